This design comes from an exercise in tuning for small area, a short achievable clock period and few clock cycles on the open sky130 flow, not from production work.
Where RTL was checked, it was by simulation tests only, not by an equivalence proof against the original.
Order is by start time. A run may have started before the one above it ended, and the first run may already hold edits.
Not every run is shown, and edits may drop behaviour that the tests do not exercise.
The RTL of runs 2, 3, 6 and 7 was laid out without a check of its function.

**flow/run.sh**
```bash
#!/bin/bash
# synth_recipe.tcl (not shown) runs the flow's synth.tcl, then flattens the netlist and writes it again
# the make line also repeats each setting of config.mk as NAME=value (left out here)
make -C /OpenROAD-flow-scripts/flow DESIGN_CONFIG=/design/flow/config.mk WORK_HOME=/design/flow/orfs CLKGATE_MAP_FILE= SYNTH_SCRIPT=/design/flow/synth_recipe.tcl finish
```
**flow/config.mk**
```make
export PLATFORM = sky130hd
export DESIGN_NAME = modfront
export DESIGN_NICKNAME = modfront
export VERILOG_FILES = /design/flow/design.v
export SDC_FILE = /design/flow/constraint.sdc
export NUM_CORES = 4
export LEC_CHECK = 0
export CAP_MARGIN = 20
export CORE_MARGIN = 2
export CORE_UTILIZATION = 40
export SLEW_MARGIN = 20
```
**flow/constraint.sdc**
```tcl
create_clock -name core_clock -period 24.0 [get_ports {clk}]
set_input_delay 4.8000 -clock core_clock [delete_from_list [all_inputs] [get_ports {clk}]]
set_output_delay 4.8000 -clock core_clock [all_outputs]
set_load 0.01 [all_outputs]
```
**flow/design.v**
```verilog
module fp_round (
    input  wire               sign,
    input  wire signed [10:0] exp,
    input  wire        [23:0] mant,
    input  wire               guard,
    input  wire               sticky,
    output reg         [31:0] y
);
    wire               up    = guard & (sticky | mant[0]);
    wire        [24:0] msum  = {1'b0, mant} + {24'd0, up};
    wire        [22:0] frac  = msum[24] ? msum[23:1] : msum[22:0];
    wire signed [10:0] exp_r = msum[24] ? exp + 11'sd1 : exp;
    always @* begin
        if (exp_r >= 11'sd255)
            y = {sign, 8'hFF, 23'd0};
        else if (exp_r <= 11'sd0)
            y = {sign, 31'd0};
        else
            y = {sign, exp_r[7:0], frac};
    end
endmodule
module fp_add (
    input  wire [31:0] a,
    input  wire [31:0] b,
    output reg  [31:0] y
);
    wire       sa = a[31];
    wire       sb = b[31];
    wire [7:0] ea = a[30:23];
    wire [7:0] eb = b[30:23];
    wire       za = (ea == 8'd0);
    wire       zb = (eb == 8'd0);
    wire       infa = (ea == 8'hFF) && (a[22:0] == 23'd0);
    wire       infb = (eb == 8'hFF) && (b[22:0] == 23'd0);
    wire       nana = (ea == 8'hFF) && (a[22:0] != 23'd0);
    wire       nanb = (eb == 8'hFF) && (b[22:0] != 23'd0);
    wire        a_big   = (a[30:0] >= b[30:0]);
    wire        s_big   = a_big ? sa : sb;
    wire [7:0]  e_big   = a_big ? ea : eb;
    wire [7:0]  e_small = a_big ? eb : ea;
    wire [23:0] m_big   = a_big ? {1'b1, a[22:0]} : {1'b1, b[22:0]};
    wire [23:0] m_small = a_big ? {1'b1, b[22:0]} : {1'b1, a[22:0]};
    wire [7:0]  diff    = e_big - e_small;
    wire [4:0]  sh      = (diff > 8'd31) ? 5'd31 : diff[4:0];
    wire [53:0] shifted = {m_small, 3'b000, 27'd0} >> sh;
    wire [26:0] al_small = {shifted[53:28], shifted[27] | (|shifted[26:0])};
    wire [26:0] al_big   = {m_big, 3'b000};
    wire        eff_sub = sa ^ sb;
    wire [27:0] sum = eff_sub ? ({1'b0, al_big} - {1'b0, al_small})
                              : ({1'b0, al_big} + {1'b0, al_small});
    reg [4:0] lz;
    integer i;
    always @* begin
        lz = 5'd27;
        for (i = 0; i <= 26; i = i + 1)
            if (sum[i]) lz = 5'd26 - i[4:0];
    end
    wire [26:0] norm = sum[26:0] << lz;
    reg               r_sign;
    reg signed [10:0] r_exp;
    reg        [23:0] r_mant;
    reg               r_g;
    reg               r_st;
    always @* begin
        r_sign = s_big;
        if (sum[27]) begin
            r_exp  = $signed({3'b000, e_big}) + 11'sd1;
            r_mant = sum[27:4];
            r_g    = sum[3];
            r_st   = |sum[2:0];
        end else begin
            r_exp  = $signed({3'b000, e_big}) - $signed({6'd0, lz});
            r_mant = norm[26:3];
            r_g    = norm[2];
            r_st   = |norm[1:0];
        end
    end
    wire [31:0] rounded;
    fp_round u_round (
        .sign(r_sign), .exp(r_exp), .mant(r_mant),
        .guard(r_g), .sticky(r_st), .y(rounded)
    );
    always @* begin
        if (nana || nanb || (infa && infb && (sa != sb)))
            y = 32'h7FC0_0000;
        else if (infa)
            y = {sa, 8'hFF, 23'd0};
        else if (infb)
            y = {sb, 8'hFF, 23'd0};
        else if (za && zb)
            y = {sa & sb, 31'd0};
        else if (za)
            y = b;
        else if (zb)
            y = a;
        else if (sum == 28'd0)
            y = 32'd0;
        else
            y = rounded;
    end
endmodule
module fp_mul (
    input  wire [31:0] a,
    input  wire [31:0] b,
    output reg  [31:0] y
);
    wire       s  = a[31] ^ b[31];
    wire [7:0] ea = a[30:23];
    wire [7:0] eb = b[30:23];
    wire       za = (ea == 8'd0);
    wire       zb = (eb == 8'd0);
    wire       infa = (ea == 8'hFF) && (a[22:0] == 23'd0);
    wire       infb = (eb == 8'hFF) && (b[22:0] == 23'd0);
    wire       nana = (ea == 8'hFF) && (a[22:0] != 23'd0);
    wire       nanb = (eb == 8'hFF) && (b[22:0] != 23'd0);
    wire [47:0] prod = {1'b1, a[22:0]} * {1'b1, b[22:0]};
    wire signed [10:0] e_sum = $signed({3'b000, ea}) + $signed({3'b000, eb}) - 11'sd127;
    reg signed [10:0] r_exp;
    reg        [23:0] r_mant;
    reg               r_g;
    reg               r_st;
    always @* begin
        if (prod[47]) begin
            r_exp  = e_sum + 11'sd1;
            r_mant = prod[47:24];
            r_g    = prod[23];
            r_st   = |prod[22:0];
        end else begin
            r_exp  = e_sum;
            r_mant = prod[46:23];
            r_g    = prod[22];
            r_st   = |prod[21:0];
        end
    end
    wire [31:0] rounded;
    fp_round u_round (
        .sign(s), .exp(r_exp), .mant(r_mant),
        .guard(r_g), .sticky(r_st), .y(rounded)
    );
    always @* begin
        if (nana || nanb || (infa && zb) || (infb && za))
            y = 32'h7FC0_0000;
        else if (infa || infb)
            y = {s, 8'hFF, 23'd0};
        else if (za || zb)
            y = {s, 31'd0};
        else
            y = rounded;
    end
endmodule
module fp_cmp (
    input  wire [31:0] a,
    input  wire [31:0] b,
    output wire        lt,
    output wire        eq,
    output wire        un
);
    wire [30:0] ma = (a[30:23] == 8'd0) ? 31'd0 : a[30:0];
    wire [30:0] mb = (b[30:23] == 8'd0) ? 31'd0 : b[30:0];
    wire        sa = a[31] && (ma != 31'd0);
    wire        sb = b[31] && (mb != 31'd0);
    wire        nana = (a[30:23] == 8'hFF) && (a[22:0] != 23'd0);
    wire        nanb = (b[30:23] == 8'hFF) && (b[22:0] != 23'd0);
    assign un = nana | nanb;
    assign eq = !un && (sa == sb) && (ma == mb);
    assign lt = !un && ((sa && !sb) ||
                        (!sa && !sb && (ma < mb)) ||
                        (sa && sb && (ma > mb)));
endmodule
module fp_div (
    input  wire        clk,
    input  wire        rst,
    input  wire        start,
    input  wire [31:0] a,
    input  wire [31:0] b,
    output reg         done,
    output reg  [31:0] y
);
    wire       s  = a[31] ^ b[31];
    wire [7:0] ea = a[30:23];
    wire [7:0] eb = b[30:23];
    wire       za = (ea == 8'd0);
    wire       zb = (eb == 8'd0);
    wire       infa = (ea == 8'hFF) && (a[22:0] == 23'd0);
    wire       infb = (eb == 8'hFF) && (b[22:0] == 23'd0);
    wire       nana = (ea == 8'hFF) && (a[22:0] != 23'd0);
    wire       nanb = (eb == 8'hFF) && (b[22:0] != 23'd0);
    wire [23:0] ma = {1'b1, a[22:0]};
    wire [23:0] mb = {1'b1, b[22:0]};
    reg               busy;
    reg         [4:0] count;
    reg               q_sign;
    reg signed [10:0] q_exp;
    reg        [25:0] rem;
    reg        [23:0] divisor;
    reg        [24:0] q;
    wire [25:0] diff   = rem - {2'b00, divisor};
    wire        ge     = (rem >= {2'b00, divisor});
    wire [31:0] rounded;
    fp_round u_round (
        .sign(q_sign), .exp(q_exp), .mant(q[24:1]),
        .guard(q[0]), .sticky(rem != 26'd0), .y(rounded)
    );
    always @(posedge clk) begin
        if (rst) begin
            busy <= 1'b0;
            done <= 1'b0;
            count <= 5'd0;
        end else begin
            done <= 1'b0;
            if (start) begin
                if (nana || nanb || (infa && infb) || (za && zb)) begin
                    y <= 32'h7FC0_0000;
                    done <= 1'b1;
                end else if (infa || zb) begin
                    y <= {s, 8'hFF, 23'd0};
                    done <= 1'b1;
                end else if (infb || za) begin
                    y <= {s, 31'd0};
                    done <= 1'b1;
                end else begin
                    busy    <= 1'b1;
                    count   <= 5'd25;
                    q_sign  <= s;
                    divisor <= mb;
                    q       <= 25'd0;
                    if (ma < mb) begin
                        q_exp <= $signed({3'b000, ea}) - $signed({3'b000, eb}) + 11'sd126;
                        rem   <= {1'b0, ma, 1'b0};
                    end else begin
                        q_exp <= $signed({3'b000, ea}) - $signed({3'b000, eb}) + 11'sd127;
                        rem   <= {2'b00, ma};
                    end
                end
            end else if (busy) begin
                if (count == 5'd0) begin
                    y    <= rounded;
                    busy <= 1'b0;
                    done <= 1'b1;
                end else begin
                    if (ge) begin
                        q   <= {q[23:0], 1'b1};
                        rem <= {diff[24:0], 1'b0};
                    end else begin
                        q   <= {q[23:0], 1'b0};
                        rem <= {rem[24:0], 1'b0};
                    end
                    count <= count - 5'd1;
                end
            end
        end
    end
endmodule
module modfront (
    input  wire         clk,
    input  wire         rst,
    input  wire         start,
    input  wire [31:0]  v0,
    input  wire [31:0]  v1,
    input  wire [31:0]  v2,
    input  wire [31:0]  vdc,
    input  wire [31:0]  vdc_min,
    input  wire [23:0]  per,
    input  wire         inject,
    input  wire         three_level,
    output wire         ready,
    output reg          done,
    output reg  [167:0] code_o,
    output reg  [5:0]   zero_o,
    output reg          sat,
    output reg          vdc_low
);
    localparam [31:0] F_HALF = 32'h3F00_0000;    
    localparam [31:0] F_ONE  = 32'h3F80_0000;    
    localparam [31:0] F_TWO  = 32'h4000_0000;    
    localparam [31:0] F_ZERO = 32'h0000_0000;    
    localparam [3:0] S_IDLE = 4'd0,
                     S_CHK  = 4'd1,
                     S_DIV  = 4'd2,
                     S_SUM  = 4'd3,
                     S_HALF = 4'd4,
                     S_SUB  = 4'd5,
                     S_D2   = 4'd6,
                     S_C2   = 4'd7,
                     S_U    = 4'd8,
                     S_CA   = 4'd9,
                     S_DB   = 4'd10,
                     S_CB   = 4'd11,
                     S_FIN  = 4'd12;
    reg [3:0] state;
    reg [1:0] ph;
    reg [31:0] r_v [0:2];
    reg [31:0] r_vdc;
    reg [31:0] r_vmin;
    reg [23:0] r_per;
    reg        r_inject;
    reg        r_three;
    reg [31:0] m [0:2];
    reg [31:0] acc;       
    reg [31:0] u;
    reg [31:0] d;
    reg [27:0] p_code [0:5];
    reg [5:0]  p_zero;
    reg        p_sat;
    assign ready = (state == S_IDLE);
    reg [4:0] per_lz;
    integer i;
    always @* begin
        per_lz = 5'd0;
        for (i = 0; i <= 23; i = i + 1)
            if (r_per[i]) per_lz = 5'd23 - i[4:0];
    end
    wire [23:0] per_norm = r_per << per_lz;
    wire [7:0]  per_exp  = 8'd154 - {3'd0, per_lz};    
    wire [31:0] f_per16  = (r_per == 24'd0) ? F_ZERO : {1'b0, per_exp, per_norm[22:0]};
    wire vdc_lt, vdc_eq, vdc_un;
    fp_cmp u_cmp_vdc (.a(r_vdc), .b(r_vmin), .lt(vdc_lt), .eq(vdc_eq), .un(vdc_un));
    wire vdc_ok = !vdc_lt && !vdc_eq && !vdc_un;
    wire c01_lt, c01_eq, c01_un;
    fp_cmp u_cmp01 (.a(m[0]), .b(m[1]), .lt(c01_lt), .eq(c01_eq), .un(c01_un));
    wire [31:0] mx01 = (!c01_lt && !c01_un) ? m[0] : m[1];    
    wire [31:0] mn01 = (c01_lt || c01_eq)    ? m[0] : m[1];    
    wire cx_lt, cx_eq, cx_un;
    fp_cmp u_cmpx (.a(mx01), .b(m[2]), .lt(cx_lt), .eq(cx_eq), .un(cx_un));
    wire [31:0] mx = (!cx_lt && !cx_un) ? mx01 : m[2];
    wire cn_lt, cn_eq, cn_un;
    fp_cmp u_cmpn (.a(mn01), .b(m[2]), .lt(cn_lt), .eq(cn_eq), .un(cn_un));
    wire [31:0] mn = (cn_lt || cn_eq) ? mn01 : m[2];
    wire cu_lt, cu_eq, cu_un;
    fp_cmp u_cmpu (.a(u), .b(F_ZERO), .lt(cu_lt), .eq(cu_eq), .un(cu_un));
    wire [31:0] u_max0 = (!cu_lt && !cu_un) ? u : F_ZERO;
    wire [31:0] u_min0 = (cu_lt || cu_eq)    ? u : F_ZERO;
    wire [31:0] duty = (state == S_CA) ? u_max0 : d;
    wire cz_lt, cz_eq, cz_un;
    fp_cmp u_cmpz (.a(duty), .b(F_ZERO), .lt(cz_lt), .eq(cz_eq), .un(cz_un));
    wire c1_lt, c1_eq, c1_un;
    fp_cmp u_cmp1 (.a(duty), .b(F_ONE), .lt(c1_lt), .eq(c1_eq), .un(c1_un));
    wire duty_zero = cz_lt || cz_eq || cz_un;    
    wire duty_full = !c1_lt && !c1_un;           
    reg [31:0] add_a, add_b;
    wire [31:0] add_y;
    always @* begin
        case (state)
            S_SUM:   begin add_a = mx;     add_b = mn;                 end
            S_SUB:   begin add_a = m[ph];  add_b = {~acc[31], acc[30:0]}; end
            S_D2:    begin add_a = F_HALF; add_b = m[ph];              end
            default: begin add_a = F_ONE;  add_b = u_min0;             end
        endcase
    end
    fp_add u_add (.a(add_a), .b(add_b), .y(add_y));
    reg [31:0] mul_a, mul_b;
    wire [31:0] mul_y;
    always @* begin
        case (state)
            S_HALF:  begin mul_a = acc;   mul_b = F_HALF;  end
            S_U:     begin mul_a = F_TWO; mul_b = m[ph];   end
            default: begin mul_a = duty;  mul_b = f_per16; end
        endcase
    end
    fp_mul u_mul (.a(mul_a), .b(mul_b), .y(mul_y));
    wire [7:0]  k_exp  = mul_y[30:23];
    wire [23:0] k_mant = {1'b1, mul_y[22:0]};
    wire [7:0]  k_rsh  = 8'd150 - k_exp;                  
    wire [47:0] k_wide = {k_mant, 24'd0} >> k_rsh;
    wire [23:0] k_int  = k_wide[47:24];
    wire        k_up   = k_wide[23] & ((|k_wide[22:0]) | k_int[0]);
    reg  [27:0] k;
    always @* begin
        if (k_exp < 8'd126)
            k = 28'd0;
        else if (k_exp <= 8'd150)
            k = {4'd0, k_int} + {27'd0, k_up};
        else
            k = {4'd0, k_mant} << (k_exp - 8'd150);
    end
    wire [27:0] code_val  = duty_zero ? 28'd0 : duty_full ? {24'hFF_FFFF, 4'd0} : k;
    wire        code_zero = duty_zero;
    wire        code_sat  = duty_zero || duty_full;
    reg         div_start;
    wire        div_done;
    wire [31:0] div_y;
    fp_div u_div (
        .clk(clk), .rst(rst), .start(div_start),
        .a(r_v[ph]), .b(r_vdc), .done(div_done), .y(div_y)
    );
    integer j;
    always @(posedge clk) begin
        if (rst) begin
            state     <= S_IDLE;
            ph        <= 2'd0;
            div_start <= 1'b0;
            done      <= 1'b0;
            code_o    <= 168'd0;
            zero_o    <= 6'b111111;
            sat       <= 1'b0;
            vdc_low   <= 1'b0;
        end else begin
            done      <= 1'b0;
            div_start <= 1'b0;
            case (state)
                S_IDLE: begin
                    if (start) begin
                        r_v[0]   <= v0;
                        r_v[1]   <= v1;
                        r_v[2]   <= v2;
                        r_vdc    <= vdc;
                        r_vmin   <= vdc_min;
                        r_per    <= per;
                        r_inject <= inject;
                        r_three  <= three_level;
                        for (j = 0; j < 6; j = j + 1)
                            p_code[j] <= code_o[28*j +: 28];
                        p_zero   <= zero_o;
                        p_sat    <= 1'b0;
                        state    <= S_CHK;
                    end
                end
                S_CHK: begin
                    if (!vdc_ok) begin
                        vdc_low <= 1'b1;
                        done    <= 1'b1;
                        state   <= S_IDLE;
                    end else begin
                        ph        <= 2'd0;
                        div_start <= 1'b1;
                        state     <= S_DIV;
                    end
                end
                S_DIV: begin
                    if (div_done) begin
                        m[ph] <= div_y;
                        if (ph == 2'd2) begin
                            ph    <= 2'd0;
                            state <= r_inject ? S_SUM : (r_three ? S_U : S_D2);
                        end else begin
                            ph        <= ph + 2'd1;
                            div_start <= 1'b1;
                        end
                    end
                end
                S_SUM: begin
                    acc   <= add_y;
                    state <= S_HALF;
                end
                S_HALF: begin
                    acc   <= mul_y;
                    state <= S_SUB;
                end
                S_SUB: begin
                    m[ph] <= add_y;
                    if (ph == 2'd2) begin
                        ph    <= 2'd0;
                        state <= r_three ? S_U : S_D2;
                    end else begin
                        ph <= ph + 2'd1;
                    end
                end
                S_D2: begin
                    d     <= add_y;
                    state <= S_C2;
                end
                S_C2: begin
                    p_code[ph]   <= code_val;
                    p_zero[ph]   <= code_zero;
                    p_sat        <= p_sat | code_sat;
                    if (ph == 2'd2) begin
                        state <= S_FIN;
                    end else begin
                        ph    <= ph + 2'd1;
                        state <= S_D2;
                    end
                end
                S_U: begin
                    u     <= mul_y;
                    state <= S_CA;
                end
                S_CA: begin
                    p_code[{ph, 1'b0}] <= code_val;
                    p_zero[{ph, 1'b0}] <= code_zero;
                    p_sat              <= p_sat | code_sat;
                    state              <= S_DB;
                end
                S_DB: begin
                    d     <= add_y;
                    state <= S_CB;
                end
                S_CB: begin
                    p_code[{ph, 1'b1}] <= code_val;
                    p_zero[{ph, 1'b1}] <= code_zero;
                    p_sat              <= p_sat | code_sat;
                    if (ph == 2'd2) begin
                        state <= S_FIN;
                    end else begin
                        ph    <= ph + 2'd1;
                        state <= S_U;
                    end
                end
                S_FIN: begin
                    for (j = 0; j < 6; j = j + 1)
                        code_o[28*j +: 28] <= p_code[j];
                    zero_o  <= p_zero;
                    sat     <= p_sat;
                    vdc_low <= 1'b0;
                    done    <= 1'b1;
                    state   <= S_IDLE;
                end
                default: state <= S_IDLE;
            endcase
        end
    end
endmodule
```
==> run summary, run 1 <==
share of synthesized flip-flops with an asynchronous set or reset=0%; Clock Skews=63.48 ps; worst skew pair latency=about 740 ps; vias post-DR=between 80000 and 90000; CTS tree=done; FF+latch count, synth=just under 900; Crit-path slowest cell=ha_1; sequential cell area fraction in the yosys report=approximately 29%; Syn Area/Cell=~8.6 um^2; CP max stage delay=960 ps; worst-margin pin slew=roughly 1300 ps; most frequent CP cell=a21o_1; Post-synth EDFFs=between 700 and 800; Antenna Nets Post-Route=0; CP Capture Type=register; CP Launch Type=register; Synth Warn #=7; Critical Path AT=about 23000 ps; worst path required time=approximately 24000 ps; largest net degree at the start of global routing=~180; DR DRC count=0; minimum clock period=roughly 23000 ps; fin crit share=94.88%; H-tree levels=3; multi-input logic area=roughly 55000 um^2; vias per cell=roughly 6; GR Overflow Total=0; WP buf/inv=11; Ports=between 300 and 400; die height=between 400 and 500 um; Hold Path Class=reg2reg; Setup Fix Bufs, Post-CTS=0; Syn Inst Count=9919; worst-path maximum fanout=30; gr usage total=a little under a third; drt total wl=about 360000 um; wire per inst=around 26 um; DIE AREA=between 200000 and 250000 um^2; Num CTS Buffers=94; Initial Utilization=roughly two fifths; Sum Neg Setup Slack=0 ps; share of layout cells above drive strength 1=around an eighth; global-route wire length before repair=roughly 530000 um; CTS Sinks=895; CTS Hold Bufs=0; Storage cell area=approximately 25000 um^2; slew margin rel.=between 10% and 20%; HPWL Detailed=about 280000 um; most common cell after layout, fill and taps aside=nand2_1; unrepaired setup endpoints after global routing=false; Longest Clk Path Bufs=3; Most used DFF post-synth=edfxtp_1; Synth cell types=~130; number of global-route vias before repair=about 81000; Final Max Slew Viols=0; final hold viol count=0; Max-Cap Viols=0; post-CTS resize count=0; critical path type=reg2reg; outcome=complete, no violations; cell row count=169; 1st-pass router iterations=9; initial antenna violation count=13; DR iter-0 viols=just under 10000; Fillers=20397; RD Place Congestion=1.081; Die W=around 460 um; root buf cell=clkbuf_16; final setup vio count=0; Core Region=~210000 um^2; fmax=43.91 MHz; Layout Nets=between 10000 and 15000; commonest cells after routing, fill and taps aside=1570 x nand2_1, 934 x buf_4, 855 x nor2_1, 808 x inv_1, 702 x edfxtp_1; Port Buffers=~370; synth-to-layout area growth=18.81%; Reg clk slew, reported paths=70 ps; Mapped Area=between 80000 and 90000 um^2; Top delay family on crit path=compound AO/OA/AOI/OAI gates
## worst paths after layout
| kind | slack [ps] | depth (start not counted) | to | from |
|---|---|---|---|---|
| min | 460 | 2 | sat | sat |
| max reg2reg | 1230 | 70 | p_code[3][16] | r_per[0] |
| max | 1230 | 70 | p_code[3][16] | r_per[0] |
| min reg2reg | 460 | 2 | sat | sat |
## layer usage
layer / vias to the layer above / share of wire [%] / global-route usage, %
met1: 40487 / 40 / 42.39
met2: 4565 / 44 / 48.72
met5: - / 0.048 / 0
li1: 36955 / - / -
met3: 907 / 10 / 7.485
met4: 20 / 5.8 / 16.08
## metrics by stage
step / cell area [um^2] / utilization (%) / setup slack [ps] / hold WS (ps) / std cells
floorplan: 84960 / - / 3000 / 444.8 / 9919
global placement: 97730 / 46.17 / 320.4 / 441.9 / 13504
detailed placement: 97750 / 46.18 / 752.9 / 453.7 / 13505
CTS: 100900 / 47.66 / 657.5 / 463.4 / 13679
global route: 100900 / 47.69 / 45.21 / 484.6 / 13681
finish: 100900 / 47.69 / 1228 / 464.3 / 13684
## layout make-up
type | count | area share, %
repair inverters | 1 | 0.004958
repair buffers | 1322 | 11.01
flip-flops and latches | 895 | 24.71
well taps | 2821 | 3.497
clock inverters | 56 | 0.6371
inverters | 828 | 3.090
diodes | 3 | 0.007437
multi-input cells | 7640 | 54.58
clock buffers | 118 | 2.460
## cells in the mapped netlist (25+ instances only)
cell | instances | area [um^2]
clkbuf_1 | 472 | 1772
a21o_1 | 114 | 855.8
xnor2_1 | 137 | 1200
and2_1 | 115 | 719.4
ha_1 | 476 | 5956
a211o_1 | 29 | 254.0
o21bai_1 | 43 | 322.8
nand2_1 | 1571 | 5897
mux4_2 | 40 | 900.9
nand2b_1 | 100 | 625.6
nor4_1 | 141 | 882.1
o21ai_1 | 52 | 260.3
and4_1 | 32 | 280.3
a32oi_1 | 26 | 227.7
a21oi_1 | 669 | 3348
o31ai_1 | 92 | 690.7
inv_1 | 810 | 3040
nor2b_1 | 77 | 481.7
buf_1 | 49 | 183.9
and3_1 | 71 | 444.2
or2_2 | 41 | 256.5
fa_1 | 487 | 9749
o211ai_1 | 58 | 435.4
a221oi_1 | 25 | 219.0
buf_2 | 26 | 130.1
mux2_2 | 102 | 1149
a211oi_1 | 116 | 870.8
a31oi_1 | 80 | 500.5
o21a_1 | 66 | 495.5
o21ai_0 | 419 | 2097
edfxtp_1 | 702 | 21080
or3_1 | 56 | 350.3
xor2_1 | 82 | 718.2
o22ai_1 | 43 | 269.0
nor2_1 | 863 | 3239
nand4_1 | 119 | 744.5
nor3_1 | 234 | 1171
mux2i_1 | 256 | 2562
dfxtp_1 | 193 | 3864
a22oi_1 | 102 | 765.7
a222oi_1 | 29 | 290.3
nand3_1 | 196 | 980.9
## state kept, by name (all words and copies together) (netlist names), 10 cells and up, named ones only
| name | cells |
|---|---|
| code_o | 168 |
| p_code | 168 |
| m | 128 |
| r_v | 96 |
| acc | 32 |
| d | 32 |
| r_vdc | 32 |
| r_vmin | 32 |
| u | 32 |
| u_div.y | 32 |
| u_div.rem | 26 |
| u_div.q | 25 |
| r_per | 24 |
| u_div.divisor | 23 |
| u_div.q_exp | 10 |
## kinds of logic (layout without fill, tap and decap cells)
group / count (synthesis) / in the layout / synth area share, %
adder cells (fa/ha/maj): 963 / 963 / 18.48
AND/OR/NAND/NOR: 3716 / 3716 / 19.93
buffers and inverters: 1384 / 2325 / 6.213
AO/OA/AOI/OAI: 2339 / 2339 / 18.25
multiplexers: 403 / 403 / 5.514
flip-flops: 895 / 895 / 29.36
XOR/XNOR: 219 / 219 / 2.258
other: 0 / 3 / 0
## worst register-to-register path: cells and delay by family, from the launching register on
family | cells | cell delay, ps
adders and majority gates | 7 | 3280
DFF | 1 | 520
AOI/OAI and AO/OA | 30 | 8430
and+or+nand+nor | 22 | 7480
buffers and inverters | 11 | 2750
Testbench counts, summed over its fixed seeds: cycles 157,797.
Power of run 1 is not shown: default switching activity piles up to over one toggle a cycle in this logic, so the estimate is an artifact.
==> run 2, diff against run 1 <==
==> flow/design.v (replaced) <==
module fp_round (
    input  wire               sign,
    input  wire signed [10:0] exp,
    input  wire        [23:0] mant,
    input  wire               guard,
    input  wire               sticky,
    output reg         [31:0] y
);
    wire               up    = guard & (sticky | mant[0]);
    wire        [24:0] msum  = {1'b0, mant} + {24'd0, up};
    wire        [22:0] frac  = msum[24] ? msum[23:1] : msum[22:0];
    wire signed [10:0] exp_r = msum[24] ? exp + 11'sd1 : exp;
    always @* begin
        if (exp_r >= 11'sd255)
            y = {sign, 8'hFF, 23'd0};
        else if (exp_r <= 11'sd0)
            y = {sign, 31'd0};
        else
            y = {sign, exp_r[7:0], frac};
    end
endmodule
module fp_add (
    input  wire [31:0] a,
    input  wire [31:0] b,
    output reg  [31:0] y
);
    wire       sa = a[31];
    wire       sb = b[31];
    wire [7:0] ea = a[30:23];
    wire [7:0] eb = b[30:23];
    wire       za = (ea == 8'd0);
    wire       zb = (eb == 8'd0);
    wire       infa = (ea == 8'hFF) && (a[22:0] == 23'd0);
    wire       infb = (eb == 8'hFF) && (b[22:0] == 23'd0);
    wire       nana = (ea == 8'hFF) && (a[22:0] != 23'd0);
    wire       nanb = (eb == 8'hFF) && (b[22:0] != 23'd0);
    wire        a_big   = (a[30:0] >= b[30:0]);
    wire        s_big   = a_big ? sa : sb;
    wire [7:0]  e_big   = a_big ? ea : eb;
    wire [7:0]  e_small = a_big ? eb : ea;
    wire [23:0] m_big   = a_big ? {1'b1, a[22:0]} : {1'b1, b[22:0]};
    wire [23:0] m_small = a_big ? {1'b1, b[22:0]} : {1'b1, a[22:0]};
    wire [7:0]  diff    = e_big - e_small;
    wire [4:0]  sh      = (diff > 8'd31) ? 5'd31 : diff[4:0];
    wire [53:0] shifted = {m_small, 3'b000, 27'd0} >> sh;
    wire [26:0] al_small = {shifted[53:28], shifted[27] | (|shifted[26:0])};
    wire [26:0] al_big   = {m_big, 3'b000};
    wire        eff_sub = sa ^ sb;
    wire [27:0] sum = eff_sub ? ({1'b0, al_big} - {1'b0, al_small})
                              : ({1'b0, al_big} + {1'b0, al_small});
    reg [4:0] lz;
    integer i;
    always @* begin
        lz = 5'd27;
        for (i = 0; i <= 26; i = i + 1)
            if (sum[i]) lz = 5'd26 - i[4:0];
    end
    wire [26:0] norm = sum[26:0] << lz;
    reg               r_sign;
    reg signed [10:0] r_exp;
    reg        [23:0] r_mant;
    reg               r_g;
    reg               r_st;
    always @* begin
        r_sign = s_big;
        if (sum[27]) begin
            r_exp  = $signed({3'b000, e_big}) + 11'sd1;
            r_mant = sum[27:4];
            r_g    = sum[3];
            r_st   = |sum[2:0];
        end else begin
            r_exp  = $signed({3'b000, e_big}) - $signed({6'd0, lz});
            r_mant = norm[26:3];
            r_g    = norm[2];
            r_st   = |norm[1:0];
        end
    end
    wire [31:0] rounded;
    fp_round u_round (
        .sign(r_sign), .exp(r_exp), .mant(r_mant),
        .guard(r_g), .sticky(r_st), .y(rounded)
    );
    always @* begin
        if (nana || nanb || (infa && infb && (sa != sb)))
            y = 32'h7FC0_0000;
        else if (infa)
            y = {sa, 8'hFF, 23'd0};
        else if (infb)
            y = {sb, 8'hFF, 23'd0};
        else if (za && zb)
            y = {sa & sb, 31'd0};
        else if (za)
            y = b;
        else if (zb)
            y = a;
        else if (sum == 28'd0)
            y = 32'd0;
        else
            y = rounded;
    end
endmodule
module fp_cmp (
    input  wire [31:0] a,
    input  wire [31:0] b,
    output wire        lt,
    output wire        eq,
    output wire        un
);
    wire [30:0] ma = (a[30:23] == 8'd0) ? 31'd0 : a[30:0];
    wire [30:0] mb = (b[30:23] == 8'd0) ? 31'd0 : b[30:0];
    wire        sa = a[31] && (ma != 31'd0);
    wire        sb = b[31] && (mb != 31'd0);
    wire        nana = (a[30:23] == 8'hFF) && (a[22:0] != 23'd0);
    wire        nanb = (b[30:23] == 8'hFF) && (b[22:0] != 23'd0);
    assign un = nana | nanb;
    assign eq = !un && (sa == sb) && (ma == mb);
    assign lt = !un && ((sa && !sb) ||
                        (!sa && !sb && (ma < mb)) ||
                        (sa && sb && (ma > mb)));
endmodule
module div_lane #(
    parameter S0 = 2,
    parameter R  = 5,
    parameter L  = 3
) (
    input  wire        clk,
    input  wire        load,
    input  wire        step,
    input  wire [31:0] a,
    input  wire [31:0] b,
    input  wire [22:0] dfrac,
    output reg  [31:0] y
);
    wire       s  = a[31] ^ b[31];
    wire [7:0] ea = a[30:23];
    wire [7:0] eb = b[30:23];
    wire       za = (ea == 8'd0);
    wire       zb = (eb == 8'd0);
    wire       infa = (ea == 8'hFF) && (a[22:0] == 23'd0);
    wire       infb = (eb == 8'hFF) && (b[22:0] == 23'd0);
    wire       nana = (ea == 8'hFF) && (a[22:0] != 23'd0);
    wire       nanb = (eb == 8'hFF) && (b[22:0] != 23'd0);
    wire [23:0] ma = {1'b1, a[22:0]};
    wire [23:0] mb = {1'b1, b[22:0]};
    reg [1:0] cls_in;
    always @* begin
        if (nana || nanb || (infa && infb) || (za && zb)) cls_in = 2'd1;
        else if (infa || zb)                             cls_in = 2'd2;
        else if (infb || za)                             cls_in = 2'd3;
        else                                             cls_in = 2'd0;
    end
    wire              lt_in  = (ma < mb);
    wire signed [10:0] exp_in = $signed({3'b000, ea}) - $signed({3'b000, eb})
                                + (lt_in ? 11'sd126 : 11'sd127);
    wire       [24:0] rem_in = lt_in ? {ma, 1'b0} : {1'b0, ma};
    reg               q_sign;
    reg        [1:0]  cls;
    reg signed [10:0] q_exp;
    reg        [24:0] rem;
    reg        [24:0] q;
    reg [24:0] r0, q0;
    reg [25:0] t0;
    integer i;
    always @* begin
        r0 = rem_in;
        q0 = 25'd0;
        for (i = 0; i < S0; i = i + 1) begin
            t0 = {1'b0, r0} - {2'b00, mb};
            q0 = {q0[23:0], !t0[25]};
            r0 = (t0[25] ? r0 : t0[24:0]) << 1;
        end
    end
    wire [23:0] db = {1'b1, dfrac};
    reg [24:0] r1, q1, rl, ql;
    reg [25:0] t1;
    integer j;
    always @* begin
        r1 = rem;
        q1 = q;
        rl = rem;
        ql = q;
        for (j = 0; j < R; j = j + 1) begin
            t1 = {1'b0, r1} - {2'b00, db};
            q1 = {q1[23:0], !t1[25]};
            r1 = (t1[25] ? r1 : t1[24:0]) << 1;
            if (j == L - 1) begin
                rl = r1;
                ql = q1;
            end
        end
    end
    wire [31:0] rounded;
    fp_round u_round (
        .sign(q_sign), .exp(q_exp), .mant(ql[24:1]),
        .guard(ql[0]), .sticky(rl != 25'd0), .y(rounded)
    );
    always @* begin
        case (cls)
            2'd1:    y = 32'h7FC0_0000;
            2'd2:    y = {q_sign, 8'hFF, 23'd0};
            2'd3:    y = {q_sign, 31'd0};
            default: y = rounded;
        endcase
    end
    always @(posedge clk) begin
        if (load) begin
            q_sign <= s;
            cls    <= cls_in;
            q_exp  <= exp_in;
            rem    <= r0;
            q      <= q0;
        end else if (step) begin
            rem <= r1;
            q   <= q1;
        end
    end
endmodule
module modfront (
    input  wire         clk,
    input  wire         rst,
    input  wire         start,
    input  wire [31:0]  v0,
    input  wire [31:0]  v1,
    input  wire [31:0]  v2,
    input  wire [31:0]  vdc,
    input  wire [31:0]  vdc_min,
    input  wire [23:0]  per,
    input  wire         inject,
    input  wire         three_level,
    output wire         ready,
    output reg          done,
    output reg  [167:0] code_o,
    output reg  [5:0]   zero_o,
    output reg          sat,
    output reg          vdc_low
);
    localparam [31:0] F_HALF = 32'h3F00_0000;    
    localparam [31:0] F_ZERO = 32'h0000_0000;    
    localparam integer S0 = 2;
    localparam integer R  = 5;
    localparam integer L  = 3;
    localparam integer NSTEP = (25 - S0 - L) / R;
    localparam [2:0] S_IDLE = 3'd0,
                     S_DIV  = 3'd1,
                     S_SUM  = 3'd2,
                     S_SUB  = 3'd3,
                     S_ADD  = 3'd4,
                     S_MUL  = 3'd5;
    reg [2:0] state;
    reg [2:0] cnt;
    reg        r_inject;
    reg        r_three;
    reg [22:0] r_dfrac;       
    reg [23:0] r_pm;          
    reg [7:0]  r_pe;          
    reg        r_pz;          
    reg [31:0] m [0:2];
    reg [31:0] acc;           
    reg [31:0] d;             
    reg        d_neg;         
    reg [27:0] b_code [0:1];
    reg [1:0]  b_zero;
    reg [1:0]  b_sat;
    reg [1:0]  b_neg;
    assign ready = (state == S_IDLE);
    wire accept = (state == S_IDLE) && start;
    wire vdc_lt, vdc_eq, vdc_un;
    fp_cmp u_cmp_vdc (.a(vdc), .b(vdc_min), .lt(vdc_lt), .eq(vdc_eq), .un(vdc_un));
    wire vdc_ok = !vdc_lt && !vdc_eq && !vdc_un;
    reg [4:0] per_lz;
    integer i;
    always @* begin
        per_lz = 5'd0;
        for (i = 0; i <= 23; i = i + 1)
            if (per[i]) per_lz = 5'd23 - i[4:0];
    end
    wire div_load = accept && vdc_ok;
    wire div_step = (state == S_DIV) && (cnt != NSTEP);
    wire [31:0] q0, q1, q2;
    div_lane #(.S0(S0), .R(R), .L(L)) u_div0 (
        .clk(clk), .load(div_load), .step(div_step), .a(v0), .b(vdc),
        .dfrac(r_dfrac), .y(q0));
    div_lane #(.S0(S0), .R(R), .L(L)) u_div1 (
        .clk(clk), .load(div_load), .step(div_step), .a(v1), .b(vdc),
        .dfrac(r_dfrac), .y(q1));
    div_lane #(.S0(S0), .R(R), .L(L)) u_div2 (
        .clk(clk), .load(div_load), .step(div_step), .a(v2), .b(vdc),
        .dfrac(r_dfrac), .y(q2));
    wire c01_lt, c01_eq, c01_un;
    fp_cmp u_cmp01 (.a(m[0]), .b(m[1]), .lt(c01_lt), .eq(c01_eq), .un(c01_un));
    wire [31:0] mx01 = (!c01_lt && !c01_un) ? m[0] : m[1];
    wire [31:0] mn01 = (c01_lt || c01_eq)    ? m[0] : m[1];
    wire cx_lt, cx_eq, cx_un;
    fp_cmp u_cmpx (.a(mx01), .b(m[2]), .lt(cx_lt), .eq(cx_eq), .un(cx_un));
    wire [31:0] mx = (!cx_lt && !cx_un) ? mx01 : m[2];
    wire cn_lt, cn_eq, cn_un;
    fp_cmp u_cmpn (.a(mn01), .b(m[2]), .lt(cn_lt), .eq(cn_eq), .un(cn_un));
    wire [31:0] mn = (cn_lt || cn_eq) ? mn01 : m[2];
    wire [31:0] m_cur = m[cnt[1:0]];
    reg  [31:0] add_a, add_b;
    wire [31:0] add_y;
    always @* begin
        case (state)
            S_SUM:   begin add_a = mx;     add_b = mn;                        end
            S_SUB:   begin add_a = m_cur;  add_b = {~acc[31], acc[30:0]};     end
            default: begin add_a = F_HALF; add_b = m_cur;                     end
        endcase
    end
    fp_add u_add (.a(add_a), .b(add_b), .y(add_y));
    wire [7:0]  s_exp = add_y[30:23];
    wire [31:0] half_y = (s_exp == 8'hFF) ? add_y :
                         (s_exp <= 8'd1)  ? {add_y[31], 31'd0} :
                                            {add_y[31], s_exp - 8'd1, add_y[22:0]};
    function [31:0] dbl;     
        input [31:0] x;
        begin
            if (x[30:23] == 8'd0 || x[30:23] == 8'hFF)
                dbl = x;
            else if (x[30:23] == 8'hFE)
                dbl = {x[31], 8'hFF, 23'd0};
            else
                dbl = {x[31], x[30:23] + 8'd1, x[22:0]};
        end
    endfunction
    wire        m_neg  = m_cur[31] && (m_cur[30:23] != 8'd0) &&
                         !((m_cur[30:23] == 8'hFF) && (m_cur[22:0] != 23'd0));
    wire [31:0] duty_n = !r_three ? add_y : m_neg ? dbl(add_y) : dbl(m_cur);
    wire [7:0]  de     = d[30:23];
    wire        d_zero = d[31] || (de == 8'd0) || ((de == 8'hFF) && (d[22:0] != 23'd0));
    wire        d_full = (de >= 8'd127);
    wire [47:0] prod   = {1'b1, d[22:0]} * r_pm;
    wire [8:0]  e_sum  = {1'b0, de} + {1'b0, r_pe} - 9'd127;    
    reg  [8:0]  p_exp;
    reg  [23:0] p_mant;
    reg         p_g, p_st;
    always @* begin
        if (prod[47]) begin
            p_exp  = e_sum + 9'd1;
            p_mant = prod[47:24];
            p_g    = prod[23];
            p_st   = |prod[22:0];
        end else begin
            p_exp  = e_sum;
            p_mant = prod[46:23];
            p_g    = prod[22];
            p_st   = |prod[21:0];
        end
    end
    wire        p_up   = p_g & (p_st | p_mant[0]);
    wire [24:0] p_sum  = {1'b0, p_mant} + {24'd0, p_up};
    wire [7:0]  k_exp  = p_sum[24] ? p_exp[7:0] + 8'd1 : p_exp[7:0];
    wire [23:0] k_mant = p_sum[24] ? 24'h80_0000 : p_sum[23:0];
    wire [7:0]  k_rsh  = 8'd150 - k_exp;
    wire [47:0] k_wide = {k_mant, 24'd0} >> k_rsh;
    wire [23:0] k_int  = k_wide[47:24];
    wire        k_up   = k_wide[23] & ((|k_wide[22:0]) | k_int[0]);
    reg  [27:0] k;
    always @* begin
        if (r_pz || k_exp < 8'd126)
            k = 28'd0;
        else if (k_exp <= 8'd150)
            k = {4'd0, k_int} + {27'd0, k_up};
        else
            k = {4'd0, k_mant} << (k_exp - 8'd150);
    end
    wire [27:0] code_val = d_zero ? 28'd0 : d_full ? {24'hFF_FFFF, 4'd0} : k;
    wire        code_sat = d_zero || d_full;
    localparam [27:0] C_FULL = {24'hFF_FFFF, 4'd0};
    integer j;
    always @(posedge clk) begin
        if (rst) begin
            state   <= S_IDLE;
            cnt     <= 3'd0;
            done    <= 1'b0;
            code_o  <= 168'd0;
            zero_o  <= 6'b111111;
            sat     <= 1'b0;
            vdc_low <= 1'b0;
        end else begin
            done <= 1'b0;
            case (state)
                S_IDLE: begin
                    if (start) begin
                        if (!vdc_ok) begin
                            vdc_low <= 1'b1;
                            done    <= 1'b1;
                        end else begin
                            state <= S_DIV;
                        end
                        cnt      <= 3'd0;
                        r_inject <= inject;
                        r_three  <= three_level;
                        r_dfrac  <= vdc[22:0];
                        r_pm     <= per << per_lz;
                        r_pe     <= 8'd154 - {3'd0, per_lz};
                        r_pz     <= (per == 24'd0);
                    end
                end
                S_DIV: begin
                    if (cnt == NSTEP) begin
                        m[0]  <= q0;
                        m[1]  <= q1;
                        m[2]  <= q2;
                        cnt   <= 3'd0;
                        state <= r_inject ? S_SUM : S_ADD;
                    end else begin
                        cnt <= cnt + 3'd1;
                    end
                end
                S_SUM: begin
                    acc   <= half_y;
                    state <= S_SUB;
                end
                S_SUB: begin
                    m[cnt[1:0]] <= add_y;
                    if (cnt == 3'd2) begin
                        cnt   <= 3'd0;
                        state <= S_ADD;
                    end else begin
                        cnt <= cnt + 3'd1;
                    end
                end
                S_ADD: begin
                    d     <= duty_n;
                    d_neg <= m_neg;
                    if (cnt != 3'd0) begin
                        b_code[cnt[0] ^ 1'b1] <= code_val;
                        b_zero[cnt[0] ^ 1'b1] <= d_zero;
                        b_sat[cnt[0] ^ 1'b1]  <= code_sat;
                        b_neg[cnt[0] ^ 1'b1]  <= d_neg;
                    end
                    if (cnt == 3'd2) begin
                        state <= S_MUL;
                    end
                    cnt <= cnt + 3'd1;
                end
                S_MUL: begin
                    if (!r_three) begin
                        code_o[0 +: 28]  <= b_code[0];
                        code_o[28 +: 28] <= b_code[1];
                        code_o[56 +: 28] <= code_val;
                        zero_o[2:0]      <= {d_zero, b_zero};
                        sat              <= code_sat | (|b_sat);
                    end else begin
                        for (j = 0; j < 2; j = j + 1) begin
                            code_o[56*j +: 28]      <= b_neg[j] ? 28'd0 : b_code[j];
                            code_o[56*j + 28 +: 28] <= b_neg[j] ? b_code[j] : C_FULL;
                            zero_o[2*j]             <= b_neg[j] ? 1'b1 : b_zero[j];
                            zero_o[2*j + 1]         <= b_neg[j] ? b_zero[j] : 1'b0;
                        end
                        code_o[112 +: 28] <= d_neg ? 28'd0 : code_val;
                        code_o[140 +: 28] <= d_neg ? code_val : C_FULL;
                        zero_o[4]         <= d_neg ? 1'b1 : d_zero;
                        zero_o[5]         <= d_neg ? d_zero : 1'b0;
                        sat               <= 1'b1;
                    end
                    vdc_low <= 1'b0;
                    done    <= 1'b1;
                    cnt     <= 3'd0;
                    state   <= S_IDLE;
                end
                default: state <= S_IDLE;
            endcase
        end
    end
endmodule
==> run 2 against run 1 <==
Effect of this change: wire length rose by 15%; sequential share of layout area fell by 9.8 points; setup slack got worse by 32 ps; via count rose by 24%; first-iteration DRC count rose by 1.4%; cell area rose by 19%; critical endpoint is now d[21]; highest routed layer unchanged.
==> run summary, run 2 <==
worst-margin pin slew=1183 ps (was 1255 ps); commonest cells after routing, fill and taps aside=1634 x nand2_1, 1306 x buf_4, 1040 x inv_1, 999 x ha_1, 962 x nor2_1 (was 1570 x nand2_1, 934 x buf_4, 855 x nor2_1, 808 x inv_1, 702 x edfxtp_1); Max-Cap Viols=0 (unchanged); CTS tree=done (unchanged); Mapped Area=100600 um^2 (was 84960 um^2); Hold Path Stages=2 (unchanged); sequential cell area fraction in the yosys report=17.81% (was 29.36%); Ports=367 (unchanged); FF+latch count, synth=678 (was 895); hold worst-path end=code_o[85] (was sat); cells on worst reg2reg path=91 (was 70); DR DRC count=0 (unchanged); vias post-DR=102789 (was 82934); Critical Path AT=23220 ps (was 23230 ps); Reg clk slew, reported paths=70 ps (about the same); final setup vio count=0 (unchanged); die height=505.4 um (was 464.9 um); global-route wire length before repair=612200 um (was 527200 um); worst-path maximum fanout=24 (was 30); hold wc startpoint=code_o[85] (was sat); fin crit share=95.02% (was 94.88%); CP Capture Type=register (unchanged); vias per cell=5.900 (was 6.061); R2R Path End=d[21] (was p_code[3][16]); global routing usage on met1=38.54% (was 42.39%); Post-synth EDFFs=433 (was 702); Syn Area/Cell=7.840 um^2 (was 8.566 um^2); Worst R2R Start=m[1][25] (was r_per[0]); initial antenna violation count=16 (was 13); fmax=43.85 MHz (was 43.91 MHz); DIE AREA=255400 um^2 (was 216100 um^2); number of global-route vias before repair=97929 (was 81032); CP Launch Type=register (unchanged); HPWL Detailed=324400 um (was 276900 um); outcome=complete, no violations (unchanged); cell row count=184 (was 169); share of the synthesized area in the top cell type=12.93% (was 24.81%); grt met2 use=50.98% (was 48.72%); Die W=505.4 um (was 464.9 um); Synth Warn #=4 (was 7); worst skew pair latency=800 ps (was 740 ps); met3 Track Usage GR=5.365% (was 7.485%); Crit-path slowest cell=o311ai_0 (was ha_1); Syn Inst Count=12825 (was 9919); gr busiest metal=met2 (unchanged); max reg flops=~170; Synth top cells by count=1637 x nand2_1, 1043 x inv_1, 1005 x ha_1 (was 1571 x nand2_1, 863 x nor2_1, 810 x inv_1); Num CTS Buffers=82 (was 94); final hold viol count=0 (unchanged); Synth cell types=131 (was 126); Clock Skews=69.10 ps (was 63.48 ps); CTS Sinks=678 (was 895); Hold Path Class=reg2reg (unchanged); root buf cell=clkbuf_16 (unchanged); drt total wl=411200 um (was 356800 um); most frequent CP cell=a21oi_1 (was a21o_1); wire per inst=23.60 um (was 26.07 um); CP max stage delay=650 ps (was 960 ps); critical path type=reg2reg (unchanged); DP Area=116200 um^2 (was 97750 um^2); synth-to-layout area growth=19.75% (was 18.81%); Longest Clk Path Bufs=3 (unchanged); Core Region=250700 um^2 (was 211700 um^2); Final Max Slew Viols=0 (unchanged); 1st-pass router iterations=6 (was 9); reg2reg setup slack=1200 ps (was 1230 ps); most common cell after layout, fill and taps aside=nand2_1 (unchanged); fin area=120400 um^2 (was 100900 um^2); Sum Neg Setup Slack=0 ps (unchanged); Most used DFF post-synth=edfxtp_1 (unchanged); slew margin rel.=20.66% (was 15.72%); worst path required time=24410 ps (was 24450 ps); Min Hold Slack=452.1 ps (was 464.3 ps); Finished Core Util=48.03% (was 47.69%); Initial Utilization=40.11% (was 40.14%); DR iter-0 viols=10027 (was 9888); Reg with most FFs=code_o; Port Buffers=366 (unchanged); Layout Nets=15679 (was 11934); RD Place Congestion=1.071 (was 1.081); share of synthesized flip-flops with an asynchronous set or reset=0% (unchanged); top cells by area, synth=edfxtp_1 13%, ha_1 13%, fa_1 9.9% (was edfxtp_1 25%, fa_1 11%, ha_1 7.0%); dominant cell by count in the synthesized netlist=nand2_1 (unchanged); share of layout cells above drive strength 1=14.78% (was 13.20%); GR Overflow Total=0 (unchanged); minimum clock period=22800 ps (was 22770 ps); Antenna Nets Post-Route=0 (unchanged); gr usage total=31.03% (was 31.98%); largest net degree at the start of global routing=98 (was 177); H-tree levels=3 (unchanged); Yosys top cell by area=edfxtp_1 (unchanged)
[run 2: changes by cell type after synthesis, sizes merged, moves of 114 or more]
cell | before | now
a21o | 114 | 228
and2 | 116 | 356
edfxtp | 702 | 433
ha | 476 | 1005
inv | 816 | 1050
nand2b | 100 | 223
nand3 | 197 | 350
nor2 | 866 | 984
nor3 | 237 | 408
o21a | 66 | 251
o21ai | 471 | 781
o31ai | 96 | 220
xnor2 | 137 | 295
[run 2: worst max path at each step]
stage,start,to,slack (ps),depth (start not counted)
6_report,m[1][25],d[21],1200,91
5_1_grt,r_dfrac[1],u_div0.rem[2],-300,149
4_1_cts,r_dfrac[1],u_div0.rem[2],10,146
3_5_place_dp,r_dfrac[1],u_div1.rem[22],-1760,148
3_3_place_gp,r_dfrac[1],u_div1.rem[2],-1700,148
2_1_floorplan,r_dfrac[1],u_div1.rem[10],10,157
[run 2: cells by family after synthesis]
group                    after synthesis  share of synthesized area [%]
other                                  2                       0.007469
buffers and inverters               1683                          6.396
multiplexers                         488                          5.644
flip-flops                           678                          17.81
AND/OR/NAND/NOR                     4696                          22.18
AO/OA/AOI/OAI                       3345                          21.78
adder cells (fa/ha/maj)             1502                          22.40
XOR/XNOR                             431                          3.782
[run 2: layer usage]
metal | wire length (um) | share of wire (%) | vias to the layer above
met4 | 26450 | 6.4 | 12
met5 | 79 | 0.019 | -
met1 | 162400 | 39 | 49230
met3 | 33160 | 8.1 | 968
met2 | 189200 | 46 | 4323
li1 | - | - | 48256
[run 2: final cells by class]
cell class,instances,area [um^2]
fillers,24799,130300
multi-input cells,10465,77310
flip-flops and latches,678,17910
repair buffers,1707,14160
well taps,3348,4189
inverters,1054,3968
clock buffers,100,2241
clock inverters,53,603.1
diodes,16,40.04
[run 2: critical path, delay by kind of cell, from the launching register on]
family,cells,cell delay (ps)
AOI/OAI and AO/OA,50,10820
and+or+nand+nor,22,5970
buffers and inverters,9,1960
adders and majority gates,6,1720
muxes,3,1030
DFF,1,620
xor gates and xnor gates,1,220
[run 2: through the flow]
step	worst slack [ps]	std cells
after global routing	-295.2	17412
after floorplan	10.05	12826
after CTS	12.74	17345
final	1196	17421
after global placement	-1704	17186
after detailed placement	-1758	17186
[run 2: timing repair]
item	in CTS	in global routing
setup buffers	6	56
setup endpoints to repair	75	227
hold buffers	0	0
hold endpoints to repair	0	0
pin swaps	32	154
cloned	0	4
resized for setup	107	255
Power of run 2 is left out for the same reason.
==> run 3, diff against run 2 <==
==> flow/design.v (replaced) <==
module fp_round (
    input  wire               sign,
    input  wire signed [10:0] exp,
    input  wire        [23:0] mant,
    input  wire               guard,
    input  wire               sticky,
    output reg         [31:0] y
);
    wire               up    = guard & (sticky | mant[0]);
    wire        [24:0] msum  = {1'b0, mant} + {24'd0, up};
    wire        [22:0] frac  = msum[24] ? msum[23:1] : msum[22:0];
    wire signed [10:0] exp_r = msum[24] ? exp + 11'sd1 : exp;
    always @* begin
        if (exp_r >= 11'sd255)
            y = {sign, 8'hFF, 23'd0};
        else if (exp_r <= 11'sd0)
            y = {sign, 31'd0};
        else
            y = {sign, exp_r[7:0], frac};
    end
endmodule
module fp_add (
    input  wire [31:0] a,
    input  wire [31:0] b,
    output reg  [31:0] y
);
    wire       sa = a[31];
    wire       sb = b[31];
    wire [7:0] ea = a[30:23];
    wire [7:0] eb = b[30:23];
    wire       za = (ea == 8'd0);
    wire       zb = (eb == 8'd0);
    wire       infa = (ea == 8'hFF) && (a[22:0] == 23'd0);
    wire       infb = (eb == 8'hFF) && (b[22:0] == 23'd0);
    wire       nana = (ea == 8'hFF) && (a[22:0] != 23'd0);
    wire       nanb = (eb == 8'hFF) && (b[22:0] != 23'd0);
    wire [23:0] ma = {1'b1, a[22:0]};
    wire [23:0] mb = {1'b1, b[22:0]};
    wire        eff_sub = sa ^ sb;
    wire [8:0]  dab     = {1'b0, ea} - {1'b0, eb};
    wire [8:0]  dba     = {1'b0, eb} - {1'b0, ea};
    wire        a_ge    = !dab[8];
    wire [7:0]  diff    = a_ge ? dab[7:0] : dba[7:0];
    wire [7:0]  e_big   = a_ge ? ea : eb;
    wire        s_big   = a_ge ? sa : sb;
    wire        s_small = a_ge ? sb : sa;
    wire [23:0] m_big   = a_ge ? ma : mb;
    wire [23:0] m_small = a_ge ? mb : ma;
    wire [4:0] sh = (diff > 8'd31) ? 5'd31 : diff[4:0];
    reg [25:0] al_v;
    reg        al_st;
    always @* begin
        al_v  = {m_small, 2'b00};
        al_st = 1'b0;
        if (sh[4]) begin al_st = al_st | (|al_v[15:0]); al_v = al_v >> 16; end
        if (sh[3]) begin al_st = al_st | (|al_v[7:0]);  al_v = al_v >> 8;  end
        if (sh[2]) begin al_st = al_st | (|al_v[3:0]);  al_v = al_v >> 4;  end
        if (sh[1]) begin al_st = al_st | (|al_v[1:0]);  al_v = al_v >> 2;  end
        if (sh[0]) begin al_st = al_st | al_v[0];       al_v = al_v >> 1;  end
    end
    wire [26:0] al_small = {al_v, al_st};
    wire [26:0] al_big   = {m_big, 3'b000};
    wire [27:0] fsum = eff_sub ? ({1'b0, al_big} - {1'b0, al_small})
                               : ({1'b0, al_big} + {1'b0, al_small});
    reg signed [10:0] f_exp;
    reg        [23:0] f_mant;
    reg               f_g, f_st;
    always @* begin
        if (fsum[27]) begin
            f_exp  = $signed({3'b000, e_big}) + 11'sd1;
            f_mant = fsum[27:4];
            f_g    = fsum[3];
            f_st   = |fsum[2:0];
        end else if (fsum[26]) begin
            f_exp  = $signed({3'b000, e_big});
            f_mant = fsum[26:3];
            f_g    = fsum[2];
            f_st   = |fsum[1:0];
        end else begin
            f_exp  = $signed({3'b000, e_big}) - 11'sd1;
            f_mant = fsum[25:2];
            f_g    = fsum[1];
            f_st   = fsum[0];
        end
    end
    wire [31:0] far_y;
    fp_round u_round (
        .sign(s_big), .exp(f_exp), .mant(f_mant),
        .guard(f_g), .sticky(f_st), .y(far_y)
    );
    wire [24:0] cx  = {m_big, 1'b0};
    wire [24:0] cy  = diff[0] ? {1'b0, m_small} : {m_small, 1'b0};
    wire [25:0] cd1 = {1'b0, cx} - {1'b0, cy};
    wire [25:0] cd2 = {1'b0, cy} - {1'b0, cx};
    wire        c_neg  = cd1[25];
    wire [24:0] cd     = c_neg ? cd2[24:0] : cd1[24:0];
    wire        c_sign = c_neg ? s_small : s_big;
    reg [31:0] cn;
    reg [4:0]  clz;
    always @* begin
        cn = {cd, 7'd0};
        clz[4] = (cn[31:16] == 16'd0); if (clz[4]) cn = cn << 16;
        clz[3] = (cn[31:24] == 8'd0);  if (clz[3]) cn = cn << 8;
        clz[2] = (cn[31:28] == 4'd0);  if (clz[2]) cn = cn << 4;
        clz[1] = (cn[31:30] == 2'd0);  if (clz[1]) cn = cn << 2;
        clz[0] = !cn[31];              if (clz[0]) cn = cn << 1;
    end
    wire [8:0]  c_exp  = {1'b0, e_big} - {4'd0, clz};
    wire        c_zero = !cn[31];                      
    wire [31:0] close_y = c_zero ? 32'd0 :
                          (c_exp[8] || c_exp == 9'd0) ? {c_sign, 31'd0} :
                          {c_sign, c_exp[7:0], cn[30:8]};
    wire use_close = eff_sub && ((diff == 8'd0) || ((diff == 8'd1) && !cd1[24]));
    always @* begin
        if (nana || nanb || (infa && infb && (sa != sb)))
            y = 32'h7FC0_0000;
        else if (infa)
            y = {sa, 8'hFF, 23'd0};
        else if (infb)
            y = {sb, 8'hFF, 23'd0};
        else if (za && zb)
            y = {sa & sb, 31'd0};
        else if (za)
            y = b;
        else if (zb)
            y = a;
        else if (use_close)
            y = close_y;
        else
            y = far_y;
    end
endmodule
module fp_cmp (
    input  wire [31:0] a,
    input  wire [31:0] b,
    output wire        lt,
    output wire        eq,
    output wire        un
);
    wire [30:0] ma = (a[30:23] == 8'd0) ? 31'd0 : a[30:0];
    wire [30:0] mb = (b[30:23] == 8'd0) ? 31'd0 : b[30:0];
    wire        sa = a[31] && (ma != 31'd0);
    wire        sb = b[31] && (mb != 31'd0);
    wire        nana = (a[30:23] == 8'hFF) && (a[22:0] != 23'd0);
    wire        nanb = (b[30:23] == 8'hFF) && (b[22:0] != 23'd0);
    assign un = nana | nanb;
    assign eq = !un && (sa == sb) && (ma == mb);
    assign lt = !un && ((sa && !sb) ||
                        (!sa && !sb && (ma < mb)) ||
                        (sa && sb && (ma > mb)));
endmodule
module div_init #(
    parameter S0 = 2
) (
    input  wire [31:0]        a,
    input  wire [31:0]        b,
    output reg  [1:0]         cls,      
    output wire               sign,
    output wire signed [10:0] exp,
    output reg  [24:0]        rem,
    output reg  [24:0]        q
);
    wire [7:0] ea = a[30:23];
    wire [7:0] eb = b[30:23];
    wire       za = (ea == 8'd0);
    wire       zb = (eb == 8'd0);
    wire       infa = (ea == 8'hFF) && (a[22:0] == 23'd0);
    wire       infb = (eb == 8'hFF) && (b[22:0] == 23'd0);
    wire       nana = (ea == 8'hFF) && (a[22:0] != 23'd0);
    wire       nanb = (eb == 8'hFF) && (b[22:0] != 23'd0);
    wire [23:0] ma = {1'b1, a[22:0]};
    wire [23:0] mb = {1'b1, b[22:0]};
    always @* begin
        if (nana || nanb || (infa && infb) || (za && zb)) cls = 2'd1;
        else if (infa || zb)                             cls = 2'd2;
        else if (infb || za)                             cls = 2'd3;
        else                                             cls = 2'd0;
    end
    wire lt = (ma < mb);
    assign sign = a[31] ^ b[31];
    assign exp  = $signed({3'b000, ea}) - $signed({3'b000, eb}) + (lt ? 11'sd126 : 11'sd127);
    reg [25:0] t;
    integer i;
    always @* begin
        rem = lt ? {ma, 1'b0} : {1'b0, ma};
        q   = 25'd0;
        for (i = 0; i < S0; i = i + 1) begin
            t   = {1'b0, rem} - {2'b00, mb};
            q   = {q[23:0], !t[25]};
            rem = (t[25] ? rem : t[24:0]) << 1;
        end
    end
endmodule
module div_steps #(
    parameter R = 5,
    parameter L = 3
) (
    input  wire [24:0]        rem,
    input  wire [24:0]        q,
    input  wire [22:0]        dfrac,
    input  wire [1:0]         cls,
    input  wire               sign,
    input  wire signed [10:0] exp,
    output reg  [24:0]        rem_o,
    output reg  [24:0]        q_o,
    output reg  [31:0]        y
);
    wire [23:0] db = {1'b1, dfrac};
    reg  [24:0] rl, ql;
    reg  [25:0] t;
    integer j;
    always @* begin
        rem_o = rem;
        q_o   = q;
        rl    = rem;
        ql    = q;
        for (j = 0; j < R; j = j + 1) begin
            t     = {1'b0, rem_o} - {2'b00, db};
            q_o   = {q_o[23:0], !t[25]};
            rem_o = (t[25] ? rem_o : t[24:0]) << 1;
            if (j == L - 1) begin
                rl = rem_o;
                ql = q_o;
            end
        end
    end
    wire [31:0] rounded;
    fp_round u_round (
        .sign(sign), .exp(exp), .mant(ql[24:1]),
        .guard(ql[0]), .sticky(rl != 25'd0), .y(rounded)
    );
    always @* begin
        case (cls)
            2'd1:    y = 32'h7FC0_0000;
            2'd2:    y = {sign, 8'hFF, 23'd0};
            2'd3:    y = {sign, 31'd0};
            default: y = rounded;
        endcase
    end
endmodule
module fp_minmax3 (
    input  wire [31:0] a,
    input  wire [31:0] b,
    input  wire [31:0] c,
    output wire [31:0] mx,
    output wire [31:0] mn
);
    wire ab_lt, ab_eq, ab_un, ac_lt, ac_eq, ac_un, bc_lt, bc_eq, bc_un;
    fp_cmp u_ab (.a(a), .b(b), .lt(ab_lt), .eq(ab_eq), .un(ab_un));
    fp_cmp u_ac (.a(a), .b(c), .lt(ac_lt), .eq(ac_eq), .un(ac_un));
    fp_cmp u_bc (.a(b), .b(c), .lt(bc_lt), .eq(bc_eq), .un(bc_un));
    wire ab_ge = !ab_lt && !ab_un;
    wire ac_ge = !ac_lt && !ac_un;
    wire bc_ge = !bc_lt && !bc_un;
    wire ab_le = ab_lt || ab_eq;
    wire ac_le = ac_lt || ac_eq;
    wire bc_le = bc_lt || bc_eq;
    assign mx = ab_ge ? (ac_ge ? a : c) : (bc_ge ? b : c);
    assign mn = ab_le ? (ac_le ? a : c) : (bc_le ? b : c);
endmodule
module duty_code (
    input  wire [31:0] d,
    input  wire [23:0] pm,
    input  wire [7:0]  pe,
    input  wire        pz,
    output wire [27:0] code,
    output wire        zero,
    output wire        sat
);
    wire [7:0]  de     = d[30:23];
    wire        d_zero = d[31] || (de == 8'd0) || ((de == 8'hFF) && (d[22:0] != 23'd0));
    wire        d_full = (de >= 8'd127);
    wire [47:0] prod   = {1'b1, d[22:0]} * pm;
    wire [9:0]  t_full = 10'd300 - {2'd0, de} - {2'd0, pe};      
    wire [5:0]  t      = (t_full > 10'd63) ? 6'd63 : t_full[5:0];
    wire        j24   = prod[47];
    wire        g1    = j24 ? prod[23] : prod[22];
    wire        st1   = j24 ? (|prod[22:0]) : (|prod[21:0]);
    wire        lsb1  = j24 ? prod[24] : prod[23];
    wire        up1   = g1 & (st1 | lsb1);
    wire [23:0] m0    = j24 ? prod[47:24] : prod[46:23];
    wire [24:0] m1    = {1'b0, m0} + {24'd0, up1};
    wire [5:0]  lsh_w = (j24 ? 6'd24 : 6'd23) - t;
    wire [2:0]  lsh   = lsh_w[2:0];
    wire        t_le  = j24 ? (t <= 6'd24) : (t <= 6'd23);
    wire [27:0] k_lo  = {3'd0, m1} << lsh;
    wire [5:0]  t1    = t - 6'd1;
    wire [47:0] w_all = prod >> t1;
    wire [24:0] w     = w_all[24:0];
    wire [47:0] m_t1  = (48'd1 << t1) - 48'd1;              
    wire [47:0] m_j   = j24 ? 48'hFF_FFFF : 48'h7F_FFFF;    
    wire [47:0] mid   = m_t1 & ~m_j;
    wire        lo_nz = |(prod & mid);
    wire        lo_all = &(prod | ~mid);
    wire        c     = up1 ? (w[0] | (lo_all & w[1])) : (w[0] & (lo_nz | w[1]));
    wire [27:0] k_hi  = {4'd0, w[24:1]} + {27'd0, c};
    wire [27:0] k = pz ? 28'd0 : t_le ? k_lo : k_hi;
    assign code = d_zero ? 28'd0 : d_full ? {24'hFF_FFFF, 4'd0} : k;
    assign zero = d_zero;
    assign sat  = d_zero || d_full;
endmodule
module modfront (
    input  wire         clk,
    input  wire         rst,
    input  wire         start,
    input  wire [31:0]  v0,
    input  wire [31:0]  v1,
    input  wire [31:0]  v2,
    input  wire [31:0]  vdc,
    input  wire [31:0]  vdc_min,
    input  wire [23:0]  per,
    input  wire         inject,
    input  wire         three_level,
    output wire         ready,
    output reg          done,
    output reg  [167:0] code_o,
    output reg  [5:0]   zero_o,
    output reg          sat,
    output reg          vdc_low
);
    localparam [31:0] F_HALF = 32'h3F00_0000;    
    localparam [31:0] F_ZERO = 32'h0000_0000;    
    localparam integer S0 = 2;
    localparam integer R  = 5;
    localparam integer L  = 3;
    localparam integer NSTEP = (25 - S0 - L) / R;
    localparam [2:0] S_IDLE = 3'd0,
                     S_DIV  = 3'd1,
                     S_SUM  = 3'd2,
                     S_SUB  = 3'd3,
                     S_ADD  = 3'd4,
                     S_MUL  = 3'd5;
    reg [2:0] state;
    reg [2:0] cnt;
    reg        r_inject;
    reg        r_three;
    reg [22:0] r_dfrac;       
    reg [23:0] r_pm;          
    reg [7:0]  r_pe;          
    reg        r_pz;          
    reg [31:0] m [0:2];
    reg [31:0] acc;           
    reg [31:0] d;             
    reg        d_neg;         
    reg [27:0] b_code [0:1];
    reg [1:0]  b_zero;
    reg [1:0]  b_sat;
    reg [1:0]  b_neg;
    assign ready = (state == S_IDLE);
    wire accept = (state == S_IDLE) && start;
    wire vdc_lt, vdc_eq, vdc_un;
    fp_cmp u_cmp_vdc (.a(vdc), .b(vdc_min), .lt(vdc_lt), .eq(vdc_eq), .un(vdc_un));
    wire vdc_ok = !vdc_lt && !vdc_eq && !vdc_un;
    reg [4:0] per_lz;
    integer i;
    always @* begin
        per_lz = 5'd0;
        for (i = 0; i <= 23; i = i + 1)
            if (per[i]) per_lz = 5'd23 - i[4:0];
    end
    reg  [1:0]         dv_cls  [0:2];
    reg                dv_sign [0:2];
    reg  signed [10:0] dv_exp  [0:2];
    reg  [24:0]        dv_rem  [0:2];
    reg  [24:0]        dv_q    [0:2];
    wire [1:0]         in_cls  [0:2];
    wire               in_sign [0:2];
    wire signed [10:0] in_exp  [0:2];
    wire [24:0]        in_rem  [0:2];
    wire [24:0]        in_q    [0:2];
    wire [24:0]        st_rem  [0:2];
    wire [24:0]        st_q    [0:2];
    wire [31:0]        quo     [0:2];
    wire [31:0]        v_in    [0:2];
    assign v_in[0] = v0;
    assign v_in[1] = v1;
    assign v_in[2] = v2;
    genvar g;
    generate
        for (g = 0; g < 3; g = g + 1) begin : lane
            div_init #(.S0(S0)) u_init (
                .a(v_in[g]), .b(vdc), .cls(in_cls[g]), .sign(in_sign[g]),
                .exp(in_exp[g]), .rem(in_rem[g]), .q(in_q[g]));
            div_steps #(.R(R), .L(L)) u_steps (
                .rem(dv_rem[g]), .q(dv_q[g]), .dfrac(r_dfrac), .cls(dv_cls[g]),
                .sign(dv_sign[g]), .exp(dv_exp[g]),
                .rem_o(st_rem[g]), .q_o(st_q[g]), .y(quo[g]));
        end
    endgenerate
    wire [31:0] mx, mn;
    fp_minmax3 u_mm (.a(m[0]), .b(m[1]), .c(m[2]), .mx(mx), .mn(mn));
    wire [31:0] m_cur = m[cnt[1:0]];
    reg  [31:0] add_a, add_b;
    wire [31:0] add_y;
    always @* begin
        case (state)
            S_SUM:   begin add_a = mx;     add_b = mn;                        end
            S_SUB:   begin add_a = m_cur;  add_b = {~z[31], z[30:0]};         end
            default: begin add_a = F_HALF; add_b = m_cur;                     end
        endcase
    end
    fp_add u_add (.a(add_a), .b(add_b), .y(add_y));
    wire [7:0]  s_exp = acc[30:23];
    wire [31:0] z = (s_exp == 8'hFF) ? acc :
                    (s_exp <= 8'd1)  ? {acc[31], 31'd0} :
                                       {acc[31], s_exp - 8'd1, acc[22:0]};
    function [31:0] dbl;     
        input [31:0] x;
        begin
            if (x[30:23] == 8'd0 || x[30:23] == 8'hFF)
                dbl = x;
            else if (x[30:23] == 8'hFE)
                dbl = {x[31], 8'hFF, 23'd0};
            else
                dbl = {x[31], x[30:23] + 8'd1, x[22:0]};
        end
    endfunction
    wire        m_neg  = m_cur[31] && (m_cur[30:23] != 8'd0) &&
                         !((m_cur[30:23] == 8'hFF) && (m_cur[22:0] != 23'd0));
    wire [31:0] duty_n = !r_three ? add_y : m_neg ? dbl(add_y) : dbl(m_cur);
    wire [27:0] code_val;
    wire        d_zero, code_sat;
    duty_code u_code (.d(d), .pm(r_pm), .pe(r_pe), .pz(r_pz),
                      .code(code_val), .zero(d_zero), .sat(code_sat));
    localparam [27:0] C_FULL = {24'hFF_FFFF, 4'd0};
    integer j;
    always @(posedge clk) begin
        if (rst) begin
            state   <= S_IDLE;
            cnt     <= 3'd0;
            done    <= 1'b0;
            code_o  <= 168'd0;
            zero_o  <= 6'b111111;
            sat     <= 1'b0;
            vdc_low <= 1'b0;
        end else begin
            done <= 1'b0;
            case (state)
                S_IDLE: begin
                    if (start) begin
                        if (!vdc_ok) begin
                            vdc_low <= 1'b1;
                            done    <= 1'b1;
                        end else begin
                            state <= S_DIV;
                        end
                        for (j = 0; j < 3; j = j + 1) begin
                            dv_cls[j]  <= in_cls[j];
                            dv_sign[j] <= in_sign[j];
                            dv_exp[j]  <= in_exp[j];
                            dv_rem[j]  <= in_rem[j];
                            dv_q[j]    <= in_q[j];
                        end
                        cnt      <= 3'd0;
                        r_inject <= inject;
                        r_three  <= three_level;
                        r_dfrac  <= vdc[22:0];
                        r_pm     <= per << per_lz;
                        r_pe     <= 8'd154 - {3'd0, per_lz};
                        r_pz     <= (per == 24'd0);
                    end
                end
                S_DIV: begin
                    for (j = 0; j < 3; j = j + 1) begin
                        dv_rem[j] <= st_rem[j];
                        dv_q[j]   <= st_q[j];
                    end
                    if (cnt == NSTEP) begin
                        m[0]  <= quo[0];
                        m[1]  <= quo[1];
                        m[2]  <= quo[2];
                        cnt   <= 3'd0;
                        state <= r_inject ? S_SUM : S_ADD;
                    end else begin
                        cnt <= cnt + 3'd1;
                    end
                end
                S_SUM: begin
                    acc   <= add_y;
                    state <= S_SUB;
                end
                S_SUB: begin
                    m[cnt[1:0]] <= add_y;
                    if (cnt == 3'd2) begin
                        cnt   <= 3'd0;
                        state <= S_ADD;
                    end else begin
                        cnt <= cnt + 3'd1;
                    end
                end
                S_ADD: begin
                    d     <= duty_n;
                    d_neg <= m_neg;
                    if (cnt != 3'd0) begin
                        b_code[cnt[0] ^ 1'b1] <= code_val;
                        b_zero[cnt[0] ^ 1'b1] <= d_zero;
                        b_sat[cnt[0] ^ 1'b1]  <= code_sat;
                        b_neg[cnt[0] ^ 1'b1]  <= d_neg;
                    end
                    if (cnt == 3'd2) begin
                        state <= S_MUL;
                    end
                    cnt <= cnt + 3'd1;
                end
                S_MUL: begin
                    if (!r_three) begin
                        code_o[0 +: 28]  <= b_code[0];
                        code_o[28 +: 28] <= b_code[1];
                        code_o[56 +: 28] <= code_val;
                        zero_o[2:0]      <= {d_zero, b_zero};
                        sat              <= code_sat | (|b_sat);
                    end else begin
                        for (j = 0; j < 2; j = j + 1) begin
                            code_o[56*j +: 28]      <= b_neg[j] ? 28'd0 : b_code[j];
                            code_o[56*j + 28 +: 28] <= b_neg[j] ? b_code[j] : C_FULL;
                            zero_o[2*j]             <= b_neg[j] ? 1'b1 : b_zero[j];
                            zero_o[2*j + 1]         <= b_neg[j] ? b_zero[j] : 1'b0;
                        end
                        code_o[112 +: 28] <= d_neg ? 28'd0 : code_val;
                        code_o[140 +: 28] <= d_neg ? code_val : C_FULL;
                        zero_o[4]         <= d_neg ? 1'b1 : d_zero;
                        zero_o[5]         <= d_neg ? d_zero : 1'b0;
                        sat               <= 1'b1;
                    end
                    vdc_low <= 1'b0;
                    done    <= 1'b1;
                    cnt     <= 3'd0;
                    state   <= S_IDLE;
                end
                default: state <= S_IDLE;
            endcase
        end
    end
endmodule
--- a/flow/config.mk
+++ b/flow/config.mk
@@ -9,3 +9,4 @@
 export CORE_MARGIN = 2
 export CORE_UTILIZATION = 40
 export SLEW_MARGIN = 20
+export SYNTH_HIERARCHICAL = 1
==> run 3 against run 2 <==
Effect of this change: still clean on timing, DRC and antenna; setup slack better by 2600 ps; clock skew is 11 ps higher; worst hold slack about the same; fmax is 13% higher; die area up 18%; via count rose by 9.3%; non-clock buffer count down 1096; cell count is 6.3% higher; global-route usage is 2.1 points lower; core utilization down 4.6 points; sequential share of layout area decreased by 0.43 points.
==> run summary, run 3 <==
Syn Inst Count=14601 (was 12825); cells on worst reg2reg path=58 (was 91); root buf cell=clkbuf_16 (unchanged); outcome=complete, no violations (unchanged); R2R Path End=d[15] (was d[21]); Sum Neg Setup Slack=0 ps (unchanged); Reg clk slew, reported paths=60 ps (was 70 ps); Critical Path Start=m[0][30] (was m[1][25]); number of global-route vias before repair=107308 (was 97929); CTS tree=done (unchanged); Max-Cap Viols=0 (unchanged); DR DRC count=0 (unchanged); drt total wl=451800 um (was 411200 um); slew margin rel.=20.93% (was 20.66%); Clock Skews=79.95 ps (was 69.10 ps); Fillers=30070 (was 24799); Die W=549.8 um (was 505.4 um); worst skew pair latency=780 ps (was 800 ps); fin area=128800 um^2 (was 120400 um^2); H-tree levels=3 (unchanged); Port Buffers=366 (unchanged); Synth Warn #=21 (was 4); Hold Path Class=reg2reg (unchanged); WP buf/inv=6 (was 9); DR iter-0 viols=10732 (was 10027); Syn Area/Cell=8.162 um^2 (was 7.840 um^2); fin crit share=84.03% (was 95.02%); gr usage total=28.97% (was 31.03%); 1st-pass router iterations=8 (was 6); post-CTS resize count=0 (was 107); placed cells=18345 (was 17186); GR Overflow Total=0 (unchanged); synth-to-layout area growth=8.053% (was 19.75%); DIE AREA=302300 um^2 (was 255400 um^2); CP Capture Type=register (unchanged); Mapped Area=119200 um^2 (was 100600 um^2); vias post-DR=112384 (was 102789); grt met2 use=46.49% (was 50.98%); HPWL Detailed=355400 um (was 324400 um); wire per inst=24.40 um (was 23.60 um); largest net degree at the start of global routing=92 (was 98); Layout Nets=16236 (was 15679); Final Non-Filler Cells=18518 (was 17421); RD Place Congestion=1.007 (was 1.071); worst path required time=24460 ps (was 24410 ps); Setup Fix Bufs, Post-CTS=0 (was 6); initial antenna violation count=18 (was 16); hold worst-path end=code_o[51] (was code_o[85]); Top delay family on crit path=compound AO/OA/AOI/OAI gates (unchanged); Final Max Slew Viols=0 (unchanged); cell row count=200 (was 184); Ports=367 (unchanged); DP Area=125600 um^2 (was 116200 um^2); vias per cell=6.069 (was 5.900); gr busiest metal=met2 (unchanged); Reg with most FFs=code_o (unchanged); global routing usage on met1=39.22% (was 38.54%); most frequent CP cell=ha_1 (was a21oi_1); max reg flops=168 (unchanged); Longest Clk Path Bufs=3 (unchanged); CTS Sinks=681 (was 678); Num CTS Buffers=88 (was 82); Initial Utilization=40.19% (was 40.11%); most common cell after layout, fill and taps aside=nand2_1 (unchanged); CP Launch Type=register (unchanged); Antenna Nets Post-Route=0 (unchanged); Crit-path slowest cell=o221ai_1 (was o311ai_0); unrepaired setup endpoints after global routing=false; hold wc startpoint=code_o[51] (was code_o[85]); minimum clock period=20170 ps (was 22800 ps); die height=549.8 um (was 505.4 um); worst-margin pin slew=1177 ps (was 1183 ps); Critical Path AT=20630 ps (was 23220 ps); Worst R2R Start=m[0][30] (was m[1][25]); worst-path maximum fanout=34 (was 24); commonest cells after routing, fill and taps aside=1442 x nand2_1, 1140 x inv_1, 1045 x ha_1, 1020 x nor2_1, 998 x a21oi_1 (was 1634 x nand2_1, 1306 x buf_4, 1040 x inv_1, 999 x ha_1, 962 x nor2_1); global-route wire length before repair=679300 um (was 612200 um); fmax=49.59 MHz (was 43.85 MHz); share of layout cells above drive strength 1=10.23% (was 14.78%); CP max stage delay=770 ps (was 650 ps); final setup vio count=0 (unchanged); critical path type=reg2reg (unchanged); Hold Path Stages=2 (unchanged); met3 Track Usage GR=4.003% (was 5.365%); Core Region=296500 um^2 (was 250700 um^2); final hold viol count=0 (unchanged); CTS Hold Bufs=0 (unchanged); reg2reg setup slack=3830 ps (was 1200 ps)
run 3: layout make-up:
| cell class | count | area, um^2 | share of cell area [%] |
|---|---|---|---|
| diodes | 9 | 22.52 | 0.01749 |
| clock inverters | 60 | 793.3 | 0.6160 |
| multi-input cells | 11963 | 92270 | 71.66 |
| repair buffers | 611 | 5498 | 4.270 |
| clock buffers | 103 | 2318 | 1.801 |
| well taps | 3939 | 4928 | 3.827 |
| flip-flops and latches | 681 | 18600 | 14.45 |
| inverters | 1152 | 4329 | 3.362 |
run 3: routing by layer:
metal  vias up  wire (um)
met1     54489     198400
met3       889      31600
li1      52574          -
met4        14      19840
met2      4418     201800
met5         -        115
run 3: worst max-delay path by stage:
stage / to / slack [ps] / cells past startpoint
final: d[15] / 3830 / 58
after global routing: d[15] / 2640 / 61
after CTS: d[15] / 4280 / 58
after detailed placement: d[7] / 4400 / 58
after global placement: d[5] / 4460 / 61
after floorplan: dv_q[0][0] / 4520 / 3
run 3: worst min-delay path, stage by stage, from the launching register on:
cell     delay, ps
dfxtp_1        310
nand2_1         50
a21oi_1         50
run 3: through the flow:
step	worst slack, ps	hold slack (ps)	util (%)
6_report	3834	451.9	43.42
3_5_place_dp	4398	445.2	42.36
5_1_grt	2645	465.1	43.42
3_3_place_gp	4458	438.0	42.36
2_1_floorplan	4517	451.5	-
4_1_cts	4280	453.2	43.41
Power of run 3 is left out for the same reason.
==> run 4, diff against run 3 <==
--- a/flow/design.v
+++ b/flow/design.v
@@ -260,6 +260,7 @@
 endmodule
 module duty_code (
     input  wire [31:0] d,
+    input  wire        x2,       
     input  wire [23:0] pm,
     input  wire [7:0]  pe,
     input  wire        pz,
@@ -269,9 +270,9 @@
 );
     wire [7:0]  de     = d[30:23];
     wire        d_zero = d[31] || (de == 8'd0) || ((de == 8'hFF) && (d[22:0] != 23'd0));
-    wire        d_full = (de >= 8'd127);
+    wire        d_full = x2 ? (de >= 8'd126) : (de >= 8'd127);
     wire [47:0] prod   = {1'b1, d[22:0]} * pm;
-    wire [9:0]  t_full = 10'd300 - {2'd0, de} - {2'd0, pe};      
+    wire [9:0]  t_full = 10'd300 - {2'd0, de} - {2'd0, pe} - {9'd0, x2};    
     wire [5:0]  t      = (t_full > 10'd63) ? 6'd63 : t_full[5:0];
     wire        j24   = prod[47];
     wire        g1    = j24 ? prod[23] : prod[22];
@@ -284,14 +285,13 @@
     wire [2:0]  lsh   = lsh_w[2:0];
     wire        t_le  = j24 ? (t <= 6'd24) : (t <= 6'd23);
     wire [27:0] k_lo  = {3'd0, m1} << lsh;
-    wire [5:0]  t1    = t - 6'd1;
-    wire [47:0] w_all = prod >> t1;
-    wire [24:0] w     = w_all[24:0];
-    wire [47:0] m_t1  = (48'd1 << t1) - 48'd1;              
-    wire [47:0] m_j   = j24 ? 48'hFF_FFFF : 48'h7F_FFFF;    
-    wire [47:0] mid   = m_t1 & ~m_j;
-    wire        lo_nz = |(prod & mid);
-    wire        lo_all = &(prod | ~mid);
+    wire [24:0] ph    = prod[47:23];
+    wire [5:0]  t2    = t - 6'd24;                           
+    wire [24:0] w     = ph >> t2;
+    wire [24:0] m_t2  = (25'd1 << t2) - 25'd1;               
+    wire [24:0] mid   = j24 ? (m_t2 & ~25'd1) : m_t2;        
+    wire        lo_nz = |(ph & mid);
+    wire        lo_all = &(ph | ~mid);
     wire        c     = up1 ? (w[0] | (lo_all & w[1])) : (w[0] & (lo_nz | w[1]));
     wire [27:0] k_hi  = {4'd0, w[24:1]} + {27'd0, c};
     wire [27:0] k = pz ? 28'd0 : t_le ? k_lo : k_hi;
@@ -321,15 +321,16 @@
     localparam [31:0] F_HALF = 32'h3F00_0000;    
     localparam [31:0] F_ZERO = 32'h0000_0000;    
     localparam integer S0 = 2;
-    localparam integer R  = 5;
+    localparam integer R  = 4;
     localparam integer L  = 3;
     localparam integer NSTEP = (25 - S0 - L) / R;
     localparam [2:0] S_IDLE = 3'd0,
                      S_DIV  = 3'd1,
-                     S_SUM  = 3'd2,
-                     S_SUB  = 3'd3,
-                     S_ADD  = 3'd4,
-                     S_MUL  = 3'd5;
+                     S_MM   = 3'd2,
+                     S_SUM  = 3'd3,
+                     S_SUB  = 3'd4,
+                     S_ADD  = 3'd5,
+                     S_MUL  = 3'd6;
     reg [2:0] state;
     reg [2:0] cnt;
     reg        r_inject;
@@ -339,8 +340,9 @@
     reg [7:0]  r_pe;          
     reg        r_pz;          
     reg [31:0] m [0:2];
-    reg [31:0] acc;           
+    reg [31:0] opa, opb;      
     reg [31:0] d;             
+    reg        d_x2;
     reg        d_neg;         
     reg [27:0] b_code [0:1];
     reg [1:0]  b_zero;
@@ -389,38 +391,19 @@
     endgenerate
     wire [31:0] mx, mn;
     fp_minmax3 u_mm (.a(m[0]), .b(m[1]), .c(m[2]), .mx(mx), .mn(mn));
-    wire [31:0] m_cur = m[cnt[1:0]];
-    reg  [31:0] add_a, add_b;
+    wire [31:0] add_a = opa;
+    wire [31:0] add_b = opb;
     wire [31:0] add_y;
-    always @* begin
-        case (state)
-            S_SUM:   begin add_a = mx;     add_b = mn;                        end
-            S_SUB:   begin add_a = m_cur;  add_b = {~z[31], z[30:0]};         end
-            default: begin add_a = F_HALF; add_b = m_cur;                     end
-        endcase
-    end
     fp_add u_add (.a(add_a), .b(add_b), .y(add_y));
-    wire [7:0]  s_exp = acc[30:23];
-    wire [31:0] z = (s_exp == 8'hFF) ? acc :
-                    (s_exp <= 8'd1)  ? {acc[31], 31'd0} :
-                                       {acc[31], s_exp - 8'd1, acc[22:0]};
-    function [31:0] dbl;     
-        input [31:0] x;
-        begin
-            if (x[30:23] == 8'd0 || x[30:23] == 8'hFF)
-                dbl = x;
-            else if (x[30:23] == 8'hFE)
-                dbl = {x[31], 8'hFF, 23'd0};
-            else
-                dbl = {x[31], x[30:23] + 8'd1, x[22:0]};
-        end
-    endfunction
-    wire        m_neg  = m_cur[31] && (m_cur[30:23] != 8'd0) &&
-                         !((m_cur[30:23] == 8'hFF) && (m_cur[22:0] != 23'd0));
-    wire [31:0] duty_n = !r_three ? add_y : m_neg ? dbl(add_y) : dbl(m_cur);
+    wire [7:0]  s_exp = add_y[30:23];
+    wire [31:0] neg_z = (s_exp == 8'hFF) ? {~add_y[31], add_y[30:0]} :
+                        (s_exp <= 8'd1)  ? {~add_y[31], 31'd0} :
+                                           {~add_y[31], s_exp - 8'd1, add_y[22:0]};
+    wire m_neg = opb[31] && (opb[30:23] != 8'd0) &&
+                 !((opb[30:23] == 8'hFF) && (opb[22:0] != 23'd0));
     wire [27:0] code_val;
     wire        d_zero, code_sat;
-    duty_code u_code (.d(d), .pm(r_pm), .pe(r_pe), .pz(r_pz),
+    duty_code u_code (.d(d), .x2(d_x2), .pm(r_pm), .pe(r_pe), .pz(r_pz),
                       .code(code_val), .zero(d_zero), .sat(code_sat));
     localparam [27:0] C_FULL = {24'hFF_FFFF, 4'd0};
     integer j;
@@ -466,31 +449,44 @@
                         dv_q[j]   <= st_q[j];
                     end
                     if (cnt == NSTEP) begin
-                        m[0]  <= quo[0];
-                        m[1]  <= quo[1];
-                        m[2]  <= quo[2];
-                        cnt   <= 3'd0;
-                        state <= r_inject ? S_SUM : S_ADD;
+                        m[0]   <= quo[0];
+                        m[1]   <= quo[1];
+                        m[2]   <= quo[2];
+                        opa    <= F_HALF;
+                        opb    <= quo[0];
+                        cnt    <= 3'd0;
+                        state  <= r_inject ? S_MM : S_ADD;
                     end else begin
                         cnt <= cnt + 3'd1;
                     end
                 end
+                S_MM: begin
+                    opa    <= mx;
+                    opb    <= mn;
+                    state  <= S_SUM;
+                end
                 S_SUM: begin
-                    acc   <= add_y;
-                    state <= S_SUB;
+                    opa    <= m[0];
+                    opb    <= neg_z;
+                    state  <= S_SUB;
                 end
                 S_SUB: begin
                     m[cnt[1:0]] <= add_y;
                     if (cnt == 3'd2) begin
+                        opa   <= F_HALF;
+                        opb   <= m[0];
                         cnt   <= 3'd0;
                         state <= S_ADD;
                     end else begin
+                        opa <= m[cnt[1:0] + 2'd1];
                         cnt <= cnt + 3'd1;
                     end
                 end
                 S_ADD: begin
-                    d     <= duty_n;
+                    d     <= (r_three && !m_neg) ? opb : add_y;
+                    d_x2  <= r_three;
                     d_neg <= m_neg;
+                    opb   <= m[cnt[1:0] + 2'd1];
                     if (cnt != 3'd0) begin
                         b_code[cnt[0] ^ 1'b1] <= code_val;
                         b_zero[cnt[0] ^ 1'b1] <= d_zero;
--- a/flow/config.mk
+++ b/flow/config.mk
@@ -7,6 +7,6 @@
 export LEC_CHECK = 0
 export CAP_MARGIN = 20
 export CORE_MARGIN = 2
-export CORE_UTILIZATION = 40
+export CORE_UTILIZATION = 45
 export SLEW_MARGIN = 20
 export SYNTH_HIERARCHICAL = 1
==> run 4 against run 3 <==
Effect of this change: setup slack improved by 4000 ps; die area decreased by 14%; largest cell class unchanged; non-clock buffer count is 50 lower; count of clock-buffer cells in the layout is 4 higher; fmax up 25%; still clean on timing, DRC and antenna; worst hold slack got worse by 0.75 ps.
==> run summary, run 4 <==
outcome=complete, no violations (unchanged); commonest cells after routing, fill and taps aside=1821 x nand2_1, 1154 x inv_1, 978 x ha_1, 960 x nor2_1, 929 x a21oi_1 (was 1442 x nand2_1, 1140 x inv_1, 1045 x ha_1, 1020 x nor2_1, 998 x a21oi_1); Hold Path Stages=2 (unchanged); met2 WL=196100 um (was 201800 um); Top delay family on crit path=compound AO/OA/AOI/OAI gates (unchanged); Critical Path AT=16680 ps (was 20630 ps); minimum clock period=16130 ps (was 20170 ps); CP max stage delay=790 ps (was 770 ps); worst-margin pin slew=1231 ps (was 1177 ps); CTS Hold Bufs=0 (unchanged); Antenna Nets Post-Route=0 (unchanged); CP Capture Type=register (unchanged); Critical Path Start=opa[23] (was m[0][30]); Ports=367 (unchanged); DIE AREA=259000 um^2 (was 302300 um^2); Sum Neg Setup Slack=0 ps (unchanged); Port Buffers=366 (unchanged); vias post-DR=109698 (was 112384); gr usage total=32.91% (was 28.97%); hold worst-path end=code_o[140] (was code_o[51]); CTS tree=done (unchanged); Setup Fix Bufs, Post-CTS=0 (unchanged); Syn Area/Cell=8.035 um^2 (was 8.162 um^2); root buf cell=clkbuf_16 (unchanged); Crit-path slowest cell=o311a_2 (was o221ai_1); Syn Inst Count=14277 (was 14601); cell row count=185 (was 200); placed cells=17429 (was 18345); fin crit share=67.23% (was 84.03%); Clock Skews=68.18 ps (was 79.95 ps); number of global-route vias before repair=104051 (was 107308); Die W=508.9 um (was 549.8 um); reg2reg setup slack=7870 ps (was 3830 ps); R2R Path End=opb[8] (was d[15]); Reg with most FFs=code_o (unchanged); routed wl met3=33050 um (was 31600 um); hold wc startpoint=code_o[140] (was code_o[51]); die height=508.9 um (was 549.8 um); Final Non-Filler Cells=17598 (was 18518); most common cell after layout, fill and taps aside=nand2_1 (unchanged); DR iter-0 viols=11501 (was 10732); Final Max Slew Viols=0 (unchanged); Mapped Area=114700 um^2 (was 119200 um^2); critical path type=reg2reg (unchanged); Core Region=253700 um^2 (was 296500 um^2); Top Layer Used=met5 (unchanged); drt total wl=441400 um (was 451800 um); worst path required time=24540 ps (was 24460 ps); HPWL Detailed=345000 um (was 355400 um); Num CTS Buffers=83 (was 88); slew margin rel.=17.75% (was 20.93%); Met1 Wirelength=183200 um (was 198400 um); initial antenna violation count=24 (was 18); RD Place Congestion=1.003 (was 1.007); unrepaired setup endpoints after global routing=false (unchanged); GR Overflow Total=0 (unchanged); final hold viol count=0 (unchanged); max reg flops=168 (unchanged); Synth Warn #=21 (unchanged); CP Launch Type=register (unchanged); vias per cell=6.234 (was 6.069); worst skew pair latency=750 ps (was 780 ps); fmax=61.98 MHz (was 49.59 MHz); most frequent CP cell=ha_1 (unchanged); synth-to-layout area growth=7.484% (was 8.053%); share of layout cells above drive strength 1=8.242% (was 10.23%); global-route wire length before repair=660500 um (was 679300 um); Reg clk slew, reported paths=60 ps (about the same); Worst R2R Start=opa[23] (was m[0][30]); 1st-pass router iterations=8 (unchanged); Longest Clk Path Bufs=3 (unchanged); Initial Utilization=45.22% (was 40.19%); WP buf/inv=7 (was 6); Max-Cap Viols=0 (unchanged); worst-path maximum fanout=63 (was 34); Hold Path Class=reg2reg (unchanged); post-CTS resize count=0 (unchanged); CP Depth=44 (was 58); wire per inst=25.08 um (was 24.40 um); Layout Nets=15823 (was 16236); DR DRC count=0 (unchanged); cells on worst reg2reg path=44 (was 58); CTS Sinks=712 (was 681); largest net degree at the start of global routing=141 (was 92); final setup vio count=0 (unchanged); H-tree levels=3 (unchanged)
## run 4: cell type report
cell class / instances / area (um^2)
diodes: 13 / 32.53
clock buffers: 107 / 2290
clock inverters: 46 / 605.6
fillers: 25138 / 130400
inverters: 1174 / 4409
multi-input cells: 11619 / 87040
flip-flops and latches: 712 / 19550
well taps: 3366 / 4212
repair buffers: 561 / 5161
## run 4: stage by stage
step / util, % / instance area, um^2 / hold slack [ps] / setup WS [ps]
floorplan: - / 115000 / 451.5 / 11320
global placement: 47.43 / 120300 / 438.0 / 8642
detailed placement: 47.43 / 120300 / 444.8 / 8448
CTS: 48.57 / 123200 / 453.5 / 8370
global route: 48.60 / 123300 / 465.8 / 7000
finish: 48.60 / 123300 / 451.2 / 7866
## run 4: worst max path at each step
stage | to | slack (ps)
final | opb[8] | 7870
after global routing | opb[8] | 7000
after CTS | opb[4] | 8370
after detailed placement | opb[4] | 8450
after global placement | opb[16] | 8640
after floorplan | dv_q[0][0] | 11320
## run 4: metal layers
layer  global-route usage, %  vias up
met3                   4.483     1132
met5                       0        -
met4                   18.41       14
li1                        -    50949
met1                   42.94    52594
met2                   52.32     5009
## run 4: worst min-delay path: cells and delay by family, from the launching register on
| family | cells | cell delay [ps] |
|---|---|---|
| flops | 1 | 310 |
| compound gates | 1 | 50 |
| simple gates | 1 | 50 |
Testbench counts for the RTL of run 4, summed over its fixed seeds: cycles 21,785.
Power of run 4 is left out for the same reason.
==> run 5, diff against run 4 <==
--- a/flow/design.v
+++ b/flow/design.v
@@ -260,7 +260,6 @@
 endmodule
 module duty_code (
     input  wire [31:0] d,
-    input  wire        x2,       
     input  wire [23:0] pm,
     input  wire [7:0]  pe,
     input  wire        pz,
@@ -270,9 +269,9 @@
 );
     wire [7:0]  de     = d[30:23];
     wire        d_zero = d[31] || (de == 8'd0) || ((de == 8'hFF) && (d[22:0] != 23'd0));
-    wire        d_full = x2 ? (de >= 8'd126) : (de >= 8'd127);
+    wire        d_full = (de >= 8'd127);
     wire [47:0] prod   = {1'b1, d[22:0]} * pm;
-    wire [9:0]  t_full = 10'd300 - {2'd0, de} - {2'd0, pe} - {9'd0, x2};    
+    wire [9:0]  t_full = 10'd300 - {2'd0, de} - {2'd0, pe};      
     wire [5:0]  t      = (t_full > 10'd63) ? 6'd63 : t_full[5:0];
     wire        j24   = prod[47];
     wire        g1    = j24 ? prod[23] : prod[22];
@@ -285,13 +284,14 @@
     wire [2:0]  lsh   = lsh_w[2:0];
     wire        t_le  = j24 ? (t <= 6'd24) : (t <= 6'd23);
     wire [27:0] k_lo  = {3'd0, m1} << lsh;
-    wire [24:0] ph    = prod[47:23];
-    wire [5:0]  t2    = t - 6'd24;                           
-    wire [24:0] w     = ph >> t2;
-    wire [24:0] m_t2  = (25'd1 << t2) - 25'd1;               
-    wire [24:0] mid   = j24 ? (m_t2 & ~25'd1) : m_t2;        
-    wire        lo_nz = |(ph & mid);
-    wire        lo_all = &(ph | ~mid);
+    wire [5:0]  t1    = t - 6'd1;
+    wire [47:0] w_all = prod >> t1;
+    wire [24:0] w     = w_all[24:0];
+    wire [47:0] m_t1  = (48'd1 << t1) - 48'd1;              
+    wire [47:0] m_j   = j24 ? 48'hFF_FFFF : 48'h7F_FFFF;    
+    wire [47:0] mid   = m_t1 & ~m_j;
+    wire        lo_nz = |(prod & mid);
+    wire        lo_all = &(prod | ~mid);
     wire        c     = up1 ? (w[0] | (lo_all & w[1])) : (w[0] & (lo_nz | w[1]));
     wire [27:0] k_hi  = {4'd0, w[24:1]} + {27'd0, c};
     wire [27:0] k = pz ? 28'd0 : t_le ? k_lo : k_hi;
@@ -321,7 +321,7 @@
     localparam [31:0] F_HALF = 32'h3F00_0000;    
     localparam [31:0] F_ZERO = 32'h0000_0000;    
     localparam integer S0 = 2;
-    localparam integer R  = 4;
+    localparam integer R  = 5;
     localparam integer L  = 3;
     localparam integer NSTEP = (25 - S0 - L) / R;
     localparam [2:0] S_IDLE = 3'd0,
@@ -340,9 +340,8 @@
     reg [7:0]  r_pe;          
     reg        r_pz;          
     reg [31:0] m [0:2];
-    reg [31:0] opa, opb;      
+    reg [31:0] acc;           
     reg [31:0] d;             
-    reg        d_x2;
     reg        d_neg;         
     reg [27:0] b_code [0:1];
     reg [1:0]  b_zero;
@@ -391,19 +390,38 @@
     endgenerate
     wire [31:0] mx, mn;
     fp_minmax3 u_mm (.a(m[0]), .b(m[1]), .c(m[2]), .mx(mx), .mn(mn));
-    wire [31:0] add_a = opa;
-    wire [31:0] add_b = opb;
+    wire [31:0] m_cur = m[cnt[1:0]];
+    reg  [31:0] add_a, add_b;
     wire [31:0] add_y;
+    always @* begin
+        case (state)
+            S_SUM:   begin add_a = acc;    add_b = d;                         end
+            S_SUB:   begin add_a = m_cur;  add_b = {~acc[31], acc[30:0]};     end
+            default: begin add_a = F_HALF; add_b = m_cur;                     end
+        endcase
+    end
     fp_add u_add (.a(add_a), .b(add_b), .y(add_y));
     wire [7:0]  s_exp = add_y[30:23];
-    wire [31:0] neg_z = (s_exp == 8'hFF) ? {~add_y[31], add_y[30:0]} :
-                        (s_exp <= 8'd1)  ? {~add_y[31], 31'd0} :
-                                           {~add_y[31], s_exp - 8'd1, add_y[22:0]};
-    wire m_neg = opb[31] && (opb[30:23] != 8'd0) &&
-                 !((opb[30:23] == 8'hFF) && (opb[22:0] != 23'd0));
+    wire [31:0] half_y = (s_exp == 8'hFF) ? add_y :
+                         (s_exp <= 8'd1)  ? {add_y[31], 31'd0} :
+                                            {add_y[31], s_exp - 8'd1, add_y[22:0]};
+    function [31:0] dbl;     
+        input [31:0] x;
+        begin
+            if (x[30:23] == 8'd0 || x[30:23] == 8'hFF)
+                dbl = x;
+            else if (x[30:23] == 8'hFE)
+                dbl = {x[31], 8'hFF, 23'd0};
+            else
+                dbl = {x[31], x[30:23] + 8'd1, x[22:0]};
+        end
+    endfunction
+    wire        m_neg  = m_cur[31] && (m_cur[30:23] != 8'd0) &&
+                         !((m_cur[30:23] == 8'hFF) && (m_cur[22:0] != 23'd0));
+    wire [31:0] duty_n = !r_three ? add_y : m_neg ? dbl(add_y) : dbl(m_cur);
     wire [27:0] code_val;
     wire        d_zero, code_sat;
-    duty_code u_code (.d(d), .x2(d_x2), .pm(r_pm), .pe(r_pe), .pz(r_pz),
+    duty_code u_code (.d(d), .pm(r_pm), .pe(r_pe), .pz(r_pz),
                       .code(code_val), .zero(d_zero), .sat(code_sat));
     localparam [27:0] C_FULL = {24'hFF_FFFF, 4'd0};
     integer j;
@@ -449,44 +467,36 @@
                         dv_q[j]   <= st_q[j];
                     end
                     if (cnt == NSTEP) begin
-                        m[0]   <= quo[0];
-                        m[1]   <= quo[1];
-                        m[2]   <= quo[2];
-                        opa    <= F_HALF;
-                        opb    <= quo[0];
-                        cnt    <= 3'd0;
-                        state  <= r_inject ? S_MM : S_ADD;
+                        m[0]  <= quo[0];
+                        m[1]  <= quo[1];
+                        m[2]  <= quo[2];
+                        cnt   <= 3'd0;
+                        state <= r_inject ? S_MM : S_ADD;
                     end else begin
                         cnt <= cnt + 3'd1;
                     end
                 end
                 S_MM: begin
-                    opa    <= mx;
-                    opb    <= mn;
-                    state  <= S_SUM;
+                    acc   <= mx;
+                    d     <= mn;
+                    state <= S_SUM;
                 end
                 S_SUM: begin
-                    opa    <= m[0];
-                    opb    <= neg_z;
-                    state  <= S_SUB;
+                    acc   <= half_y;
+                    state <= S_SUB;
                 end
                 S_SUB: begin
                     m[cnt[1:0]] <= add_y;
                     if (cnt == 3'd2) begin
-                        opa   <= F_HALF;
-                        opb   <= m[0];
                         cnt   <= 3'd0;
                         state <= S_ADD;
                     end else begin
-                        opa <= m[cnt[1:0] + 2'd1];
                         cnt <= cnt + 3'd1;
                     end
                 end
                 S_ADD: begin
-                    d     <= (r_three && !m_neg) ? opb : add_y;
-                    d_x2  <= r_three;
+                    d     <= duty_n;
                     d_neg <= m_neg;
-                    opb   <= m[cnt[1:0] + 2'd1];
                     if (cnt != 3'd0) begin
                         b_code[cnt[0] ^ 1'b1] <= code_val;
                         b_zero[cnt[0] ^ 1'b1] <= d_zero;
--- a/flow/config.mk
+++ b/flow/config.mk
@@ -7,6 +7,6 @@
 export LEC_CHECK = 0
 export CAP_MARGIN = 20
 export CORE_MARGIN = 2
-export CORE_UTILIZATION = 45
+export CORE_UTILIZATION = 40
 export SLEW_MARGIN = 20
 export SYNTH_HIERARCHICAL = 1
==> run 5 against run 4 <==
Effect of this change: still clean; non-clock buffer count increased by 38; synthesized cell count rose by 3.4%; cell count increased by 5.9%; core utilization shrank 5.3 points; global-route usage is 4.3 points lower; die area up 17%; wire length is 1.5% higher; sequential cell count down 31; sequential share of layout area fell by 1.4 points; critical path depth is 15 higher; count of clock-buffer cells in the layout is 11 lower; critical endpoint is now dv_rem[2][10]; largest cell class unchanged; highest routed layer unchanged.
==> run summary, run 5 <==
WP buf/inv=4 (was 7); CP Launch Type=register (unchanged); minimum clock period=17870 ps (was 16130 ps); unrepaired setup endpoints after global routing=false (unchanged); gr usage total=28.61% (was 32.91%); Ports=367 (unchanged); Mapped Area=119300 um^2 (was 114700 um^2); CTS Sinks=681 (was 712); DR iter-0 viols=11157 (was 11501); worst skew pair latency=740 ps (was 750 ps); critical path type=reg2reg (unchanged); Syn Inst Count=14764 (was 14277); most common cell after layout, fill and taps aside=nand2_1 (unchanged); Final Non-Filler Cells=18628 (was 17598); Core Region=296800 um^2 (was 253700 um^2); Reg clk slew, reported paths=60 ps (about the same); initial antenna violation count=22 (was 24); Reg with most FFs=code_o (unchanged); RD Place Congestion=1.034 (was 1.003); GR Overflow Total=0 (unchanged); DIE AREA=302600 um^2 (was 259000 um^2); Longest Clk Path Bufs=3 (unchanged); share of layout cells above drive strength 1=9.689% (was 8.242%); Syn Area/Cell=8.081 um^2 (was 8.035 um^2); vias post-DR=113055 (was 109698); Port Buffers=366 (unchanged); worst-path maximum fanout=36 (was 63); outcome=complete, no violations (unchanged); Initial Utilization=40.20% (was 45.22%); Met1 Wirelength=187800 um (was 183200 um); CTS tree=done (unchanged); Num CTS Buffers=81 (was 83); met2 WL=203400 um (was 196100 um); CP Capture Type=register (unchanged); drt total wl=448100 um (was 441400 um); Crit-path slowest cell=edfxtp_1 (was o311a_2); vias per cell=6.069 (was 6.234); CTS Hold Bufs=0 (unchanged); Top Layer Used=met5 (unchanged); post-CTS resize count=0 (unchanged); Max-Cap Viols=0 (unchanged); final setup vio count=0 (unchanged); root buf cell=clkbuf_16 (unchanged); final hold viol count=0 (unchanged); Clock Skews=63.90 ps (was 68.18 ps); Critical Path AT=18310 ps (was 16680 ps); global-route wire length before repair=674800 um (was 660500 um); worst-margin pin slew=1178 ps (was 1231 ps); Hold Path Class=reg2reg (unchanged); commonest cells after routing, fill and taps aside=1511 x nand2_1, 1162 x inv_1, 1072 x a21oi_1, 1044 x ha_1, 1022 x nor2_1 (was 1821 x nand2_1, 1154 x inv_1, 978 x ha_1, 960 x nor2_1, 929 x a21oi_1); wire per inst=24.05 um (was 25.08 um); Sum Neg Setup Slack=0 ps (unchanged); number of global-route vias before repair=107841 (was 104051); cell row count=200 (was 185); Die W=550.1 um (was 508.9 um); H-tree levels=3 (unchanged); worst path required time=24440 ps (was 24540 ps); slew margin rel.=21.29% (was 17.75%); Antenna Nets Post-Route=0 (unchanged); fmax=55.95 MHz (was 61.98 MHz); Layout Nets=16352 (was 15823); Top delay family on crit path=compound AO/OA/AOI/OAI gates (unchanged); fin crit share=74.47% (was 67.23%); DR DRC count=0 (unchanged); placed cells=18468 (was 17429); max reg flops=168 (unchanged); 1st-pass router iterations=9 (was 8); largest net degree at the start of global routing=86 (was 141); routed wl met3=30740 um (was 33050 um); synth-to-layout area growth=7.716% (was 7.484%); Synth Warn #=21 (unchanged); die height=550.1 um (was 508.9 um); HPWL Detailed=351900 um (was 345000 um); Final Max Slew Viols=0 (unchanged); Setup Fix Bufs, Post-CTS=0 (unchanged); CP max stage delay=850 ps (was 790 ps)
## run 5: cell type report
type | instances | area (um^2)
Inverter | 1173 | 4409
Multi-Input combinational cell | 12078 | 92230
Clock buffer | 96 | 2186
Sequential cell | 681 | 18600
Fill cell | 30049 | 168300
Clock inverter | 50 | 688.2
Antenna cell | 12 | 30.03
Tap cell | 3939 | 4928
Timing Repair Buffer | 599 | 5434
## run 5: worst paths after layout
path / slack [ps] / to / from / cells past startpoint
setup / recovery: 6130 / dv_rem[2][10] / r_dfrac[0] / 59
hold / removal: 460 / vdc_low / vdc_low / 2
setup reg to reg: 6130 / dv_rem[2][10] / r_dfrac[0] / 59
hold reg to reg: 460 / vdc_low / vdc_low / 2
## run 5: routing by layer
metal / global-route usage (%) / vias to the layer above
met1: 37.17 / 54479
met5: 0 / -
met4: 14.62 / 6
met3: 3.481 / 1024
met2: 46.62 / 4661
li1: - / 52885
## run 5: metrics by stage
| stage | area, um^2 | util, % | hold slack, ps | setup slack [ps] |
|---|---|---|---|---|
| after global routing | 128500 | 43.30 | 480.5 | 4816 |
| after global placement | 125500 | 42.30 | 439.2 | 6113 |
| after floorplan | 119500 | - | 451.5 | 4555 |
| after CTS | 128400 | 43.28 | 453.3 | 6331 |
| after detailed placement | 125600 | 42.31 | 445.2 | 6349 |
| final | 128500 | 43.30 | 456.3 | 6127 |
## run 5: worst register-to-register path: cells and delay by family (launching register included)
family | cells | cell delay [ps]
compound gates | 35 | 9420
simple gates | 11 | 2360
buf+inv | 4 | 1870
fa+ha+maj | 5 | 1580
mux | 4 | 1560
flops | 1 | 850
Testbench counts for the RTL of run 5, summed over its fixed seeds: cycles 20,185.
Power of run 5 is left out for the same reason.
==> run 6, diff against run 5 <==
--- a/flow/design.v
+++ b/flow/design.v
@@ -260,6 +260,7 @@
 endmodule
 module duty_code (
     input  wire [31:0] d,
+    input  wire        x2,       
     input  wire [23:0] pm,
     input  wire [7:0]  pe,
     input  wire        pz,
@@ -269,9 +270,9 @@
 );
     wire [7:0]  de     = d[30:23];
     wire        d_zero = d[31] || (de == 8'd0) || ((de == 8'hFF) && (d[22:0] != 23'd0));
-    wire        d_full = (de >= 8'd127);
+    wire        d_full = x2 ? (de >= 8'd126) : (de >= 8'd127);
     wire [47:0] prod   = {1'b1, d[22:0]} * pm;
-    wire [9:0]  t_full = 10'd300 - {2'd0, de} - {2'd0, pe};      
+    wire [9:0]  t_full = 10'd300 - {2'd0, de} - {2'd0, pe} - {9'd0, x2};    
     wire [5:0]  t      = (t_full > 10'd63) ? 6'd63 : t_full[5:0];
     wire        j24   = prod[47];
     wire        g1    = j24 ? prod[23] : prod[22];
@@ -284,14 +285,13 @@
     wire [2:0]  lsh   = lsh_w[2:0];
     wire        t_le  = j24 ? (t <= 6'd24) : (t <= 6'd23);
     wire [27:0] k_lo  = {3'd0, m1} << lsh;
-    wire [5:0]  t1    = t - 6'd1;
-    wire [47:0] w_all = prod >> t1;
-    wire [24:0] w     = w_all[24:0];
-    wire [47:0] m_t1  = (48'd1 << t1) - 48'd1;              
-    wire [47:0] m_j   = j24 ? 48'hFF_FFFF : 48'h7F_FFFF;    
-    wire [47:0] mid   = m_t1 & ~m_j;
-    wire        lo_nz = |(prod & mid);
-    wire        lo_all = &(prod | ~mid);
+    wire [24:0] ph    = prod[47:23];
+    wire [5:0]  t2    = t - 6'd24;                           
+    wire [24:0] w     = ph >> t2;
+    wire [24:0] m_t2  = (25'd1 << t2) - 25'd1;               
+    wire [24:0] mid   = j24 ? (m_t2 & ~25'd1) : m_t2;        
+    wire        lo_nz = |(ph & mid);
+    wire        lo_all = &(ph | ~mid);
     wire        c     = up1 ? (w[0] | (lo_all & w[1])) : (w[0] & (lo_nz | w[1]));
     wire [27:0] k_hi  = {4'd0, w[24:1]} + {27'd0, c};
     wire [27:0] k = pz ? 28'd0 : t_le ? k_lo : k_hi;
@@ -321,7 +321,7 @@
     localparam [31:0] F_HALF = 32'h3F00_0000;    
     localparam [31:0] F_ZERO = 32'h0000_0000;    
     localparam integer S0 = 2;
-    localparam integer R  = 5;
+    localparam integer R  = 4;
     localparam integer L  = 3;
     localparam integer NSTEP = (25 - S0 - L) / R;
     localparam [2:0] S_IDLE = 3'd0,
@@ -340,13 +340,10 @@
     reg [7:0]  r_pe;          
     reg        r_pz;          
     reg [31:0] m [0:2];
-    reg [31:0] acc;           
+    reg [31:0] opa, opb;      
     reg [31:0] d;             
+    reg        d_x2;
     reg        d_neg;         
-    reg [27:0] b_code [0:1];
-    reg [1:0]  b_zero;
-    reg [1:0]  b_sat;
-    reg [1:0]  b_neg;
     assign ready = (state == S_IDLE);
     wire accept = (state == S_IDLE) && start;
     wire vdc_lt, vdc_eq, vdc_un;
@@ -390,38 +387,19 @@
     endgenerate
     wire [31:0] mx, mn;
     fp_minmax3 u_mm (.a(m[0]), .b(m[1]), .c(m[2]), .mx(mx), .mn(mn));
-    wire [31:0] m_cur = m[cnt[1:0]];
-    reg  [31:0] add_a, add_b;
+    wire [31:0] add_a = opa;
+    wire [31:0] add_b = opb;
     wire [31:0] add_y;
-    always @* begin
-        case (state)
-            S_SUM:   begin add_a = acc;    add_b = d;                         end
-            S_SUB:   begin add_a = m_cur;  add_b = {~acc[31], acc[30:0]};     end
-            default: begin add_a = F_HALF; add_b = m_cur;                     end
-        endcase
-    end
     fp_add u_add (.a(add_a), .b(add_b), .y(add_y));
     wire [7:0]  s_exp = add_y[30:23];
-    wire [31:0] half_y = (s_exp == 8'hFF) ? add_y :
-                         (s_exp <= 8'd1)  ? {add_y[31], 31'd0} :
-                                            {add_y[31], s_exp - 8'd1, add_y[22:0]};
-    function [31:0] dbl;     
-        input [31:0] x;
-        begin
-            if (x[30:23] == 8'd0 || x[30:23] == 8'hFF)
-                dbl = x;
-            else if (x[30:23] == 8'hFE)
-                dbl = {x[31], 8'hFF, 23'd0};
-            else
-                dbl = {x[31], x[30:23] + 8'd1, x[22:0]};
-        end
-    endfunction
-    wire        m_neg  = m_cur[31] && (m_cur[30:23] != 8'd0) &&
-                         !((m_cur[30:23] == 8'hFF) && (m_cur[22:0] != 23'd0));
-    wire [31:0] duty_n = !r_three ? add_y : m_neg ? dbl(add_y) : dbl(m_cur);
+    wire [31:0] neg_z = (s_exp == 8'hFF) ? {~add_y[31], add_y[30:0]} :
+                        (s_exp <= 8'd1)  ? {~add_y[31], 31'd0} :
+                                           {~add_y[31], s_exp - 8'd1, add_y[22:0]};
+    wire m_neg = opb[31] && (opb[30:23] != 8'd0) &&
+                 !((opb[30:23] == 8'hFF) && (opb[22:0] != 23'd0));
     wire [27:0] code_val;
     wire        d_zero, code_sat;
-    duty_code u_code (.d(d), .pm(r_pm), .pe(r_pe), .pz(r_pz),
+    duty_code u_code (.d(d), .x2(d_x2), .pm(r_pm), .pe(r_pe), .pz(r_pz),
                       .code(code_val), .zero(d_zero), .sat(code_sat));
     localparam [27:0] C_FULL = {24'hFF_FFFF, 4'd0};
     integer j;
@@ -467,42 +445,47 @@
                         dv_q[j]   <= st_q[j];
                     end
                     if (cnt == NSTEP) begin
-                        m[0]  <= quo[0];
-                        m[1]  <= quo[1];
-                        m[2]  <= quo[2];
-                        cnt   <= 3'd0;
-                        state <= r_inject ? S_MM : S_ADD;
+                        m[0]   <= quo[0];
+                        m[1]   <= quo[1];
+                        m[2]   <= quo[2];
+                        opa    <= F_HALF;
+                        opb    <= quo[0];
+                        cnt    <= 3'd0;
+                        state  <= r_inject ? S_MM : S_ADD;
                     end else begin
                         cnt <= cnt + 3'd1;
                     end
                 end
                 S_MM: begin
-                    acc   <= mx;
-                    d     <= mn;
-                    state <= S_SUM;
+                    opa    <= mx;
+                    opb    <= mn;
+                    state  <= S_SUM;
                 end
                 S_SUM: begin
-                    acc   <= half_y;
-                    state <= S_SUB;
+                    opa    <= m[0];
+                    opb    <= neg_z;
+                    state  <= S_SUB;
                 end
                 S_SUB: begin
                     m[cnt[1:0]] <= add_y;
                     if (cnt == 3'd2) begin
+                        opa   <= F_HALF;
+                        opb   <= m[0];
                         cnt   <= 3'd0;
                         state <= S_ADD;
                     end else begin
+                        opa <= m[cnt[1:0] + 2'd1];
                         cnt <= cnt + 3'd1;
                     end
                 end
                 S_ADD: begin
-                    d     <= duty_n;
+                    d     <= (r_three && !m_neg) ? opb : add_y;
+                    d_x2  <= r_three;
                     d_neg <= m_neg;
-                    if (cnt != 3'd0) begin
-                        b_code[cnt[0] ^ 1'b1] <= code_val;
-                        b_zero[cnt[0] ^ 1'b1] <= d_zero;
-                        b_sat[cnt[0] ^ 1'b1]  <= code_sat;
-                        b_neg[cnt[0] ^ 1'b1]  <= d_neg;
-                    end
+                    if (cnt != 3'd2)
+                        opb <= m[cnt[1:0] + 2'd1];
+                    if (cnt != 3'd0)
+                        m[cnt[1:0] - 2'd1] <= {code_val, d_zero, code_sat, d_neg, 1'b0};
                     if (cnt == 3'd2) begin
                         state <= S_MUL;
                     end
@@ -510,17 +493,17 @@
                 end
                 S_MUL: begin
                     if (!r_three) begin
-                        code_o[0 +: 28]  <= b_code[0];
-                        code_o[28 +: 28] <= b_code[1];
+                        code_o[0 +: 28]  <= m[0][31:4];
+                        code_o[28 +: 28] <= m[1][31:4];
                         code_o[56 +: 28] <= code_val;
-                        zero_o[2:0]      <= {d_zero, b_zero};
-                        sat              <= code_sat | (|b_sat);
+                        zero_o[2:0]      <= {d_zero, m[1][3], m[0][3]};
+                        sat              <= code_sat | m[1][2] | m[0][2];
                     end else begin
                         for (j = 0; j < 2; j = j + 1) begin
-                            code_o[56*j +: 28]      <= b_neg[j] ? 28'd0 : b_code[j];
-                            code_o[56*j + 28 +: 28] <= b_neg[j] ? b_code[j] : C_FULL;
-                            zero_o[2*j]             <= b_neg[j] ? 1'b1 : b_zero[j];
-                            zero_o[2*j + 1]         <= b_neg[j] ? b_zero[j] : 1'b0;
+                            code_o[56*j +: 28]      <= m[j][1] ? 28'd0 : m[j][31:4];
+                            code_o[56*j + 28 +: 28] <= m[j][1] ? m[j][31:4] : C_FULL;
+                            zero_o[2*j]             <= m[j][1] ? 1'b1 : m[j][3];
+                            zero_o[2*j + 1]         <= m[j][1] ? m[j][3] : 1'b0;
                         end
                         code_o[112 +: 28] <= d_neg ? 28'd0 : code_val;
                         code_o[140 +: 28] <= d_neg ? code_val : C_FULL;
==> flow/flow/run.sh (new file) <==
#!/bin/bash
# The standard layout (standard.sh: the standard flow's synthesis and ORFS steps, unchanged
# clock period and constraints), with timing repair aiming at a larger setup
# slack, so that repair_timing also shortens paths that already meet the clock.
set -euo pipefail
export SETUP_SLACK_MARGIN=14
bash standard.sh > flow_standard.log 2>&1
==> flow/standard.sh (new file) <==
#!/bin/bash
# synth_recipe.tcl (not shown) runs the flow's synth.tcl, then flattens the netlist and writes it again
# the make line also repeats each setting of config.mk as NAME=value (left out here)
make -C /OpenROAD-flow-scripts/flow DESIGN_CONFIG=/design/flow/config.mk WORK_HOME=/design/flow/orfs CLKGATE_MAP_FILE= SYNTH_SCRIPT=/design/flow/synth_recipe.tcl "${@:-finish}"
--- a/flow/config.mk
+++ b/flow/config.mk
@@ -7,6 +7,6 @@
 export LEC_CHECK = 0
 export CAP_MARGIN = 20
 export CORE_MARGIN = 2
-export CORE_UTILIZATION = 40
+export CORE_UTILIZATION = 45
 export SLEW_MARGIN = 20
 export SYNTH_HIERARCHICAL = 1
removed: flow/run.sh
==> run 6 against run 5 <==
Effect of this change: non-clock buffer count increased by 1289; setup slack improved by 6600 ps; first-iteration DRC count increased by 25%; fmax increased by 59%; sequential cell count decreased by 31; via count increased by 5.2%; synthesized cell count decreased by 3.8%; synthesized area decreased by 5.3%; cell count increased by 1.1%; die area decreased by 16%; cell area increased by 15%; wire length increased by 11%; critical endpoint is now dv_rem[0][23]; highest routed layer unchanged.
==> run summary, run 6 <==
Longest Clk Path Bufs=3 (unchanged); worst path required time=24480 ps (was 24440 ps); most common cell after layout, fill and taps aside=nand2_1 (unchanged); vias per cell=6.312 (was 6.069); share of layout cells above drive strength 1=27.93% (was 9.689%); Worst R2R Start=r_dfrac[1] (was r_dfrac[0]); cell row count=183 (was 200); Initial Utilization=45.35% (was 40.20%); Clock Skews=80.15 ps (was 63.90 ps); DIE AREA=255100 um^2 (was 302600 um^2); Num CTS Buffers=81 (unchanged); Max-Cap Viols=0 (unchanged); GR Overflow Total=0 (unchanged); hold wc startpoint=code_o[143] (was vdc_low); Syn Area/Cell=7.953 um^2 (was 8.081 um^2); CP Launch Type=primary input (was register); reg2reg setup slack=12940 ps (was 6130 ps); 1st-pass router iterations=7 (was 9); Layout Nets=17100 (was 16352); cells on worst reg2reg path=51 (was 59); die height=505.1 um (was 550.1 um); wire per inst=26.49 um (was 24.05 um); HPWL Detailed=352800 um (was 351900 um); Sum Neg Setup Slack=0 ps (unchanged); fmax=88.99 MHz (was 55.95 MHz); Critical Path AT=11720 ps (was 18310 ps); Die W=505.1 um (was 550.1 um); synth-to-layout area growth=30.57% (was 7.716%); final setup vio count=0 (unchanged); Mapped Area=113000 um^2 (was 119300 um^2); Reg clk slew, reported paths=70 ps (was 60 ps); outcome=complete, no violations (unchanged); max reg flops=168 (unchanged); initial antenna violation count=18 (was 22); Synth Warn #=21 (unchanged); final hold viol count=0 (unchanged); worst-path maximum fanout=8 (was 36); DR iter-0 viols=13930 (was 11157); worst-margin pin slew=1250 ps (was 1178 ps); Core Region=249100 um^2 (was 296800 um^2); critical path type=in2reg (was reg2reg); Ports=367 (unchanged); largest net degree at the start of global routing=145 (was 86); vias post-DR=118884 (was 113055); unrepaired setup endpoints after global routing=true (was false); CTS tree=done (unchanged); DR DRC count=0 (unchanged); slew margin rel.=15.34% (was 21.29%); most frequent CP cell=buf_12; number of global-route vias before repair=111363 (was 107841); worst skew pair latency=790 ps (was 740 ps); global-route wire length before repair=722400 um (was 674800 um); gr usage total=36.75% (was 28.61%); minimum clock period=11240 ps (was 17870 ps); Crit-path slowest cell=a2111oi_4 (was edfxtp_1); commonest cells after routing, fill and taps aside=1419 x nand2_1, 1099 x buf_4, 1028 x nor2_1, 996 x inv_1, 716 x ha_1 (was 1511 x nand2_1, 1162 x inv_1, 1072 x a21oi_1, 1044 x ha_1, 1022 x nor2_1); H-tree levels=3 (unchanged); CTS Hold Bufs=0 (unchanged); Fillers=21934 (was 30049); drt total wl=498900 um (was 448100 um); CP max stage delay=530 ps (was 850 ps); CP Capture Type=register (unchanged); Syn Inst Count=14206 (was 14764); Port Buffers=366 (unchanged); R2R Path End=dv_rem[0][7] (was dv_rem[2][10]); Hold Path Stages=2 (unchanged); fin crit share=46.82% (was 74.47%); Final Max Slew Viols=0 (unchanged); Hold Path Class=reg2reg (unchanged); CTS Sinks=650 (was 681); hold worst-path end=code_o[143] (was vdc_low); RD Place Congestion=1.050 (was 1.034); Antenna Nets Post-Route=0 (unchanged); root buf cell=clkbuf_16 (unchanged); Reg with most FFs=code_o (unchanged)
==> run 6: cell count changes in the layout (fill, tap and decap cells not counted), moves of 146 or more <==
cell / delta
a21oi_2: +215
ha_1: -328
mux2_2: -197
ha_4: +197
o21ai_0: -201
a21oi_1: -360
buf_4: +867
buf_6: +218
buf_12: +146
inv_1: -166
==> run 6: worst max-delay path by stage <==
stage / startpoint / endpoint / cells past startpoint
floorplan: vdc[13] / dv_rem[0][10] / 33
global placement: vdc[5] / dv_rem[0][4] / 29
detailed placement: vdc[14] / dv_rem[2][3] / 29
CTS: vdc[13] / dv_rem[2][6] / 36
global route: vdc[13] / dv_rem[0][13] / 35
finish: vdc[13] / dv_rem[0][23] / 34
==> run 6: metal layers <==
metal	vias up	track usage, %	routed length (um)
li1	53228	-	-
met1	57452	48.40	197600
met2	6694	55.97	214400
met3	1506	6.977	49700
met4	4	21.53	37210
met5	-	0	27
==> run 6: layout make-up <==
class / instances / area, um^2 / area share (%)
antenna: 9 / 22.52 / 0.01527
clock buffer: 95 / 2120 / 1.437
clock inverter: 55 / 630.6 / 0.4275
inverter: 1195 / 4890 / 3.315
multi-input combinational: 11600 / 99270 / 67.29
sequential: 650 / 17690 / 11.99
tap: 3330 / 4167 / 2.824
timing repair buffer: 1888 / 18640 / 12.63
timing repair inverter: 12 / 92.59 / 0.06276
==> run 6: per-stage QoR <==
stage	cell area [um^2]	instances	utilization [%]	setup WS [ps]	hold WS, ps
2_1_floorplan	114800	14267	-	12640	476.1
3_3_place_gp	120000	17344	48.18	9875	439.5
3_5_place_dp	120100	17347	48.20	9787	442.9
4_1_cts	139200	18380	55.88	12810	450.2
5_1_grt	147500	18830	59.21	12580	476.1
6_report	147500	18834	59.22	12760	450.6
==> run 6: critical path, delay by kind of cell <==
| kind | cells | cell delay, ps |
|---|---|---|
| AOI/OAI and AO/OA | 16 | 3550 |
| muxes | 4 | 1100 |
| buffers and inverters | 8 | 880 |
| adders and majority gates | 3 | 710 |
| and+or+nand+nor | 3 | 660 |
==> run 6: repair_timing <==
| item | 4_1_cts | 5_1_grt |
|---|---|---|
| hold endpoints to repair | 0 | 0 |
| setup buffers | 812 | 433 |
| pin swaps | 520 | 637 |
| cloned | 71 | 10 |
| resized for setup | 1933 | 1070 |
| endpoints found under the setup margin | 354 | 349 |
Power of run 6 is left out for the same reason.
==> run 7, diff against run 6 <==
--- a/flow/design.v
+++ b/flow/design.v
@@ -262,6 +262,7 @@
     input  wire [31:0] d,
     input  wire        x2,       
     input  wire [23:0] pm,
+    input  wire [25:0] pm3,      
     input  wire [7:0]  pe,
     input  wire        pz,
     output wire [27:0] code,
@@ -271,7 +272,8 @@
     wire [7:0]  de     = d[30:23];
     wire        d_zero = d[31] || (de == 8'd0) || ((de == 8'hFF) && (d[22:0] != 23'd0));
     wire        d_full = x2 ? (de >= 8'd126) : (de >= 8'd127);
-    wire [47:0] prod   = {1'b1, d[22:0]} * pm;
+    wire [47:0] prod;
+    mul_r8 u_mul (.a(pm), .a3(pm3), .b({1'b1, d[22:0]}), .p(prod));
     wire [9:0]  t_full = 10'd300 - {2'd0, de} - {2'd0, pe} - {9'd0, x2};    
     wire [5:0]  t      = (t_full > 10'd63) ? 6'd63 : t_full[5:0];
     wire        j24   = prod[47];
@@ -299,6 +301,726 @@
     assign zero = d_zero;
     assign sat  = d_zero || d_full;
 endmodule
+module mul_r8 (
+    input  wire [23:0] a,
+    input  wire [25:0] a3,
+    input  wire [23:0] b,
+    output wire [47:0] p
+);
+    wire [27:0] bx = {3'b000, b, 1'b0};
+    wire [3:0] g0 = bx[3:0];
+    wire s1_0 = (g0 == 4'b0001) | (g0 == 4'b0010) | (g0 == 4'b1101) | (g0 == 4'b1110);
+    wire s2_0 = (g0 == 4'b0011) | (g0 == 4'b0100) | (g0 == 4'b1011) | (g0 == 4'b1100);
+    wire s3_0 = (g0 == 4'b0101) | (g0 == 4'b0110) | (g0 == 4'b1001) | (g0 == 4'b1010);
+    wire s4_0 = (g0 == 4'b0111) | (g0 == 4'b1000);
+    wire n_0  = g0[3] & ~(g0[2] & g0[1] & g0[0]);
+    wire [25:0] pp0;
+    assign pp0[0] = ((s1_0 & a[0]) | (s3_0 & a3[0])) ^ n_0;
+    assign pp0[1] = ((s1_0 & a[1]) | (s2_0 & a[0]) | (s3_0 & a3[1])) ^ n_0;
+    assign pp0[2] = ((s1_0 & a[2]) | (s2_0 & a[1]) | (s3_0 & a3[2]) | (s4_0 & a[0])) ^ n_0;
+    assign pp0[3] = ((s1_0 & a[3]) | (s2_0 & a[2]) | (s3_0 & a3[3]) | (s4_0 & a[1])) ^ n_0;
+    assign pp0[4] = ((s1_0 & a[4]) | (s2_0 & a[3]) | (s3_0 & a3[4]) | (s4_0 & a[2])) ^ n_0;
+    assign pp0[5] = ((s1_0 & a[5]) | (s2_0 & a[4]) | (s3_0 & a3[5]) | (s4_0 & a[3])) ^ n_0;
+    assign pp0[6] = ((s1_0 & a[6]) | (s2_0 & a[5]) | (s3_0 & a3[6]) | (s4_0 & a[4])) ^ n_0;
+    assign pp0[7] = ((s1_0 & a[7]) | (s2_0 & a[6]) | (s3_0 & a3[7]) | (s4_0 & a[5])) ^ n_0;
+    assign pp0[8] = ((s1_0 & a[8]) | (s2_0 & a[7]) | (s3_0 & a3[8]) | (s4_0 & a[6])) ^ n_0;
+    assign pp0[9] = ((s1_0 & a[9]) | (s2_0 & a[8]) | (s3_0 & a3[9]) | (s4_0 & a[7])) ^ n_0;
+    assign pp0[10] = ((s1_0 & a[10]) | (s2_0 & a[9]) | (s3_0 & a3[10]) | (s4_0 & a[8])) ^ n_0;
+    assign pp0[11] = ((s1_0 & a[11]) | (s2_0 & a[10]) | (s3_0 & a3[11]) | (s4_0 & a[9])) ^ n_0;
+    assign pp0[12] = ((s1_0 & a[12]) | (s2_0 & a[11]) | (s3_0 & a3[12]) | (s4_0 & a[10])) ^ n_0;
+    assign pp0[13] = ((s1_0 & a[13]) | (s2_0 & a[12]) | (s3_0 & a3[13]) | (s4_0 & a[11])) ^ n_0;
+    assign pp0[14] = ((s1_0 & a[14]) | (s2_0 & a[13]) | (s3_0 & a3[14]) | (s4_0 & a[12])) ^ n_0;
+    assign pp0[15] = ((s1_0 & a[15]) | (s2_0 & a[14]) | (s3_0 & a3[15]) | (s4_0 & a[13])) ^ n_0;
+    assign pp0[16] = ((s1_0 & a[16]) | (s2_0 & a[15]) | (s3_0 & a3[16]) | (s4_0 & a[14])) ^ n_0;
+    assign pp0[17] = ((s1_0 & a[17]) | (s2_0 & a[16]) | (s3_0 & a3[17]) | (s4_0 & a[15])) ^ n_0;
+    assign pp0[18] = ((s1_0 & a[18]) | (s2_0 & a[17]) | (s3_0 & a3[18]) | (s4_0 & a[16])) ^ n_0;
+    assign pp0[19] = ((s1_0 & a[19]) | (s2_0 & a[18]) | (s3_0 & a3[19]) | (s4_0 & a[17])) ^ n_0;
+    assign pp0[20] = ((s1_0 & a[20]) | (s2_0 & a[19]) | (s3_0 & a3[20]) | (s4_0 & a[18])) ^ n_0;
+    assign pp0[21] = ((s1_0 & a[21]) | (s2_0 & a[20]) | (s3_0 & a3[21]) | (s4_0 & a[19])) ^ n_0;
+    assign pp0[22] = ((s1_0 & a[22]) | (s2_0 & a[21]) | (s3_0 & a3[22]) | (s4_0 & a[20])) ^ n_0;
+    assign pp0[23] = ((s1_0 & a[23]) | (s2_0 & a[22]) | (s3_0 & a3[23]) | (s4_0 & a[21])) ^ n_0;
+    assign pp0[24] = ((s2_0 & a[23]) | (s3_0 & a3[24]) | (s4_0 & a[22])) ^ n_0;
+    assign pp0[25] = ((s3_0 & a3[25]) | (s4_0 & a[23])) ^ n_0;
+    wire [3:0] g1 = bx[6:3];
+    wire s1_1 = (g1 == 4'b0001) | (g1 == 4'b0010) | (g1 == 4'b1101) | (g1 == 4'b1110);
+    wire s2_1 = (g1 == 4'b0011) | (g1 == 4'b0100) | (g1 == 4'b1011) | (g1 == 4'b1100);
+    wire s3_1 = (g1 == 4'b0101) | (g1 == 4'b0110) | (g1 == 4'b1001) | (g1 == 4'b1010);
+    wire s4_1 = (g1 == 4'b0111) | (g1 == 4'b1000);
+    wire n_1  = g1[3] & ~(g1[2] & g1[1] & g1[0]);
+    wire [25:0] pp1;
+    assign pp1[0] = ((s1_1 & a[0]) | (s3_1 & a3[0])) ^ n_1;
+    assign pp1[1] = ((s1_1 & a[1]) | (s2_1 & a[0]) | (s3_1 & a3[1])) ^ n_1;
+    assign pp1[2] = ((s1_1 & a[2]) | (s2_1 & a[1]) | (s3_1 & a3[2]) | (s4_1 & a[0])) ^ n_1;
+    assign pp1[3] = ((s1_1 & a[3]) | (s2_1 & a[2]) | (s3_1 & a3[3]) | (s4_1 & a[1])) ^ n_1;
+    assign pp1[4] = ((s1_1 & a[4]) | (s2_1 & a[3]) | (s3_1 & a3[4]) | (s4_1 & a[2])) ^ n_1;
+    assign pp1[5] = ((s1_1 & a[5]) | (s2_1 & a[4]) | (s3_1 & a3[5]) | (s4_1 & a[3])) ^ n_1;
+    assign pp1[6] = ((s1_1 & a[6]) | (s2_1 & a[5]) | (s3_1 & a3[6]) | (s4_1 & a[4])) ^ n_1;
+    assign pp1[7] = ((s1_1 & a[7]) | (s2_1 & a[6]) | (s3_1 & a3[7]) | (s4_1 & a[5])) ^ n_1;
+    assign pp1[8] = ((s1_1 & a[8]) | (s2_1 & a[7]) | (s3_1 & a3[8]) | (s4_1 & a[6])) ^ n_1;
+    assign pp1[9] = ((s1_1 & a[9]) | (s2_1 & a[8]) | (s3_1 & a3[9]) | (s4_1 & a[7])) ^ n_1;
+    assign pp1[10] = ((s1_1 & a[10]) | (s2_1 & a[9]) | (s3_1 & a3[10]) | (s4_1 & a[8])) ^ n_1;
+    assign pp1[11] = ((s1_1 & a[11]) | (s2_1 & a[10]) | (s3_1 & a3[11]) | (s4_1 & a[9])) ^ n_1;
+    assign pp1[12] = ((s1_1 & a[12]) | (s2_1 & a[11]) | (s3_1 & a3[12]) | (s4_1 & a[10])) ^ n_1;
+    assign pp1[13] = ((s1_1 & a[13]) | (s2_1 & a[12]) | (s3_1 & a3[13]) | (s4_1 & a[11])) ^ n_1;
+    assign pp1[14] = ((s1_1 & a[14]) | (s2_1 & a[13]) | (s3_1 & a3[14]) | (s4_1 & a[12])) ^ n_1;
+    assign pp1[15] = ((s1_1 & a[15]) | (s2_1 & a[14]) | (s3_1 & a3[15]) | (s4_1 & a[13])) ^ n_1;
+    assign pp1[16] = ((s1_1 & a[16]) | (s2_1 & a[15]) | (s3_1 & a3[16]) | (s4_1 & a[14])) ^ n_1;
+    assign pp1[17] = ((s1_1 & a[17]) | (s2_1 & a[16]) | (s3_1 & a3[17]) | (s4_1 & a[15])) ^ n_1;
+    assign pp1[18] = ((s1_1 & a[18]) | (s2_1 & a[17]) | (s3_1 & a3[18]) | (s4_1 & a[16])) ^ n_1;
+    assign pp1[19] = ((s1_1 & a[19]) | (s2_1 & a[18]) | (s3_1 & a3[19]) | (s4_1 & a[17])) ^ n_1;
+    assign pp1[20] = ((s1_1 & a[20]) | (s2_1 & a[19]) | (s3_1 & a3[20]) | (s4_1 & a[18])) ^ n_1;
+    assign pp1[21] = ((s1_1 & a[21]) | (s2_1 & a[20]) | (s3_1 & a3[21]) | (s4_1 & a[19])) ^ n_1;
+    assign pp1[22] = ((s1_1 & a[22]) | (s2_1 & a[21]) | (s3_1 & a3[22]) | (s4_1 & a[20])) ^ n_1;
+    assign pp1[23] = ((s1_1 & a[23]) | (s2_1 & a[22]) | (s3_1 & a3[23]) | (s4_1 & a[21])) ^ n_1;
+    assign pp1[24] = ((s2_1 & a[23]) | (s3_1 & a3[24]) | (s4_1 & a[22])) ^ n_1;
+    assign pp1[25] = ((s3_1 & a3[25]) | (s4_1 & a[23])) ^ n_1;
+    wire [3:0] g2 = bx[9:6];
+    wire s1_2 = (g2 == 4'b0001) | (g2 == 4'b0010) | (g2 == 4'b1101) | (g2 == 4'b1110);
+    wire s2_2 = (g2 == 4'b0011) | (g2 == 4'b0100) | (g2 == 4'b1011) | (g2 == 4'b1100);
+    wire s3_2 = (g2 == 4'b0101) | (g2 == 4'b0110) | (g2 == 4'b1001) | (g2 == 4'b1010);
+    wire s4_2 = (g2 == 4'b0111) | (g2 == 4'b1000);
+    wire n_2  = g2[3] & ~(g2[2] & g2[1] & g2[0]);
+    wire [25:0] pp2;
+    assign pp2[0] = ((s1_2 & a[0]) | (s3_2 & a3[0])) ^ n_2;
+    assign pp2[1] = ((s1_2 & a[1]) | (s2_2 & a[0]) | (s3_2 & a3[1])) ^ n_2;
+    assign pp2[2] = ((s1_2 & a[2]) | (s2_2 & a[1]) | (s3_2 & a3[2]) | (s4_2 & a[0])) ^ n_2;
+    assign pp2[3] = ((s1_2 & a[3]) | (s2_2 & a[2]) | (s3_2 & a3[3]) | (s4_2 & a[1])) ^ n_2;
+    assign pp2[4] = ((s1_2 & a[4]) | (s2_2 & a[3]) | (s3_2 & a3[4]) | (s4_2 & a[2])) ^ n_2;
+    assign pp2[5] = ((s1_2 & a[5]) | (s2_2 & a[4]) | (s3_2 & a3[5]) | (s4_2 & a[3])) ^ n_2;
+    assign pp2[6] = ((s1_2 & a[6]) | (s2_2 & a[5]) | (s3_2 & a3[6]) | (s4_2 & a[4])) ^ n_2;
+    assign pp2[7] = ((s1_2 & a[7]) | (s2_2 & a[6]) | (s3_2 & a3[7]) | (s4_2 & a[5])) ^ n_2;
+    assign pp2[8] = ((s1_2 & a[8]) | (s2_2 & a[7]) | (s3_2 & a3[8]) | (s4_2 & a[6])) ^ n_2;
+    assign pp2[9] = ((s1_2 & a[9]) | (s2_2 & a[8]) | (s3_2 & a3[9]) | (s4_2 & a[7])) ^ n_2;
+    assign pp2[10] = ((s1_2 & a[10]) | (s2_2 & a[9]) | (s3_2 & a3[10]) | (s4_2 & a[8])) ^ n_2;
+    assign pp2[11] = ((s1_2 & a[11]) | (s2_2 & a[10]) | (s3_2 & a3[11]) | (s4_2 & a[9])) ^ n_2;
+    assign pp2[12] = ((s1_2 & a[12]) | (s2_2 & a[11]) | (s3_2 & a3[12]) | (s4_2 & a[10])) ^ n_2;
+    assign pp2[13] = ((s1_2 & a[13]) | (s2_2 & a[12]) | (s3_2 & a3[13]) | (s4_2 & a[11])) ^ n_2;
+    assign pp2[14] = ((s1_2 & a[14]) | (s2_2 & a[13]) | (s3_2 & a3[14]) | (s4_2 & a[12])) ^ n_2;
+    assign pp2[15] = ((s1_2 & a[15]) | (s2_2 & a[14]) | (s3_2 & a3[15]) | (s4_2 & a[13])) ^ n_2;
+    assign pp2[16] = ((s1_2 & a[16]) | (s2_2 & a[15]) | (s3_2 & a3[16]) | (s4_2 & a[14])) ^ n_2;
+    assign pp2[17] = ((s1_2 & a[17]) | (s2_2 & a[16]) | (s3_2 & a3[17]) | (s4_2 & a[15])) ^ n_2;
+    assign pp2[18] = ((s1_2 & a[18]) | (s2_2 & a[17]) | (s3_2 & a3[18]) | (s4_2 & a[16])) ^ n_2;
+    assign pp2[19] = ((s1_2 & a[19]) | (s2_2 & a[18]) | (s3_2 & a3[19]) | (s4_2 & a[17])) ^ n_2;
+    assign pp2[20] = ((s1_2 & a[20]) | (s2_2 & a[19]) | (s3_2 & a3[20]) | (s4_2 & a[18])) ^ n_2;
+    assign pp2[21] = ((s1_2 & a[21]) | (s2_2 & a[20]) | (s3_2 & a3[21]) | (s4_2 & a[19])) ^ n_2;
+    assign pp2[22] = ((s1_2 & a[22]) | (s2_2 & a[21]) | (s3_2 & a3[22]) | (s4_2 & a[20])) ^ n_2;
+    assign pp2[23] = ((s1_2 & a[23]) | (s2_2 & a[22]) | (s3_2 & a3[23]) | (s4_2 & a[21])) ^ n_2;
+    assign pp2[24] = ((s2_2 & a[23]) | (s3_2 & a3[24]) | (s4_2 & a[22])) ^ n_2;
+    assign pp2[25] = ((s3_2 & a3[25]) | (s4_2 & a[23])) ^ n_2;
+    wire [3:0] g3 = bx[12:9];
+    wire s1_3 = (g3 == 4'b0001) | (g3 == 4'b0010) | (g3 == 4'b1101) | (g3 == 4'b1110);
+    wire s2_3 = (g3 == 4'b0011) | (g3 == 4'b0100) | (g3 == 4'b1011) | (g3 == 4'b1100);
+    wire s3_3 = (g3 == 4'b0101) | (g3 == 4'b0110) | (g3 == 4'b1001) | (g3 == 4'b1010);
+    wire s4_3 = (g3 == 4'b0111) | (g3 == 4'b1000);
+    wire n_3  = g3[3] & ~(g3[2] & g3[1] & g3[0]);
+    wire [25:0] pp3;
+    assign pp3[0] = ((s1_3 & a[0]) | (s3_3 & a3[0])) ^ n_3;
+    assign pp3[1] = ((s1_3 & a[1]) | (s2_3 & a[0]) | (s3_3 & a3[1])) ^ n_3;
+    assign pp3[2] = ((s1_3 & a[2]) | (s2_3 & a[1]) | (s3_3 & a3[2]) | (s4_3 & a[0])) ^ n_3;
+    assign pp3[3] = ((s1_3 & a[3]) | (s2_3 & a[2]) | (s3_3 & a3[3]) | (s4_3 & a[1])) ^ n_3;
+    assign pp3[4] = ((s1_3 & a[4]) | (s2_3 & a[3]) | (s3_3 & a3[4]) | (s4_3 & a[2])) ^ n_3;
+    assign pp3[5] = ((s1_3 & a[5]) | (s2_3 & a[4]) | (s3_3 & a3[5]) | (s4_3 & a[3])) ^ n_3;
+    assign pp3[6] = ((s1_3 & a[6]) | (s2_3 & a[5]) | (s3_3 & a3[6]) | (s4_3 & a[4])) ^ n_3;
+    assign pp3[7] = ((s1_3 & a[7]) | (s2_3 & a[6]) | (s3_3 & a3[7]) | (s4_3 & a[5])) ^ n_3;
+    assign pp3[8] = ((s1_3 & a[8]) | (s2_3 & a[7]) | (s3_3 & a3[8]) | (s4_3 & a[6])) ^ n_3;
+    assign pp3[9] = ((s1_3 & a[9]) | (s2_3 & a[8]) | (s3_3 & a3[9]) | (s4_3 & a[7])) ^ n_3;
+    assign pp3[10] = ((s1_3 & a[10]) | (s2_3 & a[9]) | (s3_3 & a3[10]) | (s4_3 & a[8])) ^ n_3;
+    assign pp3[11] = ((s1_3 & a[11]) | (s2_3 & a[10]) | (s3_3 & a3[11]) | (s4_3 & a[9])) ^ n_3;
+    assign pp3[12] = ((s1_3 & a[12]) | (s2_3 & a[11]) | (s3_3 & a3[12]) | (s4_3 & a[10])) ^ n_3;
+    assign pp3[13] = ((s1_3 & a[13]) | (s2_3 & a[12]) | (s3_3 & a3[13]) | (s4_3 & a[11])) ^ n_3;
+    assign pp3[14] = ((s1_3 & a[14]) | (s2_3 & a[13]) | (s3_3 & a3[14]) | (s4_3 & a[12])) ^ n_3;
+    assign pp3[15] = ((s1_3 & a[15]) | (s2_3 & a[14]) | (s3_3 & a3[15]) | (s4_3 & a[13])) ^ n_3;
+    assign pp3[16] = ((s1_3 & a[16]) | (s2_3 & a[15]) | (s3_3 & a3[16]) | (s4_3 & a[14])) ^ n_3;
+    assign pp3[17] = ((s1_3 & a[17]) | (s2_3 & a[16]) | (s3_3 & a3[17]) | (s4_3 & a[15])) ^ n_3;
+    assign pp3[18] = ((s1_3 & a[18]) | (s2_3 & a[17]) | (s3_3 & a3[18]) | (s4_3 & a[16])) ^ n_3;
+    assign pp3[19] = ((s1_3 & a[19]) | (s2_3 & a[18]) | (s3_3 & a3[19]) | (s4_3 & a[17])) ^ n_3;
+    assign pp3[20] = ((s1_3 & a[20]) | (s2_3 & a[19]) | (s3_3 & a3[20]) | (s4_3 & a[18])) ^ n_3;
+    assign pp3[21] = ((s1_3 & a[21]) | (s2_3 & a[20]) | (s3_3 & a3[21]) | (s4_3 & a[19])) ^ n_3;
+    assign pp3[22] = ((s1_3 & a[22]) | (s2_3 & a[21]) | (s3_3 & a3[22]) | (s4_3 & a[20])) ^ n_3;
+    assign pp3[23] = ((s1_3 & a[23]) | (s2_3 & a[22]) | (s3_3 & a3[23]) | (s4_3 & a[21])) ^ n_3;
+    assign pp3[24] = ((s2_3 & a[23]) | (s3_3 & a3[24]) | (s4_3 & a[22])) ^ n_3;
+    assign pp3[25] = ((s3_3 & a3[25]) | (s4_3 & a[23])) ^ n_3;
+    wire [3:0] g4 = bx[15:12];
+    wire s1_4 = (g4 == 4'b0001) | (g4 == 4'b0010) | (g4 == 4'b1101) | (g4 == 4'b1110);
+    wire s2_4 = (g4 == 4'b0011) | (g4 == 4'b0100) | (g4 == 4'b1011) | (g4 == 4'b1100);
+    wire s3_4 = (g4 == 4'b0101) | (g4 == 4'b0110) | (g4 == 4'b1001) | (g4 == 4'b1010);
+    wire s4_4 = (g4 == 4'b0111) | (g4 == 4'b1000);
+    wire n_4  = g4[3] & ~(g4[2] & g4[1] & g4[0]);
+    wire [25:0] pp4;
+    assign pp4[0] = ((s1_4 & a[0]) | (s3_4 & a3[0])) ^ n_4;
+    assign pp4[1] = ((s1_4 & a[1]) | (s2_4 & a[0]) | (s3_4 & a3[1])) ^ n_4;
+    assign pp4[2] = ((s1_4 & a[2]) | (s2_4 & a[1]) | (s3_4 & a3[2]) | (s4_4 & a[0])) ^ n_4;
+    assign pp4[3] = ((s1_4 & a[3]) | (s2_4 & a[2]) | (s3_4 & a3[3]) | (s4_4 & a[1])) ^ n_4;
+    assign pp4[4] = ((s1_4 & a[4]) | (s2_4 & a[3]) | (s3_4 & a3[4]) | (s4_4 & a[2])) ^ n_4;
+    assign pp4[5] = ((s1_4 & a[5]) | (s2_4 & a[4]) | (s3_4 & a3[5]) | (s4_4 & a[3])) ^ n_4;
+    assign pp4[6] = ((s1_4 & a[6]) | (s2_4 & a[5]) | (s3_4 & a3[6]) | (s4_4 & a[4])) ^ n_4;
+    assign pp4[7] = ((s1_4 & a[7]) | (s2_4 & a[6]) | (s3_4 & a3[7]) | (s4_4 & a[5])) ^ n_4;
+    assign pp4[8] = ((s1_4 & a[8]) | (s2_4 & a[7]) | (s3_4 & a3[8]) | (s4_4 & a[6])) ^ n_4;
+    assign pp4[9] = ((s1_4 & a[9]) | (s2_4 & a[8]) | (s3_4 & a3[9]) | (s4_4 & a[7])) ^ n_4;
+    assign pp4[10] = ((s1_4 & a[10]) | (s2_4 & a[9]) | (s3_4 & a3[10]) | (s4_4 & a[8])) ^ n_4;
+    assign pp4[11] = ((s1_4 & a[11]) | (s2_4 & a[10]) | (s3_4 & a3[11]) | (s4_4 & a[9])) ^ n_4;
+    assign pp4[12] = ((s1_4 & a[12]) | (s2_4 & a[11]) | (s3_4 & a3[12]) | (s4_4 & a[10])) ^ n_4;
+    assign pp4[13] = ((s1_4 & a[13]) | (s2_4 & a[12]) | (s3_4 & a3[13]) | (s4_4 & a[11])) ^ n_4;
+    assign pp4[14] = ((s1_4 & a[14]) | (s2_4 & a[13]) | (s3_4 & a3[14]) | (s4_4 & a[12])) ^ n_4;
+    assign pp4[15] = ((s1_4 & a[15]) | (s2_4 & a[14]) | (s3_4 & a3[15]) | (s4_4 & a[13])) ^ n_4;
+    assign pp4[16] = ((s1_4 & a[16]) | (s2_4 & a[15]) | (s3_4 & a3[16]) | (s4_4 & a[14])) ^ n_4;
+    assign pp4[17] = ((s1_4 & a[17]) | (s2_4 & a[16]) | (s3_4 & a3[17]) | (s4_4 & a[15])) ^ n_4;
+    assign pp4[18] = ((s1_4 & a[18]) | (s2_4 & a[17]) | (s3_4 & a3[18]) | (s4_4 & a[16])) ^ n_4;
+    assign pp4[19] = ((s1_4 & a[19]) | (s2_4 & a[18]) | (s3_4 & a3[19]) | (s4_4 & a[17])) ^ n_4;
+    assign pp4[20] = ((s1_4 & a[20]) | (s2_4 & a[19]) | (s3_4 & a3[20]) | (s4_4 & a[18])) ^ n_4;
+    assign pp4[21] = ((s1_4 & a[21]) | (s2_4 & a[20]) | (s3_4 & a3[21]) | (s4_4 & a[19])) ^ n_4;
+    assign pp4[22] = ((s1_4 & a[22]) | (s2_4 & a[21]) | (s3_4 & a3[22]) | (s4_4 & a[20])) ^ n_4;
+    assign pp4[23] = ((s1_4 & a[23]) | (s2_4 & a[22]) | (s3_4 & a3[23]) | (s4_4 & a[21])) ^ n_4;
+    assign pp4[24] = ((s2_4 & a[23]) | (s3_4 & a3[24]) | (s4_4 & a[22])) ^ n_4;
+    assign pp4[25] = ((s3_4 & a3[25]) | (s4_4 & a[23])) ^ n_4;
+    wire [3:0] g5 = bx[18:15];
+    wire s1_5 = (g5 == 4'b0001) | (g5 == 4'b0010) | (g5 == 4'b1101) | (g5 == 4'b1110);
+    wire s2_5 = (g5 == 4'b0011) | (g5 == 4'b0100) | (g5 == 4'b1011) | (g5 == 4'b1100);
+    wire s3_5 = (g5 == 4'b0101) | (g5 == 4'b0110) | (g5 == 4'b1001) | (g5 == 4'b1010);
+    wire s4_5 = (g5 == 4'b0111) | (g5 == 4'b1000);
+    wire n_5  = g5[3] & ~(g5[2] & g5[1] & g5[0]);
+    wire [25:0] pp5;
+    assign pp5[0] = ((s1_5 & a[0]) | (s3_5 & a3[0])) ^ n_5;
+    assign pp5[1] = ((s1_5 & a[1]) | (s2_5 & a[0]) | (s3_5 & a3[1])) ^ n_5;
+    assign pp5[2] = ((s1_5 & a[2]) | (s2_5 & a[1]) | (s3_5 & a3[2]) | (s4_5 & a[0])) ^ n_5;
+    assign pp5[3] = ((s1_5 & a[3]) | (s2_5 & a[2]) | (s3_5 & a3[3]) | (s4_5 & a[1])) ^ n_5;
+    assign pp5[4] = ((s1_5 & a[4]) | (s2_5 & a[3]) | (s3_5 & a3[4]) | (s4_5 & a[2])) ^ n_5;
+    assign pp5[5] = ((s1_5 & a[5]) | (s2_5 & a[4]) | (s3_5 & a3[5]) | (s4_5 & a[3])) ^ n_5;
+    assign pp5[6] = ((s1_5 & a[6]) | (s2_5 & a[5]) | (s3_5 & a3[6]) | (s4_5 & a[4])) ^ n_5;
+    assign pp5[7] = ((s1_5 & a[7]) | (s2_5 & a[6]) | (s3_5 & a3[7]) | (s4_5 & a[5])) ^ n_5;
+    assign pp5[8] = ((s1_5 & a[8]) | (s2_5 & a[7]) | (s3_5 & a3[8]) | (s4_5 & a[6])) ^ n_5;
+    assign pp5[9] = ((s1_5 & a[9]) | (s2_5 & a[8]) | (s3_5 & a3[9]) | (s4_5 & a[7])) ^ n_5;
+    assign pp5[10] = ((s1_5 & a[10]) | (s2_5 & a[9]) | (s3_5 & a3[10]) | (s4_5 & a[8])) ^ n_5;
+    assign pp5[11] = ((s1_5 & a[11]) | (s2_5 & a[10]) | (s3_5 & a3[11]) | (s4_5 & a[9])) ^ n_5;
+    assign pp5[12] = ((s1_5 & a[12]) | (s2_5 & a[11]) | (s3_5 & a3[12]) | (s4_5 & a[10])) ^ n_5;
+    assign pp5[13] = ((s1_5 & a[13]) | (s2_5 & a[12]) | (s3_5 & a3[13]) | (s4_5 & a[11])) ^ n_5;
+    assign pp5[14] = ((s1_5 & a[14]) | (s2_5 & a[13]) | (s3_5 & a3[14]) | (s4_5 & a[12])) ^ n_5;
+    assign pp5[15] = ((s1_5 & a[15]) | (s2_5 & a[14]) | (s3_5 & a3[15]) | (s4_5 & a[13])) ^ n_5;
+    assign pp5[16] = ((s1_5 & a[16]) | (s2_5 & a[15]) | (s3_5 & a3[16]) | (s4_5 & a[14])) ^ n_5;
+    assign pp5[17] = ((s1_5 & a[17]) | (s2_5 & a[16]) | (s3_5 & a3[17]) | (s4_5 & a[15])) ^ n_5;
+    assign pp5[18] = ((s1_5 & a[18]) | (s2_5 & a[17]) | (s3_5 & a3[18]) | (s4_5 & a[16])) ^ n_5;
+    assign pp5[19] = ((s1_5 & a[19]) | (s2_5 & a[18]) | (s3_5 & a3[19]) | (s4_5 & a[17])) ^ n_5;
+    assign pp5[20] = ((s1_5 & a[20]) | (s2_5 & a[19]) | (s3_5 & a3[20]) | (s4_5 & a[18])) ^ n_5;
+    assign pp5[21] = ((s1_5 & a[21]) | (s2_5 & a[20]) | (s3_5 & a3[21]) | (s4_5 & a[19])) ^ n_5;
+    assign pp5[22] = ((s1_5 & a[22]) | (s2_5 & a[21]) | (s3_5 & a3[22]) | (s4_5 & a[20])) ^ n_5;
+    assign pp5[23] = ((s1_5 & a[23]) | (s2_5 & a[22]) | (s3_5 & a3[23]) | (s4_5 & a[21])) ^ n_5;
+    assign pp5[24] = ((s2_5 & a[23]) | (s3_5 & a3[24]) | (s4_5 & a[22])) ^ n_5;
+    assign pp5[25] = ((s3_5 & a3[25]) | (s4_5 & a[23])) ^ n_5;
+    wire [3:0] g6 = bx[21:18];
+    wire s1_6 = (g6 == 4'b0001) | (g6 == 4'b0010) | (g6 == 4'b1101) | (g6 == 4'b1110);
+    wire s2_6 = (g6 == 4'b0011) | (g6 == 4'b0100) | (g6 == 4'b1011) | (g6 == 4'b1100);
+    wire s3_6 = (g6 == 4'b0101) | (g6 == 4'b0110) | (g6 == 4'b1001) | (g6 == 4'b1010);
+    wire s4_6 = (g6 == 4'b0111) | (g6 == 4'b1000);
+    wire n_6  = g6[3] & ~(g6[2] & g6[1] & g6[0]);
+    wire [25:0] pp6;
+    assign pp6[0] = ((s1_6 & a[0]) | (s3_6 & a3[0])) ^ n_6;
+    assign pp6[1] = ((s1_6 & a[1]) | (s2_6 & a[0]) | (s3_6 & a3[1])) ^ n_6;
+    assign pp6[2] = ((s1_6 & a[2]) | (s2_6 & a[1]) | (s3_6 & a3[2]) | (s4_6 & a[0])) ^ n_6;
+    assign pp6[3] = ((s1_6 & a[3]) | (s2_6 & a[2]) | (s3_6 & a3[3]) | (s4_6 & a[1])) ^ n_6;
+    assign pp6[4] = ((s1_6 & a[4]) | (s2_6 & a[3]) | (s3_6 & a3[4]) | (s4_6 & a[2])) ^ n_6;
+    assign pp6[5] = ((s1_6 & a[5]) | (s2_6 & a[4]) | (s3_6 & a3[5]) | (s4_6 & a[3])) ^ n_6;
+    assign pp6[6] = ((s1_6 & a[6]) | (s2_6 & a[5]) | (s3_6 & a3[6]) | (s4_6 & a[4])) ^ n_6;
+    assign pp6[7] = ((s1_6 & a[7]) | (s2_6 & a[6]) | (s3_6 & a3[7]) | (s4_6 & a[5])) ^ n_6;
+    assign pp6[8] = ((s1_6 & a[8]) | (s2_6 & a[7]) | (s3_6 & a3[8]) | (s4_6 & a[6])) ^ n_6;
+    assign pp6[9] = ((s1_6 & a[9]) | (s2_6 & a[8]) | (s3_6 & a3[9]) | (s4_6 & a[7])) ^ n_6;
+    assign pp6[10] = ((s1_6 & a[10]) | (s2_6 & a[9]) | (s3_6 & a3[10]) | (s4_6 & a[8])) ^ n_6;
+    assign pp6[11] = ((s1_6 & a[11]) | (s2_6 & a[10]) | (s3_6 & a3[11]) | (s4_6 & a[9])) ^ n_6;
+    assign pp6[12] = ((s1_6 & a[12]) | (s2_6 & a[11]) | (s3_6 & a3[12]) | (s4_6 & a[10])) ^ n_6;
+    assign pp6[13] = ((s1_6 & a[13]) | (s2_6 & a[12]) | (s3_6 & a3[13]) | (s4_6 & a[11])) ^ n_6;
+    assign pp6[14] = ((s1_6 & a[14]) | (s2_6 & a[13]) | (s3_6 & a3[14]) | (s4_6 & a[12])) ^ n_6;
+    assign pp6[15] = ((s1_6 & a[15]) | (s2_6 & a[14]) | (s3_6 & a3[15]) | (s4_6 & a[13])) ^ n_6;
+    assign pp6[16] = ((s1_6 & a[16]) | (s2_6 & a[15]) | (s3_6 & a3[16]) | (s4_6 & a[14])) ^ n_6;
+    assign pp6[17] = ((s1_6 & a[17]) | (s2_6 & a[16]) | (s3_6 & a3[17]) | (s4_6 & a[15])) ^ n_6;
+    assign pp6[18] = ((s1_6 & a[18]) | (s2_6 & a[17]) | (s3_6 & a3[18]) | (s4_6 & a[16])) ^ n_6;
+    assign pp6[19] = ((s1_6 & a[19]) | (s2_6 & a[18]) | (s3_6 & a3[19]) | (s4_6 & a[17])) ^ n_6;
+    assign pp6[20] = ((s1_6 & a[20]) | (s2_6 & a[19]) | (s3_6 & a3[20]) | (s4_6 & a[18])) ^ n_6;
+    assign pp6[21] = ((s1_6 & a[21]) | (s2_6 & a[20]) | (s3_6 & a3[21]) | (s4_6 & a[19])) ^ n_6;
+    assign pp6[22] = ((s1_6 & a[22]) | (s2_6 & a[21]) | (s3_6 & a3[22]) | (s4_6 & a[20])) ^ n_6;
+    assign pp6[23] = ((s1_6 & a[23]) | (s2_6 & a[22]) | (s3_6 & a3[23]) | (s4_6 & a[21])) ^ n_6;
+    assign pp6[24] = ((s2_6 & a[23]) | (s3_6 & a3[24]) | (s4_6 & a[22])) ^ n_6;
+    assign pp6[25] = ((s3_6 & a3[25]) | (s4_6 & a[23])) ^ n_6;
+    wire [3:0] g7 = bx[24:21];
+    wire s1_7 = (g7 == 4'b0001) | (g7 == 4'b0010) | (g7 == 4'b1101) | (g7 == 4'b1110);
+    wire s2_7 = (g7 == 4'b0011) | (g7 == 4'b0100) | (g7 == 4'b1011) | (g7 == 4'b1100);
+    wire s3_7 = (g7 == 4'b0101) | (g7 == 4'b0110) | (g7 == 4'b1001) | (g7 == 4'b1010);
+    wire s4_7 = (g7 == 4'b0111) | (g7 == 4'b1000);
+    wire n_7  = g7[3] & ~(g7[2] & g7[1] & g7[0]);
+    wire [25:0] pp7;
+    assign pp7[0] = ((s1_7 & a[0]) | (s3_7 & a3[0])) ^ n_7;
+    assign pp7[1] = ((s1_7 & a[1]) | (s2_7 & a[0]) | (s3_7 & a3[1])) ^ n_7;
+    assign pp7[2] = ((s1_7 & a[2]) | (s2_7 & a[1]) | (s3_7 & a3[2]) | (s4_7 & a[0])) ^ n_7;
+    assign pp7[3] = ((s1_7 & a[3]) | (s2_7 & a[2]) | (s3_7 & a3[3]) | (s4_7 & a[1])) ^ n_7;
+    assign pp7[4] = ((s1_7 & a[4]) | (s2_7 & a[3]) | (s3_7 & a3[4]) | (s4_7 & a[2])) ^ n_7;
+    assign pp7[5] = ((s1_7 & a[5]) | (s2_7 & a[4]) | (s3_7 & a3[5]) | (s4_7 & a[3])) ^ n_7;
+    assign pp7[6] = ((s1_7 & a[6]) | (s2_7 & a[5]) | (s3_7 & a3[6]) | (s4_7 & a[4])) ^ n_7;
+    assign pp7[7] = ((s1_7 & a[7]) | (s2_7 & a[6]) | (s3_7 & a3[7]) | (s4_7 & a[5])) ^ n_7;
+    assign pp7[8] = ((s1_7 & a[8]) | (s2_7 & a[7]) | (s3_7 & a3[8]) | (s4_7 & a[6])) ^ n_7;
+    assign pp7[9] = ((s1_7 & a[9]) | (s2_7 & a[8]) | (s3_7 & a3[9]) | (s4_7 & a[7])) ^ n_7;
+    assign pp7[10] = ((s1_7 & a[10]) | (s2_7 & a[9]) | (s3_7 & a3[10]) | (s4_7 & a[8])) ^ n_7;
+    assign pp7[11] = ((s1_7 & a[11]) | (s2_7 & a[10]) | (s3_7 & a3[11]) | (s4_7 & a[9])) ^ n_7;
+    assign pp7[12] = ((s1_7 & a[12]) | (s2_7 & a[11]) | (s3_7 & a3[12]) | (s4_7 & a[10])) ^ n_7;
+    assign pp7[13] = ((s1_7 & a[13]) | (s2_7 & a[12]) | (s3_7 & a3[13]) | (s4_7 & a[11])) ^ n_7;
+    assign pp7[14] = ((s1_7 & a[14]) | (s2_7 & a[13]) | (s3_7 & a3[14]) | (s4_7 & a[12])) ^ n_7;
+    assign pp7[15] = ((s1_7 & a[15]) | (s2_7 & a[14]) | (s3_7 & a3[15]) | (s4_7 & a[13])) ^ n_7;
+    assign pp7[16] = ((s1_7 & a[16]) | (s2_7 & a[15]) | (s3_7 & a3[16]) | (s4_7 & a[14])) ^ n_7;
+    assign pp7[17] = ((s1_7 & a[17]) | (s2_7 & a[16]) | (s3_7 & a3[17]) | (s4_7 & a[15])) ^ n_7;
+    assign pp7[18] = ((s1_7 & a[18]) | (s2_7 & a[17]) | (s3_7 & a3[18]) | (s4_7 & a[16])) ^ n_7;
+    assign pp7[19] = ((s1_7 & a[19]) | (s2_7 & a[18]) | (s3_7 & a3[19]) | (s4_7 & a[17])) ^ n_7;
+    assign pp7[20] = ((s1_7 & a[20]) | (s2_7 & a[19]) | (s3_7 & a3[20]) | (s4_7 & a[18])) ^ n_7;
+    assign pp7[21] = ((s1_7 & a[21]) | (s2_7 & a[20]) | (s3_7 & a3[21]) | (s4_7 & a[19])) ^ n_7;
+    assign pp7[22] = ((s1_7 & a[22]) | (s2_7 & a[21]) | (s3_7 & a3[22]) | (s4_7 & a[20])) ^ n_7;
+    assign pp7[23] = ((s1_7 & a[23]) | (s2_7 & a[22]) | (s3_7 & a3[23]) | (s4_7 & a[21])) ^ n_7;
+    assign pp7[24] = ((s2_7 & a[23]) | (s3_7 & a3[24]) | (s4_7 & a[22])) ^ n_7;
+    assign pp7[25] = ((s3_7 & a3[25]) | (s4_7 & a[23])) ^ n_7;
+    wire [3:0] g8 = bx[27:24];
+    wire s1_8 = (g8 == 4'b0001) | (g8 == 4'b0010) | (g8 == 4'b1101) | (g8 == 4'b1110);
+    wire s2_8 = (g8 == 4'b0011) | (g8 == 4'b0100) | (g8 == 4'b1011) | (g8 == 4'b1100);
+    wire s3_8 = (g8 == 4'b0101) | (g8 == 4'b0110) | (g8 == 4'b1001) | (g8 == 4'b1010);
+    wire s4_8 = (g8 == 4'b0111) | (g8 == 4'b1000);
+    wire n_8  = g8[3] & ~(g8[2] & g8[1] & g8[0]);
+    wire [25:0] pp8;
+    assign pp8[0] = ((s1_8 & a[0]) | (s3_8 & a3[0])) ^ n_8;
+    assign pp8[1] = ((s1_8 & a[1]) | (s2_8 & a[0]) | (s3_8 & a3[1])) ^ n_8;
+    assign pp8[2] = ((s1_8 & a[2]) | (s2_8 & a[1]) | (s3_8 & a3[2]) | (s4_8 & a[0])) ^ n_8;
+    assign pp8[3] = ((s1_8 & a[3]) | (s2_8 & a[2]) | (s3_8 & a3[3]) | (s4_8 & a[1])) ^ n_8;
+    assign pp8[4] = ((s1_8 & a[4]) | (s2_8 & a[3]) | (s3_8 & a3[4]) | (s4_8 & a[2])) ^ n_8;
+    assign pp8[5] = ((s1_8 & a[5]) | (s2_8 & a[4]) | (s3_8 & a3[5]) | (s4_8 & a[3])) ^ n_8;
+    assign pp8[6] = ((s1_8 & a[6]) | (s2_8 & a[5]) | (s3_8 & a3[6]) | (s4_8 & a[4])) ^ n_8;
+    assign pp8[7] = ((s1_8 & a[7]) | (s2_8 & a[6]) | (s3_8 & a3[7]) | (s4_8 & a[5])) ^ n_8;
+    assign pp8[8] = ((s1_8 & a[8]) | (s2_8 & a[7]) | (s3_8 & a3[8]) | (s4_8 & a[6])) ^ n_8;
+    assign pp8[9] = ((s1_8 & a[9]) | (s2_8 & a[8]) | (s3_8 & a3[9]) | (s4_8 & a[7])) ^ n_8;
+    assign pp8[10] = ((s1_8 & a[10]) | (s2_8 & a[9]) | (s3_8 & a3[10]) | (s4_8 & a[8])) ^ n_8;
+    assign pp8[11] = ((s1_8 & a[11]) | (s2_8 & a[10]) | (s3_8 & a3[11]) | (s4_8 & a[9])) ^ n_8;
+    assign pp8[12] = ((s1_8 & a[12]) | (s2_8 & a[11]) | (s3_8 & a3[12]) | (s4_8 & a[10])) ^ n_8;
+    assign pp8[13] = ((s1_8 & a[13]) | (s2_8 & a[12]) | (s3_8 & a3[13]) | (s4_8 & a[11])) ^ n_8;
+    assign pp8[14] = ((s1_8 & a[14]) | (s2_8 & a[13]) | (s3_8 & a3[14]) | (s4_8 & a[12])) ^ n_8;
+    assign pp8[15] = ((s1_8 & a[15]) | (s2_8 & a[14]) | (s3_8 & a3[15]) | (s4_8 & a[13])) ^ n_8;
+    assign pp8[16] = ((s1_8 & a[16]) | (s2_8 & a[15]) | (s3_8 & a3[16]) | (s4_8 & a[14])) ^ n_8;
+    assign pp8[17] = ((s1_8 & a[17]) | (s2_8 & a[16]) | (s3_8 & a3[17]) | (s4_8 & a[15])) ^ n_8;
+    assign pp8[18] = ((s1_8 & a[18]) | (s2_8 & a[17]) | (s3_8 & a3[18]) | (s4_8 & a[16])) ^ n_8;
+    assign pp8[19] = ((s1_8 & a[19]) | (s2_8 & a[18]) | (s3_8 & a3[19]) | (s4_8 & a[17])) ^ n_8;
+    assign pp8[20] = ((s1_8 & a[20]) | (s2_8 & a[19]) | (s3_8 & a3[20]) | (s4_8 & a[18])) ^ n_8;
+    assign pp8[21] = ((s1_8 & a[21]) | (s2_8 & a[20]) | (s3_8 & a3[21]) | (s4_8 & a[19])) ^ n_8;
+    assign pp8[22] = ((s1_8 & a[22]) | (s2_8 & a[21]) | (s3_8 & a3[22]) | (s4_8 & a[20])) ^ n_8;
+    assign pp8[23] = ((s1_8 & a[23]) | (s2_8 & a[22]) | (s3_8 & a3[23]) | (s4_8 & a[21])) ^ n_8;
+    assign pp8[24] = ((s2_8 & a[23]) | (s3_8 & a3[24]) | (s4_8 & a[22])) ^ n_8;
+    assign pp8[25] = ((s3_8 & a3[25]) | (s4_8 & a[23])) ^ n_8;
+    wire t1 = pp0[24] ^ pp1[21];
+    wire t2 = pp0[24] & pp1[21];
+    wire t3 = pp0[25] ^ pp1[22];
+    wire t4 = pp0[25] & pp1[22];
+    wire t5 = ~n_0 ^ pp1[23] ^ pp2[20];
+    wire t6 = (~n_0 & pp1[23]) | (~n_0 & pp2[20]) | (pp1[23] & pp2[20]);
+    wire t7 = pp1[24] ^ pp2[21];
+    wire t8 = pp1[24] & pp2[21];
+    wire t9 = pp1[25] ^ pp2[22];
+    wire t10 = pp1[25] & pp2[22];
+    wire t11 = pp0[15] ^ pp1[12];
+    wire t12 = pp0[15] & pp1[12];
+    wire t13 = pp0[16] ^ pp1[13];
+    wire t14 = pp0[16] & pp1[13];
+    wire t15 = pp0[17] ^ pp1[14];
+    wire t16 = pp0[17] & pp1[14];
+    wire t17 = pp0[18] ^ pp1[15] ^ pp2[12];
+    wire t18 = (pp0[18] & pp1[15]) | (pp0[18] & pp2[12]) | (pp1[15] & pp2[12]);
+    wire t19 = pp3[9] ^ pp4[6];
+    wire t20 = pp3[9] & pp4[6];
+    wire t21 = pp0[19] ^ pp1[16] ^ pp2[13];
+    wire t22 = (pp0[19] & pp1[16]) | (pp0[19] & pp2[13]) | (pp1[16] & pp2[13]);
+    wire t23 = pp3[10] ^ pp4[7];
+    wire t24 = pp3[10] & pp4[7];
+    wire t25 = pp0[20] ^ pp1[17] ^ pp2[14];
+    wire t26 = (pp0[20] & pp1[17]) | (pp0[20] & pp2[14]) | (pp1[17] & pp2[14]);
+    wire t27 = pp3[11] ^ pp4[8];
+    wire t28 = pp3[11] & pp4[8];
+    wire t29 = pp0[21] ^ pp1[18] ^ pp2[15];
+    wire t30 = (pp0[21] & pp1[18]) | (pp0[21] & pp2[15]) | (pp1[18] & pp2[15]);
+    wire t31 = pp3[12] ^ pp4[9] ^ pp5[6];
+    wire t32 = (pp3[12] & pp4[9]) | (pp3[12] & pp5[6]) | (pp4[9] & pp5[6]);
+    wire t33 = pp6[3] ^ pp7[0];
+    wire t34 = pp6[3] & pp7[0];
+    wire t35 = pp0[22] ^ pp1[19] ^ pp2[16];
+    wire t36 = (pp0[22] & pp1[19]) | (pp0[22] & pp2[16]) | (pp1[19] & pp2[16]);
+    wire t37 = pp3[13] ^ pp4[10] ^ pp5[7];
+    wire t38 = (pp3[13] & pp4[10]) | (pp3[13] & pp5[7]) | (pp4[10] & pp5[7]);
+    wire t39 = pp6[4] ^ pp7[1];
+    wire t40 = pp6[4] & pp7[1];
+    wire t41 = pp0[23] ^ pp1[20] ^ pp2[17];
+    wire t42 = (pp0[23] & pp1[20]) | (pp0[23] & pp2[17]) | (pp1[20] & pp2[17]);
+    wire t43 = pp3[14] ^ pp4[11] ^ pp5[8];
+    wire t44 = (pp3[14] & pp4[11]) | (pp3[14] & pp5[8]) | (pp4[11] & pp5[8]);
+    wire t45 = pp6[5] ^ pp7[2];
+    wire t46 = pp6[5] & pp7[2];
+    wire t47 = pp2[18] ^ pp3[15] ^ pp4[12];
+    wire t48 = (pp2[18] & pp3[15]) | (pp2[18] & pp4[12]) | (pp3[15] & pp4[12]);
+    wire t49 = pp5[9] ^ pp6[6] ^ pp7[3];
+    wire t50 = (pp5[9] & pp6[6]) | (pp5[9] & pp7[3]) | (pp6[6] & pp7[3]);
+    wire t51 = pp8[0] ^ n_8 ^ t1;
+    wire t52 = (pp8[0] & n_8) | (pp8[0] & t1) | (n_8 & t1);
+    wire t53 = pp2[19] ^ pp3[16] ^ pp4[13];
+    wire t54 = (pp2[19] & pp3[16]) | (pp2[19] & pp4[13]) | (pp3[16] & pp4[13]);
+    wire t55 = pp5[10] ^ pp6[7] ^ pp7[4];
+    wire t56 = (pp5[10] & pp6[7]) | (pp5[10] & pp7[4]) | (pp6[7] & pp7[4]);
+    wire t57 = pp8[1] ^ t3 ^ t2;
+    wire t58 = (pp8[1] & t3) | (pp8[1] & t2) | (t3 & t2);
+    wire t59 = pp3[17] ^ pp4[14] ^ pp5[11];
+    wire t60 = (pp3[17] & pp4[14]) | (pp3[17] & pp5[11]) | (pp4[14] & pp5[11]);
+    wire t61 = pp6[8] ^ pp7[5] ^ pp8[2];
+    wire t62 = (pp6[8] & pp7[5]) | (pp6[8] & pp8[2]) | (pp7[5] & pp8[2]);
+    wire t63 = 1'b1 ^ t5 ^ t4;
+    wire t64 = (1'b1 & t5) | (1'b1 & t4) | (t5 & t4);
+    wire t65 = pp3[18] ^ pp4[15] ^ pp5[12];
+    wire t66 = (pp3[18] & pp4[15]) | (pp3[18] & pp5[12]) | (pp4[15] & pp5[12]);
+    wire t67 = pp6[9] ^ pp7[6] ^ pp8[3];
+    wire t68 = (pp6[9] & pp7[6]) | (pp6[9] & pp8[3]) | (pp7[6] & pp8[3]);
+    wire t69 = 1'b1 ^ t7 ^ t6;
+    wire t70 = (1'b1 & t7) | (1'b1 & t6) | (t7 & t6);
+    wire t71 = pp3[19] ^ pp4[16] ^ pp5[13];
+    wire t72 = (pp3[19] & pp4[16]) | (pp3[19] & pp5[13]) | (pp4[16] & pp5[13]);
+    wire t73 = pp6[10] ^ pp7[7] ^ pp8[4];
+    wire t74 = (pp6[10] & pp7[7]) | (pp6[10] & pp8[4]) | (pp7[7] & pp8[4]);
+    wire t75 = 1'b1 ^ t9 ^ t8;
+    wire t76 = (1'b1 & t9) | (1'b1 & t8) | (t9 & t8);
+    wire t77 = ~n_1 ^ pp2[23] ^ pp3[20];
+    wire t78 = (~n_1 & pp2[23]) | (~n_1 & pp3[20]) | (pp2[23] & pp3[20]);
+    wire t79 = pp4[17] ^ pp5[14] ^ pp6[11];
+    wire t80 = (pp4[17] & pp5[14]) | (pp4[17] & pp6[11]) | (pp5[14] & pp6[11]);
+    wire t81 = pp7[8] ^ pp8[5] ^ t10;
+    wire t82 = (pp7[8] & pp8[5]) | (pp7[8] & t10) | (pp8[5] & t10);
+    wire t83 = pp2[24] ^ pp3[21] ^ pp4[18];
+    wire t84 = (pp2[24] & pp3[21]) | (pp2[24] & pp4[18]) | (pp3[21] & pp4[18]);
+    wire t85 = pp5[15] ^ pp6[12] ^ pp7[9];
+    wire t86 = (pp5[15] & pp6[12]) | (pp5[15] & pp7[9]) | (pp6[12] & pp7[9]);
+    wire t87 = pp8[6] ^ 1'b1;
+    wire t88 = pp8[6] & 1'b1;
+    wire t89 = pp2[25] ^ pp3[22] ^ pp4[19];
+    wire t90 = (pp2[25] & pp3[22]) | (pp2[25] & pp4[19]) | (pp3[22] & pp4[19]);
+    wire t91 = pp5[16] ^ pp6[13] ^ pp7[10];
+    wire t92 = (pp5[16] & pp6[13]) | (pp5[16] & pp7[10]) | (pp6[13] & pp7[10]);
+    wire t93 = pp8[7] ^ 1'b1;
+    wire t94 = pp8[7] & 1'b1;
+    wire t95 = ~n_2 ^ pp3[23] ^ pp4[20];
+    wire t96 = (~n_2 & pp3[23]) | (~n_2 & pp4[20]) | (pp3[23] & pp4[20]);
+    wire t97 = pp5[17] ^ pp6[14] ^ pp7[11];
+    wire t98 = (pp5[17] & pp6[14]) | (pp5[17] & pp7[11]) | (pp6[14] & pp7[11]);
+    wire t99 = pp3[24] ^ pp4[21] ^ pp5[18];
+    wire t100 = (pp3[24] & pp4[21]) | (pp3[24] & pp5[18]) | (pp4[21] & pp5[18]);
+    wire t101 = pp6[15] ^ pp7[12];
+    wire t102 = pp6[15] & pp7[12];
+    wire t103 = pp3[25] ^ pp4[22] ^ pp5[19];
+    wire t104 = (pp3[25] & pp4[22]) | (pp3[25] & pp5[19]) | (pp4[22] & pp5[19]);
+    wire t105 = pp6[16] ^ pp7[13];
+    wire t106 = pp6[16] & pp7[13];
+    wire t107 = ~n_3 ^ pp4[23] ^ pp5[20];
+    wire t108 = (~n_3 & pp4[23]) | (~n_3 & pp5[20]) | (pp4[23] & pp5[20]);
+    wire t109 = pp4[24] ^ pp5[21];
+    wire t110 = pp4[24] & pp5[21];
+    wire t111 = pp4[25] ^ pp5[22];
+    wire t112 = pp4[25] & pp5[22];
+    wire t113 = pp0[9] ^ pp1[6];
+    wire t114 = pp0[9] & pp1[6];
+    wire t115 = pp0[10] ^ pp1[7];
+    wire t116 = pp0[10] & pp1[7];
+    wire t117 = pp0[11] ^ pp1[8];
+    wire t118 = pp0[11] & pp1[8];
+    wire t119 = pp0[12] ^ pp1[9] ^ pp2[6];
+    wire t120 = (pp0[12] & pp1[9]) | (pp0[12] & pp2[6]) | (pp1[9] & pp2[6]);
+    wire t121 = pp3[3] ^ pp4[0];
+    wire t122 = pp3[3] & pp4[0];
+    wire t123 = pp0[13] ^ pp1[10] ^ pp2[7];
+    wire t124 = (pp0[13] & pp1[10]) | (pp0[13] & pp2[7]) | (pp1[10] & pp2[7]);
+    wire t125 = pp3[4] ^ pp4[1];
+    wire t126 = pp3[4] & pp4[1];
+    wire t127 = pp0[14] ^ pp1[11] ^ pp2[8];
+    wire t128 = (pp0[14] & pp1[11]) | (pp0[14] & pp2[8]) | (pp1[11] & pp2[8]);
+    wire t129 = pp3[5] ^ pp4[2];
+    wire t130 = pp3[5] & pp4[2];
+    wire t131 = pp2[9] ^ pp3[6] ^ pp4[3];
+    wire t132 = (pp2[9] & pp3[6]) | (pp2[9] & pp4[3]) | (pp3[6] & pp4[3]);
+    wire t133 = pp5[0] ^ n_5 ^ t11;
+    wire t134 = (pp5[0] & n_5) | (pp5[0] & t11) | (n_5 & t11);
+    wire t135 = pp2[10] ^ pp3[7] ^ pp4[4];
+    wire t136 = (pp2[10] & pp3[7]) | (pp2[10] & pp4[4]) | (pp3[7] & pp4[4]);
+    wire t137 = pp5[1] ^ t13 ^ t12;
+    wire t138 = (pp5[1] & t13) | (pp5[1] & t12) | (t13 & t12);
+    wire t139 = pp2[11] ^ pp3[8] ^ pp4[5];
+    wire t140 = (pp2[11] & pp3[8]) | (pp2[11] & pp4[5]) | (pp3[8] & pp4[5]);
+    wire t141 = pp5[2] ^ t15 ^ t14;
+    wire t142 = (pp5[2] & t15) | (pp5[2] & t14) | (t15 & t14);
+    wire t143 = pp5[3] ^ pp6[0] ^ n_6;
+    wire t144 = (pp5[3] & pp6[0]) | (pp5[3] & n_6) | (pp6[0] & n_6);
+    wire t145 = t17 ^ t19 ^ t16;
+    wire t146 = (t17 & t19) | (t17 & t16) | (t19 & t16);
+    wire t147 = pp5[4] ^ pp6[1] ^ t21;
+    wire t148 = (pp5[4] & pp6[1]) | (pp5[4] & t21) | (pp6[1] & t21);
+    wire t149 = t23 ^ t18 ^ t20;
+    wire t150 = (t23 & t18) | (t23 & t20) | (t18 & t20);
+    wire t151 = pp5[5] ^ pp6[2] ^ t25;
+    wire t152 = (pp5[5] & pp6[2]) | (pp5[5] & t25) | (pp6[2] & t25);
+    wire t153 = t27 ^ t22 ^ t24;
+    wire t154 = (t27 & t22) | (t27 & t24) | (t22 & t24);
+    wire t155 = n_7 ^ t29 ^ t31;
+    wire t156 = (n_7 & t29) | (n_7 & t31) | (t29 & t31);
+    wire t157 = t33 ^ t26 ^ t28;
+    wire t158 = (t33 & t26) | (t33 & t28) | (t26 & t28);
+    wire t159 = t35 ^ t37 ^ t39;
+    wire t160 = (t35 & t37) | (t35 & t39) | (t37 & t39);
+    wire t161 = t30 ^ t32 ^ t34;
+    wire t162 = (t30 & t32) | (t30 & t34) | (t32 & t34);
+    wire t163 = t41 ^ t43 ^ t45;
+    wire t164 = (t41 & t43) | (t41 & t45) | (t43 & t45);
+    wire t165 = t36 ^ t38 ^ t40;
+    wire t166 = (t36 & t38) | (t36 & t40) | (t38 & t40);
+    wire t167 = t47 ^ t49 ^ t51;
+    wire t168 = (t47 & t49) | (t47 & t51) | (t49 & t51);
+    wire t169 = t42 ^ t44 ^ t46;
+    wire t170 = (t42 & t44) | (t42 & t46) | (t44 & t46);
+    wire t171 = t53 ^ t55 ^ t57;
+    wire t172 = (t53 & t55) | (t53 & t57) | (t55 & t57);
+    wire t173 = t48 ^ t50 ^ t52;
+    wire t174 = (t48 & t50) | (t48 & t52) | (t50 & t52);
+    wire t175 = t59 ^ t61 ^ t63;
+    wire t176 = (t59 & t61) | (t59 & t63) | (t61 & t63);
+    wire t177 = t54 ^ t56 ^ t58;
+    wire t178 = (t54 & t56) | (t54 & t58) | (t56 & t58);
+    wire t179 = t65 ^ t67 ^ t69;
+    wire t180 = (t65 & t67) | (t65 & t69) | (t67 & t69);
+    wire t181 = t60 ^ t62 ^ t64;
+    wire t182 = (t60 & t62) | (t60 & t64) | (t62 & t64);
+    wire t183 = t71 ^ t73 ^ t75;
+    wire t184 = (t71 & t73) | (t71 & t75) | (t73 & t75);
+    wire t185 = t66 ^ t68 ^ t70;
+    wire t186 = (t66 & t68) | (t66 & t70) | (t68 & t70);
+    wire t187 = t77 ^ t79 ^ t81;
+    wire t188 = (t77 & t79) | (t77 & t81) | (t79 & t81);
+    wire t189 = t72 ^ t74 ^ t76;
+    wire t190 = (t72 & t74) | (t72 & t76) | (t74 & t76);
+    wire t191 = t83 ^ t85 ^ t87;
+    wire t192 = (t83 & t85) | (t83 & t87) | (t85 & t87);
+    wire t193 = t78 ^ t80 ^ t82;
+    wire t194 = (t78 & t80) | (t78 & t82) | (t80 & t82);
+    wire t195 = t89 ^ t91 ^ t93;
+    wire t196 = (t89 & t91) | (t89 & t93) | (t91 & t93);
+    wire t197 = t84 ^ t86 ^ t88;
+    wire t198 = (t84 & t86) | (t84 & t88) | (t86 & t88);
+    wire t199 = pp8[8] ^ t95 ^ t97;
+    wire t200 = (pp8[8] & t95) | (pp8[8] & t97) | (t95 & t97);
+    wire t201 = t90 ^ t92 ^ t94;
+    wire t202 = (t90 & t92) | (t90 & t94) | (t92 & t94);
+    wire t203 = pp8[9] ^ 1'b1 ^ t99;
+    wire t204 = (pp8[9] & 1'b1) | (pp8[9] & t99) | (1'b1 & t99);
+    wire t205 = t101 ^ t96 ^ t98;
+    wire t206 = (t101 & t96) | (t101 & t98) | (t96 & t98);
+    wire t207 = pp8[10] ^ 1'b1 ^ t103;
+    wire t208 = (pp8[10] & 1'b1) | (pp8[10] & t103) | (1'b1 & t103);
+    wire t209 = t105 ^ t100 ^ t102;
+    wire t210 = (t105 & t100) | (t105 & t102) | (t100 & t102);
+    wire t211 = pp6[17] ^ pp7[14] ^ pp8[11];
+    wire t212 = (pp6[17] & pp7[14]) | (pp6[17] & pp8[11]) | (pp7[14] & pp8[11]);
+    wire t213 = t107 ^ t104 ^ t106;
+    wire t214 = (t107 & t104) | (t107 & t106) | (t104 & t106);
+    wire t215 = pp6[18] ^ pp7[15] ^ pp8[12];
+    wire t216 = (pp6[18] & pp7[15]) | (pp6[18] & pp8[12]) | (pp7[15] & pp8[12]);
+    wire t217 = 1'b1 ^ t109 ^ t108;
+    wire t218 = (1'b1 & t109) | (1'b1 & t108) | (t109 & t108);
+    wire t219 = pp6[19] ^ pp7[16] ^ pp8[13];
+    wire t220 = (pp6[19] & pp7[16]) | (pp6[19] & pp8[13]) | (pp7[16] & pp8[13]);
+    wire t221 = 1'b1 ^ t111 ^ t110;
+    wire t222 = (1'b1 & t111) | (1'b1 & t110) | (t111 & t110);
+    wire t223 = ~n_4 ^ pp5[23] ^ pp6[20];
+    wire t224 = (~n_4 & pp5[23]) | (~n_4 & pp6[20]) | (pp5[23] & pp6[20]);
+    wire t225 = pp7[17] ^ pp8[14] ^ t112;
+    wire t226 = (pp7[17] & pp8[14]) | (pp7[17] & t112) | (pp8[14] & t112);
+    wire t227 = pp5[24] ^ pp6[21] ^ pp7[18];
+    wire t228 = (pp5[24] & pp6[21]) | (pp5[24] & pp7[18]) | (pp6[21] & pp7[18]);
+    wire t229 = pp8[15] ^ 1'b1;
+    wire t230 = pp8[15] & 1'b1;
+    wire t231 = pp5[25] ^ pp6[22] ^ pp7[19];
+    wire t232 = (pp5[25] & pp6[22]) | (pp5[25] & pp7[19]) | (pp6[22] & pp7[19]);
+    wire t233 = pp8[16] ^ 1'b1;
+    wire t234 = pp8[16] & 1'b1;
+    wire t235 = ~n_5 ^ pp6[23] ^ pp7[20];
+    wire t236 = (~n_5 & pp6[23]) | (~n_5 & pp7[20]) | (pp6[23] & pp7[20]);
+    wire t237 = pp6[24] ^ pp7[21];
+    wire t238 = pp6[24] & pp7[21];
+    wire t239 = pp6[25] ^ pp7[22];
+    wire t240 = pp6[25] & pp7[22];
+    wire t241 = pp0[6] ^ pp1[3];
+    wire t242 = pp0[6] & pp1[3];
+    wire t243 = pp0[7] ^ pp1[4];
+    wire t244 = pp0[7] & pp1[4];
+    wire t245 = pp0[8] ^ pp1[5];
+    wire t246 = pp0[8] & pp1[5];
+    wire t247 = pp2[3] ^ pp3[0] ^ n_3;
+    wire t248 = (pp2[3] & pp3[0]) | (pp2[3] & n_3) | (pp3[0] & n_3);
+    wire t249 = pp2[4] ^ pp3[1] ^ t115;
+    wire t250 = (pp2[4] & pp3[1]) | (pp2[4] & t115) | (pp3[1] & t115);
+    wire t251 = pp2[5] ^ pp3[2] ^ t117;
+    wire t252 = (pp2[5] & pp3[2]) | (pp2[5] & t117) | (pp3[2] & t117);
+    wire t253 = n_4 ^ t119 ^ t121;
+    wire t254 = (n_4 & t119) | (n_4 & t121) | (t119 & t121);
+    wire t255 = t123 ^ t125 ^ t120;
+    wire t256 = (t123 & t125) | (t123 & t120) | (t125 & t120);
+    wire t257 = t127 ^ t129 ^ t124;
+    wire t258 = (t127 & t129) | (t127 & t124) | (t129 & t124);
+    wire t259 = t131 ^ t133 ^ t128;
+    wire t260 = (t131 & t133) | (t131 & t128) | (t133 & t128);
+    wire t261 = t135 ^ t137 ^ t132;
+    wire t262 = (t135 & t137) | (t135 & t132) | (t137 & t132);
+    wire t263 = t139 ^ t141 ^ t136;
+    wire t264 = (t139 & t141) | (t139 & t136) | (t141 & t136);
+    wire t265 = t143 ^ t145 ^ t140;
+    wire t266 = (t143 & t145) | (t143 & t140) | (t145 & t140);
+    wire t267 = t147 ^ t149 ^ t144;
+    wire t268 = (t147 & t149) | (t147 & t144) | (t149 & t144);
+    wire t269 = t151 ^ t153 ^ t148;
+    wire t270 = (t151 & t153) | (t151 & t148) | (t153 & t148);
+    wire t271 = t155 ^ t157 ^ t152;
+    wire t272 = (t155 & t157) | (t155 & t152) | (t157 & t152);
+    wire t273 = t159 ^ t161 ^ t156;
+    wire t274 = (t159 & t161) | (t159 & t156) | (t161 & t156);
+    wire t275 = t163 ^ t165 ^ t160;
+    wire t276 = (t163 & t165) | (t163 & t160) | (t165 & t160);
+    wire t277 = t167 ^ t169 ^ t164;
+    wire t278 = (t167 & t169) | (t167 & t164) | (t169 & t164);
+    wire t279 = t171 ^ t173 ^ t168;
+    wire t280 = (t171 & t173) | (t171 & t168) | (t173 & t168);
+    wire t281 = t175 ^ t177 ^ t172;
+    wire t282 = (t175 & t177) | (t175 & t172) | (t177 & t172);
+    wire t283 = t179 ^ t181 ^ t176;
+    wire t284 = (t179 & t181) | (t179 & t176) | (t181 & t176);
+    wire t285 = t183 ^ t185 ^ t180;
+    wire t286 = (t183 & t185) | (t183 & t180) | (t185 & t180);
+    wire t287 = t187 ^ t189 ^ t184;
+    wire t288 = (t187 & t189) | (t187 & t184) | (t189 & t184);
+    wire t289 = t191 ^ t193 ^ t188;
+    wire t290 = (t191 & t193) | (t191 & t188) | (t193 & t188);
+    wire t291 = t195 ^ t197 ^ t192;
+    wire t292 = (t195 & t197) | (t195 & t192) | (t197 & t192);
+    wire t293 = t199 ^ t201 ^ t196;
+    wire t294 = (t199 & t201) | (t199 & t196) | (t201 & t196);
+    wire t295 = t203 ^ t205 ^ t200;
+    wire t296 = (t203 & t205) | (t203 & t200) | (t205 & t200);
+    wire t297 = t207 ^ t209 ^ t204;
+    wire t298 = (t207 & t209) | (t207 & t204) | (t209 & t204);
+    wire t299 = t211 ^ t213 ^ t208;
+    wire t300 = (t211 & t213) | (t211 & t208) | (t213 & t208);
+    wire t301 = t215 ^ t217 ^ t212;
+    wire t302 = (t215 & t217) | (t215 & t212) | (t217 & t212);
+    wire t303 = t219 ^ t221 ^ t216;
+    wire t304 = (t219 & t221) | (t219 & t216) | (t221 & t216);
+    wire t305 = t223 ^ t225 ^ t220;
+    wire t306 = (t223 & t225) | (t223 & t220) | (t225 & t220);
+    wire t307 = t227 ^ t229 ^ t224;
+    wire t308 = (t227 & t229) | (t227 & t224) | (t229 & t224);
+    wire t309 = t231 ^ t233 ^ t228;
+    wire t310 = (t231 & t233) | (t231 & t228) | (t233 & t228);
+    wire t311 = pp8[17] ^ t235 ^ t232;
+    wire t312 = (pp8[17] & t235) | (pp8[17] & t232) | (t235 & t232);
+    wire t313 = pp8[18] ^ 1'b1 ^ t237;
+    wire t314 = (pp8[18] & 1'b1) | (pp8[18] & t237) | (1'b1 & t237);
+    wire t315 = pp8[19] ^ 1'b1 ^ t239;
+    wire t316 = (pp8[19] & 1'b1) | (pp8[19] & t239) | (1'b1 & t239);
+    wire t317 = ~n_6 ^ pp7[23] ^ pp8[20];
+    wire t318 = (~n_6 & pp7[23]) | (~n_6 & pp8[20]) | (pp7[23] & pp8[20]);
+    wire t319 = pp7[24] ^ pp8[21];
+    wire t320 = pp7[24] & pp8[21];
+    wire t321 = pp7[25] ^ pp8[22];
+    wire t322 = pp7[25] & pp8[22];
+    wire t323 = pp0[3] ^ pp1[0];
+    wire t324 = pp0[3] & pp1[0];
+    wire t325 = pp0[4] ^ pp1[1];
+    wire t326 = pp0[4] & pp1[1];
+    wire t327 = pp0[5] ^ pp1[2];
+    wire t328 = pp0[5] & pp1[2];
+    wire t329 = pp2[0] ^ n_2 ^ t241;
+    wire t330 = (pp2[0] & n_2) | (pp2[0] & t241) | (n_2 & t241);
+    wire t331 = pp2[1] ^ t243 ^ t242;
+    wire t332 = (pp2[1] & t243) | (pp2[1] & t242) | (t243 & t242);
+    wire t333 = pp2[2] ^ t245 ^ t244;
+    wire t334 = (pp2[2] & t245) | (pp2[2] & t244) | (t245 & t244);
+    wire t335 = t113 ^ t247 ^ t246;
+    wire t336 = (t113 & t247) | (t113 & t246) | (t247 & t246);
+    wire t337 = t114 ^ t249 ^ t248;
+    wire t338 = (t114 & t249) | (t114 & t248) | (t249 & t248);
+    wire t339 = t116 ^ t251 ^ t250;
+    wire t340 = (t116 & t251) | (t116 & t250) | (t251 & t250);
+    wire t341 = t118 ^ t253 ^ t252;
+    wire t342 = (t118 & t253) | (t118 & t252) | (t253 & t252);
+    wire t343 = t122 ^ t255 ^ t254;
+    wire t344 = (t122 & t255) | (t122 & t254) | (t255 & t254);
+    wire t345 = t126 ^ t257 ^ t256;
+    wire t346 = (t126 & t257) | (t126 & t256) | (t257 & t256);
+    wire t347 = t130 ^ t259 ^ t258;
+    wire t348 = (t130 & t259) | (t130 & t258) | (t259 & t258);
+    wire t349 = t134 ^ t261 ^ t260;
+    wire t350 = (t134 & t261) | (t134 & t260) | (t261 & t260);
+    wire t351 = t138 ^ t263 ^ t262;
+    wire t352 = (t138 & t263) | (t138 & t262) | (t263 & t262);
+    wire t353 = t142 ^ t265 ^ t264;
+    wire t354 = (t142 & t265) | (t142 & t264) | (t265 & t264);
+    wire t355 = t146 ^ t267 ^ t266;
+    wire t356 = (t146 & t267) | (t146 & t266) | (t267 & t266);
+    wire t357 = t150 ^ t269 ^ t268;
+    wire t358 = (t150 & t269) | (t150 & t268) | (t269 & t268);
+    wire t359 = t154 ^ t271 ^ t270;
+    wire t360 = (t154 & t271) | (t154 & t270) | (t271 & t270);
+    wire t361 = t158 ^ t273 ^ t272;
+    wire t362 = (t158 & t273) | (t158 & t272) | (t273 & t272);
+    wire t363 = t162 ^ t275 ^ t274;
+    wire t364 = (t162 & t275) | (t162 & t274) | (t275 & t274);
+    wire t365 = t166 ^ t277 ^ t276;
+    wire t366 = (t166 & t277) | (t166 & t276) | (t277 & t276);
+    wire t367 = t170 ^ t279 ^ t278;
+    wire t368 = (t170 & t279) | (t170 & t278) | (t279 & t278);
+    wire t369 = t174 ^ t281 ^ t280;
+    wire t370 = (t174 & t281) | (t174 & t280) | (t281 & t280);
+    wire t371 = t178 ^ t283 ^ t282;
+    wire t372 = (t178 & t283) | (t178 & t282) | (t283 & t282);
+    wire t373 = t182 ^ t285 ^ t284;
+    wire t374 = (t182 & t285) | (t182 & t284) | (t285 & t284);
+    wire t375 = t186 ^ t287 ^ t286;
+    wire t376 = (t186 & t287) | (t186 & t286) | (t287 & t286);
+    wire t377 = t190 ^ t289 ^ t288;
+    wire t378 = (t190 & t289) | (t190 & t288) | (t289 & t288);
+    wire t379 = t194 ^ t291 ^ t290;
+    wire t380 = (t194 & t291) | (t194 & t290) | (t291 & t290);
+    wire t381 = t198 ^ t293 ^ t292;
+    wire t382 = (t198 & t293) | (t198 & t292) | (t293 & t292);
+    wire t383 = t202 ^ t295 ^ t294;
+    wire t384 = (t202 & t295) | (t202 & t294) | (t295 & t294);
+    wire t385 = t206 ^ t297 ^ t296;
+    wire t386 = (t206 & t297) | (t206 & t296) | (t297 & t296);
+    wire t387 = t210 ^ t299 ^ t298;
+    wire t388 = (t210 & t299) | (t210 & t298) | (t299 & t298);
+    wire t389 = t214 ^ t301 ^ t300;
+    wire t390 = (t214 & t301) | (t214 & t300) | (t301 & t300);
+    wire t391 = t218 ^ t303 ^ t302;
+    wire t392 = (t218 & t303) | (t218 & t302) | (t303 & t302);
+    wire t393 = t222 ^ t305 ^ t304;
+    wire t394 = (t222 & t305) | (t222 & t304) | (t305 & t304);
+    wire t395 = t226 ^ t307 ^ t306;
+    wire t396 = (t226 & t307) | (t226 & t306) | (t307 & t306);
+    wire t397 = t230 ^ t309 ^ t308;
+    wire t398 = (t230 & t309) | (t230 & t308) | (t309 & t308);
+    wire t399 = t234 ^ t311 ^ t310;
+    wire t400 = (t234 & t311) | (t234 & t310) | (t311 & t310);
+    wire t401 = t236 ^ t313 ^ t312;
+    wire t402 = (t236 & t313) | (t236 & t312) | (t313 & t312);
+    wire t403 = t238 ^ t315 ^ t314;
+    wire t404 = (t238 & t315) | (t238 & t314) | (t315 & t314);
+    wire t405 = t240 ^ t317 ^ t316;
+    wire t406 = (t240 & t317) | (t240 & t316) | (t317 & t316);
+    wire t407 = 1'b1 ^ t319 ^ t318;
+    wire t408 = (1'b1 & t319) | (1'b1 & t318) | (t319 & t318);
+    wire t409 = 1'b1 ^ t321 ^ t320;
+    wire t410 = (1'b1 & t321) | (1'b1 & t320) | (t321 & t320);
+    wire t411 = ~n_7 ^ pp8[23] ^ t322;
+    wire t412 = (~n_7 & pp8[23]) | (~n_7 & t322) | (pp8[23] & t322);
+    wire [47:0] r0 = {t411, t409, t407, t405, t403, t401, t399, t397, t395, t393, t391, t389, t387, t385, t383, t381, t379, t377, t375, t373, t371, t369, t367, t365, t363, t361, t359, t357, t355, t353, t351, t349, t347, t345, t343, t341, t339, t337, t335, t333, t331, t329, t327, t325, n_1, pp0[2], pp0[1], pp0[0]};
+    wire [47:0] r1 = {t410, t408, t406, t404, t402, t400, t398, t396, t394, t392, t390, t388, t386, t384, t382, t380, t378, t376, t374, t372, t370, t368, t366, t364, t362, t360, t358, t356, t354, t352, t350, t348, t346, t344, t342, t340, t338, t336, t334, t332, t330, t328, t326, t324, t323, 1'b0, 1'b0, n_0};
+    assign p = r0 + r1;
+endmodule
 module modfront (
     input  wire         clk,
     input  wire         rst,
@@ -337,6 +1059,7 @@
     reg        r_three;
     reg [22:0] r_dfrac;       
     reg [23:0] r_pm;          
+    reg [25:0] r_pm3;         
     reg [7:0]  r_pe;          
     reg        r_pz;          
     reg [31:0] m [0:2];
@@ -356,6 +1079,7 @@
         for (i = 0; i <= 23; i = i + 1)
             if (per[i]) per_lz = 5'd23 - i[4:0];
     end
+    wire [23:0] per_norm = per << per_lz;
     reg  [1:0]         dv_cls  [0:2];
     reg                dv_sign [0:2];
     reg  signed [10:0] dv_exp  [0:2];
@@ -399,7 +1123,7 @@
                  !((opb[30:23] == 8'hFF) && (opb[22:0] != 23'd0));
     wire [27:0] code_val;
     wire        d_zero, code_sat;
-    duty_code u_code (.d(d), .x2(d_x2), .pm(r_pm), .pe(r_pe), .pz(r_pz),
+    duty_code u_code (.d(d), .x2(d_x2), .pm(r_pm), .pm3(r_pm3), .pe(r_pe), .pz(r_pz),
                       .code(code_val), .zero(d_zero), .sat(code_sat));
     localparam [27:0] C_FULL = {24'hFF_FFFF, 4'd0};
     integer j;
@@ -434,7 +1158,8 @@
                         r_inject <= inject;
                         r_three  <= three_level;
                         r_dfrac  <= vdc[22:0];
-                        r_pm     <= per << per_lz;
+                        r_pm     <= per_norm;
+                        r_pm3    <= {1'b0, per_norm, 1'b0} + {2'b00, per_norm};
                         r_pe     <= 8'd154 - {3'd0, per_lz};
                         r_pz     <= (per == 24'd0);
                     end
--- a/flow/flow/run.sh
+++ b/flow/flow/run.sh
@@ -3,5 +3,5 @@
 # clock period and constraints), with timing repair aiming at a larger setup
 # slack, so that repair_timing also shortens paths that already meet the clock.
 set -euo pipefail
-export SETUP_SLACK_MARGIN=14
+export SETUP_SLACK_MARGIN=12
 bash standard.sh > flow_standard.log 2>&1
==> run 7 against run 6 <==
Effect of this change: global-route usage up 1.2 points; setup slack worse by 640 ps; fmax down 5.4%; critical path depth down 1; register-to-register slack worse by 810 ps; largest cell class unchanged.
==> run summary, run 7 <==
outcome=complete, no violations (unchanged); worst-margin pin slew=1439 ps (was 1250 ps); vias per cell=6.649 (was 6.312); H-tree levels=3 (unchanged); most common cell after layout, fill and taps aside=nand2_1 (unchanged); share of layout cells above drive strength 1=14.69% (was 27.93%); wire per inst=28.64 um (was 26.49 um); max reg flops=168 (unchanged); CP Capture Type=register (unchanged); capture point of the worst path=dv_rem[1][24] (was dv_rem[0][23]); RD Place Congestion=1.057 (was 1.050); final worst setup slack=12120 ps (was 12760 ps); Hold Path Class=reg2reg (unchanged); Critical Path Start=v1[11] (was vdc[13]); drt total wl=500200 um (was 498900 um); Max-Cap Viols=0 (unchanged); Ports=367 (unchanged); Synth Warn #=21 (unchanged); Num CTS Buffers=83 (was 81); commonest cells after routing, fill and taps aside=1492 x nand2_1, 990 x a21oi_1, 952 x nor2_1, 862 x ha_1, 759 x inv_1 (was 1419 x nand2_1, 1099 x buf_4, 1028 x nor2_1, 996 x inv_1, 716 x ha_1); CP Launch Type=primary input (unchanged); Final Max Slew Viols=0 (unchanged); Layout Nets=15464 (was 17100); Worst R2R Start=opb[29] (was r_dfrac[1]); Core Region=243000 um^2 (was 249100 um^2); R2R Path End=opb[29] (was dv_rem[0][7]); cell row count=181 (was 183); Antenna Nets Post-Route=0 (unchanged); 1st-pass router iterations=15 (was 7); Critical Path AT=12330 ps (was 11720 ps); cells on worst reg2reg path=43 (was 51); Reg clk slew, reported paths=60 ps (was 70 ps); minimum clock period=11880 ps (was 11240 ps); Port Buffers=366 (unchanged); worst path required time=24450 ps (was 24480 ps); Syn Area/Cell=7.809 um^2 (was 7.953 um^2); initial antenna violation count=34 (was 18); DR DRC count=0 (unchanged); CP max stage delay=570 ps (was 530 ps); synth-to-layout area growth=13.66% (was 30.57%); Die W=498.1 um (was 505.1 um); CTS Sinks=675 (was 650); fin crit share=49.49% (was 46.82%); final setup vio count=0 (unchanged); DR iter-0 viols=15769 (was 13930); fmax=84.19 MHz (was 88.99 MHz); unrepaired setup endpoints after global routing=true (unchanged); die height=498.1 um (was 505.1 um); vias post-DR=116127 (was 118884); largest net degree at the start of global routing=88 (was 145); Fillers=23319 (was 21934); Mapped Area=109900 um^2 (was 113000 um^2); pre-CTS setup slack=8715 ps (was 9787 ps); GR Overflow Total=0 (unchanged); worst-path maximum fanout=9 (was 8); final hold viol count=0 (unchanged); critical path type=in2reg (unchanged); CTS tree=done (unchanged); CTS Hold Bufs=0 (unchanged); Storage cell area=18440 um^2 (was 17690 um^2); Sum Neg Setup Slack=0 ps (unchanged); Reg with most FFs=code_o (unchanged); gr usage total=37.98% (was 36.75%); multi-input logic area=87350 um^2 (was 99270 um^2); number of global-route vias before repair=107535 (was 111363); slew margin rel.=3.396% (was 15.34%); global-route wire length before repair=719500 um (was 722400 um); Syn Inst Count=14068 (was 14206); Initial Utilization=45.21% (was 45.35%); most frequent CP cell=buf_4 (was buf_12); HPWL Detailed=376100 um (was 352800 um); Crit-path slowest cell=clkdlybuf4s50_1 (was a2111oi_4); root buf cell=clkbuf_16 (unchanged); Longest Clk Path Bufs=3 (unchanged); reg2reg setup slack=12130 ps (was 12940 ps); worst skew pair latency=780 ps (was 790 ps); DIE AREA=248100 um^2 (was 255100 um^2); Clock Skews=95.66 ps (was 80.15 ps)
run 7: cell count changes in the layout (fill, tap and decap cells not counted), sizes merged, moves of 49 or more:
cell,delta
clkdlybuf4s50,+80
nor2,-191
nor3,+76
fa,-329
a222oi,+167
ha,-58
and2,-231
xor2,+52
o21ai,+49
xnor2,+212
inv,-368
buf,-949
run 7: area by class of cell:
| type | count | share of cell area, % |
|---|---|---|
| multi-input cells | 11665 | 69.95 |
| flip-flops and latches | 675 | 14.77 |
| repair buffers | 955 | 7.267 |
| well taps | 3202 | 3.209 |
| inverters | 798 | 2.488 |
| clock buffers | 99 | 1.786 |
| clock inverters | 52 | 0.4820 |
| diodes | 19 | 0.03808 |
| repair inverters | 1 | 0.007014 |
run 7: timing repair:
item	4_1_cts	5_1_grt
setup buffers	105	178
gates cloned	22	20
pin swaps	54	113
setup endpoints to repair	349	324
resized for setup	331	415
run 7: per-stage QoR:
stage / cell area, um^2 / hold slack (ps) / cells / util (%)
after global placement: 115400 / 441.8 / 16966 / 47.47
after floorplan: 110100 / 476.1 / 14129 / -
after global routing: 124800 / 479.7 / 17455 / 51.37
after detailed placement: 115400 / 444.8 / 16969 / 47.49
final: 124900 / 450.1 / 17466 / 51.38
after CTS: 121000 / 453.9 / 17247 / 49.79
run 7: worst min path at each step:
stage | cells after the start | slack, ps | from | end
final | 2 | 450 | code_o[34] | code_o[34]
after global routing | 2 | 480 | code_o[35] | code_o[35]
after CTS | 2 | 450 | code_o[47] | code_o[47]
after detailed placement | 2 | 440 | code_o[47] | code_o[47]
after global placement | 2 | 440 | code_o[47] | code_o[47]
after floorplan | 2 | 480 | code_o[140] | code_o[140]
run 7: routing by layer:
layer / global-route usage [%] / vias up / part of all wire [%]
li1: - / 51954 / -
met1: 49.60 / 55995 / 40
met2: 57.55 / 6778 / 43
met3: 7.516 / 1384 / 10
met4: 23.24 / 16 / 7.4
met5: 0 / - / 0.020
run 7: worst max-delay path, delay by kind of cell:
kind | cells | cell delay [ps]
muxes | 3 | 1020
adders and majority gates | 3 | 1070
buffers and inverters | 8 | 1560
AOI/OAI and AO/OA | 14 | 3040
and+or+nand+nor | 5 | 820
Power of run 7 is left out for the same reason.
==> run 8, diff against run 7 <==
==> flow/design.v: back to that of run 4 <==
--- a/flow/flow/run.sh
+++ b/flow/flow/run.sh
@@ -3,5 +3,5 @@
 # clock period and constraints), with timing repair aiming at a larger setup
 # slack, so that repair_timing also shortens paths that already meet the clock.
 set -euo pipefail
-export SETUP_SLACK_MARGIN=12
+export SETUP_SLACK_MARGIN=11
 bash standard.sh > flow_standard.log 2>&1
==> run 8 against run 7 <==
Effect of this change: via count decreased by 4.4%; sequential cell count increased by 37; cell area increased by 0.90%; register-to-register slack got worse by 770 ps; still clean; die area increased by 4.4%; core utilization decreased by 1.7 points; wire length decreased by 10%; critical path depth decreased by 5; global-route usage decreased by 4.8 points; clock skew decreased by 28 ps; sequential share of layout area increased by 0.75 points; synthesized cell count increased by 1.5%.
==> run summary, run 8 <==
CP max stage delay=680 ps (was 570 ps); gr usage total=33.15% (was 37.98%); fmax=77.59 MHz (was 84.19 MHz); CTS Hold Bufs=0 (unchanged); Syn Inst Count=14277 (was 14068); CP Capture Type=register (unchanged); Clock Skews=67.36 ps (was 95.66 ps); worst-margin pin slew=1212 ps (was 1439 ps); HPWL Detailed=345000 um (was 376100 um); fin crit share=53.70% (was 49.49%); Synth Warn #=21 (unchanged); wire per inst=25.27 um (was 28.64 um); share of layout cells above drive strength 1=10.71% (was 14.69%); critical path type=in2reg (unchanged); number of global-route vias before repair=104606 (was 107535); minimum clock period=12890 ps (was 11880 ps); Sum Neg Setup Slack=0 ps (unchanged); Layout Nets=15974 (was 15464); Longest Clk Path Bufs=3 (unchanged); Critical Path AT=13340 ps (was 12330 ps); Finished Core Util=49.66% (was 51.38%); unrepaired setup endpoints after global routing=true (unchanged); worst-path maximum fanout=21 (was 9); Ports=367 (unchanged); DP Area=120300 um^2 (was 115400 um^2); Antenna Nets Post-Route=0 (unchanged); outcome=complete, no violations (unchanged); Worst R2R Start=r_dfrac[12] (was opb[29]); Hold Path Class=reg2reg (unchanged); CTS Sinks=712 (was 675); Core Region=253700 um^2 (was 243000 um^2); RD Place Congestion=1.003 (was 1.057); CTS tree=done (unchanged); root buf cell=clkbuf_16 (unchanged); Final Max Slew Viols=0 (unchanged); DR iter-0 viols=12075 (was 15769); Num CTS Buffers=83 (unchanged); drt total wl=448700 um (was 500200 um); cells on worst reg2reg path=51 (was 43); worst skew pair latency=750 ps (was 780 ps); Mapped Area=114700 um^2 (was 109900 um^2); Fillers=24958 (was 23319); reg2reg setup slack=11360 ps (was 12130 ps); vias per cell=6.255 (was 6.649); global-route wire length before repair=664900 um (was 719500 um); R2R Path End=dv_rem[2][7] (was opb[29]); worst path required time=24450 ps (about the same); commonest cells after routing, fill and taps aside=1813 x nand2_1, 1134 x inv_1, 954 x ha_1, 951 x nor2_1, 908 x a21oi_1 (was 1492 x nand2_1, 990 x a21oi_1, 952 x nor2_1, 862 x ha_1, 759 x inv_1); Storage cell area=19550 um^2 (was 18440 um^2); final setup vio count=0 (unchanged); multi-input logic area=88400 um^2 (was 87350 um^2); H-tree levels=3 (unchanged); most common cell after layout, fill and taps aside=nand2_1 (unchanged); Reg with most FFs=code_o (unchanged); fin area=126000 um^2 (was 124900 um^2); hold worst-path end=code_o[87] (was code_o[34]); max reg flops=168 (unchanged); 1st-pass router iterations=9 (was 15); vias post-DR=111049 (was 116127); Initial Utilization=45.22% (was 45.21%); largest net degree at the start of global routing=141 (was 88); cell row count=185 (was 181); initial antenna violation count=26 (was 34); slew margin rel.=18.99% (was 3.396%); Hold Path Stages=2 (unchanged); die height=508.9 um (was 498.1 um); hold wc startpoint=code_o[87] (was code_o[34]); Crit-path slowest cell=clkdlybuf4s15_1 (was clkdlybuf4s50_1); Port Buffers=366 (unchanged); final hold viol count=0 (unchanged); synth-to-layout area growth=9.817% (was 13.66%); GR Overflow Total=0 (unchanged); Reg clk slew, reported paths=60 ps (about the same); DR DRC count=0 (unchanged); Die W=508.9 um (was 498.1 um); CP Launch Type=primary input (unchanged); Syn Area/Cell=8.035 um^2 (was 7.809 um^2); most frequent CP cell=ha_1 (was buf_4); Max-Cap Viols=0 (unchanged); DIE AREA=259000 um^2 (was 248100 um^2)
[run 8: worst max-delay path by stage]
stage | start | endpoint | slack, ps | cells past startpoint
after CTS | r_dfrac[1] | dv_rem[0][10] | 10990 | 52
after floorplan | rst | dv_q[0][0] | 11320 | 3
after global routing | r_dfrac[12] | dv_rem[2][12] | 10940 | 52
after detailed placement | opa[23] | opb[4] | 8450 | 44
final | vdc[18] | dv_rem[1][24] | 11110 | 28
after global placement | opa[23] | opb[16] | 8640 | 46
[run 8: cell type report]
type | count | share of cell area [%]
Timing Repair Buffer | 693 | 5.032
Timing Repair inverter | 2 | 0.01192
Multi-Input combinational cell | 11636 | 70.17
Clock buffer | 107 | 1.817
Tap cell | 3366 | 3.343
Antenna cell | 19 | 0.03774
Clock inverter | 46 | 0.4807
Inverter | 1174 | 3.585
Sequential cell | 712 | 15.52
[run 8: critical path: cells and delay by family]
family	cells	cell delay, ps
fa+ha+maj	3	1120
buf+inv	4	1350
simple gates	5	880
compound gates	13	4060
mux	3	1080
[run 8: routing by layer]
layer	track usage [%]	share of wire (%)	vias up
li1	-	-	51287
met1	43.17	41	53247
met2	52.72	45	5325
met3	4.538	7.9	1182
met4	18.66	6.4	8
met5	0	0.013	-
[run 8: what timing repair did]
action                                  in CTS  in global routing
gates resized for setup                    150                214
pin swaps                                   16                 47
cloned                                      12                  9
endpoints found under the hold margin        0                  0
setup buffers                               23                107
endpoints found under the setup margin     261                247
[run 8: metrics by stage]
step                cells  hold slack, ps  setup slack, ps
finish              17755           451.0            11110
global route        17748           465.8            10940
CTS                 17617           453.5            10990
floorplan           14338           451.5            11320
detailed placement  17429           444.8             8448
global placement    17429           438.0             8642
Testbench counts for the RTL of run 8, summed over its fixed seeds: cycles 21,785.
Power of run 8 is left out for the same reason.
==> run 9, diff against run 8 <==
--- a/flow/design.v
+++ b/flow/design.v
@@ -262,6 +262,7 @@
     input  wire [31:0] d,
     input  wire        x2,       
     input  wire [23:0] pm,
+    input  wire [25:0] pm3,      
     input  wire [7:0]  pe,
     input  wire        pz,
     output wire [27:0] code,
@@ -271,7 +272,8 @@
     wire [7:0]  de     = d[30:23];
     wire        d_zero = d[31] || (de == 8'd0) || ((de == 8'hFF) && (d[22:0] != 23'd0));
     wire        d_full = x2 ? (de >= 8'd126) : (de >= 8'd127);
-    wire [47:0] prod   = {1'b1, d[22:0]} * pm;
+    wire [47:0] prod;
+    mul_r8 u_mul (.a(pm), .a3(pm3), .b({1'b1, d[22:0]}), .p(prod));
     wire [9:0]  t_full = 10'd300 - {2'd0, de} - {2'd0, pe} - {9'd0, x2};    
     wire [5:0]  t      = (t_full > 10'd63) ? 6'd63 : t_full[5:0];
     wire        j24   = prod[47];
@@ -299,6 +301,726 @@
     assign zero = d_zero;
     assign sat  = d_zero || d_full;
 endmodule
+module mul_r8 (
+    input  wire [23:0] a,
+    input  wire [25:0] a3,
+    input  wire [23:0] b,
+    output wire [47:0] p
+);
+    wire [27:0] bx = {3'b000, b, 1'b0};
+    wire [3:0] g0 = bx[3:0];
+    wire s1_0 = (g0 == 4'b0001) | (g0 == 4'b0010) | (g0 == 4'b1101) | (g0 == 4'b1110);
+    wire s2_0 = (g0 == 4'b0011) | (g0 == 4'b0100) | (g0 == 4'b1011) | (g0 == 4'b1100);
+    wire s3_0 = (g0 == 4'b0101) | (g0 == 4'b0110) | (g0 == 4'b1001) | (g0 == 4'b1010);
+    wire s4_0 = (g0 == 4'b0111) | (g0 == 4'b1000);
+    wire n_0  = g0[3] & ~(g0[2] & g0[1] & g0[0]);
+    wire [25:0] pp0;
+    assign pp0[0] = ((s1_0 & a[0]) | (s3_0 & a3[0])) ^ n_0;
+    assign pp0[1] = ((s1_0 & a[1]) | (s2_0 & a[0]) | (s3_0 & a3[1])) ^ n_0;
+    assign pp0[2] = ((s1_0 & a[2]) | (s2_0 & a[1]) | (s3_0 & a3[2]) | (s4_0 & a[0])) ^ n_0;
+    assign pp0[3] = ((s1_0 & a[3]) | (s2_0 & a[2]) | (s3_0 & a3[3]) | (s4_0 & a[1])) ^ n_0;
+    assign pp0[4] = ((s1_0 & a[4]) | (s2_0 & a[3]) | (s3_0 & a3[4]) | (s4_0 & a[2])) ^ n_0;
+    assign pp0[5] = ((s1_0 & a[5]) | (s2_0 & a[4]) | (s3_0 & a3[5]) | (s4_0 & a[3])) ^ n_0;
+    assign pp0[6] = ((s1_0 & a[6]) | (s2_0 & a[5]) | (s3_0 & a3[6]) | (s4_0 & a[4])) ^ n_0;
+    assign pp0[7] = ((s1_0 & a[7]) | (s2_0 & a[6]) | (s3_0 & a3[7]) | (s4_0 & a[5])) ^ n_0;
+    assign pp0[8] = ((s1_0 & a[8]) | (s2_0 & a[7]) | (s3_0 & a3[8]) | (s4_0 & a[6])) ^ n_0;
+    assign pp0[9] = ((s1_0 & a[9]) | (s2_0 & a[8]) | (s3_0 & a3[9]) | (s4_0 & a[7])) ^ n_0;
+    assign pp0[10] = ((s1_0 & a[10]) | (s2_0 & a[9]) | (s3_0 & a3[10]) | (s4_0 & a[8])) ^ n_0;
+    assign pp0[11] = ((s1_0 & a[11]) | (s2_0 & a[10]) | (s3_0 & a3[11]) | (s4_0 & a[9])) ^ n_0;
+    assign pp0[12] = ((s1_0 & a[12]) | (s2_0 & a[11]) | (s3_0 & a3[12]) | (s4_0 & a[10])) ^ n_0;
+    assign pp0[13] = ((s1_0 & a[13]) | (s2_0 & a[12]) | (s3_0 & a3[13]) | (s4_0 & a[11])) ^ n_0;
+    assign pp0[14] = ((s1_0 & a[14]) | (s2_0 & a[13]) | (s3_0 & a3[14]) | (s4_0 & a[12])) ^ n_0;
+    assign pp0[15] = ((s1_0 & a[15]) | (s2_0 & a[14]) | (s3_0 & a3[15]) | (s4_0 & a[13])) ^ n_0;
+    assign pp0[16] = ((s1_0 & a[16]) | (s2_0 & a[15]) | (s3_0 & a3[16]) | (s4_0 & a[14])) ^ n_0;
+    assign pp0[17] = ((s1_0 & a[17]) | (s2_0 & a[16]) | (s3_0 & a3[17]) | (s4_0 & a[15])) ^ n_0;
+    assign pp0[18] = ((s1_0 & a[18]) | (s2_0 & a[17]) | (s3_0 & a3[18]) | (s4_0 & a[16])) ^ n_0;
+    assign pp0[19] = ((s1_0 & a[19]) | (s2_0 & a[18]) | (s3_0 & a3[19]) | (s4_0 & a[17])) ^ n_0;
+    assign pp0[20] = ((s1_0 & a[20]) | (s2_0 & a[19]) | (s3_0 & a3[20]) | (s4_0 & a[18])) ^ n_0;
+    assign pp0[21] = ((s1_0 & a[21]) | (s2_0 & a[20]) | (s3_0 & a3[21]) | (s4_0 & a[19])) ^ n_0;
+    assign pp0[22] = ((s1_0 & a[22]) | (s2_0 & a[21]) | (s3_0 & a3[22]) | (s4_0 & a[20])) ^ n_0;
+    assign pp0[23] = ((s1_0 & a[23]) | (s2_0 & a[22]) | (s3_0 & a3[23]) | (s4_0 & a[21])) ^ n_0;
+    assign pp0[24] = ((s2_0 & a[23]) | (s3_0 & a3[24]) | (s4_0 & a[22])) ^ n_0;
+    assign pp0[25] = ((s3_0 & a3[25]) | (s4_0 & a[23])) ^ n_0;
+    wire [3:0] g1 = bx[6:3];
+    wire s1_1 = (g1 == 4'b0001) | (g1 == 4'b0010) | (g1 == 4'b1101) | (g1 == 4'b1110);
+    wire s2_1 = (g1 == 4'b0011) | (g1 == 4'b0100) | (g1 == 4'b1011) | (g1 == 4'b1100);
+    wire s3_1 = (g1 == 4'b0101) | (g1 == 4'b0110) | (g1 == 4'b1001) | (g1 == 4'b1010);
+    wire s4_1 = (g1 == 4'b0111) | (g1 == 4'b1000);
+    wire n_1  = g1[3] & ~(g1[2] & g1[1] & g1[0]);
+    wire [25:0] pp1;
+    assign pp1[0] = ((s1_1 & a[0]) | (s3_1 & a3[0])) ^ n_1;
+    assign pp1[1] = ((s1_1 & a[1]) | (s2_1 & a[0]) | (s3_1 & a3[1])) ^ n_1;
+    assign pp1[2] = ((s1_1 & a[2]) | (s2_1 & a[1]) | (s3_1 & a3[2]) | (s4_1 & a[0])) ^ n_1;
+    assign pp1[3] = ((s1_1 & a[3]) | (s2_1 & a[2]) | (s3_1 & a3[3]) | (s4_1 & a[1])) ^ n_1;
+    assign pp1[4] = ((s1_1 & a[4]) | (s2_1 & a[3]) | (s3_1 & a3[4]) | (s4_1 & a[2])) ^ n_1;
+    assign pp1[5] = ((s1_1 & a[5]) | (s2_1 & a[4]) | (s3_1 & a3[5]) | (s4_1 & a[3])) ^ n_1;
+    assign pp1[6] = ((s1_1 & a[6]) | (s2_1 & a[5]) | (s3_1 & a3[6]) | (s4_1 & a[4])) ^ n_1;
+    assign pp1[7] = ((s1_1 & a[7]) | (s2_1 & a[6]) | (s3_1 & a3[7]) | (s4_1 & a[5])) ^ n_1;
+    assign pp1[8] = ((s1_1 & a[8]) | (s2_1 & a[7]) | (s3_1 & a3[8]) | (s4_1 & a[6])) ^ n_1;
+    assign pp1[9] = ((s1_1 & a[9]) | (s2_1 & a[8]) | (s3_1 & a3[9]) | (s4_1 & a[7])) ^ n_1;
+    assign pp1[10] = ((s1_1 & a[10]) | (s2_1 & a[9]) | (s3_1 & a3[10]) | (s4_1 & a[8])) ^ n_1;
+    assign pp1[11] = ((s1_1 & a[11]) | (s2_1 & a[10]) | (s3_1 & a3[11]) | (s4_1 & a[9])) ^ n_1;
+    assign pp1[12] = ((s1_1 & a[12]) | (s2_1 & a[11]) | (s3_1 & a3[12]) | (s4_1 & a[10])) ^ n_1;
+    assign pp1[13] = ((s1_1 & a[13]) | (s2_1 & a[12]) | (s3_1 & a3[13]) | (s4_1 & a[11])) ^ n_1;
+    assign pp1[14] = ((s1_1 & a[14]) | (s2_1 & a[13]) | (s3_1 & a3[14]) | (s4_1 & a[12])) ^ n_1;
+    assign pp1[15] = ((s1_1 & a[15]) | (s2_1 & a[14]) | (s3_1 & a3[15]) | (s4_1 & a[13])) ^ n_1;
+    assign pp1[16] = ((s1_1 & a[16]) | (s2_1 & a[15]) | (s3_1 & a3[16]) | (s4_1 & a[14])) ^ n_1;
+    assign pp1[17] = ((s1_1 & a[17]) | (s2_1 & a[16]) | (s3_1 & a3[17]) | (s4_1 & a[15])) ^ n_1;
+    assign pp1[18] = ((s1_1 & a[18]) | (s2_1 & a[17]) | (s3_1 & a3[18]) | (s4_1 & a[16])) ^ n_1;
+    assign pp1[19] = ((s1_1 & a[19]) | (s2_1 & a[18]) | (s3_1 & a3[19]) | (s4_1 & a[17])) ^ n_1;
+    assign pp1[20] = ((s1_1 & a[20]) | (s2_1 & a[19]) | (s3_1 & a3[20]) | (s4_1 & a[18])) ^ n_1;
+    assign pp1[21] = ((s1_1 & a[21]) | (s2_1 & a[20]) | (s3_1 & a3[21]) | (s4_1 & a[19])) ^ n_1;
+    assign pp1[22] = ((s1_1 & a[22]) | (s2_1 & a[21]) | (s3_1 & a3[22]) | (s4_1 & a[20])) ^ n_1;
+    assign pp1[23] = ((s1_1 & a[23]) | (s2_1 & a[22]) | (s3_1 & a3[23]) | (s4_1 & a[21])) ^ n_1;
+    assign pp1[24] = ((s2_1 & a[23]) | (s3_1 & a3[24]) | (s4_1 & a[22])) ^ n_1;
+    assign pp1[25] = ((s3_1 & a3[25]) | (s4_1 & a[23])) ^ n_1;
+    wire [3:0] g2 = bx[9:6];
+    wire s1_2 = (g2 == 4'b0001) | (g2 == 4'b0010) | (g2 == 4'b1101) | (g2 == 4'b1110);
+    wire s2_2 = (g2 == 4'b0011) | (g2 == 4'b0100) | (g2 == 4'b1011) | (g2 == 4'b1100);
+    wire s3_2 = (g2 == 4'b0101) | (g2 == 4'b0110) | (g2 == 4'b1001) | (g2 == 4'b1010);
+    wire s4_2 = (g2 == 4'b0111) | (g2 == 4'b1000);
+    wire n_2  = g2[3] & ~(g2[2] & g2[1] & g2[0]);
+    wire [25:0] pp2;
+    assign pp2[0] = ((s1_2 & a[0]) | (s3_2 & a3[0])) ^ n_2;
+    assign pp2[1] = ((s1_2 & a[1]) | (s2_2 & a[0]) | (s3_2 & a3[1])) ^ n_2;
+    assign pp2[2] = ((s1_2 & a[2]) | (s2_2 & a[1]) | (s3_2 & a3[2]) | (s4_2 & a[0])) ^ n_2;
+    assign pp2[3] = ((s1_2 & a[3]) | (s2_2 & a[2]) | (s3_2 & a3[3]) | (s4_2 & a[1])) ^ n_2;
+    assign pp2[4] = ((s1_2 & a[4]) | (s2_2 & a[3]) | (s3_2 & a3[4]) | (s4_2 & a[2])) ^ n_2;
+    assign pp2[5] = ((s1_2 & a[5]) | (s2_2 & a[4]) | (s3_2 & a3[5]) | (s4_2 & a[3])) ^ n_2;
+    assign pp2[6] = ((s1_2 & a[6]) | (s2_2 & a[5]) | (s3_2 & a3[6]) | (s4_2 & a[4])) ^ n_2;
+    assign pp2[7] = ((s1_2 & a[7]) | (s2_2 & a[6]) | (s3_2 & a3[7]) | (s4_2 & a[5])) ^ n_2;
+    assign pp2[8] = ((s1_2 & a[8]) | (s2_2 & a[7]) | (s3_2 & a3[8]) | (s4_2 & a[6])) ^ n_2;
+    assign pp2[9] = ((s1_2 & a[9]) | (s2_2 & a[8]) | (s3_2 & a3[9]) | (s4_2 & a[7])) ^ n_2;
+    assign pp2[10] = ((s1_2 & a[10]) | (s2_2 & a[9]) | (s3_2 & a3[10]) | (s4_2 & a[8])) ^ n_2;
+    assign pp2[11] = ((s1_2 & a[11]) | (s2_2 & a[10]) | (s3_2 & a3[11]) | (s4_2 & a[9])) ^ n_2;
+    assign pp2[12] = ((s1_2 & a[12]) | (s2_2 & a[11]) | (s3_2 & a3[12]) | (s4_2 & a[10])) ^ n_2;
+    assign pp2[13] = ((s1_2 & a[13]) | (s2_2 & a[12]) | (s3_2 & a3[13]) | (s4_2 & a[11])) ^ n_2;
+    assign pp2[14] = ((s1_2 & a[14]) | (s2_2 & a[13]) | (s3_2 & a3[14]) | (s4_2 & a[12])) ^ n_2;
+    assign pp2[15] = ((s1_2 & a[15]) | (s2_2 & a[14]) | (s3_2 & a3[15]) | (s4_2 & a[13])) ^ n_2;
+    assign pp2[16] = ((s1_2 & a[16]) | (s2_2 & a[15]) | (s3_2 & a3[16]) | (s4_2 & a[14])) ^ n_2;
+    assign pp2[17] = ((s1_2 & a[17]) | (s2_2 & a[16]) | (s3_2 & a3[17]) | (s4_2 & a[15])) ^ n_2;
+    assign pp2[18] = ((s1_2 & a[18]) | (s2_2 & a[17]) | (s3_2 & a3[18]) | (s4_2 & a[16])) ^ n_2;
+    assign pp2[19] = ((s1_2 & a[19]) | (s2_2 & a[18]) | (s3_2 & a3[19]) | (s4_2 & a[17])) ^ n_2;
+    assign pp2[20] = ((s1_2 & a[20]) | (s2_2 & a[19]) | (s3_2 & a3[20]) | (s4_2 & a[18])) ^ n_2;
+    assign pp2[21] = ((s1_2 & a[21]) | (s2_2 & a[20]) | (s3_2 & a3[21]) | (s4_2 & a[19])) ^ n_2;
+    assign pp2[22] = ((s1_2 & a[22]) | (s2_2 & a[21]) | (s3_2 & a3[22]) | (s4_2 & a[20])) ^ n_2;
+    assign pp2[23] = ((s1_2 & a[23]) | (s2_2 & a[22]) | (s3_2 & a3[23]) | (s4_2 & a[21])) ^ n_2;
+    assign pp2[24] = ((s2_2 & a[23]) | (s3_2 & a3[24]) | (s4_2 & a[22])) ^ n_2;
+    assign pp2[25] = ((s3_2 & a3[25]) | (s4_2 & a[23])) ^ n_2;
+    wire [3:0] g3 = bx[12:9];
+    wire s1_3 = (g3 == 4'b0001) | (g3 == 4'b0010) | (g3 == 4'b1101) | (g3 == 4'b1110);
+    wire s2_3 = (g3 == 4'b0011) | (g3 == 4'b0100) | (g3 == 4'b1011) | (g3 == 4'b1100);
+    wire s3_3 = (g3 == 4'b0101) | (g3 == 4'b0110) | (g3 == 4'b1001) | (g3 == 4'b1010);
+    wire s4_3 = (g3 == 4'b0111) | (g3 == 4'b1000);
+    wire n_3  = g3[3] & ~(g3[2] & g3[1] & g3[0]);
+    wire [25:0] pp3;
+    assign pp3[0] = ((s1_3 & a[0]) | (s3_3 & a3[0])) ^ n_3;
+    assign pp3[1] = ((s1_3 & a[1]) | (s2_3 & a[0]) | (s3_3 & a3[1])) ^ n_3;
+    assign pp3[2] = ((s1_3 & a[2]) | (s2_3 & a[1]) | (s3_3 & a3[2]) | (s4_3 & a[0])) ^ n_3;
+    assign pp3[3] = ((s1_3 & a[3]) | (s2_3 & a[2]) | (s3_3 & a3[3]) | (s4_3 & a[1])) ^ n_3;
+    assign pp3[4] = ((s1_3 & a[4]) | (s2_3 & a[3]) | (s3_3 & a3[4]) | (s4_3 & a[2])) ^ n_3;
+    assign pp3[5] = ((s1_3 & a[5]) | (s2_3 & a[4]) | (s3_3 & a3[5]) | (s4_3 & a[3])) ^ n_3;
+    assign pp3[6] = ((s1_3 & a[6]) | (s2_3 & a[5]) | (s3_3 & a3[6]) | (s4_3 & a[4])) ^ n_3;
+    assign pp3[7] = ((s1_3 & a[7]) | (s2_3 & a[6]) | (s3_3 & a3[7]) | (s4_3 & a[5])) ^ n_3;
+    assign pp3[8] = ((s1_3 & a[8]) | (s2_3 & a[7]) | (s3_3 & a3[8]) | (s4_3 & a[6])) ^ n_3;
+    assign pp3[9] = ((s1_3 & a[9]) | (s2_3 & a[8]) | (s3_3 & a3[9]) | (s4_3 & a[7])) ^ n_3;
+    assign pp3[10] = ((s1_3 & a[10]) | (s2_3 & a[9]) | (s3_3 & a3[10]) | (s4_3 & a[8])) ^ n_3;
+    assign pp3[11] = ((s1_3 & a[11]) | (s2_3 & a[10]) | (s3_3 & a3[11]) | (s4_3 & a[9])) ^ n_3;
+    assign pp3[12] = ((s1_3 & a[12]) | (s2_3 & a[11]) | (s3_3 & a3[12]) | (s4_3 & a[10])) ^ n_3;
+    assign pp3[13] = ((s1_3 & a[13]) | (s2_3 & a[12]) | (s3_3 & a3[13]) | (s4_3 & a[11])) ^ n_3;
+    assign pp3[14] = ((s1_3 & a[14]) | (s2_3 & a[13]) | (s3_3 & a3[14]) | (s4_3 & a[12])) ^ n_3;
+    assign pp3[15] = ((s1_3 & a[15]) | (s2_3 & a[14]) | (s3_3 & a3[15]) | (s4_3 & a[13])) ^ n_3;
+    assign pp3[16] = ((s1_3 & a[16]) | (s2_3 & a[15]) | (s3_3 & a3[16]) | (s4_3 & a[14])) ^ n_3;
+    assign pp3[17] = ((s1_3 & a[17]) | (s2_3 & a[16]) | (s3_3 & a3[17]) | (s4_3 & a[15])) ^ n_3;
+    assign pp3[18] = ((s1_3 & a[18]) | (s2_3 & a[17]) | (s3_3 & a3[18]) | (s4_3 & a[16])) ^ n_3;
+    assign pp3[19] = ((s1_3 & a[19]) | (s2_3 & a[18]) | (s3_3 & a3[19]) | (s4_3 & a[17])) ^ n_3;
+    assign pp3[20] = ((s1_3 & a[20]) | (s2_3 & a[19]) | (s3_3 & a3[20]) | (s4_3 & a[18])) ^ n_3;
+    assign pp3[21] = ((s1_3 & a[21]) | (s2_3 & a[20]) | (s3_3 & a3[21]) | (s4_3 & a[19])) ^ n_3;
+    assign pp3[22] = ((s1_3 & a[22]) | (s2_3 & a[21]) | (s3_3 & a3[22]) | (s4_3 & a[20])) ^ n_3;
+    assign pp3[23] = ((s1_3 & a[23]) | (s2_3 & a[22]) | (s3_3 & a3[23]) | (s4_3 & a[21])) ^ n_3;
+    assign pp3[24] = ((s2_3 & a[23]) | (s3_3 & a3[24]) | (s4_3 & a[22])) ^ n_3;
+    assign pp3[25] = ((s3_3 & a3[25]) | (s4_3 & a[23])) ^ n_3;
+    wire [3:0] g4 = bx[15:12];
+    wire s1_4 = (g4 == 4'b0001) | (g4 == 4'b0010) | (g4 == 4'b1101) | (g4 == 4'b1110);
+    wire s2_4 = (g4 == 4'b0011) | (g4 == 4'b0100) | (g4 == 4'b1011) | (g4 == 4'b1100);
+    wire s3_4 = (g4 == 4'b0101) | (g4 == 4'b0110) | (g4 == 4'b1001) | (g4 == 4'b1010);
+    wire s4_4 = (g4 == 4'b0111) | (g4 == 4'b1000);
+    wire n_4  = g4[3] & ~(g4[2] & g4[1] & g4[0]);
+    wire [25:0] pp4;
+    assign pp4[0] = ((s1_4 & a[0]) | (s3_4 & a3[0])) ^ n_4;
+    assign pp4[1] = ((s1_4 & a[1]) | (s2_4 & a[0]) | (s3_4 & a3[1])) ^ n_4;
+    assign pp4[2] = ((s1_4 & a[2]) | (s2_4 & a[1]) | (s3_4 & a3[2]) | (s4_4 & a[0])) ^ n_4;
+    assign pp4[3] = ((s1_4 & a[3]) | (s2_4 & a[2]) | (s3_4 & a3[3]) | (s4_4 & a[1])) ^ n_4;
+    assign pp4[4] = ((s1_4 & a[4]) | (s2_4 & a[3]) | (s3_4 & a3[4]) | (s4_4 & a[2])) ^ n_4;
+    assign pp4[5] = ((s1_4 & a[5]) | (s2_4 & a[4]) | (s3_4 & a3[5]) | (s4_4 & a[3])) ^ n_4;
+    assign pp4[6] = ((s1_4 & a[6]) | (s2_4 & a[5]) | (s3_4 & a3[6]) | (s4_4 & a[4])) ^ n_4;
+    assign pp4[7] = ((s1_4 & a[7]) | (s2_4 & a[6]) | (s3_4 & a3[7]) | (s4_4 & a[5])) ^ n_4;
+    assign pp4[8] = ((s1_4 & a[8]) | (s2_4 & a[7]) | (s3_4 & a3[8]) | (s4_4 & a[6])) ^ n_4;
+    assign pp4[9] = ((s1_4 & a[9]) | (s2_4 & a[8]) | (s3_4 & a3[9]) | (s4_4 & a[7])) ^ n_4;
+    assign pp4[10] = ((s1_4 & a[10]) | (s2_4 & a[9]) | (s3_4 & a3[10]) | (s4_4 & a[8])) ^ n_4;
+    assign pp4[11] = ((s1_4 & a[11]) | (s2_4 & a[10]) | (s3_4 & a3[11]) | (s4_4 & a[9])) ^ n_4;
+    assign pp4[12] = ((s1_4 & a[12]) | (s2_4 & a[11]) | (s3_4 & a3[12]) | (s4_4 & a[10])) ^ n_4;
+    assign pp4[13] = ((s1_4 & a[13]) | (s2_4 & a[12]) | (s3_4 & a3[13]) | (s4_4 & a[11])) ^ n_4;
+    assign pp4[14] = ((s1_4 & a[14]) | (s2_4 & a[13]) | (s3_4 & a3[14]) | (s4_4 & a[12])) ^ n_4;
+    assign pp4[15] = ((s1_4 & a[15]) | (s2_4 & a[14]) | (s3_4 & a3[15]) | (s4_4 & a[13])) ^ n_4;
+    assign pp4[16] = ((s1_4 & a[16]) | (s2_4 & a[15]) | (s3_4 & a3[16]) | (s4_4 & a[14])) ^ n_4;
+    assign pp4[17] = ((s1_4 & a[17]) | (s2_4 & a[16]) | (s3_4 & a3[17]) | (s4_4 & a[15])) ^ n_4;
+    assign pp4[18] = ((s1_4 & a[18]) | (s2_4 & a[17]) | (s3_4 & a3[18]) | (s4_4 & a[16])) ^ n_4;
+    assign pp4[19] = ((s1_4 & a[19]) | (s2_4 & a[18]) | (s3_4 & a3[19]) | (s4_4 & a[17])) ^ n_4;
+    assign pp4[20] = ((s1_4 & a[20]) | (s2_4 & a[19]) | (s3_4 & a3[20]) | (s4_4 & a[18])) ^ n_4;
+    assign pp4[21] = ((s1_4 & a[21]) | (s2_4 & a[20]) | (s3_4 & a3[21]) | (s4_4 & a[19])) ^ n_4;
+    assign pp4[22] = ((s1_4 & a[22]) | (s2_4 & a[21]) | (s3_4 & a3[22]) | (s4_4 & a[20])) ^ n_4;
+    assign pp4[23] = ((s1_4 & a[23]) | (s2_4 & a[22]) | (s3_4 & a3[23]) | (s4_4 & a[21])) ^ n_4;
+    assign pp4[24] = ((s2_4 & a[23]) | (s3_4 & a3[24]) | (s4_4 & a[22])) ^ n_4;
+    assign pp4[25] = ((s3_4 & a3[25]) | (s4_4 & a[23])) ^ n_4;
+    wire [3:0] g5 = bx[18:15];
+    wire s1_5 = (g5 == 4'b0001) | (g5 == 4'b0010) | (g5 == 4'b1101) | (g5 == 4'b1110);
+    wire s2_5 = (g5 == 4'b0011) | (g5 == 4'b0100) | (g5 == 4'b1011) | (g5 == 4'b1100);
+    wire s3_5 = (g5 == 4'b0101) | (g5 == 4'b0110) | (g5 == 4'b1001) | (g5 == 4'b1010);
+    wire s4_5 = (g5 == 4'b0111) | (g5 == 4'b1000);
+    wire n_5  = g5[3] & ~(g5[2] & g5[1] & g5[0]);
+    wire [25:0] pp5;
+    assign pp5[0] = ((s1_5 & a[0]) | (s3_5 & a3[0])) ^ n_5;
+    assign pp5[1] = ((s1_5 & a[1]) | (s2_5 & a[0]) | (s3_5 & a3[1])) ^ n_5;
+    assign pp5[2] = ((s1_5 & a[2]) | (s2_5 & a[1]) | (s3_5 & a3[2]) | (s4_5 & a[0])) ^ n_5;
+    assign pp5[3] = ((s1_5 & a[3]) | (s2_5 & a[2]) | (s3_5 & a3[3]) | (s4_5 & a[1])) ^ n_5;
+    assign pp5[4] = ((s1_5 & a[4]) | (s2_5 & a[3]) | (s3_5 & a3[4]) | (s4_5 & a[2])) ^ n_5;
+    assign pp5[5] = ((s1_5 & a[5]) | (s2_5 & a[4]) | (s3_5 & a3[5]) | (s4_5 & a[3])) ^ n_5;
+    assign pp5[6] = ((s1_5 & a[6]) | (s2_5 & a[5]) | (s3_5 & a3[6]) | (s4_5 & a[4])) ^ n_5;
+    assign pp5[7] = ((s1_5 & a[7]) | (s2_5 & a[6]) | (s3_5 & a3[7]) | (s4_5 & a[5])) ^ n_5;
+    assign pp5[8] = ((s1_5 & a[8]) | (s2_5 & a[7]) | (s3_5 & a3[8]) | (s4_5 & a[6])) ^ n_5;
+    assign pp5[9] = ((s1_5 & a[9]) | (s2_5 & a[8]) | (s3_5 & a3[9]) | (s4_5 & a[7])) ^ n_5;
+    assign pp5[10] = ((s1_5 & a[10]) | (s2_5 & a[9]) | (s3_5 & a3[10]) | (s4_5 & a[8])) ^ n_5;
+    assign pp5[11] = ((s1_5 & a[11]) | (s2_5 & a[10]) | (s3_5 & a3[11]) | (s4_5 & a[9])) ^ n_5;
+    assign pp5[12] = ((s1_5 & a[12]) | (s2_5 & a[11]) | (s3_5 & a3[12]) | (s4_5 & a[10])) ^ n_5;
+    assign pp5[13] = ((s1_5 & a[13]) | (s2_5 & a[12]) | (s3_5 & a3[13]) | (s4_5 & a[11])) ^ n_5;
+    assign pp5[14] = ((s1_5 & a[14]) | (s2_5 & a[13]) | (s3_5 & a3[14]) | (s4_5 & a[12])) ^ n_5;
+    assign pp5[15] = ((s1_5 & a[15]) | (s2_5 & a[14]) | (s3_5 & a3[15]) | (s4_5 & a[13])) ^ n_5;
+    assign pp5[16] = ((s1_5 & a[16]) | (s2_5 & a[15]) | (s3_5 & a3[16]) | (s4_5 & a[14])) ^ n_5;
+    assign pp5[17] = ((s1_5 & a[17]) | (s2_5 & a[16]) | (s3_5 & a3[17]) | (s4_5 & a[15])) ^ n_5;
+    assign pp5[18] = ((s1_5 & a[18]) | (s2_5 & a[17]) | (s3_5 & a3[18]) | (s4_5 & a[16])) ^ n_5;
+    assign pp5[19] = ((s1_5 & a[19]) | (s2_5 & a[18]) | (s3_5 & a3[19]) | (s4_5 & a[17])) ^ n_5;
+    assign pp5[20] = ((s1_5 & a[20]) | (s2_5 & a[19]) | (s3_5 & a3[20]) | (s4_5 & a[18])) ^ n_5;
+    assign pp5[21] = ((s1_5 & a[21]) | (s2_5 & a[20]) | (s3_5 & a3[21]) | (s4_5 & a[19])) ^ n_5;
+    assign pp5[22] = ((s1_5 & a[22]) | (s2_5 & a[21]) | (s3_5 & a3[22]) | (s4_5 & a[20])) ^ n_5;
+    assign pp5[23] = ((s1_5 & a[23]) | (s2_5 & a[22]) | (s3_5 & a3[23]) | (s4_5 & a[21])) ^ n_5;
+    assign pp5[24] = ((s2_5 & a[23]) | (s3_5 & a3[24]) | (s4_5 & a[22])) ^ n_5;
+    assign pp5[25] = ((s3_5 & a3[25]) | (s4_5 & a[23])) ^ n_5;
+    wire [3:0] g6 = bx[21:18];
+    wire s1_6 = (g6 == 4'b0001) | (g6 == 4'b0010) | (g6 == 4'b1101) | (g6 == 4'b1110);
+    wire s2_6 = (g6 == 4'b0011) | (g6 == 4'b0100) | (g6 == 4'b1011) | (g6 == 4'b1100);
+    wire s3_6 = (g6 == 4'b0101) | (g6 == 4'b0110) | (g6 == 4'b1001) | (g6 == 4'b1010);
+    wire s4_6 = (g6 == 4'b0111) | (g6 == 4'b1000);
+    wire n_6  = g6[3] & ~(g6[2] & g6[1] & g6[0]);
+    wire [25:0] pp6;
+    assign pp6[0] = ((s1_6 & a[0]) | (s3_6 & a3[0])) ^ n_6;
+    assign pp6[1] = ((s1_6 & a[1]) | (s2_6 & a[0]) | (s3_6 & a3[1])) ^ n_6;
+    assign pp6[2] = ((s1_6 & a[2]) | (s2_6 & a[1]) | (s3_6 & a3[2]) | (s4_6 & a[0])) ^ n_6;
+    assign pp6[3] = ((s1_6 & a[3]) | (s2_6 & a[2]) | (s3_6 & a3[3]) | (s4_6 & a[1])) ^ n_6;
+    assign pp6[4] = ((s1_6 & a[4]) | (s2_6 & a[3]) | (s3_6 & a3[4]) | (s4_6 & a[2])) ^ n_6;
+    assign pp6[5] = ((s1_6 & a[5]) | (s2_6 & a[4]) | (s3_6 & a3[5]) | (s4_6 & a[3])) ^ n_6;
+    assign pp6[6] = ((s1_6 & a[6]) | (s2_6 & a[5]) | (s3_6 & a3[6]) | (s4_6 & a[4])) ^ n_6;
+    assign pp6[7] = ((s1_6 & a[7]) | (s2_6 & a[6]) | (s3_6 & a3[7]) | (s4_6 & a[5])) ^ n_6;
+    assign pp6[8] = ((s1_6 & a[8]) | (s2_6 & a[7]) | (s3_6 & a3[8]) | (s4_6 & a[6])) ^ n_6;
+    assign pp6[9] = ((s1_6 & a[9]) | (s2_6 & a[8]) | (s3_6 & a3[9]) | (s4_6 & a[7])) ^ n_6;
+    assign pp6[10] = ((s1_6 & a[10]) | (s2_6 & a[9]) | (s3_6 & a3[10]) | (s4_6 & a[8])) ^ n_6;
+    assign pp6[11] = ((s1_6 & a[11]) | (s2_6 & a[10]) | (s3_6 & a3[11]) | (s4_6 & a[9])) ^ n_6;
+    assign pp6[12] = ((s1_6 & a[12]) | (s2_6 & a[11]) | (s3_6 & a3[12]) | (s4_6 & a[10])) ^ n_6;
+    assign pp6[13] = ((s1_6 & a[13]) | (s2_6 & a[12]) | (s3_6 & a3[13]) | (s4_6 & a[11])) ^ n_6;
+    assign pp6[14] = ((s1_6 & a[14]) | (s2_6 & a[13]) | (s3_6 & a3[14]) | (s4_6 & a[12])) ^ n_6;
+    assign pp6[15] = ((s1_6 & a[15]) | (s2_6 & a[14]) | (s3_6 & a3[15]) | (s4_6 & a[13])) ^ n_6;
+    assign pp6[16] = ((s1_6 & a[16]) | (s2_6 & a[15]) | (s3_6 & a3[16]) | (s4_6 & a[14])) ^ n_6;
+    assign pp6[17] = ((s1_6 & a[17]) | (s2_6 & a[16]) | (s3_6 & a3[17]) | (s4_6 & a[15])) ^ n_6;
+    assign pp6[18] = ((s1_6 & a[18]) | (s2_6 & a[17]) | (s3_6 & a3[18]) | (s4_6 & a[16])) ^ n_6;
+    assign pp6[19] = ((s1_6 & a[19]) | (s2_6 & a[18]) | (s3_6 & a3[19]) | (s4_6 & a[17])) ^ n_6;
+    assign pp6[20] = ((s1_6 & a[20]) | (s2_6 & a[19]) | (s3_6 & a3[20]) | (s4_6 & a[18])) ^ n_6;
+    assign pp6[21] = ((s1_6 & a[21]) | (s2_6 & a[20]) | (s3_6 & a3[21]) | (s4_6 & a[19])) ^ n_6;
+    assign pp6[22] = ((s1_6 & a[22]) | (s2_6 & a[21]) | (s3_6 & a3[22]) | (s4_6 & a[20])) ^ n_6;
+    assign pp6[23] = ((s1_6 & a[23]) | (s2_6 & a[22]) | (s3_6 & a3[23]) | (s4_6 & a[21])) ^ n_6;
+    assign pp6[24] = ((s2_6 & a[23]) | (s3_6 & a3[24]) | (s4_6 & a[22])) ^ n_6;
+    assign pp6[25] = ((s3_6 & a3[25]) | (s4_6 & a[23])) ^ n_6;
+    wire [3:0] g7 = bx[24:21];
+    wire s1_7 = (g7 == 4'b0001) | (g7 == 4'b0010) | (g7 == 4'b1101) | (g7 == 4'b1110);
+    wire s2_7 = (g7 == 4'b0011) | (g7 == 4'b0100) | (g7 == 4'b1011) | (g7 == 4'b1100);
+    wire s3_7 = (g7 == 4'b0101) | (g7 == 4'b0110) | (g7 == 4'b1001) | (g7 == 4'b1010);
+    wire s4_7 = (g7 == 4'b0111) | (g7 == 4'b1000);
+    wire n_7  = g7[3] & ~(g7[2] & g7[1] & g7[0]);
+    wire [25:0] pp7;
+    assign pp7[0] = ((s1_7 & a[0]) | (s3_7 & a3[0])) ^ n_7;
+    assign pp7[1] = ((s1_7 & a[1]) | (s2_7 & a[0]) | (s3_7 & a3[1])) ^ n_7;
+    assign pp7[2] = ((s1_7 & a[2]) | (s2_7 & a[1]) | (s3_7 & a3[2]) | (s4_7 & a[0])) ^ n_7;
+    assign pp7[3] = ((s1_7 & a[3]) | (s2_7 & a[2]) | (s3_7 & a3[3]) | (s4_7 & a[1])) ^ n_7;
+    assign pp7[4] = ((s1_7 & a[4]) | (s2_7 & a[3]) | (s3_7 & a3[4]) | (s4_7 & a[2])) ^ n_7;
+    assign pp7[5] = ((s1_7 & a[5]) | (s2_7 & a[4]) | (s3_7 & a3[5]) | (s4_7 & a[3])) ^ n_7;
+    assign pp7[6] = ((s1_7 & a[6]) | (s2_7 & a[5]) | (s3_7 & a3[6]) | (s4_7 & a[4])) ^ n_7;
+    assign pp7[7] = ((s1_7 & a[7]) | (s2_7 & a[6]) | (s3_7 & a3[7]) | (s4_7 & a[5])) ^ n_7;
+    assign pp7[8] = ((s1_7 & a[8]) | (s2_7 & a[7]) | (s3_7 & a3[8]) | (s4_7 & a[6])) ^ n_7;
+    assign pp7[9] = ((s1_7 & a[9]) | (s2_7 & a[8]) | (s3_7 & a3[9]) | (s4_7 & a[7])) ^ n_7;
+    assign pp7[10] = ((s1_7 & a[10]) | (s2_7 & a[9]) | (s3_7 & a3[10]) | (s4_7 & a[8])) ^ n_7;
+    assign pp7[11] = ((s1_7 & a[11]) | (s2_7 & a[10]) | (s3_7 & a3[11]) | (s4_7 & a[9])) ^ n_7;
+    assign pp7[12] = ((s1_7 & a[12]) | (s2_7 & a[11]) | (s3_7 & a3[12]) | (s4_7 & a[10])) ^ n_7;
+    assign pp7[13] = ((s1_7 & a[13]) | (s2_7 & a[12]) | (s3_7 & a3[13]) | (s4_7 & a[11])) ^ n_7;
+    assign pp7[14] = ((s1_7 & a[14]) | (s2_7 & a[13]) | (s3_7 & a3[14]) | (s4_7 & a[12])) ^ n_7;
+    assign pp7[15] = ((s1_7 & a[15]) | (s2_7 & a[14]) | (s3_7 & a3[15]) | (s4_7 & a[13])) ^ n_7;
+    assign pp7[16] = ((s1_7 & a[16]) | (s2_7 & a[15]) | (s3_7 & a3[16]) | (s4_7 & a[14])) ^ n_7;
+    assign pp7[17] = ((s1_7 & a[17]) | (s2_7 & a[16]) | (s3_7 & a3[17]) | (s4_7 & a[15])) ^ n_7;
+    assign pp7[18] = ((s1_7 & a[18]) | (s2_7 & a[17]) | (s3_7 & a3[18]) | (s4_7 & a[16])) ^ n_7;
+    assign pp7[19] = ((s1_7 & a[19]) | (s2_7 & a[18]) | (s3_7 & a3[19]) | (s4_7 & a[17])) ^ n_7;
+    assign pp7[20] = ((s1_7 & a[20]) | (s2_7 & a[19]) | (s3_7 & a3[20]) | (s4_7 & a[18])) ^ n_7;
+    assign pp7[21] = ((s1_7 & a[21]) | (s2_7 & a[20]) | (s3_7 & a3[21]) | (s4_7 & a[19])) ^ n_7;
+    assign pp7[22] = ((s1_7 & a[22]) | (s2_7 & a[21]) | (s3_7 & a3[22]) | (s4_7 & a[20])) ^ n_7;
+    assign pp7[23] = ((s1_7 & a[23]) | (s2_7 & a[22]) | (s3_7 & a3[23]) | (s4_7 & a[21])) ^ n_7;
+    assign pp7[24] = ((s2_7 & a[23]) | (s3_7 & a3[24]) | (s4_7 & a[22])) ^ n_7;
+    assign pp7[25] = ((s3_7 & a3[25]) | (s4_7 & a[23])) ^ n_7;
+    wire [3:0] g8 = bx[27:24];
+    wire s1_8 = (g8 == 4'b0001) | (g8 == 4'b0010) | (g8 == 4'b1101) | (g8 == 4'b1110);
+    wire s2_8 = (g8 == 4'b0011) | (g8 == 4'b0100) | (g8 == 4'b1011) | (g8 == 4'b1100);
+    wire s3_8 = (g8 == 4'b0101) | (g8 == 4'b0110) | (g8 == 4'b1001) | (g8 == 4'b1010);
+    wire s4_8 = (g8 == 4'b0111) | (g8 == 4'b1000);
+    wire n_8  = g8[3] & ~(g8[2] & g8[1] & g8[0]);
+    wire [25:0] pp8;
+    assign pp8[0] = ((s1_8 & a[0]) | (s3_8 & a3[0])) ^ n_8;
+    assign pp8[1] = ((s1_8 & a[1]) | (s2_8 & a[0]) | (s3_8 & a3[1])) ^ n_8;
+    assign pp8[2] = ((s1_8 & a[2]) | (s2_8 & a[1]) | (s3_8 & a3[2]) | (s4_8 & a[0])) ^ n_8;
+    assign pp8[3] = ((s1_8 & a[3]) | (s2_8 & a[2]) | (s3_8 & a3[3]) | (s4_8 & a[1])) ^ n_8;
+    assign pp8[4] = ((s1_8 & a[4]) | (s2_8 & a[3]) | (s3_8 & a3[4]) | (s4_8 & a[2])) ^ n_8;
+    assign pp8[5] = ((s1_8 & a[5]) | (s2_8 & a[4]) | (s3_8 & a3[5]) | (s4_8 & a[3])) ^ n_8;
+    assign pp8[6] = ((s1_8 & a[6]) | (s2_8 & a[5]) | (s3_8 & a3[6]) | (s4_8 & a[4])) ^ n_8;
+    assign pp8[7] = ((s1_8 & a[7]) | (s2_8 & a[6]) | (s3_8 & a3[7]) | (s4_8 & a[5])) ^ n_8;
+    assign pp8[8] = ((s1_8 & a[8]) | (s2_8 & a[7]) | (s3_8 & a3[8]) | (s4_8 & a[6])) ^ n_8;
+    assign pp8[9] = ((s1_8 & a[9]) | (s2_8 & a[8]) | (s3_8 & a3[9]) | (s4_8 & a[7])) ^ n_8;
+    assign pp8[10] = ((s1_8 & a[10]) | (s2_8 & a[9]) | (s3_8 & a3[10]) | (s4_8 & a[8])) ^ n_8;
+    assign pp8[11] = ((s1_8 & a[11]) | (s2_8 & a[10]) | (s3_8 & a3[11]) | (s4_8 & a[9])) ^ n_8;
+    assign pp8[12] = ((s1_8 & a[12]) | (s2_8 & a[11]) | (s3_8 & a3[12]) | (s4_8 & a[10])) ^ n_8;
+    assign pp8[13] = ((s1_8 & a[13]) | (s2_8 & a[12]) | (s3_8 & a3[13]) | (s4_8 & a[11])) ^ n_8;
+    assign pp8[14] = ((s1_8 & a[14]) | (s2_8 & a[13]) | (s3_8 & a3[14]) | (s4_8 & a[12])) ^ n_8;
+    assign pp8[15] = ((s1_8 & a[15]) | (s2_8 & a[14]) | (s3_8 & a3[15]) | (s4_8 & a[13])) ^ n_8;
+    assign pp8[16] = ((s1_8 & a[16]) | (s2_8 & a[15]) | (s3_8 & a3[16]) | (s4_8 & a[14])) ^ n_8;
+    assign pp8[17] = ((s1_8 & a[17]) | (s2_8 & a[16]) | (s3_8 & a3[17]) | (s4_8 & a[15])) ^ n_8;
+    assign pp8[18] = ((s1_8 & a[18]) | (s2_8 & a[17]) | (s3_8 & a3[18]) | (s4_8 & a[16])) ^ n_8;
+    assign pp8[19] = ((s1_8 & a[19]) | (s2_8 & a[18]) | (s3_8 & a3[19]) | (s4_8 & a[17])) ^ n_8;
+    assign pp8[20] = ((s1_8 & a[20]) | (s2_8 & a[19]) | (s3_8 & a3[20]) | (s4_8 & a[18])) ^ n_8;
+    assign pp8[21] = ((s1_8 & a[21]) | (s2_8 & a[20]) | (s3_8 & a3[21]) | (s4_8 & a[19])) ^ n_8;
+    assign pp8[22] = ((s1_8 & a[22]) | (s2_8 & a[21]) | (s3_8 & a3[22]) | (s4_8 & a[20])) ^ n_8;
+    assign pp8[23] = ((s1_8 & a[23]) | (s2_8 & a[22]) | (s3_8 & a3[23]) | (s4_8 & a[21])) ^ n_8;
+    assign pp8[24] = ((s2_8 & a[23]) | (s3_8 & a3[24]) | (s4_8 & a[22])) ^ n_8;
+    assign pp8[25] = ((s3_8 & a3[25]) | (s4_8 & a[23])) ^ n_8;
+    wire t1 = pp0[24] ^ pp1[21];
+    wire t2 = pp0[24] & pp1[21];
+    wire t3 = pp0[25] ^ pp1[22];
+    wire t4 = pp0[25] & pp1[22];
+    wire t5 = ~n_0 ^ pp1[23] ^ pp2[20];
+    wire t6 = (~n_0 & pp1[23]) | (~n_0 & pp2[20]) | (pp1[23] & pp2[20]);
+    wire t7 = pp1[24] ^ pp2[21];
+    wire t8 = pp1[24] & pp2[21];
+    wire t9 = pp1[25] ^ pp2[22];
+    wire t10 = pp1[25] & pp2[22];
+    wire t11 = pp0[15] ^ pp1[12];
+    wire t12 = pp0[15] & pp1[12];
+    wire t13 = pp0[16] ^ pp1[13];
+    wire t14 = pp0[16] & pp1[13];
+    wire t15 = pp0[17] ^ pp1[14];
+    wire t16 = pp0[17] & pp1[14];
+    wire t17 = pp0[18] ^ pp1[15] ^ pp2[12];
+    wire t18 = (pp0[18] & pp1[15]) | (pp0[18] & pp2[12]) | (pp1[15] & pp2[12]);
+    wire t19 = pp3[9] ^ pp4[6];
+    wire t20 = pp3[9] & pp4[6];
+    wire t21 = pp0[19] ^ pp1[16] ^ pp2[13];
+    wire t22 = (pp0[19] & pp1[16]) | (pp0[19] & pp2[13]) | (pp1[16] & pp2[13]);
+    wire t23 = pp3[10] ^ pp4[7];
+    wire t24 = pp3[10] & pp4[7];
+    wire t25 = pp0[20] ^ pp1[17] ^ pp2[14];
+    wire t26 = (pp0[20] & pp1[17]) | (pp0[20] & pp2[14]) | (pp1[17] & pp2[14]);
+    wire t27 = pp3[11] ^ pp4[8];
+    wire t28 = pp3[11] & pp4[8];
+    wire t29 = pp0[21] ^ pp1[18] ^ pp2[15];
+    wire t30 = (pp0[21] & pp1[18]) | (pp0[21] & pp2[15]) | (pp1[18] & pp2[15]);
+    wire t31 = pp3[12] ^ pp4[9] ^ pp5[6];
+    wire t32 = (pp3[12] & pp4[9]) | (pp3[12] & pp5[6]) | (pp4[9] & pp5[6]);
+    wire t33 = pp6[3] ^ pp7[0];
+    wire t34 = pp6[3] & pp7[0];
+    wire t35 = pp0[22] ^ pp1[19] ^ pp2[16];
+    wire t36 = (pp0[22] & pp1[19]) | (pp0[22] & pp2[16]) | (pp1[19] & pp2[16]);
+    wire t37 = pp3[13] ^ pp4[10] ^ pp5[7];
+    wire t38 = (pp3[13] & pp4[10]) | (pp3[13] & pp5[7]) | (pp4[10] & pp5[7]);
+    wire t39 = pp6[4] ^ pp7[1];
+    wire t40 = pp6[4] & pp7[1];
+    wire t41 = pp0[23] ^ pp1[20] ^ pp2[17];
+    wire t42 = (pp0[23] & pp1[20]) | (pp0[23] & pp2[17]) | (pp1[20] & pp2[17]);
+    wire t43 = pp3[14] ^ pp4[11] ^ pp5[8];
+    wire t44 = (pp3[14] & pp4[11]) | (pp3[14] & pp5[8]) | (pp4[11] & pp5[8]);
+    wire t45 = pp6[5] ^ pp7[2];
+    wire t46 = pp6[5] & pp7[2];
+    wire t47 = pp2[18] ^ pp3[15] ^ pp4[12];
+    wire t48 = (pp2[18] & pp3[15]) | (pp2[18] & pp4[12]) | (pp3[15] & pp4[12]);
+    wire t49 = pp5[9] ^ pp6[6] ^ pp7[3];
+    wire t50 = (pp5[9] & pp6[6]) | (pp5[9] & pp7[3]) | (pp6[6] & pp7[3]);
+    wire t51 = pp8[0] ^ n_8 ^ t1;
+    wire t52 = (pp8[0] & n_8) | (pp8[0] & t1) | (n_8 & t1);
+    wire t53 = pp2[19] ^ pp3[16] ^ pp4[13];
+    wire t54 = (pp2[19] & pp3[16]) | (pp2[19] & pp4[13]) | (pp3[16] & pp4[13]);
+    wire t55 = pp5[10] ^ pp6[7] ^ pp7[4];
+    wire t56 = (pp5[10] & pp6[7]) | (pp5[10] & pp7[4]) | (pp6[7] & pp7[4]);
+    wire t57 = pp8[1] ^ t3 ^ t2;
+    wire t58 = (pp8[1] & t3) | (pp8[1] & t2) | (t3 & t2);
+    wire t59 = pp3[17] ^ pp4[14] ^ pp5[11];
+    wire t60 = (pp3[17] & pp4[14]) | (pp3[17] & pp5[11]) | (pp4[14] & pp5[11]);
+    wire t61 = pp6[8] ^ pp7[5] ^ pp8[2];
+    wire t62 = (pp6[8] & pp7[5]) | (pp6[8] & pp8[2]) | (pp7[5] & pp8[2]);
+    wire t63 = 1'b1 ^ t5 ^ t4;
+    wire t64 = (1'b1 & t5) | (1'b1 & t4) | (t5 & t4);
+    wire t65 = pp3[18] ^ pp4[15] ^ pp5[12];
+    wire t66 = (pp3[18] & pp4[15]) | (pp3[18] & pp5[12]) | (pp4[15] & pp5[12]);
+    wire t67 = pp6[9] ^ pp7[6] ^ pp8[3];
+    wire t68 = (pp6[9] & pp7[6]) | (pp6[9] & pp8[3]) | (pp7[6] & pp8[3]);
+    wire t69 = 1'b1 ^ t7 ^ t6;
+    wire t70 = (1'b1 & t7) | (1'b1 & t6) | (t7 & t6);
+    wire t71 = pp3[19] ^ pp4[16] ^ pp5[13];
+    wire t72 = (pp3[19] & pp4[16]) | (pp3[19] & pp5[13]) | (pp4[16] & pp5[13]);
+    wire t73 = pp6[10] ^ pp7[7] ^ pp8[4];
+    wire t74 = (pp6[10] & pp7[7]) | (pp6[10] & pp8[4]) | (pp7[7] & pp8[4]);
+    wire t75 = 1'b1 ^ t9 ^ t8;
+    wire t76 = (1'b1 & t9) | (1'b1 & t8) | (t9 & t8);
+    wire t77 = ~n_1 ^ pp2[23] ^ pp3[20];
+    wire t78 = (~n_1 & pp2[23]) | (~n_1 & pp3[20]) | (pp2[23] & pp3[20]);
+    wire t79 = pp4[17] ^ pp5[14] ^ pp6[11];
+    wire t80 = (pp4[17] & pp5[14]) | (pp4[17] & pp6[11]) | (pp5[14] & pp6[11]);
+    wire t81 = pp7[8] ^ pp8[5] ^ t10;
+    wire t82 = (pp7[8] & pp8[5]) | (pp7[8] & t10) | (pp8[5] & t10);
+    wire t83 = pp2[24] ^ pp3[21] ^ pp4[18];
+    wire t84 = (pp2[24] & pp3[21]) | (pp2[24] & pp4[18]) | (pp3[21] & pp4[18]);
+    wire t85 = pp5[15] ^ pp6[12] ^ pp7[9];
+    wire t86 = (pp5[15] & pp6[12]) | (pp5[15] & pp7[9]) | (pp6[12] & pp7[9]);
+    wire t87 = pp8[6] ^ 1'b1;
+    wire t88 = pp8[6] & 1'b1;
+    wire t89 = pp2[25] ^ pp3[22] ^ pp4[19];
+    wire t90 = (pp2[25] & pp3[22]) | (pp2[25] & pp4[19]) | (pp3[22] & pp4[19]);
+    wire t91 = pp5[16] ^ pp6[13] ^ pp7[10];
+    wire t92 = (pp5[16] & pp6[13]) | (pp5[16] & pp7[10]) | (pp6[13] & pp7[10]);
+    wire t93 = pp8[7] ^ 1'b1;
+    wire t94 = pp8[7] & 1'b1;
+    wire t95 = ~n_2 ^ pp3[23] ^ pp4[20];
+    wire t96 = (~n_2 & pp3[23]) | (~n_2 & pp4[20]) | (pp3[23] & pp4[20]);
+    wire t97 = pp5[17] ^ pp6[14] ^ pp7[11];
+    wire t98 = (pp5[17] & pp6[14]) | (pp5[17] & pp7[11]) | (pp6[14] & pp7[11]);
+    wire t99 = pp3[24] ^ pp4[21] ^ pp5[18];
+    wire t100 = (pp3[24] & pp4[21]) | (pp3[24] & pp5[18]) | (pp4[21] & pp5[18]);
+    wire t101 = pp6[15] ^ pp7[12];
+    wire t102 = pp6[15] & pp7[12];
+    wire t103 = pp3[25] ^ pp4[22] ^ pp5[19];
+    wire t104 = (pp3[25] & pp4[22]) | (pp3[25] & pp5[19]) | (pp4[22] & pp5[19]);
+    wire t105 = pp6[16] ^ pp7[13];
+    wire t106 = pp6[16] & pp7[13];
+    wire t107 = ~n_3 ^ pp4[23] ^ pp5[20];
+    wire t108 = (~n_3 & pp4[23]) | (~n_3 & pp5[20]) | (pp4[23] & pp5[20]);
+    wire t109 = pp4[24] ^ pp5[21];
+    wire t110 = pp4[24] & pp5[21];
+    wire t111 = pp4[25] ^ pp5[22];
+    wire t112 = pp4[25] & pp5[22];
+    wire t113 = pp0[9] ^ pp1[6];
+    wire t114 = pp0[9] & pp1[6];
+    wire t115 = pp0[10] ^ pp1[7];
+    wire t116 = pp0[10] & pp1[7];
+    wire t117 = pp0[11] ^ pp1[8];
+    wire t118 = pp0[11] & pp1[8];
+    wire t119 = pp0[12] ^ pp1[9] ^ pp2[6];
+    wire t120 = (pp0[12] & pp1[9]) | (pp0[12] & pp2[6]) | (pp1[9] & pp2[6]);
+    wire t121 = pp3[3] ^ pp4[0];
+    wire t122 = pp3[3] & pp4[0];
+    wire t123 = pp0[13] ^ pp1[10] ^ pp2[7];
+    wire t124 = (pp0[13] & pp1[10]) | (pp0[13] & pp2[7]) | (pp1[10] & pp2[7]);
+    wire t125 = pp3[4] ^ pp4[1];
+    wire t126 = pp3[4] & pp4[1];
+    wire t127 = pp0[14] ^ pp1[11] ^ pp2[8];
+    wire t128 = (pp0[14] & pp1[11]) | (pp0[14] & pp2[8]) | (pp1[11] & pp2[8]);
+    wire t129 = pp3[5] ^ pp4[2];
+    wire t130 = pp3[5] & pp4[2];
+    wire t131 = pp2[9] ^ pp3[6] ^ pp4[3];
+    wire t132 = (pp2[9] & pp3[6]) | (pp2[9] & pp4[3]) | (pp3[6] & pp4[3]);
+    wire t133 = pp5[0] ^ n_5 ^ t11;
+    wire t134 = (pp5[0] & n_5) | (pp5[0] & t11) | (n_5 & t11);
+    wire t135 = pp2[10] ^ pp3[7] ^ pp4[4];
+    wire t136 = (pp2[10] & pp3[7]) | (pp2[10] & pp4[4]) | (pp3[7] & pp4[4]);
+    wire t137 = pp5[1] ^ t13 ^ t12;
+    wire t138 = (pp5[1] & t13) | (pp5[1] & t12) | (t13 & t12);
+    wire t139 = pp2[11] ^ pp3[8] ^ pp4[5];
+    wire t140 = (pp2[11] & pp3[8]) | (pp2[11] & pp4[5]) | (pp3[8] & pp4[5]);
+    wire t141 = pp5[2] ^ t15 ^ t14;
+    wire t142 = (pp5[2] & t15) | (pp5[2] & t14) | (t15 & t14);
+    wire t143 = pp5[3] ^ pp6[0] ^ n_6;
+    wire t144 = (pp5[3] & pp6[0]) | (pp5[3] & n_6) | (pp6[0] & n_6);
+    wire t145 = t17 ^ t19 ^ t16;
+    wire t146 = (t17 & t19) | (t17 & t16) | (t19 & t16);
+    wire t147 = pp5[4] ^ pp6[1] ^ t21;
+    wire t148 = (pp5[4] & pp6[1]) | (pp5[4] & t21) | (pp6[1] & t21);
+    wire t149 = t23 ^ t18 ^ t20;
+    wire t150 = (t23 & t18) | (t23 & t20) | (t18 & t20);
+    wire t151 = pp5[5] ^ pp6[2] ^ t25;
+    wire t152 = (pp5[5] & pp6[2]) | (pp5[5] & t25) | (pp6[2] & t25);
+    wire t153 = t27 ^ t22 ^ t24;
+    wire t154 = (t27 & t22) | (t27 & t24) | (t22 & t24);
+    wire t155 = n_7 ^ t29 ^ t31;
+    wire t156 = (n_7 & t29) | (n_7 & t31) | (t29 & t31);
+    wire t157 = t33 ^ t26 ^ t28;
+    wire t158 = (t33 & t26) | (t33 & t28) | (t26 & t28);
+    wire t159 = t35 ^ t37 ^ t39;
+    wire t160 = (t35 & t37) | (t35 & t39) | (t37 & t39);
+    wire t161 = t30 ^ t32 ^ t34;
+    wire t162 = (t30 & t32) | (t30 & t34) | (t32 & t34);
+    wire t163 = t41 ^ t43 ^ t45;
+    wire t164 = (t41 & t43) | (t41 & t45) | (t43 & t45);
+    wire t165 = t36 ^ t38 ^ t40;
+    wire t166 = (t36 & t38) | (t36 & t40) | (t38 & t40);
+    wire t167 = t47 ^ t49 ^ t51;
+    wire t168 = (t47 & t49) | (t47 & t51) | (t49 & t51);
+    wire t169 = t42 ^ t44 ^ t46;
+    wire t170 = (t42 & t44) | (t42 & t46) | (t44 & t46);
+    wire t171 = t53 ^ t55 ^ t57;
+    wire t172 = (t53 & t55) | (t53 & t57) | (t55 & t57);
+    wire t173 = t48 ^ t50 ^ t52;
+    wire t174 = (t48 & t50) | (t48 & t52) | (t50 & t52);
+    wire t175 = t59 ^ t61 ^ t63;
+    wire t176 = (t59 & t61) | (t59 & t63) | (t61 & t63);
+    wire t177 = t54 ^ t56 ^ t58;
+    wire t178 = (t54 & t56) | (t54 & t58) | (t56 & t58);
+    wire t179 = t65 ^ t67 ^ t69;
+    wire t180 = (t65 & t67) | (t65 & t69) | (t67 & t69);
+    wire t181 = t60 ^ t62 ^ t64;
+    wire t182 = (t60 & t62) | (t60 & t64) | (t62 & t64);
+    wire t183 = t71 ^ t73 ^ t75;
+    wire t184 = (t71 & t73) | (t71 & t75) | (t73 & t75);
+    wire t185 = t66 ^ t68 ^ t70;
+    wire t186 = (t66 & t68) | (t66 & t70) | (t68 & t70);
+    wire t187 = t77 ^ t79 ^ t81;
+    wire t188 = (t77 & t79) | (t77 & t81) | (t79 & t81);
+    wire t189 = t72 ^ t74 ^ t76;
+    wire t190 = (t72 & t74) | (t72 & t76) | (t74 & t76);
+    wire t191 = t83 ^ t85 ^ t87;
+    wire t192 = (t83 & t85) | (t83 & t87) | (t85 & t87);
+    wire t193 = t78 ^ t80 ^ t82;
+    wire t194 = (t78 & t80) | (t78 & t82) | (t80 & t82);
+    wire t195 = t89 ^ t91 ^ t93;
+    wire t196 = (t89 & t91) | (t89 & t93) | (t91 & t93);
+    wire t197 = t84 ^ t86 ^ t88;
+    wire t198 = (t84 & t86) | (t84 & t88) | (t86 & t88);
+    wire t199 = pp8[8] ^ t95 ^ t97;
+    wire t200 = (pp8[8] & t95) | (pp8[8] & t97) | (t95 & t97);
+    wire t201 = t90 ^ t92 ^ t94;
+    wire t202 = (t90 & t92) | (t90 & t94) | (t92 & t94);
+    wire t203 = pp8[9] ^ 1'b1 ^ t99;
+    wire t204 = (pp8[9] & 1'b1) | (pp8[9] & t99) | (1'b1 & t99);
+    wire t205 = t101 ^ t96 ^ t98;
+    wire t206 = (t101 & t96) | (t101 & t98) | (t96 & t98);
+    wire t207 = pp8[10] ^ 1'b1 ^ t103;
+    wire t208 = (pp8[10] & 1'b1) | (pp8[10] & t103) | (1'b1 & t103);
+    wire t209 = t105 ^ t100 ^ t102;
+    wire t210 = (t105 & t100) | (t105 & t102) | (t100 & t102);
+    wire t211 = pp6[17] ^ pp7[14] ^ pp8[11];
+    wire t212 = (pp6[17] & pp7[14]) | (pp6[17] & pp8[11]) | (pp7[14] & pp8[11]);
+    wire t213 = t107 ^ t104 ^ t106;
+    wire t214 = (t107 & t104) | (t107 & t106) | (t104 & t106);
+    wire t215 = pp6[18] ^ pp7[15] ^ pp8[12];
+    wire t216 = (pp6[18] & pp7[15]) | (pp6[18] & pp8[12]) | (pp7[15] & pp8[12]);
+    wire t217 = 1'b1 ^ t109 ^ t108;
+    wire t218 = (1'b1 & t109) | (1'b1 & t108) | (t109 & t108);
+    wire t219 = pp6[19] ^ pp7[16] ^ pp8[13];
+    wire t220 = (pp6[19] & pp7[16]) | (pp6[19] & pp8[13]) | (pp7[16] & pp8[13]);
+    wire t221 = 1'b1 ^ t111 ^ t110;
+    wire t222 = (1'b1 & t111) | (1'b1 & t110) | (t111 & t110);
+    wire t223 = ~n_4 ^ pp5[23] ^ pp6[20];
+    wire t224 = (~n_4 & pp5[23]) | (~n_4 & pp6[20]) | (pp5[23] & pp6[20]);
+    wire t225 = pp7[17] ^ pp8[14] ^ t112;
+    wire t226 = (pp7[17] & pp8[14]) | (pp7[17] & t112) | (pp8[14] & t112);
+    wire t227 = pp5[24] ^ pp6[21] ^ pp7[18];
+    wire t228 = (pp5[24] & pp6[21]) | (pp5[24] & pp7[18]) | (pp6[21] & pp7[18]);
+    wire t229 = pp8[15] ^ 1'b1;
+    wire t230 = pp8[15] & 1'b1;
+    wire t231 = pp5[25] ^ pp6[22] ^ pp7[19];
+    wire t232 = (pp5[25] & pp6[22]) | (pp5[25] & pp7[19]) | (pp6[22] & pp7[19]);
+    wire t233 = pp8[16] ^ 1'b1;
+    wire t234 = pp8[16] & 1'b1;
+    wire t235 = ~n_5 ^ pp6[23] ^ pp7[20];
+    wire t236 = (~n_5 & pp6[23]) | (~n_5 & pp7[20]) | (pp6[23] & pp7[20]);
+    wire t237 = pp6[24] ^ pp7[21];
+    wire t238 = pp6[24] & pp7[21];
+    wire t239 = pp6[25] ^ pp7[22];
+    wire t240 = pp6[25] & pp7[22];
+    wire t241 = pp0[6] ^ pp1[3];
+    wire t242 = pp0[6] & pp1[3];
+    wire t243 = pp0[7] ^ pp1[4];
+    wire t244 = pp0[7] & pp1[4];
+    wire t245 = pp0[8] ^ pp1[5];
+    wire t246 = pp0[8] & pp1[5];
+    wire t247 = pp2[3] ^ pp3[0] ^ n_3;
+    wire t248 = (pp2[3] & pp3[0]) | (pp2[3] & n_3) | (pp3[0] & n_3);
+    wire t249 = pp2[4] ^ pp3[1] ^ t115;
+    wire t250 = (pp2[4] & pp3[1]) | (pp2[4] & t115) | (pp3[1] & t115);
+    wire t251 = pp2[5] ^ pp3[2] ^ t117;
+    wire t252 = (pp2[5] & pp3[2]) | (pp2[5] & t117) | (pp3[2] & t117);
+    wire t253 = n_4 ^ t119 ^ t121;
+    wire t254 = (n_4 & t119) | (n_4 & t121) | (t119 & t121);
+    wire t255 = t123 ^ t125 ^ t120;
+    wire t256 = (t123 & t125) | (t123 & t120) | (t125 & t120);
+    wire t257 = t127 ^ t129 ^ t124;
+    wire t258 = (t127 & t129) | (t127 & t124) | (t129 & t124);
+    wire t259 = t131 ^ t133 ^ t128;
+    wire t260 = (t131 & t133) | (t131 & t128) | (t133 & t128);
+    wire t261 = t135 ^ t137 ^ t132;
+    wire t262 = (t135 & t137) | (t135 & t132) | (t137 & t132);
+    wire t263 = t139 ^ t141 ^ t136;
+    wire t264 = (t139 & t141) | (t139 & t136) | (t141 & t136);
+    wire t265 = t143 ^ t145 ^ t140;
+    wire t266 = (t143 & t145) | (t143 & t140) | (t145 & t140);
+    wire t267 = t147 ^ t149 ^ t144;
+    wire t268 = (t147 & t149) | (t147 & t144) | (t149 & t144);
+    wire t269 = t151 ^ t153 ^ t148;
+    wire t270 = (t151 & t153) | (t151 & t148) | (t153 & t148);
+    wire t271 = t155 ^ t157 ^ t152;
+    wire t272 = (t155 & t157) | (t155 & t152) | (t157 & t152);
+    wire t273 = t159 ^ t161 ^ t156;
+    wire t274 = (t159 & t161) | (t159 & t156) | (t161 & t156);
+    wire t275 = t163 ^ t165 ^ t160;
+    wire t276 = (t163 & t165) | (t163 & t160) | (t165 & t160);
+    wire t277 = t167 ^ t169 ^ t164;
+    wire t278 = (t167 & t169) | (t167 & t164) | (t169 & t164);
+    wire t279 = t171 ^ t173 ^ t168;
+    wire t280 = (t171 & t173) | (t171 & t168) | (t173 & t168);
+    wire t281 = t175 ^ t177 ^ t172;
+    wire t282 = (t175 & t177) | (t175 & t172) | (t177 & t172);
+    wire t283 = t179 ^ t181 ^ t176;
+    wire t284 = (t179 & t181) | (t179 & t176) | (t181 & t176);
+    wire t285 = t183 ^ t185 ^ t180;
+    wire t286 = (t183 & t185) | (t183 & t180) | (t185 & t180);
+    wire t287 = t187 ^ t189 ^ t184;
+    wire t288 = (t187 & t189) | (t187 & t184) | (t189 & t184);
+    wire t289 = t191 ^ t193 ^ t188;
+    wire t290 = (t191 & t193) | (t191 & t188) | (t193 & t188);
+    wire t291 = t195 ^ t197 ^ t192;
+    wire t292 = (t195 & t197) | (t195 & t192) | (t197 & t192);
+    wire t293 = t199 ^ t201 ^ t196;
+    wire t294 = (t199 & t201) | (t199 & t196) | (t201 & t196);
+    wire t295 = t203 ^ t205 ^ t200;
+    wire t296 = (t203 & t205) | (t203 & t200) | (t205 & t200);
+    wire t297 = t207 ^ t209 ^ t204;
+    wire t298 = (t207 & t209) | (t207 & t204) | (t209 & t204);
+    wire t299 = t211 ^ t213 ^ t208;
+    wire t300 = (t211 & t213) | (t211 & t208) | (t213 & t208);
+    wire t301 = t215 ^ t217 ^ t212;
+    wire t302 = (t215 & t217) | (t215 & t212) | (t217 & t212);
+    wire t303 = t219 ^ t221 ^ t216;
+    wire t304 = (t219 & t221) | (t219 & t216) | (t221 & t216);
+    wire t305 = t223 ^ t225 ^ t220;
+    wire t306 = (t223 & t225) | (t223 & t220) | (t225 & t220);
+    wire t307 = t227 ^ t229 ^ t224;
+    wire t308 = (t227 & t229) | (t227 & t224) | (t229 & t224);
+    wire t309 = t231 ^ t233 ^ t228;
+    wire t310 = (t231 & t233) | (t231 & t228) | (t233 & t228);
+    wire t311 = pp8[17] ^ t235 ^ t232;
+    wire t312 = (pp8[17] & t235) | (pp8[17] & t232) | (t235 & t232);
+    wire t313 = pp8[18] ^ 1'b1 ^ t237;
+    wire t314 = (pp8[18] & 1'b1) | (pp8[18] & t237) | (1'b1 & t237);
+    wire t315 = pp8[19] ^ 1'b1 ^ t239;
+    wire t316 = (pp8[19] & 1'b1) | (pp8[19] & t239) | (1'b1 & t239);
+    wire t317 = ~n_6 ^ pp7[23] ^ pp8[20];
+    wire t318 = (~n_6 & pp7[23]) | (~n_6 & pp8[20]) | (pp7[23] & pp8[20]);
+    wire t319 = pp7[24] ^ pp8[21];
+    wire t320 = pp7[24] & pp8[21];
+    wire t321 = pp7[25] ^ pp8[22];
+    wire t322 = pp7[25] & pp8[22];
+    wire t323 = pp0[3] ^ pp1[0];
+    wire t324 = pp0[3] & pp1[0];
+    wire t325 = pp0[4] ^ pp1[1];
+    wire t326 = pp0[4] & pp1[1];
+    wire t327 = pp0[5] ^ pp1[2];
+    wire t328 = pp0[5] & pp1[2];
+    wire t329 = pp2[0] ^ n_2 ^ t241;
+    wire t330 = (pp2[0] & n_2) | (pp2[0] & t241) | (n_2 & t241);
+    wire t331 = pp2[1] ^ t243 ^ t242;
+    wire t332 = (pp2[1] & t243) | (pp2[1] & t242) | (t243 & t242);
+    wire t333 = pp2[2] ^ t245 ^ t244;
+    wire t334 = (pp2[2] & t245) | (pp2[2] & t244) | (t245 & t244);
+    wire t335 = t113 ^ t247 ^ t246;
+    wire t336 = (t113 & t247) | (t113 & t246) | (t247 & t246);
+    wire t337 = t114 ^ t249 ^ t248;
+    wire t338 = (t114 & t249) | (t114 & t248) | (t249 & t248);
+    wire t339 = t116 ^ t251 ^ t250;
+    wire t340 = (t116 & t251) | (t116 & t250) | (t251 & t250);
+    wire t341 = t118 ^ t253 ^ t252;
+    wire t342 = (t118 & t253) | (t118 & t252) | (t253 & t252);
+    wire t343 = t122 ^ t255 ^ t254;
+    wire t344 = (t122 & t255) | (t122 & t254) | (t255 & t254);
+    wire t345 = t126 ^ t257 ^ t256;
+    wire t346 = (t126 & t257) | (t126 & t256) | (t257 & t256);
+    wire t347 = t130 ^ t259 ^ t258;
+    wire t348 = (t130 & t259) | (t130 & t258) | (t259 & t258);
+    wire t349 = t134 ^ t261 ^ t260;
+    wire t350 = (t134 & t261) | (t134 & t260) | (t261 & t260);
+    wire t351 = t138 ^ t263 ^ t262;
+    wire t352 = (t138 & t263) | (t138 & t262) | (t263 & t262);
+    wire t353 = t142 ^ t265 ^ t264;
+    wire t354 = (t142 & t265) | (t142 & t264) | (t265 & t264);
+    wire t355 = t146 ^ t267 ^ t266;
+    wire t356 = (t146 & t267) | (t146 & t266) | (t267 & t266);
+    wire t357 = t150 ^ t269 ^ t268;
+    wire t358 = (t150 & t269) | (t150 & t268) | (t269 & t268);
+    wire t359 = t154 ^ t271 ^ t270;
+    wire t360 = (t154 & t271) | (t154 & t270) | (t271 & t270);
+    wire t361 = t158 ^ t273 ^ t272;
+    wire t362 = (t158 & t273) | (t158 & t272) | (t273 & t272);
+    wire t363 = t162 ^ t275 ^ t274;
+    wire t364 = (t162 & t275) | (t162 & t274) | (t275 & t274);
+    wire t365 = t166 ^ t277 ^ t276;
+    wire t366 = (t166 & t277) | (t166 & t276) | (t277 & t276);
+    wire t367 = t170 ^ t279 ^ t278;
+    wire t368 = (t170 & t279) | (t170 & t278) | (t279 & t278);
+    wire t369 = t174 ^ t281 ^ t280;
+    wire t370 = (t174 & t281) | (t174 & t280) | (t281 & t280);
+    wire t371 = t178 ^ t283 ^ t282;
+    wire t372 = (t178 & t283) | (t178 & t282) | (t283 & t282);
+    wire t373 = t182 ^ t285 ^ t284;
+    wire t374 = (t182 & t285) | (t182 & t284) | (t285 & t284);
+    wire t375 = t186 ^ t287 ^ t286;
+    wire t376 = (t186 & t287) | (t186 & t286) | (t287 & t286);
+    wire t377 = t190 ^ t289 ^ t288;
+    wire t378 = (t190 & t289) | (t190 & t288) | (t289 & t288);
+    wire t379 = t194 ^ t291 ^ t290;
+    wire t380 = (t194 & t291) | (t194 & t290) | (t291 & t290);
+    wire t381 = t198 ^ t293 ^ t292;
+    wire t382 = (t198 & t293) | (t198 & t292) | (t293 & t292);
+    wire t383 = t202 ^ t295 ^ t294;
+    wire t384 = (t202 & t295) | (t202 & t294) | (t295 & t294);
+    wire t385 = t206 ^ t297 ^ t296;
+    wire t386 = (t206 & t297) | (t206 & t296) | (t297 & t296);
+    wire t387 = t210 ^ t299 ^ t298;
+    wire t388 = (t210 & t299) | (t210 & t298) | (t299 & t298);
+    wire t389 = t214 ^ t301 ^ t300;
+    wire t390 = (t214 & t301) | (t214 & t300) | (t301 & t300);
+    wire t391 = t218 ^ t303 ^ t302;
+    wire t392 = (t218 & t303) | (t218 & t302) | (t303 & t302);
+    wire t393 = t222 ^ t305 ^ t304;
+    wire t394 = (t222 & t305) | (t222 & t304) | (t305 & t304);
+    wire t395 = t226 ^ t307 ^ t306;
+    wire t396 = (t226 & t307) | (t226 & t306) | (t307 & t306);
+    wire t397 = t230 ^ t309 ^ t308;
+    wire t398 = (t230 & t309) | (t230 & t308) | (t309 & t308);
+    wire t399 = t234 ^ t311 ^ t310;
+    wire t400 = (t234 & t311) | (t234 & t310) | (t311 & t310);
+    wire t401 = t236 ^ t313 ^ t312;
+    wire t402 = (t236 & t313) | (t236 & t312) | (t313 & t312);
+    wire t403 = t238 ^ t315 ^ t314;
+    wire t404 = (t238 & t315) | (t238 & t314) | (t315 & t314);
+    wire t405 = t240 ^ t317 ^ t316;
+    wire t406 = (t240 & t317) | (t240 & t316) | (t317 & t316);
+    wire t407 = 1'b1 ^ t319 ^ t318;
+    wire t408 = (1'b1 & t319) | (1'b1 & t318) | (t319 & t318);
+    wire t409 = 1'b1 ^ t321 ^ t320;
+    wire t410 = (1'b1 & t321) | (1'b1 & t320) | (t321 & t320);
+    wire t411 = ~n_7 ^ pp8[23] ^ t322;
+    wire t412 = (~n_7 & pp8[23]) | (~n_7 & t322) | (pp8[23] & t322);
+    wire [47:0] r0 = {t411, t409, t407, t405, t403, t401, t399, t397, t395, t393, t391, t389, t387, t385, t383, t381, t379, t377, t375, t373, t371, t369, t367, t365, t363, t361, t359, t357, t355, t353, t351, t349, t347, t345, t343, t341, t339, t337, t335, t333, t331, t329, t327, t325, n_1, pp0[2], pp0[1], pp0[0]};
+    wire [47:0] r1 = {t410, t408, t406, t404, t402, t400, t398, t396, t394, t392, t390, t388, t386, t384, t382, t380, t378, t376, t374, t372, t370, t368, t366, t364, t362, t360, t358, t356, t354, t352, t350, t348, t346, t344, t342, t340, t338, t336, t334, t332, t330, t328, t326, t324, t323, 1'b0, 1'b0, n_0};
+    assign p = r0 + r1;
+endmodule
 module modfront (
     input  wire         clk,
     input  wire         rst,
@@ -320,9 +1042,9 @@
 );
     localparam [31:0] F_HALF = 32'h3F00_0000;    
     localparam [31:0] F_ZERO = 32'h0000_0000;    
-    localparam integer S0 = 2;
+    localparam integer S0 = 0;
     localparam integer R  = 4;
-    localparam integer L  = 3;
+    localparam integer L  = 1;
     localparam integer NSTEP = (25 - S0 - L) / R;
     localparam [2:0] S_IDLE = 3'd0,
                      S_DIV  = 3'd1,
@@ -337,6 +1059,7 @@
     reg        r_three;
     reg [22:0] r_dfrac;       
     reg [23:0] r_pm;          
+    reg [25:0] r_pm3;         
     reg [7:0]  r_pe;          
     reg        r_pz;          
     reg [31:0] m [0:2];
@@ -344,10 +1067,6 @@
     reg [31:0] d;             
     reg        d_x2;
     reg        d_neg;         
-    reg [27:0] b_code [0:1];
-    reg [1:0]  b_zero;
-    reg [1:0]  b_sat;
-    reg [1:0]  b_neg;
     assign ready = (state == S_IDLE);
     wire accept = (state == S_IDLE) && start;
     wire vdc_lt, vdc_eq, vdc_un;
@@ -360,6 +1079,7 @@
         for (i = 0; i <= 23; i = i + 1)
             if (per[i]) per_lz = 5'd23 - i[4:0];
     end
+    wire [23:0] per_norm = per << per_lz;
     reg  [1:0]         dv_cls  [0:2];
     reg                dv_sign [0:2];
     reg  signed [10:0] dv_exp  [0:2];
@@ -390,7 +1110,7 @@
         end
     endgenerate
     wire [31:0] mx, mn;
-    fp_minmax3 u_mm (.a(m[0]), .b(m[1]), .c(m[2]), .mx(mx), .mn(mn));
+    fp_minmax3 u_mm (.a(quo[0]), .b(quo[1]), .c(quo[2]), .mx(mx), .mn(mn));
     wire [31:0] add_a = opa;
     wire [31:0] add_b = opb;
     wire [31:0] add_y;
@@ -403,7 +1123,7 @@
                  !((opb[30:23] == 8'hFF) && (opb[22:0] != 23'd0));
     wire [27:0] code_val;
     wire        d_zero, code_sat;
-    duty_code u_code (.d(d), .x2(d_x2), .pm(r_pm), .pe(r_pe), .pz(r_pz),
+    duty_code u_code (.d(d), .x2(d_x2), .pm(r_pm), .pm3(r_pm3), .pe(r_pe), .pz(r_pz),
                       .code(code_val), .zero(d_zero), .sat(code_sat));
     localparam [27:0] C_FULL = {24'hFF_FFFF, 4'd0};
     integer j;
@@ -438,7 +1158,8 @@
                         r_inject <= inject;
                         r_three  <= three_level;
                         r_dfrac  <= vdc[22:0];
-                        r_pm     <= per << per_lz;
+                        r_pm     <= per_norm;
+                        r_pm3    <= {1'b0, per_norm, 1'b0} + {2'b00, per_norm};
                         r_pe     <= 8'd154 - {3'd0, per_lz};
                         r_pz     <= (per == 24'd0);
                     end
@@ -452,19 +1173,14 @@
                         m[0]   <= quo[0];
                         m[1]   <= quo[1];
                         m[2]   <= quo[2];
-                        opa    <= F_HALF;
-                        opb    <= quo[0];
+                        opa    <= r_inject ? mx : F_HALF;
+                        opb    <= r_inject ? mn : quo[0];
                         cnt    <= 3'd0;
-                        state  <= r_inject ? S_MM : S_ADD;
+                        state  <= r_inject ? S_SUM : S_ADD;
                     end else begin
                         cnt <= cnt + 3'd1;
                     end
                 end
-                S_MM: begin
-                    opa    <= mx;
-                    opb    <= mn;
-                    state  <= S_SUM;
-                end
                 S_SUM: begin
                     opa    <= m[0];
                     opb    <= neg_z;
@@ -486,13 +1202,10 @@
                     d     <= (r_three && !m_neg) ? opb : add_y;
                     d_x2  <= r_three;
                     d_neg <= m_neg;
-                    opb   <= m[cnt[1:0] + 2'd1];
-                    if (cnt != 3'd0) begin
-                        b_code[cnt[0] ^ 1'b1] <= code_val;
-                        b_zero[cnt[0] ^ 1'b1] <= d_zero;
-                        b_sat[cnt[0] ^ 1'b1]  <= code_sat;
-                        b_neg[cnt[0] ^ 1'b1]  <= d_neg;
-                    end
+                    if (cnt != 3'd2)
+                        opb <= m[cnt[1:0] + 2'd1];
+                    if (cnt != 3'd0)
+                        m[cnt[1:0] - 2'd1] <= {code_val, d_zero, code_sat, d_neg, 1'b0};
                     if (cnt == 3'd2) begin
                         state <= S_MUL;
                     end
@@ -500,17 +1213,17 @@
                 end
                 S_MUL: begin
                     if (!r_three) begin
-                        code_o[0 +: 28]  <= b_code[0];
-                        code_o[28 +: 28] <= b_code[1];
+                        code_o[0 +: 28]  <= m[0][31:4];
+                        code_o[28 +: 28] <= m[1][31:4];
                         code_o[56 +: 28] <= code_val;
-                        zero_o[2:0]      <= {d_zero, b_zero};
-                        sat              <= code_sat | (|b_sat);
+                        zero_o[2:0]      <= {d_zero, m[1][3], m[0][3]};
+                        sat              <= code_sat | m[1][2] | m[0][2];
                     end else begin
                         for (j = 0; j < 2; j = j + 1) begin
-                            code_o[56*j +: 28]      <= b_neg[j] ? 28'd0 : b_code[j];
-                            code_o[56*j + 28 +: 28] <= b_neg[j] ? b_code[j] : C_FULL;
-                            zero_o[2*j]             <= b_neg[j] ? 1'b1 : b_zero[j];
-                            zero_o[2*j + 1]         <= b_neg[j] ? b_zero[j] : 1'b0;
+                            code_o[56*j +: 28]      <= m[j][1] ? 28'd0 : m[j][31:4];
+                            code_o[56*j + 28 +: 28] <= m[j][1] ? m[j][31:4] : C_FULL;
+                            zero_o[2*j]             <= m[j][1] ? 1'b1 : m[j][3];
+                            zero_o[2*j + 1]         <= m[j][1] ? m[j][3] : 1'b0;
                         end
                         code_o[112 +: 28] <= d_neg ? 28'd0 : code_val;
                         code_o[140 +: 28] <= d_neg ? code_val : C_FULL;
--- a/flow/flow/run.sh
+++ b/flow/flow/run.sh
@@ -3,5 +3,5 @@
 # clock period and constraints), with timing repair aiming at a larger setup
 # slack, so that repair_timing also shortens paths that already meet the clock.
 set -euo pipefail
-export SETUP_SLACK_MARGIN=11
+export SETUP_SLACK_MARGIN=12
 bash standard.sh > flow_standard.log 2>&1
--- a/flow/config.mk
+++ b/flow/config.mk
@@ -5,6 +5,7 @@
 export SDC_FILE = /design/flow/constraint.sdc
 export NUM_CORES = 4
 export LEC_CHECK = 0
+export ABC_AREA = 1
 export CAP_MARGIN = 20
 export CORE_MARGIN = 2
 export CORE_UTILIZATION = 45
==> run 9 against run 8 <==
Effect of this change: critical path depth is 19 higher; via count is 8.2% higher; worst hold slack better by 12 ps; fmax is 12% higher; sequential share of layout area is 0.37 points higher.
==> run summary, run 9 <==
Reg clk slew, reported paths=70 ps (was 60 ps); CP max stage delay=570 ps (was 680 ps); Die W=495.7 um (was 508.9 um); worst skew pair latency=770 ps (was 750 ps); die height=495.7 um (was 508.9 um); Num CTS Buffers=82 (was 83); commonest cells after routing, fill and taps aside=5749 x nand2_1, 2338 x inv_1, 1457 x nand3_1, 1265 x nor2_1, 875 x o21ai_0 (was 1813 x nand2_1, 1134 x inv_1, 954 x ha_1, 951 x nor2_1, 908 x a21oi_1); Antenna Nets Post-Route=0 (unchanged); most common cell after layout, fill and taps aside=nand2_1 (unchanged); H-tree levels=3 (unchanged); critical path type=reg2reg (was in2reg); Hold Path Class=reg2reg (unchanged); minimum clock period=11550 ps (was 12890 ps); vias post-DR=120108 (was 111049); fin crit share=48.12% (was 53.70%); DR iter-0 viols=15427 (was 12075); Layout Nets=18900 (was 15974); share of layout cells above drive strength 1=5.644% (was 10.71%); most frequent CP cell=nand3_1 (was ha_1); Crit-path slowest cell=a21oi_1 (was clkdlybuf4s15_1); reg2reg setup slack=12450 ps (was 11360 ps); Syn Inst Count=17870 (was 14277); CTS Hold Bufs=0 (unchanged); vias per cell=5.715 (was 6.255); wire per inst=22.80 um (was 25.27 um); worst path required time=24610 ps (was 24450 ps); Longest Clk Path Bufs=3 (unchanged); CTS Sinks=681 (was 712); slew margin rel.=14.01% (was 18.99%); Syn Area/Cell=6.089 um^2 (was 8.035 um^2); Fillers=25832 (was 24958); synth-to-layout area growth=7.695% (was 9.817%); global-route wire length before repair=700600 um (was 664900 um); 1st-pass router iterations=9 (unchanged); Final Max Slew Viols=0 (unchanged); unrepaired setup endpoints after global routing=true (unchanged); root buf cell=clkbuf_16 (unchanged); max reg flops=168 (unchanged); fmax=86.59 MHz (was 77.59 MHz); Sum Neg Setup Slack=0 ps (unchanged); Reg with most FFs=code_o (unchanged); DR DRC count=0 (unchanged); Critical Path AT=12160 ps (was 13340 ps); HPWL Detailed=382800 um (was 345000 um); Initial Utilization=45.24% (was 45.22%); CP Capture Type=register (unchanged); final hold viol count=0 (unchanged); final setup vio count=0 (unchanged); outcome=complete, no violations (unchanged); worst-path maximum fanout=27 (was 21); GR Overflow Total=0 (unchanged); number of global-route vias before repair=108610 (was 104606); Core Region=240500 um^2 (was 253700 um^2); gr usage total=37.45% (was 33.15%); drt total wl=479200 um (was 448700 um); largest net degree at the start of global routing=107 (was 141); Ports=367 (unchanged); RD Place Congestion=1.053 (was 1.003); cell row count=180 (was 185); CP Launch Type=register (was primary input); CTS tree=done (unchanged); initial antenna violation count=15 (was 26); worst-margin pin slew=1276 ps (was 1212 ps); Synth Warn #=21 (unchanged); Port Buffers=366 (unchanged); Mapped Area=108800 um^2 (was 114700 um^2); DIE AREA=245700 um^2 (was 259000 um^2); Clock Skews=78.01 ps (was 67.36 ps); Max-Cap Viols=0 (unchanged)
## run 9: area by class of cell
cell class	count	area (um^2)	area share, %
diodes	7	17.52	0.01495
clock buffers	113	2335	1.992
clock inverters	38	440.4	0.3759
inverters	2448	9263	7.905
multi-input cells	13970	77220	65.90
flip-flops and latches	681	18620	15.89
well taps	3185	3985	3.401
repair buffers	566	5246	4.477
repair inverters	8	50.05	0.04271
## run 9: worst max-delay path, delay by kind of cell (launching register included)
family	cells	cell delay (ps)
AOI/OAI and AO/OA	10	2750
adders and majority gates	6	2650
and+or+nand+nor	20	2600
buffers and inverters	8	2170
xor gates and xnor gates	3	850
DFF	1	360
## run 9: timing repair
action | in CTS | in global routing
pin swaps | 3 | 11
gates resized for setup | 20 | 159
gates cloned | 3 | 8
endpoints found under the setup margin | 186 | 296
setup buffers | 6 | 47
## run 9: worst paths after layout
check / startpoint / end / cells after the start
min reg2reg: code_o[130] / code_o[130] / 2
max reg2reg: d[2] / m[0][11] / 47
max: d[2] / m[0][11] / 47
min: code_o[130] / code_o[130] / 2
## run 9: metal layers
metal / global-route usage (%) / vias up / share of wire, %
met3: 6.824 / 1106 / 10
li1: - / 57926 / -
met5: 0 / - / 0.025
met2: 56.35 / 6139 / 42
met1: 50.15 / 54919 / 41
met4: 21.56 / 18 / 7.1
## run 9: stage by stage
stage	worst slack, ps	instance area [um^2]	util, %	instances	hold slack, ps
2_1_floorplan	12690	109100	-	17940	424.4
3_3_place_gp	10440	113500	47.17	20794	439.5
3_5_place_dp	10230	113500	47.17	20794	451.9
4_1_cts	11900	116400	48.38	20954	466.3
5_1_grt	11960	117200	48.71	21013	482.5
6_report	12450	117200	48.72	21016	463.4
Testbench counts for the RTL of run 9, summed over its fixed seeds: cycles 22,548.
Power of run 9 is left out for the same reason.
==> run 10, diff against run 9 <==
--- a/flow/flow/run.sh
+++ b/flow/flow/run.sh
@@ -3,5 +3,5 @@
 # clock period and constraints), with timing repair aiming at a larger setup
 # slack, so that repair_timing also shortens paths that already meet the clock.
 set -euo pipefail
-export SETUP_SLACK_MARGIN=12
+export SETUP_SLACK_MARGIN=13
 bash standard.sh > flow_standard.log 2>&1
==> run 10 against run 9 <==
Effect of this change: still clean; cell count is 0.29% higher; setup slack gained 900 ps; critical path depth rose by 3; fmax up 8.4%; worst hold slack worse by 11 ps; sequential cell count unchanged; cell area is 1.4% higher; synthesized area stayed put; critical endpoint is now m[0][22].
==> run summary, run 10 <==
vias post-DR=121196 (was 120108); critical path type=reg2reg (unchanged); hold wc startpoint=vdc_low (was code_o[130]); CP max stage delay=520 ps (was 570 ps); final hold viol count=0 (unchanged); CP Launch Type=register (unchanged); Final Non-Filler Cells=21076 (was 21016); vias per cell=5.750 (was 5.715); Reg with most FFs=code_o (unchanged); most frequent CP cell=inv_1 (was nand3_1); wire per inst=23.32 um (was 22.80 um); Sum Neg Setup Slack=0 ps (unchanged); Max-Cap Viols=0 (unchanged); Antenna Nets Post-Route=0 (unchanged); die height=495.7 um (unchanged); number of global-route vias before repair=110493 (was 108610); global-route wire length before repair=714100 um (was 700600 um); largest net degree at the start of global routing=108 (was 107); Clock Skews=70.11 ps (was 78.01 ps); outcome=complete, no violations (unchanged); Die W=495.7 um (unchanged); worst-margin pin slew=1268 ps (was 1276 ps); slew margin rel.=14.69% (was 14.01%); share of layout cells above drive strength 1=6.800% (was 5.644%); Crit-path slowest cell=fa_1 (was a21oi_1); placed cells=20806 (was 20794); RD Place Congestion=1.025 (was 1.053); worst path required time=24500 ps (was 24610 ps); Reg clk slew, reported paths=60 ps (was 70 ps); 1st-pass router iterations=8 (was 9); Synth Warn #=21 (unchanged); H-tree levels=3 (unchanged); initial antenna violation count=14 (was 15); CTS Hold Bufs=0 (unchanged); root buf cell=clkbuf_16 (unchanged); most common cell after layout, fill and taps aside=nand2_1 (unchanged); CP Capture Type=register (unchanged); fmax=93.87 MHz (was 86.59 MHz); commonest cells after routing, fill and taps aside=5730 x nand2_1, 2325 x inv_1, 1454 x nand3_1, 1249 x nor2_1, 821 x o21ai_0 (was 5749 x nand2_1, 2338 x inv_1, 1457 x nand3_1, 1265 x nor2_1, 875 x o21ai_0); fin crit share=44.39% (was 48.12%); DR DRC count=0 (unchanged); Syn Inst Count=17870 (unchanged); CTS Sinks=681 (unchanged); Final Max Slew Viols=0 (unchanged); DIE AREA=245700 um^2 (unchanged); Critical Path Start=d[0] (was d[2]); worst-path maximum fanout=18 (was 27); Port Buffers=366 (unchanged); minimum clock period=10650 ps (was 11550 ps); Mapped Area=108800 um^2 (unchanged); Core Region=240500 um^2 (unchanged); CTS tree=done (unchanged); Layout Nets=18954 (was 18900); Num CTS Buffers=86 (was 82); synth-to-layout area growth=9.257% (was 7.695%); final setup vio count=0 (unchanged); Hold Path Class=reg2reg (unchanged); drt total wl=491400 um (was 479200 um); Worst R2R Start=d[0] (was d[2]); Ports=367 (unchanged); gr usage total=38.34% (was 37.45%); HPWL Detailed=388000 um (was 382800 um); Critical Path AT=11150 ps (was 12160 ps); cell row count=180 (unchanged); max reg flops=168 (unchanged); Longest Clk Path Bufs=3 (unchanged); Syn Area/Cell=6.089 um^2 (unchanged); GR Overflow Total=0 (unchanged); DR iter-0 viols=14714 (was 15427); Fillers=25810 (was 25832); unrepaired setup endpoints after global routing=true (unchanged); Initial Utilization=45.24% (unchanged); worst skew pair latency=790 ps (was 770 ps)
==> run 10: changes by cell type in the layout (fill, tap and decap cells not counted), sizes merged, moves of 4 or more <==
| cell | change |
|---|---|
| nand2 | +4 |
| clkbuf | -6 |
| clkinv | +5 |
| bufinv | +4 |
| buf | +41 |
| inv | -4 |
| clkinvlp | +13 |
==> run 10: cell type report <==
cell class	count	area (um^2)	area share (%)
clock inverter	56	621.8	0.5231
timing repair buffer	610	5768	4.852
inverter	2448	9339	7.856
timing repair inverter	8	50.05	0.04210
sequential	681	18620	15.66
antenna	8	20.02	0.01684
tap	3185	3985	3.352
clock buffer	104	2333	1.963
multi-input combinational	13976	78140	65.73
==> run 10: per-layer routing <==
layer | track usage (%) | share of wire, % | wire length [um] | vias to the layer above
li1 | - | - | - | 58041
met1 | 50.73 | 41 | 201100 | 55593
met2 | 57.43 | 42 | 205300 | 6371
met3 | 8.139 | 10 | 50570 | 1179
met4 | 22.32 | 7.0 | 34430 | 12
met5 | 0.2317 | 0.027 | 133 | -
==> run 10: critical path: cells and delay by family, from the launching register on <==
| kind | cells | cell delay, ps |
|---|---|---|
| flip-flops | 1 | 410 |
| AO/OA/AOI/OAI | 8 | 1330 |
| adder cells (fa/ha/maj) | 7 | 2750 |
| XOR/XNOR | 2 | 740 |
| buffers and inverters | 9 | 1420 |
| AND/OR/NAND/NOR | 24 | 3690 |
==> run 10: repair_timing <==
| action | 4_1_cts | 5_1_grt |
|---|---|---|
| setup buffers | 34 | 47 |
| resized for setup | 154 | 312 |
| cloned | 12 | 9 |
| pin swaps | 12 | 36 |
| setup endpoints to repair | 328 | 365 |
| hold endpoints to repair | 0 | 0 |
==> run 10: worst paths after layout <==
path	endpoint	slack, ps	depth (start not counted)
max reg2reg	m[0][22]	13350	50
min reg2reg	vdc_low	450	2
max	m[0][22]	13350	50
min	vdc_low	450	2
==> run 10: per-stage QoR <==
step	instance area, um^2	util (%)	setup WS (ps)	hold slack [ps]
3_3_place_gp	113500	47.20	10100	443.4
4_1_cts	117300	48.75	12920	451.5
2_1_floorplan	109100	-	13840	424.4
3_5_place_dp	113500	47.20	9995	442.4
6_report	118900	49.42	13350	452.5
5_1_grt	118900	49.42	12930	467.1
Power of run 10 is left out for the same reason.
==> run 11, diff against run 10 <==
--- a/flow/flow/run.sh
+++ b/flow/flow/run.sh
@@ -3,5 +3,5 @@
 # clock period and constraints), with timing repair aiming at a larger setup
 # slack, so that repair_timing also shortens paths that already meet the clock.
 set -euo pipefail
-export SETUP_SLACK_MARGIN=13
+export SETUP_SLACK_MARGIN=14
 bash standard.sh > flow_standard.log 2>&1
==> run 11 against run 10 <==
Effect of this change: fmax grew 8.2%; core utilization is 2.7 points higher; critical path type unchanged; global-route usage rose by 0.28 points; critical path depth unchanged; count of clock-buffer cells in the layout is 7 higher; non-clock buffer count rose by 324; clock skew down 8.7 ps; largest cell class unchanged; setup slack better by 800 ps.
==> run summary, run 11 <==
Final Max Slew Viols=0 (unchanged); Initial Utilization=45.24% (unchanged); GR Overflow Total=0 (unchanged); DR iter-0 viols=15781 (was 14714); wire per inst=23.57 um (was 23.32 um); gr usage total=38.63% (was 38.34%); H-tree levels=3 (unchanged); 1st-pass router iterations=9 (was 8); most common cell after layout, fill and taps aside=nand2_1 (unchanged); Mapped Area=108800 um^2 (unchanged); RD Place Congestion=1.034 (was 1.025); CP Capture Type=register (unchanged); WP buf/inv=7 (was 9); Max-Cap Viols=0 (unchanged); worst-margin pin slew=1276 ps (was 1268 ps); HPWL Detailed=388000 um (about the same); CTS tree=done (unchanged); share of layout cells above drive strength 1=11.71% (was 6.800%); Hold Path Stages=2 (unchanged); number of global-route vias before repair=111678 (was 110493); CTS Hold Bufs=0 (unchanged); commonest cells after routing, fill and taps aside=5637 x nand2_1, 2232 x inv_1, 1418 x nand3_1, 1191 x nor2_1, 740 x a21oi_1 (was 5730 x nand2_1, 2325 x inv_1, 1454 x nand3_1, 1249 x nor2_1, 821 x o21ai_0); Core Region=240500 um^2 (unchanged); Ports=367 (unchanged); Reg with most FFs=code_o (unchanged); critical path type=reg2reg (unchanged); die height=495.7 um (unchanged); DR DRC count=0 (unchanged); Layout Nets=19304 (was 18954); Critical Path AT=10450 ps (was 11150 ps); Port Buffers=366 (unchanged); Longest Clk Path Bufs=3 (unchanged); outcome=complete, no violations (unchanged); slew margin rel.=14.61% (was 14.69%); cells on worst reg2reg path=50 (unchanged); CP Depth=50 (unchanged); Syn Inst Count=17870 (unchanged); DIE AREA=245700 um^2 (unchanged); final setup vio count=0 (unchanged); Die W=495.7 um (unchanged); Clock Skews=61.37 ps (was 70.11 ps); Hold Path Class=reg2reg (unchanged); CP Launch Type=register (unchanged); worst-path maximum fanout=11 (was 18); most frequent CP cell=nand2_1 (was inv_1); minimum clock period=9850 ps (was 10650 ps); Antenna Nets Post-Route=0 (unchanged); synth-to-layout area growth=15.32% (was 9.257%); Syn Area/Cell=6.089 um^2 (unchanged); initial antenna violation count=19 (was 14); vias per cell=5.807 (was 5.750); unrepaired setup endpoints after global routing=true (unchanged); Reg clk slew, reported paths=60 ps (about the same); vias post-DR=124429 (was 121196); global-route wire length before repair=721900 um (was 714100 um); fmax=101.5 MHz (was 93.87 MHz); final hold viol count=0 (unchanged); worst skew pair latency=780 ps (was 790 ps); Num CTS Buffers=84 (was 86); Top delay family on crit path=adder cells (was simple AND/OR/NAND/NOR gates); Sum Neg Setup Slack=0 ps (unchanged); Synth Warn #=21 (unchanged); fin crit share=41.04% (was 44.39%); largest net degree at the start of global routing=106 (was 108); root buf cell=clkbuf_16 (unchanged); CP max stage delay=560 ps (was 520 ps); max reg flops=168 (unchanged); drt total wl=505100 um (was 491400 um); CTS Sinks=681 (unchanged); worst path required time=24600 ps (was 24500 ps); cell row count=180 (unchanged); Crit-path slowest cell=fa_1 (unchanged)
-- run 11: layer usage --
metal / wire (um) / GRT usage, %
met2: 211800 / 58.25
met5: 109 / 0
met3: 53340 / 7.588
met4: 35860 / 21.58
met1: 203900 / 51.52
-- run 11: final cells by class --
cell class	count	area, um^2
timing repair inverter	21	135.1
sequential	681	18620
clock buffer	111	2332
tap	3185	3985
antenna	10	25.02
fill	25251	115100
inverter	2448	9537
clock inverter	46	556.8
timing repair buffer	934	8793
multi-input combinational	13991	81490
-- run 11: worst paths after layout --
kind	from	end	slack, ps
worst min register to register	code_o[142]	code_o[142]	460
worst max-delay path	d[5]	m[0][24]	14150
worst min-delay path	code_o[142]	code_o[142]	460
worst max register to register	d[5]	m[0][24]	14150
-- run 11: per-stage QoR --
step / std cells / util (%) / cell area (um^2) / hold WS, ps / setup slack, ps
2_1_floorplan: 17940 / - / 109100 / 424.4 / 13870
3_3_place_gp: 20807 / 47.21 / 113500 / 439.6 / 9951
4_1_cts: 21100 / 49.53 / 119100 / 463.8 / 14000
6_report: 21427 / 52.17 / 125500 / 461.6 / 14150
5_1_grt: 21423 / 52.16 / 125500 / 479.4 / 13840
3_5_place_dp: 20807 / 47.21 / 113500 / 445.6 / 9841
-- run 11: timing repair --
action / in CTS / in global routing
gates resized for setup: 485 / 920
endpoints found under the setup margin: 382 / 382
setup buffers: 112 / 278
pin swaps: 45 / 292
gates cloned: 24 / 39
endpoints found under the hold margin: 0 / 0
-- run 11: tightest hold or removal path: cells and delay by family (launching register included) --
family / cells / cell delay (ps)
compound gates: 1 / 50
flops: 1 / 300
simple gates: 1 / 60
Power of run 11 is left out for the same reason.
==> run 12, diff against run 11 <==
--- a/flow/flow/run.sh
+++ b/flow/flow/run.sh
@@ -3,5 +3,5 @@
 # clock period and constraints), with timing repair aiming at a larger setup
 # slack, so that repair_timing also shortens paths that already meet the clock.
 set -euo pipefail
-export SETUP_SLACK_MARGIN=14
+export SETUP_SLACK_MARGIN=15
 bash standard.sh > flow_standard.log 2>&1
==> run 12 against run 11 <==
Effect of this change: worst hold slack worse by 5.1 ps; clock skew is 29 ps higher; die area stayed put; non-clock buffer count is 468 higher; via count is 2.8% higher; wire length is 2.5% higher; first-iteration DRC count is 3.2% higher; core utilization is 4.0 points higher; global-route usage is 0.97 points higher; synthesized cell count stayed put; register-to-register slack worse by 230 ps; sequential share of layout area is 1.0 points lower; largest cell class unchanged.
==> run summary, run 12 <==
outcome=complete, no violations (unchanged); Longest Clk Path Bufs=3 (unchanged); Final Max Slew Viols=0 (unchanged); die height=495.7 um (unchanged); DR iter-0 viols=16279 (was 15781); Crit-path slowest cell=fa_1 (unchanged); pre-CTS setup slack=9741 ps (was 9841 ps); final setup vio count=0 (unchanged); share of layout cells above drive strength 1=18.05% (was 11.71%); Max-Cap Viols=0 (unchanged); worst-path maximum fanout=19 (was 11); HPWL Detailed=383600 um (was 388000 um); Reg clk slew, reported paths=70 ps (was 60 ps); largest net degree at the start of global routing=108 (was 106); synth-to-layout area growth=24.06% (was 15.32%); minimum clock period=10080 ps (was 9850 ps); Clock Skews=90.09 ps (was 61.37 ps); most common cell after layout, fill and taps aside=nand2_1 (unchanged); vias post-DR=127945 (was 124429); slew margin rel.=15.10% (was 14.61%); H-tree levels=3 (unchanged); Sum Neg Setup Slack=0 ps (unchanged); CP max stage delay=620 ps (was 560 ps); Synth Warn #=21 (unchanged); DR DRC count=0 (unchanged); Min Hold Slack=456.5 ps (was 461.6 ps); Core Region=240500 um^2 (unchanged); CTS Hold Bufs=0 (unchanged); cell row count=180 (unchanged); Critical Path AT=10680 ps (was 10450 ps); CP Capture Type=register (unchanged); CTS tree=done (unchanged); critical path type=reg2reg (unchanged); Syn Inst Count=17870 (unchanged); 1st-pass router iterations=9 (unchanged); final hold viol count=0 (unchanged); Reg with most FFs=code_o (unchanged); vias per cell=5.840 (was 5.807); Num CTS Buffers=83 (was 84); DIE AREA=245700 um^2 (unchanged); unrepaired setup endpoints after global routing=true (unchanged); global-route wire length before repair=739100 um (was 721900 um); Port Buffers=366 (unchanged); gr usage total=39.59% (was 38.63%); Storage cell area=18620 um^2 (unchanged); Layout Nets=19790 (was 19304); GR Overflow Total=0 (unchanged); max reg flops=168 (unchanged); Die W=495.7 um (unchanged); RD Place Congestion=1.035 (was 1.034); Antenna Nets Post-Route=0 (unchanged); Ports=367 (unchanged); wire per inst=23.63 um (was 23.57 um); Hold Path Class=reg2reg (unchanged); Syn Area/Cell=6.089 um^2 (unchanged); number of global-route vias before repair=114765 (was 111678); final worst setup slack=13920 ps (was 14150 ps); initial antenna violation count=19 (unchanged); Fillers=24044 (was 25251); Mapped Area=108800 um^2 (unchanged); fmax=99.19 MHz (was 101.5 MHz); commonest cells after routing, fill and taps aside=5410 x nand2_1, 2148 x inv_1, 1333 x nand3_1, 1152 x nor2_1, 752 x buf_4 (was 5637 x nand2_1, 2232 x inv_1, 1418 x nand3_1, 1191 x nor2_1, 740 x a21oi_1); CP Launch Type=register (unchanged); multi-input logic area=86270 um^2 (was 81490 um^2); worst-margin pin slew=1274 ps (was 1276 ps); drt total wl=517600 um (was 505100 um); CTS Sinks=681 (unchanged); root buf cell=clkbuf_16 (unchanged); Initial Utilization=45.24% (unchanged); worst skew pair latency=810 ps (was 780 ps); worst path required time=24590 ps (was 24600 ps); fin crit share=42.01% (was 41.04%)
[run 12: path summary, 6_finish.rpt]
check	cells after the start	start	endpoint	slack, ps
worst max-delay path	46	d[11]	m[0][12]	13920
worst min-delay path	2	vdc_low	vdc_low	460
worst max register to register	46	d[11]	m[0][12]	13920
worst min register to register	2	vdc_low	vdc_low	460
[run 12: metrics by stage]
step / area (um^2) / cells / utilization [%]
2_1_floorplan: 109200 / 17940 / -
3_3_place_gp: 113600 / 20803 / 47.22
3_5_place_dp: 113600 / 20804 / 47.24
4_1_cts: 126000 / 21435 / 52.37
5_1_grt: 135000 / 21904 / 56.12
6_report: 135000 / 21908 / 56.12
[run 12: layout make-up]
class	count	area share, %
inverter	2448	7.292
sequential	681	13.79
tap	3185	2.952
clock inverter	46	0.3513
timing repair buffer	1402	9.883
clock buffer	103	1.663
antenna	12	0.02225
timing repair inverter	27	0.1316
multi-input combinational	14004	63.91
[run 12: repair_timing]
| action | 4_1_cts | 5_1_grt |
|---|---|---|
| resized for setup | 1457 | 1268 |
| cloned | 59 | 28 |
| setup buffers | 423 | 431 |
| setup endpoints to repair | 400 | 394 |
| pin swaps | 361 | 447 |
[run 12: metal layers]
metal | part of all wire, % | vias to the layer above | track usage (%)
li1 | - | 59819 | -
met1 | 39 | 59342 | 51.87
met2 | 42 | 7240 | 59.57
met3 | 11 | 1516 | 8.225
met4 | 7.8 | 28 | 24.16
met5 | 0.047 | - | 0.2124
[run 12: worst max-delay path: cells and delay by family, from the launching register on]
| kind | cells | cell delay, ps |
|---|---|---|
| and+or+nand+nor | 21 | 2490 |
| xor gates and xnor gates | 3 | 850 |
| buffers and inverters | 6 | 1540 |
| AOI/OAI and AO/OA | 9 | 1680 |
| DFF | 1 | 550 |
| adders and majority gates | 7 | 2740 |
Power of run 12 is left out for the same reason.

separate check: timing with driven ports:
No port has a modelled driver above. Below, the same layouts with a new extraction and two added sets of constraints.
Step 1 sets driving cells, clkbuf_16 on the clock port and buf_2 on the other inputs (assumed; they add their load-dependent delay and slew).
Step 2 adds t to the input delays and takes it off the output delays; t is the mean of the earliest and latest rising clock arrival at the registers after step 1. Input paths then give back, and output paths get back, about the clock's delay inside the block.
a / b / c = no drivers / after step 1 / after step 2; a / b = the first two.
run	t (ns)	setup slack, ns	worst setup path at the end	pins driven straight from the clock port
run 1	0.795	1.228 / 1.228 / 1.228	register to register	1
run 2	0.843	1.196 / 1.196 / 1.196	register to register	1
run 3	0.840	3.834 / 3.834 / 3.834	register to register	1
run 4	0.820	7.866 / 7.866 / 7.866	register to register	1
run 5	0.821	6.127 / 6.127 / 6.127	register to register	1
run 6	0.856	12.763 / 12.831 / 11.976	input to register	1
run 7	0.829	12.122 / 12.128 / 11.364	input to register	1
run 8	0.822	11.112 / 11.184 / 10.363	input to register	1
run 9	0.840	12.451 / 12.451 / 12.451	register to register	1
run 10	0.851	13.347 / 13.347 / 13.163	input to register	1
run 11	0.861	14.150 / 14.150 / 13.759	input to register	1
run 12	0.867	13.918 / 13.918 / 13.918	register to register	1
After both steps setup and hold are still met in every run listed. For run 6, which loses most, drivers alone change the setup slack by +0.068 ns; drivers and shift together by -0.787 ns.
